Context: an optimization exercise on an open-source flow, tuned for small area, a short achievable clock period and few clock cycles. The choices shown serve that exercise and are no tape-out recipe.
RTL that was checked went through simulation tests only; none was proved equivalent to the original.
Runs are listed by start time; runs that overlapped did not see each other's results, and the first one shown may already differ from the original design.
Not every run is shown, and edits may drop behaviour that the tests do not exercise.
Function not checked in runs 6 to 8, 11, 13, 15 to 17, 23, 24, 31, 32, 34, 35, 38 and 39: the RTL went through the layout flow alone.

### design.v
module crc_channel (
    input  wire        clk,
    input  wire        rst,             
    input  wire        cmd_go,
    input  wire [2:0]  cmd_set,
    input  wire        cmd_expect_en,
    input  wire [31:0] cmd_len,
    input  wire [63:0] cmd_exp,
    input  wire        cmd_terminate,
    input  wire        in_valid,
    output wire        in_ready,
    input  wire [63:0] in_data,
    output reg         done,
    output wire [1:0]  state,
    output reg  [7:0]  code,
    output reg         match,
    output reg  [63:0] result
);
    localparam [7:0] DONE_OK          = 8'h00;
    localparam [7:0] REJECTED_INVALID = 8'h10;
    localparam [7:0] ABORTED_FAULT    = 8'h21;
    localparam [7:0] FAILED_CHECK     = 8'h32;
    localparam [1:0] S_IDLE = 2'd0;
    localparam [1:0] S_RUN  = 2'd1;
    localparam [1:0] S_FIN  = 2'd2;
    reg [1:0]  st;
    reg [2:0]  set_q;
    reg        exp_en_q;
    reg [63:0] exp_q;
    reg [31:0] remaining;
    reg [63:0] crc_q;
    function [63:0] set_init(input [2:0] s);
        case (s)
            3'd0:    set_init = 64'h0000_0000_FFFF_FFFF;
            3'd1:    set_init = 64'h0000_0000_FFFF_FFFF;
            3'd2:    set_init = 64'h0000_0000_0000_FFFF;
            3'd3:    set_init = 64'h0000_0000_0000_00FF;
            default: set_init = 64'h0;
        endcase
    endfunction
    function [63:0] set_xorout(input [2:0] s);
        case (s)
            3'd0:    set_xorout = 64'h0000_0000_FFFF_FFFF;
            3'd1:    set_xorout = 64'h0000_0000_FFFF_FFFF;
            3'd3:    set_xorout = 64'h0000_0000_0000_00FF;
            default: set_xorout = 64'h0;
        endcase
    endfunction
    function [63:0] crc_byte(input [2:0] s, input [63:0] c, input [7:0] b);
        integer i;
        reg [63:0] r;
        begin
            r = c;
            case (s)
                3'd0: begin
                    r[31:0] = r[31:0] ^ {24'h0, b};
                    for (i = 0; i < 8; i = i + 1)
                        r[31:0] = r[0] ? ((r[31:0] >> 1) ^ 32'hEDB8_8320) : (r[31:0] >> 1);
                end
                3'd1: begin
                    r[31:0] = r[31:0] ^ {24'h0, b};
                    for (i = 0; i < 8; i = i + 1)
                        r[31:0] = r[0] ? ((r[31:0] >> 1) ^ 32'h82F6_3B78) : (r[31:0] >> 1);
                end
                3'd2: begin
                    r[15:0] = r[15:0] ^ {b, 8'h0};
                    for (i = 0; i < 8; i = i + 1)
                        r[15:0] = r[15] ? ((r[15:0] << 1) ^ 16'h1021) : (r[15:0] << 1);
                end
                3'd3: begin
                    r[7:0] = r[7:0] ^ b;
                    for (i = 0; i < 8; i = i + 1)
                        r[7:0] = r[7] ? ((r[7:0] << 1) ^ 8'h2F) : (r[7:0] << 1);
                end
                default: begin
                    r = r ^ {b, 56'h0};
                    for (i = 0; i < 8; i = i + 1)
                        r = r[63] ? ((r << 1) ^ 64'h42F0_E1EB_A9EA_3693) : (r << 1);
                end
            endcase
            crc_byte = r;
        end
    endfunction
    function [63:0] crc_beat(input [2:0] s, input [63:0] c, input [63:0] d, input [3:0] nbytes);
        integer k;
        reg [63:0] r;
        begin
            r = c;
            for (k = 0; k < 8; k = k + 1)
                if (k < nbytes)
                    r = crc_byte(s, r, d[8*k +: 8]);
            crc_beat = r;
        end
    endfunction
    wire        beat      = (st == S_RUN) && in_valid;
    wire        last_beat = (remaining <= 32'd8);
    wire [3:0]  beat_len  = last_beat ? remaining[3:0] : 4'd8;
    wire [63:0] crc_next  = crc_beat(set_q, crc_q, in_data, beat_len);
    wire [63:0] final_val = crc_q ^ set_xorout(set_q);
    assign in_ready = (st == S_RUN);
    assign state    = (st == S_IDLE) ? 2'd0 : 2'd1;
    always @(posedge clk) begin
        if (rst) begin
            st        <= S_IDLE;
            set_q     <= 3'd0;
            exp_en_q  <= 1'b0;
            exp_q     <= 64'h0;
            remaining <= 32'h0;
            crc_q     <= 64'h0;
            done      <= 1'b0;
            code      <= 8'h00;
            match     <= 1'b0;
            result    <= 64'h0;
        end else begin
            done <= 1'b0;
            case (st)
                S_IDLE: begin
                    if (cmd_go) begin
                        if (cmd_set > 3'd4) begin
                            code <= REJECTED_INVALID;
                            done <= 1'b1;
                        end else if (cmd_len == 32'd0) begin
                            code <= DONE_OK;
                            done <= 1'b1;
                        end else begin
                            set_q     <= cmd_set;
                            exp_en_q  <= cmd_expect_en;
                            exp_q     <= cmd_exp;
                            remaining <= cmd_len;
                            crc_q     <= set_init(cmd_set);
                            st        <= S_RUN;
                        end
                    end
                end
                S_RUN: begin
                    if (cmd_terminate) begin
                        code <= ABORTED_FAULT;
                        done <= 1'b1;
                        st   <= S_IDLE;
                    end else if (beat) begin
                        crc_q     <= crc_next;
                        remaining <= remaining - {28'h0, beat_len};
                        if (last_beat)
                            st <= S_FIN;
                    end
                end
                S_FIN: begin
                    if (cmd_terminate) begin
                        code <= ABORTED_FAULT;
                    end else begin
                        result <= final_val;
                        if (exp_en_q) begin
                            match <= (final_val == exp_q);
                            code  <= (final_val == exp_q) ? DONE_OK : FAILED_CHECK;
                        end else begin
                            code  <= DONE_OK;
                        end
                    end
                    done <= 1'b1;
                    st   <= S_IDLE;
                end
                default: st <= S_IDLE;
            endcase
        end
    end
endmodule
### run.sh
#!/bin/bash
# synth_recipe.tcl (not shown) runs the flow's synth.tcl, then flattens the netlist and writes it again
# the make line also repeats each setting of config.mk as NAME=value (left out here)
make -C /OpenROAD-flow-scripts/flow DESIGN_CONFIG=/design/flow/config.mk WORK_HOME=/design/flow/orfs CLKGATE_MAP_FILE= SYNTH_SCRIPT=/design/flow/synth_recipe.tcl finish
### constraint.sdc
create_clock -name core_clock -period 20.0 [get_ports {clk}]
set_input_delay 4.0000 -clock core_clock [delete_from_list [all_inputs] [get_ports {clk}]]
set_output_delay 4.0000 -clock core_clock [all_outputs]
set_load 0.01 [all_outputs]
### config.mk
export PLATFORM = sky130hd
export DESIGN_NAME = crc_channel
export DESIGN_NICKNAME = crc_channel
export VERILOG_FILES = /design/flow/design.v
export SDC_FILE = /design/flow/constraint.sdc
export NUM_CORES = 4
export LEC_CHECK = 0
export CAP_MARGIN = 20
export CORE_MARGIN = 2
export CORE_UTILIZATION = 40
export SLEW_MARGIN = 20
==> metrics.md, run 1 <==
| Metric | Value |
|---|---|
| Status | `timing/DRC/antenna clean` |
| RSZ-0062 raised after global routing | `false` |
| Placed cells | `8,660` |
| Initial detailed-routing violation count | `7,928` |
| Seq cells post-synth | `236` |
| Syn avg cell area | `8.137 sq um` |
| Total routed wirelength | `298,300 um` |
| CTS root buf | `clkbuf_16` |
| # port buffers | `240` |
| Pre-antenna DRT Iters | `6` |
| Routed length per placed instance | `34.20 um` |
| Setup crit start kind | `input pin` |
| Slowest stage delay, CP | `810 ps` |
| Period Utilization, post-route | `0.9747` |
| Vias in the first global route | `51,240` |
| Tightest Pin Transition | `1309 ps` |
| Initial Util | `0.4036` |
| Critical path buffers and inverters | `8` |
| Gr usage total | `0.4247` |
| Sequential area share after synthesis | `0.09018` |
| H-tree depth | `1` |
| Clock latency on the worst-skew pair | `610 ps` |
| # DRC | `0` |
| Met3 usage | `0.08612` |
| Fin Clk Skew | `43.83 ps` |
| FFs w/ async S/R, synth | `0` |
| Library cells used by synthesis | `120` |
| FP Rows | `132` |
| Commonest register cell after synthesis | `dfxtp_1` |
| Hold Path Stages | `2` |
| CTS Sinks | `236` |
| Crit. path cell count | `52` |
| Die ar. | `133,900 sq um` |
| CP Capture Type | `flop` |
| Grt peak-use layer | `met2` |
| Non-Filler Instances | `8,721` |
| Critical Path Most Common Cell | `buf_4` |
| EDFF count, synth | `0` |
| YS warnings | `1` |
| Worst R2R Path Depth | `53` |
| Max Clk Rate | `0.05130 GHz` |
| Critical path type | `in2reg` |
| Slowest cell on crit path | `clkdlybuf4s50_1` |
| Fill cells | `13,080` |
| R2r setup slk | `3670 ps` |
| Final hold vios | `0` |
| Die width | `365.9 um` |
| Vias per std cell | `6.233` |
| Core Region | `129,800 sq um` |
| P&R area growth vs syn | `18.26%` |
| Die H | `365.9 um` |
| First-pass GRT wire length | `409,300 um` |
| Crit path max-delay family | `XOR/XNOR gates` |
| ANT nets after route | `0` |
| Setup TNS | `0 ps` |
| Final #Nets | `7,125` |
| Fraction of layout cells with a size suffix above 1 | `0.1598` |
| Largest net degree at the start of global routing | `100` |
| Hpwl dp | `229,200 um` |
| Total CTS buffers | `27` |
| Final Setup Violations | `0` |
| Crit path max fanout | `9` |
| Worst EP arrival | `20,000 ps` |
| Syn Std Cell Area | `52,390 sq um` |
| Clock slew seen by the registers of the worst setup and hold paths | `60 ps` |
| Most common cell after layout, fill and taps aside | `xnor2_1` |
| Gpl congestion | `1.031` |
| CP required | `20,500 ps` |
| Met2 usage | `0.6347` |
| Routing usage on met1 | `0.5663` |
| Initial antenna violation count | `16` |
| Relative slew slack | `0.1272` |
| Total grt overflow | `0` |
| Via count | `54,360` |
| Hold buffer count at CTS | `0` |
| Min-Delay Path Class | `reg2reg` |
| TritonCTS clock tree | `done` |
| Placement Setup Slack | `-108.5 ps` |
| Final worst slack | `507.0 ps` |
| Number of max-slew violations in the final report | `0` |
| Max Cap Viol | `0` |
| Tmin final | `19,490 ps` |
| I/O pin cnt | `246` |
| Most frequent cells in the layout | `xnor2_1 (1,502), buf_4 (729), nand2_1 (651), xor2_1 (593), a21oi_1 (513)` |
| Maximum clock path buffer count | `3` |
| Synth Instances | `6,438` |
## registers in the layout (all words and copies together), names as in the netlist
name and flops:
code 4, crc_q 64, result 64, done 1
exp_q 64, set_q 3, remaining 32, match 1
st 2, exp_en_q 1
## worst min-delay path: cells and delay by family (launching register included)
family / cells / cell delay, ps
AOI/OAI and AO/OA: 1 / 50
and+or+nand+nor: 1 / 50
DFF: 1 / 310
## routing by layer
| metal | routed length (um) | part of all wire |
|---|---|---|
| met2 | 125300 | 0.42 |
| met1 | 119600 | 0.40 |
| met5 | 281 | 0.00094 |
| met3 | 31870 | 0.11 |
| met4 | 21310 | 0.071 |
## per-stage QoR
stage	area [sq um]	hold slack (ps)	utilization
2_1_floorplan	52400	446.6	-
3_3_place_gp	60810	446.0	0.4684
3_5_place_dp	60820	448.7	0.4685
4_1_cts	61750	459.3	0.4757
5_1_grt	61940	474.9	0.4771
6_report	61950	457.5	0.4773
## synth_stat cells, types with 38 or more instances
cell         n  area, sq um
a21oi_1    520         2603
a31oi_1     42        262.8
mux2i_1     59        590.6
dfxtp_1    236         4725
o21ai_0    262         1311
nand2_1    657         2466
nor3_1      61        305.3
xor3_1      40        950.9
xnor2_1   1509        13220
nand3_1     73        365.4
nor2_1     435         1633
xor2_1     597         5229
xor2_2      38        618.1
o221ai_1   100        875.8
buf_2       51        255.2
buf_1       84        315.3
a221oi_1    83        727.0
xnor3_1    222         5000
a22oi_1     61        457.9
o22ai_1     56        350.3
a211oi_1   102        765.7
clkbuf_1   326         1224
nor4_1      38        237.7
xnor2_2     74         1204
## cell type report
type                       count  area, sq um  area share
sequential                   236         4733     0.07640
clock inverter                 9        123.9    0.001999
antenna                        9        22.52   0.0003635
inverter                      38        143.9    0.002322
multi-input combinational   5669        45870      0.7404
timing repair buffer         979         8065      0.1302
tap                         1742         2180     0.03518
clock buffer                  39        812.0     0.01311
## worst paths after layout
check,from,end
max,in_data[1],crc_q[27]
min,code[1],code[1]
max reg2reg,set_q[2],crc_q[27]
min reg2reg,code[1],code[1]
## timing repair
action	4_1_cts	5_1_grt
gates resized for setup	0	16
hold endpoints to repair	0	0
setup buffers	0	3
setup endpoints to repair	0	32
## cell families (layout without fill, tap and decap cells)
group | after synthesis | in the layout | synth area share
XOR/XNOR | 2530 | 2530 | 0.5259
AO/OA/AOI/OAI | 1577 | 1577 | 0.2024
AND/OR/NAND/NOR | 1486 | 1486 | 0.1247
buffers and inverters | 537 | 1065 | 0.04263
flip-flops | 236 | 236 | 0.09018
multiplexers | 65 | 65 | 0.01287
adder cells (fa/ha/maj) | 5 | 5 | 0.001194
other | 2 | 15 | 0.0001434
Testbench counts, summed over its fixed seeds: cycles 18,581.
Power of run 1 is left out: the tool's default activity adds up to more than one toggle a clock period on the data nets, which glitch-free logic cannot reach.
==> run 2: too many edits to list; what changed since run 1 <==
design.v: 166 -> 2053 lines; modules unchanged: 0
  crc_channel: edited, 166 -> 2053 lines, shown in part
==> module crc_channel, changes in run 2, first 47 of 2160 lines <==
@@ -20,147 +20,2034 @@
     localparam [7:0] REJECTED_INVALID = 8'h10;
     localparam [7:0] ABORTED_FAULT    = 8'h21;
     localparam [7:0] FAILED_CHECK     = 8'h32;
-    localparam [1:0] S_IDLE = 2'd0;
-    localparam [1:0] S_RUN  = 2'd1;
-    localparam [1:0] S_FIN  = 2'd2;
-    reg [1:0]  st;
-    reg [2:0]  set_q;
+    reg        run_q;       
+    reg        rdy_q;       
+    reg        valid_q;     
+    reg        first_q;     
+    reg [4:0]  sel_q;       
+    reg [2:0]  u_q;         
     reg        exp_en_q;
     reg [63:0] exp_q;
-    reg [31:0] remaining;
-    reg [63:0] crc_q;
-    function [63:0] set_init(input [2:0] s);
-        case (s)
-            3'd0:    set_init = 64'h0000_0000_FFFF_FFFF;
-            3'd1:    set_init = 64'h0000_0000_FFFF_FFFF;
-            3'd2:    set_init = 64'h0000_0000_0000_FFFF;
-            3'd3:    set_init = 64'h0000_0000_0000_00FF;
-            default: set_init = 64'h0;
+    reg [31:0] rem_q;       
+    reg [63:0] data_q;      
+    reg [63:0] prev_q;      
+    reg [63:0] crc_q;       
+    function [63:0] ist0(input [2:0] p);
+        case (p)
+            3'd0: ist0 = 64'h00000000FFFFFFFF;
+            3'd1: ist0 = 64'h00000000F0958FD9;
+            3'd2: ist0 = 64'h000000009A1C9D90;
+            3'd3: ist0 = 64'h00000000A32E2681;
+            3'd4: ist0 = 64'h000000009226F562;
+            3'd5: ist0 = 64'h00000000F47BF9CC;
+            3'd6: ist0 = 64'h00000000AF4C9D16;
+            3'd7: ist0 = 64'h0000000046865AA9;
         endcase
     endfunction
-    function [63:0] set_xorout(input [2:0] s);
-        case (s)
-            3'd0:    set_xorout = 64'h0000_0000_FFFF_FFFF;
-            3'd1:    set_xorout = 64'h0000_0000_FFFF_FFFF;
-            3'd3:    set_xorout = 64'h0000_0000_0000_00FF;
==> run 2 against run 1 <==
Still clean on timing, DRC and antenna. Worst setup slack better by 10000 ps. Area after synthesis down 24%. Worst hold slack better by 10 ps. Clock-buffer cell count up 10. Synthesized cell count down 47%. Final cell count down 42%. Non-clock buffer count down 567. Critical endpoint is now match. Largest cell class unchanged.
==> metrics.md, run 2 <==
| Metric | Value |
|---|---|
| Post-CTS setup buffers | `0 (unchanged)` |
| Placed cells | `4,952 (-43%)` |
| Metal2 WL | `95,260 um (-24%)` |
| Status | `timing/DRC/antenna clean` |
| Commonest register cell after synthesis | `edfxtp_1` |
| Final #Nets | `3,878 (-46%)` |
| Gpl congestion | `1.135 (+10%)` |
| Total routed wirelength | `237,700 um (-20%)` |
| Highest Signal Layer | `met5` |
| Worst EP arrival | `9760 ps (-10,240 ps)` |
| Relative slew slack | `0.07350 (-0.05370)` |
| Most frequent cells in the layout | `xnor2_1 (776), xnor3_1 (387), xor2_1 (278), clkdlybuf4s50_1 (239), edfxtp_1 (225)` |
| ANT nets after route | `0 (unchanged)` |
| Routed length per placed instance | `47.21 um (+38%)` |
| Post-synth top area share | `0.2200 (-0.03228)` |
| Fin Clk Skew | `72.36 ps (+28.53 ps)` |
| Total grt overflow | `0 (unchanged)` |
| Synth top area cells | `xnor3_1 (22%), xnor2_1 (18%), edfxtp_1 (17%)` |
| Sequential area share after synthesis | `0.2378 (+0.1476)` |
| Hpwl dp | `188,200 um (-18%)` |
| H-tree depth | `2 (+1)` |
| Setup TNS | `0 ps (unchanged)` |
| Final hold vios | `0 (unchanged)` |
| Resized cells post-CTS | `0 (unchanged)` |
| Vias per std cell | `6.316 (+1.3%)` |
| Final Setup Violations | `0 (unchanged)` |
| Max Clk Rate | `0.1088 GHz (+110%)` |
| Most common cell after layout, fill and taps aside | `xnor2_1` |
| Hold wc startpoint | `result[57]` |
| CTS root buf | `clkbuf_16` |
| Core Util, Final | `0.4644 (-0.01281)` |
| Min-Delay Path Class | `reg2reg` |
| Pre-antenna DRT Iters | `5 (-1)` |
| Clock latency on the worst-skew pair | `650 ps (+40 ps)` |
| TritonCTS clock tree | `done` |
| I/O pin cnt | `246 (unchanged)` |
| Library cells used by synthesis | `91 (-24%)` |
| Number of max-slew violations in the final report | `0 (unchanged)` |
| Die ar. | `102,600 sq um (-23%)` |
| Syn Std Cell Area | `40,030 sq um (-24%)` |
| Initial detailed-routing violation count | `5,005 (-37%)` |
| Clock slew seen by the registers of the worst setup and hold paths | `60 ps (about the same)` |
| Fraction of layout cells with a size suffix above 1 | `0.1230 (-0.03687)` |
| Tightest Pin Transition | `1380 ps (+70.63 ps)` |
| # port buffers | `240 (unchanged)` |
| Setup crit start kind | `flop` |
| Die H | `320.3 um (-12%)` |
| EDFF count, synth | `225 (+225)` |
| FP Rows | `116 (-12%)` |
| Most frequent cells after synthesis | `xnor2_1 (805), xnor3_1 (391), xor2_1 (288)` |
| Via count | `31,810 (-41%)` |
| Synth Instances | `3,444 (-47%)` |
| Met3 routed WL | `30,590 um (-4.0%)` |
| Non-Filler Instances | `5,036 (-42%)` |
| CP required | `20,570 ps (+70 ps)` |
| YS warnings | `1 (unchanged)` |
| Total CTS buffers | `42 (+56%)` |
| # DRC | `0 (unchanged)` |
| Maximum clock path buffer count | `3 (unchanged)` |
| Gr usage total | `0.4593 (+0.03452)` |
| Seq cells post-synth | `363 (+54%)` |
| Syn avg cell area | `11.62 sq um (+43%)` |
| Critical Path Start | `u_q[0]` |
| Initial Util | `0.4014 (-0.002125)` |
| Period Utilization, post-route | `0.4595 (-0.5151)` |
| Reg-to-Reg Start | `u_q[0]` |
| Count leader, synth | `xnor2_1` |
| CTS Sinks | `363 (+54%)` |
| Core Region | `99,710 sq um (-23%)` |
| First-pass GRT wire length | `305,400 um (-25%)` |
| Area leader, netlist | `xnor3_1` |
| Tmin final | `9190 ps (-10,300 ps)` |
| Max Cap Viol | `0 (unchanged)` |
| Die width | `320.3 um (-12%)` |
| M1 WL | `90,330 um (-24%)` |
| Critical path type | `reg2reg` |
| Crit path max fanout | `116 (+107)` |
| P&R area growth vs syn | `15.70%` |
| RSZ-0062 raised after global routing | `false` |
| Initial antenna violation count | `13 (-3)` |
| CP Capture Type | `flop` |
| FFs w/ async S/R, synth | `0 (unchanged)` |
| Hold buffer count at CTS | `0 (unchanged)` |
| Largest net degree at the start of global routing | `117 (+17%)` |
| Vias in the first global route | `30,490 (-41%)` |
run 2: changes by cell type in the layout (fill, tap and decap cells not counted), sizes merged, moves of 225 or more:
cell,delta
o21ai,-267
nor2,-251
xnor2,-745
xor2,-343
edfxtp,+225
buf,-567
a21oi,-426
nand2,-500
run 2: routing by layer:
metal / up-vias / global-route usage
met3: 680 / 0.1808
met2: 2483 / 0.6414
met5: - / 0
li1: 12570 / -
met4: 10 / 0.3363
met1: 16060 / 0.5722
run 2: final timing paths:
check                    end  slack, ps  cells past startpoint
setup / recovery       match      10810                     17
setup reg to reg       match      10810                     17
hold reg to reg   result[57]        470                      2
hold / removal    result[57]        470                      2
run 2: area by class of cell:
class / instances / area (sq um)
clock buffers: 49 / 1087
diodes: 5 / 12.51
multi-input cells: 2824 / 29740
clock inverters: 29 / 387.9
fillers: 9230 / 53400
inverters: 56 / 211.5
repair buffers: 412 / 3726
well taps: 1298 / 1624
flip-flops and latches: 363 / 9524
run 2: cell families after synthesis:
logic type                 share of synthesized area
adders and majority gates                   0.003126
buffers and inverters                        0.03235
AOI/OAI and AO/OA                            0.06821
muxes                                        0.05595
DFF                                           0.2378
xor gates and xnor gates                      0.5217
and+or+nand+nor                              0.08071
other                                     0.00009369
run 2: per-stage QoR:
stage / area [sq um] / setup WS [ps] / hold slack [ps]
final: 46310 / 10810 / 467.6
after global routing: 46300 / 10760 / 499.1
after CTS: 46250 / 11210 / 469.0
after detailed placement: 44780 / 11250 / 448.9
after global placement: 44750 / 10900 / 445.7
after floorplan: 40040 / 13660 / 476.2
run 2: critical path: stages (launching register included):
cell and delay [ps]:
edfxtp_1 950, buf_12 570, mux2i_1 290, mux4_2 550, xnor2_2 160, buf_4 400
xor3_1 1000, xor2_1 950, xor2_1 480, xnor3_1 450, a222oi_1 880, mux2i_1 520
o211ai_1 270, nor3b_1 280, nand4_1 120, or4_4 470, or3_1 370, a21oi_1 120
Testbench counts for the RTL of run 2, summed over its fixed seeds: cycles 17,301.
Power of run 2 is left out for the same reason.
==> run 3: changes to the inputs <==
--- a/design.v
+++ b/design.v
@@ -23,13 +23,13 @@
     reg        run_q;       
     reg        rdy_q;       
     reg        valid_q;     
-    reg        first_q;     
     reg [4:0]  sel_q;       
-    reg [2:0]  u_q;         
+    reg [2:0]  k_q;         
+    reg [7:0]  mask_q;      
     reg        exp_en_q;
-    reg [63:0] exp_q;
-    reg [31:0] rem_q;       
-    reg [63:0] data_q;      
+    reg [63:0] xexp_q;      
+    reg [31:3] rem_q;       
+    reg [63:0] rot_q;       
     reg [63:0] prev_q;      
     reg [63:0] crc_q;       
     function [63:0] ist0(input [2:0] p);
@@ -92,12 +92,17 @@
             3'd7: ist4 = 64'h0000000000000000;
         endcase
     endfunction
-    wire [119:0] pair   = {data_q, prev_q[63:8]};
-    wire [63:0]  window = pair >> {u_q, 3'b000};
-    wire [63:0]  init_st = ({64{sel_q[0]}} & ist0(~u_q)) | ({64{sel_q[1]}} & ist1(~u_q)) |
-                           ({64{sel_q[2]}} & ist2(~u_q)) | ({64{sel_q[3]}} & ist3(~u_q)) |
-                           ({64{sel_q[4]}} & ist4(~u_q));
-    wire [63:0]  x = window ^ (first_q ? init_st : crc_q);
+    wire [2:0]   kin    = run_q ? k_q : cmd_len[2:0];
+    wire [127:0] dd     = {in_data, in_data};
+    wire [63:0]  rot_in = dd >> {kin, 3'b000};
+    wire [63:0]  window;
+    genvar gj;
+    generate
+        for (gj = 0; gj < 8; gj = gj + 1) begin : g_win
+            assign window[8*gj +: 8] = mask_q[gj] ? rot_q[8*gj +: 8] : prev_q[8*gj +: 8];
+        end
+    endgenerate
+    wire [63:0]  x = window ^ crc_q;
     wire c0 = x[12] ^ x[13];
     wire c1 = x[18] ^ x[36];
     wire c2 = x[14] ^ x[42];
@@ -1972,39 +1977,48 @@
     assign nat_new[63] = (sel_q[4] & y4_63);
     wire [63:0] xorout  = {32'h0, {24{sel_q[0] | sel_q[1]}}, {8{sel_q[0] | sel_q[1] | sel_q[3]}}};
     wire [63:0] res_new = nat_new ^ xorout;
-    wire        eq      = (res_new == exp_q);
-    wire idle    = !run_q;
-    wire invalid = cmd_set[2] & (cmd_set[1] | cmd_set[0]);
-    wire len0    = (cmd_len == 32'd0);
-    wire len_le8 = (cmd_len[31:4] == 28'd0) && !(cmd_len[3] && cmd_len[2:0] != 3'd0);
-    wire start   = idle && cmd_go && !invalid && !len0;
-    wire take    = in_valid && rdy_q;
-    wire proc    = run_q && valid_q;
-    wire last    = (rem_q[31:4] == 28'd0) && !(rem_q[3] && rem_q[2:0] != 3'd0);
-    wire gt16    = (rem_q[31:5] != 27'd0) || (rem_q[4] && rem_q[3:0] != 4'd0);
-    wire term    = run_q && cmd_terminate;
-    wire fin     = proc && last && !cmd_terminate;
+    wire        eq      = (nat_new == xexp_q);
+    wire       idle    = !run_q;
+    wire       invalid = cmd_set[2] & (cmd_set[1] | cmd_set[0]);
+    wire       len0    = (cmd_len == 32'd0);
+    wire       len_le8 = (cmd_len[31:4] == 28'd0) && !(cmd_len[3] && cmd_len[2:0] != 3'd0);
+    wire       start   = idle && cmd_go && !invalid && !len0;
+    wire       take    = in_valid && rdy_q;
+    wire       proc    = run_q && valid_q;
+    wire       knz     = (k_q != 3'd0);
+    wire       last    = (rem_q[31:4] == 28'd0) && !(rem_q[3] && knz);
+    wire       gt16    = (rem_q[31:5] != 27'd0) || (rem_q[4] && (rem_q[3] || knz));
+    wire       term    = run_q && cmd_terminate;
+    wire       fin     = proc && last && !cmd_terminate;
+    wire [4:0] sel_in  = (cmd_set == 3'd0) ? 5'b00001 :
+                         (cmd_set == 3'd1) ? 5'b00010 :
+                         (cmd_set == 3'd2) ? 5'b00100 :
+                         (cmd_set == 3'd3) ? 5'b01000 : 5'b10000;
+    wire [63:0] xo_in  = {32'h0, {24{sel_in[0] | sel_in[1]}}, {8{sel_in[0] | sel_in[1] | sel_in[3]}}};
+    wire [2:0]  p_in   = 3'd0 - cmd_len[2:0];
+    wire [63:0] init_in = ({64{sel_in[0]}} & ist0(p_in)) | ({64{sel_in[1]}} & ist1(p_in)) |
+                          ({64{sel_in[2]}} & ist2(p_in)) | ({64{sel_in[3]}} & ist3(p_in)) |
+                          ({64{sel_in[4]}} & ist4(p_in));
+    integer i;
     assign in_ready = rdy_q;
     assign state    = {1'b0, run_q};
     always @(posedge clk) begin
-        data_q  <= in_data;
+        rot_q   <= rot_in;
         valid_q <= take;
         if (idle) begin
-            sel_q    <= (cmd_set == 3'd0) ? 5'b00001 :
-                        (cmd_set == 3'd1) ? 5'b00010 :
-                        (cmd_set == 3'd2) ? 5'b00100 :
-                        (cmd_set == 3'd3) ? 5'b01000 : 5'b10000;
-            u_q      <= cmd_len[2:0] - 3'd1;
+            sel_q    <= sel_in;
+            k_q      <= cmd_len[2:0];
+            for (i = 0; i < 8; i = i + 1)
+                mask_q[i] <= (i >= p_in);
             exp_en_q <= cmd_expect_en;
-            exp_q    <= cmd_exp;
-            rem_q    <= cmd_len;
+            xexp_q   <= cmd_exp ^ xo_in;
+            rem_q    <= cmd_len[31:3];
+            crc_q    <= init_in;
         end else if (proc) begin
-            rem_q    <= rem_q - 32'd8;
+            rem_q    <= rem_q - 29'd1;
+            crc_q    <= st_new;
         end
-        if (proc)
-            crc_q <= st_new;
-        prev_q  <= proc ? data_q : (run_q ? prev_q : 64'h0);
-        first_q <= idle ? 1'b1 : (proc ? 1'b0 : first_q);
+        prev_q  <= proc ? rot_q : (run_q ? prev_q : 64'h0);
     end
     always @(posedge clk) begin
         if (rst) begin
==> run 3 against run 2 <==
Still clean on timing, DRC and antenna. Clock-buffer cell count up 5. Die area up 0.72%. Register-to-register slack gained 1600 ps. Non-clock buffer count increased by 30. Worst hold slack worse by 10 ps. Global-route usage decreased by 0.94 points. Cell area up 2.3%. Sequential share of layout area is 0.31 points lower. Worst setup slack better by 1500 ps. Area after synthesis is 0.73% higher. Flip-flop and latch count rose by 3. Synthesized cell count rose by 3.6%.
==> metrics.md, run 3 <==
| Metric | Value |
|---|---|
| Sequential area share after synthesis | `0.2378 (about the same)` |
| Synth Instances | `3,567 (+3.6%)` |
| Relative slew slack | `0.1442 (+0.07072)` |
| Via count | `31,790 (-0.053%)` |
| Count leader, synth | `xnor2_1` |
| P&R area growth vs syn | `17.45%` |
| Pre-antenna DRT Iters | `7 (+2)` |
| Tightest Pin Transition | `1275 ps (-105.3 ps)` |
| Commonest register cell after synthesis | `edfxtp_1` |
| TritonCTS clock tree | `done` |
| Most frequent cells after synthesis | `xnor2_1 (918), xnor3_1 (433), nand2_1 (318)` |
| CTS Sinks | `366 (+0.83%)` |
| # port buffers | `240 (unchanged)` |
| Slowest cell on crit path | `clkdlybuf4s50_1` |
| CP required | `20,300 ps (-270 ps)` |
| Largest net degree at the start of global routing | `76 (-35%)` |
| Total grt overflow | `0 (unchanged)` |
| CP Capture Type | `flop` |
| Initial detailed-routing violation count | `5,034 (+0.58%)` |
| Min-Delay Path Class | `reg2reg` |
| Final Setup Violations | `0 (unchanged)` |
| Post-synthesis mux area share | `0.05074 (-0.005213)` |
| Setup crit start kind | `input pin` |
| Critical path type | `in2reg` |
| Total routed wirelength | `234,900 um (-1.2%)` |
| Compound-cell area share of the yosys netlist | `0.05397 (-0.01424)` |
| Seq cells post-synth | `366 (+0.83%)` |
| Gr usage total | `0.4498 (-0.009412)` |
| Multi-input logic area | `30,620 sq um (+3.0%)` |
| Vias per std cell | `6.116 (-3.2%)` |
| YS warnings | `1 (unchanged)` |
| Gpl congestion | `1.126 (-0.77%)` |
| Highest Signal Layer | `met5` |
| Synthesized-area fraction occupied by adder cells | `0.002793 (-0.0003328)` |
| Metal2 WL | `93,460 um (-1.9%)` |
| Maximum clock path buffer count | `3 (unchanged)` |
| FFs w/ async S/R, synth | `0 (unchanged)` |
| Status | `timing/DRC/antenna clean` |
| Post-CTS setup buffers | `0 (unchanged)` |
| EDFF count, synth | `226 (+0.44%)` |
| # DRC | `0 (unchanged)` |
| Die H | `321.5 um (+0.36%)` |
| M1 WL | `90,580 um (+0.28%)` |
| Tmin final | `7671 ps (-1519 ps)` |
| Total CTS buffers | `42 (unchanged)` |
| Library cells used by synthesis | `75 (-18%)` |
| Largest family of logic cells by synthesized area | `XOR/XNOR gates` |
| Crit path max-delay family | `buffers and inverters` |
| Initial Util | `0.4032 (+0.001737)` |
| Simple-gate share of the synthesized area | `0.08053 (-0.0001777)` |
| Fin Clk Skew | `35.39 ps (-36.97 ps)` |
| Number of max-slew violations in the final report | `0 (unchanged)` |
| Met3 routed WL | `29,940 um (-2.1%)` |
| Reg area | `9593 sq um (+0.72%)` |
| H-tree depth | `2 (unchanged)` |
| Area leader, netlist | `xnor3_1` |
| CTS root buf | `clkbuf_16` |
| FP Rows | `116 (unchanged)` |
| Crit path max fanout | `34 (-71%)` |
| Hold buffer count at CTS | `0 (unchanged)` |
| Post-synth top area share | `0.2419 (+0.02188)` |
| Die ar. | `103,300 sq um (+0.72%)` |
| RSZ-0062 raised after global routing | `false` |
| Worst EP arrival | `7970 ps (-1790 ps)` |
| Syn avg cell area | `11.30 sq um (-2.7%)` |
| Die width | `321.5 um (+0.36%)` |
| Xor and xnor area share after synthesis | `0.5500 (+0.02827)` |
| Final #Nets | `4,038 (+4.1%)` |
| Final hold vios | `0 (unchanged)` |
| Syn Std Cell Area | `40,320 sq um (+0.73%)` |
| First-pass GRT wire length | `300,700 um (-1.5%)` |
| Initial antenna violation count | `9 (-4)` |
| Fraction of layout cells with a size suffix above 1 | `0.1156 (-0.007395)` |
| I/O pin cnt | `246 (unchanged)` |
| Critical path buffers and inverters | `4 (+2)` |
| Clock slew seen by the registers of the worst setup and hold paths | `60 ps (about the same)` |
| Period Utilization, post-route | `0.3836 (-0.07595)` |
| Most common cell after layout, fill and taps aside | `xnor2_1` |
| Routed length per placed instance | `45.18 um (-4.3%)` |
| Max Cap Viol | `0 (unchanged)` |
| Hpwl dp | `183,900 um (-2.3%)` |
| Slowest stage delay, CP | `1050 ps (+50 ps)` |
| Crit-path cells | `clkdlybuf4s50_1 -> inv_1 -> ha_1 -> ha_1 -> buf_4 -> inv_1 -> nor2_1 -> o32ai_1 -> a2111oi_0 -> a41oi_1` |
| Max Clk Rate | `0.1304 GHz (+20%)` |
| ANT nets after route | `0 (unchanged)` |
| Synth top area cells | `xnor3_1 (24%), xnor2_1 (20%), edfxtp_1 (17%)` |
| Core Region | `100,000 sq um (+0.29%)` |
| Most frequent cells in the layout | `xnor2_1 (862), xnor3_1 (431), nand2_1 (317), xor2_1 (257), clkdlybuf4s50_1 (239)` |
| Clock latency on the worst-skew pair | `620 ps (-30 ps)` |
| Vias in the first global route | `30,060 (-1.4%)` |
| Setup TNS | `0 ps (unchanged)` |
| Resized cells post-CTS | `0 (unchanged)` |
| Fill cells | `9,184 (-0.50%)` |
==> run 3: cell count changes in the layout (fill, tap and decap cells not counted), moves of 28 or more <==
cell | previous run | this run
xnor2_1 | 776 | 862
mux4_2 | 39 | 0
buf_4 | 169 | 201
nand2b_1 | 37 | 9
xnor3_1 | 387 | 431
nand2_1 | 157 | 317
mux2i_1 | 121 | 175
==> run 3: path summary, 6_finish.rpt <==
path | to | cells after the start | start | slack [ps]
max | crc_q[3] | 10 | cmd_len[0] | 12330
min | result[39] | 2 | result[39] | 460
max reg2reg | code[5] | 16 | mask_q[1] | 12430
min reg2reg | result[39] | 2 | result[39] | 460
==> run 3: layout make-up <==
cell class | count | share of cell area
Multi-Input combinational cell | 2976 | 0.6467
Antenna cell | 6 | 0.0003171
Tap cell | 1298 | 0.03430
Clock inverter | 24 | 0.006447
Sequential cell | 366 | 0.2026
Timing Repair Buffer | 442 | 0.08307
Inverter | 32 | 0.002589
Clock buffer | 54 | 0.02402
==> run 3: through the flow <==
stage | hold slack (ps) | instances | cell area (sq um) | util | setup slack (ps)
3_5_place_dp | 449.4 | 5113 | 45840 | 0.4584 | 11800
2_1_floorplan | 476.1 | 3571 | 40330 | - | 13530
4_1_cts | 457.7 | 5191 | 47290 | 0.4729 | 12430
5_1_grt | 488.2 | 5192 | 47340 | 0.4734 | 12140
3_3_place_gp | 442.7 | 5112 | 45780 | 0.4578 | 11840
6_report | 457.2 | 5198 | 47350 | 0.4735 | 12330
==> run 3: cells by family after synthesis <==
family                   after synthesis
buffers and inverters                229
other                                  1
multiplexers                         194
flip-flops                           366
adder cells (fa/ha/maj)                9
XOR/XNOR                            1722
AO/OA/AOI/OAI                        325
AND/OR/NAND/NOR                      721
==> run 3: worst register-to-register path, cell delays in order (launching register included) <==
cell      delay [ps]
edfxtp_1         770
mux2i_1          770
xnor2_4          170
buf_4            380
xnor2_4          170
buf_4            410
xnor2_2          450
xnor2_1         1110
xnor3_1          880
a222oi_1         790
xnor2_1          140
nor2_1           220
nand4_1          120
nor4_1           320
nand4_1          370
a21oi_1          270
o31ai_1           80
==> run 3: routing by layer <==
layer | GRT usage | vias up
met4 | 0.3217 | 6
met5 | 0.002364 | -
met3 | 0.1751 | 640
li1 | - | 12920
met2 | 0.6225 | 2288
met1 | 0.5688 | 15940
Testbench counts for the RTL of run 3, summed over its fixed seeds: cycles 17,301.
Power of run 3 is left out for the same reason.
==> run 4: changes to the inputs <==
--- a/config.mk
+++ b/config.mk
@@ -5,7 +5,7 @@
 export SDC_FILE = /design/flow/constraint.sdc
 export NUM_CORES = 4
 export LEC_CHECK = 0
-export CAP_MARGIN = 20
+export CAP_MARGIN = 50
 export CORE_MARGIN = 2
 export CORE_UTILIZATION = 40
-export SLEW_MARGIN = 20
+export SLEW_MARGIN = 70
==> run 4 against run 3 <==
Register-to-register slack improved by 580 ps. Highest routed layer unchanged. Area after synthesis unchanged. Wire length up 1.2%. Synthesized cell count unchanged. Worst setup slack improved by 680 ps. Maximum frequency increased by 9.7%.
==> metrics.md, run 4 <==
| Metric | Value |
|---|---|
| Clock latency on the worst-skew pair | `640 ps (+20 ps)` |
| Post-CTS setup buffers | `0 (unchanged)` |
| Most frequent cells in the layout | `xnor2_1 (661), xnor3_1 (390), nand2_1 (312), buf_4 (257), xnor2_2 (243)` |
| Total CTS buffers | `42 (unchanged)` |
| Final hold vios | `0 (unchanged)` |
| Setup TNS | `0 ps (unchanged)` |
| Routed length per placed instance | `43.61 um (-3.5%)` |
| Syn avg cell area | `11.30 sq um (unchanged)` |
| Hold buffer count at CTS | `0 (unchanged)` |
| Crit path max fanout | `13 (-62%)` |
| EDFF count, synth | `226 (unchanged)` |
| Crit-path cells | `buf_2 -> buf_4 -> buf_2 -> mux2i_2 -> xor2_2 -> buf_4 -> xnor2_4 -> buf_4 -> xnor2_1 -> buf_4 -> xnor3_1 -> xnor3_1 -> a222oi_1 -> clkdlybuf4s50_1 -> buf_1 -> clkdlybuf4s25_1 -> xnor2_1 -> nor2_1 -> nand4_1 -> nor4_1 -> nand4_1 -> a21oi_1 -> o31ai_1` |
| Critical Path Most Common Cell | `buf_4` |
| Post-synthesis mux area share | `0.05074 (unchanged)` |
| FFs w/ async S/R, synth | `0 (unchanged)` |
| Core Region | `100,000 sq um (unchanged)` |
| RSZ-0062 raised after global routing | `false` |
| Post-synth top area share | `0.2419 (unchanged)` |
| Gr usage total | `0.4572 (+0.007362)` |
| ANT nets after route | `0 (unchanged)` |
| Number of max-slew violations in the final report | `0 (unchanged)` |
| Simple-gate share of the synthesized area | `0.08053 (unchanged)` |
| Largest net degree at the start of global routing | `70 (-7.9%)` |
| Worst EP arrival | `7510 ps (-460 ps)` |
| Total grt overflow | `0 (unchanged)` |
| Setup crit start kind | `flop` |
| Final Setup Violations | `0 (unchanged)` |
| Pre-antenna DRT Iters | `6 (-1)` |
| Sequential area share after synthesis | `0.2378 (unchanged)` |
| Critical path type | `reg2reg` |
| Max Cap Viol | `0 (unchanged)` |
| CTS Sinks | `366 (unchanged)` |
| Syn Std Cell Area | `40,320 sq um (unchanged)` |
| Fraction of layout cells with a size suffix above 1 | `0.2548 (+0.1393)` |
| Die ar. | `103,300 sq um (unchanged)` |
| Die width | `321.5 um (unchanged)` |
| CP Capture Type | `flop` |
| Commonest register cell after synthesis | `edfxtp_1` |
| Slowest cell on crit path | `clkdlybuf4s50_1` |
| Fin Clk Skew | `51.42 ps (+16.03 ps)` |
| Most frequent cells after synthesis | `xnor2_1 (918), xnor3_1 (433), nand2_1 (318)` |
| Critical path buffers and inverters | `9 (+5)` |
| Library cells used by synthesis | `75 (unchanged)` |
| Max Clk Rate | `0.1430 GHz (+9.7%)` |
| Synth top area cells | `xnor3_1 (24%), xnor2_1 (20%), edfxtp_1 (17%)` |
| Total routed wirelength | `237,800 um (+1.2%)` |
| CP required | `20,520 ps (+220 ps)` |
| I/O pin cnt | `246 (unchanged)` |
| Tmin final | `6992 ps (-679.1 ps)` |
| Synth Instances | `3,567 (unchanged)` |
| P&R area growth vs syn | `30.61%` |
| Final hold slack | `454.7 ps (-2.454 ps)` |
| Vias in the first global route | `31,560 (+5.0%)` |
| Relative slew slack | `0.6315 (+0.4872)` |
| Via count | `33,070 (+4.0%)` |
| Die H | `321.5 um (unchanged)` |
| Tightest Pin Transition | `552.8 ps (-721.7 ps)` |
| Vias per std cell | `6.066 (-0.81%)` |
| Gpl congestion | `1.126 (unchanged)` |
| Hpwl dp | `189,100 um (+2.8%)` |
| Fill cells | `8,721 (-5.0%)` |
| Clock slew seen by the registers of the worst setup and hold paths | `60 ps (about the same)` |
| Initial antenna violation count | `12 (+3)` |
| Period Utilization, post-route | `0.3496 (-0.03396)` |
| YS warnings | `1 (unchanged)` |
| Reg area | `9593 sq um (unchanged)` |
| First-pass GRT wire length | `307,000 um (+2.1%)` |
| Crit path max-delay family | `buffers and inverters` |
| Final #Nets | `4,288 (+6.2%)` |
| Synthesized-area fraction occupied by adder cells | `0.002793 (unchanged)` |
| FP Rows | `116 (unchanged)` |
| CTS root buf | `clkbuf_16` |
| TritonCTS clock tree | `done` |
| Maximum clock path buffer count | `3 (unchanged)` |
| Resized cells post-CTS | `0 (unchanged)` |
| H-tree depth | `2 (unchanged)` |
| # port buffers | `240 (unchanged)` |
| Count leader, synth | `xnor2_1` |
| Slowest stage delay, CP | `610 ps (-440 ps)` |
| # DRC | `0 (unchanged)` |
| Initial Util | `0.4032 (unchanged)` |
| Most common cell after layout, fill and taps aside | `xnor2_1` |
| Xor and xnor area share after synthesis | `0.5500 (unchanged)` |
| Largest family of logic cells by synthesized area | `XOR/XNOR gates` |
| Seq cells post-synth | `366 (unchanged)` |
| Multi-input logic area | `33,790 sq um (+10%)` |
| Compound-cell area share of the yosys netlist | `0.05397 (unchanged)` |
| Min-Delay Path Class | `reg2reg` |
| Initial detailed-routing violation count | `4,726 (-6.1%)` |
| Area leader, netlist | `xnor3_1` |
| Status | `timing/DRC/antenna clean` |
[run 4: cell count changes in the layout (fill, tap and decap cells not counted), sizes merged, moves of 2 or more]
| cell | before | now |
|---|---|---|
| inv | 35 | 32 |
| clkbuf | 54 | 62 |
| clkdlybuf4s25 | 0 | 4 |
| diode | 6 | 10 |
| clkdlybuf4s15 | 0 | 2 |
| buf | 203 | 443 |
[run 4: stage by stage]
| step | cell area (sq um) | utilization | setup slack, ps | instances |
|---|---|---|---|---|
| 6_report | 52660 | 0.5266 | 13010 | 5452 |
| 5_1_grt | 52630 | 0.5263 | 12800 | 5442 |
| 4_1_cts | 52110 | 0.5211 | 13470 | 5433 |
| 3_5_place_dp | 50610 | 0.5061 | 12970 | 5355 |
| 3_3_place_gp | 45780 | 0.4578 | 11840 | 5112 |
| 2_1_floorplan | 40330 | - | 13530 | 3571 |
[run 4: cell families (layout without fill, tap and decap cells)]
group | Yosys count | count (layout)
xor gates and xnor gates | 1722 | 1722
and+or+nand+nor | 721 | 721
DFF | 366 | 366
AOI/OAI and AO/OA | 325 | 325
buffers and inverters | 229 | 802
muxes | 194 | 194
adders and majority gates | 9 | 9
other | 1 | 15
[run 4: area by class of cell]
type,count,share of cell area
Inverter,32,0.002376
Tap cell,1298,0.03084
Timing Repair Buffer,692,0.1140
Antenna cell,10,0.0004752
Clock buffer,59,0.02376
Sequential cell,366,0.1822
Multi-Input combinational cell,2976,0.6418
Clock inverter,19,0.004633
[run 4: worst register-to-register path: cells and delay by family (launching register included)]
family	cells	cell delay (ps)
AOI/OAI and AO/OA	3	730
xor gates and xnor gates	6	1500
and+or+nand+nor	4	960
muxes	1	400
buffers and inverters	9	2810
DFF	1	480
[run 4: layer usage]
metal / vias up / share of wire / track usage
met1: 16500 / 0.38 / 0.5688
met3: 708 / 0.13 / 0.1975
met2: 2439 / 0.40 / 0.6333
met5: - / 0.00086 / 0
li1: 13420 / - / -
met4: 8 / 0.089 / 0.3195
[run 4: path summary, 6_finish.rpt]
check | start | to | slack (ps) | cells after the start
min | result[61] | result[61] | 450 | 2
min reg2reg | result[61] | result[61] | 450 | 2
max | mask_q[4] | code[5] | 13010 | 23
max reg2reg | mask_q[4] | code[5] | 13010 | 23
Power of run 4 is left out for the same reason.
==> run 5: changes to the inputs <==
--- a/config.mk
+++ b/config.mk
@@ -5,7 +5,8 @@
 export SDC_FILE = /design/flow/constraint.sdc
 export NUM_CORES = 4
 export LEC_CHECK = 0
-export CAP_MARGIN = 50
+export CAP_MARGIN = 20
 export CORE_MARGIN = 2
-export CORE_UTILIZATION = 40
-export SLEW_MARGIN = 70
+export CORE_UTILIZATION = 50
+export PLACE_DENSITY = 0.7
+export SLEW_MARGIN = 20
==> run 5 against run 4 <==
Global-route usage increased by 9.5 points. Still clean on timing, DRC and antenna. Maximum frequency decreased by 7.9%. Wire length decreased by 2.6%. Worst setup slack got worse by 600 ps. Flip-flop and latch count unchanged. Utilization increased by 5.7 points. Register-to-register slack got worse by 550 ps. Highest routed layer unchanged. Clock skew increased by 29 ps. Via count increased by 3.1%.
==> metrics.md, run 5 <==
| Metric | Value |
|---|---|
| Placed cells | `4,868 (-9.1%)` |
| Number of max-slew violations in the final report | `0 (unchanged)` |
| FFs w/ async S/R, synth | `0 (unchanged)` |
| # DRC | `0 (unchanged)` |
| Syn Std Cell Area | `40,320 sq um (unchanged)` |
| Pre-antenna DRT Iters | `8 (+2)` |
| Vias in the first global route | `31,860 (+0.97%)` |
| Most common cell after layout, fill and taps aside | `xnor2_1` |
| Resized cells post-CTS | `0 (unchanged)` |
| Most frequent cells after synthesis | `xnor2_1 (918), xnor3_1 (433), nand2_1 (318)` |
| TritonCTS clock tree | `done` |
| Placement-stage cell area | `45,340 sq um (-10%)` |
| Area leader, netlist | `xnor3_1` |
| Non-Filler Instances | `4,957 (-9.1%)` |
| Clock slew seen by the registers of the worst setup and hold paths | `60 ps (about the same)` |
| Final #Nets | `4,031 (-6.0%)` |
| Commonest register cell after synthesis | `edfxtp_1` |
| CP required | `20,270 ps (-250 ps)` |
| Library cells used by synthesis | `75 (unchanged)` |
| FP Rows | `104 (-10%)` |
| Initial antenna violation count | `23 (+11)` |
| # port buffers | `240 (unchanged)` |
| Total CTS buffers | `40 (-4.8%)` |
| Routed length per placed instance | `46.71 um (+7.1%)` |
| Relative slew slack | `0.03157 (-0.5999)` |
| Design area | `46,800 sq um (-11%)` |
| ANT nets after route | `0 (unchanged)` |
| Seq cells post-synth | `366 (unchanged)` |
| Fin Clk Skew | `80.22 ps (+28.80 ps)` |
| Maximum clock path buffer count | `3 (unchanged)` |
| Sequential area share after synthesis | `0.2378 (unchanged)` |
| RSZ-0062 raised after global routing | `false` |
| CTS Sinks | `366 (unchanged)` |
| Status | `timing/DRC/antenna clean` |
| Total routed wirelength | `231,500 um (-2.6%)` |
| Most frequent cells in the layout | `xnor2_1 (871), xnor3_1 (432), nand2_1 (317), xor2_1 (257), clkdlybuf4s50_1 (239)` |
| Fraction of layout cells with a size suffix above 1 | `0.1112 (-0.1436)` |
| Gr usage total | `0.5520 (+0.09477)` |
| CP Capture Type | `flop` |
| Hold buffer count at CTS | `0 (unchanged)` |
| Hpwl dp | `176,600 um (-6.6%)` |
| H-tree depth | `2 (unchanged)` |
| Core Region | `80,160 sq um (-20%)` |
| First-pass GRT wire length | `298,000 um (-2.9%)` |
| Tmin final | `7595 ps (+602.3 ps)` |
| Die ar. | `82,920 sq um (-20%)` |
| EDFF count, synth | `226 (unchanged)` |
| Post-CTS setup buffers | `0 (unchanged)` |
| Die H | `288.0 um (-10%)` |
| Setup crit start kind | `input pin` |
| Initial Util | `0.5030 (+0.09981)` |
| Min-Delay Path Class | `reg2reg` |
| Crit path max fanout | `45 (+32)` |
| Setup TNS | `0 ps (unchanged)` |
| Synth top area cells | `xnor3_1 (24%), xnor2_1 (20%), edfxtp_1 (17%)` |
| Critical path type | `in2reg` |
| Max Cap Viol | `0 (unchanged)` |
| Via count | `34,110 (+3.1%)` |
| Max Clk Rate | `0.1317 GHz (-7.9%)` |
| P&R area growth vs syn | `16.09%` |
| Clock latency on the worst-skew pair | `640 ps (about the same)` |
| Syn avg cell area | `11.30 sq um (unchanged)` |
| Initial detailed-routing violation count | `6,075 (+29%)` |
| Largest net degree at the start of global routing | `86 (+23%)` |
| Total grt overflow | `0 (unchanged)` |
| Worst EP arrival | `7860 ps (+350 ps)` |
| Post-synth top area share | `0.2419 (unchanged)` |
| Period Utilization, post-route | `0.3797 (+0.03011)` |
| Count leader, synth | `xnor2_1` |
| CTS root buf | `clkbuf_16` |
| Tightest Pin Transition | `1442 ps (+889.5 ps)` |
| Vias per std cell | `6.880 (+13%)` |
| Synth Instances | `3,567 (unchanged)` |
| Final hold vios | `0 (unchanged)` |
| I/O pin cnt | `246 (unchanged)` |
| Gpl congestion | `1.173 (+4.2%)` |
| Final Setup Violations | `0 (unchanged)` |
| YS warnings | `1 (unchanged)` |
| Die width | `288.0 um (-10%)` |
run 5: logic make-up (layout without fill, tap and decap cells):
group / Yosys count / after routing / share of synthesized area
flip-flops: 366 / 366 / 0.2378
multiplexers: 194 / 194 / 0.05074
AO/OA/AOI/OAI: 325 / 325 / 0.05397
AND/OR/NAND/NOR: 721 / 721 / 0.08053
XOR/XNOR: 1722 / 1722 / 0.5500
buffers and inverters: 229 / 543 / 0.02402
adder cells (fa/ha/maj): 9 / 9 / 0.002793
other: 1 / 17 / 0.00009301
run 5: final timing paths:
check                   from         end  slack [ps]  cells after the start
hold / removal    result[39]  result[39]         460                      2
hold reg to reg   result[39]  result[39]         460                      2
setup / recovery  cmd_len[0]    crc_q[3]       12410                     10
setup reg to reg   mask_q[1]     code[5]       12460                     15
run 5: area by class of cell:
class	instances	area [sq um]
Sequential cell	366	9593
Clock inverter	22	188.9
Clock buffer	52	1129
Tap cell	1060	1326
Timing Repair Buffer	437	3891
Antenna cell	12	30.03
Inverter	32	122.6
Multi-Input combinational cell	2976	30520
Fill cell	6466	33350
run 5: per-layer routing:
metal  up-vias  global-route usage  wire, um
met3      1028              0.3067     38360
met5         -                   0        80
met2      3426              0.7453     89420
li1      12880                   -         -
met4        12              0.4328     24100
met1     16760              0.6420     79580
run 5: worst max-delay path, cell delays in order:
cell and delay (ps):
clkdlybuf4s50_1 1070, inv_1 360, ha_1 400, ha_1 340, buf_4 430, inv_1 390
nor2_1 250, o32ai_1 120, a2111oi_0 400, a41oi_1 90
run 5: through the flow:
step | util | worst slack (ps) | hold WS, ps
2_1_floorplan | - | 13530 | 476.1
3_3_place_gp | 0.5654 | 12120 | 442.7
3_5_place_dp | 0.5656 | 12020 | 450.2
4_1_cts | 0.5820 | 12590 | 458.6
5_1_grt | 0.5835 | 12350 | 477.5
6_report | 0.5839 | 12410 | 463.7
Power of run 5 is left out for the same reason.
==> run 6: changes to the inputs <==
--- a/design.v
+++ b/design.v
@@ -23,6 +23,8 @@
     reg        run_q;       
     reg        rdy_q;       
     reg        valid_q;     
+    reg        first_q;     
+    reg        pend_q;      
     reg [4:0]  sel_q;       
     reg [2:0]  k_q;         
     reg [7:0]  mask_q;      
@@ -32,56 +34,56 @@
     reg [63:0] rot_q;       
     reg [63:0] prev_q;      
     reg [63:0] crc_q;       
-    function [63:0] ist0(input [2:0] p);
-        case (p)
+    function [63:0] ist0(input [2:0] k);
+        case (k)
             3'd0: ist0 = 64'h00000000FFFFFFFF;
-            3'd1: ist0 = 64'h00000000F0958FD9;
-            3'd2: ist0 = 64'h000000009A1C9D90;
-            3'd3: ist0 = 64'h00000000A32E2681;
+            3'd1: ist0 = 64'h0000000046865AA9;
+            3'd2: ist0 = 64'h00000000AF4C9D16;
+            3'd3: ist0 = 64'h00000000F47BF9CC;
             3'd4: ist0 = 64'h000000009226F562;
-            3'd5: ist0 = 64'h00000000F47BF9CC;
-            3'd6: ist0 = 64'h00000000AF4C9D16;
-            3'd7: ist0 = 64'h0000000046865AA9;
+            3'd5: ist0 = 64'h00000000A32E2681;
+            3'd6: ist0 = 64'h000000009A1C9D90;
+            3'd7: ist0 = 64'h00000000F0958FD9;
         endcase
     endfunction
-    function [63:0] ist1(input [2:0] p);
-        case (p)
+    function [63:0] ist1(input [2:0] k);
+        case (k)
             3'd0: ist1 = 64'h00000000FFFFFFFF;
-            3'd1: ist1 = 64'h00000000A942E6BC;
-            3'd2: ist1 = 64'h000000002804363B;
-            3'd3: ist1 = 64'h0000000096DB52A8;
+            3'd1: ist1 = 64'h00000000F145FF88;
+            3'd2: ist1 = 64'h0000000008DE2648;
+            3'd3: ist1 = 64'h00000000CBAA9B55;
             3'd4: ist1 = 64'h00000000641F6454;
-            3'd5: ist1 = 64'h00000000CBAA9B55;
-            3'd6: ist1 = 64'h0000000008DE2648;
-            3'd7: ist1 = 64'h00000000F145FF88;
+            3'd5: ist1 = 64'h0000000096DB52A8;
+            3'd6: ist1 = 64'h000000002804363B;
+            3'd7: ist1 = 64'h00000000A942E6BC;
         endcase
     endfunction
-    function [63:0] ist2(input [2:0] p);
-        case (p)
+    function [63:0] ist2(input [2:0] k);
+        case (k)
             3'd0: ist2 = 64'h000000000000FFFF;
-            3'd1: ist2 = 64'h0000000000000C1E;
-            3'd2: ist2 = 64'h000000000000CF84;
-            3'd3: ist2 = 64'h000000000000712D;
+            3'd1: ist2 = 64'h000000000000B18D;
+            3'd2: ist2 = 64'h00000000000025F1;
+            3'd3: ist2 = 64'h0000000000003EDA;
             3'd4: ist2 = 64'h0000000000003754;
-            3'd5: ist2 = 64'h0000000000003EDA;
-            3'd6: ist2 = 64'h00000000000025F1;
-            3'd7: ist2 = 64'h000000000000B18D;
+            3'd5: ist2 = 64'h000000000000712D;
+            3'd6: ist2 = 64'h000000000000CF84;
+            3'd7: ist2 = 64'h0000000000000C1E;
         endcase
     endfunction
-    function [63:0] ist3(input [2:0] p);
-        case (p)
+    function [63:0] ist3(input [2:0] k);
+        case (k)
             3'd0: ist3 = 64'h00000000000000FF;
-            3'd1: ist3 = 64'h000000000000007D;
-            3'd2: ist3 = 64'h00000000000000C9;
-            3'd3: ist3 = 64'h0000000000000041;
+            3'd1: ist3 = 64'h000000000000000F;
+            3'd2: ist3 = 64'h000000000000009A;
+            3'd3: ist3 = 64'h0000000000000044;
             3'd4: ist3 = 64'h000000000000005A;
-            3'd5: ist3 = 64'h0000000000000044;
-            3'd6: ist3 = 64'h000000000000009A;
-            3'd7: ist3 = 64'h000000000000000F;
+            3'd5: ist3 = 64'h0000000000000041;
+            3'd6: ist3 = 64'h00000000000000C9;
+            3'd7: ist3 = 64'h000000000000007D;
         endcase
     endfunction
-    function [63:0] ist4(input [2:0] p);
-        case (p)
+    function [63:0] ist4(input [2:0] k);
+        case (k)
             3'd0: ist4 = 64'h0000000000000000;
             3'd1: ist4 = 64'h0000000000000000;
             3'd2: ist4 = 64'h0000000000000000;
@@ -102,7 +104,10 @@
             assign window[8*gj +: 8] = mask_q[gj] ? rot_q[8*gj +: 8] : prev_q[8*gj +: 8];
         end
     endgenerate
-    wire [63:0]  x = window ^ crc_q;
+    wire [63:0]  init_st = ({64{sel_q[0]}} & ist0(k_q)) | ({64{sel_q[1]}} & ist1(k_q)) |
+                           ({64{sel_q[2]}} & ist2(k_q)) | ({64{sel_q[3]}} & ist3(k_q)) |
+                           ({64{sel_q[4]}} & ist4(k_q));
+    wire [63:0]  x = window ^ (first_q ? init_st : crc_q);
     wire c0 = x[12] ^ x[13];
     wire c1 = x[18] ^ x[36];
     wire c2 = x[14] ^ x[42];
@@ -1846,7 +1851,6 @@
     wire y4_63_t4 = y4_63_t1 ^ y4_63_t2;
     wire y4_63 = y4_63_t3 ^ y4_63_t4;
     wire [63:0] st_new;      
-    wire [63:0] nat_new;     
     assign st_new[0] = (sel_q[0] & y0_0) | (sel_q[1] & y1_0) | (sel_q[2] & y2_8) | (sel_q[3] & y3_0) | (sel_q[4] & y4_56);
     assign st_new[1] = (sel_q[0] & y0_1) | (sel_q[1] & y1_1) | (sel_q[2] & y2_9) | (sel_q[3] & y3_1) | (sel_q[4] & y4_57);
     assign st_new[2] = (sel_q[0] & y0_2) | (sel_q[1] & y1_2) | (sel_q[2] & y2_10) | (sel_q[3] & y3_2) | (sel_q[4] & y4_58);
@@ -1911,73 +1915,74 @@
     assign st_new[61] = (sel_q[4] & y4_5);
     assign st_new[62] = (sel_q[4] & y4_6);
     assign st_new[63] = (sel_q[4] & y4_7);
-    assign nat_new[0] = (sel_q[0] & y0_0) | (sel_q[1] & y1_0) | (sel_q[2] & y2_0) | (sel_q[3] & y3_0) | (sel_q[4] & y4_0);
-    assign nat_new[1] = (sel_q[0] & y0_1) | (sel_q[1] & y1_1) | (sel_q[2] & y2_1) | (sel_q[3] & y3_1) | (sel_q[4] & y4_1);
-    assign nat_new[2] = (sel_q[0] & y0_2) | (sel_q[1] & y1_2) | (sel_q[2] & y2_2) | (sel_q[3] & y3_2) | (sel_q[4] & y4_2);
-    assign nat_new[3] = (sel_q[0] & y0_3) | (sel_q[1] & y1_3) | (sel_q[2] & y2_3) | (sel_q[3] & y3_3) | (sel_q[4] & y4_3);
-    assign nat_new[4] = (sel_q[0] & y0_4) | (sel_q[1] & y1_4) | (sel_q[2] & y2_4) | (sel_q[3] & y3_4) | (sel_q[4] & y4_4);
-    assign nat_new[5] = (sel_q[0] & y0_5) | (sel_q[1] & y1_5) | (sel_q[2] & y2_5) | (sel_q[3] & y3_5) | (sel_q[4] & y4_5);
-    assign nat_new[6] = (sel_q[0] & y0_6) | (sel_q[1] & y1_6) | (sel_q[2] & y2_6) | (sel_q[3] & y3_6) | (sel_q[4] & y4_6);
-    assign nat_new[7] = (sel_q[0] & y0_7) | (sel_q[1] & y1_7) | (sel_q[2] & y2_7) | (sel_q[3] & y3_7) | (sel_q[4] & y4_7);
-    assign nat_new[8] = (sel_q[0] & y0_8) | (sel_q[1] & y1_8) | (sel_q[2] & y2_8) | (sel_q[4] & y4_8);
-    assign nat_new[9] = (sel_q[0] & y0_9) | (sel_q[1] & y1_9) | (sel_q[2] & y2_9) | (sel_q[4] & y4_9);
-    assign nat_new[10] = (sel_q[0] & y0_10) | (sel_q[1] & y1_10) | (sel_q[2] & y2_10) | (sel_q[4] & y4_10);
-    assign nat_new[11] = (sel_q[0] & y0_11) | (sel_q[1] & y1_11) | (sel_q[2] & y2_11) | (sel_q[4] & y4_11);
-    assign nat_new[12] = (sel_q[0] & y0_12) | (sel_q[1] & y1_12) | (sel_q[2] & y2_12) | (sel_q[4] & y4_12);
-    assign nat_new[13] = (sel_q[0] & y0_13) | (sel_q[1] & y1_13) | (sel_q[2] & y2_13) | (sel_q[4] & y4_13);
-    assign nat_new[14] = (sel_q[0] & y0_14) | (sel_q[1] & y1_14) | (sel_q[2] & y2_14) | (sel_q[4] & y4_14);
-    assign nat_new[15] = (sel_q[0] & y0_15) | (sel_q[1] & y1_15) | (sel_q[2] & y2_15) | (sel_q[4] & y4_15);
-    assign nat_new[16] = (sel_q[0] & y0_16) | (sel_q[1] & y1_16) | (sel_q[4] & y4_16);
-    assign nat_new[17] = (sel_q[0] & y0_17) | (sel_q[1] & y1_17) | (sel_q[4] & y4_17);
-    assign nat_new[18] = (sel_q[0] & y0_18) | (sel_q[1] & y1_18) | (sel_q[4] & y4_18);
-    assign nat_new[19] = (sel_q[0] & y0_19) | (sel_q[1] & y1_19) | (sel_q[4] & y4_19);
-    assign nat_new[20] = (sel_q[0] & y0_20) | (sel_q[1] & y1_20) | (sel_q[4] & y4_20);
-    assign nat_new[21] = (sel_q[0] & y0_21) | (sel_q[1] & y1_21) | (sel_q[4] & y4_21);
-    assign nat_new[22] = (sel_q[0] & y0_22) | (sel_q[1] & y1_22) | (sel_q[4] & y4_22);
-    assign nat_new[23] = (sel_q[0] & y0_23) | (sel_q[1] & y1_23) | (sel_q[4] & y4_23);
-    assign nat_new[24] = (sel_q[0] & y0_24) | (sel_q[1] & y1_24) | (sel_q[4] & y4_24);
-    assign nat_new[25] = (sel_q[0] & y0_25) | (sel_q[1] & y1_25) | (sel_q[4] & y4_25);
-    assign nat_new[26] = (sel_q[0] & y0_26) | (sel_q[1] & y1_26) | (sel_q[4] & y4_26);
-    assign nat_new[27] = (sel_q[0] & y0_27) | (sel_q[1] & y1_27) | (sel_q[4] & y4_27);
-    assign nat_new[28] = (sel_q[0] & y0_28) | (sel_q[1] & y1_28) | (sel_q[4] & y4_28);
-    assign nat_new[29] = (sel_q[0] & y0_29) | (sel_q[1] & y1_29) | (sel_q[4] & y4_29);
-    assign nat_new[30] = (sel_q[0] & y0_30) | (sel_q[1] & y1_30) | (sel_q[4] & y4_30);
-    assign nat_new[31] = (sel_q[0] & y0_31) | (sel_q[1] & y1_31) | (sel_q[4] & y4_31);
-    assign nat_new[32] = (sel_q[4] & y4_32);
-    assign nat_new[33] = (sel_q[4] & y4_33);
-    assign nat_new[34] = (sel_q[4] & y4_34);
-    assign nat_new[35] = (sel_q[4] & y4_35);
-    assign nat_new[36] = (sel_q[4] & y4_36);
-    assign nat_new[37] = (sel_q[4] & y4_37);
-    assign nat_new[38] = (sel_q[4] & y4_38);
-    assign nat_new[39] = (sel_q[4] & y4_39);
-    assign nat_new[40] = (sel_q[4] & y4_40);
-    assign nat_new[41] = (sel_q[4] & y4_41);
-    assign nat_new[42] = (sel_q[4] & y4_42);
-    assign nat_new[43] = (sel_q[4] & y4_43);
-    assign nat_new[44] = (sel_q[4] & y4_44);
-    assign nat_new[45] = (sel_q[4] & y4_45);
-    assign nat_new[46] = (sel_q[4] & y4_46);
-    assign nat_new[47] = (sel_q[4] & y4_47);
-    assign nat_new[48] = (sel_q[4] & y4_48);
-    assign nat_new[49] = (sel_q[4] & y4_49);
-    assign nat_new[50] = (sel_q[4] & y4_50);
-    assign nat_new[51] = (sel_q[4] & y4_51);
-    assign nat_new[52] = (sel_q[4] & y4_52);
-    assign nat_new[53] = (sel_q[4] & y4_53);
-    assign nat_new[54] = (sel_q[4] & y4_54);
-    assign nat_new[55] = (sel_q[4] & y4_55);
-    assign nat_new[56] = (sel_q[4] & y4_56);
-    assign nat_new[57] = (sel_q[4] & y4_57);
-    assign nat_new[58] = (sel_q[4] & y4_58);
-    assign nat_new[59] = (sel_q[4] & y4_59);
-    assign nat_new[60] = (sel_q[4] & y4_60);
-    assign nat_new[61] = (sel_q[4] & y4_61);
-    assign nat_new[62] = (sel_q[4] & y4_62);
-    assign nat_new[63] = (sel_q[4] & y4_63);
+    wire [63:0] nat;         
+    assign nat[0] = (sel_q[0] & crc_q[0]) | (sel_q[1] & crc_q[0]) | (sel_q[2] & crc_q[8]) | (sel_q[3] & crc_q[0]) | (sel_q[4] & crc_q[56]);
+    assign nat[1] = (sel_q[0] & crc_q[1]) | (sel_q[1] & crc_q[1]) | (sel_q[2] & crc_q[9]) | (sel_q[3] & crc_q[1]) | (sel_q[4] & crc_q[57]);
+    assign nat[2] = (sel_q[0] & crc_q[2]) | (sel_q[1] & crc_q[2]) | (sel_q[2] & crc_q[10]) | (sel_q[3] & crc_q[2]) | (sel_q[4] & crc_q[58]);
+    assign nat[3] = (sel_q[0] & crc_q[3]) | (sel_q[1] & crc_q[3]) | (sel_q[2] & crc_q[11]) | (sel_q[3] & crc_q[3]) | (sel_q[4] & crc_q[59]);
+    assign nat[4] = (sel_q[0] & crc_q[4]) | (sel_q[1] & crc_q[4]) | (sel_q[2] & crc_q[12]) | (sel_q[3] & crc_q[4]) | (sel_q[4] & crc_q[60]);
+    assign nat[5] = (sel_q[0] & crc_q[5]) | (sel_q[1] & crc_q[5]) | (sel_q[2] & crc_q[13]) | (sel_q[3] & crc_q[5]) | (sel_q[4] & crc_q[61]);
+    assign nat[6] = (sel_q[0] & crc_q[6]) | (sel_q[1] & crc_q[6]) | (sel_q[2] & crc_q[14]) | (sel_q[3] & crc_q[6]) | (sel_q[4] & crc_q[62]);
+    assign nat[7] = (sel_q[0] & crc_q[7]) | (sel_q[1] & crc_q[7]) | (sel_q[2] & crc_q[15]) | (sel_q[3] & crc_q[7]) | (sel_q[4] & crc_q[63]);
+    assign nat[8] = (sel_q[0] & crc_q[8]) | (sel_q[1] & crc_q[8]) | (sel_q[2] & crc_q[0]) | (sel_q[4] & crc_q[48]);
+    assign nat[9] = (sel_q[0] & crc_q[9]) | (sel_q[1] & crc_q[9]) | (sel_q[2] & crc_q[1]) | (sel_q[4] & crc_q[49]);
+    assign nat[10] = (sel_q[0] & crc_q[10]) | (sel_q[1] & crc_q[10]) | (sel_q[2] & crc_q[2]) | (sel_q[4] & crc_q[50]);
+    assign nat[11] = (sel_q[0] & crc_q[11]) | (sel_q[1] & crc_q[11]) | (sel_q[2] & crc_q[3]) | (sel_q[4] & crc_q[51]);
+    assign nat[12] = (sel_q[0] & crc_q[12]) | (sel_q[1] & crc_q[12]) | (sel_q[2] & crc_q[4]) | (sel_q[4] & crc_q[52]);
+    assign nat[13] = (sel_q[0] & crc_q[13]) | (sel_q[1] & crc_q[13]) | (sel_q[2] & crc_q[5]) | (sel_q[4] & crc_q[53]);
+    assign nat[14] = (sel_q[0] & crc_q[14]) | (sel_q[1] & crc_q[14]) | (sel_q[2] & crc_q[6]) | (sel_q[4] & crc_q[54]);
+    assign nat[15] = (sel_q[0] & crc_q[15]) | (sel_q[1] & crc_q[15]) | (sel_q[2] & crc_q[7]) | (sel_q[4] & crc_q[55]);
+    assign nat[16] = (sel_q[0] & crc_q[16]) | (sel_q[1] & crc_q[16]) | (sel_q[4] & crc_q[40]);
+    assign nat[17] = (sel_q[0] & crc_q[17]) | (sel_q[1] & crc_q[17]) | (sel_q[4] & crc_q[41]);
+    assign nat[18] = (sel_q[0] & crc_q[18]) | (sel_q[1] & crc_q[18]) | (sel_q[4] & crc_q[42]);
+    assign nat[19] = (sel_q[0] & crc_q[19]) | (sel_q[1] & crc_q[19]) | (sel_q[4] & crc_q[43]);
+    assign nat[20] = (sel_q[0] & crc_q[20]) | (sel_q[1] & crc_q[20]) | (sel_q[4] & crc_q[44]);
+    assign nat[21] = (sel_q[0] & crc_q[21]) | (sel_q[1] & crc_q[21]) | (sel_q[4] & crc_q[45]);
+    assign nat[22] = (sel_q[0] & crc_q[22]) | (sel_q[1] & crc_q[22]) | (sel_q[4] & crc_q[46]);
+    assign nat[23] = (sel_q[0] & crc_q[23]) | (sel_q[1] & crc_q[23]) | (sel_q[4] & crc_q[47]);
+    assign nat[24] = (sel_q[0] & crc_q[24]) | (sel_q[1] & crc_q[24]) | (sel_q[4] & crc_q[32]);
+    assign nat[25] = (sel_q[0] & crc_q[25]) | (sel_q[1] & crc_q[25]) | (sel_q[4] & crc_q[33]);
+    assign nat[26] = (sel_q[0] & crc_q[26]) | (sel_q[1] & crc_q[26]) | (sel_q[4] & crc_q[34]);
+    assign nat[27] = (sel_q[0] & crc_q[27]) | (sel_q[1] & crc_q[27]) | (sel_q[4] & crc_q[35]);
+    assign nat[28] = (sel_q[0] & crc_q[28]) | (sel_q[1] & crc_q[28]) | (sel_q[4] & crc_q[36]);
+    assign nat[29] = (sel_q[0] & crc_q[29]) | (sel_q[1] & crc_q[29]) | (sel_q[4] & crc_q[37]);
+    assign nat[30] = (sel_q[0] & crc_q[30]) | (sel_q[1] & crc_q[30]) | (sel_q[4] & crc_q[38]);
+    assign nat[31] = (sel_q[0] & crc_q[31]) | (sel_q[1] & crc_q[31]) | (sel_q[4] & crc_q[39]);
+    assign nat[32] = (sel_q[4] & crc_q[24]);
+    assign nat[33] = (sel_q[4] & crc_q[25]);
+    assign nat[34] = (sel_q[4] & crc_q[26]);
+    assign nat[35] = (sel_q[4] & crc_q[27]);
+    assign nat[36] = (sel_q[4] & crc_q[28]);
+    assign nat[37] = (sel_q[4] & crc_q[29]);
+    assign nat[38] = (sel_q[4] & crc_q[30]);
+    assign nat[39] = (sel_q[4] & crc_q[31]);
+    assign nat[40] = (sel_q[4] & crc_q[16]);
+    assign nat[41] = (sel_q[4] & crc_q[17]);
+    assign nat[42] = (sel_q[4] & crc_q[18]);
+    assign nat[43] = (sel_q[4] & crc_q[19]);
+    assign nat[44] = (sel_q[4] & crc_q[20]);
+    assign nat[45] = (sel_q[4] & crc_q[21]);
+    assign nat[46] = (sel_q[4] & crc_q[22]);
+    assign nat[47] = (sel_q[4] & crc_q[23]);
+    assign nat[48] = (sel_q[4] & crc_q[8]);
+    assign nat[49] = (sel_q[4] & crc_q[9]);
+    assign nat[50] = (sel_q[4] & crc_q[10]);
+    assign nat[51] = (sel_q[4] & crc_q[11]);
+    assign nat[52] = (sel_q[4] & crc_q[12]);
+    assign nat[53] = (sel_q[4] & crc_q[13]);
+    assign nat[54] = (sel_q[4] & crc_q[14]);
+    assign nat[55] = (sel_q[4] & crc_q[15]);
+    assign nat[56] = (sel_q[4] & crc_q[0]);
+    assign nat[57] = (sel_q[4] & crc_q[1]);
+    assign nat[58] = (sel_q[4] & crc_q[2]);
+    assign nat[59] = (sel_q[4] & crc_q[3]);
+    assign nat[60] = (sel_q[4] & crc_q[4]);
+    assign nat[61] = (sel_q[4] & crc_q[5]);
+    assign nat[62] = (sel_q[4] & crc_q[6]);
+    assign nat[63] = (sel_q[4] & crc_q[7]);
     wire [63:0] xorout  = {32'h0, {24{sel_q[0] | sel_q[1]}}, {8{sel_q[0] | sel_q[1] | sel_q[3]}}};
-    wire [63:0] res_new = nat_new ^ xorout;
-    wire        eq      = (nat_new == xexp_q);
+    wire [63:0] res_new = nat ^ xorout;
+    wire        eq      = (nat == xexp_q);
     wire       idle    = !run_q;
     wire       invalid = cmd_set[2] & (cmd_set[1] | cmd_set[0]);
     wire       len0    = (cmd_len == 32'd0);
@@ -1988,17 +1993,12 @@
     wire       knz     = (k_q != 3'd0);
     wire       last    = (rem_q[31:4] == 28'd0) && !(rem_q[3] && knz);
     wire       gt16    = (rem_q[31:5] != 27'd0) || (rem_q[4] && (rem_q[3] || knz));
-    wire       term    = run_q && cmd_terminate;
-    wire       fin     = proc && last && !cmd_terminate;
     wire [4:0] sel_in  = (cmd_set == 3'd0) ? 5'b00001 :
                          (cmd_set == 3'd1) ? 5'b00010 :
                          (cmd_set == 3'd2) ? 5'b00100 :
                          (cmd_set == 3'd3) ? 5'b01000 : 5'b10000;
     wire [63:0] xo_in  = {32'h0, {24{sel_in[0] | sel_in[1]}}, {8{sel_in[0] | sel_in[1] | sel_in[3]}}};
     wire [2:0]  p_in   = 3'd0 - cmd_len[2:0];
-    wire [63:0] init_in = ({64{sel_in[0]}} & ist0(p_in)) | ({64{sel_in[1]}} & ist1(p_in)) |
-                          ({64{sel_in[2]}} & ist2(p_in)) | ({64{sel_in[3]}} & ist3(p_in)) |
-                          ({64{sel_in[4]}} & ist4(p_in));
     integer i;
     assign in_ready = rdy_q;
     assign state    = {1'b0, run_q};
@@ -2013,17 +2013,19 @@
             exp_en_q <= cmd_expect_en;
             xexp_q   <= cmd_exp ^ xo_in;
             rem_q    <= cmd_len[31:3];
-            crc_q    <= init_in;
         end else if (proc) begin
             rem_q    <= rem_q - 29'd1;
-            crc_q    <= st_new;
         end
+        if (proc)
+            crc_q <= st_new;
         prev_q  <= proc ? rot_q : (run_q ? prev_q : 64'h0);
+        first_q <= idle ? 1'b1 : (proc ? 1'b0 : first_q);
     end
     always @(posedge clk) begin
         if (rst) begin
             run_q  <= 1'b0;
             rdy_q  <= 1'b1;
+            pend_q <= 1'b0;
             done   <= 1'b0;
             code   <= 8'h00;
             match  <= 1'b0;
@@ -2031,7 +2033,8 @@
         end else begin
             done <= 1'b0;
             if (idle) begin
-                rdy_q <= !(start && in_valid && len_le8);
+                rdy_q  <= !(start && in_valid && len_le8);
+                pend_q <= 1'b0;
                 if (cmd_go) begin
                     if (invalid) begin
                         code <= REJECTED_INVALID;
@@ -2043,12 +2046,13 @@
                         run_q <= 1'b1;
                     end
                 end
-            end else if (term) begin
-                code  <= ABORTED_FAULT;
-                done  <= 1'b1;
-                run_q <= 1'b0;
-                rdy_q <= 1'b1;
-            end else if (fin) begin
+            end else if (cmd_terminate) begin
+                code   <= ABORTED_FAULT;
+                done   <= 1'b1;
+                run_q  <= 1'b0;
+                rdy_q  <= 1'b1;
+                pend_q <= 1'b0;
+            end else if (pend_q) begin
                 result <= res_new;
                 if (exp_en_q) begin
                     match <= eq;
@@ -2056,11 +2060,13 @@
                 end else begin
                     code  <= DONE_OK;
                 end
-                done  <= 1'b1;
-                run_q <= 1'b0;
-                rdy_q <= 1'b1;
+                done   <= 1'b1;
+                run_q  <= 1'b0;
+                rdy_q  <= 1'b1;
+                pend_q <= 1'b0;
             end else begin
-                rdy_q <= valid_q ? (take ? gt16 : !last) : (take ? !last : 1'b1);
+                pend_q <= proc && last;
+                rdy_q  <= valid_q ? (take ? gt16 : !last) : (take ? !last : 1'b1);
             end
         end
     end
--- a/config.mk
+++ b/config.mk
@@ -7,6 +7,5 @@
 export LEC_CHECK = 0
 export CAP_MARGIN = 20
 export CORE_MARGIN = 2
-export CORE_UTILIZATION = 50
-export PLACE_DENSITY = 0.7
+export CORE_UTILIZATION = 40
 export SLEW_MARGIN = 20
==> run 6 against run 5 <==
Cell area fell by 0.12%. Worst hold slack got worse by 15 ps. Still clean on timing, DRC and antenna. Clock-buffer cell count rose by 9. Global-route usage fell by 11 points. Clock skew fell by 24 ps. Maximum frequency rose by 13%. Via count fell by 5.8%. Sequential share of layout area rose by 2.9 points. Highest routed layer unchanged. Final cell count rose by 7.4%. Critical path depth rose by 4. Area after synthesis fell by 0.60%.
==> metrics.md, run 6 <==
| Metric | Value |
|---|---|
| R2r setup slk | `13,290 ps (+830 ps)` |
| Placement-stage cell area | `45,220 sq um (-0.26%)` |
| Syn avg cell area | `10.77 sq um (-4.7%)` |
| Clock latency on the worst-skew pair | `630 ps (about the same)` |
| Gpl congestion | `1.112 (-5.2%)` |
| YS warnings | `1 (unchanged)` |
| CTS root buf | `clkbuf_16` |
| Final Setup Violations | `0 (unchanged)` |
| Fraction of layout cells with a size suffix above 1 | `0.1099 (-0.001274)` |
| Status | `timing/DRC/antenna clean` |
| Max Clk Rate | `0.1491 GHz (+13%)` |
| Reg area | `10,920 sq um (+14%)` |
| Fill cells | `9,315 (+44%)` |
| CP required | `20,250 ps (-20 ps)` |
| Crit path max fanout | `64 (+42%)` |
| I/O pin cnt | `246 (unchanged)` |
| Number of max-slew violations in the final report | `0 (unchanged)` |
| Worst r2r dst | `crc_q[14]` |
| Syn Std Cell Area | `40,080 sq um (-0.60%)` |
| FP Rows | `116 (+12%)` |
| First-pass GRT wire length | `295,600 um (-0.82%)` |
| Sequential area share after synthesis | `0.2722 (+0.03439)` |
| TritonCTS clock tree | `done` |
| Setup TNS | `0 ps (unchanged)` |
| Metal2 WL | `89,140 um (-0.32%)` |
| Library cells used by synthesis | `71 (-5.3%)` |
| EDFF count, synth | `226 (unchanged)` |
| Die width | `320.5 um (+11%)` |
| Most common cell after layout, fill and taps aside | `xnor2_1` |
| Synth top area cells | `xnor2_1 (21%), edfxtp_1 (17%), xnor3_1 (15%)` |
| Initial detailed-routing violation count | `4,944 (-19%)` |
| Largest net degree at the start of global routing | `147 (+71%)` |
| Most frequent cells in the layout | `xnor2_1 (929), xor2_1 (340), nand2_1 (304), xnor3_1 (271), clkdlybuf4s50_1 (239)` |
| Most frequent cells after synthesis | `xnor2_1 (968), xor2_1 (348), nand2_1 (305)` |
| CP Capture Type | `flop` |
| P&R area growth vs syn | `16.64%` |
| Routed length per placed instance | `43.12 um (-7.7%)` |
| CTS Sinks | `432 (+18%)` |
| Post-synth top area share | `0.2115 (-0.03033)` |
| Reg-to-Reg Start | `first_q` |
| Worst R2R Path Depth | `14 (-1)` |
| Period Utilization, post-route | `0.3353 (-0.04446)` |
| Via count | `32,130 (-5.8%)` |
| Hold Path Stages | `2 (unchanged)` |
| Total CTS buffers | `44 (+10%)` |
| Total routed wirelength | `229,600 um (-0.83%)` |
| Maximum clock path buffer count | `3 (unchanged)` |
| Tmin final | `6705 ps (-889.2 ps)` |
| Gr usage total | `0.4389 (-0.1130)` |
| Core Region | `99,710 sq um (+24%)` |
| H-tree depth | `2 (unchanged)` |
| Pre-antenna DRT Iters | `6 (-2)` |
| Initial antenna violation count | `13 (-43%)` |
| Min-Delay Path Class | `reg2reg` |
| Hpwl dp | `179,900 um (+1.9%)` |
| Tightest Pin Transition | `1343 ps (-98.99 ps)` |
| Synth Instances | `3,721 (+4.3%)` |
| Commonest register cell after synthesis | `edfxtp_1` |
| ANT nets after route | `0 (unchanged)` |
| Count leader, synth | `xnor2_1` |
| Initial Util | `0.4019 (-0.1010)` |
| Die H | `320.5 um (+11%)` |
| Hold buffer count at CTS | `0 (unchanged)` |
| Clock slew seen by the registers of the worst setup and hold paths | `70 ps (about the same)` |
| Die ar. | `102,700 sq um (+24%)` |
| Resized cells post-CTS | `0 (unchanged)` |
| Design area | `46,750 sq um (-0.12%)` |
| Hold wc startpoint | `result[53]` |
| M1 WL | `90,850 um (+14%)` |
| # DRC | `0 (unchanged)` |
| Total grt overflow | `0 (unchanged)` |
| Setup crit start kind | `flop` |
| Final hold vios | `0 (unchanged)` |
| Critical path type | `reg2reg` |
| Hold EP | `result[53]` |
| Vias in the first global route | `30,490 (-4.3%)` |
| Max Cap Viol | `0 (unchanged)` |
| Worst EP arrival | `6960 ps (-900 ps)` |
| Area leader, netlist | `xnor2_1` |
| RSZ-0062 raised after global routing | `false` |
| # port buffers | `240 (unchanged)` |
| Highest Signal Layer | `met5` |
| Final hold slack | `448.7 ps (-14.99 ps)` |
| Fin Clk Skew | `56.46 ps (-23.76 ps)` |
| Vias per std cell | `6.034 (-12%)` |
| Post-CTS setup buffers | `0 (unchanged)` |
| Final #Nets | `4,167 (+3.4%)` |
| Met3 routed WL | `32,080 um (-16%)` |
| Relative slew slack | `0.09803 (+0.06646)` |
| Multi-input logic area | `28,730 sq um (-5.9%)` |
| Seq cells post-synth | `432 (+18%)` |
| FFs w/ async S/R, synth | `0 (unchanged)` |
[run 6: changes by cell type in the layout (fill, tap and decap cells not counted), moves of 29 or more]
cell	previous run	this run
xor2_1	257	340
nor3_1	20	49
nand3_1	15	52
dfxtp_1	139	204
xnor2_1	871	929
a22oi_1	32	80
xnor3_1	432	271
[run 6: critical path, stage by stage (launching register included)]
cell	delay (ps)
dfxtp_2	600
buf_4	730
nor2b_1	240
xnor2_4	180
buf_4	400
xor3_2	520
buf_4	310
xnor2_2	580
buf_4	360
xor2_2	90
buf_4	220
xnor2_1	600
xnor3_1	520
a222oi_1	510
o21ai_0	380
[run 6: cells by family after synthesis]
| logic type | after synthesis | synth area share |
|---|---|---|
| flops | 432 | 0.2722 |
| mux | 195 | 0.04961 |
| buf+inv | 250 | 0.02860 |
| fa+ha+maj | 13 | 0.004059 |
| compound gates | 376 | 0.06472 |
| other cells | 1 | 0.00009357 |
| xor+xnor | 1699 | 0.4953 |
| simple gates | 755 | 0.08542 |
[run 6: how the worst max path moves through the flow]
stage | depth (start not counted) | startpoint | to
after detailed placement | 7 | cmd_len[0] | rot_q[9]
final | 14 | first_q | crc_q[14]
after floorplan | 9 | cmd_len[1] | ist0$func$/design/flow/design.v:107$5471.$result[19]
after CTS | 14 | first_q | crc_q[14]
after global routing | 12 | first_q | crc_q[13]
after global placement | 7 | cmd_len[0] | rot_q[9]
[run 6: routing by layer]
layer | vias to the layer above | track usage
li1 | 13180 | -
met1 | 15890 | 0.5679
met2 | 2422 | 0.5958
met3 | 623 | 0.1902
met4 | 12 | 0.2715
met5 | - | 0
[run 6: cell type report]
cell class | instances | area share
antenna | 6 | 0.0003212
clock buffer | 61 | 0.02738
clock inverter | 21 | 0.004470
inverter | 34 | 0.002757
multi-input combinational | 3043 | 0.6145
sequential | 432 | 0.2335
tap | 1298 | 0.03474
timing repair buffer | 430 | 0.08230
[run 6: metrics by stage]
step                        util  std cells  setup slack, ps
after floorplan                -       3725            14240
after global placement    0.4531       5236            13370
after detailed placement  0.4535       5237            13340
after CTS                 0.4684       5319            13700
after global routing      0.4687       5319            13480
final                     0.4688       5325            13290
Power of run 6 is left out for the same reason.
==> run 7: too many edits to list; what changed since run 6 <==
design.v: 2073 -> 3822 lines; modules unchanged: 0
  crc_channel: edited, 2073 -> 3815 lines, shown in part
  crc_x2: new, 7 lines
==> module crc_channel as of run 7, first 53 of 3815 lines <==
module crc_channel (
    input  wire        clk,
    input  wire        rst,             
    input  wire        cmd_go,
    input  wire [2:0]  cmd_set,
    input  wire        cmd_expect_en,
    input  wire [31:0] cmd_len,
    input  wire [63:0] cmd_exp,
    input  wire        cmd_terminate,
    input  wire        in_valid,
    output wire        in_ready,
    input  wire [63:0] in_data,
    output reg         done,
    output wire [1:0]  state,
    output reg  [7:0]  code,
    output reg         match,
    output reg  [63:0] result
);
    localparam [7:0] DONE_OK          = 8'h00;
    localparam [7:0] REJECTED_INVALID = 8'h10;
    localparam [7:0] ABORTED_FAULT    = 8'h21;
    localparam [7:0] FAILED_CHECK     = 8'h32;
    reg        run_q;       
    reg        rdy_q;       
    reg        valid_q;     
    reg        first_q;     
    reg        pend_q;      
    reg [4:0]  sel_q;       
    reg [2:0]  k_q;         
    reg [7:0]  mask_q;      
    reg        exp_en_q;
    reg [63:0] xexp_q;      
    reg [31:3] rem_q;       
    reg [63:0] rot_q;       
    reg [63:0] prev_q;      
    reg [63:0] crc_q;       
    function [63:0] ist0(input [2:0] k);
        case (k)
            3'd0: ist0 = 64'h00000000FFFFFFFF;
            3'd1: ist0 = 64'h0000000046865AA9;
            3'd2: ist0 = 64'h00000000AF4C9D16;
            3'd3: ist0 = 64'h00000000F47BF9CC;
            3'd4: ist0 = 64'h000000009226F562;
            3'd5: ist0 = 64'h00000000A32E2681;
            3'd6: ist0 = 64'h000000009A1C9D90;
            3'd7: ist0 = 64'h00000000F0958FD9;
        endcase
    endfunction
    function [63:0] ist1(input [2:0] k);
        case (k)
            3'd0: ist1 = 64'h00000000FFFFFFFF;
            3'd1: ist1 = 64'h00000000F145FF88;
            3'd2: ist1 = 64'h0000000008DE2648;
==> module crc_x2 as of run 7 <==
module crc_x2 (
    input  wire a,
    input  wire b,
    output wire y
);
    assign y = a ^ b;
endmodule
--- a/config.mk
+++ b/config.mk
@@ -9,3 +9,4 @@
 export CORE_MARGIN = 2
 export CORE_UTILIZATION = 40
 export SLEW_MARGIN = 20
+export SYNTH_HIERARCHICAL = 1
==> run 7 against run 6 <==
Still clean on timing, DRC and antenna. Final cell count rose by 3.9%. First-iteration DRC count is 1.7% higher. Die area down 8.1%. Utilization grew 1.3 points. Register-to-register slack worse by 260 ps. Wire length decreased by 7.2%. Cell area shrank 5.8%. Critical endpoint unchanged. Highest routed layer unchanged.
==> metrics.md, run 7 <==
| Metric | Value |
|---|---|
| CTS root buf | `clkbuf_16` |
| Xor and xnor area share after synthesis | `0.4487 (-0.04652)` |
| Simple-gate share of the synthesized area | `0.1058 (+0.02035)` |
| Die ar. | `94,420 sq um (-8.1%)` |
| Synth Instances | `3,946 (+6.0%)` |
| Design area | `44,050 sq um (-5.8%)` |
| Gpl congestion | `1.101 (-1.0%)` |
| EDFF count, synth | `226 (unchanged)` |
| Worst EP arrival | `7290 ps (+330 ps)` |
| Clock slew seen by the registers of the worst setup and hold paths | `60 ps (about the same)` |
| Hold EP | `result[55]` |
| Vias per std cell | `5.910 (-2.1%)` |
| FFs w/ async S/R, synth | `0 (unchanged)` |
| CTS Sinks | `432 (unchanged)` |
| Largest net degree at the start of global routing | `81 (-45%)` |
| Relative slew slack | `0.1341 (+0.03606)` |
| Area leader, netlist | `xor2_1` |
| Die H | `307.3 um (-4.1%)` |
| Initial detailed-routing violation count | `5,029 (+1.7%)` |
| Routing usage on met1 | `0.5713 (+0.003415)` |
| CP required | `20,330 ps (+80 ps)` |
| P&R area growth vs syn | `19.73%` |
| Fill cells | `8,676 (-6.9%)` |
| Total routed wirelength | `213,200 um (-7.2%)` |
| Max Cap Viol | `0 (unchanged)` |
| Synthesized-area fraction occupied by adder cells | `0.004421 (+0.0003626)` |
| Sequential area share after synthesis | `0.2966 (+0.02432)` |
| Grt peak-use layer | `met2` |
| Hold wc startpoint | `result[55]` |
| Via count | `32,700 (+1.8%)` |
| Synth top area cells | `xor2_1 (43%), edfxtp_1 (18%), dfxtp_1 (11%)` |
| Total CTS buffers | `51 (+16%)` |
| Largest family of logic cells by synthesized area | `XOR/XNOR gates` |
| TritonCTS clock tree | `done` |
| Seq cells post-synth | `432 (unchanged)` |
| Fraction of layout cells with a size suffix above 1 | `0.09304 (-0.01688)` |
| Critical path type | `reg2reg` |
| Setup TNS | `0 ps (unchanged)` |
| Status | `timing/DRC/antenna clean` |
| First-pass GRT wire length | `277,900 um (-6.0%)` |
| Met2 usage | `0.6256 (+0.02983)` |
| Compound-cell area share of the yosys netlist | `0.07128 (+0.006564)` |
| # DRC | `0 (unchanged)` |
| Min-Delay Path Class | `reg2reg` |
| Die width | `307.3 um (-4.1%)` |
| Resized cells post-CTS | `0 (unchanged)` |
| Setup crit start kind | `flop` |
| Vias in the first global route | `30,640 (+0.50%)` |
| Number of max-slew violations in the final report | `0 (unchanged)` |
| Post-synth top area share | `0.4295 (+0.2179)` |
| R2r setup slk | `13,040 ps (-260 ps)` |
| RSZ-0062 raised after global routing | `false` |
| Reg-to-Reg Start | `sel_q[0]` |
| Most common cell after layout, fill and taps aside | `xor2_1` |
| Syn Std Cell Area | `36,790 sq um (-8.2%)` |
| Hold Path Stages | `2 (unchanged)` |
| Period Utilization, post-route | `0.3481 (+0.01279)` |
| Max Clk Rate | `0.1437 GHz (-3.7%)` |
| Most frequent cells in the layout | `xor2_1 (1,739), nand2_1 (330), clkdlybuf4s50_1 (239), edfxtp_1 (226), buf_4 (226)` |
| ANT nets after route | `0 (unchanged)` |
| Count leader, synth | `xor2_1` |
| Hold buffer count at CTS | `0 (unchanged)` |
| Hpwl dp | `163,500 um (-9.1%)` |
| Core Region | `91,390 sq um (-8.3%)` |
| CP Capture Type | `flop` |
| Crit path max fanout | `42 (-34%)` |
| Library cells used by synthesis | `61 (-14%)` |
| Total grt overflow | `0 (unchanged)` |
| Post-CTS setup buffers | `0 (unchanged)` |
| Placement-stage cell area | `42,340 sq um (-6.4%)` |
| YS warnings | `7 (+6)` |
| Final hold slack | `447.4 ps (-1.284 ps)` |
| Final #Nets | `4,483 (+7.6%)` |
| H-tree depth | `2 (unchanged)` |
| Routed length per placed instance | `38.53 um (-11%)` |
| Clock latency on the worst-skew pair | `660 ps (+30 ps)` |
| Post-synthesis mux area share | `0.05033 (+0.0007251)` |
| Met3 usage | `0.1497 (-0.04044)` |
| # port buffers | `240 (unchanged)` |
| Fin Clk Skew | `63.79 ps (+7.331 ps)` |
| Worst r2r dst | `crc_q[14]` |
| Worst R2R Path Depth | `15 (+1)` |
| FP Rows | `111 (-4.3%)` |
| Initial Util | `0.4026 (+0.0006500)` |
| Final hold vios | `0 (unchanged)` |
| Most frequent cells after synthesis | `xor2_1 (1,804), nand2_1 (330), edfxtp_1 (226)` |
| I/O pin cnt | `246 (unchanged)` |
| Tmin final | `6961 ps (+255.8 ps)` |
| Tightest Pin Transition | `1290 ps (-53.70 ps)` |
| Gr usage total | `0.4404 (+0.001428)` |
| Pre-antenna DRT Iters | `6 (unchanged)` |
| Initial antenna violation count | `8 (-5)` |
| Syn avg cell area | `9.323 sq um (-13%)` |
| Commonest register cell after synthesis | `edfxtp_1` |
| Maximum clock path buffer count | `3 (unchanged)` |
| Final Setup Violations | `0 (unchanged)` |
==> run 7: cell count changes in the layout (fill, tap and decap cells not counted), sizes merged, moves of 25 or more <==
| cell | change |
|---|---|
| and2 | +30 |
| and3 | +25 |
| xnor3 | -277 |
| nand2 | +25 |
| xnor2 | -954 |
| xor2 | +1436 |
| buf | +39 |
| a21oi | +27 |
==> run 7: kinds of logic after synthesis <==
family	after synthesis
XOR/XNOR	1885
adder cells (fa/ha/maj)	13
other	1
multiplexers	185
buffers and inverters	210
AO/OA/AOI/OAI	395
AND/OR/NAND/NOR	825
flip-flops	432
==> run 7: stage by stage <==
stage / worst slack, ps / std cells / utilization
floorplan: 14060 / 3950 / -
global placement: 13300 / 5429 / 0.4630
detailed placement: 13220 / 5431 / 0.4633
CTS: 13500 / 5525 / 0.4814
global route: 13310 / 5528 / 0.4819
finish: 13040 / 5532 / 0.4820
==> run 7: how the worst max path moves through the flow <==
stage | start | end | slack [ps] | cells past startpoint
after floorplan | cmd_len[1] | ist0$func$/design/flow/design.v:107$5471.$result[19] | 14060 | 9
after global placement | cmd_len[1] | rot_q[58] | 13300 | 9
after detailed placement | cmd_len[1] | rot_q[42] | 13220 | 9
after CTS | sel_q[0] | crc_q[14] | 13500 | 15
after global routing | sel_q[0] | crc_q[27] | 13310 | 16
final | sel_q[0] | crc_q[14] | 13040 | 15
==> run 7: area by class of cell <==
cell class | count | area [sq um] | share of cell area
Inverter | 37 | 141.4 | 0.003210
Sequential cell | 432 | 10920 | 0.2478
Clock inverter | 21 | 195.2 | 0.004431
Multi-Input combinational cell | 3308 | 25700 | 0.5835
Timing Repair Buffer | 471 | 4139 | 0.09397
Antenna cell | 4 | 10.01 | 0.0002272
Clock buffer | 73 | 1459 | 0.03312
Tap cell | 1186 | 1484 | 0.03369
==> run 7: worst max-delay path: stages (launching register included) <==
cell and delay, ps:
edfxtp_1 320, buf_4 230, buf_4 610, a222oi_1 240, a21oi_1 710, xnor2_1 200, buf_4 350, xor2_1 180
buf_4 410, xor2_2 840, xor2_1 820, xor2_1 540, xor2_1 150, xor2_1 180, a22oi_1 630, nand2_1 130
==> run 7: modules after synthesis, one instance, submodules excluded <==
module	flops+latches	copies in the design
crc_x2	0	1742
crc_channel	432	1
==> run 7: layer usage <==
layer / up-vias / part of all wire
met1: 16010 / 0.40
met4: 2 / 0.075
met2: 2262 / 0.40
met5: - / 0.000070
li1: 13820 / -
met3: 602 / 0.12
Power of run 7 is left out for the same reason.
==> run 8: changes to the inputs <==
==> flow/run.sh (new file) <==
#!/bin/bash
# The standard layout (standard.sh: standard synthesis, floorplan, placement,
# CTS, routing, finish), with one change: the buffers that buffer_ports puts on
# every input and output port are sky130_fd_sc_hd__buf_2 cells instead of the
# cell buffer_ports picks by itself (clkdlybuf4s50_1, a delay cell).
# make's full output goes to flow_make.log here; each ORFS step also writes its
# own log under orfs/logs/.
set -euo pipefail
bash standard.sh 'BUFFER_PORTS_ARGS=-buffer_cell sky130_fd_sc_hd__buf_2' finish > flow_make.log 2>&1
==> standard.sh (new file) <==
#!/bin/bash
# synth_recipe.tcl (not shown) runs the flow's synth.tcl, then flattens the netlist and writes it again
# the make line also repeats each setting of config.mk as NAME=value (left out here)
make -C /OpenROAD-flow-scripts/flow DESIGN_CONFIG=/design/flow/config.mk WORK_HOME=/design/flow/orfs CLKGATE_MAP_FILE= SYNTH_SCRIPT=/design/flow/synth_recipe.tcl "${@:-finish}"
removed: run.sh
==> run 8 against run 7 <==
Maximum frequency increased by 8.8%. Die area stayed put. Cell area is 2.5% lower. Global-route usage is 0.69 points lower. Worst hold slack worse by 2.0 ps. Still clean.
==> metrics.md, run 8 <==
| Metric | Value |
|---|---|
| P&R area growth vs syn | `16.73%` |
| Clock slew seen by the registers of the worst setup and hold paths | `60 ps (about the same)` |
| Sequential area share after synthesis | `0.2966 (unchanged)` |
| CTS Sinks | `432 (unchanged)` |
| Syn avg cell area | `9.323 sq um (unchanged)` |
| Critical Path Most Common Cell | `xor2_1` |
| Slowest cell on crit path | `xor2_1` |
| Area leader, netlist | `xor2_1` |
| Final Setup Violations | `0 (unchanged)` |
| Final hold vios | `0 (unchanged)` |
| Crit path max fanout | `73 (+74%)` |
| Tmin final | `6396 ps (-565.3 ps)` |
| Slowest stage delay, CP | `990 ps (+150 ps)` |
| Reg-to-Reg Start | `first_q` |
| TritonCTS clock tree | `done` |
| Routed length per placed instance | `37.83 um (-1.8%)` |
| EDFF count, synth | `226 (unchanged)` |
| Initial detailed-routing violation count | `5,177 (+2.9%)` |
| Min-Delay Path Class | `reg2reg` |
| Clock latency on the worst-skew pair | `650 ps (about the same)` |
| Post-synth top area share | `0.4295 (unchanged)` |
| Critical Path Start | `first_q` |
| I/O pin cnt | `246 (unchanged)` |
| First-pass GRT wire length | `275,000 um (-1.1%)` |
| Status | `timing/DRC/antenna clean` |
| Crit-path cells | `buf_4 -> inv_2 -> a21oi_1 -> xor2_1 -> buf_4 -> xor2_1 -> buf_4 -> xor2_1 -> xor2_1 -> xor2_1 -> xor2_1 -> xor2_1 -> a222oi_1 -> inv_1` |
| Crit path max-delay family | `XOR/XNOR gates` |
| YS warnings | `7 (unchanged)` |
| H-tree depth | `2 (unchanged)` |
| Most common cell after layout, fill and taps aside | `xor2_1` |
| Worst r2r dst | `crc_q[25]` |
| Relative slew slack | `0.1198 (-0.01428)` |
| FP Rows | `111 (unchanged)` |
| Core Region | `91,390 sq um (unchanged)` |
| Die H | `307.3 um (unchanged)` |
| Crit. path cell count | `14 (-1)` |
| Number of max-slew violations in the final report | `0 (unchanged)` |
| Hpwl dp | `158,800 um (-2.9%)` |
| ANT nets after route | `0 (unchanged)` |
| Library cells used by synthesis | `61 (unchanged)` |
| Pre-antenna DRT Iters | `8 (+2)` |
| Seq cells post-synth | `432 (unchanged)` |
| Vias in the first global route | `30,750 (+0.36%)` |
| Critical path buffers and inverters | `5 (+1)` |
| Gpl congestion | `1.126 (+2.2%)` |
| Hold buffer count at CTS | `0 (unchanged)` |
| Initial Util | `0.4026 (unchanged)` |
| Core Util, Final | `0.4699 (-0.01208)` |
| Vias per std cell | `5.906 (about the same)` |
| Period Utilization, post-route | `0.3198 (-0.02827)` |
| Maximum clock path buffer count | `3 (unchanged)` |
| Post-CTS setup buffers | `0 (unchanged)` |
| Die ar. | `94,420 sq um (unchanged)` |
| FFs w/ async S/R, synth | `0 (unchanged)` |
| # port buffers | `240 (unchanged)` |
| Setup TNS | `0 ps (unchanged)` |
| Most frequent cells in the layout | `xor2_1 (1,727), nand2_1 (330), buf_2 (240), edfxtp_1 (226), buf_4 (219)` |
| # DRC | `0 (unchanged)` |
| Worst EP arrival | `6760 ps (-530 ps)` |
| Largest net degree at the start of global routing | `161 (+99%)` |
| Total routed wirelength | `209,000 um (-2.0%)` |
| Critical path endpoint | `crc_q[25]` |
| Fill cells | `8,872 (+2.3%)` |
| RSZ-0062 raised after global routing | `false` |
| Tightest Pin Transition | `1319 ps (+29.57 ps)` |
| Resized cells post-CTS | `0 (unchanged)` |
| Count leader, synth | `xor2_1` |
| Max Clk Rate | `0.1564 GHz (+8.8%)` |
| Synth Instances | `3,946 (unchanged)` |
| Fraction of layout cells with a size suffix above 1 | `0.1495 (+0.05647)` |
| Via count | `32,620 (-0.22%)` |
| Total grt overflow | `0 (unchanged)` |
| CP Capture Type | `flop` |
| Final #Nets | `4,474 (-0.20%)` |
| Max Cap Viol | `0 (unchanged)` |
| R2r setup slk | `13,600 ps (+570 ps)` |
| Setup crit start kind | `flop` |
| Syn Std Cell Area | `36,790 sq um (unchanged)` |
| Gr usage total | `0.4335 (-0.006903)` |
| CP required | `20,360 ps (+30 ps)` |
| CTS root buf | `clkbuf_16` |
| Synth top area cells | `xor2_1 (43%), edfxtp_1 (18%), dfxtp_1 (11%)` |
| Most frequent cells after synthesis | `xor2_1 (1,804), nand2_1 (330), edfxtp_1 (226)` |
| Commonest register cell after synthesis | `edfxtp_1` |
| Initial antenna violation count | `4 (-4)` |
| Critical path type | `reg2reg` |
| Die width | `307.3 um (unchanged)` |
| Fin Clk Skew | `52.14 ps (-11.65 ps)` |
| Worst R2R Path Depth | `14 (-1)` |
| Total CTS buffers | `50 (-2.0%)` |
-- run 8: cell type report --
cell class | count | area, sq um | area share
diodes | 4 | 10.01 | 0.0002331
clock inverters | 37 | 334.1 | 0.007779
repair buffers | 463 | 2919 | 0.06797
inverters | 37 | 141.4 | 0.003292
well taps | 1186 | 1484 | 0.03456
clock buffers | 57 | 1339 | 0.03118
flip-flops and latches | 432 | 10920 | 0.2542
multi-input cells | 3308 | 25800 | 0.6008
-- run 8: worst register-to-register path, stage by stage (launching register included) --
cell	delay, ps
dfxtp_2	310
buf_4	570
inv_2	460
a21oi_1	440
xor2_1	180
buf_4	330
xor2_1	270
buf_4	240
xor2_1	860
xor2_1	1000
xor2_1	190
xor2_1	220
xor2_1	170
a222oi_1	800
inv_1	80
-- run 8: routing by layer --
layer,global-route usage,part of all wire,vias up
met5,0,0.00011,-
met4,0.2870,0.081,4
met3,0.1752,0.13,641
met2,0.6005,0.39,2322
met1,0.5501,0.39,15860
li1,-,-,13800
-- run 8: worst min path at each step --
stage                 endpoint  depth (start not counted)  slack [ps]       start
finish              result[54]                          2         450  result[54]
global route        result[54]                          2         460  result[54]
CTS                 result[54]                          2         450  result[54]
detailed placement  result[54]                          2         440  result[54]
global placement    result[55]                          2         440  result[55]
floorplan           result[32]                          2         480  result[32]
-- run 8: kinds of logic after synthesis --
logic type / Yosys count / synth area share
XOR/XNOR: 1885 / 0.4487
AND/OR/NAND/NOR: 825 / 0.1058
flip-flops: 432 / 0.2966
AO/OA/AOI/OAI: 395 / 0.07128
buffers and inverters: 210 / 0.02279
multiplexers: 185 / 0.05033
adder cells (fa/ha/maj): 13 / 0.004421
other: 1 / 0.0001019
-- run 8: Yosys stat by module, one instance, submodules excluded --
| module | cells inside | area [sq um] | flops+latches |
|---|---|---|---|
| crc_channel | 2204 | 21530 | 432 |
| crc_x2 | 1 | 8.758 | 0 |
-- run 8: metrics by stage --
stage / std cells / worst slack [ps] / hold WS (ps) / area [sq um]
after floorplan: 3950 / 14060 / 476.2 / 36810
after global placement: 5423 / 13560 / 435.7 / 41090
after detailed placement: 5425 / 13500 / 442.6 / 41200
after CTS: 5519 / 14030 / 448.7 / 42880
after global routing: 5520 / 13690 / 463.4 / 42930
final: 5524 / 13600 / 445.4 / 42940
Power of run 8 is left out for the same reason.
==> run 9: changes to the inputs <==
--- a/design.v
+++ b/design.v
@@ -23,7 +23,6 @@
     reg        run_q;       
     reg        rdy_q;       
     reg        valid_q;     
-    reg        first_q;     
     reg        pend_q;      
     reg [4:0]  sel_q;       
     reg [2:0]  k_q;         
@@ -34,66 +33,6 @@
     reg [63:0] rot_q;       
     reg [63:0] prev_q;      
     reg [63:0] crc_q;       
-    function [63:0] ist0(input [2:0] k);
-        case (k)
-            3'd0: ist0 = 64'h00000000FFFFFFFF;
-            3'd1: ist0 = 64'h0000000046865AA9;
-            3'd2: ist0 = 64'h00000000AF4C9D16;
-            3'd3: ist0 = 64'h00000000F47BF9CC;
-            3'd4: ist0 = 64'h000000009226F562;
-            3'd5: ist0 = 64'h00000000A32E2681;
-            3'd6: ist0 = 64'h000000009A1C9D90;
-            3'd7: ist0 = 64'h00000000F0958FD9;
-        endcase
-    endfunction
-    function [63:0] ist1(input [2:0] k);
-        case (k)
-            3'd0: ist1 = 64'h00000000FFFFFFFF;
-            3'd1: ist1 = 64'h00000000F145FF88;
-            3'd2: ist1 = 64'h0000000008DE2648;
-            3'd3: ist1 = 64'h00000000CBAA9B55;
-            3'd4: ist1 = 64'h00000000641F6454;
-            3'd5: ist1 = 64'h0000000096DB52A8;
-            3'd6: ist1 = 64'h000000002804363B;
-            3'd7: ist1 = 64'h00000000A942E6BC;
-        endcase
-    endfunction
-    function [63:0] ist2(input [2:0] k);
-        case (k)
-            3'd0: ist2 = 64'h000000000000FFFF;
-            3'd1: ist2 = 64'h000000000000B18D;
-            3'd2: ist2 = 64'h00000000000025F1;
-            3'd3: ist2 = 64'h0000000000003EDA;
-            3'd4: ist2 = 64'h0000000000003754;
-            3'd5: ist2 = 64'h000000000000712D;
-            3'd6: ist2 = 64'h000000000000CF84;
-            3'd7: ist2 = 64'h0000000000000C1E;
-        endcase
-    endfunction
-    function [63:0] ist3(input [2:0] k);
-        case (k)
-            3'd0: ist3 = 64'h00000000000000FF;
-            3'd1: ist3 = 64'h000000000000000F;
-            3'd2: ist3 = 64'h000000000000009A;
-            3'd3: ist3 = 64'h0000000000000044;
-            3'd4: ist3 = 64'h000000000000005A;
-            3'd5: ist3 = 64'h0000000000000041;
-            3'd6: ist3 = 64'h00000000000000C9;
-            3'd7: ist3 = 64'h000000000000007D;
-        endcase
-    endfunction
-    function [63:0] ist4(input [2:0] k);
-        case (k)
-            3'd0: ist4 = 64'h0000000000000000;
-            3'd1: ist4 = 64'h0000000000000000;
-            3'd2: ist4 = 64'h0000000000000000;
-            3'd3: ist4 = 64'h0000000000000000;
-            3'd4: ist4 = 64'h0000000000000000;
-            3'd5: ist4 = 64'h0000000000000000;
-            3'd6: ist4 = 64'h0000000000000000;
-            3'd7: ist4 = 64'h0000000000000000;
-        endcase
-    endfunction
     wire [2:0]   kin    = run_q ? k_q : cmd_len[2:0];
     wire [127:0] dd     = {in_data, in_data};
     wire [63:0]  rot_in = dd >> {kin, 3'b000};
@@ -104,10 +43,7 @@
             assign window[8*gj +: 8] = mask_q[gj] ? rot_q[8*gj +: 8] : prev_q[8*gj +: 8];
         end
     endgenerate
-    wire [63:0]  init_st = ({64{sel_q[0]}} & ist0(k_q)) | ({64{sel_q[1]}} & ist1(k_q)) |
-                           ({64{sel_q[2]}} & ist2(k_q)) | ({64{sel_q[3]}} & ist3(k_q)) |
-                           ({64{sel_q[4]}} & ist4(k_q));
-    wire [63:0]  x = window ^ (first_q ? init_st : crc_q);
+    wire [63:0]  x = window ^ crc_q;
     wire c0;
     crc_x2 u_c0 (.a(x[12]), .b(x[13]), .y(c0));
     wire c1;
@@ -3741,6 +3677,47 @@
                          (cmd_set == 3'd3) ? 5'b01000 : 5'b10000;
     wire [63:0] xo_in  = {32'h0, {24{sel_in[0] | sel_in[1]}}, {8{sel_in[0] | sel_in[1] | sel_in[3]}}};
     wire [2:0]  p_in   = 3'd0 - cmd_len[2:0];
+    wire [7:0]  k_in;
+    genvar gk;
+    generate
+        for (gk = 0; gk < 8; gk = gk + 1) begin : g_k
+            assign k_in[gk] = (cmd_len[2:0] == gk);
+        end
+    endgenerate
+    wire [63:0] ist0 = ({64{k_in[0]}} & 64'h00000000FFFFFFFF) |
+                      ({64{k_in[1]}} & 64'h0000000046865AA9) |
+                      ({64{k_in[2]}} & 64'h00000000AF4C9D16) |
+                      ({64{k_in[3]}} & 64'h00000000F47BF9CC) |
+                      ({64{k_in[4]}} & 64'h000000009226F562) |
+                      ({64{k_in[5]}} & 64'h00000000A32E2681) |
+                      ({64{k_in[6]}} & 64'h000000009A1C9D90) |
+                      ({64{k_in[7]}} & 64'h00000000F0958FD9);
+    wire [63:0] ist1 = ({64{k_in[0]}} & 64'h00000000FFFFFFFF) |
+                      ({64{k_in[1]}} & 64'h00000000F145FF88) |
+                      ({64{k_in[2]}} & 64'h0000000008DE2648) |
+                      ({64{k_in[3]}} & 64'h00000000CBAA9B55) |
+                      ({64{k_in[4]}} & 64'h00000000641F6454) |
+                      ({64{k_in[5]}} & 64'h0000000096DB52A8) |
+                      ({64{k_in[6]}} & 64'h000000002804363B) |
+                      ({64{k_in[7]}} & 64'h00000000A942E6BC);
+    wire [63:0] ist2 = ({64{k_in[0]}} & 64'h000000000000FFFF) |
+                      ({64{k_in[1]}} & 64'h000000000000B18D) |
+                      ({64{k_in[2]}} & 64'h00000000000025F1) |
+                      ({64{k_in[3]}} & 64'h0000000000003EDA) |
+                      ({64{k_in[4]}} & 64'h0000000000003754) |
+                      ({64{k_in[5]}} & 64'h000000000000712D) |
+                      ({64{k_in[6]}} & 64'h000000000000CF84) |
+                      ({64{k_in[7]}} & 64'h0000000000000C1E);
+    wire [63:0] ist3 = ({64{k_in[0]}} & 64'h00000000000000FF) |
+                      ({64{k_in[1]}} & 64'h000000000000000F) |
+                      ({64{k_in[2]}} & 64'h000000000000009A) |
+                      ({64{k_in[3]}} & 64'h0000000000000044) |
+                      ({64{k_in[4]}} & 64'h000000000000005A) |
+                      ({64{k_in[5]}} & 64'h0000000000000041) |
+                      ({64{k_in[6]}} & 64'h00000000000000C9) |
+                      ({64{k_in[7]}} & 64'h000000000000007D);
+    wire [63:0] ist4 = 64'h0;
+    wire [63:0] init_in = ({64{sel_in[0]}} & ist0) | ({64{sel_in[1]}} & ist1) | ({64{sel_in[2]}} & ist2) | ({64{sel_in[3]}} & ist3) | ({64{sel_in[4]}} & ist4);
     integer i;
     assign in_ready = rdy_q;
     assign state    = {1'b0, run_q};
@@ -3758,10 +3735,11 @@
         end else if (proc) begin
             rem_q    <= rem_q - 29'd1;
         end
-        if (proc)
+        if (idle)
+            crc_q <= init_in;
+        else if (proc)
             crc_q <= st_new;
         prev_q  <= proc ? rot_q : (run_q ? prev_q : 64'h0);
-        first_q <= idle ? 1'b1 : (proc ? 1'b0 : first_q);
     end
     always @(posedge clk) begin
         if (rst) begin
==> run 9 against run 8 <==
Worst hold slack gained 3.1 ps. Critical path type unchanged. First-iteration DRC count shrank 1.0%. Flip-flop and latch count shrank 65. Still clean. Final cell count shrank 3.1%. Register-to-register slack gained 70 ps. Clock-buffer cell count shrank 5. Maximum frequency grew 1.0%.
==> metrics.md, run 9 <==
| Metric | Value |
|---|---|
| Placement Setup Slack | `13,220 ps (-283.8 ps)` |
| Resized cells post-CTS | `0 (unchanged)` |
| Routed length per placed instance | `39.60 um (+4.7%)` |
| Clock latency on the worst-skew pair | `590 ps (-60 ps)` |
| First-pass GRT wire length | `274,700 um (about the same)` |
| # port buffers | `240 (unchanged)` |
| Max Cap Viol | `0 (unchanged)` |
| Clock slew seen by the registers of the worst setup and hold paths | `60 ps (about the same)` |
| Placed cells | `5,274 (-2.8%)` |
| Post-CTS setup buffers | `0 (unchanged)` |
| YS warnings | `7 (unchanged)` |
| Library cells used by synthesis | `69 (+13%)` |
| Post-synth top area share | `0.4412 (+0.01173)` |
| # DRC | `0 (unchanged)` |
| Hpwl dp | `163,700 um (+3.1%)` |
| Tmin final | `6330 ps (-65.50 ps)` |
| Total routed wirelength | `212,100 um (+1.5%)` |
| Synth top area cells | `xor2_1 (44%), edfxtp_1 (19%), dfxtp_1 (8.0%)` |
| Core Region | `87,020 sq um (-4.8%)` |
| TritonCTS clock tree | `done` |
| Syn avg cell area | `9.248 sq um (-0.81%)` |
| Seq cells post-synth | `367 (-15%)` |
| Fill cells | `8,439 (-4.9%)` |
| Max Clk Rate | `0.1580 GHz (+1.0%)` |
| Area leader, netlist | `xor2_1` |
| Count leader, synth | `xor2_1` |
| Vias in the first global route | `30,090 (-2.2%)` |
| Final #Nets | `4,341 (-3.0%)` |
| EDFF count, synth | `226 (unchanged)` |
| Most frequent cells after synthesis | `xor2_1 (1,774), nand2_1 (313), edfxtp_1 (226)` |
| Commonest register cell after synthesis | `edfxtp_1` |
| Fin Clk Skew | `34.42 ps (-17.72 ps)` |
| CTS Sinks | `367 (-15%)` |
| Synth Instances | `3,808 (-3.5%)` |
| Final worst slack | `13,670 ps (+65.50 ps)` |
| Min-Delay Path Class | `reg2reg` |
| Setup crit start kind | `flop` |
| Most common cell after layout, fill and taps aside | `xor2_1` |
| RSZ-0062 raised after global routing | `false` |
| Syn Std Cell Area | `35,220 sq um (-4.3%)` |
| Gr usage total | `0.4565 (+0.02304)` |
| Final hold vios | `0 (unchanged)` |
| Pre-antenna DRT Iters | `8 (unchanged)` |
| Hold buffer count at CTS | `0 (unchanged)` |
| FFs w/ async S/R, synth | `0 (unchanged)` |
| Fraction of layout cells with a size suffix above 1 | `0.1602 (+0.01064)` |
| Total CTS buffers | `41 (-18%)` |
| Die width | `300.7 um (-2.1%)` |
| Largest net degree at the start of global routing | `151 (-6.2%)` |
| Setup TNS | `0 ps (unchanged)` |
| Relative slew slack | `0.1523 (+0.03252)` |
| ANT nets after route | `0 (unchanged)` |
| Initial detailed-routing violation count | `5,125 (-1.0%)` |
| FP Rows | `108 (-2.7%)` |
| Sequential area share after synthesis | `0.2729 (-0.02370)` |
| Tightest Pin Transition | `1267 ps (-51.97 ps)` |
| H-tree depth | `2 (unchanged)` |
| Gpl congestion | `1.133 (+0.65%)` |
| Worst EP arrival | `6600 ps (-160 ps)` |
| Initial antenna violation count | `10 (+6)` |
| Number of max-slew violations in the final report | `0 (unchanged)` |
| CP Capture Type | `flop` |
| Crit path max fanout | `10 (-86%)` |
| Vias per std cell | `6.028 (+2.1%)` |
| Total grt overflow | `0 (unchanged)` |
| I/O pin cnt | `246 (unchanged)` |
| Period Utilization, post-route | `0.3165 (-0.003275)` |
| CTS root buf | `clkbuf_16` |
| P&R area growth vs syn | `17.00%` |
| Non-Filler Instances | `5,355 (-3.1%)` |
| Die ar. | `90,430 sq um (-4.2%)` |
| Maximum clock path buffer count | `3 (unchanged)` |
| Critical path type | `reg2reg` |
| Status | `timing/DRC/antenna clean` |
| Via count | `32,280 (-1.0%)` |
| CP required | `20,270 ps (-90 ps)` |
| Initial Util | `0.4047 (+0.002091)` |
| Final Setup Violations | `0 (unchanged)` |
| Most frequent cells in the layout | `xor2_1 (1,710), nand2_1 (312), buf_4 (247), buf_2 (243), edfxtp_1 (226)` |
| Die H | `300.7 um (-2.1%)` |
-- run 9: changes by cell type after synthesis, moves of 11 or more --
cell / previous run / this run
a21oi_1: 130 / 114
a22oi_1: 76 / 45
a31oi_1: 2 / 21
and2_1: 43 / 3
and3_1: 85 / 103
clkbuf_1: 127 / 138
dfxtp_1: 206 / 141
inv_1: 34 / 18
nand2_1: 330 / 313
nor2_1: 163 / 150
nor2b_1: 30 / 2
xnor2_1: 81 / 128
xor2_1: 1804 / 1774
-- run 9: path summary, 6_finish.rpt --
kind	end	startpoint	slack, ps	cells past startpoint
worst max-delay path	crc_q[13]	mask_q[4]	13670	13
worst min-delay path	result[37]	result[37]	450	2
worst max register to register	crc_q[13]	mask_q[4]	13670	13
worst min register to register	result[37]	result[37]	450	2
-- run 9: modules after synthesis (local to each module, per instance) --
module       area (sq um)  copies in the design  flops+latches
crc_channel         19960                     1            367
crc_x2              8.758                  1742              0
-- run 9: routing by layer --
metal  part of all wire  up-vias  global-route usage  routed length [um]
met4              0.079        8              0.3038               16790
met1               0.40    15880              0.5925               84510
met5            0.00074        -                   0                 156
met2               0.40     2366              0.6275               84110
li1                   -    13410                   -                   -
met3               0.12      616              0.1691               26480
-- run 9: logic make-up after synthesis --
group | share of synthesized area
AOI/OAI and AO/OA | 0.07347
muxes | 0.05489
DFF | 0.2729
xor gates and xnor gates | 0.4730
other | 0.0001065
adders and majority gates | 0.003198
and+or+nand+nor | 0.09696
buffers and inverters | 0.02547
-- run 9: cell type report --
cell class                 count  area, sq um  area share
clock inverter                24        257.7    0.006256
tap                         1155         1445     0.03507
antenna                        4        10.01   0.0002429
timing repair buffer         492         3102     0.07528
sequential                   367         9614      0.2333
clock buffer                  52         1225     0.02973
inverter                      21        81.33    0.001974
multi-input combinational   3240        25470      0.6181
-- run 9: per-stage QoR --
| stage | area (sq um) | util | hold slack, ps |
|---|---|---|---|
| final | 41200 | 0.4735 | 448.5 |
| after CTS | 41150 | 0.4729 | 449.5 |
| after global routing | 41190 | 0.4733 | 468.0 |
| after global placement | 39660 | 0.4557 | 437.4 |
| after floorplan | 35230 | - | 476.2 |
| after detailed placement | 39670 | 0.4559 | 442.9 |
-- run 9: critical path, cell delays in order (launching register included) --
cell	delay [ps]
edfxtp_1	720
mux2i_1	460
xnor2_4	150
buf_4	380
xor2_2	160
buf_4	320
xor2_1	970
xor2_1	200
buf_4	250
xor2_1	260
xor2_1	770
xor2_1	150
a222oi_1	1000
a31oi_1	170
Testbench counts for the RTL of run 9, summed over its fixed seeds: cycles 18,581.
Power of run 9 is left out for the same reason.
==> run 10: changes to the inputs <==
==> run.sh (new file) <==
#!/bin/bash
# synth_recipe.tcl (not shown) runs the flow's synth.tcl, then flattens the netlist and writes it again
# the make line also repeats each setting of config.mk as NAME=value (left out here)
make -C /OpenROAD-flow-scripts/flow DESIGN_CONFIG=/design/flow/config.mk WORK_HOME=/design/flow/orfs CLKGATE_MAP_FILE= SYNTH_SCRIPT=/design/flow/synth_recipe.tcl finish
removed: flow/run.sh
removed: standard.sh
==> run 10 against run 9 <==
Critical path depth is 4 lower. Via count shrank 1.1%. Worst setup slack got worse by 490 ps. Area after synthesis stayed put. Highest routed layer unchanged. Maximum frequency fell by 7.1%. Still clean. Utilization grew 1.2 points. Die area did not move.
==> metrics.md, run 10 <==
| Metric | Value |
|---|---|
| Seq cells post-synth | `367 (unchanged)` |
| H-tree depth | `2 (unchanged)` |
| TritonCTS clock tree | `done` |
| Placement-stage cell area | `40,710 sq um (+2.6%)` |
| R2r setup slk | `13,820 ps (+150 ps)` |
| Tmin final | `6816 ps (+485.9 ps)` |
| Crit path max fanout | `19 (+9)` |
| ANT nets after route | `0 (unchanged)` |
| Worst R2R Path Depth | `11 (-2)` |
| Period Utilization, post-route | `0.3408 (+0.02430)` |
| Min-Delay Path Class | `reg2reg` |
| Vias in the first global route | `30,310 (+0.74%)` |
| Total routed wirelength | `203,800 um (-3.9%)` |
| Most common cell after layout, fill and taps aside | `xor2_1` |
| Design area | `42,220 sq um (+2.5%)` |
| Post-synth top area share | `0.4412 (unchanged)` |
| Initial antenna violation count | `7 (-3)` |
| Critical path buffers and inverters | `2 (-1)` |
| Library cells used by synthesis | `69 (unchanged)` |
| FFs w/ async S/R, synth | `0 (unchanged)` |
| Worst r2r dst | `crc_q[13]` |
| Commonest register cell after synthesis | `edfxtp_1` |
| Initial Util | `0.4047 (unchanged)` |
| FP Rows | `108 (unchanged)` |
| # DRC | `0 (unchanged)` |
| I/O pin cnt | `246 (unchanged)` |
| Die ar. | `90,430 sq um (unchanged)` |
| Clock latency on the worst-skew pair | `590 ps (about the same)` |
| Critical Path Start | `cmd_len[1]` |
| Final worst slack | `13,180 ps (-485.9 ps)` |
| Gr usage total | `0.4393 (-0.01717)` |
| Die width | `300.7 um (unchanged)` |
| Sequential area share after synthesis | `0.2729 (unchanged)` |
| Post-CTS setup buffers | `0 (unchanged)` |
| Initial detailed-routing violation count | `4,675 (-8.8%)` |
| Final Setup Violations | `0 (unchanged)` |
| Syn avg cell area | `9.248 sq um (unchanged)` |
| Via count | `31,920 (-1.1%)` |
| Crit path max-delay family | `buffers and inverters` |
| Maximum clock path buffer count | `3 (unchanged)` |
| Synth Instances | `3,808 (unchanged)` |
| Fraction of layout cells with a size suffix above 1 | `0.09824 (-0.06192)` |
| First-pass GRT wire length | `267,500 um (-2.6%)` |
| Critical path type | `in2reg` |
| Fin Clk Skew | `24.52 ps (-9.902 ps)` |
| CP Capture Type | `flop` |
| Setup crit start kind | `input pin` |
| Tightest Pin Transition | `1413 ps (+145.9 ps)` |
| Crit. path cell count | `9 (-4)` |
| Count leader, synth | `xor2_1` |
| Most frequent cells in the layout | `xor2_1 (1,717), nand2_1 (312), buf_4 (242), clkdlybuf4s50_1 (239), edfxtp_1 (226)` |
| YS warnings | `7 (unchanged)` |
| Area leader, netlist | `xor2_1` |
| Total CTS buffers | `43 (+4.9%)` |
| Vias per std cell | `5.965 (-1.1%)` |
| Placement Setup Slack | `12,690 ps (-523.7 ps)` |
| Final #Nets | `4,337 (-0.092%)` |
| Hold buffer count at CTS | `0 (unchanged)` |
| CTS root buf | `clkbuf_16` |
| Largest net degree at the start of global routing | `147 (-2.6%)` |
| Status | `timing/DRC/antenna clean` |
| Relative slew slack | `0.05791 (-0.09442)` |
| Routed length per placed instance | `38.09 um (-3.8%)` |
| Die H | `300.7 um (unchanged)` |
| Max Cap Viol | `0 (unchanged)` |
| Synth top area cells | `xor2_1 (44%), edfxtp_1 (19%), dfxtp_1 (8.0%)` |
| Slowest cell on crit path | `clkdlybuf4s50_1` |
| P&R area growth vs syn | `19.87%` |
| Total grt overflow | `0 (unchanged)` |
| RSZ-0062 raised after global routing | `false` |
| Clock slew seen by the registers of the worst setup and hold paths | `60 ps (about the same)` |
| Most frequent cells after synthesis | `xor2_1 (1,774), nand2_1 (313), edfxtp_1 (226)` |
| Pre-antenna DRT Iters | `6 (-2)` |
| Final hold vios | `0 (unchanged)` |
| Setup TNS | `0 ps (unchanged)` |
| Worst EP arrival | `7100 ps (+500 ps)` |
| Reg-to-Reg Start | `mask_q[5]` |
| Core Region | `87,020 sq um (unchanged)` |
| Critical path endpoint | `crc_q[7]` |
| Placed cells | `5,267 (-0.13%)` |
| Slowest stage delay, CP | `930 ps (-70 ps)` |
| Gpl congestion | `1.159 (+2.3%)` |
| Max Clk Rate | `0.1467 GHz (-7.1%)` |
| CP required | `20,290 ps (+20 ps)` |
| # port buffers | `240 (unchanged)` |
| EDFF count, synth | `226 (unchanged)` |
| Syn Std Cell Area | `35,220 sq um (unchanged)` |
| Resized cells post-CTS | `0 (unchanged)` |
| Hpwl dp | `156,000 um (-4.7%)` |
| Non-Filler Instances | `5,351 (-0.075%)` |
| CTS Sinks | `367 (unchanged)` |
| Crit-path cells | `clkdlybuf4s50_1 -> inv_1 -> ha_1 -> ha_1 -> nand2b_1 -> nand2b_1 -> mux2_2 -> o21ai_0 -> a31oi_1` |
| Number of max-slew violations in the final report | `0 (unchanged)` |
[run 10: cell types whose count changed in the layout (fill, tap and decap cells not counted), sizes merged]
cell,previous run,this run
clkbuf,52,66
clkdlybuf4s50,0,239
diode,4,2
clkinvlp,1,0
clkinv,18,10
bufinv,3,1
buf,492,247
inv,23,24
[run 10: final cells by class]
class / instances / area, sq um
fillers: 8394 / 44810
inverters: 21 / 82.58
repair buffers: 486 / 4274
flip-flops and latches: 367 / 9614
clock buffers: 66 / 1294
clock inverters: 14 / 150.1
multi-input cells: 3240 / 25350
well taps: 1155 / 1445
diodes: 2 / 5.005
[run 10: kinds of logic (layout without fill, tap and decap cells)]
family	count (synthesis)	in the layout	share of synthesized area
buf+inv	205	587	0.02547
flops	367	367	0.2729
compound gates	388	388	0.07347
other cells	1	7	0.0001065
fa+ha+maj	9	9	0.003198
simple gates	743	743	0.09696
mux	193	193	0.05489
xor+xnor	1902	1902	0.4730
[run 10: modules after synthesis, one instance, submodules excluded]
module | times used | cell area [sq um] | cells inside | flip-flops and latches
crc_channel | 1 | 19960 | 2066 | 367
crc_x2 | 1742 | 8.758 | 1 | 0
[run 10: per-layer routing]
layer | GRT usage | part of all wire
met4 | 0.2844 | 0.080
met3 | 0.1646 | 0.13
met2 | 0.6114 | 0.40
met1 | 0.5650 | 0.39
met5 | 0.01005 | 0.00082
[run 10: how the worst min path moves through the flow]
stage                 end        from  slack, ps  depth (start not counted)
4_1_cts        result[47]  result[47]        450                          2
2_1_floorplan  result[19]  result[19]        480                          2
6_report       result[53]  result[53]        450                          2
3_3_place_gp   result[34]  result[34]        440                          2
3_5_place_dp   result[44]  result[44]        450                          2
5_1_grt        result[38]  result[38]        480                          2
[run 10: metrics by stage]
step	hold slack, ps	util
finish	452.5	0.4851
detailed placement	446.1	0.4678
global route	475.6	0.4850
global placement	439.9	0.4674
CTS	453.5	0.4844
floorplan	476.2	-
[run 10: worst reg2reg max path, delay by kind of cell, from the launching register on]
family	cells	cell delay (ps)
flip-flops	1	970
XOR/XNOR	6	2720
multiplexers	1	320
AO/OA/AOI/OAI	2	1080
buffers and inverters	2	790
Power of run 10 is left out for the same reason.
==> run 11: changes to the inputs <==
--- a/design.v
+++ b/design.v
@@ -21,6 +21,7 @@
     localparam [7:0] ABORTED_FAULT    = 8'h21;
     localparam [7:0] FAILED_CHECK     = 8'h32;
     reg        run_q;       
+    reg        st_q;        
     reg        rdy_q;       
     reg        valid_q;     
     reg        pend_q;      
@@ -30,20 +31,23 @@
     reg        exp_en_q;
     reg [63:0] xexp_q;      
     reg [31:3] rem_q;       
-    reg [63:0] rot_q;       
-    reg [63:0] prev_q;      
+    reg [63:0] head_q;      
+    reg [55:0] tail_q;      
+    reg [55:0] prev_q;      
     reg [63:0] crc_q;       
     wire [2:0]   kin    = run_q ? k_q : cmd_len[2:0];
     wire [127:0] dd     = {in_data, in_data};
     wire [63:0]  rot_in = dd >> {kin, 3'b000};
-    wire [63:0]  window;
+    wire [7:0]   m_in;
+    wire [63:0]  head_in, tail_in;
     genvar gj;
     generate
         for (gj = 0; gj < 8; gj = gj + 1) begin : g_win
-            assign window[8*gj +: 8] = mask_q[gj] ? rot_q[8*gj +: 8] : prev_q[8*gj +: 8];
+            assign head_in[8*gj +: 8] = m_in[gj] ? rot_in[8*gj +: 8] : 8'h00;
+            assign tail_in[8*gj +: 8] = m_in[gj] ? 8'h00 : rot_in[8*gj +: 8];
         end
     endgenerate
-    wire [63:0]  x = window ^ crc_q;
+    wire [63:0]  x = head_q ^ {8'h00, prev_q} ^ crc_q;
     wire c0;
     crc_x2 u_c0 (.a(x[12]), .b(x[13]), .y(c0));
     wire c1;
@@ -3677,6 +3681,13 @@
                          (cmd_set == 3'd3) ? 5'b01000 : 5'b10000;
     wire [63:0] xo_in  = {32'h0, {24{sel_in[0] | sel_in[1]}}, {8{sel_in[0] | sel_in[1] | sel_in[3]}}};
     wire [2:0]  p_in   = 3'd0 - cmd_len[2:0];
+    wire [7:0]  mask_in;
+    generate
+        for (gj = 0; gj < 8; gj = gj + 1) begin : g_mask
+            assign mask_in[gj] = (gj >= p_in);
+        end
+    endgenerate
+    assign m_in = run_q ? mask_q : mask_in;
     wire [7:0]  k_in;
     genvar gk;
     generate
@@ -3720,15 +3731,15 @@
     wire [63:0] init_in = ({64{sel_in[0]}} & ist0) | ({64{sel_in[1]}} & ist1) | ({64{sel_in[2]}} & ist2) | ({64{sel_in[3]}} & ist3) | ({64{sel_in[4]}} & ist4);
     integer i;
     assign in_ready = rdy_q;
-    assign state    = {1'b0, run_q};
+    assign state    = {1'b0, st_q};
     always @(posedge clk) begin
-        rot_q   <= rot_in;
+        head_q  <= head_in;
+        tail_q  <= tail_in[55:0];
         valid_q <= take;
         if (idle) begin
             sel_q    <= sel_in;
             k_q      <= cmd_len[2:0];
-            for (i = 0; i < 8; i = i + 1)
-                mask_q[i] <= (i >= p_in);
+            mask_q   <= mask_in;
             exp_en_q <= cmd_expect_en;
             xexp_q   <= cmd_exp ^ xo_in;
             rem_q    <= cmd_len[31:3];
@@ -3739,11 +3750,12 @@
             crc_q <= init_in;
         else if (proc)
             crc_q <= st_new;
-        prev_q  <= proc ? rot_q : (run_q ? prev_q : 64'h0);
+        prev_q  <= proc ? tail_q : (run_q ? prev_q : 56'h0);
     end
     always @(posedge clk) begin
         if (rst) begin
             run_q  <= 1'b0;
+            st_q   <= 1'b0;
             rdy_q  <= 1'b1;
             pend_q <= 1'b0;
             done   <= 1'b0;
@@ -3764,12 +3776,14 @@
                         done <= 1'b1;
                     end else begin
                         run_q <= 1'b1;
+                        st_q   <= 1'b1;
                     end
                 end
             end else if (cmd_terminate) begin
                 code   <= ABORTED_FAULT;
                 done   <= 1'b1;
                 run_q  <= 1'b0;
+                st_q   <= 1'b0;
                 rdy_q  <= 1'b1;
                 pend_q <= 1'b0;
             end else if (pend_q) begin
@@ -3782,6 +3796,7 @@
                 end
                 done   <= 1'b1;
                 run_q  <= 1'b0;
+                st_q   <= 1'b0;
                 rdy_q  <= 1'b1;
                 pend_q <= 1'b0;
             end else begin
==> flow/run.sh (new file) <==
#!/bin/bash
# The standard layout (standard.sh: standard synthesis, floorplan, placement,
# CTS, routing, finish), with one change: the buffers that buffer_ports puts on
# every input and output port are sky130_fd_sc_hd__buf_2 cells instead of the
# cell buffer_ports picks by itself (clkdlybuf4s50_1, a delay cell).
# make's full output goes to flow_make.log here; each ORFS step also writes its
# own log under orfs/logs/.
set -euo pipefail
bash standard.sh 'BUFFER_PORTS_ARGS=-buffer_cell sky130_fd_sc_hd__buf_2' finish > flow_make.log 2>&1
==> standard.sh (new file) <==
#!/bin/bash
# synth_recipe.tcl (not shown) runs the flow's synth.tcl, then flattens the netlist and writes it again
# the make line also repeats each setting of config.mk as NAME=value (left out here)
make -C /OpenROAD-flow-scripts/flow DESIGN_CONFIG=/design/flow/config.mk WORK_HOME=/design/flow/orfs CLKGATE_MAP_FILE= SYNTH_SCRIPT=/design/flow/synth_recipe.tcl "${@:-finish}"
removed: run.sh
==> run 11 against run 10 <==
Still clean on timing, DRC and antenna. First-iteration DRC count increased by 14%. Clock skew increased by 23 ps. Synthesized cell count increased by 2.5%. Final cell count increased by 2.8%. Non-clock buffer count unchanged. Critical path depth decreased by 1. Flip-flop and latch count increased by 58. Utilization decreased by 1.4 points. Sequential share of layout area increased by 2.0 points. Critical path type unchanged. Highest routed layer unchanged.
==> metrics.md, run 11 <==
| Metric | Value |
|---|---|
| Status | `timing/DRC/antenna clean` |
| Commonest register cell after synthesis | `edfxtp_1` |
| Synth Instances | `3,904 (+2.5%)` |
| First-pass GRT wire length | `288,200 um (+7.7%)` |
| Area leader, netlist | `xor2_1` |
| Number of max-slew violations in the final report | `0 (unchanged)` |
| Maximum clock path buffer count | `3 (unchanged)` |
| Sequential area share after synthesis | `0.2901 (+0.01724)` |
| Resized cells post-CTS | `0 (unchanged)` |
| Slowest stage delay, CP | `590 ps (-340 ps)` |
| I/O pin cnt | `246 (unchanged)` |
| TritonCTS clock tree | `done` |
| Post-CTS setup buffers | `0 (unchanged)` |
| CTS Sinks | `425 (+16%)` |
| Pre-antenna DRT Iters | `8 (+2)` |
| RSZ-0062 raised after global routing | `false` |
| Routing usage on met1 | `0.6007 (+0.03575)` |
| Largest family of logic cells by synthesized area | `XOR/XNOR gates` |
| Tightest Pin Transition | `1320 ps (-92.80 ps)` |
| Final #Nets | `4,446 (+2.5%)` |
| Clock slew seen by the registers of the worst setup and hold paths | `60 ps (about the same)` |
| Compound-cell area share of the yosys netlist | `0.07490 (+0.001427)` |
| Most frequent cells in the layout | `xor2_1 (1,708), nor2_1 (254), buf_4 (246), buf_2 (240), edfxtp_1 (219)` |
| P&R area growth vs syn | `16.92%` |
| Count leader, synth | `xor2_1` |
| Die H | `307.7 um (+2.3%)` |
| Most common cell after layout, fill and taps aside | `xor2_1` |
| YS warnings | `7 (unchanged)` |
| Max Clk Rate | `0.1512 GHz (+3.0%)` |
| CP required | `20,550 ps (+260 ps)` |
| Hold buffer count at CTS | `0 (unchanged)` |
| Grt peak-use layer | `met2` |
| CP Capture Type | `flop` |
| # DRC | `0 (unchanged)` |
| Crit path max-delay family | `buffers and inverters` |
| Tmin final | `6615 ps (-201.3 ps)` |
| Setup crit start kind | `input pin` |
| Total CTS buffers | `49 (+14%)` |
| Synth top area cells | `xor2_1 (42%), edfxtp_1 (18%), dfxtp_1 (11%)` |
| Worst EP arrival | `7170 ps (+70 ps)` |
| Met3 usage | `0.1581 (-0.006498)` |
| Total grt overflow | `0 (unchanged)` |
| Post-synth top area share | `0.4196 (-0.02161)` |
| Max Cap Viol | `0 (unchanged)` |
| Synthesized-area fraction occupied by adder cells | `0.003053 (-0.0001446)` |
| Gpl congestion | `1.090 (-6.0%)` |
| EDFF count, synth | `219 (-3.1%)` |
| Crit-path cells | `buf_2 -> inv_1 -> ha_1 -> nor2_1 -> a211oi_1 -> a21oi_1 -> clkinv_1 -> nor2_1` |
| Slowest cell on crit path | `nor2_1` |
| Setup TNS | `0 ps (unchanged)` |
| Final Setup Violations | `0 (unchanged)` |
| Met2 usage | `0.6336 (+0.02212)` |
| Die ar. | `94,650 sq um (+4.7%)` |
| Die width | `307.7 um (+2.3%)` |
| Vias per std cell | `6.027 (+1.0%)` |
| Seq cells post-synth | `425 (+16%)` |
| Clock latency on the worst-skew pair | `630 ps (+40 ps)` |
| Largest net degree at the start of global routing | `76 (-48%)` |
| FFs w/ async S/R, synth | `0 (unchanged)` |
| CTS root buf | `clkbuf_16` |
| H-tree depth | `2 (unchanged)` |
| Core Region | `91,520 sq um (+5.2%)` |
| Initial Util | `0.4030 (-0.001676)` |
| Crit path max fanout | `18 (-1)` |
| Syn avg cell area | `9.448 sq um (+2.2%)` |
| Critical path buffers and inverters | `3 (+1)` |
| Min-Delay Path Class | `reg2reg` |
| Critical path type | `in2reg` |
| Via count | `33,170 (+3.9%)` |
| Period Utilization, post-route | `0.3307 (-0.01006)` |
| Final hold vios | `0 (unchanged)` |
| Fin Clk Skew | `47.60 ps (+23.08 ps)` |
| FP Rows | `111 (+2.8%)` |
| Relative slew slack | `0.1190 (+0.06112)` |
| Hpwl dp | `172,500 um (+11%)` |
| Critical Path Most Common Cell | `nor2_1` |
| # port buffers | `240 (unchanged)` |
| Fraction of layout cells with a size suffix above 1 | `0.1562 (+0.05795)` |
| Gr usage total | `0.4609 (+0.02158)` |
| Core Util, Final | `0.4712 (-0.01390)` |
| Post-synthesis mux area share | `0.05390 (-0.0009896)` |
| Simple-gate share of the synthesized area | `0.09373 (-0.003231)` |
| Most frequent cells after synthesis | `xor2_1 (1,767), nor2_1 (255), edfxtp_1 (219)` |
| Xor and xnor area share after synthesis | `0.4611 (-0.01189)` |
| Total routed wirelength | `223,900 um (+9.8%)` |
| Syn Std Cell Area | `36,880 sq um (+4.7%)` |
| ANT nets after route | `0 (unchanged)` |
| Vias in the first global route | `30,880 (+1.9%)` |
| Initial detailed-routing violation count | `5,345 (+14%)` |
| Routed length per placed instance | `40.69 um (+6.8%)` |
| Initial antenna violation count | `15 (+8)` |
| Library cells used by synthesis | `77 (+12%)` |
[run 11: cell count changes in the layout (fill, tap and decap cells not counted), sizes merged, moves of 10 or more]
cell           delta
nor3             +17
o21ai            +18
xnor2            +47
buf             +239
a22oi            -18
nand2           -181
dfxtp            +65
clkdlybuf4s50   -239
nor2            +105
o21a             +11
nand4b           +10
[run 11: Yosys stat by module (local to each module, per instance)]
module,flops+latches,cells inside
crc_x2,0,1
crc_channel,425,2162
[run 11: area by class of cell]
| cell class | instances | area, sq um |
|---|---|---|
| Clock buffer | 71 | 1483 |
| Fill cell | 8880 | 48400 |
| Timing Repair Buffer | 486 | 3048 |
| Clock inverter | 21 | 277.8 |
| Multi-Input combinational cell | 3283 | 26020 |
| Antenna cell | 8 | 20.02 |
| Inverter | 23 | 88.84 |
| Sequential cell | 425 | 10700 |
| Tap cell | 1186 | 1484 |
[run 11: cells by family after synthesis]
logic type | count (synthesis)
compound gates | 418
xor+xnor | 1942
fa+ha+maj | 9
buf+inv | 200
flops | 425
mux | 198
other cells | 1
simple gates | 711
[run 11: path summary, 6_finish.rpt]
| path | slack (ps) | to | cells after the start | startpoint |
|---|---|---|---|---|
| worst max-delay path | 13390 | tail_q[20] | 8 | cmd_len[0] |
| worst max register to register | 13790 | crc_q[3] | 11 | crc_q[61] |
| worst min-delay path | 450 | result[43] | 2 | result[43] |
| worst min register to register | 450 | result[43] | 2 | result[43] |
[run 11: worst min-delay path, cell delays in order (launching register included)]
cell	delay [ps]
dfxtp_1	310
nand2_1	50
a21oi_1	50
[run 11: routing by layer]
layer  vias to the layer above  wire length [um]
met2                      2389             87880
met3                       653             27310
met4                        12             18850
li1                      13830                 -
met5                         -               230
met1                     16280             89630
[run 11: through the flow]
step	setup WS [ps]	instances	instance area, sq um	hold WS [ps]
2_1_floorplan	14000	3908	36900	450.4
3_3_place_gp	12990	5403	41280	437.3
3_5_place_dp	12910	5403	41300	445.3
4_1_cts	13540	5495	43060	452.2
5_1_grt	13220	5497	43110	472.6
6_report	13390	5503	43130	451.1
Power of run 11 is left out for the same reason.
==> run 12: changes to the inputs <==
==> design.v: back to that of run 9 <==
--- a/config.mk
+++ b/config.mk
@@ -7,6 +7,7 @@
 export LEC_CHECK = 0
 export CAP_MARGIN = 20
 export CORE_MARGIN = 2
-export CORE_UTILIZATION = 40
+export CORE_UTILIZATION = 50
+export PLACE_DENSITY = 0.7
 export SLEW_MARGIN = 20
 export SYNTH_HIERARCHICAL = 1
==> run 12 against run 11 <==
Utilization up 11 points. Global-route usage up 8.2 points. Critical path depth up 5. Synthesized cell count down 2.5%. Wire length down 8.7%. Via count up 2.0%. Critical endpoint is now crc_q[13]. Highest routed layer unchanged. First-iteration DRC count up 20%. Still clean. Register-to-register slack worse by 90 ps. Worst setup slack better by 310 ps. Critical path type is now reg2reg.
==> metrics.md, run 12 <==
| Metric | Value |
|---|---|
| Crit path max-delay family | `XOR/XNOR gates` |
| Crit path max fanout | `10 (-8)` |
| Final hold vios | `0 (unchanged)` |
| Synth Instances | `3,808 (-2.5%)` |
| CTS root buf | `clkbuf_16` |
| FFs w/ async S/R, synth | `0 (unchanged)` |
| Area leader, netlist | `xor2_1` |
| Tightest Pin Transition | `1392 ps (+71.59 ps)` |
| Max Clk Rate | `0.1587 GHz (+5.0%)` |
| CP Capture Type | `flop` |
| Gr usage total | `0.5424 (+0.08153)` |
| Final worst slack | `13,700 ps (+313.9 ps)` |
| Syn avg cell area | `9.248 sq um (-2.1%)` |
| Hold wc startpoint | `result[62]` |
| Hpwl dp | `151,800 um (-12%)` |
| H-tree depth | `2 (unchanged)` |
| Most common cell after layout, fill and taps aside | `xor2_1` |
| Post-synth top area share | `0.4412 (+0.02161)` |
| Routed length per placed instance | `40.01 um (-1.7%)` |
| # port buffers | `240 (unchanged)` |
| Core Util, Final | `0.5788 (+0.1076)` |
| Die width | `269.4 um (-12%)` |
| Final #Nets | `4,310 (-3.1%)` |
| Met3 routed WL | `33,220 um (+22%)` |
| TritonCTS clock tree | `done` |
| Hold EP | `result[62]` |
| # DRC | `0 (unchanged)` |
| Highest Signal Layer | `met5` |
| Most frequent cells after synthesis | `xor2_1 (1,774), nand2_1 (313), edfxtp_1 (226)` |
| Period Utilization, post-route | `0.3151 (-0.01570)` |
| Die H | `269.4 um (-12%)` |
| Fin Clk Skew | `34.40 ps (-13.20 ps)` |
| Critical path type | `reg2reg` |
| Hold buffer count at CTS | `0 (unchanged)` |
| RSZ-0062 raised after global routing | `false` |
| Status | `timing/DRC/antenna clean` |
| Worst R2R Path Depth | `13 (+2)` |
| Gpl congestion | `1.179 (+8.2%)` |
| Total CTS buffers | `37 (-24%)` |
| Reg-to-Reg Start | `mask_q[4]` |
| Largest net degree at the start of global routing | `148 (+95%)` |
| Critical path buffers and inverters | `3 (unchanged)` |
| YS warnings | `7 (unchanged)` |
| Relative slew slack | `0.07205 (-0.04699)` |
| Initial detailed-routing violation count | `6,417 (+20%)` |
| Maximum clock path buffer count | `3 (unchanged)` |
| EDFF count, synth | `226 (+3.2%)` |
| Worst EP arrival | `6560 ps (-610 ps)` |
| Number of max-slew violations in the final report | `0 (unchanged)` |
| Worst r2r dst | `crc_q[13]` |
| Clock latency on the worst-skew pair | `580 ps (-50 ps)` |
| Final Setup Violations | `0 (unchanged)` |
| Min-Delay Path Class | `reg2reg` |
| Clock slew seen by the registers of the worst setup and hold paths | `70 ps (about the same)` |
| Count leader, synth | `xor2_1` |
| Max Cap Viol | `0 (unchanged)` |
| Initial Util | `0.5038 (+0.1008)` |
| Seq cells post-synth | `367 (-14%)` |
| Initial antenna violation count | `6 (-9)` |
| P&R area growth vs syn | `14.89%` |
| Pre-antenna DRT Iters | `10 (+2)` |
| Final hold slack | `448.5 ps (-2.533 ps)` |
| CTS Sinks | `367 (-14%)` |
| Total routed wirelength | `204,400 um (-8.7%)` |
| Resized cells post-CTS | `0 (unchanged)` |
| Setup crit start kind | `flop` |
| Critical Path Most Common Cell | `xor2_1` |
| Post-CTS setup buffers | `0 (unchanged)` |
| Library cells used by synthesis | `69 (-10%)` |
| M1 WL | `73,440 um (-18%)` |
| R2r setup slk | `13,700 ps (-90 ps)` |
| CP required | `20,260 ps (-290 ps)` |
| Core Region | `69,910 sq um (-24%)` |
| FP Rows | `97 (-13%)` |
| First-pass GRT wire length | `268,600 um (-6.8%)` |
| Vias in the first global route | `31,790 (+2.9%)` |
| Slowest cell on crit path | `xor2_1` |
| Vias per std cell | `6.626 (+9.9%)` |
| Fraction of layout cells with a size suffix above 1 | `0.1504 (-0.005740)` |
| I/O pin cnt | `246 (unchanged)` |
| Commonest register cell after synthesis | `edfxtp_1` |
| Setup TNS | `0 ps (unchanged)` |
| Slowest stage delay, CP | `960 ps (+370 ps)` |
| Sequential area share after synthesis | `0.2729 (-0.01724)` |
| Via count | `33,840 (+2.0%)` |
| Synth top area cells | `xor2_1 (44%), edfxtp_1 (19%), dfxtp_1 (8.0%)` |
| Syn Std Cell Area | `35,220 sq um (-4.5%)` |
| Placement Setup Slack | `13,400 ps (+493.4 ps)` |
| Crit-path cells | `mux2i_1 -> xnor2_1 -> buf_4 -> xor2_2 -> buf_4 -> xor2_1 -> xor2_2 -> buf_4 -> xor2_1 -> xor2_1 -> xor2_1 -> a222oi_1 -> a31oi_1` |
| Total grt overflow | `0 (unchanged)` |
| ANT nets after route | `0 (unchanged)` |
| Metal2 WL | `77,160 um (-12%)` |
| Die ar. | `72,570 sq um (-23%)` |
| Most frequent cells in the layout | `xor2_1 (1,719), nand2_1 (312), buf_2 (241), edfxtp_1 (226), buf_4 (221)` |
| Hold Path Stages | `2 (unchanged)` |
| Tmin final | `6301 ps (-313.9 ps)` |
run 12: cell types whose count changed after synthesis, sizes merged, moves of 23 or more:
cell	previous run	this run
nand2	132	313
nor2	255	150
dfxtp	206	141
xnor2	175	128
clkbuf	117	145
buf	60	37
run 12: final cells by class:
cell class	count	area, sq um
sequential	367	9613
tap	940	1176
timing repair buffer	465	2900
fill	5911	29450
multi-input combinational	3240	25360
antenna	7	17.52
clock inverter	21	200.2
inverter	21	81.33
clock buffer	47	1111
run 12: cell families (layout without fill, tap and decap cells):
group,Yosys count,in the layout,synth area share
AOI/OAI and AO/OA,388,388,0.07347
and+or+nand+nor,743,743,0.09696
xor gates and xnor gates,1902,1902,0.4730
DFF,367,367,0.2729
buffers and inverters,205,554,0.02547
adders and majority gates,9,9,0.003198
other,1,12,0.0001065
muxes,193,193,0.05489
run 12: how the worst max path moves through the flow:
stage / from / endpoint / cells past startpoint / slack, ps
floorplan: cmd_len[0] / crc_q[7] / 10 / 13900
global placement: cmd_len[2] / crc_q[7] / 8 / 13430
detailed placement: cmd_len[0] / crc_q[7] / 9 / 13400
CTS: mask_q[2] / crc_q[19] / 14 / 13970
global route: cmd_len[2] / crc_q[13] / 8 / 13680
finish: mask_q[4] / crc_q[13] / 13 / 13700
run 12: worst reg2reg max path, stage by stage, from the launching register on:
cell      delay, ps
edfxtp_1        910
mux2i_1         320
xnor2_1         170
buf_4           400
xor2_2          160
buf_4           340
xor2_1          840
xor2_2          190
buf_4           290
xor2_1          220
xor2_1          960
xor2_1          160
a222oi_1        880
a31oi_1         170
run 12: modules after synthesis, one instance, submodules excluded:
module       cells  area (sq um)  copies in the design
crc_x2           1         8.758                  1742
crc_channel   2066         19960                     1
run 12: metrics by stage:
stage,instance area (sq um),cells
floorplan,35230,3812
global placement,39080,5030
detailed placement,39080,5030
CTS,40390,5098
global route,40450,5102
finish,40460,5108
run 12: routing by layer:
| layer | GRT usage | vias up |
|---|---|---|
| met3 | 0.2551 | 1034 |
| met1 | 0.6650 | 16000 |
| met4 | 0.4133 | 6 |
| met2 | 0.7294 | 3459 |
| li1 | - | 13340 |
| met5 | 0 | - |
Testbench counts for the RTL of run 12, summed over its fixed seeds: cycles 18,581.
Power of run 12 is left out for the same reason.
==> run 13: changes to the inputs <==
--- a/design.v
+++ b/design.v
@@ -21,6 +21,7 @@
     localparam [7:0] ABORTED_FAULT    = 8'h21;
     localparam [7:0] FAILED_CHECK     = 8'h32;
     reg        run_q;       
+    reg        st_q;        
     reg        rdy_q;       
     reg        valid_q;     
     reg        pend_q;      
@@ -30,20 +31,22 @@
     reg        exp_en_q;
     reg [63:0] xexp_q;      
     reg [31:3] rem_q;       
-    reg [63:0] rot_q;       
-    reg [63:0] prev_q;      
+    reg [63:0] head_q;      
+    reg [55:0] tail_q;      
     reg [63:0] crc_q;       
     wire [2:0]   kin    = run_q ? k_q : cmd_len[2:0];
     wire [127:0] dd     = {in_data, in_data};
     wire [63:0]  rot_in = dd >> {kin, 3'b000};
-    wire [63:0]  window;
+    wire [7:0]   m_in;
+    wire [63:0]  head_in, tail_in;
     genvar gj;
     generate
         for (gj = 0; gj < 8; gj = gj + 1) begin : g_win
-            assign window[8*gj +: 8] = mask_q[gj] ? rot_q[8*gj +: 8] : prev_q[8*gj +: 8];
+            assign head_in[8*gj +: 8] = m_in[gj] ? rot_in[8*gj +: 8] : 8'h00;
+            assign tail_in[8*gj +: 8] = m_in[gj] ? 8'h00 : rot_in[8*gj +: 8];
         end
     endgenerate
-    wire [63:0]  x = window ^ crc_q;
+    wire [63:0]  x = head_q ^ crc_q;
     wire c0;
     crc_x2 u_c0 (.a(x[12]), .b(x[13]), .y(c0));
     wire c1;
@@ -3677,6 +3680,13 @@
                          (cmd_set == 3'd3) ? 5'b01000 : 5'b10000;
     wire [63:0] xo_in  = {32'h0, {24{sel_in[0] | sel_in[1]}}, {8{sel_in[0] | sel_in[1] | sel_in[3]}}};
     wire [2:0]  p_in   = 3'd0 - cmd_len[2:0];
+    wire [7:0]  mask_in;
+    generate
+        for (gj = 0; gj < 8; gj = gj + 1) begin : g_mask
+            assign mask_in[gj] = (gj >= p_in);
+        end
+    endgenerate
+    assign m_in = run_q ? mask_q : mask_in;
     wire [7:0]  k_in;
     genvar gk;
     generate
@@ -3720,15 +3730,15 @@
     wire [63:0] init_in = ({64{sel_in[0]}} & ist0) | ({64{sel_in[1]}} & ist1) | ({64{sel_in[2]}} & ist2) | ({64{sel_in[3]}} & ist3) | ({64{sel_in[4]}} & ist4);
     integer i;
     assign in_ready = rdy_q;
-    assign state    = {1'b0, run_q};
+    assign state    = {1'b0, st_q};
     always @(posedge clk) begin
-        rot_q   <= rot_in;
+        head_q  <= head_in;
+        tail_q  <= tail_in[55:0];
         valid_q <= take;
         if (idle) begin
             sel_q    <= sel_in;
             k_q      <= cmd_len[2:0];
-            for (i = 0; i < 8; i = i + 1)
-                mask_q[i] <= (i >= p_in);
+            mask_q   <= mask_in;
             exp_en_q <= cmd_expect_en;
             xexp_q   <= cmd_exp ^ xo_in;
             rem_q    <= cmd_len[31:3];
@@ -3738,12 +3748,12 @@
         if (idle)
             crc_q <= init_in;
         else if (proc)
-            crc_q <= st_new;
-        prev_q  <= proc ? rot_q : (run_q ? prev_q : 64'h0);
+            crc_q <= st_new ^ {8'h00, tail_q & {56{!last}}};
     end
     always @(posedge clk) begin
         if (rst) begin
             run_q  <= 1'b0;
+            st_q   <= 1'b0;
             rdy_q  <= 1'b1;
             pend_q <= 1'b0;
             done   <= 1'b0;
@@ -3764,12 +3774,14 @@
                         done <= 1'b1;
                     end else begin
                         run_q <= 1'b1;
+                        st_q   <= 1'b1;
                     end
                 end
             end else if (cmd_terminate) begin
                 code   <= ABORTED_FAULT;
                 done   <= 1'b1;
                 run_q  <= 1'b0;
+                st_q   <= 1'b0;
                 rdy_q  <= 1'b1;
                 pend_q <= 1'b0;
             end else if (pend_q) begin
@@ -3782,6 +3794,7 @@
                 end
                 done   <= 1'b1;
                 run_q  <= 1'b0;
+                st_q   <= 1'b0;
                 rdy_q  <= 1'b1;
                 pend_q <= 1'b0;
             end else begin
--- a/config.mk
+++ b/config.mk
@@ -7,7 +7,6 @@
 export LEC_CHECK = 0
 export CAP_MARGIN = 20
 export CORE_MARGIN = 2
-export CORE_UTILIZATION = 50
-export PLACE_DENSITY = 0.7
+export CORE_UTILIZATION = 40
 export SLEW_MARGIN = 20
 export SYNTH_HIERARCHICAL = 1
==> run 13 against run 12 <==
Maximum frequency decreased by 4.1%. Area after synthesis decreased by 0.11%. Critical path depth decreased by 5. Cell area increased by 0.47%. Utilization decreased by 11 points. Worst setup slack got worse by 270 ps. Final cell count increased by 5.5%. Non-clock buffer count unchanged. Sequential share of layout area decreased by 1.6 points. Wire length increased by 4.4%. Still clean. Worst hold slack improved by 2.6 ps.
==> metrics.md, run 13 <==
| Metric | Value |
|---|---|
| Worst r2r dst | `crc_q[9]` |
| Tightest Pin Transition | `1369 ps (-22.52 ps)` |
| FP Rows | `108 (+11%)` |
| Total routed wirelength | `213,400 um (+4.4%)` |
| Largest net degree at the start of global routing | `75 (-49%)` |
| Maximum clock path buffer count | `3 (unchanged)` |
| EDFF count, synth | `163 (-28%)` |
| Resized cells post-CTS | `0 (unchanged)` |
| ANT nets after route | `0 (unchanged)` |
| Die ar. | `90,330 sq um (+24%)` |
| P&R area growth vs syn | `15.56%` |
| Routed length per placed instance | `39.60 um (-1.0%)` |
| Most frequent cells after synthesis | `xor2_1 (1,838), nor2_1 (288), dfxtp_1 (206)` |
| Core Region | `87,020 sq um (+24%)` |
| R2r setup slk | `13,810 ps (+110 ps)` |
| CP Capture Type | `flop` |
| Synth Instances | `3,874 (+1.7%)` |
| Post-synth top area share | `0.4576 (+0.01642)` |
| Period Utilization, post-route | `0.3287 (+0.01364)` |
| Worst EP arrival | `7050 ps (+490 ps)` |
| Clock slew seen by the registers of the worst setup and hold paths | `60 ps (about the same)` |
| Tmin final | `6574 ps (+272.7 ps)` |
| Fraction of layout cells with a size suffix above 1 | `0.1532 (+0.002711)` |
| Gr usage total | `0.4568 (-0.08558)` |
| Vias per std cell | `6.105 (-7.9%)` |
| Max Clk Rate | `0.1521 GHz (-4.1%)` |
| Count leader, synth | `xor2_1` |
| Critical Path Most Common Cell | `ha_1` |
| Post-synthesis mux area share | `0.05478 (-0.0001173)` |
| Initial detailed-routing violation count | `5,556 (-13%)` |
| Compound-cell area share of the yosys netlist | `0.08522 (+0.01175)` |
| Pre-antenna DRT Iters | `8 (-2)` |
| Simple-gate share of the synthesized area | `0.09241 (-0.004553)` |
| # port buffers | `240 (unchanged)` |
| Final hold vios | `0 (unchanged)` |
| Total grt overflow | `0 (unchanged)` |
| Critical path type | `in2reg` |
| Library cells used by synthesis | `77 (+12%)` |
| Max Cap Viol | `0 (unchanged)` |
| RSZ-0062 raised after global routing | `false` |
| Xor and xnor area share after synthesis | `0.4835 (+0.01048)` |
| Fill cells | `8,598 (+45%)` |
| FFs w/ async S/R, synth | `0 (unchanged)` |
| Worst R2R Path Depth | `12 (-1)` |
| Slowest cell on crit path | `o32ai_2` |
| Met2 usage | `0.6133 (-0.1161)` |
| Crit-path cells | `buf_2 -> inv_1 -> ha_1 -> ha_1 -> nand2_1 -> o32ai_2 -> clkinv_1 -> nor2_1` |
| Most frequent cells in the layout | `xor2_1 (1,762), nor2_1 (287), buf_2 (240), buf_4 (225), dfxtp_1 (205)` |
| Hpwl dp | `165,400 um (+9.0%)` |
| Number of max-slew violations in the final report | `0 (unchanged)` |
| I/O pin cnt | `246 (unchanged)` |
| Initial antenna violation count | `8 (+2)` |
| CP required | `20,480 ps (+220 ps)` |
| H-tree depth | `2 (unchanged)` |
| Reg-to-Reg Start | `crc_q[25]` |
| Syn avg cell area | `9.080 sq um (-1.8%)` |
| Synthesized-area fraction occupied by adder cells | `0.003201 (+0.000003526)` |
| Initial Util | `0.4042 (-0.09953)` |
| Die width | `300.6 um (+12%)` |
| Synth top area cells | `xor2_1 (46%), edfxtp_1 (14%), dfxtp_1 (12%)` |
| Final #Nets | `4,381 (+1.6%)` |
| Final Setup Violations | `0 (unchanged)` |
| Setup crit start kind | `input pin` |
| Relative slew slack | `0.08397 (+0.01192)` |
| Hold Path Stages | `2 (unchanged)` |
| Sequential area share after synthesis | `0.2564 (-0.01649)` |
| CTS Sinks | `369 (+0.54%)` |
| First-pass GRT wire length | `275,200 um (+2.5%)` |
| Hold EP | `result[38]` |
| Vias in the first global route | `29,850 (-6.1%)` |
| # DRC | `0 (unchanged)` |
| CTS root buf | `clkbuf_16` |
| Core Util, Final | `0.4671 (-0.1117)` |
| Area leader, netlist | `xor2_1` |
| Crit path max fanout | `16 (+6)` |
| Post-CTS setup buffers | `0 (unchanged)` |
| Met3 usage | `0.1768 (-0.07829)` |
| Seq cells post-synth | `369 (+0.54%)` |
| Final hold slack | `451.2 ps (+2.643 ps)` |
| Via count | `32,900 (-2.8%)` |
| Clock latency on the worst-skew pair | `560 ps (-20 ps)` |
| Die H | `300.6 um (+12%)` |
| Routing usage on met1 | `0.6287 (-0.03632)` |
| Gpl congestion | `1.107 (-6.2%)` |
| Largest family of logic cells by synthesized area | `XOR/XNOR gates` |
| Min-Delay Path Class | `reg2reg` |
| Total CTS buffers | `37 (unchanged)` |
| Status | `timing/DRC/antenna clean` |
| Hold buffer count at CTS | `0 (unchanged)` |
| YS warnings | `7 (unchanged)` |
| Hold wc startpoint | `result[38]` |
| Slowest stage delay, CP | `870 ps (-90 ps)` |
| TritonCTS clock tree | `done` |
| Grt peak-use layer | `met1` |
| Commonest register cell after synthesis | `dfxtp_1` |
| Syn Std Cell Area | `35,180 sq um (-0.11%)` |
| Most common cell after layout, fill and taps aside | `xor2_1` |
| Setup TNS | `0 ps (unchanged)` |
| Fin Clk Skew | `19.15 ps (-15.25 ps)` |
[run 13: cell types whose count changed after synthesis, sizes merged, moves of 24 or more]
cell    delta
o21ai     +61
xnor2     -24
xor2      +64
buf       +38
clkbuf    -41
nand2    -159
nor2     +138
edfxtp    -63
dfxtp     +65
and3      -77
[run 13: modules after synthesis, one instance, submodules excluded]
module / cells / flip-flops and latches / times used
crc_channel: 2132 / 369 / 1
crc_x2: 1 / 0 / 1742
[run 13: worst max path at each step]
stage | from | end | slack [ps] | cells after the start
after floorplan | cmd_len[0] | crc_q[4] | 13620 | 10
after global placement | cmd_len[2] | crc_q[12] | 13050 | 8
after detailed placement | cmd_len[0] | crc_q[12] | 13040 | 9
after CTS | cmd_len[0] | crc_q[12] | 13600 | 9
after global routing | cmd_len[0] | crc_q[12] | 13330 | 9
final | cmd_len[0] | tail_q[36] | 13430 | 8
[run 13: kinds of logic after synthesis]
group	Yosys count
AOI/OAI and AO/OA	456
and+or+nand+nor	700
buffers and inverters	205
xor gates and xnor gates	1942
muxes	192
other	1
DFF	369
adders and majority gates	9
[run 13: layout make-up]
type | instances | area [sq um] | area share
Clock inverter | 13 | 130.1 | 0.003201
Multi-Input combinational cell | 3304 | 25970 | 0.6390
Clock buffer | 54 | 1081 | 0.02659
Sequential cell | 369 | 9022 | 0.2220
Timing Repair Buffer | 465 | 2890 | 0.07110
Antenna cell | 3 | 7.507 | 0.0001847
Inverter | 26 | 100.1 | 0.002462
Tap cell | 1155 | 1445 | 0.03555
[run 13: worst max-delay path, delay by kind of cell]
kind                       cells  cell delay, ps
adders and majority gates      2             770
buffers and inverters          3            1020
and+or+nand+nor                2             360
AOI/OAI and AO/OA              1             870
[run 13: layer usage]
metal  wire [um]  up-vias
li1            -    13530
met1       88800    16380
met2       82030     2465
met3       29240      523
met4       13110        6
met5         220        -
[run 13: stage by stage]
stage / cell area (sq um) / cells / worst slack (ps)
floorplan: 35190 / 3878 / 13620
global placement: 39370 / 5317 / 13050
detailed placement: 39410 / 5319 / 13040
CTS: 40620 / 5386 / 13600
global route: 40640 / 5386 / 13330
finish: 40650 / 5389 / 13430
Power of run 13 is left out for the same reason.
==> run 14: changes to the inputs <==
==> design.v: back to that of run 9 <==
--- a/config.mk
+++ b/config.mk
@@ -7,6 +7,7 @@
 export LEC_CHECK = 0
 export CAP_MARGIN = 20
 export CORE_MARGIN = 2
-export CORE_UTILIZATION = 40
-export SLEW_MARGIN = 20
+export CORE_UTILIZATION = 50
+export PLACE_DENSITY = 0.7
+export SLEW_MARGIN = 50
 export SYNTH_HIERARCHICAL = 1
==> run 14 against run 13 <==
Register-to-register slack improved by 30 ps. First-iteration DRC count is 18% higher. Clock-buffer cell count shrank 1. Flip-flop and latch count down 2. Worst hold slack worse by 2.6 ps. Maximum frequency grew 6.7%. Global-route usage grew 8.9 points. Wire length decreased by 3.4%. Clock skew rose by 30 ps. Via count is 3.9% higher. Critical path type is now reg2reg.
==> metrics.md, run 14 <==
| Metric | Value |
|---|---|
| Clock latency on the worst-skew pair | `600 ps (+40 ps)` |
| Min-Delay Path Class | `reg2reg` |
| Critical path type | `reg2reg` |
| Total CTS buffers | `37 (unchanged)` |
| Largest family of logic cells by synthesized area | `XOR/XNOR gates` |
| Relative slew slack | `0.4233 (+0.3393)` |
| Clock slew seen by the registers of the worst setup and hold paths | `70 ps (about the same)` |
| Final Setup Violations | `0 (unchanged)` |
| Number of max-slew violations in the final report | `0 (unchanged)` |
| Hold buffer count at CTS | `0 (unchanged)` |
| Initial antenna violation count | `14 (+6)` |
| Vias in the first global route | `32,070 (+7.4%)` |
| Tmin final | `6163 ps (-411.0 ps)` |
| Initial Util | `0.5038 (+0.09953)` |
| FP Rows | `97 (-10%)` |
| Largest net degree at the start of global routing | `148 (+97%)` |
| Most common cell after layout, fill and taps aside | `xor2_1` |
| CP Capture Type | `flop` |
| Crit-path cells | `mux2i_1 -> xnor2_2 -> buf_4 -> xor2_2 -> buf_4 -> xor2_2 -> buf_4 -> xor2_1 -> buf_4 -> xor2_1 -> xor2_2 -> xor2_1 -> a222oi_1 -> o21ai_0` |
| Hpwl dp | `151,800 um (-8.2%)` |
| Tightest Pin Transition | `865.0 ps (-504.4 ps)` |
| Slowest cell on crit path | `edfxtp_1` |
| Max Cap Viol | `0 (unchanged)` |
| Crit path max fanout | `11 (-5)` |
| Syn avg cell area | `9.248 sq um (+1.8%)` |
| Area leader, netlist | `xor2_1` |
| Final hold vios | `0 (unchanged)` |
| Count leader, synth | `xor2_1` |
| Resized cells post-CTS | `0 (unchanged)` |
| Synth top area cells | `xor2_1 (44%), edfxtp_1 (19%), dfxtp_1 (8.0%)` |
| Synth Instances | `3,808 (-1.7%)` |
| Routed length per placed instance | `40.22 um (+1.6%)` |
| Post-CTS setup buffers | `0 (unchanged)` |
| Via count | `34,180 (+3.9%)` |
| Most frequent cells after synthesis | `xor2_1 (1,774), nand2_1 (313), edfxtp_1 (226)` |
| Sequential area share after synthesis | `0.2729 (+0.01649)` |
| Critical Path Most Common Cell | `buf_4` |
| I/O pin cnt | `246 (unchanged)` |
| Initial detailed-routing violation count | `6,535 (+18%)` |
| TritonCTS clock tree | `done` |
| Total grt overflow | `0 (unchanged)` |
| P&R area growth vs syn | `17.86%` |
| Final #Nets | `4,329 (-1.2%)` |
| Setup crit start kind | `flop` |
| # port buffers | `240 (unchanged)` |
| Gr usage total | `0.5461 (+0.08928)` |
| Total routed wirelength | `206,200 um (-3.4%)` |
| Core Region | `69,910 sq um (-20%)` |
| Die width | `269.4 um (-10%)` |
| Gpl congestion | `1.179 (+6.6%)` |
| CTS root buf | `clkbuf_16` |
| Vias per std cell | `6.667 (+9.2%)` |
| Setup TNS | `0 ps (unchanged)` |
| H-tree depth | `2 (unchanged)` |
| Seq cells post-synth | `367 (-0.54%)` |
| # DRC | `0 (unchanged)` |
| Fin Clk Skew | `48.76 ps (+29.61 ps)` |
| Status | `timing/DRC/antenna clean` |
| Commonest register cell after synthesis | `edfxtp_1` |
| Syn Std Cell Area | `35,220 sq um (+0.11%)` |
| Slowest stage delay, CP | `830 ps (-40 ps)` |
| Xor and xnor area share after synthesis | `0.4730 (-0.01048)` |
| Maximum clock path buffer count | `3 (unchanged)` |
| Most frequent cells in the layout | `xor2_1 (1,632), nand2_1 (312), buf_2 (249), edfxtp_1 (226), buf_4 (216)` |
| CP required | `20,270 ps (-210 ps)` |
| Period Utilization, post-route | `0.3081 (-0.02055)` |
| Worst EP arrival | `6440 ps (-610 ps)` |
| Fraction of layout cells with a size suffix above 1 | `0.1744 (+0.02125)` |
| Die ar. | `72,570 sq um (-20%)` |
| Hold wc startpoint | `result[61]` |
| Library cells used by synthesis | `69 (-10%)` |
| FFs w/ async S/R, synth | `0 (unchanged)` |
| EDFF count, synth | `226 (+39%)` |
| Reg-to-Reg Start | `mask_q[0]` |
| Compound-cell area share of the yosys netlist | `0.07347 (-0.01175)` |
| YS warnings | `7 (unchanged)` |
| ANT nets after route | `0 (unchanged)` |
| Die H | `269.4 um (-10%)` |
| Pre-antenna DRT Iters | `12 (+4)` |
| Critical Path Start | `mask_q[0]` |
| Post-synth top area share | `0.4412 (-0.01642)` |
| First-pass GRT wire length | `270,600 um (-1.7%)` |
| RSZ-0062 raised after global routing | `false` |
| Simple-gate share of the synthesized area | `0.09696 (+0.004553)` |
| CTS Sinks | `367 (-0.54%)` |
| Post-synthesis mux area share | `0.05489 (+0.0001173)` |
| Max Clk Rate | `0.1623 GHz (+6.7%)` |
| Synthesized-area fraction occupied by adder cells | `0.003198 (-0.000003526)` |
run 14: worst max-delay path: cells and delay by family (launching register included):
family / cells / cell delay, ps
flip-flops: 1 / 830
AO/OA/AOI/OAI: 2 / 930
multiplexers: 1 / 390
buffers and inverters: 4 / 1390
XOR/XNOR: 7 / 2210
run 14: logic make-up after synthesis:
kind of cell             count (synthesis)
AO/OA/AOI/OAI                          388
XOR/XNOR                              1902
adder cells (fa/ha/maj)                  9
buffers and inverters                  205
flip-flops                             367
multiplexers                           193
other                                    1
AND/OR/NAND/NOR                        743
run 14: routing by layer:
| layer | up-vias | wire (um) | global-route usage |
|---|---|---|---|
| met5 | - | 107 | 0 |
| met4 | 14 | 21730 | 0.4311 |
| met3 | 1144 | 35150 | 0.2876 |
| met2 | 3520 | 77520 | 0.7307 |
| met1 | 16170 | 71670 | 0.6478 |
| li1 | 13330 | - | - |
run 14: stage by stage:
step	hold slack, ps	instance area (sq um)	utilization	setup WS (ps)	cells
finish	448.6	41500	0.5937	13840	5126
global route	467.6	41490	0.5936	13770	5122
CTS	448.3	41220	0.5897	14130	5113
detailed placement	439.7	39940	0.5713	13560	5045
global placement	437.1	39080	0.5591	13430	5030
floorplan	476.2	35230	-	13900	3812
run 14: layout make-up:
| class | instances | area [sq um] |
|---|---|---|
| diodes | 6 | 15.01 |
| clock buffers | 53 | 1100 |
| clock inverters | 15 | 185.2 |
| fillers | 5847 | 28400 |
| inverters | 21 | 83.83 |
| multi-input cells | 3240 | 26190 |
| flip-flops and latches | 367 | 9613 |
| well taps | 940 | 1176 |
| repair buffers | 484 | 3138 |
run 14: path summary, 6_finish.rpt:
path | endpoint | cells past startpoint | slack, ps
setup reg to reg | crc_q[16] | 14 | 13840
hold / removal | result[61] | 2 | 450
hold reg to reg | result[61] | 2 | 450
setup / recovery | crc_q[16] | 14 | 13840
run 14: Yosys stat by module (local to each module, per instance):
module	flip-flops and latches	copies in the design	cell area, sq um
crc_x2	0	1742	8.758
crc_channel	367	1	19960
Testbench counts for the RTL of run 14, summed over its fixed seeds: cycles 18,581.
Power of run 14 is left out for the same reason.
==> run 15: changes to the inputs <==
--- a/design.v
+++ b/design.v
@@ -21,29 +21,60 @@
     localparam [7:0] ABORTED_FAULT    = 8'h21;
     localparam [7:0] FAILED_CHECK     = 8'h32;
     reg        run_q;       
+    reg        st_q;        
     reg        rdy_q;       
     reg        valid_q;     
     reg        pend_q;      
+    reg        first_q;     
+    reg        nb_q;        
     reg [4:0]  sel_q;       
     reg [2:0]  k_q;         
     reg [7:0]  mask_q;      
     reg        exp_en_q;
     reg [63:0] xexp_q;      
     reg [31:3] rem_q;       
-    reg [63:0] rot_q;       
-    reg [63:0] prev_q;      
+    reg [63:0] head_q;      
+    reg [55:0] tail_q;      
     reg [63:0] crc_q;       
+    wire       idle    = !run_q;
+    wire       invalid = cmd_set[2] & (cmd_set[1] | cmd_set[0]);
+    wire       len0    = (cmd_len == 32'd0);
+    wire       len_le8 = (cmd_len[31:4] == 28'd0) && !(cmd_len[3] && cmd_len[2:0] != 3'd0);
+    wire       start   = idle && cmd_go && !invalid && !len0;
+    wire       take    = in_valid && rdy_q;
+    wire       proc    = run_q && valid_q;
+    wire       knz     = (k_q != 3'd0);
+    wire       last    = (rem_q[31:4] == 28'd0) && !(rem_q[3] && knz);
+    wire       gt16    = (rem_q[31:5] != 27'd0) || (rem_q[4] && (rem_q[3] || knz));
+    wire [4:0] sel_in  = (cmd_set == 3'd0) ? 5'b00001 :
+                         (cmd_set == 3'd1) ? 5'b00010 :
+                         (cmd_set == 3'd2) ? 5'b00100 :
+                         (cmd_set == 3'd3) ? 5'b01000 : 5'b10000;
     wire [2:0]   kin    = run_q ? k_q : cmd_len[2:0];
-    wire [127:0] dd     = {in_data, in_data};
+    wire [4:0]   sel_fb = idle ? sel_in : (nb_q ? sel_q : 5'b00000);    
+    wire [63:0]  inv_in = {32'h0, {16{sel_fb[0] | sel_fb[1]}}, {8{sel_fb[0] | sel_fb[1] | sel_fb[2]}},
+                           {8{sel_fb[0] | sel_fb[1] | sel_fb[2] | sel_fb[3]}}};
+    wire [63:0]  d_in   = in_data ^ inv_in;
+    wire [127:0] dd     = {d_in, d_in};
     wire [63:0]  rot_in = dd >> {kin, 3'b000};
-    wire [63:0]  window;
+    wire [7:0]   m_in;
+    wire [63:0]  head_in, tail_in;
     genvar gj;
     generate
         for (gj = 0; gj < 8; gj = gj + 1) begin : g_win
-            assign window[8*gj +: 8] = mask_q[gj] ? rot_q[8*gj +: 8] : prev_q[8*gj +: 8];
+            assign head_in[8*gj +: 8] = m_in[gj] ? rot_in[8*gj +: 8] : 8'h00;
+            assign tail_in[8*gj +: 8] = m_in[gj] ? 8'h00 : rot_in[8*gj +: 8];
         end
     endgenerate
-    wire [63:0]  x = window ^ crc_q;
+    wire [63:0]  x = head_q ^ crc_q;
+    wire [63:0]  ovf = ({64{sel_q[0] & (k_q == 3'd1)}} & 64'h0000000000FFFFFF) |
+                       ({64{sel_q[0] & (k_q == 3'd2)}} & 64'h000000000000FFFF) |
+                       ({64{sel_q[0] & (k_q == 3'd3)}} & 64'h00000000000000FF) |
+                       ({64{sel_q[1] & (k_q == 3'd1)}} & 64'h0000000000FFFFFF) |
+                       ({64{sel_q[1] & (k_q == 3'd2)}} & 64'h000000000000FFFF) |
+                       ({64{sel_q[1] & (k_q == 3'd3)}} & 64'h00000000000000FF) |
+                       ({64{sel_q[2] & (k_q == 3'd1)}} & 64'h00000000000000FF);
+    wire [63:0]  add_new = last ? (first_q ? ovf : 64'h0) : {8'h00, tail_q};
     wire c0;
     crc_x2 u_c0 (.a(x[12]), .b(x[13]), .y(c0));
     wire c1;
@@ -3661,74 +3692,26 @@
     wire [63:0] xorout  = {32'h0, {24{sel_q[0] | sel_q[1]}}, {8{sel_q[0] | sel_q[1] | sel_q[3]}}};
     wire [63:0] res_new = nat ^ xorout;
     wire        eq      = (nat == xexp_q);
-    wire       idle    = !run_q;
-    wire       invalid = cmd_set[2] & (cmd_set[1] | cmd_set[0]);
-    wire       len0    = (cmd_len == 32'd0);
-    wire       len_le8 = (cmd_len[31:4] == 28'd0) && !(cmd_len[3] && cmd_len[2:0] != 3'd0);
-    wire       start   = idle && cmd_go && !invalid && !len0;
-    wire       take    = in_valid && rdy_q;
-    wire       proc    = run_q && valid_q;
-    wire       knz     = (k_q != 3'd0);
-    wire       last    = (rem_q[31:4] == 28'd0) && !(rem_q[3] && knz);
-    wire       gt16    = (rem_q[31:5] != 27'd0) || (rem_q[4] && (rem_q[3] || knz));
-    wire [4:0] sel_in  = (cmd_set == 3'd0) ? 5'b00001 :
-                         (cmd_set == 3'd1) ? 5'b00010 :
-                         (cmd_set == 3'd2) ? 5'b00100 :
-                         (cmd_set == 3'd3) ? 5'b01000 : 5'b10000;
     wire [63:0] xo_in  = {32'h0, {24{sel_in[0] | sel_in[1]}}, {8{sel_in[0] | sel_in[1] | sel_in[3]}}};
     wire [2:0]  p_in   = 3'd0 - cmd_len[2:0];
-    wire [7:0]  k_in;
-    genvar gk;
+    wire [7:0]  mask_in;
     generate
-        for (gk = 0; gk < 8; gk = gk + 1) begin : g_k
-            assign k_in[gk] = (cmd_len[2:0] == gk);
+        for (gj = 0; gj < 8; gj = gj + 1) begin : g_mask
+            assign mask_in[gj] = (gj >= p_in);
         end
     endgenerate
-    wire [63:0] ist0 = ({64{k_in[0]}} & 64'h00000000FFFFFFFF) |
-                      ({64{k_in[1]}} & 64'h0000000046865AA9) |
-                      ({64{k_in[2]}} & 64'h00000000AF4C9D16) |
-                      ({64{k_in[3]}} & 64'h00000000F47BF9CC) |
-                      ({64{k_in[4]}} & 64'h000000009226F562) |
-                      ({64{k_in[5]}} & 64'h00000000A32E2681) |
-                      ({64{k_in[6]}} & 64'h000000009A1C9D90) |
-                      ({64{k_in[7]}} & 64'h00000000F0958FD9);
-    wire [63:0] ist1 = ({64{k_in[0]}} & 64'h00000000FFFFFFFF) |
-                      ({64{k_in[1]}} & 64'h00000000F145FF88) |
-                      ({64{k_in[2]}} & 64'h0000000008DE2648) |
-                      ({64{k_in[3]}} & 64'h00000000CBAA9B55) |
-                      ({64{k_in[4]}} & 64'h00000000641F6454) |
-                      ({64{k_in[5]}} & 64'h0000000096DB52A8) |
-                      ({64{k_in[6]}} & 64'h000000002804363B) |
-                      ({64{k_in[7]}} & 64'h00000000A942E6BC);
-    wire [63:0] ist2 = ({64{k_in[0]}} & 64'h000000000000FFFF) |
-                      ({64{k_in[1]}} & 64'h000000000000B18D) |
-                      ({64{k_in[2]}} & 64'h00000000000025F1) |
-                      ({64{k_in[3]}} & 64'h0000000000003EDA) |
-                      ({64{k_in[4]}} & 64'h0000000000003754) |
-                      ({64{k_in[5]}} & 64'h000000000000712D) |
-                      ({64{k_in[6]}} & 64'h000000000000CF84) |
-                      ({64{k_in[7]}} & 64'h0000000000000C1E);
-    wire [63:0] ist3 = ({64{k_in[0]}} & 64'h00000000000000FF) |
-                      ({64{k_in[1]}} & 64'h000000000000000F) |
-                      ({64{k_in[2]}} & 64'h000000000000009A) |
-                      ({64{k_in[3]}} & 64'h0000000000000044) |
-                      ({64{k_in[4]}} & 64'h000000000000005A) |
-                      ({64{k_in[5]}} & 64'h0000000000000041) |
-                      ({64{k_in[6]}} & 64'h00000000000000C9) |
-                      ({64{k_in[7]}} & 64'h000000000000007D);
-    wire [63:0] ist4 = 64'h0;
-    wire [63:0] init_in = ({64{sel_in[0]}} & ist0) | ({64{sel_in[1]}} & ist1) | ({64{sel_in[2]}} & ist2) | ({64{sel_in[3]}} & ist3) | ({64{sel_in[4]}} & ist4);
+    assign m_in = run_q ? mask_q : mask_in;
     integer i;
     assign in_ready = rdy_q;
-    assign state    = {1'b0, run_q};
+    assign state    = {1'b0, st_q};
     always @(posedge clk) begin
-        rot_q   <= rot_in;
+        head_q  <= head_in;
+        tail_q  <= tail_in[55:0];
         valid_q <= take;
         if (idle) begin
             sel_q    <= sel_in;
             k_q      <= cmd_len[2:0];
-            for (i = 0; i < 8; i = i + 1)
-                mask_q[i] <= (i >= p_in);
+            mask_q   <= mask_in;
             exp_en_q <= cmd_expect_en;
             xexp_q   <= cmd_exp ^ xo_in;
             rem_q    <= cmd_len[31:3];
@@ -3736,14 +3719,16 @@
             rem_q    <= rem_q - 29'd1;
         end
         if (idle)
-            crc_q <= init_in;
+            crc_q <= 64'h0;
         else if (proc)
-            crc_q <= st_new;
-        prev_q  <= proc ? rot_q : (run_q ? prev_q : 64'h0);
+            crc_q <= st_new ^ add_new;
+        first_q <= idle ? 1'b1 : (proc ? 1'b0 : first_q);
+        nb_q    <= (idle | nb_q) & !take;
     end
     always @(posedge clk) begin
         if (rst) begin
             run_q  <= 1'b0;
+            st_q   <= 1'b0;
             rdy_q  <= 1'b1;
             pend_q <= 1'b0;
             done   <= 1'b0;
@@ -3764,12 +3749,14 @@
                         done <= 1'b1;
                     end else begin
                         run_q <= 1'b1;
+                        st_q   <= 1'b1;
                     end
                 end
             end else if (cmd_terminate) begin
                 code   <= ABORTED_FAULT;
                 done   <= 1'b1;
                 run_q  <= 1'b0;
+                st_q   <= 1'b0;
                 rdy_q  <= 1'b1;
                 pend_q <= 1'b0;
             end else if (pend_q) begin
@@ -3782,6 +3769,7 @@
                 end
                 done   <= 1'b1;
                 run_q  <= 1'b0;
+                st_q   <= 1'b0;
                 rdy_q  <= 1'b1;
                 pend_q <= 1'b0;
             end else begin
--- a/config.mk
+++ b/config.mk
@@ -9,5 +9,5 @@
 export CORE_MARGIN = 2
 export CORE_UTILIZATION = 50
 export PLACE_DENSITY = 0.7
-export SLEW_MARGIN = 50
+export SLEW_MARGIN = 20
 export SYNTH_HIERARCHICAL = 1
==> run 15 against run 14 <==
Worst setup slack got worse by 360 ps. Clock-buffer cell count decreased by 5. Die area decreased by 2.3%. Flip-flop and latch count increased by 4. Critical path depth decreased by 5.
==> metrics.md, run 15 <==
| Metric | Value |
|---|---|
| Status | `timing/DRC/antenna clean` |
| Min-Delay Path Class | `reg2reg` |
| Synth Instances | `3,925 (+3.1%)` |
| Maximum clock path buffer count | `3 (unchanged)` |
| Number of max-slew violations in the final report | `0 (unchanged)` |
| Clock slew seen by the registers of the worst setup and hold paths | `60 ps (about the same)` |
| Core Util, Final | `0.5809 (-0.01281)` |
| Synth top area cells | `xor2_1 (49%), dfxtp_1 (16%), edfxtp_1 (8.6%)` |
| # DRC | `0 (unchanged)` |
| Worst EP arrival | `6920 ps (+480 ps)` |
| Seq cells post-synth | `371 (+1.1%)` |
| Design area | `39,700 sq um (-4.3%)` |
| Fin Clk Skew | `36.99 ps (-11.77 ps)` |
| Crit path max fanout | `10 (-1)` |
| Resized cells post-CTS | `0 (unchanged)` |
| Post-synth top area share | `0.4879 (+0.04670)` |
| Relative slew slack | `0.1370 (-0.2863)` |
| Tmin final | `6527 ps (+364.4 ps)` |
| Most common cell after layout, fill and taps aside | `xor2_1` |
| FP Rows | `96 (-1.0%)` |
| Final worst slack | `13,470 ps (-364.4 ps)` |
| Area leader, netlist | `xor2_1` |
| Fraction of layout cells with a size suffix above 1 | `0.1508 (-0.02363)` |
| Core Region | `68,350 sq um (-2.2%)` |
| Max Cap Viol | `0 (unchanged)` |
| RSZ-0062 raised after global routing | `false` |
| Post-CTS setup buffers | `0 (unchanged)` |
| Most frequent cells after synthesis | `xor2_1 (1,915), dfxtp_1 (272), nor2_1 (260)` |
| Pre-antenna DRT Iters | `11 (-1)` |
| CTS root buf | `clkbuf_16` |
| Count leader, synth | `xor2_1` |
| First-pass GRT wire length | `269,100 um (-0.56%)` |
| Largest net degree at the start of global routing | `170 (+15%)` |
| # port buffers | `240 (unchanged)` |
| Critical path type | `in2reg` |
| Hpwl dp | `153,600 um (+1.1%)` |
| CP Capture Type | `flop` |
| Die width | `266.2 um (-1.2%)` |
| Period Utilization, post-route | `0.3264 (+0.01822)` |
| Hold buffer count at CTS | `0 (unchanged)` |
| TritonCTS clock tree | `done` |
| Max Clk Rate | `0.1532 GHz (-5.6%)` |
| Setup TNS | `0 ps (unchanged)` |
| ANT nets after route | `0 (unchanged)` |
| CP required | `20,390 ps (+120 ps)` |
| H-tree depth | `2 (unchanged)` |
| Final #Nets | `4,443 (+2.6%)` |
| Hold wc startpoint | `result[39]` |
| Placement-stage cell area | `38,410 sq um (-3.8%)` |
| FFs w/ async S/R, synth | `0 (unchanged)` |
| Die ar. | `70,870 sq um (-2.3%)` |
| Final hold vios | `0 (unchanged)` |
| Critical Path Start | `cmd_len[0]` |
| Total CTS buffers | `37 (unchanged)` |
| Total grt overflow | `0 (unchanged)` |
| EDFF count, synth | `99 (-56%)` |
| Most frequent cells in the layout | `xor2_1 (1,849), dfxtp_1 (270), nor2_1 (257), buf_4 (244), buf_2 (242)` |
| I/O pin cnt | `246 (unchanged)` |
| Commonest register cell after synthesis | `dfxtp_1` |
| Clock latency on the worst-skew pair | `580 ps (-20 ps)` |
| Initial antenna violation count | `8 (-6)` |
| Placement Setup Slack | `13,130 ps (-422.2 ps)` |
| Via count | `34,450 (+0.81%)` |
| Die H | `266.2 um (-1.2%)` |
| P&R area growth vs syn | `15.49%` |
| Library cells used by synthesis | `64 (-7.2%)` |
| Initial detailed-routing violation count | `6,611 (+1.2%)` |
| Vias per std cell | `6.641 (-0.39%)` |
| Syn avg cell area | `8.758 sq um (-5.3%)` |
| Reg-to-Reg Start | `crc_q[19]` |
| Vias in the first global route | `31,900 (-0.54%)` |
| Tightest Pin Transition | `1295 ps (+429.5 ps)` |
| Final Setup Violations | `0 (unchanged)` |
| Gr usage total | `0.5618 (+0.01567)` |
| Total routed wirelength | `205,900 um (-0.14%)` |
| Routed length per placed instance | `39.68 um (-1.3%)` |
| Setup crit start kind | `input pin` |
| Initial Util | `0.5030 (-0.0007746)` |
| Sequential area share after synthesis | `0.2449 (-0.02799)` |
| Gpl congestion | `1.203 (+2.0%)` |
| CTS Sinks | `371 (+1.1%)` |
| YS warnings | `7 (unchanged)` |
| Syn Std Cell Area | `34,380 sq um (-2.4%)` |
[run 15: cell type report]
type / count / area [sq um]
Fill cell: 5916 / 28640
Antenna cell: 8 / 20.02
Multi-Input combinational cell: 3344 / 25760
Inverter: 23 / 88.84
Timing Repair Buffer: 492 / 3112
Tap cell: 882 / 1104
Clock inverter: 20 / 165.2
Clock buffer: 48 / 1031
Sequential cell: 371 / 8421
[run 15: final timing paths]
check	end	slack, ps	cells after the start
max	head_q[29]	13470	9
min	result[39]	450	2
max reg2reg	crc_q[30]	14030	13
min reg2reg	result[39]	450	2
[run 15: worst max-delay path: stages]
cell	delay (ps)
buf_2	180
inv_1	120
ha_1	240
ha_1	400
nor2_1	90
a21oi_1	750
clkinv_1	550
nand2_1	410
o22ai_1	160
[run 15: modules after synthesis, one instance, submodules excluded]
module | copies in the design | flops+latches | cells inside | area, sq um
crc_x2 | 1742 | 0 | 1 | 8.758
crc_channel | 1 | 371 | 2183 | 19120
[run 15: through the flow]
stage	std cells	hold slack, ps
floorplan	3929	450.0
global placement	5104	438.2
detailed placement	5107	442.5
CTS	5175	451.5
global route	5181	467.2
finish	5188	450.5
[run 15: metal layers]
| layer | GRT usage | part of all wire |
|---|---|---|
| met1 | 0.6662 | 0.35 |
| met2 | 0.7274 | 0.37 |
| met3 | 0.3256 | 0.18 |
| met4 | 0.4411 | 0.098 |
| met5 | 0 | 0.00056 |
[run 15: cells by family after synthesis]
logic type / after synthesis / synth area share
xor+xnor: 1993 / 0.5078
simple gates: 746 / 0.09827
compound gates: 519 / 0.09984
flops: 371 / 0.2449
buf+inv: 214 / 0.02508
mux: 76 / 0.02224
fa+ha+maj: 5 / 0.001820
other cells: 1 / 0.0001091
Power of run 15 is left out for the same reason.
==> run 16: changes to the inputs <==
--- a/config.mk
+++ b/config.mk
@@ -7,7 +7,6 @@
 export LEC_CHECK = 0
 export CAP_MARGIN = 20
 export CORE_MARGIN = 2
-export CORE_UTILIZATION = 50
-export PLACE_DENSITY = 0.7
+export CORE_UTILIZATION = 40
 export SLEW_MARGIN = 20
 export SYNTH_HIERARCHICAL = 1
==> run 16 against run 15 <==
Clock-buffer cell count grew 7. Critical path depth increased by 5. Worst hold slack got worse by 2.4 ps. Worst setup slack hardly changed. Still clean.
==> metrics.md, run 16 <==
| Metric | Value |
|---|---|
| Status | `timing/DRC/antenna clean` |
| Relative slew slack | `0.1124 (-0.02462)` |
| Initial antenna violation count | `4 (-4)` |
| Number of max-slew violations in the final report | `0 (unchanged)` |
| Gpl congestion | `1.126 (-6.5%)` |
| Routed length per placed instance | `39.43 um (-0.64%)` |
| Most common cell after layout, fill and taps aside | `xor2_1` |
| Worst EP arrival | `6930 ps (about the same)` |
| Clock slew seen by the registers of the worst setup and hold paths | `70 ps (about the same)` |
| Hold Path Stages | `2 (unchanged)` |
| Total routed wirelength | `214,800 um (+4.3%)` |
| EDFF count, synth | `99 (unchanged)` |
| Sequential area share after synthesis | `0.2449 (unchanged)` |
| Max Clk Rate | `0.1532 GHz (about the same)` |
| Final worst slack | `13,470 ps (+0.3000 ps)` |
| Final #Nets | `4,448 (+0.11%)` |
| Hpwl dp | `167,500 um (+9.1%)` |
| Most frequent cells after synthesis | `xor2_1 (1,915), dfxtp_1 (272), nor2_1 (260)` |
| Area leader, netlist | `xor2_1` |
| H-tree depth | `2 (unchanged)` |
| Maximum clock path buffer count | `3 (unchanged)` |
| TritonCTS clock tree | `done` |
| ANT nets after route | `0 (unchanged)` |
| Vias in the first global route | `30,190 (-5.3%)` |
| Fraction of layout cells with a size suffix above 1 | `0.1560 (+0.005206)` |
| Total CTS buffers | `37 (unchanged)` |
| Die ar. | `88,300 sq um (+25%)` |
| Non-Filler Instances | `5,447 (+5.0%)` |
| Max Cap Viol | `0 (unchanged)` |
| Hold buffer count at CTS | `0 (unchanged)` |
| P&R area growth vs syn | `17.19%` |
| Crit path max fanout | `10 (unchanged)` |
| YS warnings | `7 (unchanged)` |
| Period Utilization, post-route | `0.3263 (about the same)` |
| Fin Clk Skew | `20.41 ps (-16.58 ps)` |
| Core Region | `85,150 sq um (+25%)` |
| Design area | `40,290 sq um (+1.5%)` |
| Post-CTS setup buffers | `0 (unchanged)` |
| Gr usage total | `0.4681 (-0.09369)` |
| Min-Delay Path Class | `reg2reg` |
| Setup crit start kind | `flop` |
| Seq cells post-synth | `371 (unchanged)` |
| CTS root buf | `clkbuf_16` |
| Synth Instances | `3,925 (unchanged)` |
| Library cells used by synthesis | `64 (unchanged)` |
| Syn avg cell area | `8.758 sq um (unchanged)` |
| I/O pin cnt | `246 (unchanged)` |
| Largest net degree at the start of global routing | `78 (-54%)` |
| Post-synth top area share | `0.4879 (unchanged)` |
| Die width | `297.2 um (+12%)` |
| Critical path type | `reg2reg` |
| Synth top area cells | `xor2_1 (49%), dfxtp_1 (16%), edfxtp_1 (8.6%)` |
| RSZ-0062 raised after global routing | `false` |
| FFs w/ async S/R, synth | `0 (unchanged)` |
| Initial Util | `0.4037 (-0.09925)` |
| Final hold vios | `0 (unchanged)` |
| Placement Setup Slack | `13,170 ps (+39.00 ps)` |
| Tmin final | `6527 ps (-0.3000 ps)` |
| Setup TNS | `0 ps (unchanged)` |
| Die H | `297.2 um (+12%)` |
| CP required | `20,400 ps (about the same)` |
| Syn Std Cell Area | `34,380 sq um (unchanged)` |
| Vias per std cell | `6.075 (-8.5%)` |
| Via count | `33,090 (-4.0%)` |
| Placed cells | `5,376 (+5.3%)` |
| Most frequent cells in the layout | `xor2_1 (1,834), dfxtp_1 (270), nor2_1 (256), buf_4 (254), buf_2 (241)` |
| # port buffers | `240 (unchanged)` |
| Fill cells | `8,427 (+42%)` |
| Tightest Pin Transition | `1327 ps (+32.44 ps)` |
| CP Capture Type | `flop` |
| Final Setup Violations | `0 (unchanged)` |
| First-pass GRT wire length | `278,300 um (+3.4%)` |
| # DRC | `0 (unchanged)` |
| CTS Sinks | `371 (unchanged)` |
| Placement-stage cell area | `38,930 sq um (+1.4%)` |
| Pre-antenna DRT Iters | `8 (-3)` |
| Initial detailed-routing violation count | `5,326 (-19%)` |
| Commonest register cell after synthesis | `dfxtp_1` |
| Clock latency on the worst-skew pair | `560 ps (-20 ps)` |
| Count leader, synth | `xor2_1` |
| FP Rows | `107 (+11%)` |
| Total grt overflow | `0 (unchanged)` |
| Worst R2R Path Depth | `14 (+1)` |
| Resized cells post-CTS | `0 (unchanged)` |
run 16: cell count changes in the layout (fill, tap and decap cells not counted), moves of 2 or more:
cell,delta
buf_4,+10
clkbuf_8,+7
clkbuf_4,-2
clkinv_1,-2
xor2_4,+3
xor2_2,+12
inv_6,-3
xor2_1,-15
diode_2,-7
run 16: critical path, stage by stage, from the launching register on:
cell	delay, ps
dfxtp_1	790
xor2_1	640
buf_4	390
xor2_1	260
buf_4	280
xor2_2	690
buf_4	280
xor2_1	150
buf_4	420
xor2_1	210
xor2_1	740
xor2_1	220
a221oi_1	980
xnor2_1	190
o21ai_0	80
run 16: worst paths after layout:
kind                                    to  slack [ps]  startpoint
worst max-delay path             crc_q[15]       13470   crc_q[12]
worst min-delay path            result[40]         450  result[40]
worst max register to register   crc_q[15]       13470   crc_q[12]
worst min register to register  result[40]         450  result[40]
run 16: layout make-up:
cell class                      instances  area (sq um)  share of cell area
Inverter                               23         88.84            0.002205
Tap cell                             1144          1431             0.03553
Clock inverter                         12         130.1            0.003230
Multi-Input combinational cell       3344         25910              0.6432
Clock buffer                           55          1149             0.02851
Timing Repair Buffer                  497          3148             0.07814
Antenna cell                            1         2.502          0.00006212
Sequential cell                       371          8423              0.2091
run 16: cell families (layout without fill, tap and decap cells):
logic type / after synthesis / count (layout) / share of synthesized area
muxes: 76 / 76 / 0.02224
xor gates and xnor gates: 1993 / 1993 / 0.5078
buffers and inverters: 214 / 587 / 0.02508
adders and majority gates: 5 / 5 / 0.001820
other: 1 / 6 / 0.0001091
AOI/OAI and AO/OA: 519 / 519 / 0.09984
and+or+nand+nor: 746 / 746 / 0.09827
DFF: 371 / 371 / 0.2449
run 16: Yosys stat by module, one instance, submodules excluded:
module	flops+latches	copies in the design	cell area, sq um	cells
crc_channel	371	1	19120	2183
crc_x2	0	1742	8.758	1
run 16: metal layers:
layer | wire, um | part of all wire | vias to the layer above | GRT usage
li1 | - | - | 13660 | -
met1 | 87010 | 0.41 | 16340 | 0.6254
met2 | 82390 | 0.38 | 2507 | 0.6327
met3 | 29930 | 0.14 | 587 | 0.1830
met4 | 15420 | 0.072 | 4 | 0.2695
met5 | 27 | 0.00013 | - | 0
run 16: metrics by stage:
stage | hold slack [ps] | utilization
detailed placement | 439.7 | 0.4572
global route | 468.2 | 0.4731
CTS | 448.1 | 0.4722
global placement | 437.2 | 0.4571
finish | 448.1 | 0.4731
floorplan | 450.0 | -
Power of run 16 is left out for the same reason.
==> run 17: changes to the inputs <==
--- a/design.v
+++ b/design.v
@@ -29,7 +29,7 @@
     reg        nb_q;        
     reg [4:0]  sel_q;       
     reg [2:0]  k_q;         
-    reg [7:0]  mask_q;      
+    reg [7:0]  kd_q;        
     reg        exp_en_q;
     reg [63:0] xexp_q;      
     reg [31:3] rem_q;       
@@ -50,22 +50,22 @@
                          (cmd_set == 3'd1) ? 5'b00010 :
                          (cmd_set == 3'd2) ? 5'b00100 :
                          (cmd_set == 3'd3) ? 5'b01000 : 5'b10000;
-    wire [2:0]   kin    = run_q ? k_q : cmd_len[2:0];
-    wire [4:0]   sel_fb = idle ? sel_in : (nb_q ? sel_q : 5'b00000);    
-    wire [63:0]  inv_in = {32'h0, {16{sel_fb[0] | sel_fb[1]}}, {8{sel_fb[0] | sel_fb[1] | sel_fb[2]}},
-                           {8{sel_fb[0] | sel_fb[1] | sel_fb[2] | sel_fb[3]}}};
-    wire [63:0]  d_in   = in_data ^ inv_in;
-    wire [127:0] dd     = {d_in, d_in};
-    wire [63:0]  rot_in = dd >> {kin, 3'b000};
-    wire [7:0]   m_in;
-    wire [63:0]  head_in, tail_in;
     genvar gj;
-    generate
-        for (gj = 0; gj < 8; gj = gj + 1) begin : g_win
-            assign head_in[8*gj +: 8] = m_in[gj] ? rot_in[8*gj +: 8] : 8'h00;
-            assign tail_in[8*gj +: 8] = m_in[gj] ? 8'h00 : rot_in[8*gj +: 8];
-        end
-    endgenerate
+    wire [3:0]   inv_b;     
+    assign inv_b[0] = idle ? !cmd_set[2] : (nb_q & !sel_q[4]);
+    assign inv_b[1] = idle ? (!cmd_set[2] & !(cmd_set[1] & cmd_set[0])) : (nb_q & (sel_q[0] | sel_q[1] | sel_q[2]));
+    assign inv_b[2] = idle ? (!cmd_set[2] & !cmd_set[1]) : (nb_q & (sel_q[0] | sel_q[1]));
+    assign inv_b[3] = inv_b[2];
+    wire [63:0]  d_in = in_data ^ {32'h0, {8{inv_b[3]}}, {8{inv_b[2]}}, {8{inv_b[1]}}, {8{inv_b[0]}}};
+    wire [63:0]  head_in, tail_in;
+    crc_lane0 u_lane0 (.d(d_in), .len_lo(cmd_len[2:0]), .run(run_q), .kd_q(kd_q), .head(head_in[7:0]), .tail(tail_in[7:0]));
+    crc_lane1 u_lane1 (.d(d_in), .len_lo(cmd_len[2:0]), .run(run_q), .kd_q(kd_q), .head(head_in[15:8]), .tail(tail_in[15:8]));
+    crc_lane2 u_lane2 (.d(d_in), .len_lo(cmd_len[2:0]), .run(run_q), .kd_q(kd_q), .head(head_in[23:16]), .tail(tail_in[23:16]));
+    crc_lane3 u_lane3 (.d(d_in), .len_lo(cmd_len[2:0]), .run(run_q), .kd_q(kd_q), .head(head_in[31:24]), .tail(tail_in[31:24]));
+    crc_lane4 u_lane4 (.d(d_in), .len_lo(cmd_len[2:0]), .run(run_q), .kd_q(kd_q), .head(head_in[39:32]), .tail(tail_in[39:32]));
+    crc_lane5 u_lane5 (.d(d_in), .len_lo(cmd_len[2:0]), .run(run_q), .kd_q(kd_q), .head(head_in[47:40]), .tail(tail_in[47:40]));
+    crc_lane6 u_lane6 (.d(d_in), .len_lo(cmd_len[2:0]), .run(run_q), .kd_q(kd_q), .head(head_in[55:48]), .tail(tail_in[55:48]));
+    crc_lane7 u_lane7 (.d(d_in), .len_lo(cmd_len[2:0]), .run(run_q), .kd_q(kd_q), .head(head_in[63:56]), .tail(tail_in[63:56]));
     wire [63:0]  x = head_q ^ crc_q;
     wire [63:0]  ovf = ({64{sel_q[0] & (k_q == 3'd1)}} & 64'h0000000000FFFFFF) |
                        ({64{sel_q[0] & (k_q == 3'd2)}} & 64'h000000000000FFFF) |
@@ -3693,14 +3693,12 @@
     wire [63:0] res_new = nat ^ xorout;
     wire        eq      = (nat == xexp_q);
     wire [63:0] xo_in  = {32'h0, {24{sel_in[0] | sel_in[1]}}, {8{sel_in[0] | sel_in[1] | sel_in[3]}}};
-    wire [2:0]  p_in   = 3'd0 - cmd_len[2:0];
-    wire [7:0]  mask_in;
+    wire [7:0]  kd_in;
     generate
-        for (gj = 0; gj < 8; gj = gj + 1) begin : g_mask
-            assign mask_in[gj] = (gj >= p_in);
+        for (gj = 0; gj < 8; gj = gj + 1) begin : g_kd
+            assign kd_in[gj] = (cmd_len[2:0] == gj);
         end
     endgenerate
-    assign m_in = run_q ? mask_q : mask_in;
     integer i;
     assign in_ready = rdy_q;
     assign state    = {1'b0, st_q};
@@ -3711,7 +3709,7 @@
         if (idle) begin
             sel_q    <= sel_in;
             k_q      <= cmd_len[2:0];
-            mask_q   <= mask_in;
+            kd_q     <= kd_in;
             exp_en_q <= cmd_expect_en;
             xexp_q   <= cmd_exp ^ xo_in;
             rem_q    <= cmd_len[31:3];
@@ -3779,6 +3777,199 @@
         end
     end
 endmodule
+module crc_lane0 (
+    input  wire [63:0] d,
+    input  wire [2:0]  len_lo,      
+    input  wire        run,
+    input  wire [7:0]  kd_q,        
+    output wire [7:0]  head,
+    output wire [7:0]  tail
+);
+    wire [7:0] kx;
+    genvar k;
+    generate
+        for (k = 0; k < 8; k = k + 1) begin : g_k
+            assign kx[k] = run ? kd_q[k] : (len_lo == k);
+        end
+    endgenerate
+    assign head = ({8{kx[0]}} & d[7:0]);
+    assign tail = ({8{kx[1]}} & d[15:8]) |
+                  ({8{kx[2]}} & d[23:16]) |
+                  ({8{kx[3]}} & d[31:24]) |
+                  ({8{kx[4]}} & d[39:32]) |
+                  ({8{kx[5]}} & d[47:40]) |
+                  ({8{kx[6]}} & d[55:48]) |
+                  ({8{kx[7]}} & d[63:56]);
+endmodule
+module crc_lane1 (
+    input  wire [63:0] d,
+    input  wire [2:0]  len_lo,      
+    input  wire        run,
+    input  wire [7:0]  kd_q,        
+    output wire [7:0]  head,
+    output wire [7:0]  tail
+);
+    wire [7:0] kx;
+    genvar k;
+    generate
+        for (k = 0; k < 8; k = k + 1) begin : g_k
+            assign kx[k] = run ? kd_q[k] : (len_lo == k);
+        end
+    endgenerate
+    assign head = ({8{kx[0]}} & d[15:8]) |
+                  ({8{kx[7]}} & d[7:0]);
+    assign tail = ({8{kx[1]}} & d[23:16]) |
+                  ({8{kx[2]}} & d[31:24]) |
+                  ({8{kx[3]}} & d[39:32]) |
+                  ({8{kx[4]}} & d[47:40]) |
+                  ({8{kx[5]}} & d[55:48]) |
+                  ({8{kx[6]}} & d[63:56]);
+endmodule
+module crc_lane2 (
+    input  wire [63:0] d,
+    input  wire [2:0]  len_lo,      
+    input  wire        run,
+    input  wire [7:0]  kd_q,        
+    output wire [7:0]  head,
+    output wire [7:0]  tail
+);
+    wire [7:0] kx;
+    genvar k;
+    generate
+        for (k = 0; k < 8; k = k + 1) begin : g_k
+            assign kx[k] = run ? kd_q[k] : (len_lo == k);
+        end
+    endgenerate
+    assign head = ({8{kx[0]}} & d[23:16]) |
+                  ({8{kx[6]}} & d[7:0]) |
+                  ({8{kx[7]}} & d[15:8]);
+    assign tail = ({8{kx[1]}} & d[31:24]) |
+                  ({8{kx[2]}} & d[39:32]) |
+                  ({8{kx[3]}} & d[47:40]) |
+                  ({8{kx[4]}} & d[55:48]) |
+                  ({8{kx[5]}} & d[63:56]);
+endmodule
+module crc_lane3 (
+    input  wire [63:0] d,
+    input  wire [2:0]  len_lo,      
+    input  wire        run,
+    input  wire [7:0]  kd_q,        
+    output wire [7:0]  head,
+    output wire [7:0]  tail
+);
+    wire [7:0] kx;
+    genvar k;
+    generate
+        for (k = 0; k < 8; k = k + 1) begin : g_k
+            assign kx[k] = run ? kd_q[k] : (len_lo == k);
+        end
+    endgenerate
+    assign head = ({8{kx[0]}} & d[31:24]) |
+                  ({8{kx[5]}} & d[7:0]) |
+                  ({8{kx[6]}} & d[15:8]) |
+                  ({8{kx[7]}} & d[23:16]);
+    assign tail = ({8{kx[1]}} & d[39:32]) |
+                  ({8{kx[2]}} & d[47:40]) |
+                  ({8{kx[3]}} & d[55:48]) |
+                  ({8{kx[4]}} & d[63:56]);
+endmodule
+module crc_lane4 (
+    input  wire [63:0] d,
+    input  wire [2:0]  len_lo,      
+    input  wire        run,
+    input  wire [7:0]  kd_q,        
+    output wire [7:0]  head,
+    output wire [7:0]  tail
+);
+    wire [7:0] kx;
+    genvar k;
+    generate
+        for (k = 0; k < 8; k = k + 1) begin : g_k
+            assign kx[k] = run ? kd_q[k] : (len_lo == k);
+        end
+    endgenerate
+    assign head = ({8{kx[0]}} & d[39:32]) |
+                  ({8{kx[4]}} & d[7:0]) |
+                  ({8{kx[5]}} & d[15:8]) |
+                  ({8{kx[6]}} & d[23:16]) |
+                  ({8{kx[7]}} & d[31:24]);
+    assign tail = ({8{kx[1]}} & d[47:40]) |
+                  ({8{kx[2]}} & d[55:48]) |
+                  ({8{kx[3]}} & d[63:56]);
+endmodule
+module crc_lane5 (
+    input  wire [63:0] d,
+    input  wire [2:0]  len_lo,      
+    input  wire        run,
+    input  wire [7:0]  kd_q,        
+    output wire [7:0]  head,
+    output wire [7:0]  tail
+);
+    wire [7:0] kx;
+    genvar k;
+    generate
+        for (k = 0; k < 8; k = k + 1) begin : g_k
+            assign kx[k] = run ? kd_q[k] : (len_lo == k);
+        end
+    endgenerate
+    assign head = ({8{kx[0]}} & d[47:40]) |
+                  ({8{kx[3]}} & d[7:0]) |
+                  ({8{kx[4]}} & d[15:8]) |
+                  ({8{kx[5]}} & d[23:16]) |
+                  ({8{kx[6]}} & d[31:24]) |
+                  ({8{kx[7]}} & d[39:32]);
+    assign tail = ({8{kx[1]}} & d[55:48]) |
+                  ({8{kx[2]}} & d[63:56]);
+endmodule
+module crc_lane6 (
+    input  wire [63:0] d,
+    input  wire [2:0]  len_lo,      
+    input  wire        run,
+    input  wire [7:0]  kd_q,        
+    output wire [7:0]  head,
+    output wire [7:0]  tail
+);
+    wire [7:0] kx;
+    genvar k;
+    generate
+        for (k = 0; k < 8; k = k + 1) begin : g_k
+            assign kx[k] = run ? kd_q[k] : (len_lo == k);
+        end
+    endgenerate
+    assign head = ({8{kx[0]}} & d[55:48]) |
+                  ({8{kx[2]}} & d[7:0]) |
+                  ({8{kx[3]}} & d[15:8]) |
+                  ({8{kx[4]}} & d[23:16]) |
+                  ({8{kx[5]}} & d[31:24]) |
+                  ({8{kx[6]}} & d[39:32]) |
+                  ({8{kx[7]}} & d[47:40]);
+    assign tail = ({8{kx[1]}} & d[63:56]);
+endmodule
+module crc_lane7 (
+    input  wire [63:0] d,
+    input  wire [2:0]  len_lo,      
+    input  wire        run,
+    input  wire [7:0]  kd_q,        
+    output wire [7:0]  head,
+    output wire [7:0]  tail
+);
+    wire [7:0] kx;
+    genvar k;
+    generate
+        for (k = 0; k < 8; k = k + 1) begin : g_k
+            assign kx[k] = run ? kd_q[k] : (len_lo == k);
+        end
+    endgenerate
+    assign head = ({8{kx[0]}} & d[63:56]) |
+                  ({8{kx[1]}} & d[7:0]) |
+                  ({8{kx[2]}} & d[15:8]) |
+                  ({8{kx[3]}} & d[23:16]) |
+                  ({8{kx[4]}} & d[31:24]) |
+                  ({8{kx[5]}} & d[39:32]) |
+                  ({8{kx[6]}} & d[47:40]) |
+                  ({8{kx[7]}} & d[55:48]);
+    assign tail = 8'h00;
+endmodule
 module crc_x2 (
     input  wire a,
     input  wire b,
==> run 17 against run 16 <==
Still clean on timing, DRC and antenna. Cell area up 4.3%. Flip-flop and latch count stayed put. Worst hold slack worse by 2.1 ps. Register-to-register slack improved by 150 ps. Non-clock buffer count is 18 lower. Sequential share of layout area shrank 0.60 points. First-iteration DRC count up 19%. Largest cell class unchanged. Highest routed layer unchanged.
==> metrics.md, run 17 <==
| Metric | Value |
|---|---|
| Worst R2R Path Depth | `14 (unchanged)` |
| Worst EP arrival | `7030 ps (+100 ps)` |
| Relative slew slack | `0.1082 (-0.004143)` |
| Initial antenna violation count | `8 (+4)` |
| YS warnings | `7 (unchanged)` |
| Largest net degree at the start of global routing | `113 (+45%)` |
| CTS root buf | `clkbuf_16` |
| Period Utilization, post-route | `0.3295 (+0.003180)` |
| Syn Std Cell Area | `36,170 sq um (+5.2%)` |
| Max Clk Rate | `0.1517 GHz (-0.96%)` |
| Total grt overflow | `0 (unchanged)` |
| Tmin final | `6590 ps (+63.60 ps)` |
| H-tree depth | `2 (unchanged)` |
| Final hold vios | `0 (unchanged)` |
| Total CTS buffers | `43 (+16%)` |
| Max Cap Viol | `0 (unchanged)` |
| Status | `timing/DRC/antenna clean` |
| First-pass GRT wire length | `315,300 um (+13%)` |
| Hpwl dp | `184,200 um (+10%)` |
| Final #Nets | `4,626 (+4.0%)` |
| I/O pin cnt | `246 (unchanged)` |
| Resized cells post-CTS | `0 (unchanged)` |
| Post-CTS setup buffers | `0 (unchanged)` |
| Initial Util | `0.4024 (-0.001313)` |
| CTS Sinks | `371 (unchanged)` |
| Clock latency on the worst-skew pair | `620 ps (+60 ps)` |
| Die width | `304.7 um (+2.5%)` |
| Maximum clock path buffer count | `3 (unchanged)` |
| Min-Delay Path Class | `reg2reg` |
| Final Setup Violations | `0 (unchanged)` |
| Vias in the first global route | `34,120 (+13%)` |
| Hold Path Stages | `2 (unchanged)` |
| Placement Setup Slack | `13,020 ps (-151.2 ps)` |
| Number of max-slew violations in the final report | `0 (unchanged)` |
| R2r setup slk | `13,620 ps (+150 ps)` |
| Gr usage total | `0.5037 (+0.03560)` |
| Pre-antenna DRT Iters | `11 (+3)` |
| Critical path type | `in2reg` |
| FP Rows | `110 (+2.8%)` |
| Non-Filler Instances | `5,673 (+4.1%)` |
| Gpl congestion | `1.123 (-0.20%)` |
| Die ar. | `92,840 sq um (+5.1%)` |
| Most common cell after layout, fill and taps aside | `xor2_1` |
| TritonCTS clock tree | `done` |
| Hold EP | `result[59]` |
| Fin Clk Skew | `44.80 ps (+24.40 ps)` |
| Tightest Pin Transition | `1337 ps (+9.589 ps)` |
| Clock slew seen by the registers of the worst setup and hold paths | `60 ps (about the same)` |
| Crit path max fanout | `53 (+43)` |
| Syn avg cell area | `8.796 sq um (+0.42%)` |
| ANT nets after route | `0 (unchanged)` |
| Vias per std cell | `6.506 (+7.1%)` |
| Worst r2r dst | `crc_q[7]` |
| Initial detailed-routing violation count | `6,337 (+19%)` |
| Setup crit start kind | `input pin` |
| Via count | `36,910 (+12%)` |
| Core Region | `89,870 sq um (+5.6%)` |
| Fraction of layout cells with a size suffix above 1 | `0.1556 (-0.0004135)` |
| Hold buffer count at CTS | `0 (unchanged)` |
| Hold wc startpoint | `result[59]` |
| # port buffers | `240 (unchanged)` |
| CP Capture Type | `flop` |
| Most frequent cells in the layout | `xor2_1 (1,794), dfxtp_1 (259), buf_2 (241), buf_4 (233), nand2_1 (219)` |
| # DRC | `0 (unchanged)` |
| CP required | `20,440 ps (+40 ps)` |
| Placed cells | `5,582 (+3.8%)` |
| Core Util, Final | `0.4676 (-0.005534)` |
| Final worst slack | `13,410 ps (-63.60 ps)` |
| RSZ-0062 raised after global routing | `false` |
| Routed length per placed instance | `42.74 um (+8.4%)` |
| Synth Instances | `4,112 (+4.8%)` |
| Die H | `304.7 um (+2.5%)` |
| P&R area growth vs syn | `16.20%` |
| Total routed wirelength | `242,500 um (+13%)` |
| Setup TNS | `0 ps (unchanged)` |
| Reg-to-Reg Start | `crc_q[26]` |
==> run 17: through the flow <==
| stage | hold slack (ps) | instance area [sq um] |
|---|---|---|
| 4_1_cts | 449.1 | 41870 |
| 6_report | 446.0 | 42030 |
| 2_1_floorplan | 434.2 | 36180 |
| 5_1_grt | 470.4 | 42000 |
| 3_5_place_dp | 442.5 | 40500 |
| 3_3_place_gp | 437.8 | 40390 |
==> run 17: area by class of cell <==
class	count	area, sq um
clock buffer	56	1185
timing repair buffer	479	3037
clock inverter	20	183.9
inverter	55	209.0
tap	1176	1471
fill	8867	47850
multi-input combinational	3506	27380
sequential	371	8536
antenna	10	25.02
==> run 17: worst max-delay path, stage by stage <==
cell and delay, ps:
buf_2 90, buf_4 290, nor3_1 620, nand2_1 120, o41ai_1 970, a21oi_1 330, a2111oi_0 480, a221oi_1 130
==> run 17: worst max-delay path by stage <==
stage | from | end | slack [ps]
3_3_place_gp | cmd_len[0] | code[4] | 13040
2_1_floorplan | cmd_set[2] | head_q[59] | 13780
6_report | cmd_len[0] | code[4] | 13410
3_5_place_dp | cmd_len[0] | code[4] | 13020
5_1_grt | cmd_len[0] | code[4] | 13360
4_1_cts | cmd_len[0] | code[4] | 13630
==> run 17: metal layers <==
layer  global-route usage  vias to the layer above  wire length [um]
met5            0.0005168                        -                40
met4               0.4385                        6             26180
met3               0.1686                      949             29540
met2               0.7342                     3098             99720
met1               0.5910                    17940             87000
li1                     -                    14920                 -
Power of run 17 is left out for the same reason.
==> run 18: changes to the inputs <==
--- a/design.v
+++ b/design.v
@@ -29,7 +29,7 @@
     reg        nb_q;        
     reg [4:0]  sel_q;       
     reg [2:0]  k_q;         
-    reg [7:0]  kd_q;        
+    reg [7:0]  mask_q;      
     reg        exp_en_q;
     reg [63:0] xexp_q;      
     reg [31:3] rem_q;       
@@ -50,22 +50,22 @@
                          (cmd_set == 3'd1) ? 5'b00010 :
                          (cmd_set == 3'd2) ? 5'b00100 :
                          (cmd_set == 3'd3) ? 5'b01000 : 5'b10000;
-    genvar gj;
-    wire [3:0]   inv_b;     
-    assign inv_b[0] = idle ? !cmd_set[2] : (nb_q & !sel_q[4]);
-    assign inv_b[1] = idle ? (!cmd_set[2] & !(cmd_set[1] & cmd_set[0])) : (nb_q & (sel_q[0] | sel_q[1] | sel_q[2]));
-    assign inv_b[2] = idle ? (!cmd_set[2] & !cmd_set[1]) : (nb_q & (sel_q[0] | sel_q[1]));
-    assign inv_b[3] = inv_b[2];
-    wire [63:0]  d_in = in_data ^ {32'h0, {8{inv_b[3]}}, {8{inv_b[2]}}, {8{inv_b[1]}}, {8{inv_b[0]}}};
+    wire [2:0]   kin    = run_q ? k_q : cmd_len[2:0];
+    wire [4:0]   sel_fb = idle ? sel_in : (nb_q ? sel_q : 5'b00000);    
+    wire [63:0]  inv_in = {32'h0, {16{sel_fb[0] | sel_fb[1]}}, {8{sel_fb[0] | sel_fb[1] | sel_fb[2]}},
+                           {8{sel_fb[0] | sel_fb[1] | sel_fb[2] | sel_fb[3]}}};
+    wire [63:0]  d_in   = in_data ^ inv_in;
+    wire [127:0] dd     = {d_in, d_in};
+    wire [63:0]  rot_in = dd >> {kin, 3'b000};
+    wire [7:0]   m_in;
     wire [63:0]  head_in, tail_in;
-    crc_lane0 u_lane0 (.d(d_in), .len_lo(cmd_len[2:0]), .run(run_q), .kd_q(kd_q), .head(head_in[7:0]), .tail(tail_in[7:0]));
-    crc_lane1 u_lane1 (.d(d_in), .len_lo(cmd_len[2:0]), .run(run_q), .kd_q(kd_q), .head(head_in[15:8]), .tail(tail_in[15:8]));
-    crc_lane2 u_lane2 (.d(d_in), .len_lo(cmd_len[2:0]), .run(run_q), .kd_q(kd_q), .head(head_in[23:16]), .tail(tail_in[23:16]));
-    crc_lane3 u_lane3 (.d(d_in), .len_lo(cmd_len[2:0]), .run(run_q), .kd_q(kd_q), .head(head_in[31:24]), .tail(tail_in[31:24]));
-    crc_lane4 u_lane4 (.d(d_in), .len_lo(cmd_len[2:0]), .run(run_q), .kd_q(kd_q), .head(head_in[39:32]), .tail(tail_in[39:32]));
-    crc_lane5 u_lane5 (.d(d_in), .len_lo(cmd_len[2:0]), .run(run_q), .kd_q(kd_q), .head(head_in[47:40]), .tail(tail_in[47:40]));
-    crc_lane6 u_lane6 (.d(d_in), .len_lo(cmd_len[2:0]), .run(run_q), .kd_q(kd_q), .head(head_in[55:48]), .tail(tail_in[55:48]));
-    crc_lane7 u_lane7 (.d(d_in), .len_lo(cmd_len[2:0]), .run(run_q), .kd_q(kd_q), .head(head_in[63:56]), .tail(tail_in[63:56]));
+    genvar gj;
+    generate
+        for (gj = 0; gj < 8; gj = gj + 1) begin : g_win
+            assign head_in[8*gj +: 8] = m_in[gj] ? rot_in[8*gj +: 8] : 8'h00;
+            assign tail_in[8*gj +: 8] = m_in[gj] ? 8'h00 : rot_in[8*gj +: 8];
+        end
+    endgenerate
     wire [63:0]  x = head_q ^ crc_q;
     wire [63:0]  ovf = ({64{sel_q[0] & (k_q == 3'd1)}} & 64'h0000000000FFFFFF) |
                        ({64{sel_q[0] & (k_q == 3'd2)}} & 64'h000000000000FFFF) |
@@ -3693,12 +3693,20 @@
     wire [63:0] res_new = nat ^ xorout;
     wire        eq      = (nat == xexp_q);
     wire [63:0] xo_in  = {32'h0, {24{sel_in[0] | sel_in[1]}}, {8{sel_in[0] | sel_in[1] | sel_in[3]}}};
-    wire [7:0]  kd_in;
-    generate
-        for (gj = 0; gj < 8; gj = gj + 1) begin : g_kd
-            assign kd_in[gj] = (cmd_len[2:0] == gj);
-        end
-    endgenerate
+    reg [7:0]   mask_in;
+    always @(*) begin
+        case (cmd_len[2:0])
+            3'd0: mask_in = 8'hFF;
+            3'd1: mask_in = 8'h80;
+            3'd2: mask_in = 8'hC0;
+            3'd3: mask_in = 8'hE0;
+            3'd4: mask_in = 8'hF0;
+            3'd5: mask_in = 8'hF8;
+            3'd6: mask_in = 8'hFC;
+            default: mask_in = 8'hFE;
+        endcase
+    end
+    assign m_in = run_q ? mask_q : mask_in;
     integer i;
     assign in_ready = rdy_q;
     assign state    = {1'b0, st_q};
@@ -3709,7 +3717,7 @@
         if (idle) begin
             sel_q    <= sel_in;
             k_q      <= cmd_len[2:0];
-            kd_q     <= kd_in;
+            mask_q   <= mask_in;
             exp_en_q <= cmd_expect_en;
             xexp_q   <= cmd_exp ^ xo_in;
             rem_q    <= cmd_len[31:3];
@@ -3777,199 +3785,6 @@
         end
     end
 endmodule
-module crc_lane0 (
-    input  wire [63:0] d,
-    input  wire [2:0]  len_lo,      
-    input  wire        run,
-    input  wire [7:0]  kd_q,        
-    output wire [7:0]  head,
-    output wire [7:0]  tail
-);
-    wire [7:0] kx;
-    genvar k;
-    generate
-        for (k = 0; k < 8; k = k + 1) begin : g_k
-            assign kx[k] = run ? kd_q[k] : (len_lo == k);
-        end
-    endgenerate
-    assign head = ({8{kx[0]}} & d[7:0]);
-    assign tail = ({8{kx[1]}} & d[15:8]) |
-                  ({8{kx[2]}} & d[23:16]) |
-                  ({8{kx[3]}} & d[31:24]) |
-                  ({8{kx[4]}} & d[39:32]) |
-                  ({8{kx[5]}} & d[47:40]) |
-                  ({8{kx[6]}} & d[55:48]) |
-                  ({8{kx[7]}} & d[63:56]);
-endmodule
-module crc_lane1 (
-    input  wire [63:0] d,
-    input  wire [2:0]  len_lo,      
-    input  wire        run,
-    input  wire [7:0]  kd_q,        
-    output wire [7:0]  head,
-    output wire [7:0]  tail
-);
-    wire [7:0] kx;
-    genvar k;
-    generate
-        for (k = 0; k < 8; k = k + 1) begin : g_k
-            assign kx[k] = run ? kd_q[k] : (len_lo == k);
-        end
-    endgenerate
-    assign head = ({8{kx[0]}} & d[15:8]) |
-                  ({8{kx[7]}} & d[7:0]);
-    assign tail = ({8{kx[1]}} & d[23:16]) |
-                  ({8{kx[2]}} & d[31:24]) |
-                  ({8{kx[3]}} & d[39:32]) |
-                  ({8{kx[4]}} & d[47:40]) |
-                  ({8{kx[5]}} & d[55:48]) |
-                  ({8{kx[6]}} & d[63:56]);
-endmodule
-module crc_lane2 (
-    input  wire [63:0] d,
-    input  wire [2:0]  len_lo,      
-    input  wire        run,
-    input  wire [7:0]  kd_q,        
-    output wire [7:0]  head,
-    output wire [7:0]  tail
-);
-    wire [7:0] kx;
-    genvar k;
-    generate
-        for (k = 0; k < 8; k = k + 1) begin : g_k
-            assign kx[k] = run ? kd_q[k] : (len_lo == k);
-        end
-    endgenerate
-    assign head = ({8{kx[0]}} & d[23:16]) |
-                  ({8{kx[6]}} & d[7:0]) |
-                  ({8{kx[7]}} & d[15:8]);
-    assign tail = ({8{kx[1]}} & d[31:24]) |
-                  ({8{kx[2]}} & d[39:32]) |
-                  ({8{kx[3]}} & d[47:40]) |
-                  ({8{kx[4]}} & d[55:48]) |
-                  ({8{kx[5]}} & d[63:56]);
-endmodule
-module crc_lane3 (
-    input  wire [63:0] d,
-    input  wire [2:0]  len_lo,      
-    input  wire        run,
-    input  wire [7:0]  kd_q,        
-    output wire [7:0]  head,
-    output wire [7:0]  tail
-);
-    wire [7:0] kx;
-    genvar k;
-    generate
-        for (k = 0; k < 8; k = k + 1) begin : g_k
-            assign kx[k] = run ? kd_q[k] : (len_lo == k);
-        end
-    endgenerate
-    assign head = ({8{kx[0]}} & d[31:24]) |
-                  ({8{kx[5]}} & d[7:0]) |
-                  ({8{kx[6]}} & d[15:8]) |
-                  ({8{kx[7]}} & d[23:16]);
-    assign tail = ({8{kx[1]}} & d[39:32]) |
-                  ({8{kx[2]}} & d[47:40]) |
-                  ({8{kx[3]}} & d[55:48]) |
-                  ({8{kx[4]}} & d[63:56]);
-endmodule
-module crc_lane4 (
-    input  wire [63:0] d,
-    input  wire [2:0]  len_lo,      
-    input  wire        run,
-    input  wire [7:0]  kd_q,        
-    output wire [7:0]  head,
-    output wire [7:0]  tail
-);
-    wire [7:0] kx;
-    genvar k;
-    generate
-        for (k = 0; k < 8; k = k + 1) begin : g_k
-            assign kx[k] = run ? kd_q[k] : (len_lo == k);
-        end
-    endgenerate
-    assign head = ({8{kx[0]}} & d[39:32]) |
-                  ({8{kx[4]}} & d[7:0]) |
-                  ({8{kx[5]}} & d[15:8]) |
-                  ({8{kx[6]}} & d[23:16]) |
-                  ({8{kx[7]}} & d[31:24]);
-    assign tail = ({8{kx[1]}} & d[47:40]) |
-                  ({8{kx[2]}} & d[55:48]) |
-                  ({8{kx[3]}} & d[63:56]);
-endmodule
-module crc_lane5 (
-    input  wire [63:0] d,
-    input  wire [2:0]  len_lo,      
-    input  wire        run,
-    input  wire [7:0]  kd_q,        
-    output wire [7:0]  head,
-    output wire [7:0]  tail
-);
-    wire [7:0] kx;
-    genvar k;
-    generate
-        for (k = 0; k < 8; k = k + 1) begin : g_k
-            assign kx[k] = run ? kd_q[k] : (len_lo == k);
-        end
-    endgenerate
-    assign head = ({8{kx[0]}} & d[47:40]) |
-                  ({8{kx[3]}} & d[7:0]) |
-                  ({8{kx[4]}} & d[15:8]) |
-                  ({8{kx[5]}} & d[23:16]) |
-                  ({8{kx[6]}} & d[31:24]) |
-                  ({8{kx[7]}} & d[39:32]);
-    assign tail = ({8{kx[1]}} & d[55:48]) |
-                  ({8{kx[2]}} & d[63:56]);
-endmodule
-module crc_lane6 (
-    input  wire [63:0] d,
-    input  wire [2:0]  len_lo,      
-    input  wire        run,
-    input  wire [7:0]  kd_q,        
-    output wire [7:0]  head,
-    output wire [7:0]  tail
-);
-    wire [7:0] kx;
-    genvar k;
-    generate
-        for (k = 0; k < 8; k = k + 1) begin : g_k
-            assign kx[k] = run ? kd_q[k] : (len_lo == k);
-        end
-    endgenerate
-    assign head = ({8{kx[0]}} & d[55:48]) |
-                  ({8{kx[2]}} & d[7:0]) |
-                  ({8{kx[3]}} & d[15:8]) |
-                  ({8{kx[4]}} & d[23:16]) |
-                  ({8{kx[5]}} & d[31:24]) |
-                  ({8{kx[6]}} & d[39:32]) |
-                  ({8{kx[7]}} & d[47:40]);
-    assign tail = ({8{kx[1]}} & d[63:56]);
-endmodule
-module crc_lane7 (
-    input  wire [63:0] d,
-    input  wire [2:0]  len_lo,      
-    input  wire        run,
-    input  wire [7:0]  kd_q,        
-    output wire [7:0]  head,
-    output wire [7:0]  tail
-);
-    wire [7:0] kx;
-    genvar k;
-    generate
-        for (k = 0; k < 8; k = k + 1) begin : g_k
-            assign kx[k] = run ? kd_q[k] : (len_lo == k);
-        end
-    endgenerate
-    assign head = ({8{kx[0]}} & d[63:56]) |
-                  ({8{kx[1]}} & d[7:0]) |
-                  ({8{kx[2]}} & d[15:8]) |
-                  ({8{kx[3]}} & d[23:16]) |
-                  ({8{kx[4]}} & d[31:24]) |
-                  ({8{kx[5]}} & d[39:32]) |
-                  ({8{kx[6]}} & d[47:40]) |
-                  ({8{kx[7]}} & d[55:48]);
-    assign tail = 8'h00;
-endmodule
 module crc_x2 (
     input  wire a,
     input  wire b,
==> run 18 against run 17 <==
Area after synthesis decreased by 5.4%. Largest cell class unchanged. Cell area fell by 4.7%. Register-to-register slack improved by 440 ps. Worst hold slack improved by 6.0 ps. Clock-buffer cell count shrank 6. Non-clock buffer count grew 18. Utilization is 0.36 points higher. Still clean on timing, DRC and antenna. Worst setup slack improved by 450 ps. Critical endpoint is now head_q[46]. Maximum frequency increased by 7.3%. Critical path depth grew 2.
==> metrics.md, run 18 <==
| Metric | Value |
|---|---|
| Status | `timing/DRC/antenna clean` |
| Final Setup Violations | `0 (unchanged)` |
| Vias in the first global route | `29,990 (-12%)` |
| Min-Delay Path Class | `reg2reg` |
| Sequential area share after synthesis | `0.2460` |
| Placed cells | `5,383 (-3.6%)` |
| Critical path type | `in2reg` |
| Max Clk Rate | `0.1629 GHz (+7.3%)` |
| Gr usage total | `0.4787 (-0.02507)` |
| # port buffers | `240 (unchanged)` |
| Slowest cell on crit path | `buf_4` |
| Relative slew slack | `0.1430 (+0.03482)` |
| Area leader, netlist | `xor2_1` |
| FP Rows | `107 (-2.7%)` |
| Commonest register cell after synthesis | `dfxtp_1` |
| TritonCTS clock tree | `done` |
| RSZ-0062 raised after global routing | `false` |
| Synth top area cells | `xor2_1 (48%), dfxtp_1 (16%), edfxtp_1 (8.7%)` |
| EDFF count, synth | `99` |
| Post-synth top area share | `0.4829` |
| Fin Clk Skew | `38.40 ps (-6.398 ps)` |
| CP Capture Type | `flop` |
| Total grt overflow | `0 (unchanged)` |
| Routed length per placed instance | `39.72 um (-7.1%)` |
| Total CTS buffers | `38 (-12%)` |
| Reg-to-Reg Start | `crc_q[52]` |
| Crit path max-delay family | `buffers and inverters` |
| Maximum clock path buffer count | `3 (unchanged)` |
| Worst EP arrival | `6570 ps (-460 ps)` |
| Hpwl dp | `168,500 um (-8.5%)` |
| Critical Path Start | `cmd_len[0]` |
| Crit path max fanout | `45 (-15%)` |
| Synth Instances | `3,925 (-4.5%)` |
| Largest net degree at the start of global routing | `150 (+33%)` |
| Final hold vios | `0 (unchanged)` |
| YS warnings | `7 (unchanged)` |
| Tightest Pin Transition | `1281 ps (-55.45 ps)` |
| Placement-stage cell area | `38,730 sq um (-4.4%)` |
| Critical path buffers and inverters | `4 (+2)` |
| FFs w/ async S/R, synth | `0` |
| Most frequent cells in the layout | `xor2_1 (1,817), nor2_1 (324), dfxtp_1 (270), buf_4 (254), buf_2 (242)` |
| Total routed wirelength | `217,000 um (-11%)` |
| Clock latency on the worst-skew pair | `580 ps (-40 ps)` |
| Post-CTS setup buffers | `0 (unchanged)` |
| Syn Std Cell Area | `34,230 sq um (-5.4%)` |
| Non-Filler Instances | `5,463 (-3.7%)` |
| Pre-antenna DRT Iters | `6 (-5)` |
| I/O pin cnt | `246 (unchanged)` |
| Count leader, synth | `xor2_1` |
| Number of max-slew violations in the final report | `0 (unchanged)` |
| Clock slew seen by the registers of the worst setup and hold paths | `70 ps (about the same)` |
| Most frequent cells after synthesis | `xor2_1 (1,887), nor2_1 (326), dfxtp_1 (272)` |
| Slowest stage delay, CP | `460 ps (-510 ps)` |
| Setup crit start kind | `input pin` |
| # DRC | `0 (unchanged)` |
| Gpl congestion | `1.123 (about the same)` |
| Fraction of layout cells with a size suffix above 1 | `0.1531 (-0.002428)` |
| Max Cap Viol | `0 (unchanged)` |
| Library cells used by synthesis | `61` |
| Seq cells post-synth | `371` |
| Die ar. | `87,920 sq um (-5.3%)` |
| Most common cell after layout, fill and taps aside | `xor2_1` |
| H-tree depth | `2 (unchanged)` |
| Multi-input logic area | `25,680 sq um (-6.2%)` |
| Final #Nets | `4,450 (-3.8%)` |
| Period Utilization, post-route | `0.3070 (-0.02255)` |
| Via count | `33,260 (-9.9%)` |
| First-pass GRT wire length | `277,800 um (-12%)` |
| Reg area | `8426 sq um (-1.3%)` |
| ANT nets after route | `0 (unchanged)` |
| Die width | `296.5 um (-2.7%)` |
| CTS Sinks | `371 (unchanged)` |
| Resized cells post-CTS | `0 (unchanged)` |
| Fill cells | `8,316 (-6.2%)` |
| P&R area growth vs syn | `17.05%` |
| R2r setup slk | `14,060 ps (+440 ps)` |
| CP required | `20,430 ps (about the same)` |
| Crit-path cells | `buf_2 -> mux2i_4 -> buf_4 -> inv_2 -> buf_4 -> and2_1 -> a211oi_1 -> nor2_1 -> a22oi_1 -> nor2_1` |
| Initial Util | `0.4026 (about the same)` |
| Setup TNS | `0 ps (unchanged)` |
| Vias per std cell | `6.088 (-6.4%)` |
| Die H | `296.5 um (-2.7%)` |
| Initial detailed-routing violation count | `5,568 (-12%)` |
| Hold buffer count at CTS | `0 (unchanged)` |
| Hold wc startpoint | `result[23]` |
| Syn avg cell area | `8.720 sq um (-0.86%)` |
| CTS root buf | `clkbuf_16` |
| Design area | `40,060 sq um (-4.7%)` |
| Initial antenna violation count | `7 (-1)` |
| Tmin final | `6139 ps (-451.0 ps)` |
| Core Region | `85,010 sq um (-5.4%)` |
-- run 18: changes by cell type in the layout (fill, tap and decap cells not counted), sizes merged, moves of 27 or more --
cell	change
inv	-42
xnor2	+63
a22oi	-101
a21oi	+39
a211oi	+33
a222oi	-40
nor2	+150
o22ai	+27
nand4	-41
o21ai	-55
nand3	-77
mux2i	+59
-- run 18: layout make-up --
| type | count | share of cell area |
|---|---|---|
| Multi-Input combinational cell | 3353 | 0.6410 |
| Sequential cell | 371 | 0.2103 |
| Timing Repair Buffer | 497 | 0.07833 |
| Tap cell | 1144 | 0.03573 |
| Clock buffer | 50 | 0.02692 |
| Clock inverter | 20 | 0.005341 |
| Inverter | 19 | 0.001843 |
| Antenna cell | 9 | 0.0005622 |
-- run 18: final timing paths --
path / to / cells past startpoint
hold reg to reg: result[23] / 2
setup / recovery: head_q[46] / 10
hold / removal: result[23] / 2
setup reg to reg: crc_q[43] / 11
-- run 18: worst register-to-register path, delay by kind of cell, from the launching register on --
family,cells,cell delay (ps)
flip-flops,1,500
AND/OR/NAND/NOR,1,160
XOR/XNOR,8,4560
AO/OA/AOI/OAI,1,220
buffers and inverters,1,440
-- run 18: metrics by stage --
step | worst slack [ps] | hold WS (ps) | utilization
after floorplan | 14040 | 431.7 | -
after global placement | 13430 | 438.7 | 0.4555
after detailed placement | 13420 | 445.3 | 0.4556
after CTS | 13960 | 453.4 | 0.4708
after global routing | 13740 | 465.4 | 0.4710
final | 13860 | 452.0 | 0.4712
-- run 18: kinds of logic (layout without fill, tap and decap cells) --
| kind of cell | after synthesis | in the layout | synth area share |
|---|---|---|---|
| AND/OR/NAND/NOR | 762 | 762 | 0.09973 |
| XOR/XNOR | 1991 | 1991 | 0.5095 |
| buffers and inverters | 205 | 586 | 0.02347 |
| adder cells (fa/ha/maj) | 1 | 1 | 0.0003655 |
| flip-flops | 371 | 371 | 0.2460 |
| AO/OA/AOI/OAI | 526 | 526 | 0.1010 |
| other | 1 | 14 | 0.0001096 |
| multiplexers | 68 | 68 | 0.01989 |
-- run 18: per-layer routing --
| metal | up-vias | global-route usage | wire, um |
|---|---|---|---|
| met5 | - | 0 | 27 |
| met4 | 4 | 0.2982 | 16860 |
| met3 | 628 | 0.1843 | 30180 |
| met2 | 2682 | 0.6463 | 83480 |
| met1 | 16290 | 0.6329 | 86470 |
| li1 | 13650 | - | - |
-- run 18: per-module statistics from Yosys, one instance, submodules excluded --
module | cells | copies in the design | cell area, sq um | flops+latches
crc_channel | 2183 | 1 | 18970 | 371
crc_x2 | 1 | 1742 | 8.758 | 0
Testbench counts for the RTL of run 18, summed over its fixed seeds: cycles 18,581.
Power of run 18 is left out for the same reason.
==> run 19: changes to the inputs <==
--- a/config.mk
+++ b/config.mk
@@ -8,5 +8,5 @@
 export CAP_MARGIN = 20
 export CORE_MARGIN = 2
 export CORE_UTILIZATION = 40
-export SLEW_MARGIN = 20
+export SLEW_MARGIN = 50
 export SYNTH_HIERARCHICAL = 1
==> run 19 against run 18 <==
Area after synthesis did not move. Flip-flop and latch count unchanged. First-iteration DRC count grew 0.16%. Highest routed layer unchanged. Global-route usage increased by 0.26 points.
==> metrics.md, run 19 <==
| Metric | Value |
|---|---|
| Number of max-slew violations in the final report | `0 (unchanged)` |
| First-pass GRT wire length | `279,200 um (+0.51%)` |
| Hold wc startpoint | `result[48]` |
| Initial Util | `0.4026 (unchanged)` |
| Final Setup Violations | `0 (unchanged)` |
| Met3 usage | `0.1816 (-0.002764)` |
| Crit path max fanout | `45 (unchanged)` |
| Die H | `296.5 um (unchanged)` |
| Status | `timing/DRC/antenna clean` |
| YS warnings | `7 (unchanged)` |
| Crit-path cells | `buf_2 -> mux2i_4 -> buf_4 -> inv_2 -> buf_4 -> and2_1 -> a211oi_1 -> nor2_1 -> a22oi_1 -> nor2_1` |
| Routing usage on met1 | `0.6376 (+0.004773)` |
| Max Cap Viol | `0 (unchanged)` |
| Most frequent cells after synthesis | `xor2_1 (1,887), nor2_1 (326), dfxtp_1 (272)` |
| Hold Path Stages | `2 (unchanged)` |
| Core Region | `85,010 sq um (unchanged)` |
| Total routed wirelength | `217,500 um (+0.21%)` |
| Pre-antenna DRT Iters | `6 (unchanged)` |
| CTS root buf | `clkbuf_16` |
| Most frequent cells in the layout | `xor2_1 (1,721), nor2_1 (323), dfxtp_1 (269), buf_4 (252), buf_2 (247)` |
| Routed length per placed instance | `39.79 um (+0.16%)` |
| FP Rows | `107 (unchanged)` |
| CTS Sinks | `371 (unchanged)` |
| Worst r2r dst | `crc_q[6]` |
| Largest net degree at the start of global routing | `150 (unchanged)` |
| Gr usage total | `0.4812 (+0.002590)` |
| Synth top area cells | `xor2_1 (48%), dfxtp_1 (16%), edfxtp_1 (8.7%)` |
| RSZ-0062 raised after global routing | `false` |
| ANT nets after route | `0 (unchanged)` |
| Hpwl dp | `169,100 um (+0.36%)` |
| Syn avg cell area | `8.720 sq um (unchanged)` |
| P&R area growth vs syn | `20.02%` |
| CP Capture Type | `flop` |
| Library cells used by synthesis | `61 (unchanged)` |
| Total CTS buffers | `37 (-2.6%)` |
| Hold EP | `result[48]` |
| Worst R2R Path Depth | `14 (+3)` |
| Crit path max-delay family | `buffers and inverters` |
| Min-Delay Path Class | `reg2reg` |
| Fin Clk Skew | `51.54 ps (+13.13 ps)` |
| Max Clk Rate | `0.1643 GHz (+0.84%)` |
| Die ar. | `87,920 sq um (unchanged)` |
| Tmin final | `6088 ps (-51.10 ps)` |
| Slowest stage delay, CP | `450 ps (about the same)` |
| EDFF count, synth | `99 (unchanged)` |
| Critical path buffers and inverters | `4 (unchanged)` |
| Relative slew slack | `0.4035 (+0.2605)` |
| Final hold vios | `0 (unchanged)` |
| Count leader, synth | `xor2_1` |
| Hold buffer count at CTS | `0 (unchanged)` |
| Fraction of layout cells with a size suffix above 1 | `0.1800 (+0.02685)` |
| CP required | `20,450 ps (+20 ps)` |
| Post-synth top area share | `0.4829 (unchanged)` |
| FFs w/ async S/R, synth | `0 (unchanged)` |
| Vias in the first global route | `30,250 (+0.87%)` |
| R2r setup slk | `14,480 ps (+420 ps)` |
| Seq cells post-synth | `371 (unchanged)` |
| Clock slew seen by the registers of the worst setup and hold paths | `70 ps (about the same)` |
| Critical path type | `in2reg` |
| Die width | `296.5 um (unchanged)` |
| Final #Nets | `4,462 (+0.27%)` |
| Slowest cell on crit path | `buf_4` |
| Period Utilization, post-route | `0.3044 (-0.002555)` |
| Sequential area share after synthesis | `0.2460 (unchanged)` |
| Worst EP arrival | `6530 ps (-40 ps)` |
| Syn Std Cell Area | `34,230 sq um (unchanged)` |
| Initial antenna violation count | `11 (+4)` |
| Vias per std cell | `6.069 (-0.30%)` |
| Tightest Pin Transition | `891.7 ps (-389.4 ps)` |
| Clock latency on the worst-skew pair | `580 ps (about the same)` |
| Resized cells post-CTS | `0 (unchanged)` |
| Reg-to-Reg Start | `crc_q[15]` |
| Setup crit start kind | `input pin` |
| Total grt overflow | `0 (unchanged)` |
| Initial detailed-routing violation count | `5,577 (+0.16%)` |
| # port buffers | `240 (unchanged)` |
| Setup TNS | `0 ps (unchanged)` |
| Maximum clock path buffer count | `3 (unchanged)` |
| H-tree depth | `2 (unchanged)` |
| Via count | `33,180 (-0.25%)` |
| Grt peak-use layer | `met2` |
| Commonest register cell after synthesis | `dfxtp_1` |
| Post-CTS setup buffers | `0 (unchanged)` |
| Synth Instances | `3,925 (unchanged)` |
| Area leader, netlist | `xor2_1` |
| # DRC | `0 (unchanged)` |
| Gpl congestion | `1.123 (unchanged)` |
| Most common cell after layout, fill and taps aside | `xor2_1` |
| I/O pin cnt | `246 (unchanged)` |
| Met2 usage | `0.6552 (+0.008833)` |
| TritonCTS clock tree | `done` |
run 19: worst max path at each step:
stage	from	to	slack (ps)	cells past startpoint
2_1_floorplan	cmd_set[2]	head_q[62]	14040	9
3_3_place_gp	cmd_len[0]	tail_q[46]	13430	10
5_1_grt	cmd_len[0]	tail_q[37]	13740	11
6_report	cmd_len[0]	head_q[46]	13910	10
4_1_cts	cmd_len[0]	tail_q[5]	14010	11
3_5_place_dp	cmd_len[0]	tail_q[46]	13430	10
run 19: metrics by stage:
stage / setup slack, ps / hold WS, ps / std cells / util / cell area [sq um]
after global routing: 13740 / 465.7 / 5462 / 0.4831 / 41070
after detailed placement: 13430 / 445.8 / 5394 / 0.4665 / 39660
after floorplan: 14040 / 431.7 / 3929 / - / 34240
final: 13910 / 455.8 / 5466 / 0.4832 / 41080
after CTS: 14010 / 449.6 / 5458 / 0.4809 / 40890
after global placement: 13430 / 438.7 / 5381 / 0.4555 / 38720
run 19: per-module statistics from Yosys, one instance, submodules excluded:
module	copies in the design	cells	flops+latches
crc_x2	1742	1	0
crc_channel	1	2183	371
run 19: cell families after synthesis:
kind of cell	Yosys count	synth area share
compound gates	526	0.1010
other cells	1	0.0001096
mux	68	0.01989
fa+ha+maj	1	0.0003655
flops	371	0.2460
simple gates	762	0.09973
buf+inv	205	0.02347
xor+xnor	1991	0.5095
run 19: routing by layer:
metal / part of all wire / routed length (um)
met5: 0.00026 / 57
met4: 0.075 / 16370
met3: 0.14 / 30050
met2: 0.39 / 84330
met1: 0.40 / 86650
run 19: area by class of cell:
type | count | area [sq um]
clock inverter | 12 | 142.6
fill | 8243 | 43940
clock buffer | 52 | 1082
timing repair buffer | 510 | 3281
multi-input combinational | 3353 | 26630
antenna | 5 | 12.51
sequential | 371 | 8427
tap | 1144 | 1431
inverter | 19 | 73.82
run 19: tightest hold or removal path: stages (launching register included):
cell and delay [ps]:
dfxtp_1 310, nand2_1 50, a21oi_1 50
Power of run 19 is left out for the same reason.
==> run 20: changes to the inputs <==
--- a/config.mk
+++ b/config.mk
@@ -8,5 +8,6 @@
 export CAP_MARGIN = 20
 export CORE_MARGIN = 2
 export CORE_UTILIZATION = 40
-export SLEW_MARGIN = 50
+export CTS_BUF_LIST = sky130_fd_sc_hd__clkbuf_8
+export SLEW_MARGIN = 20
 export SYNTH_HIERARCHICAL = 1
==> run 20 against run 19 <==
Still clean on timing, DRC and antenna. Worst setup slack better by 19 ps. Non-clock buffer count shrank 13. Register-to-register slack lost 550 ps. Flip-flop and latch count unchanged. Synthesized cell count did not move. Critical path type is now reg2reg. Largest cell class unchanged. Highest routed layer unchanged.
==> metrics.md, run 20 <==
| Metric | Value |
|---|---|
| YS warnings | `7 (unchanged)` |
| Non-Filler Instances | `5,489 (+0.42%)` |
| Final hold vios | `0 (unchanged)` |
| Syn Std Cell Area | `34,230 sq um (unchanged)` |
| Library cells used by synthesis | `61 (unchanged)` |
| Post-CTS setup buffers | `0 (unchanged)` |
| Initial Util | `0.4026 (unchanged)` |
| Vias in the first global route | `30,030 (-0.72%)` |
| Pre-antenna DRT Iters | `8 (+2)` |
| Fin Clk Skew | `46.45 ps (-5.084 ps)` |
| Syn avg cell area | `8.720 sq um (unchanged)` |
| Final #Nets | `4,468 (+0.13%)` |
| # DRC | `0 (unchanged)` |
| Largest net degree at the start of global routing | `150 (unchanged)` |
| Via count | `33,090 (-0.25%)` |
| Slowest cell on crit path | `xor2_1` |
| Core Region | `85,010 sq um (unchanged)` |
| Maximum clock path buffer count | `3 (unchanged)` |
| Synth Instances | `3,925 (unchanged)` |
| Fill cells | `8,367 (+1.5%)` |
| Fraction of layout cells with a size suffix above 1 | `0.1575 (-0.02249)` |
| Crit path max fanout | `9 (-80%)` |
| Clock latency on the worst-skew pair | `680 ps (+100 ps)` |
| Placed cells | `5,383 (-0.20%)` |
| Setup TNS | `0 ps (unchanged)` |
| Max Clk Rate | `0.1648 GHz (+0.31%)` |
| I/O pin cnt | `246 (unchanged)` |
| Die H | `296.5 um (unchanged)` |
| Number of max-slew violations in the final report | `0 (unchanged)` |
| Period Utilization, post-route | `0.3035 (-0.0009450)` |
| Hold buffer count at CTS | `0 (unchanged)` |
| Initial antenna violation count | `6 (-5)` |
| Count leader, synth | `xor2_1` |
| Total grt overflow | `0 (unchanged)` |
| Slowest stage delay, CP | `1070 ps (+620 ps)` |
| Critical Path Most Common Cell | `xor2_1` |
| Area leader, netlist | `xor2_1` |
| TritonCTS clock tree | `done` |
| Most common cell after layout, fill and taps aside | `xor2_1` |
| Post-synth top area share | `0.4829 (unchanged)` |
| CP Capture Type | `flop` |
| Total routed wirelength | `216,600 um (-0.38%)` |
| Clock slew seen by the registers of the worst setup and hold paths | `70 ps (about the same)` |
| Resized cells post-CTS | `0 (unchanged)` |
| # port buffers | `240 (unchanged)` |
| RSZ-0062 raised after global routing | `false` |
| Vias per std cell | `6.029 (-0.67%)` |
| Status | `timing/DRC/antenna clean` |
| Critical path buffers and inverters | `3 (-1)` |
| Seq cells post-synth | `371 (unchanged)` |
| ANT nets after route | `0 (unchanged)` |
| Max Cap Viol | `0 (unchanged)` |
| Gr usage total | `0.4783 (-0.002959)` |
| Sequential area share after synthesis | `0.2460 (unchanged)` |
| CTS Sinks | `371 (unchanged)` |
| Gpl congestion | `1.123 (unchanged)` |
| Synth top area cells | `xor2_1 (48%), dfxtp_1 (16%), edfxtp_1 (8.7%)` |
| Crit path max-delay family | `XOR/XNOR gates` |
| Setup crit start kind | `flop` |
| Initial detailed-routing violation count | `5,384 (-3.5%)` |
| FP Rows | `107 (unchanged)` |
| Die ar. | `87,920 sq um (unchanged)` |
| FFs w/ async S/R, synth | `0 (unchanged)` |
| EDFF count, synth | `99 (unchanged)` |
| Min-Delay Path Class | `reg2reg` |
| Routed length per placed instance | `39.47 um (-0.80%)` |
| Crit-path cells | `xor2_1 -> buf_4 -> xor2_4 -> buf_4 -> xor2_2 -> buf_4 -> xor2_1 -> xor2_1 -> xor2_1 -> xor2_1 -> a222oi_1 -> xor2_1 -> mux2i_1 -> nor2_1` |
| CP required | `20,500 ps (+50 ps)` |
| Die width | `296.5 um (unchanged)` |
| Most frequent cells in the layout | `xor2_1 (1,817), nor2_1 (324), dfxtp_1 (270), buf_4 (254), buf_2 (241)` |
| H-tree depth | `2 (unchanged)` |
| CTS root buf | `clkbuf_8` |
| Tightest Pin Transition | `1332 ps (+440.5 ps)` |
| P&R area growth vs syn | `16.78%` |
| Worst EP arrival | `6570 ps (+40 ps)` |
| Commonest register cell after synthesis | `dfxtp_1` |
| Hpwl dp | `168,500 um (-0.36%)` |
| First-pass GRT wire length | `277,700 um (-0.54%)` |
| Final Setup Violations | `0 (unchanged)` |
| Total CTS buffers | `56 (+51%)` |
| Tmin final | `6069 ps (-18.90 ps)` |
| Critical path type | `reg2reg` |
| Relative slew slack | `0.1089 (-0.2947)` |
| Most frequent cells after synthesis | `xor2_1 (1,887), nor2_1 (326), dfxtp_1 (272)` |
-- run 20: cell counts after synthesis --
Identical to the previous run, type by type.
-- run 20: layer usage --
metal	routed length (um)	up-vias	global-route usage
met5	61	-	0
met4	17360	8	0.3014
met3	30170	668	0.1801
met2	83050	2666	0.6448
met1	86000	16050	0.6345
li1	-	13700	-
-- run 20: Yosys stat by module, one instance, submodules excluded --
module       flops+latches  times used
crc_channel            371           1
crc_x2                   0        1742
-- run 20: cells by family after synthesis --
logic type               share of synthesized area
AND/OR/NAND/NOR                            0.09973
AO/OA/AOI/OAI                               0.1010
XOR/XNOR                                    0.5095
adder cells (fa/ha/maj)                  0.0003655
flip-flops                                  0.2460
multiplexers                               0.01989
other                                    0.0001096
buffers and inverters                      0.02347
-- run 20: cell type report --
type                       instances  area [sq um]  share of cell area
tap                             1144          1431             0.03581
clock buffer                      74          1018             0.02548
antenna                            2         5.005           0.0001252
multi-input combinational       3353         25680              0.6425
inverter                          19         73.82            0.001847
timing repair buffer             497          3144             0.07867
clock inverter                    29         191.4            0.004790
sequential                       371          8426              0.2108
-- run 20: final timing paths --
path | startpoint | to | slack [ps] | depth (start not counted)
hold / removal | result[23] | result[23] | 450 | 2
setup reg to reg | crc_q[49] | crc_q[27] | 13930 | 14
setup / recovery | crc_q[49] | crc_q[27] | 13930 | 14
hold reg to reg | result[23] | result[23] | 450 | 2
-- run 20: tightest hold or removal path, delay by kind of cell (launching register included) --
family,cells,cell delay [ps]
compound gates,1,50
flops,1,310
simple gates,1,50
-- run 20: stage by stage --
stage | utilization | hold slack (ps) | setup WS [ps] | area (sq um)
global route | 0.4701 | 466.6 | 13850 | 39960
CTS | 0.4699 | 450.6 | 14080 | 39940
floorplan | - | 431.7 | 14040 | 34240
global placement | 0.4555 | 438.7 | 13430 | 38720
detailed placement | 0.4556 | 445.3 | 13420 | 38730
finish | 0.4701 | 450.1 | 13930 | 39970
Power of run 20 is left out for the same reason.
==> run 21: changes to the inputs <==
--- a/design.v
+++ b/design.v
@@ -29,17 +29,18 @@
     reg        nb_q;        
     reg [4:0]  sel_q;       
     reg [2:0]  k_q;         
-    reg [7:0]  mask_q;      
+    reg [7:0]  mh_q;        
+    reg [6:0]  mt_q;        
+    reg        rj_q;        
+    reg        z_q;         
     reg        exp_en_q;
     reg [63:0] xexp_q;      
     reg [31:3] rem_q;       
-    reg [63:0] head_q;      
-    reg [55:0] tail_q;      
+    reg [63:0] rot_q;       
     reg [63:0] crc_q;       
     wire       idle    = !run_q;
     wire       invalid = cmd_set[2] & (cmd_set[1] | cmd_set[0]);
     wire       len0    = (cmd_len == 32'd0);
-    wire       len_le8 = (cmd_len[31:4] == 28'd0) && !(cmd_len[3] && cmd_len[2:0] != 3'd0);
     wire       start   = idle && cmd_go && !invalid && !len0;
     wire       take    = in_valid && rdy_q;
     wire       proc    = run_q && valid_q;
@@ -57,16 +58,18 @@
     wire [63:0]  d_in   = in_data ^ inv_in;
     wire [127:0] dd     = {d_in, d_in};
     wire [63:0]  rot_in = dd >> {kin, 3'b000};
-    wire [7:0]   m_in;
-    wire [63:0]  head_in, tail_in;
+    wire [63:0]  head, tail;
     genvar gj;
     generate
         for (gj = 0; gj < 8; gj = gj + 1) begin : g_win
-            assign head_in[8*gj +: 8] = m_in[gj] ? rot_in[8*gj +: 8] : 8'h00;
-            assign tail_in[8*gj +: 8] = m_in[gj] ? 8'h00 : rot_in[8*gj +: 8];
+            assign head[8*gj +: 8] = rot_q[8*gj +: 8] & {8{mh_q[gj]}};
+        end
+        for (gj = 0; gj < 7; gj = gj + 1) begin : g_tail
+            assign tail[8*gj +: 8] = rot_q[8*gj +: 8] & {8{mt_q[gj]}};
         end
     endgenerate
-    wire [63:0]  x = head_q ^ crc_q;
+    assign tail[63:56] = 8'h00;
+    wire [63:0]  x = head ^ crc_q;
     wire [63:0]  ovf = ({64{sel_q[0] & (k_q == 3'd1)}} & 64'h0000000000FFFFFF) |
                        ({64{sel_q[0] & (k_q == 3'd2)}} & 64'h000000000000FFFF) |
                        ({64{sel_q[0] & (k_q == 3'd3)}} & 64'h00000000000000FF) |
@@ -74,7 +77,7 @@
                        ({64{sel_q[1] & (k_q == 3'd2)}} & 64'h000000000000FFFF) |
                        ({64{sel_q[1] & (k_q == 3'd3)}} & 64'h00000000000000FF) |
                        ({64{sel_q[2] & (k_q == 3'd1)}} & 64'h00000000000000FF);
-    wire [63:0]  add_new = last ? (first_q ? ovf : 64'h0) : {8'h00, tail_q};
+    wire [63:0]  add_new = last ? (first_q ? ovf : 64'h0) : tail;
     wire c0;
     crc_x2 u_c0 (.a(x[12]), .b(x[13]), .y(c0));
     wire c1;
@@ -3706,18 +3709,17 @@
             default: mask_in = 8'hFE;
         endcase
     end
-    assign m_in = run_q ? mask_q : mask_in;
     integer i;
     assign in_ready = rdy_q;
     assign state    = {1'b0, st_q};
     always @(posedge clk) begin
-        head_q  <= head_in;
-        tail_q  <= tail_in[55:0];
+        rot_q   <= rot_in;
         valid_q <= take;
         if (idle) begin
             sel_q    <= sel_in;
             k_q      <= cmd_len[2:0];
-            mask_q   <= mask_in;
+            mh_q     <= mask_in;
+            mt_q     <= ~mask_in[6:0];
             exp_en_q <= cmd_expect_en;
             xexp_q   <= cmd_exp ^ xo_in;
             rem_q    <= cmd_len[31:3];
@@ -3737,6 +3739,8 @@
             st_q   <= 1'b0;
             rdy_q  <= 1'b1;
             pend_q <= 1'b0;
+            rj_q   <= 1'b0;
+            z_q    <= 1'b0;
             done   <= 1'b0;
             code   <= 8'h00;
             match  <= 1'b0;
@@ -3744,19 +3748,17 @@
         end else begin
             done <= 1'b0;
             if (idle) begin
-                rdy_q  <= !(start && in_valid && len_le8);
+                rdy_q  <= 1'b1;
                 pend_q <= 1'b0;
-                if (cmd_go) begin
-                    if (invalid) begin
-                        code <= REJECTED_INVALID;
-                        done <= 1'b1;
-                    end else if (len0) begin
-                        code <= DONE_OK;
-                        done <= 1'b1;
-                    end else begin
-                        run_q <= 1'b1;
-                        st_q   <= 1'b1;
-                    end
+                rj_q   <= cmd_go && invalid;
+                z_q    <= cmd_go && !invalid && len0;
+                if (start) begin
+                    run_q <= 1'b1;
+                    st_q  <= 1'b1;
+                end
+                if (rj_q || z_q) begin
+                    code <= rj_q ? REJECTED_INVALID : DONE_OK;
+                    done <= 1'b1;
                 end
             end else if (cmd_terminate) begin
                 code   <= ABORTED_FAULT;
--- a/config.mk
+++ b/config.mk
@@ -8,6 +8,5 @@
 export CAP_MARGIN = 20
 export CORE_MARGIN = 2
 export CORE_UTILIZATION = 40
-export CTS_BUF_LIST = sky130_fd_sc_hd__clkbuf_8
 export SLEW_MARGIN = 20
 export SYNTH_HIERARCHICAL = 1
==> run 21 against run 20 <==
Still clean on timing, DRC and antenna. Register-to-register slack gained 150 ps. Area after synthesis down 2.7%. Clock skew down 15 ps. Utilization about the same. Maximum frequency is 2.6% higher. Sequential share of layout area is 1.4 points lower. Cell area shrank 3.2%.
==> metrics.md, run 21 <==
| Metric | Value |
|---|---|
| Sequential area share after synthesis | `0.2282 (-0.01772)` |
| ANT nets after route | `0 (unchanged)` |
| Max Cap Viol | `0 (unchanged)` |
| TritonCTS clock tree | `done` |
| Worst r2r dst | `crc_q[3]` |
| FFs w/ async S/R, synth | `0 (unchanged)` |
| Min-Delay Path Class | `reg2reg` |
| Critical path buffers and inverters | `1 (-2)` |
| Number of max-slew violations in the final report | `0 (unchanged)` |
| Initial detailed-routing violation count | `5,157 (-4.2%)` |
| Slowest stage delay, CP | `950 ps (-120 ps)` |
| Final hold vios | `0 (unchanged)` |
| Die ar. | `85,540 sq um (-2.7%)` |
| Critical path type | `reg2reg` |
| Fin Clk Skew | `31.41 ps (-15.04 ps)` |
| P&R area growth vs syn | `16.22%` |
| Resized cells post-CTS | `0 (unchanged)` |
| Routed length per placed instance | `37.43 um (-5.2%)` |
| Gpl congestion | `1.152 (+2.6%)` |
| Die H | `292.5 um (-1.4%)` |
| Tightest Pin Transition | `1373 ps (+40.45 ps)` |
| Hold EP | `result[50]` |
| Xor and xnor area share after synthesis | `0.5215 (+0.01202)` |
| Clock latency on the worst-skew pair | `560 ps (-120 ps)` |
| # DRC | `0 (unchanged)` |
| Tmin final | `5915 ps (-154.6 ps)` |
| RSZ-0062 raised after global routing | `false` |
| Fill cells | `8,069 (-3.6%)` |
| Library cells used by synthesis | `66 (+8.2%)` |
| Most frequent cells after synthesis | `xor2_1 (1,849), nand2_1 (289), dfxtp_1 (210)` |
| Seq cells post-synth | `323 (-13%)` |
| EDFF count, synth | `113 (+14%)` |
| FP Rows | `105 (-1.9%)` |
| Multi-input logic area | `25,530 sq um (-0.58%)` |
| Design area | `38,680 sq um (-3.2%)` |
| Post-synthesis mux area share | `0.03917 (+0.01928)` |
| Vias per std cell | `6.082 (+0.88%)` |
| CTS root buf | `clkbuf_16` |
| Hold wc startpoint | `result[50]` |
| Clock slew seen by the registers of the worst setup and hold paths | `60 ps (about the same)` |
| Max Clk Rate | `0.1691 GHz (+2.6%)` |
| Total CTS buffers | `35 (-38%)` |
| Largest family of logic cells by synthesized area | `XOR/XNOR gates` |
| Fraction of layout cells with a size suffix above 1 | `0.1572 (-0.0003348)` |
| Gr usage total | `0.4428 (-0.03552)` |
| Final Setup Violations | `0 (unchanged)` |
| Count leader, synth | `xor2_1` |
| Synth top area cells | `xor2_1 (49%), dfxtp_1 (13%), edfxtp_1 (10%)` |
| Slowest cell on crit path | `xor2_1` |
| Critical Path Most Common Cell | `xor2_1` |
| Hold Path Stages | `2 (unchanged)` |
| I/O pin cnt | `246 (unchanged)` |
| Placement-stage cell area | `37,370 sq um (-3.5%)` |
| Status | `timing/DRC/antenna clean` |
| Worst EP arrival | `6340 ps (-230 ps)` |
| Total routed wirelength | `195,900 um (-9.6%)` |
| Pre-antenna DRT Iters | `7 (-1)` |
| Vias in the first global route | `29,450 (-2.0%)` |
| Worst R2R Path Depth | `12 (-2)` |
| CP Capture Type | `flop` |
| Synth Instances | `3,819 (-2.7%)` |
| Setup crit start kind | `flop` |
| Period Utilization, post-route | `0.2957 (-0.007730)` |
| Syn Std Cell Area | `33,290 sq um (-2.7%)` |
| Core Region | `82,240 sq um (-3.3%)` |
| Via count | `31,830 (-3.8%)` |
| Final worst slack | `14,090 ps (+154.6 ps)` |
| Most common cell after layout, fill and taps aside | `xor2_1` |
| Commonest register cell after synthesis | `dfxtp_1` |
| CTS Sinks | `323 (-13%)` |
| Syn avg cell area | `8.716 sq um (about the same)` |
| CP required | `20,430 ps (-70 ps)` |
| Crit path max-delay family | `XOR/XNOR gates` |
| R2r setup slk | `14,090 ps (+150 ps)` |
| # port buffers | `240 (unchanged)` |
| Reg area | `7602 sq um (-9.8%)` |
| Crit-path cells | `nand2_1 -> xnor2_1 -> buf_4 -> xor2_1 -> xor2_1 -> xor2_1 -> xor2_1 -> xor2_1 -> a222oi_1 -> nand2_1 -> xor2_1 -> o21ai_0` |
| Final #Nets | `4,298 (-3.8%)` |
| Maximum clock path buffer count | `3 (unchanged)` |
| Initial Util | `0.4047 (+0.002141)` |
| YS warnings | `7 (unchanged)` |
| H-tree depth | `2 (unchanged)` |
| Reg-to-Reg Start | `mh_q[4]` |
| Compound-cell area share of the yosys netlist | `0.08740 (-0.01358)` |
| Most frequent cells in the layout | `xor2_1 (1,789), nand2_1 (289), buf_2 (241), buf_4 (217), dfxtp_1 (208)` |
| Setup TNS | `0 ps (unchanged)` |
| First-pass GRT wire length | `256,900 um (-7.5%)` |
| Hpwl dp | `150,300 um (-11%)` |
| Initial antenna violation count | `10 (+4)` |
| Crit path max fanout | `8 (-1)` |
| Total grt overflow | `0 (unchanged)` |
| Post-synth top area share | `0.4865 (+0.003633)` |
| Placement Setup Slack | `13,820 ps (+397.7 ps)` |
| Relative slew slack | `0.08182 (-0.02706)` |
| Hold buffer count at CTS | `0 (unchanged)` |
| Post-CTS setup buffers | `0 (unchanged)` |
| Simple-gate share of the synthesized area | `0.09833 (-0.001395)` |
| Synthesized-area fraction occupied by adder cells | `0.0003759 (+0.00001032)` |
| Largest net degree at the start of global routing | `135 (-10%)` |
| Die width | `292.5 um (-1.4%)` |
| Area leader, netlist | `xor2_1` |
==> run 21: cell families (layout without fill, tap and decap cells) <==
group,after synthesis,in the layout
multiplexers,121,121
adder cells (fa/ha/maj),1,1
AO/OA/AOI/OAI,469,469
buffers and inverters,210,542
XOR/XNOR,1982,1982
other,1,13
flip-flops,323,323
AND/OR/NAND/NOR,712,712
==> run 21: per-layer routing <==
layer  up-vias  track usage  part of all wire
li1      13210            -                 -
met1     15440       0.5733              0.39
met2      2519       0.5998              0.39
met3       661       0.1892              0.15
met4         6       0.2733             0.076
met5         -            0           0.00021
==> run 21: worst max-delay path by stage <==
stage	startpoint	to	slack, ps	cells after the start
5_1_grt	mh_q[4]	crc_q[0]	14200	15
2_1_floorplan	cmd_set[2]	rot_q[61]	14090	8
4_1_cts	crc_q[13]	crc_q[3]	14220	15
3_3_place_gp	cmd_len[0]	rot_q[48]	13500	9
3_5_place_dp	cmd_set[2]	rot_q[61]	13820	9
6_report	mh_q[4]	crc_q[3]	14090	12
==> run 21: per-module statistics from Yosys (local to each module, per instance) <==
| module | cell area (sq um) | flip-flops and latches |
|---|---|---|
| crc_x2 | 8.758 | 0 |
| crc_channel | 18030 | 323 |
==> run 21: metrics by stage <==
stage / util / std cells / hold WS [ps]
floorplan: - / 3823 / 445.6
global placement: 0.4540 / 5157 / 437.4
detailed placement: 0.4544 / 5159 / 444.0
CTS: 0.4697 / 5223 / 451.3
global route: 0.4702 / 5227 / 471.8
finish: 0.4704 / 5233 / 449.3
==> run 21: area by class of cell <==
type,count,share of cell area
Clock inverter,15,0.004916
Inverter,17,0.001779
Clock buffer,49,0.02749
Multi-Input combinational cell,3290,0.6599
Antenna cell,8,0.0005175
Tap cell,1070,0.03461
Timing Repair Buffer,461,0.07429
Sequential cell,323,0.1965
==> run 21: worst min-delay path, cell delays in order (launching register included) <==
cell and delay [ps]:
dfxtp_1 310, nand2_1 50, a21oi_1 50
Testbench counts for the RTL of run 21, summed over its fixed seeds: cycles 18,581.
Power of run 21 is left out for the same reason.
==> run 22: changes to the inputs <==
--- a/config.mk
+++ b/config.mk
@@ -5,8 +5,9 @@
 export SDC_FILE = /design/flow/constraint.sdc
 export NUM_CORES = 4
 export LEC_CHECK = 0
-export CAP_MARGIN = 20
+export CAP_MARGIN = 50
 export CORE_MARGIN = 2
 export CORE_UTILIZATION = 40
-export SLEW_MARGIN = 20
+export CTS_BUF_LIST = sky130_fd_sc_hd__clkbuf_8
+export SLEW_MARGIN = 50
 export SYNTH_HIERARCHICAL = 1
==> run 22 against run 21 <==
Non-clock buffer count is 9 higher. Global-route usage increased by 0.18 points. Flip-flop and latch count is the same. Final cell count up 0.65%. Via count shrank 0.36%. Maximum frequency increased by 5.3%. Register-to-register slack gained 300 ps. Die area unchanged. Clock skew rose by 34 ps. Largest cell class unchanged.
==> metrics.md, run 22 <==
| Metric | Value |
|---|---|
| Commonest register cell after synthesis | `dfxtp_1` |
| Non-Filler Instances | `5,267 (+0.65%)` |
| Slowest cell on crit path | `xor2_4` |
| Die H | `292.5 um (unchanged)` |
| Post-CTS setup buffers | `0 (unchanged)` |
| Worst EP arrival | `6190 ps (-150 ps)` |
| Library cells used by synthesis | `66 (unchanged)` |
| Syn avg cell area | `8.716 sq um (unchanged)` |
| Gr usage total | `0.4446 (+0.001805)` |
| # DRC | `0 (unchanged)` |
| YS warnings | `7 (unchanged)` |
| Max Clk Rate | `0.1780 GHz (+5.3%)` |
| Core Region | `82,240 sq um (unchanged)` |
| Critical path buffers and inverters | `5 (+4)` |
| Via count | `31,710 (-0.36%)` |
| CTS Sinks | `323 (unchanged)` |
| Total routed wirelength | `196,600 um (+0.35%)` |
| Most frequent cells in the layout | `xor2_1 (1,702), nand2_1 (288), buf_2 (242), buf_4 (212), dfxtp_1 (207)` |
| P&R area growth vs syn | `18.96%` |
| Final worst slack | `14,380 ps (+297.4 ps)` |
| RSZ-0062 raised after global routing | `false` |
| Min-Delay Path Class | `reg2reg` |
| Setup TNS | `0 ps (unchanged)` |
| Vias in the first global route | `29,550 (+0.35%)` |
| Crit path max-delay family | `XOR/XNOR gates` |
| # port buffers | `240 (unchanged)` |
| Setup crit start kind | `flop` |
| R2r setup slk | `14,380 ps (+300 ps)` |
| Seq cells post-synth | `323 (unchanged)` |
| Tmin final | `5617 ps (-297.4 ps)` |
| Final Setup Violations | `0 (unchanged)` |
| Critical Path Most Common Cell | `xor2_1` |
| Routed length per placed instance | `37.32 um (-0.30%)` |
| First-pass GRT wire length | `257,500 um (+0.22%)` |
| Placement Setup Slack | `13,830 ps (+15.30 ps)` |
| Resized cells post-CTS | `0 (unchanged)` |
| TritonCTS clock tree | `done` |
| Initial antenna violation count | `6 (-4)` |
| Final hold vios | `0 (unchanged)` |
| Sequential area share after synthesis | `0.2282 (unchanged)` |
| Tightest Pin Transition | `878.5 ps (-494.1 ps)` |
| CP Capture Type | `flop` |
| EDFF count, synth | `113 (unchanged)` |
| Die width | `292.5 um (unchanged)` |
| Status | `timing/DRC/antenna clean` |
| CP required | `20,570 ps (+140 ps)` |
| Clock slew seen by the registers of the worst setup and hold paths | `60 ps (about the same)` |
| Fraction of layout cells with a size suffix above 1 | `0.1848 (+0.02763)` |
| H-tree depth | `2 (unchanged)` |
| Crit path max fanout | `11 (+3)` |
| Crit-path cells | `nand2_1 -> xnor2_1 -> buf_4 -> xor2_1 -> buf_4 -> xor2_1 -> buf_4 -> xor2_4 -> buf_4 -> xor2_1 -> xor2_1 -> xor2_1 -> a222oi_1 -> clkbuf_2 -> nand2_1 -> xor2_1 -> o21ai_0` |
| Critical path type | `reg2reg` |
| Core Util, Final | `0.4815 (+0.01108)` |
| Most frequent cells after synthesis | `xor2_1 (1,849), nand2_1 (289), dfxtp_1 (210)` |
| Relative slew slack | `0.4124 (+0.3305)` |
| Syn Std Cell Area | `33,290 sq um (unchanged)` |
| CTS root buf | `clkbuf_8` |
| Maximum clock path buffer count | `3 (unchanged)` |
| FFs w/ async S/R, synth | `0 (unchanged)` |
| Post-synth top area share | `0.4865 (unchanged)` |
| Most common cell after layout, fill and taps aside | `xor2_1` |
| Clock latency on the worst-skew pair | `710 ps (+150 ps)` |
| Hold buffer count at CTS | `0 (unchanged)` |
| Hpwl dp | `150,700 um (+0.29%)` |
| Number of max-slew violations in the final report | `0 (unchanged)` |
| I/O pin cnt | `246 (unchanged)` |
| Total CTS buffers | `53 (+51%)` |
| Pre-antenna DRT Iters | `6 (-1)` |
| Final #Nets | `4,325 (+0.63%)` |
| Synth top area cells | `xor2_1 (49%), dfxtp_1 (13%), edfxtp_1 (10%)` |
| Synth Instances | `3,819 (unchanged)` |
| Total grt overflow | `0 (unchanged)` |
| Period Utilization, post-route | `0.2809 (-0.01487)` |
| Count leader, synth | `xor2_1` |
| FP Rows | `105 (unchanged)` |
| Initial Util | `0.4047 (unchanged)` |
| Die ar. | `85,540 sq um (unchanged)` |
| Gpl congestion | `1.152 (unchanged)` |
| Max Cap Viol | `0 (unchanged)` |
| Fin Clk Skew | `65.08 ps (+33.67 ps)` |
| Vias per std cell | `6.021 (-1.0%)` |
| Slowest stage delay, CP | `690 ps (-260 ps)` |
| ANT nets after route | `0 (unchanged)` |
| Placed cells | `5,169 (+0.19%)` |
| Initial detailed-routing violation count | `4,535 (-12%)` |
| Largest net degree at the start of global routing | `135 (unchanged)` |
| Area leader, netlist | `xor2_1` |
[run 22: cell counts after synthesis]
No cell type changed its count.
[run 22: final timing paths]
check	cells after the start	endpoint	startpoint
hold / removal	2	result[50]	result[50]
setup / recovery	17	crc_q[3]	mh_q[1]
setup reg to reg	17	crc_q[3]	mh_q[1]
hold reg to reg	2	result[50]	result[50]
[run 22: per-module statistics from Yosys, one instance, submodules excluded]
module | copies in the design | cells inside | area [sq um] | flip-flops and latches
crc_channel | 1 | 2077 | 18030 | 323
crc_x2 | 1742 | 1 | 8.758 | 0
[run 22: final cells by class]
class / instances / area, sq um
inverters: 17 / 73.82
fillers: 7988 / 42650
repair buffers: 470 / 2998
flip-flops and latches: 323 / 7604
clock buffers: 67 / 922.1
clock inverters: 27 / 209.0
multi-input cells: 3290 / 26440
diodes: 3 / 7.507
well taps: 1070 / 1339
[run 22: through the flow]
step / hold WS [ps] / instance area (sq um)
after detailed placement: 444.4 / 38250
after floorplan: 445.6 / 33300
after global placement: 437.4 / 37340
after CTS: 452.4 / 39380
final: 450.3 / 39600
after global routing: 470.4 / 39590
[run 22: kinds of logic after synthesis]
kind of cell / Yosys count / synth area share
fa+ha+maj: 1 / 0.0003758
mux: 121 / 0.03917
simple gates: 712 / 0.09833
xor+xnor: 1982 / 0.5215
buf+inv: 210 / 0.02485
compound gates: 469 / 0.08740
flops: 323 / 0.2282
other cells: 1 / 0.0001127
[run 22: worst min-delay path: cells and delay by family (launching register included)]
family           cells  cell delay (ps)
AND/OR/NAND/NOR      1               50
flip-flops           1              310
AO/OA/AOI/OAI        1               50
[run 22: routing by layer]
metal  GRT usage  wire length, um  vias up
met4      0.2886            15400        6
met3      0.2087            29470      643
met5     0.01645              324        -
met2      0.5924            74970     2406
met1      0.5657            76400    15490
li1            -                -    13170
Power of run 22 is left out for the same reason.
==> run 23: changes to the inputs <==
--- a/design.v
+++ b/design.v
@@ -69,7 +69,7 @@
         end
     endgenerate
     assign tail[63:56] = 8'h00;
-    wire [63:0]  x = head ^ crc_q;
+    wire [63:0]  x = head ^ (crc_q & {64{!first_q}});
     wire [63:0]  ovf = ({64{sel_q[0] & (k_q == 3'd1)}} & 64'h0000000000FFFFFF) |
                        ({64{sel_q[0] & (k_q == 3'd2)}} & 64'h000000000000FFFF) |
                        ({64{sel_q[0] & (k_q == 3'd3)}} & 64'h00000000000000FF) |
@@ -3726,9 +3726,7 @@
         end else if (proc) begin
             rem_q    <= rem_q - 29'd1;
         end
-        if (idle)
-            crc_q <= 64'h0;
-        else if (proc)
+        if (proc)
             crc_q <= st_new ^ add_new;
         first_q <= idle ? 1'b1 : (proc ? 1'b0 : first_q);
         nb_q    <= (idle | nb_q) & !take;
--- a/config.mk
+++ b/config.mk
@@ -5,7 +5,7 @@
 export SDC_FILE = /design/flow/constraint.sdc
 export NUM_CORES = 4
 export LEC_CHECK = 0
-export CAP_MARGIN = 50
+export CAP_MARGIN = 20
 export CORE_MARGIN = 2
 export CORE_UTILIZATION = 40
 export CTS_BUF_LIST = sky130_fd_sc_hd__clkbuf_8
==> run 23 against run 22 <==
Sequential share of layout area increased by 1.4 points. Register-to-register slack got worse by 160 ps. Flip-flop and latch count unchanged. Non-clock buffer count increased by 12. Global-route usage increased by 3.0 points.
==> metrics.md, run 23 <==
| Metric | Value |
|---|---|
| Maximum clock path buffer count | `3 (unchanged)` |
| Gpl congestion | `1.138 (-1.2%)` |
| # port buffers | `240 (unchanged)` |
| Gr usage total | `0.4747 (+0.03013)` |
| Library cells used by synthesis | `64 (-3.0%)` |
| Die width | `292.8 um (+0.10%)` |
| I/O pin cnt | `246 (unchanged)` |
| Final #Nets | `4,228 (-2.2%)` |
| Final Setup Violations | `0 (unchanged)` |
| Seq cells post-synth | `323 (unchanged)` |
| FP Rows | `105 (unchanged)` |
| Final hold vios | `0 (unchanged)` |
| Fin Clk Skew | `84.89 ps (+19.81 ps)` |
| Total routed wirelength | `209,000 um (+6.3%)` |
| First-pass GRT wire length | `269,900 um (+4.8%)` |
| EDFF count, synth | `177 (+57%)` |
| Crit path max fanout | `10 (-1)` |
| CTS Sinks | `323 (unchanged)` |
| Largest net degree at the start of global routing | `154 (+14%)` |
| Total CTS buffers | `58 (+9.4%)` |
| Core Region | `82,370 sq um (+0.16%)` |
| Routed length per placed instance | `40.30 um (+8.0%)` |
| Most common cell after layout, fill and taps aside | `xor2_1` |
| Hold buffer count at CTS | `0 (unchanged)` |
| Die H | `292.8 um (+0.10%)` |
| Resized cells post-CTS | `0 (unchanged)` |
| P&R area growth vs syn | `19.99%` |
| Relative slew slack | `0.4129 (+0.0005640)` |
| Count leader, synth | `xor2_1` |
| Max Cap Viol | `0 (unchanged)` |
| Post-synth top area share | `0.4913 (+0.004755)` |
| ANT nets after route | `0 (unchanged)` |
| Worst EP arrival | `6250 ps (+60 ps)` |
| Tightest Pin Transition | `877.6 ps (-0.8434 ps)` |
| Crit path max-delay family | `XOR/XNOR gates` |
| Initial antenna violation count | `10 (+4)` |
| CP Capture Type | `flop` |
| Crit-path cells | `nor2b_1 -> xnor2_4 -> buf_4 -> xor2_1 -> buf_4 -> xor2_2 -> xor2_1 -> xor2_1 -> xor2_1 -> xor2_1 -> a222oi_1 -> nand2_1 -> xnor2_1` |
| CP required | `20,480 ps (-90 ps)` |
| Die ar. | `85,710 sq um (+0.21%)` |
| Setup TNS | `0 ps (unchanged)` |
| H-tree depth | `2 (unchanged)` |
| Fraction of layout cells with a size suffix above 1 | `0.1930 (+0.008250)` |
| Synth Instances | `3,656 (-4.3%)` |
| Critical Path Most Common Cell | `xor2_1` |
| Initial detailed-routing violation count | `4,819 (+6.3%)` |
| Most frequent cells in the layout | `xor2_1 (1,735), nand2_1 (286), buf_2 (243), buf_4 (226), edfxtp_1 (177)` |
| Status | `timing/DRC/antenna clean` |
| Via count | `31,200 (-1.6%)` |
| Commonest register cell after synthesis | `edfxtp_1` |
| Total grt overflow | `0 (unchanged)` |
| FFs w/ async S/R, synth | `0 (unchanged)` |
| Period Utilization, post-route | `0.2887 (+0.007870)` |
| CTS root buf | `clkbuf_8` |
| Clock latency on the worst-skew pair | `730 ps (+20 ps)` |
| Post-CTS setup buffers | `0 (unchanged)` |
| Slowest stage delay, CP | `860 ps (+170 ps)` |
| Vias per std cell | `6.015 (-0.10%)` |
| Syn avg cell area | `9.124 sq um (+4.7%)` |
| Hpwl dp | `161,700 um (+7.3%)` |
| Critical path buffers and inverters | `2 (-3)` |
| Sequential area share after synthesis | `0.2470 (+0.01873)` |
| RSZ-0062 raised after global routing | `false` |
| Vias in the first global route | `29,210 (-1.2%)` |
| Pre-antenna DRT Iters | `6 (unchanged)` |
| Setup crit start kind | `flop` |
| Clock slew seen by the registers of the worst setup and hold paths | `70 ps (about the same)` |
| YS warnings | `7 (unchanged)` |
| Number of max-slew violations in the final report | `0 (unchanged)` |
| Max Clk Rate | `0.1732 GHz (-2.7%)` |
| Tmin final | `5775 ps (+157.4 ps)` |
| Min-Delay Path Class | `reg2reg` |
| Area leader, netlist | `xor2_1` |
| # DRC | `0 (unchanged)` |
| TritonCTS clock tree | `done` |
| Synth top area cells | `xor2_1 (49%), edfxtp_1 (16%), dfxtp_1 (8.8%)` |
| R2r setup slk | `14,230 ps (-160 ps)` |
| Slowest cell on crit path | `edfxtp_1` |
| Syn Std Cell Area | `33,360 sq um (+0.21%)` |
| Critical path type | `reg2reg` |
| Most frequent cells after synthesis | `xor2_1 (1,871), nand2_1 (286), edfxtp_1 (177)` |
| Initial Util | `0.4049 (about the same)` |
run 23: cell types whose count changed in the layout (fill, tap and decap cells not counted), moves of 12 or more:
cell	delta
edfxtp_1	+64
dfxtp_1	-63
a22oi_1	+15
o21ai_0	-58
o211ai_1	-12
xor2_1	+33
nand3_1	-51
a21oi_1	-29
a31oi_1	-18
buf_4	+14
nor2_1	-24
nor2b_1	+54
run 23: Yosys stat by module (local to each module, per instance):
module,cells,cell area (sq um),times used
crc_x2,1,8.758,1742
crc_channel,1914,18100,1
run 23: path summary, 6_finish.rpt:
check,from,endpoint,cells past startpoint
hold / removal,result[51],result[51],2
hold reg to reg,result[51],result[51],2
setup / recovery,crc_q[38],crc_q[1],13
setup reg to reg,crc_q[38],crc_q[1],13
run 23: routing by layer:
metal	wire, um	vias to the layer above	global-route usage
li1	-	12760	-
met1	80420	15290	0.5971
met2	81150	2439	0.6486
met3	29380	699	0.2002
met4	18010	12	0.3336
met5	80	-	0
run 23: area by class of cell:
| class | count | area, sq um |
|---|---|---|
| clock buffer | 74 | 1018 |
| inverter | 19 | 76.32 |
| multi-input combinational | 3174 | 26010 |
| timing repair buffer | 482 | 3107 |
| antenna | 9 | 22.52 |
| sequential | 323 | 8240 |
| clock inverter | 36 | 212.7 |
| fill | 8033 | 42350 |
| tap | 1070 | 1339 |
run 23: worst min-delay path, delay by kind of cell (launching register included):
| family | cells | cell delay, ps |
|---|---|---|
| DFF | 1 | 300 |
| AOI/OAI and AO/OA | 1 | 50 |
| and+or+nand+nor | 1 | 50 |
run 23: stage by stage:
step,hold WS (ps),area [sq um],setup WS [ps],util,std cells
floorplan,434.4,33370,13810,-,3660
global placement,435.6,37730,13630,0.4580,5055
detailed placement,439.7,38640,13610,0.4691,5064
CTS,448.0,39870,14320,0.4840,5174
global route,466.3,40010,14120,0.4857,5183
finish,446.0,40020,14230,0.4859,5187
run 23: logic make-up (layout without fill, tap and decap cells):
logic type,Yosys count,count (layout),synth area share
xor+xnor,2005,2005,0.5265
simple gates,663,663,0.09310
compound gates,379,379,0.07465
flops,323,323,0.2470
buf+inv,163,611,0.01924
mux,121,121,0.03909
fa+ha+maj,1,1,0.0003750
other cells,1,14,0.0001124
Power of run 23 is left out for the same reason.
==> run 24: changes to the inputs <==
--- a/config.mk
+++ b/config.mk
@@ -9,5 +9,5 @@
 export CORE_MARGIN = 2
 export CORE_UTILIZATION = 40
 export CTS_BUF_LIST = sky130_fd_sc_hd__clkbuf_8
-export SLEW_MARGIN = 50
+export SLEW_MARGIN = 65
 export SYNTH_HIERARCHICAL = 1
==> run 24 against run 23 <==
First-iteration DRC count fell by 8.6%. Global-route usage up 0.25 points. Area after synthesis unchanged. Sequential share of layout area is 1.1 points lower. Final cell count rose by 1.0%. Wire length up 0.30%. Via count increased by 1.0%. Non-clock buffer count up 58. Clock-buffer cell count up 2. Cell area up 5.9%. Critical endpoint is now rot_q[12]. Largest cell class unchanged.
==> metrics.md, run 24 <==
| Metric | Value |
|---|---|
| # port buffers | `240 (unchanged)` |
| Synth top area cells | `xor2_1 (49%), edfxtp_1 (16%), dfxtp_1 (8.8%)` |
| Most frequent cells in the layout | `xor2_1 (1,601), nand2_1 (286), buf_4 (254), buf_2 (247), xor2_2 (183)` |
| Seq cells post-synth | `323 (unchanged)` |
| Die width | `292.8 um (unchanged)` |
| Worst EP arrival | `6340 ps (+90 ps)` |
| Count leader, synth | `xor2_1` |
| Fill cells | `7,773 (-3.2%)` |
| Post-CTS setup buffers | `0 (unchanged)` |
| Crit path max fanout | `30 (+20)` |
| Number of max-slew violations in the final report | `0 (unchanged)` |
| FFs w/ async S/R, synth | `0 (unchanged)` |
| Slowest cell on crit path | `buf_4` |
| Final worst slack | `14,260 ps (+30.00 ps)` |
| Placement-stage cell area | `40,760 sq um (+5.5%)` |
| Routed length per placed instance | `40.01 um (-0.73%)` |
| Relative slew slack | `0.5614 (+0.1485)` |
| Commonest register cell after synthesis | `edfxtp_1` |
| Die ar. | `85,710 sq um (unchanged)` |
| Fin Clk Skew | `67.36 ps (-17.53 ps)` |
| Critical path buffers and inverters | `5 (+3)` |
| Status | `timing/DRC/antenna clean` |
| # DRC | `0 (unchanged)` |
| Initial Util | `0.4049 (unchanged)` |
| Syn avg cell area | `9.124 sq um (unchanged)` |
| Most frequent cells after synthesis | `xor2_1 (1,871), nand2_1 (286), edfxtp_1 (177)` |
| Total grt overflow | `0 (unchanged)` |
| CTS Sinks | `323 (unchanged)` |
| P&R area growth vs syn | `27.07%` |
| Clock slew seen by the registers of the worst setup and hold paths | `60 ps (about the same)` |
| Tmin final | `5745 ps (-30.00 ps)` |
| Die H | `292.8 um (unchanged)` |
| Most common cell after layout, fill and taps aside | `xor2_1` |
| Clock latency on the worst-skew pair | `740 ps (about the same)` |
| Vias per std cell | `6.014 (about the same)` |
| Resized cells post-CTS | `0 (unchanged)` |
| Syn Std Cell Area | `33,360 sq um (unchanged)` |
| Library cells used by synthesis | `64 (unchanged)` |
| Sequential area share after synthesis | `0.2470 (unchanged)` |
| Setup crit start kind | `input pin` |
| Maximum clock path buffer count | `3 (unchanged)` |
| Core Region | `82,370 sq um (unchanged)` |
| TritonCTS clock tree | `done` |
| Critical path type | `in2reg` |
| Setup TNS | `0 ps (unchanged)` |
| Hold buffer count at CTS | `0 (unchanged)` |
| Hpwl dp | `164,000 um (+1.5%)` |
| Crit-path cells | `buf_2 -> mux2i_4 -> buf_4 -> buf_12 -> inv_2 -> buf_4 -> mux2_2 -> mux2_2 -> o21ai_0` |
| Total CTS buffers | `57 (-1.7%)` |
| Period Utilization, post-route | `0.2872 (-0.001500)` |
| CTS root buf | `clkbuf_8` |
| Crit path max-delay family | `buffers and inverters` |
| Max Cap Viol | `0 (unchanged)` |
| RSZ-0062 raised after global routing | `false` |
| ANT nets after route | `0 (unchanged)` |
| CP required | `20,600 ps (+120 ps)` |
| Post-synth top area share | `0.4913 (unchanged)` |
| Design area | `42,390 sq um (+5.9%)` |
| Slowest stage delay, CP | `500 ps (-360 ps)` |
| Gpl congestion | `1.138 (unchanged)` |
| FP Rows | `105 (unchanged)` |
| Final hold vios | `0 (unchanged)` |
| Tightest Pin Transition | `655.6 ps (-222.0 ps)` |
| Gr usage total | `0.4772 (+0.002473)` |
| Placement Setup Slack | `13,600 ps (-4.500 ps)` |
| First-pass GRT wire length | `271,100 um (+0.44%)` |
| Synth Instances | `3,656 (unchanged)` |
| Via count | `31,520 (+1.0%)` |
| Initial antenna violation count | `5 (-5)` |
| Min-Delay Path Class | `reg2reg` |
| Area leader, netlist | `xor2_1` |
| YS warnings | `7 (unchanged)` |
| Pre-antenna DRT Iters | `8 (+2)` |
| Initial detailed-routing violation count | `4,406 (-8.6%)` |
| Final Setup Violations | `0 (unchanged)` |
| Final #Nets | `4,285 (+1.3%)` |
| Max Clk Rate | `0.1741 GHz (+0.52%)` |
| Vias in the first global route | `29,260 (+0.16%)` |
| Fraction of layout cells with a size suffix above 1 | `0.2375 (+0.04447)` |
| Total routed wirelength | `209,700 um (+0.30%)` |
| Largest net degree at the start of global routing | `76 (-51%)` |
| H-tree depth | `2 (unchanged)` |
| CP Capture Type | `flop` |
| I/O pin cnt | `246 (unchanged)` |
| EDFF count, synth | `177 (unchanged)` |
-- run 24: cell counts after synthesis --
Identical to the previous run, type by type.
-- run 24: routing by layer --
layer  global-route usage  part of all wire
met3               0.2081              0.14
met1               0.5951              0.38
met2               0.6397              0.38
met5             0.002269           0.00019
met4               0.3655             0.093
-- run 24: final cells by class --
class,instances,area [sq um],area share
antenna,7,17.52,0.0004133
clock buffer,76,1046,0.02468
clock inverter,32,230.2,0.005432
inverter,19,81.33,0.001919
multi-input combinational,3174,27810,0.6562
sequential,323,8243,0.1945
tap,1070,1339,0.03159
timing repair buffer,540,3615,0.08528
-- run 24: tightest hold or removal path, stage by stage, from the launching register on --
cell and delay [ps]:
dfxtp_1 300, nand2_1 50, a21oi_1 50
-- run 24: modules after synthesis, one instance, submodules excluded --
module | copies in the design | flip-flops and latches | cells | area [sq um]
crc_x2 | 1742 | 0 | 1 | 8.758
crc_channel | 1 | 323 | 1914 | 18100
-- run 24: cell families after synthesis --
kind of cell    after synthesis  synth area share
xor+xnor                   2005            0.5265
buf+inv                     163           0.01924
simple gates                663           0.09310
compound gates              379           0.07465
mux                         121           0.03909
other cells                   1         0.0001124
flops                       323            0.2470
fa+ha+maj                     1         0.0003750
-- run 24: path summary, 6_finish.rpt --
path	end	cells after the start	startpoint	slack, ps
min	result[51]	2	result[51]	440
max reg2reg	crc_q[0]	16	mh_q[6]	14360
max	rot_q[12]	9	cmd_len[0]	14260
min reg2reg	result[51]	2	result[51]	440
-- run 24: metrics by stage --
step	std cells	utilization	hold WS [ps]
2_1_floorplan	3660	-	434.4
3_3_place_gp	5055	0.4580	435.6
3_5_place_dp	5116	0.4948	439.7
4_1_cts	5224	0.5103	448.0
5_1_grt	5235	0.5144	466.7
6_report	5241	0.5146	443.8
Power of run 24 is left out for the same reason.
==> run 25: changes to the inputs <==
--- a/design.v
+++ b/design.v
@@ -69,7 +69,7 @@
         end
     endgenerate
     assign tail[63:56] = 8'h00;
-    wire [63:0]  x = head ^ (crc_q & {64{!first_q}});
+    wire [63:0]  x = head ^ crc_q;
     wire [63:0]  ovf = ({64{sel_q[0] & (k_q == 3'd1)}} & 64'h0000000000FFFFFF) |
                        ({64{sel_q[0] & (k_q == 3'd2)}} & 64'h000000000000FFFF) |
                        ({64{sel_q[0] & (k_q == 3'd3)}} & 64'h00000000000000FF) |
@@ -3726,7 +3726,9 @@
         end else if (proc) begin
             rem_q    <= rem_q - 29'd1;
         end
-        if (proc)
+        if (idle)
+            crc_q <= 64'h0;
+        else if (proc)
             crc_q <= st_new ^ add_new;
         first_q <= idle ? 1'b1 : (proc ? 1'b0 : first_q);
         nb_q    <= (idle | nb_q) & !take;
--- a/config.mk
+++ b/config.mk
@@ -9,5 +9,5 @@
 export CORE_MARGIN = 2
 export CORE_UTILIZATION = 40
 export CTS_BUF_LIST = sky130_fd_sc_hd__clkbuf_8
-export SLEW_MARGIN = 65
+export SLEW_MARGIN = 50
 export SYNTH_HIERARCHICAL = 1
==> run 25 against run 24 <==
Still clean. Cell area decreased by 6.6%. Worst hold slack better by 6.6 ps. Via count up 0.63%. Sequential share of layout area fell by 0.24 points. Register-to-register slack better by 20 ps. Global-route usage decreased by 3.3 points. Flip-flop and latch count unchanged. Area after synthesis fell by 0.21%. Critical path depth increased by 8. Final cell count increased by 0.50%. Wire length fell by 6.3%. First-iteration DRC count is 2.9% higher. Critical endpoint is now crc_q[3]. Largest cell class unchanged. Highest routed layer unchanged.
==> metrics.md, run 25 <==
| Metric | Value |
|---|---|
| Status | `timing/DRC/antenna clean` |
| Final Setup Violations | `0 (unchanged)` |
| # port buffers | `240 (unchanged)` |
| CP Capture Type | `flop` |
| Most frequent cells after synthesis | `xor2_1 (1,849), nand2_1 (289), dfxtp_1 (210)` |
| CTS root buf | `clkbuf_8` |
| Max Cap Viol | `0 (unchanged)` |
| Initial detailed-routing violation count | `4,535 (+2.9%)` |
| I/O pin cnt | `246 (unchanged)` |
| Setup TNS | `0 ps (unchanged)` |
| # DRC | `0 (unchanged)` |
| Count leader, synth | `xor2_1` |
| Maximum clock path buffer count | `3 (unchanged)` |
| TritonCTS clock tree | `done` |
| H-tree depth | `2 (unchanged)` |
| Gr usage total | `0.4446 (-0.03260)` |
| Synth Instances | `3,819 (+4.5%)` |
| Synthesized-area fraction occupied by adder cells | `0.0003759 (+0.0000007896)` |
| Total CTS buffers | `53 (-7.0%)` |
| Vias in the first global route | `29,550 (+1.0%)` |
| Post-synthesis mux area share | `0.03917 (+0.00008228)` |
| Period Utilization, post-route | `0.2809 (-0.006370)` |
| Critical path type | `reg2reg` |
| First-pass GRT wire length | `257,500 um (-5.0%)` |
| Syn Std Cell Area | `33,290 sq um (-0.21%)` |
| Area leader, netlist | `xor2_1` |
| Fin Clk Skew | `65.08 ps (-2.279 ps)` |
| Sequential area share after synthesis | `0.2282 (-0.01873)` |
| Core Region | `82,240 sq um (-0.16%)` |
| Clock latency on the worst-skew pair | `710 ps (-30 ps)` |
| Die width | `292.5 um (-0.10%)` |
| Commonest register cell after synthesis | `dfxtp_1` |
| Most frequent cells in the layout | `xor2_1 (1,702), nand2_1 (288), buf_2 (242), buf_4 (212), dfxtp_1 (207)` |
| Post-CTS setup buffers | `0 (unchanged)` |
| Tmin final | `5617 ps (-127.4 ps)` |
| Seq cells post-synth | `323 (unchanged)` |
| Min-Delay Path Class | `reg2reg` |
| Gpl congestion | `1.152 (+1.2%)` |
| EDFF count, synth | `113 (-36%)` |
| Final #Nets | `4,325 (+0.93%)` |
| FP Rows | `105 (unchanged)` |
| Most common cell after layout, fill and taps aside | `xor2_1` |
| ANT nets after route | `0 (unchanged)` |
| RSZ-0062 raised after global routing | `false` |
| Simple-gate share of the synthesized area | `0.09833 (+0.005233)` |
| Vias per std cell | `6.021 (+0.13%)` |
| Routed length per placed instance | `37.32 um (-6.7%)` |
| Xor and xnor area share after synthesis | `0.5215 (-0.004944)` |
| Compound-cell area share of the yosys netlist | `0.08740 (+0.01275)` |
| Die ar. | `85,540 sq um (-0.20%)` |
| Via count | `31,710 (+0.63%)` |
| Library cells used by synthesis | `66 (+3.1%)` |
| CTS Sinks | `323 (unchanged)` |
| Synth top area cells | `xor2_1 (49%), dfxtp_1 (13%), edfxtp_1 (10%)` |
| Tightest Pin Transition | `878.5 ps (+222.9 ps)` |
| CP required | `20,570 ps (-30 ps)` |
| Initial antenna violation count | `6 (+1)` |
| Initial Util | `0.4047 (about the same)` |
| Max Clk Rate | `0.1780 GHz (+2.3%)` |
| Largest net degree at the start of global routing | `135 (+78%)` |
| Hpwl dp | `150,700 um (-8.1%)` |
| YS warnings | `7 (unchanged)` |
| Fraction of layout cells with a size suffix above 1 | `0.1848 (-0.05272)` |
| Post-synth top area share | `0.4865 (-0.004755)` |
| Worst EP arrival | `6190 ps (-150 ps)` |
| Pre-antenna DRT Iters | `6 (-2)` |
| P&R area growth vs syn | `18.96%` |
| Final hold vios | `0 (unchanged)` |
| Largest family of logic cells by synthesized area | `XOR/XNOR gates` |
| Total grt overflow | `0 (unchanged)` |
| Relative slew slack | `0.4124 (-0.1491)` |
| Hold buffer count at CTS | `0 (unchanged)` |
| Total routed wirelength | `196,600 um (-6.3%)` |
| Clock slew seen by the registers of the worst setup and hold paths | `60 ps (about the same)` |
| Crit path max fanout | `11 (-63%)` |
| FFs w/ async S/R, synth | `0 (unchanged)` |
| Die H | `292.5 um (-0.10%)` |
| Syn avg cell area | `8.716 sq um (-4.5%)` |
| Resized cells post-CTS | `0 (unchanged)` |
| Setup crit start kind | `flop` |
| Fill cells | `7,988 (+2.8%)` |
| Number of max-slew violations in the final report | `0 (unchanged)` |
-- run 25: routing by layer --
layer,wire (um),track usage
met1,76400,0.5657
met2,74970,0.5924
met3,29470,0.2087
met4,15400,0.2886
met5,324,0.01645
-- run 25: cell families after synthesis --
kind of cell    after synthesis
compound gates              469
xor+xnor                   1982
fa+ha+maj                     1
buf+inv                     210
flops                       323
mux                         121
other cells                   1
simple gates                712
-- run 25: path summary, 6_finish.rpt --
path,start,cells after the start,to,slack [ps]
worst max-delay path,mh_q[1],17,crc_q[3],14380
worst min-delay path,result[50],2,result[50],450
worst max register to register,mh_q[1],17,crc_q[3],14380
worst min register to register,result[50],2,result[50],450
-- run 25: per-module statistics from Yosys, one instance, submodules excluded --
module       cell area [sq um]  flops+latches
crc_x2                   8.758              0
crc_channel              18030            323
-- run 25: area by class of cell --
class,count,area [sq um],share of cell area
clock inverters,27,209.0,0.005277
inverters,17,73.82,0.001864
flip-flops and latches,323,7604,0.1920
multi-input cells,3290,26440,0.6678
clock buffers,67,922.1,0.02329
repair buffers,470,2998,0.07571
well taps,1070,1339,0.03381
diodes,3,7.507,0.0001896
-- run 25: critical path: stages, from the launching register on --
cell and delay [ps]:
edfxtp_1 550, nand2_1 110, xnor2_1 170, buf_4 430
xor2_1 180, buf_4 470, xor2_1 360, buf_4 270
xor2_4 690, buf_4 320, xor2_1 210, xor2_1 490
xor2_1 130, a222oi_1 360, clkbuf_2 230, nand2_1 170
xor2_1 200, o21ai_0 170
-- run 25: stage by stage --
stage / utilization / hold slack [ps] / area, sq um / setup WS (ps) / std cells
after floorplan: - / 445.6 / 33300 / 14090 / 3823
after global placement: 0.4540 / 437.4 / 37340 / 13500 / 5157
after CTS: 0.4789 / 452.4 / 39380 / 14480 / 5263
after detailed placement: 0.4651 / 444.4 / 38250 / 13830 / 5169
final: 0.4815 / 450.3 / 39600 / 14380 / 5267
after global routing: 0.4814 / 470.4 / 39590 / 14430 / 5266
Testbench counts for the RTL of run 25, summed over its fixed seeds: cycles 18,581.
Power of run 25 is left out for the same reason.
==> run 26: changes to the inputs <==
--- a/config.mk
+++ b/config.mk
@@ -7,7 +7,8 @@
 export LEC_CHECK = 0
 export CAP_MARGIN = 20
 export CORE_MARGIN = 2
-export CORE_UTILIZATION = 40
+export CORE_UTILIZATION = 50
 export CTS_BUF_LIST = sky130_fd_sc_hd__clkbuf_8
+export PLACE_DENSITY = 0.7
 export SLEW_MARGIN = 50
 export SYNTH_HIERARCHICAL = 1
==> run 26 against run 25 <==
Worst hold slack gained 4.9 ps. Clock-buffer cell count is 6 lower. Cell area fell by 1.3%. Area after synthesis unchanged. First-iteration DRC count grew 36%. Synthesized cell count unchanged. Sequential share of layout area up 0.25 points. Utilization rose by 11 points. Final cell count down 3.8%. Wire length fell by 1.7%. Register-to-register slack about the same.
==> metrics.md, run 26 <==
| Metric | Value |
|---|---|
| H-tree depth | `2 (unchanged)` |
| Relative slew slack | `0.4161 (+0.003742)` |
| Worst EP arrival | `6120 ps (-70 ps)` |
| I/O pin cnt | `246 (unchanged)` |
| Sequential area share after synthesis | `0.2282 (unchanged)` |
| P&R area growth vs syn | `17.44%` |
| EDFF count, synth | `113 (unchanged)` |
| Most common cell after layout, fill and taps aside | `xor2_1` |
| Post-CTS setup buffers | `0 (unchanged)` |
| # port buffers | `240 (unchanged)` |
| ANT nets after route | `0 (unchanged)` |
| Slowest stage delay, CP | `470 ps (-220 ps)` |
| CP Capture Type | `flop` |
| Fraction of layout cells with a size suffix above 1 | `0.1806 (-0.004140)` |
| Core Region | `65,860 sq um (-20%)` |
| Vias in the first global route | `30,200 (+2.2%)` |
| Syn Std Cell Area | `33,290 sq um (unchanged)` |
| CTS Sinks | `323 (unchanged)` |
| Final #Nets | `4,324 (-0.023%)` |
| Most frequent cells in the layout | `xor2_1 (1,717), nand2_1 (288), buf_2 (246), buf_4 (216), dfxtp_1 (208)` |
| Routed length per placed instance | `38.14 um (+2.2%)` |
| Number of max-slew violations in the final report | `0 (unchanged)` |
| Maximum clock path buffer count | `3 (unchanged)` |
| Fill cells | `5,829 (-27%)` |
| CP required | `20,490 ps (-80 ps)` |
| First-pass GRT wire length | `252,300 um (-2.0%)` |
| Seq cells post-synth | `323 (unchanged)` |
| Resized cells post-CTS | `0 (unchanged)` |
| Gpl congestion | `1.235 (+7.3%)` |
| Setup TNS | `0 ps (unchanged)` |
| Largest net degree at the start of global routing | `80 (-41%)` |
| Gr usage total | `0.5453 (+0.1007)` |
| Pre-antenna DRT Iters | `8 (+2)` |
| Critical path buffers and inverters | `4 (-1)` |
| Die ar. | `68,650 sq um (-20%)` |
| Fin Clk Skew | `34.61 ps (-30.48 ps)` |
| Slowest cell on crit path | `buf_4` |
| Final hold vios | `0 (unchanged)` |
| Syn avg cell area | `8.716 sq um (unchanged)` |
| Count leader, synth | `xor2_1` |
| TritonCTS clock tree | `done` |
| Period Utilization, post-route | `0.2815 (+0.0005850)` |
| Status | `timing/DRC/antenna clean` |
| FP Rows | `94 (-10%)` |
| Total grt overflow | `0 (unchanged)` |
| # DRC | `0 (unchanged)` |
| Initial detailed-routing violation count | `6,145 (+36%)` |
| FFs w/ async S/R, synth | `0 (unchanged)` |
| Vias per std cell | `6.552 (+8.8%)` |
| Final Setup Violations | `0 (unchanged)` |
| Tightest Pin Transition | `872.9 ps (-5.594 ps)` |
| Critical path type | `in2reg` |
| Die H | `262.0 um (-10%)` |
| Area leader, netlist | `xor2_1` |
| Crit-path cells | `buf_2 -> mux2i_4 -> buf_4 -> inv_2 -> buf_4 -> o211ai_1 -> a21boi_0 -> mux2_2` |
| Commonest register cell after synthesis | `dfxtp_1` |
| Library cells used by synthesis | `66 (unchanged)` |
| Synth top area cells | `xor2_1 (49%), dfxtp_1 (13%), edfxtp_1 (10%)` |
| Max Clk Rate | `0.1777 GHz (-0.21%)` |
| Die width | `262.0 um (-10%)` |
| Most frequent cells after synthesis | `xor2_1 (1,849), nand2_1 (289), dfxtp_1 (210)` |
| Synth Instances | `3,819 (unchanged)` |
| RSZ-0062 raised after global routing | `false` |
| Clock slew seen by the registers of the worst setup and hold paths | `70 ps (about the same)` |
| Total CTS buffers | `50 (-5.7%)` |
| Tmin final | `5629 ps (+11.70 ps)` |
| Max Cap Viol | `0 (unchanged)` |
| Clock latency on the worst-skew pair | `630 ps (-80 ps)` |
| YS warnings | `7 (unchanged)` |
| Crit path max fanout | `33 (+22)` |
| Critical Path Most Common Cell | `buf_4` |
| Setup crit start kind | `input pin` |
| Total routed wirelength | `193,200 um (-1.7%)` |
| Via count | `33,190 (+4.7%)` |
| Crit path max-delay family | `buffers and inverters` |
| Initial Util | `0.5054 (+0.1006)` |
| Post-synth top area share | `0.4865 (unchanged)` |
| CTS root buf | `clkbuf_8` |
| Hpwl dp | `146,100 um (-3.1%)` |
| Hold buffer count at CTS | `0 (unchanged)` |
| Initial antenna violation count | `6 (unchanged)` |
| Min-Delay Path Class | `reg2reg` |
-- run 26: cell count changes in the layout (fill, tap and decap cells not counted), moves of 3 or more --
cell,previous run,this run
buf_2,242,246
xor2_4,25,21
clkbuf_8,68,61
clkdlybuf4s18_2,6,1
diode_2,3,6
xor2_1,1702,1717
xor2_2,122,111
buf_4,212,216
-- run 26: Yosys stat by module, one instance, submodules excluded --
module | cells inside | cell area (sq um)
crc_x2 | 1 | 8.758
crc_channel | 2077 | 18030
-- run 26: worst paths after layout --
kind / from / end / slack, ps / depth (start not counted)
max reg2reg: rot_q[63] / crc_q[9] / 14380 / 15
max: cmd_len[1] / rot_q[51] / 14370 / 8
min: result[34] / result[34] / 460 / 2
min reg2reg: result[34] / result[34] / 460 / 2
-- run 26: stage by stage --
step | setup slack (ps) | hold WS (ps) | cell area (sq um) | std cells | util
2_1_floorplan | 14090 | 445.6 | 33300 | 3823 | -
3_3_place_gp | 13560 | 439.5 | 37030 | 4952 | 0.5622
3_5_place_dp | 13800 | 445.1 | 37760 | 4961 | 0.5734
4_1_cts | 14420 | 453.8 | 38860 | 5055 | 0.5900
5_1_grt | 14290 | 468.3 | 39080 | 5061 | 0.5933
6_report | 14370 | 455.3 | 39090 | 5066 | 0.5935
-- run 26: per-layer routing --
layer,vias up,wire [um],GRT usage
met2,3149,72230,0.7006
met1,15950,69760,0.6623
li1,13210,-,-
met5,-,293,0.02292
met4,12,16880,0.3825
met3,881,34070,0.3261
-- run 26: area by class of cell --
type	instances	area, sq um	area share
diodes	6	15.01	0.0003841
clock buffers	61	839.6	0.02148
clock inverters	33	257.7	0.006594
inverters	17	73.82	0.001888
multi-input cells	3290	26260	0.6717
flip-flops and latches	323	7605	0.1945
well taps	864	1081	0.02766
repair buffers	472	2963	0.07580
-- run 26: worst min-delay path: stages (launching register included) --
cell and delay (ps):
dfxtp_1 310, nand2_1 50, a21oi_1 50
-- run 26: kinds of logic after synthesis --
kind of cell               count (synthesis)  share of synthesized area
and+or+nand+nor                          712                    0.09833
xor gates and xnor gates                1982                     0.5215
muxes                                    121                    0.03917
other                                      1                  0.0001127
adders and majority gates                  1                  0.0003758
AOI/OAI and AO/OA                        469                    0.08740
DFF                                      323                     0.2282
buffers and inverters                    210                    0.02485
Power of run 26 is left out for the same reason.
==> run 27: changes to the inputs <==
--- a/config.mk
+++ b/config.mk
@@ -7,8 +7,7 @@
 export LEC_CHECK = 0
 export CAP_MARGIN = 20
 export CORE_MARGIN = 2
-export CORE_UTILIZATION = 50
-export CTS_BUF_LIST = sky130_fd_sc_hd__clkbuf_8
-export PLACE_DENSITY = 0.7
+export CORE_UTILIZATION = 40
+export CTS_BUF_LIST = sky130_fd_sc_hd__clkbuf_4
 export SLEW_MARGIN = 50
 export SYNTH_HIERARCHICAL = 1
==> run 27 against run 26 <==
Clock-buffer cell count is 62 higher. Cell area up 1.2%. Utilization shrank 11 points. Non-clock buffer count stayed put. Final cell count rose by 5.3%. Worst setup slack lost 460 ps. Synthesized cell count is the same. Still clean on timing, DRC and antenna.
==> metrics.md, run 27 <==
| Metric | Value |
|---|---|
| Status | `timing/DRC/antenna clean` |
| Pre-antenna DRT Iters | `8 (unchanged)` |
| Largest net degree at the start of global routing | `135 (+69%)` |
| Largest family of logic cells by synthesized area | `XOR/XNOR gates` |
| Gr usage total | `0.4463 (-0.09896)` |
| Area leader, netlist | `xor2_1` |
| Relative slew slack | `0.3935 (-0.02257)` |
| Final #Nets | `4,357 (+0.76%)` |
| ANT nets after route | `0 (unchanged)` |
| EDFF count, synth | `113 (unchanged)` |
| Simple-gate share of the synthesized area | `0.09833 (unchanged)` |
| CTS Sinks | `323 (unchanged)` |
| Die ar. | `85,540 sq um (+25%)` |
| # port buffers | `240 (unchanged)` |
| Min-Delay Path Class | `reg2reg` |
| CTS root buf | `clkbuf_4` |
| Synth Instances | `3,819 (unchanged)` |
| Synthesized-area fraction occupied by adder cells | `0.0003759 (unchanged)` |
| Period Utilization, post-route | `0.3044 (+0.02290)` |
| First-pass GRT wire length | `258,200 um (+2.3%)` |
| Final Setup Violations | `0 (unchanged)` |
| Tmin final | `6087 ps (+457.9 ps)` |
| I/O pin cnt | `246 (unchanged)` |
| Setup TNS | `0 ps (unchanged)` |
| Syn avg cell area | `8.716 sq um (unchanged)` |
| Critical path type | `reg2reg` |
| Die H | `292.5 um (+12%)` |
| Routed length per placed instance | `36.98 um (-3.1%)` |
| Clock latency on the worst-skew pair | `850 ps (+220 ps)` |
| Placement Setup Slack | `13,830 ps (+29.70 ps)` |
| Setup crit start kind | `flop` |
| Tightest Pin Transition | `906.6 ps (+33.74 ps)` |
| YS warnings | `7 (unchanged)` |
| Post-CTS setup buffers | `0 (unchanged)` |
| Vias per std cell | `6.054 (-7.6%)` |
| Worst EP arrival | `6820 ps (+700 ps)` |
| Final worst slack | `13,910 ps (-457.9 ps)` |
| Initial Util | `0.4047 (-0.1006)` |
| Resized cells post-CTS | `0 (unchanged)` |
| Total routed wirelength | `197,200 um (+2.1%)` |
| FP Rows | `105 (+12%)` |
| Final hold vios | `0 (unchanged)` |
| Vias in the first global route | `29,790 (-1.4%)` |
| Critical Path Most Common Cell | `xor2_1` |
| Initial detailed-routing violation count | `5,022 (-18%)` |
| Max Clk Rate | `0.1643 GHz (-7.5%)` |
| Number of max-slew violations in the final report | `0 (unchanged)` |
| Most common cell after layout, fill and taps aside | `xor2_1` |
| CP Capture Type | `flop` |
| Hold buffer count at CTS | `0 (unchanged)` |
| # DRC | `0 (unchanged)` |
| Post-synthesis mux area share | `0.03917 (unchanged)` |
| H-tree depth | `3 (+1)` |
| Slowest cell on crit path | `xor2_4` |
| Fin Clk Skew | `79.43 ps (+44.82 ps)` |
| Maximum clock path buffer count | `3 (unchanged)` |
| Compound-cell area share of the yosys netlist | `0.08740 (unchanged)` |
| Gpl congestion | `1.152 (-6.8%)` |
| Syn Std Cell Area | `33,290 sq um (unchanged)` |
| Initial antenna violation count | `8 (+2)` |
| Fraction of layout cells with a size suffix above 1 | `0.1951 (+0.01442)` |
| Commonest register cell after synthesis | `dfxtp_1` |
| P&R area growth vs syn | `18.84%` |
| Count leader, synth | `xor2_1` |
| TritonCTS clock tree | `done` |
| Crit-path cells | `nand2_1 -> xnor2_1 -> buf_4 -> xor2_1 -> buf_4 -> xor2_1 -> buf_4 -> xor2_4 -> buf_4 -> xor2_1 -> xor2_1 -> xor2_1 -> a222oi_1 -> clkbuf_2 -> dlymetal6s2s_1 -> nand2_1 -> xor2_1 -> o21ai_0` |
| Synth top area cells | `xor2_1 (49%), dfxtp_1 (13%), edfxtp_1 (10%)` |
| Hpwl dp | `150,700 um (+3.2%)` |
| Max Cap Viol | `0 (unchanged)` |
| CP required | `20,730 ps (+240 ps)` |
| Seq cells post-synth | `323 (unchanged)` |
| Most frequent cells in the layout | `xor2_1 (1,703), nand2_1 (288), buf_2 (242), buf_4 (212), dfxtp_1 (207)` |
| Core Region | `82,240 sq um (+25%)` |
| RSZ-0062 raised after global routing | `false` |
| Total CTS buffers | `83 (+66%)` |
| Post-synth top area share | `0.4865 (unchanged)` |
| Most frequent cells after synthesis | `xor2_1 (1,849), nand2_1 (289), dfxtp_1 (210)` |
| Library cells used by synthesis | `66 (unchanged)` |
| Critical path buffers and inverters | `6 (+2)` |
| Crit path max fanout | `11 (-67%)` |
| Xor and xnor area share after synthesis | `0.5215 (unchanged)` |
| Sequential area share after synthesis | `0.2282 (unchanged)` |
| Total grt overflow | `0 (unchanged)` |
| FFs w/ async S/R, synth | `0 (unchanged)` |
| Crit path max-delay family | `XOR/XNOR gates` |
| Via count | `32,290 (-2.7%)` |
| Die width | `292.5 um (+12%)` |
| Slowest stage delay, CP | `710 ps (+240 ps)` |
| Clock slew seen by the registers of the worst setup and hold paths | `80 ps (about the same)` |
[run 27: cell counts after synthesis]
No cell type changed its count.
[run 27: per-stage QoR]
step                std cells    util  hold WS, ps  cell area (sq um)
floorplan                3823       -        445.6              33300
global placement         5157  0.4540        437.4              37340
detailed placement       5169  0.4651        444.4              38250
CTS                      5322  0.4782        451.7              39330
global route             5328  0.4808        472.0              39540
finish                   5334  0.4810        450.1              39560
[run 27: area by class of cell]
| class | instances | area (sq um) |
|---|---|---|
| inverters | 17 | 73.82 |
| well taps | 1070 | 1339 |
| multi-input cells | 3290 | 26410 |
| diodes | 9 | 22.52 |
| clock buffers | 123 | 923.4 |
| repair buffers | 472 | 3025 |
| clock inverters | 30 | 156.4 |
| flip-flops and latches | 323 | 7604 |
| fillers | 8013 | 42680 |
[run 27: final timing paths]
kind / startpoint / to / slack (ps) / cells after the start
worst max register to register: mh_q[1] / crc_q[3] / 13910 / 18
worst max-delay path: mh_q[1] / crc_q[3] / 13910 / 18
worst min-delay path: result[50] / result[50] / 450 / 2
worst min register to register: result[50] / result[50] / 450 / 2
[run 27: logic make-up (layout without fill, tap and decap cells)]
family | count (synthesis) | count (layout)
other | 1 | 14
AND/OR/NAND/NOR | 712 | 712
flip-flops | 323 | 323
buffers and inverters | 210 | 642
AO/OA/AOI/OAI | 469 | 469
multiplexers | 121 | 121
XOR/XNOR | 1982 | 1982
adder cells (fa/ha/maj) | 1 | 1
[run 27: worst register-to-register path, cell delays in order (launching register included)]
cell            delay, ps
edfxtp_1              550
nand2_1               110
xnor2_1               170
buf_4                 420
xor2_1                200
buf_4                 460
xor2_1                360
buf_4                 270
xor2_4                710
buf_4                 320
xor2_1                220
xor2_1                480
xor2_1                130
a222oi_1              500
clkbuf_2              250
dlymetal6s2s_1        250
nand2_1               210
xor2_1                210
o21ai_0               170
[run 27: Yosys stat by module (local to each module, per instance)]
module,cells,times used,flops+latches,area (sq um)
crc_channel,2077,1,323,18030
crc_x2,1,1742,0,8.758
[run 27: metal layers]
layer / wire, um / track usage / share of wire / up-vias
li1: - / - / - / 13310
met2: 76350 / 0.6034 / 0.39 / 2554
met3: 28110 / 0.1969 / 0.14 / 683
met4: 14900 / 0.2801 / 0.076 / 2
met5: 17 / 0 / 0.000086 / -
met1: 77850 / 0.5738 / 0.39 / 15750
Power of run 27 is left out for the same reason.
==> run 28: changes to the inputs <==
==> flow/run.sh (replaced) <==
#!/bin/bash
# The standard layout (standard.sh: standard synthesis, floorplan, placement,
# CTS, routing, finish), with one change: the buffers that buffer_ports puts on
# every input and output port are sky130_fd_sc_hd__buf_1 cells instead of the
# cell buffer_ports picks by itself (clkdlybuf4s50_1, a delay cell).
# make's full output goes to flow_make.log here; each ORFS step also writes its
# own log under orfs/logs/.
set -euo pipefail
bash standard.sh 'BUFFER_PORTS_ARGS=-buffer_cell sky130_fd_sc_hd__buf_1' finish > flow_make.log 2>&1
--- a/config.mk
+++ b/config.mk
@@ -8,6 +8,6 @@
 export CAP_MARGIN = 20
 export CORE_MARGIN = 2
 export CORE_UTILIZATION = 40
-export CTS_BUF_LIST = sky130_fd_sc_hd__clkbuf_4
+export CTS_BUF_LIST = sky130_fd_sc_hd__clkbuf_8
 export SLEW_MARGIN = 50
 export SYNTH_HIERARCHICAL = 1
==> run 28 against run 27 <==
Critical path depth down 9. Critical endpoint is now rot_q[27]. Register-to-register slack improved by 610 ps. Non-clock buffer count is 12 higher. Maximum frequency increased by 7.1%. Utilization fell by 0.15 points. Largest cell class unchanged. Synthesized cell count unchanged. Still clean. Clock-buffer cell count shrank 61. Clock skew fell by 45 ps. Via count is 0.70% lower.
==> metrics.md, run 28 <==
| Metric | Value |
|---|---|
| Core Region | `82,240 sq um (unchanged)` |
| Tightest Pin Transition | `876.4 ps (-30.23 ps)` |
| Met3 routed WL | `30,020 um (+6.8%)` |
| YS warnings | `7 (unchanged)` |
| Maximum clock path buffer count | `3 (unchanged)` |
| Area leader, netlist | `xor2_1` |
| Total routed wirelength | `206,700 um (+4.8%)` |
| # port buffers | `240 (unchanged)` |
| Final hold vios | `0 (unchanged)` |
| FFs w/ async S/R, synth | `0 (unchanged)` |
| H-tree depth | `2 (-1)` |
| Initial detailed-routing violation count | `4,801 (-4.4%)` |
| Syn Std Cell Area | `33,290 sq um (unchanged)` |
| Slowest stage delay, CP | `360 ps (-350 ps)` |
| Routed length per placed instance | `39.14 um (+5.8%)` |
| Die width | `292.5 um (unchanged)` |
| Metal2 WL | `78,250 um (+2.5%)` |
| Resized cells post-CTS | `0 (unchanged)` |
| I/O pin cnt | `246 (unchanged)` |
| EDFF count, synth | `113 (unchanged)` |
| Crit path max fanout | `25 (+14)` |
| Count leader, synth | `xor2_1` |
| Highest Signal Layer | `met5` |
| Number of max-slew violations in the final report | `0 (unchanged)` |
| Period Utilization, post-route | `0.2841 (-0.02026)` |
| Fin Clk Skew | `34.02 ps (-45.41 ps)` |
| Vias in the first global route | `30,060 (+0.92%)` |
| CTS root buf | `clkbuf_8` |
| Gpl congestion | `1.148 (-0.35%)` |
| Seq cells post-synth | `323 (unchanged)` |
| Max Cap Viol | `0 (unchanged)` |
| Commonest register cell after synthesis | `dfxtp_1` |
| Library cells used by synthesis | `66 (unchanged)` |
| Die ar. | `85,540 sq um (unchanged)` |
| ANT nets after route | `0 (unchanged)` |
| Gr usage total | `0.4698 (+0.02343)` |
| Pre-antenna DRT Iters | `6 (-2)` |
| Die H | `292.5 um (unchanged)` |
| Critical path type | `in2reg` |
| Most frequent cells after synthesis | `xor2_1 (1,849), nand2_1 (289), dfxtp_1 (210)` |
| CP required | `20,520 ps (-210 ps)` |
| Synth Instances | `3,819 (unchanged)` |
| Final #Nets | `4,337 (-0.46%)` |
| Post-synth top area share | `0.4865 (unchanged)` |
| Fill cells | `8,104 (+1.1%)` |
| TritonCTS clock tree | `done` |
| P&R area growth vs syn | `18.47%` |
| Worst EP arrival | `6200 ps (-620 ps)` |
| First-pass GRT wire length | `269,800 um (+4.5%)` |
| Post-CTS setup buffers | `0 (unchanged)` |
| Clock slew seen by the registers of the worst setup and hold paths | `60 ps (-20 ps)` |
| Slowest cell on crit path | `buf_1` |
| Final Setup Violations | `0 (unchanged)` |
| FP Rows | `105 (unchanged)` |
| M1 WL | `82,730 um (+6.3%)` |
| Sequential area share after synthesis | `0.2282 (unchanged)` |
| # DRC | `0 (unchanged)` |
| Max Clk Rate | `0.1760 GHz (+7.1%)` |
| CP Capture Type | `flop` |
| Status | `timing/DRC/antenna clean` |
| Relative slew slack | `0.4138 (+0.02022)` |
| Most common cell after layout, fill and taps aside | `xor2_1` |
| Hpwl dp | `160,800 um (+6.7%)` |
| Setup crit start kind | `input pin` |
| Tmin final | `5682 ps (-405.2 ps)` |
| Fraction of layout cells with a size suffix above 1 | `0.1298 (-0.06528)` |
| Most frequent cells in the layout | `xor2_1 (1,695), nand2_1 (288), buf_1 (239), buf_4 (228), dfxtp_1 (208)` |
| Crit-path cells | `buf_1 -> o31ai_4 -> buf_4 -> a211oi_2 -> buf_4 -> xor2_1 -> mux2_2 -> mux2i_1 -> mux2_2` |
| Total grt overflow | `0 (unchanged)` |
| Largest net degree at the start of global routing | `102 (-24%)` |
| Hold buffer count at CTS | `0 (unchanged)` |
| Clock latency on the worst-skew pair | `650 ps (-200 ps)` |
| Vias per std cell | `6.071 (+0.28%)` |
| R2r setup slk | `14,520 ps (+610 ps)` |
| Setup TNS | `0 ps (unchanged)` |
| Initial antenna violation count | `2 (-6)` |
| RSZ-0062 raised after global routing | `false` |
| Total CTS buffers | `51 (-39%)` |
| CTS Sinks | `323 (unchanged)` |
| Synth top area cells | `xor2_1 (49%), dfxtp_1 (13%), edfxtp_1 (10%)` |
| Min-Delay Path Class | `reg2reg` |
| Via count | `32,070 (-0.70%)` |
| Syn avg cell area | `8.716 sq um (unchanged)` |
| Initial Util | `0.4047 (unchanged)` |
## run 28: per-module statistics from Yosys, one instance, submodules excluded
module       copies in the design  cell area, sq um  cells inside
crc_channel                     1             18030          2077
crc_x2                       1742             8.758             1
## run 28: path summary, 6_finish.rpt
kind	start	to	depth (start not counted)
worst min register to register	result[51]	result[51]	2
worst max register to register	mh_q[5]	crc_q[17]	13
worst min-delay path	result[51]	result[51]	2
worst max-delay path	cmd_set[2]	rot_q[27]	9
## run 28: through the flow
stage | area (sq um) | setup WS [ps] | util | hold WS, ps | cells
final | 39430 | 14320 | 0.4795 | 447.0 | 5282
after CTS | 39330 | 14360 | 0.4782 | 450.7 | 5276
after global routing | 39420 | 14230 | 0.4793 | 468.9 | 5277
after global placement | 37250 | 13350 | 0.4529 | 438.1 | 5172
after detailed placement | 38320 | 13690 | 0.4660 | 441.9 | 5183
after floorplan | 33300 | 14090 | - | 445.6 | 3823
## run 28: area by class of cell
| class | count | area [sq um] | share of cell area |
|---|---|---|---|
| inverter | 17 | 76.32 | 0.001936 |
| multi-input combinational | 3290 | 26610 | 0.6747 |
| sequential | 323 | 7602 | 0.1928 |
| timing repair buffer | 484 | 2790 | 0.07076 |
| clock inverter | 31 | 153.9 | 0.003903 |
| clock buffer | 62 | 853.3 | 0.02164 |
| tap | 1070 | 1339 | 0.03395 |
| antenna | 5 | 12.51 | 0.0003173 |
## run 28: cells by family after synthesis
group | count (synthesis) | synth area share
AOI/OAI and AO/OA | 469 | 0.08740
adders and majority gates | 1 | 0.0003758
DFF | 323 | 0.2282
buffers and inverters | 210 | 0.02485
xor gates and xnor gates | 1982 | 0.5215
other | 1 | 0.0001127
muxes | 121 | 0.03917
and+or+nand+nor | 712 | 0.09833
## run 28: routing by layer
metal  GRT usage  vias up
li1            -    13210
met1      0.6119    15770
met2      0.6245     2411
met3      0.2129      664
met4      0.2873        4
met5           0        -
## run 28: critical path, delay by kind of cell
family | cells | cell delay (ps)
XOR/XNOR | 1 | 280
AO/OA/AOI/OAI | 2 | 350
multiplexers | 3 | 610
buffers and inverters | 3 | 940
Power of run 28 is left out for the same reason.
==> run 29: changes to the inputs <==
==> flow/run.sh (replaced) <==
#!/bin/bash
# The standard layout (standard.sh: standard synthesis, floorplan, placement,
# CTS, routing, finish), with one change: the buffers that buffer_ports puts on
# every input and output port are sky130_fd_sc_hd__buf_2 cells instead of the
# cell buffer_ports picks by itself (clkdlybuf4s50_1, a delay cell).
# make's full output goes to flow_make.log here; each ORFS step also writes its
# own log under orfs/logs/.
set -euo pipefail
bash standard.sh 'BUFFER_PORTS_ARGS=-buffer_cell sky130_fd_sc_hd__buf_2' finish > flow_make.log 2>&1
--- a/config.mk
+++ b/config.mk
@@ -9,5 +9,5 @@
 export CORE_MARGIN = 2
 export CORE_UTILIZATION = 40
 export CTS_BUF_LIST = sky130_fd_sc_hd__clkbuf_8
-export SLEW_MARGIN = 50
+export SLEW_MARGIN = 40
 export SYNTH_HIERARCHICAL = 1
==> run 29 against run 28 <==
Still clean on timing, DRC and antenna. Sequential share of layout area increased by 0.25 points. Critical path depth increased by 6. Global-route usage decreased by 2.5 points. First-iteration DRC count increased by 7.9%. Maximum frequency decreased by 6.1%. Synthesized cell count unchanged. Utilization decreased by 0.62 points. Die area unchanged. Register-to-register slack got worse by 570 ps. Worst hold slack improved by 2.4 ps. Critical path type is now reg2reg.
==> metrics.md, run 29 <==
| Metric | Value |
|---|---|
| Critical path type | `reg2reg` |
| Maximum clock path buffer count | `3 (unchanged)` |
| Synth top area cells | `xor2_1 (49%), dfxtp_1 (13%), edfxtp_1 (10%)` |
| Routed length per placed instance | `37.27 um (-4.8%)` |
| Number of max-slew violations in the final report | `0 (unchanged)` |
| # DRC | `0 (unchanged)` |
| Most frequent cells in the layout | `xor2_1 (1,758), nand2_1 (288), buf_2 (244), buf_4 (214), dfxtp_1 (208)` |
| Tmin final | `6052 ps (+370.3 ps)` |
| Clock slew seen by the registers of the worst setup and hold paths | `90 ps (+30 ps)` |
| Commonest register cell after synthesis | `dfxtp_1` |
| CP required | `20,550 ps (+30 ps)` |
| Syn Std Cell Area | `33,290 sq um (unchanged)` |
| Post-CTS setup buffers | `0 (unchanged)` |
| Via count | `31,740 (-1.0%)` |
| Die ar. | `85,540 sq um (unchanged)` |
| Sequential area share after synthesis | `0.2282 (unchanged)` |
| Library cells used by synthesis | `66 (unchanged)` |
| Worst EP arrival | `6610 ps (+410 ps)` |
| Most frequent cells after synthesis | `xor2_1 (1,849), nand2_1 (289), dfxtp_1 (210)` |
| First-pass GRT wire length | `257,700 um (-4.5%)` |
| Tightest Pin Transition | `1059 ps (+182.3 ps)` |
| Post-synth top area share | `0.4865 (unchanged)` |
| TritonCTS clock tree | `done` |
| Clock latency on the worst-skew pair | `690 ps (+40 ps)` |
| Gpl congestion | `1.152 (+0.35%)` |
| Status | `timing/DRC/antenna clean` |
| Total grt overflow | `0 (unchanged)` |
| CP Capture Type | `flop` |
| Total CTS buffers | `53 (+3.9%)` |
| Gr usage total | `0.4447 (-0.02504)` |
| FFs w/ async S/R, synth | `0 (unchanged)` |
| Seq cells post-synth | `323 (unchanged)` |
| Critical path buffers and inverters | `4 (+1)` |
| RSZ-0062 raised after global routing | `false` |
| Setup TNS | `0 ps (unchanged)` |
| FP Rows | `105 (unchanged)` |
| Slowest cell on crit path | `a222oi_1` |
| Final #Nets | `4,320 (-0.39%)` |
| Vias in the first global route | `29,630 (-1.4%)` |
| P&R area growth vs syn | `16.95%` |
| ANT nets after route | `0 (unchanged)` |
| Crit-path cells | `xnor2_1 -> buf_4 -> xor2_1 -> buf_4 -> xor2_1 -> buf_4 -> xor2_4 -> buf_4 -> xor2_1 -> xor2_1 -> xor2_1 -> a222oi_1 -> nand2_1 -> xor2_1 -> o21ai_0` |
| EDFF count, synth | `113 (unchanged)` |
| Worst R2R Path Depth | `15 (+2)` |
| Fin Clk Skew | `64.40 ps (+30.38 ps)` |
| Max Cap Viol | `0 (unchanged)` |
| Crit path max fanout | `11 (-56%)` |
| Final hold vios | `0 (unchanged)` |
| Final Setup Violations | `0 (unchanged)` |
| Setup crit start kind | `flop` |
| Vias per std cell | `6.020 (-0.84%)` |
| H-tree depth | `2 (unchanged)` |
| Period Utilization, post-route | `0.3026 (+0.01851)` |
| CTS root buf | `clkbuf_8` |
| Initial detailed-routing violation count | `5,178 (+7.9%)` |
| Syn avg cell area | `8.716 sq um (unchanged)` |
| Hold buffer count at CTS | `0 (unchanged)` |
| Slowest stage delay, CP | `800 ps (+440 ps)` |
| Die H | `292.5 um (unchanged)` |
| Total routed wirelength | `196,500 um (-4.9%)` |
| Core Region | `82,240 sq um (unchanged)` |
| Fraction of layout cells with a size suffix above 1 | `0.1678 (+0.03804)` |
| Resized cells post-CTS | `0 (unchanged)` |
| Most common cell after layout, fill and taps aside | `xor2_1` |
| Die width | `292.5 um (unchanged)` |
| Relative slew slack | `0.2918 (-0.1219)` |
| CTS Sinks | `323 (unchanged)` |
| Hold Path Stages | `2 (unchanged)` |
| Area leader, netlist | `xor2_1` |
| Crit. path cell count | `15 (+6)` |
| Initial Util | `0.4047 (unchanged)` |
| Count leader, synth | `xor2_1` |
| I/O pin cnt | `246 (unchanged)` |
| Crit path max-delay family | `XOR/XNOR gates` |
| Synth Instances | `3,819 (unchanged)` |
| Max Clk Rate | `0.1652 GHz (-6.1%)` |
| Min-Delay Path Class | `reg2reg` |
| Hpwl dp | `150,300 um (-6.5%)` |
| YS warnings | `7 (unchanged)` |
| Largest net degree at the start of global routing | `135 (+32%)` |
| # port buffers | `240 (unchanged)` |
| Critical Path Most Common Cell | `xor2_1` |
| Initial antenna violation count | `9 (+7)` |
| Pre-antenna DRT Iters | `8 (+2)` |
run 29: cell counts after synthesis:
No cell type changed its count.
run 29: final timing paths:
kind | start | end | slack, ps
setup reg to reg | crc_q[13] | crc_q[3] | 13950
hold / removal | result[50] | result[50] | 450
hold reg to reg | result[50] | result[50] | 450
setup / recovery | crc_q[13] | crc_q[3] | 13950
run 29: kinds of logic after synthesis:
logic type / count (synthesis) / synth area share
and+or+nand+nor: 712 / 0.09833
muxes: 121 / 0.03917
adders and majority gates: 1 / 0.0003758
AOI/OAI and AO/OA: 469 / 0.08740
xor gates and xnor gates: 1982 / 0.5215
DFF: 323 / 0.2282
buffers and inverters: 210 / 0.02485
other: 1 / 0.0001127
run 29: layout make-up:
type | instances | area, sq um
fillers | 8047 | 43320
diodes | 7 | 17.52
clock buffers | 64 | 880.8
clock inverters | 36 | 153.9
inverters | 17 | 71.32
multi-input cells | 3290 | 25960
flip-flops and latches | 323 | 7602
well taps | 1070 | 1339
repair buffers | 465 | 2905
run 29: worst register-to-register path, cell delays in order, from the launching register on:
cell and delay, ps:
dfxtp_1 670, xnor2_1 180, buf_4 410, xor2_1 190, buf_4 430, xor2_1 380, buf_4 270, xor2_4 690
buf_4 310, xor2_1 210, xor2_1 470, xor2_1 130, a222oi_1 800, nand2_1 340, xor2_1 260, o21ai_0 170
run 29: stage by stage:
stage	instance area (sq um)	utilization	setup slack, ps	std cells	hold slack (ps)
6_report	38930	0.4733	13950	5272	449.3
5_1_grt	38910	0.4732	14160	5267	470.6
4_1_cts	38850	0.4724	14440	5260	451.3
3_3_place_gp	37340	0.4540	13500	5157	437.4
3_5_place_dp	37820	0.4598	13800	5160	442.2
2_1_floorplan	33300	-	14090	3823	445.6
run 29: Yosys stat by module, one instance, submodules excluded:
module	cells	flip-flops and latches	copies in the design	cell area, sq um
crc_x2	1	0	1742	8.758
crc_channel	2077	323	1	18030
run 29: layer usage:
| layer | global-route usage | wire length, um | vias up |
|---|---|---|---|
| li1 | - | - | 13210 |
| met1 | 0.5693 | 76550 | 15400 |
| met2 | 0.5961 | 75050 | 2468 |
| met3 | 0.1976 | 28840 | 649 |
| met4 | 0.2902 | 15830 | 8 |
| met5 | 0.01588 | 225 | - |
Power of run 29 is left out for the same reason.
==> run 30: changes to the inputs <==
--- a/config.mk
+++ b/config.mk
@@ -9,5 +9,5 @@
 export CORE_MARGIN = 2
 export CORE_UTILIZATION = 40
 export CTS_BUF_LIST = sky130_fd_sc_hd__clkbuf_8
-export SLEW_MARGIN = 40
+export SLEW_MARGIN = 58
 export SYNTH_HIERARCHICAL = 1
==> run 30 against run 29 <==
Final cell count is 0.49% higher. Critical path depth is 6 lower. Highest routed layer unchanged. Die area stayed put. Still clean on timing, DRC and antenna. Cell area is 4.4% higher. Global-route usage is 0.062 points higher. Flip-flop and latch count stayed put. Register-to-register slack better by 630 ps. Worst hold slack worse by 1.1 ps.
==> metrics.md, run 30 <==
| Metric | Value |
|---|---|
| Status | `timing/DRC/antenna clean` |
| Critical path buffers and inverters | `3 (-1)` |
| Maximum clock path buffer count | `3 (unchanged)` |
| Fill cells | `7,924 (-1.5%)` |
| Fraction of layout cells with a size suffix above 1 | `0.2027 (+0.03483)` |
| Synth top area cells | `xor2_1 (49%), dfxtp_1 (13%), edfxtp_1 (10%)` |
| Crit path max fanout | `25 (+14)` |
| Largest net degree at the start of global routing | `94 (-30%)` |
| Max Clk Rate | `0.1824 GHz (+10%)` |
| FFs w/ async S/R, synth | `0 (unchanged)` |
| Vias per std cell | `6.042 (+0.37%)` |
| Sequential area share after synthesis | `0.2282 (unchanged)` |
| Pre-antenna DRT Iters | `8 (unchanged)` |
| Tmin final | `5482 ps (-570.2 ps)` |
| Compound-cell area share of the yosys netlist | `0.08740 (unchanged)` |
| M1 WL | `77,670 um (+1.5%)` |
| Die H | `292.5 um (unchanged)` |
| RSZ-0062 raised after global routing | `false` |
| Seq cells post-synth | `323 (unchanged)` |
| Gpl congestion | `1.152 (unchanged)` |
| Slowest stage delay, CP | `440 ps (-360 ps)` |
| First-pass GRT wire length | `257,900 um (about the same)` |
| Gr usage total | `0.4453 (+0.0006244)` |
| Vias in the first global route | `29,660 (+0.10%)` |
| Synth Instances | `3,819 (unchanged)` |
| Relative slew slack | `0.5030 (+0.2112)` |
| Resized cells post-CTS | `0 (unchanged)` |
| Metal2 WL | `75,690 um (+0.86%)` |
| Via count | `32,010 (+0.86%)` |
| Commonest register cell after synthesis | `dfxtp_1` |
| Clock latency on the worst-skew pair | `680 ps (about the same)` |
| Met3 routed WL | `27,560 um (-4.4%)` |
| Die ar. | `85,540 sq um (unchanged)` |
| Highest Signal Layer | `met5` |
| Core Region | `82,240 sq um (unchanged)` |
| Synthesized-area fraction occupied by adder cells | `0.0003759 (unchanged)` |
| Final hold vios | `0 (unchanged)` |
| Syn avg cell area | `8.716 sq um (unchanged)` |
| CP required | `20,550 ps (about the same)` |
| Most common cell after layout, fill and taps aside | `xor2_1` |
| Final #Nets | `4,349 (+0.67%)` |
| CTS Sinks | `323 (unchanged)` |
| EDFF count, synth | `113 (unchanged)` |
| Total CTS buffers | `53 (unchanged)` |
| Clock slew seen by the registers of the worst setup and hold paths | `60 ps (-30 ps)` |
| Total routed wirelength | `196,400 um (about the same)` |
| Min-Delay Path Class | `reg2reg` |
| Crit-path cells | `buf_2 -> o31ai_4 -> buf_4 -> a211oi_2 -> buf_4 -> xor2_1 -> a21oi_1 -> mux2_2 -> mux2_2` |
| P&R area growth vs syn | `22.11%` |
| Xor and xnor area share after synthesis | `0.5215 (unchanged)` |
| YS warnings | `7 (unchanged)` |
| Setup crit start kind | `input pin` |
| Simple-gate share of the synthesized area | `0.09833 (unchanged)` |
| Worst EP arrival | `6040 ps (-570 ps)` |
| Critical path type | `in2reg` |
| Setup TNS | `0 ps (unchanged)` |
| Routed length per placed instance | `37.08 um (-0.52%)` |
| Hpwl dp | `151,500 um (+0.77%)` |
| I/O pin cnt | `246 (unchanged)` |
| Area leader, netlist | `xor2_1` |
| Initial Util | `0.4047 (unchanged)` |
| Most frequent cells after synthesis | `xor2_1 (1,849), nand2_1 (289), dfxtp_1 (210)` |
| ANT nets after route | `0 (unchanged)` |
| Die width | `292.5 um (unchanged)` |
| TritonCTS clock tree | `done` |
| Syn Std Cell Area | `33,290 sq um (unchanged)` |
| Post-CTS setup buffers | `0 (unchanged)` |
| CTS root buf | `clkbuf_8` |
| H-tree depth | `2 (unchanged)` |
| Largest family of logic cells by synthesized area | `XOR/XNOR gates` |
| Initial detailed-routing violation count | `4,909 (-5.2%)` |
| Fin Clk Skew | `73.13 ps (+8.734 ps)` |
| # DRC | `0 (unchanged)` |
| Crit path max-delay family | `buffers and inverters` |
| CP Capture Type | `flop` |
| Most frequent cells in the layout | `xor2_1 (1,653), nand2_1 (288), buf_2 (245), buf_4 (211), dfxtp_1 (206)` |
| Library cells used by synthesis | `66 (unchanged)` |
| Post-synthesis mux area share | `0.03917 (unchanged)` |
| Tightest Pin Transition | `742.9 ps (-315.8 ps)` |
| Max Cap Viol | `0 (unchanged)` |
| # port buffers | `240 (unchanged)` |
| FP Rows | `105 (unchanged)` |
| Count leader, synth | `xor2_1` |
| Initial antenna violation count | `9 (unchanged)` |
| Total grt overflow | `0 (unchanged)` |
| Period Utilization, post-route | `0.2741 (-0.02851)` |
| Number of max-slew violations in the final report | `0 (unchanged)` |
| Slowest cell on crit path | `buf_4` |
| Final Setup Violations | `0 (unchanged)` |
| Hold buffer count at CTS | `0 (unchanged)` |
| Post-synth top area share | `0.4865 (unchanged)` |
-- run 30: cell count changes in the layout (fill, tap and decap cells not counted), sizes merged, moves of 3 or more --
cell           previous run  this run
inv                      47        30
bufinv                    0         4
clkbuf                   67        70
clkinv                    5        12
diode                     7         4
buf                     462       486
clkdlybuf4s15             0         6
-- run 30: final timing paths --
kind	to	start	slack (ps)	depth (start not counted)
setup / recovery	rot_q[61]	cmd_set[1]	14520	9
hold / removal	result[50]	result[50]	450	2
setup reg to reg	crc_q[0]	mh_q[4]	14580	16
hold reg to reg	result[50]	result[50]	450	2
-- run 30: metal layers --
metal  track usage  vias to the layer above
li1              -                    13210
met2        0.6001                     2498
met3        0.1896                      680
met4        0.2846                        6
met5             0                        -
met1        0.5768                    15610
-- run 30: final cells by class --
type	count	area [sq um]	area share
multi-input combinational	3290	27090	0.6664
antenna	4	10.01	0.0002463
inverter	17	76.32	0.001878
clock buffer	69	949.7	0.02336
tap	1070	1339	0.03294
timing repair buffer	494	3322	0.08173
clock inverter	31	256.5	0.006310
sequential	323	7605	0.1871
-- run 30: tightest hold or removal path, stage by stage, from the launching register on --
cell and delay [ps]:
dfxtp_1 310, nand2_1 50, a21oi_1 50
-- run 30: per-stage QoR --
step / cells / instance area [sq um] / util / hold slack, ps / setup WS, ps
global route: 5295 / 40640 / 0.4941 / 472.9 / 14440
CTS: 5285 / 40290 / 0.4899 / 452.2 / 14540
global placement: 5157 / 37340 / 0.4540 / 437.4 / 13500
finish: 5298 / 40650 / 0.4942 / 448.2 / 14520
detailed placement: 5185 / 39080 / 0.4752 / 444.0 / 13840
floorplan: 3823 / 33300 / - / 445.6 / 14090
-- run 30: logic make-up (layout without fill, tap and decap cells) --
logic type	after synthesis	in the layout
adder cells (fa/ha/maj)	1	1
multiplexers	121	121
XOR/XNOR	1982	1982
buffers and inverters	210	611
flip-flops	323	323
AND/OR/NAND/NOR	712	712
other	1	9
AO/OA/AOI/OAI	469	469
-- run 30: modules after synthesis, one instance, submodules excluded --
module / times used / area [sq um]
crc_x2: 1742 / 8.758
crc_channel: 1 / 18030
Power of run 30 is left out for the same reason.
--- run 31: outline of the changes from run 30 ---
design.v: 3796 -> 3720 lines; modules unchanged: 1
  crc_channel: edited, 3789 -> 3713 lines, shown in part
==> module crc_channel, changes in run 31, first 52 of 4015 lines <==
@@ -493,7 +493,7 @@
     wire c206;
     crc_x2 u_c206 (.a(c76), .b(c93), .y(c206));
     wire c207;
-    crc_x2 u_c207 (.a(x[6]), .b(x[24]), .y(c207));
+    crc_x2 u_c207 (.a(x[24]), .b(c88), .y(c207));
     wire c208;
     crc_x2 u_c208 (.a(x[6]), .b(x[49]), .y(c208));
     wire c209;
@@ -511,7 +511,7 @@
     wire c215;
     crc_x2 u_c215 (.a(x[23]), .b(x[33]), .y(c215));
     wire c216;
-    crc_x2 u_c216 (.a(x[24]), .b(x[58]), .y(c216));
+    crc_x2 u_c216 (.a(x[24]), .b(x[59]), .y(c216));
     wire c217;
     crc_x2 u_c217 (.a(x[25]), .b(x[41]), .y(c217));
     wire c218;
@@ -519,7 +519,7 @@
     wire c219;
     crc_x2 u_c219 (.a(x[29]), .b(x[35]), .y(c219));
     wire c220;
-    crc_x2 u_c220 (.a(x[30]), .b(x[59]), .y(c220));
+    crc_x2 u_c220 (.a(x[53]), .b(x[58]), .y(c220));
     wire c221;
     crc_x2 u_c221 (.a(x[1]), .b(c66), .y(c221));
     wire c222;
@@ -527,489 +527,549 @@
     wire c223;
     crc_x2 u_c223 (.a(x[3]), .b(c71), .y(c223));
     wire c224;
-    crc_x2 u_c224 (.a(x[7]), .b(c27), .y(c224));
+    crc_x2 u_c224 (.a(x[6]), .b(c11), .y(c224));
     wire c225;
-    crc_x2 u_c225 (.a(x[8]), .b(c12), .y(c225));
+    crc_x2 u_c225 (.a(x[7]), .b(c27), .y(c225));
     wire c226;
-    crc_x2 u_c226 (.a(x[9]), .b(c8), .y(c226));
+    crc_x2 u_c226 (.a(x[8]), .b(c12), .y(c226));
     wire c227;
-    crc_x2 u_c227 (.a(x[12]), .b(c22), .y(c227));
+    crc_x2 u_c227 (.a(x[9]), .b(c8), .y(c227));
     wire c228;
-    crc_x2 u_c228 (.a(x[20]), .b(c0), .y(c228));
+    crc_x2 u_c228 (.a(x[12]), .b(c22), .y(c228));
     wire c229;
-    crc_x2 u_c229 (.a(x[20]), .b(c61), .y(c229));
+    crc_x2 u_c229 (.a(x[20]), .b(c0), .y(c229));
     wire c230;
-    crc_x2 u_c230 (.a(x[21]), .b(c58), .y(c230));
+    crc_x2 u_c230 (.a(x[20]), .b(c61), .y(c230));
     wire c231;
==> run 31 against run 30 <==
Final cell count shrank 0.87%. Critical path depth grew 1. First-iteration DRC count grew 7.3%. Wire length grew 5.6%. Cell area shrank 1.4%. Global-route usage grew 3.0 points.
==> metrics.md, run 31 <==
| Metric | Value |
|---|---|
| Critical path buffers and inverters | `4 (+1)` |
| Critical Path Most Common Cell | `buf_4` |
| Gpl congestion | `1.166 (+1.3%)` |
| CP Capture Type | `flop` |
| Min-Delay Path Class | `reg2reg` |
| CTS root buf | `clkbuf_8` |
| Worst EP arrival | `6530 ps (+490 ps)` |
| Vias in the first global route | `29,540 (-0.40%)` |
| Fin Clk Skew | `61.76 ps (-11.37 ps)` |
| Maximum clock path buffer count | `3 (unchanged)` |
| Hold wc startpoint | `result[50]` |
| Reg-to-Reg Start | `mh_q[4]` |
| Synth Instances | `3,781 (-1.0%)` |
| Setup crit start kind | `input pin` |
| # DRC | `0 (unchanged)` |
| Crit path max-delay family | `buffers and inverters` |
| Crit path max fanout | `41 (+64%)` |
| Syn avg cell area | `8.715 sq um (about the same)` |
| Count leader, synth | `xor2_1` |
| YS warnings | `7 (unchanged)` |
| P&R area growth vs syn | `21.56%` |
| Relative slew slack | `0.5090 (+0.005905)` |
| Final #Nets | `4,308 (-0.94%)` |
| Post-synth top area share | `0.4813 (-0.005186)` |
| Hold buffer count at CTS | `0 (unchanged)` |
| Clock slew seen by the registers of the worst setup and hold paths | `60 ps (about the same)` |
| Pre-antenna DRT Iters | `7 (-1)` |
| FP Rows | `105 (unchanged)` |
| Max Clk Rate | `0.1662 GHz (-8.9%)` |
| Seq cells post-synth | `323 (unchanged)` |
| Number of max-slew violations in the final report | `0 (unchanged)` |
| Die width | `291.0 um (-0.50%)` |
| Hold EP | `result[50]` |
| Slowest stage delay, CP | `560 ps (+120 ps)` |
| Core Region | `81,850 sq um (-0.48%)` |
| TritonCTS clock tree | `done` |
| Sequential area share after synthesis | `0.2306 (+0.002305)` |
| Final Setup Violations | `0 (unchanged)` |
| First-pass GRT wire length | `270,400 um (+4.9%)` |
| Initial Util | `0.4026 (-0.002117)` |
| Library cells used by synthesis | `66 (unchanged)` |
| Max Cap Viol | `0 (unchanged)` |
| RSZ-0062 raised after global routing | `false` |
| ANT nets after route | `0 (unchanged)` |
| I/O pin cnt | `246 (unchanged)` |
| Setup TNS | `0 ps (unchanged)` |
| Fill cells | `7,888 (-0.45%)` |
| CTS Sinks | `323 (unchanged)` |
| # port buffers | `240 (unchanged)` |
| Gr usage total | `0.4751 (+0.02973)` |
| Hold Path Stages | `2 (unchanged)` |
| Area leader, netlist | `xor2_1` |
| Hpwl dp | `162,600 um (+7.4%)` |
| Die H | `291.0 um (-0.50%)` |
| Post-CTS setup buffers | `0 (unchanged)` |
| Status | `timing/DRC/antenna clean` |
| Crit-path cells | `buf_2 -> mux2i_4 -> buf_4 -> clkinv_2 -> buf_4 -> mux2i_1 -> xnor2_1 -> nor2_1 -> a21oi_1 -> mux2_2` |
| Multi-input logic area | `26,810 sq um (-1.0%)` |
| Vias per std cell | `6.097 (+0.93%)` |
| Worst R2R Path Depth | `15 (-1)` |
| Commonest register cell after synthesis | `dfxtp_1` |
| CP required | `20,510 ps (-40 ps)` |
| FFs w/ async S/R, synth | `0 (unchanged)` |
| Die ar. | `84,690 sq um (-0.99%)` |
| Synth top area cells | `xor2_1 (48%), dfxtp_1 (13%), edfxtp_1 (10%)` |
| Slowest cell on crit path | `clkinv_2` |
| Total routed wirelength | `207,500 um (+5.6%)` |
| Tmin final | `6018 ps (+536.3 ps)` |
| Fraction of layout cells with a size suffix above 1 | `0.2051 (+0.002421)` |
| Reg area | `7609 sq um (about the same)` |
| Worst r2r dst | `crc_q[11]` |
| Tightest Pin Transition | `734.1 ps (-8.828 ps)` |
| Most frequent cells after synthesis | `xor2_1 (1,811), nand2_1 (289), dfxtp_1 (210)` |
| EDFF count, synth | `113 (unchanged)` |
| Most frequent cells in the layout | `xor2_1 (1,604), nand2_1 (288), buf_2 (248), buf_4 (218), dfxtp_1 (203)` |
| Initial antenna violation count | `6 (-3)` |
| Period Utilization, post-route | `0.3009 (+0.02682)` |
| Resized cells post-CTS | `0 (unchanged)` |
| Critical path type | `in2reg` |
| Largest net degree at the start of global routing | `104 (+11%)` |
| Via count | `32,020 (+0.050%)` |
| Total grt overflow | `0 (unchanged)` |
| R2r setup slk | `14,660 ps (+80 ps)` |
| Routed length per placed instance | `39.50 um (+6.5%)` |
| Initial detailed-routing violation count | `5,266 (+7.3%)` |
| Total CTS buffers | `51 (-3.8%)` |
| Clock latency on the worst-skew pair | `660 ps (-20 ps)` |
| Most common cell after layout, fill and taps aside | `xor2_1` |
| Syn Std Cell Area | `32,950 sq um (-1.0%)` |
| Final hold vios | `0 (unchanged)` |
| H-tree depth | `2 (unchanged)` |
[run 31: cell types whose count changed in the layout (fill, tap and decap cells not counted), sizes merged]
cell           previous run  this run
bufinv                    4         2
clkbuf                   70        63
clkdlybuf4s15             6         3
xor2                   1849      1811
clkinvlp                  2         0
inv                      30        31
diode                     4         3
clkinv                   12        17
buf                     486       487
[run 31: cell type report]
cell class	instances	share of cell area
Sequential cell	323	0.1899
Clock inverter	33	0.005029
Timing Repair Buffer	493	0.07915
Tap cell	1070	0.03342
Antenna cell	3	0.0001874
Clock buffer	61	0.02096
Inverter	17	0.001968
Multi-Input combinational cell	3252	0.6694
[run 31: modules after synthesis, one instance, submodules excluded]
module | cells | flip-flops and latches | area [sq um] | times used
crc_channel | 2077 | 323 | 18030 | 1
crc_x2 | 1 | 0 | 8.758 | 1704
[run 31: worst max-delay path by stage]
stage / from / to / slack, ps / depth (start not counted)
CTS: cmd_len[0] / rot_q[16] / 14160 / 10
detailed placement: cmd_len[0] / rot_q[18] / 13490 / 10
finish: cmd_len[0] / rot_q[16] / 13980 / 10
global route: cmd_len[0] / rot_q[48] / 13810 / 10
floorplan: cmd_set[2] / rot_q[61] / 14090 / 8
global placement: cmd_len[0] / rot_q[16] / 13450 / 10
[run 31: logic make-up (layout without fill, tap and decap cells)]
family                     Yosys count  in the layout  share of synthesized area
AOI/OAI and AO/OA                  469            469                    0.08828
xor gates and xnor gates          1944           1944                     0.5167
adders and majority gates            1              1                  0.0003796
buffers and inverters              210            604                    0.02510
DFF                                323            323                     0.2305
muxes                              121            121                    0.03956
other                                1              8                  0.0001138
and+or+nand+nor                    712            712                    0.09933
[run 31: metrics by stage]
stage               worst slack [ps]  cells  area, sq um  utilization  hold WS (ps)
floorplan                      14090   3785        32970            -         445.6
global route                   13810   5251        40060       0.4894         466.8
CTS                            14160   5242        39740       0.4856         449.5
finish                         13980   5252        40060       0.4894         449.6
detailed placement             13490   5148        38700       0.4728         440.6
global placement               13450   5125        37050       0.4527         439.0
[run 31: tightest hold or removal path, stage by stage (launching register included)]
cell and delay (ps):
dfxtp_1 310, nand2_1 50, a21oi_1 50
[run 31: metal layers]
metal	up-vias	GRT usage	wire length, um
li1	13080	-	-
met1	15700	0.6168	81550
met2	2601	0.6258	78390
met3	640	0.2213	31550
met4	4	0.2986	15960
met5	-	0	18
Power of run 31 is left out for the same reason.
==> run 32: changes to the inputs <==
--- a/config.mk
+++ b/config.mk
@@ -7,7 +7,8 @@
 export LEC_CHECK = 0
 export CAP_MARGIN = 20
 export CORE_MARGIN = 2
-export CORE_UTILIZATION = 40
+export CORE_UTILIZATION = 50
 export CTS_BUF_LIST = sky130_fd_sc_hd__clkbuf_8
+export PLACE_DENSITY = 0.7
 export SLEW_MARGIN = 58
 export SYNTH_HIERARCHICAL = 1
==> run 32 against run 31 <==
Via count is 6.0% higher. Maximum frequency is 8.0% higher. Largest cell class unchanged. Cell area is 0.79% lower. Non-clock buffer count is 14 lower. Flip-flop and latch count stayed put.
==> metrics.md, run 32 <==
| Metric | Value |
|---|---|
| Status | `timing/DRC/antenna clean` |
| I/O pin cnt | `246 (unchanged)` |
| Area leader, netlist | `xor2_1` |
| Initial Util | `0.5030 (+0.1004)` |
| CTS root buf | `clkbuf_8` |
| Most common cell after layout, fill and taps aside | `xor2_1` |
| Commonest register cell after synthesis | `dfxtp_1` |
| Library cells used by synthesis | `66 (unchanged)` |
| Most frequent cells in the layout | `xor2_1 (1,601), nand2_1 (288), buf_2 (247), buf_4 (203), dfxtp_1 (201)` |
| Post-synth top area share | `0.4813 (unchanged)` |
| Largest family of logic cells by synthesized area | `XOR/XNOR gates` |
| # port buffers | `240 (unchanged)` |
| Total routed wirelength | `198,400 um (-4.4%)` |
| # DRC | `0 (unchanged)` |
| CP required | `20,550 ps (+40 ps)` |
| Initial detailed-routing violation count | `6,989 (+33%)` |
| Clock latency on the worst-skew pair | `670 ps (about the same)` |
| EDFF count, synth | `113 (unchanged)` |
| Fin Clk Skew | `80.68 ps (+18.91 ps)` |
| Synth Instances | `3,781 (unchanged)` |
| Die ar. | `67,970 sq um (-20%)` |
| Hold buffer count at CTS | `0 (unchanged)` |
| Final hold vios | `0 (unchanged)` |
| FFs w/ async S/R, synth | `0 (unchanged)` |
| Gpl congestion | `1.224 (+5.0%)` |
| Critical path type | `in2reg` |
| Maximum clock path buffer count | `3 (unchanged)` |
| Tightest Pin Transition | `750.3 ps (+16.20 ps)` |
| Pre-antenna DRT Iters | `11 (+4)` |
| RSZ-0062 raised after global routing | `false` |
| H-tree depth | `2 (unchanged)` |
| Die width | `260.7 um (-10%)` |
| Total grt overflow | `0 (unchanged)` |
| Crit path max fanout | `25 (-39%)` |
| Vias per std cell | `6.741 (+11%)` |
| Core Region | `65,510 sq um (-20%)` |
| Vias in the first global route | `31,120 (+5.4%)` |
| TritonCTS clock tree | `done` |
| FP Rows | `94 (-10%)` |
| Total CTS buffers | `48 (-5.9%)` |
| Multi-input logic area | `26,860 sq um (+0.17%)` |
| Post-synthesis mux area share | `0.03956 (unchanged)` |
| Max Cap Viol | `0 (unchanged)` |
| Xor and xnor area share after synthesis | `0.5167 (unchanged)` |
| Compound-cell area share of the yosys netlist | `0.08828 (unchanged)` |
| Fill cells | `5,354 (-32%)` |
| Post-CTS setup buffers | `0 (unchanged)` |
| Reg area | `7611 sq um (about the same)` |
| Number of max-slew violations in the final report | `0 (unchanged)` |
| P&R area growth vs syn | `20.60%` |
| Largest net degree at the start of global routing | `90 (-13%)` |
| Resized cells post-CTS | `0 (unchanged)` |
| Seq cells post-synth | `323 (unchanged)` |
| Final #Nets | `4,291 (-0.39%)` |
| Via count | `33,940 (+6.0%)` |
| CTS Sinks | `323 (unchanged)` |
| Fraction of layout cells with a size suffix above 1 | `0.2031 (-0.001997)` |
| Hpwl dp | `150,600 um (-7.4%)` |
| Setup TNS | `0 ps (unchanged)` |
| Syn Std Cell Area | `32,950 sq um (unchanged)` |
| First-pass GRT wire length | `259,600 um (-4.0%)` |
| Min-Delay Path Class | `reg2reg` |
| Synthesized-area fraction occupied by adder cells | `0.0003797 (unchanged)` |
| Count leader, synth | `xor2_1` |
| Initial antenna violation count | `10 (+4)` |
| ANT nets after route | `0 (unchanged)` |
| Period Utilization, post-route | `0.2786 (-0.02234)` |
| Synth top area cells | `xor2_1 (48%), dfxtp_1 (13%), edfxtp_1 (10%)` |
| Syn avg cell area | `8.715 sq um (unchanged)` |
| Tmin final | `5571 ps (-446.9 ps)` |
| Clock slew seen by the registers of the worst setup and hold paths | `60 ps (about the same)` |
| Gr usage total | `0.5668 (+0.09170)` |
| Simple-gate share of the synthesized area | `0.09933 (unchanged)` |
| Setup crit start kind | `input pin` |
| Worst EP arrival | `6130 ps (-400 ps)` |
| Relative slew slack | `0.4994 (-0.009559)` |
| Max Clk Rate | `0.1795 GHz (+8.0%)` |
| Final Setup Violations | `0 (unchanged)` |
| CP Capture Type | `flop` |
| Die H | `260.7 um (-10%)` |
| Routed length per placed instance | `39.40 um (-0.25%)` |
| Sequential area share after synthesis | `0.2306 (unchanged)` |
| YS warnings | `7 (unchanged)` |
| Most frequent cells after synthesis | `xor2_1 (1,811), nand2_1 (289), dfxtp_1 (210)` |
==> run 32: per-module statistics from Yosys (local to each module, per instance) <==
module	cell area [sq um]	copies in the design	cells inside
crc_x2	8.758	1704	1
crc_channel	18030	1	2077
==> run 32: cells by family (layout without fill, tap and decap cells) <==
group                    after synthesis  after routing
other                                  1             14
buffers and inverters                210            586
AO/OA/AOI/OAI                        469            469
adder cells (fa/ha/maj)                1              1
flip-flops                           323            323
multiplexers                         121            121
XOR/XNOR                            1944           1944
AND/OR/NAND/NOR                      712            712
==> run 32: final timing paths <==
kind	slack [ps]	depth (start not counted)	end	start
worst max register to register	14490	16	crc_q[2]	mh_q[6]
worst max-delay path	14430	9	rot_q[11]	cmd_set[1]
worst min-delay path	450	2	result[39]	result[39]
worst min register to register	450	2	result[39]	result[39]
==> run 32: routing by layer <==
layer,vias up,global-route usage,share of wire
li1,13050,-,-
met1,15980,0.6616,0.34
met2,3748,0.7384,0.37
met3,1140,0.3636,0.19
met4,20,0.3973,0.096
met5,-,0.04772,0.0024
==> run 32: per-stage QoR <==
step / util / setup slack, ps / cell area [sq um] / hold slack, ps / instances
floorplan: - / 14090 / 32970 / 445.6 / 3785
global placement: 0.5589 / 13540 / 36610 / 437.3 / 4906
detailed placement: 0.5854 / 13860 / 38350 / 443.5 / 4929
CTS: 0.6011 / 14470 / 39380 / 453.8 / 5019
global route: 0.6064 / 14360 / 39720 / 472.7 / 5027
finish: 0.6066 / 14430 / 39740 / 454.0 / 5034
==> run 32: final cells by class <==
type,count,area share
Tap cell,864,0.02720
Sequential cell,323,0.1915
Antenna cell,9,0.0005667
Inverter,17,0.002015
Clock buffer,56,0.01939
Clock inverter,34,0.006391
Multi-Input combinational cell,3252,0.6758
Timing Repair Buffer,479,0.07707
==> run 32: critical path, stage by stage <==
cell      delay, ps
buf_2           160
o31ai_4         250
buf_4           440
a211oi_2         90
buf_4           230
xor2_1          190
mux2_2          310
mux2_2          280
o21ai_0         160
Power of run 32 is left out for the same reason.
==> run 33: changes to the inputs <==
--- a/design.v
+++ b/design.v
@@ -51,13 +51,25 @@
                          (cmd_set == 3'd1) ? 5'b00010 :
                          (cmd_set == 3'd2) ? 5'b00100 :
                          (cmd_set == 3'd3) ? 5'b01000 : 5'b10000;
-    wire [2:0]   kin    = run_q ? k_q : cmd_len[2:0];
+    wire [2:0]   kin0, kin1, kin2, kin3;
+    crc_ksel0 u_ksel0 (.kq(k_q), .len(cmd_len[2:0]), .run(run_q), .k(kin0));
+    crc_ksel1 u_ksel1 (.kq(k_q), .len(cmd_len[2:0]), .run(run_q), .k(kin1));
+    crc_ksel2 u_ksel2 (.kq(k_q), .len(cmd_len[2:0]), .run(run_q), .k(kin2));
+    crc_ksel3 u_ksel3 (.kq(k_q), .len(cmd_len[2:0]), .run(run_q), .k(kin3));
     wire [4:0]   sel_fb = idle ? sel_in : (nb_q ? sel_q : 5'b00000);    
     wire [63:0]  inv_in = {32'h0, {16{sel_fb[0] | sel_fb[1]}}, {8{sel_fb[0] | sel_fb[1] | sel_fb[2]}},
                            {8{sel_fb[0] | sel_fb[1] | sel_fb[2] | sel_fb[3]}}};
     wire [63:0]  d_in   = in_data ^ inv_in;
-    wire [127:0] dd     = {d_in, d_in};
-    wire [63:0]  rot_in = dd >> {kin, 3'b000};
+    wire [63:0]  rs0, rs1, rot_in;
+    genvar gb;
+    generate
+        for (gb = 0; gb < 64; gb = gb + 1) begin : g_rot
+            wire [2:0] ks = (gb < 16) ? kin0 : (gb < 32) ? kin1 : (gb < 48) ? kin2 : kin3;
+            assign rs0[gb]    = ks[0] ? d_in[(gb + 8) % 64] : d_in[gb];
+            assign rs1[gb]    = ks[1] ? rs0[(gb + 16) % 64] : rs0[gb];
+            assign rot_in[gb] = ks[2] ? rs1[(gb + 32) % 64] : rs1[gb];
+        end
+    endgenerate
     wire [63:0]  head, tail;
     genvar gj;
     generate
@@ -3711,6 +3723,38 @@
         end
     end
 endmodule
+module crc_ksel0 (
+    input  wire [2:0] kq,
+    input  wire [2:0] len,
+    input  wire       run,
+    output wire [2:0] k
+);
+    assign k = run ? kq : len;
+endmodule
+module crc_ksel1 (
+    input  wire [2:0] kq,
+    input  wire [2:0] len,
+    input  wire       run,
+    output wire [2:0] k
+);
+    assign k = run ? kq : len;
+endmodule
+module crc_ksel2 (
+    input  wire [2:0] kq,
+    input  wire [2:0] len,
+    input  wire       run,
+    output wire [2:0] k
+);
+    assign k = run ? kq : len;
+endmodule
+module crc_ksel3 (
+    input  wire [2:0] kq,
+    input  wire [2:0] len,
+    input  wire       run,
+    output wire [2:0] k
+);
+    assign k = run ? kq : len;
+endmodule
 module crc_x2 (
     input  wire a,
     input  wire b,
--- a/config.mk
+++ b/config.mk
@@ -7,8 +7,7 @@
 export LEC_CHECK = 0
 export CAP_MARGIN = 20
 export CORE_MARGIN = 2
-export CORE_UTILIZATION = 50
+export CORE_UTILIZATION = 40
 export CTS_BUF_LIST = sky130_fd_sc_hd__clkbuf_8
-export PLACE_DENSITY = 0.7
 export SLEW_MARGIN = 58
 export SYNTH_HIERARCHICAL = 1
==> run 33 against run 32 <==
Still clean on timing, DRC and antenna. First-iteration DRC count decreased by 28%. Utilization down 12 points. Flip-flop and latch count stayed put. Critical path type unchanged. Highest routed layer unchanged.
==> metrics.md, run 33 <==
| Metric | Value |
|---|---|
| Critical path type | `in2reg` |
| Hold buffer count at CTS | `0 (unchanged)` |
| Core Region | `81,850 sq um (+25%)` |
| Routed length per placed instance | `37.74 um (-4.2%)` |
| Most frequent cells after synthesis | `xor2_1 (1,796), dfxtp_1 (207), nand2_1 (185)` |
| Fraction of layout cells with a size suffix above 1 | `0.2072 (+0.004169)` |
| Synth top area cells | `xor2_1 (48%), dfxtp_1 (13%), edfxtp_1 (11%)` |
| TritonCTS clock tree | `done` |
| Resized cells post-CTS | `0 (unchanged)` |
| Min-Delay Path Class | `reg2reg` |
| Most frequent cells in the layout | `xor2_1 (1,608), buf_2 (249), buf_4 (205), dfxtp_1 (202), nand2_1 (185)` |
| Fill cells | `7,927 (+48%)` |
| Maximum clock path buffer count | `3 (unchanged)` |
| Hpwl dp | `149,600 um (-0.66%)` |
| Period Utilization, post-route | `0.2678 (-0.01080)` |
| Clock latency on the worst-skew pair | `620 ps (-50 ps)` |
| # port buffers | `240 (unchanged)` |
| Final hold vios | `0 (unchanged)` |
| Initial antenna violation count | `5 (-5)` |
| Die width | `291.2 um (+12%)` |
| First-pass GRT wire length | `254,500 um (-1.9%)` |
| Total grt overflow | `0 (unchanged)` |
| # DRC | `0 (unchanged)` |
| Relative slew slack | `0.5075 (+0.008132)` |
| Library cells used by synthesis | `65 (-1.5%)` |
| Syn Std Cell Area | `33,000 sq um (+0.14%)` |
| Most common cell after layout, fill and taps aside | `xor2_1` |
| Max Clk Rate | `0.1867 GHz (+4.0%)` |
| Gpl congestion | `1.141 (-6.8%)` |
| Pre-antenna DRT Iters | `6 (-5)` |
| Placed cells | `5,030 (+2.0%)` |
| FP Rows | `105 (+12%)` |
| Final Setup Violations | `0 (unchanged)` |
| Area leader, netlist | `xor2_1` |
| Gr usage total | `0.4415 (-0.1252)` |
| Crit path max fanout | `17 (-32%)` |
| CTS root buf | `clkbuf_8` |
| Initial detailed-routing violation count | `5,000 (-28%)` |
| Setup TNS | `0 ps (unchanged)` |
| CP Capture Type | `flop` |
| Final #Nets | `4,186 (-2.4%)` |
| Largest net degree at the start of global routing | `95 (+5.6%)` |
| Worst EP arrival | `5850 ps (-280 ps)` |
| Seq cells post-synth | `323 (unchanged)` |
| Non-Filler Instances | `5,129 (+1.9%)` |
| Via count | `31,060 (-8.5%)` |
| Total CTS buffers | `51 (+6.3%)` |
| Number of max-slew violations in the final report | `0 (unchanged)` |
| Post-CTS setup buffers | `0 (unchanged)` |
| RSZ-0062 raised after global routing | `false` |
| Count leader, synth | `xor2_1` |
| Placement-stage cell area | `38,490 sq um (+0.37%)` |
| EDFF count, synth | `116 (+2.7%)` |
| ANT nets after route | `0 (unchanged)` |
| Status | `timing/DRC/antenna clean` |
| Vias in the first global route | `28,980 (-6.9%)` |
| Die H | `291.2 um (+12%)` |
| Vias per std cell | `6.056 (-10%)` |
| YS warnings | `7 (unchanged)` |
| Tmin final | `5355 ps (-215.9 ps)` |
| H-tree depth | `2 (unchanged)` |
| Max Cap Viol | `0 (unchanged)` |
| Design area | `39,770 sq um (about the same)` |
| CTS Sinks | `323 (unchanged)` |
| Final hold slack | `449.1 ps (-4.897 ps)` |
| Die ar. | `84,810 sq um (+25%)` |
| Synth Instances | `3,666 (-3.0%)` |
| Tightest Pin Transition | `736.2 ps (-14.06 ps)` |
| CP required | `20,500 ps (-50 ps)` |
| Commonest register cell after synthesis | `dfxtp_1` |
| Sequential area share after synthesis | `0.2311 (+0.0005778)` |
| Post-synth top area share | `0.4767 (-0.004675)` |
| Clock slew seen by the registers of the worst setup and hold paths | `60 ps (about the same)` |
| Fin Clk Skew | `37.73 ps (-42.94 ps)` |
| Setup crit start kind | `input pin` |
| Initial Util | `0.4032 (-0.09982)` |
| Total routed wirelength | `193,600 um (-2.4%)` |
| Syn avg cell area | `9.002 sq um (+3.3%)` |
| FFs w/ async S/R, synth | `0 (unchanged)` |
| P&R area growth vs syn | `20.51% (about the same)` |
| I/O pin cnt | `246 (unchanged)` |
==> run 33: changes by cell type in the layout (fill, tap and decap cells not counted), sizes merged, moves of 16 or more <==
| cell | before | now |
|---|---|---|
| nand2 | 291 | 185 |
| nor2 | 154 | 138 |
| xnor2 | 133 | 159 |
| a22oi | 34 | 50 |
| a311oi | 5 | 24 |
| mux2 | 34 | 61 |
| mux2i | 83 | 112 |
| o21ai | 134 | 94 |
==> run 33: cells by family after synthesis <==
family,after synthesis,share of synthesized area
XOR/XNOR,1955,0.5189
AND/OR/NAND/NOR,546,0.07708
AO/OA/AOI/OAI,460,0.09228
flip-flops,323,0.2311
buffers and inverters,206,0.02506
multiplexers,173,0.05479
adder cells (fa/ha/maj),2,0.0006824
other,1,0.0001136
==> run 33: final timing paths <==
check	from	to	slack (ps)	depth (start not counted)
setup / recovery	cmd_len[1]	rot_q[48]	14640	6
hold reg to reg	result[63]	result[63]	450	2
setup reg to reg	mh_q[0]	crc_q[18]	14650	17
hold / removal	result[63]	result[63]	450	2
==> run 33: stage by stage <==
stage	setup slack [ps]	util
6_report	14640	0.4859
5_1_grt	14510	0.4859
4_1_cts	14730	0.4830
3_5_place_dp	14110	0.4703
3_3_place_gp	13820	0.4509
2_1_floorplan	13970	-
==> run 33: per-module statistics from Yosys (local to each module, per instance) <==
module	cell area [sq um]	cells	copies in the design	flops+latches
crc_ksel2	33.78	3	1	0
crc_ksel1	33.78	3	1	0
crc_ksel0	33.78	3	1	0
crc_ksel3	33.78	3	1	0
crc_channel	17940	1950	1	323
crc_x2	8.758	1	1704	0
==> run 33: cell type report <==
class	count	area, sq um	area share
multi-input combinational	3141	26580	0.6684
sequential	323	7636	0.1920
timing repair buffer	480	3097	0.07787
tap	1070	1339	0.03366
clock buffer	64	880.8	0.02215
clock inverter	31	157.7	0.003964
inverter	19	76.32	0.001919
antenna	1	2.502	0.00006292
==> run 33: worst max-delay path, stage by stage <==
cell      delay (ps)
buf_2            200
mux2_2           430
clkinv_1         580
nor2_1           260
a21oi_1           80
mux2_2           290
==> run 33: layer usage <==
layer | GRT usage | vias up | routed length, um
met5 | 0 | - | 236
met1 | 0.5842 | 15200 | 76970
met3 | 0.1822 | 602 | 27810
met4 | 0.2479 | 12 | 13490
met2 | 0.5997 | 2456 | 75070
li1 | - | 12790 | -
Testbench counts for the RTL of run 33, summed over its fixed seeds: cycles 18,581.
Power of run 33 is left out for the same reason.
## Run 34: large edit since run 33, in outline
design.v: 3764 -> 3836 lines; modules unchanged: 5
  crc_channel: edited, 3725 -> 3790 lines, shown in part
  crc_x2b: new, 7 lines
==> module crc_channel, changes in run 34, first 32 of 1393 lines <==
@@ -82,6 +82,71 @@
     endgenerate
     assign tail[63:56] = 8'h00;
     wire [63:0]  x = head ^ crc_q;
+    wire [63:0]  xb;
+    crc_x2b u_xb0 (.a(head[0]), .b(crc_q[0]), .y(xb[0]));
+    crc_x2b u_xb1 (.a(head[1]), .b(crc_q[1]), .y(xb[1]));
+    crc_x2b u_xb2 (.a(head[2]), .b(crc_q[2]), .y(xb[2]));
+    crc_x2b u_xb3 (.a(head[3]), .b(crc_q[3]), .y(xb[3]));
+    crc_x2b u_xb4 (.a(head[4]), .b(crc_q[4]), .y(xb[4]));
+    crc_x2b u_xb5 (.a(head[5]), .b(crc_q[5]), .y(xb[5]));
+    crc_x2b u_xb6 (.a(head[6]), .b(crc_q[6]), .y(xb[6]));
+    crc_x2b u_xb7 (.a(head[7]), .b(crc_q[7]), .y(xb[7]));
+    crc_x2b u_xb8 (.a(head[8]), .b(crc_q[8]), .y(xb[8]));
+    crc_x2b u_xb9 (.a(head[9]), .b(crc_q[9]), .y(xb[9]));
+    crc_x2b u_xb10 (.a(head[10]), .b(crc_q[10]), .y(xb[10]));
+    crc_x2b u_xb11 (.a(head[11]), .b(crc_q[11]), .y(xb[11]));
+    crc_x2b u_xb12 (.a(head[12]), .b(crc_q[12]), .y(xb[12]));
+    crc_x2b u_xb13 (.a(head[13]), .b(crc_q[13]), .y(xb[13]));
+    crc_x2b u_xb14 (.a(head[14]), .b(crc_q[14]), .y(xb[14]));
+    crc_x2b u_xb15 (.a(head[15]), .b(crc_q[15]), .y(xb[15]));
+    crc_x2b u_xb16 (.a(head[16]), .b(crc_q[16]), .y(xb[16]));
+    crc_x2b u_xb17 (.a(head[17]), .b(crc_q[17]), .y(xb[17]));
+    crc_x2b u_xb18 (.a(head[18]), .b(crc_q[18]), .y(xb[18]));
+    crc_x2b u_xb19 (.a(head[19]), .b(crc_q[19]), .y(xb[19]));
+    crc_x2b u_xb20 (.a(head[20]), .b(crc_q[20]), .y(xb[20]));
+    crc_x2b u_xb21 (.a(head[21]), .b(crc_q[21]), .y(xb[21]));
+    crc_x2b u_xb22 (.a(head[22]), .b(crc_q[22]), .y(xb[22]));
+    crc_x2b u_xb23 (.a(head[23]), .b(crc_q[23]), .y(xb[23]));
+    crc_x2b u_xb24 (.a(head[24]), .b(crc_q[24]), .y(xb[24]));
+    crc_x2b u_xb25 (.a(head[25]), .b(crc_q[25]), .y(xb[25]));
+    crc_x2b u_xb26 (.a(head[26]), .b(crc_q[26]), .y(xb[26]));
==> module crc_x2b as of run 34 <==
module crc_x2b (
    input  wire a,
    input  wire b,
    output wire y
);
    assign y = a ^ b;
endmodule
==> run 34 against run 33 <==
Clock skew rose by 39 ps. Worst setup slack lost 590 ps. Flip-flop and latch count did not move.
==> metrics.md, run 34 <==
| Metric | Value |
|---|---|
| EDFF count, synth | `116 (unchanged)` |
| Crit path max fanout | `25 (+8)` |
| Final #Nets | `4,373 (+4.5%)` |
| Post-synth top area share | `0.4972 (+0.02058)` |
| CTS root buf | `clkbuf_8` |
| Via count | `32,530 (+4.7%)` |
| Status | `timing/DRC/antenna clean` |
| RSZ-0062 raised after global routing | `false` |
| Hold buffer count at CTS | `0 (unchanged)` |
| Vias in the first global route | `30,490 (+5.2%)` |
| Commonest register cell after synthesis | `dfxtp_1` |
| Multi-input logic area | `28,820 sq um (+8.4%)` |
| Gr usage total | `0.5075 (+0.06593)` |
| Reg area | `7650 sq um (+0.18%)` |
| Initial antenna violation count | `7 (+2)` |
| Critical path type | `in2reg` |
| # DRC | `0 (unchanged)` |
| Resized cells post-CTS | `0 (unchanged)` |
| CP Capture Type | `flop` |
| Clock latency on the worst-skew pair | `700 ps (+80 ps)` |
| Worst EP arrival | `6490 ps (+640 ps)` |
| Maximum clock path buffer count | `3 (unchanged)` |
| FP Rows | `106 (+0.95%)` |
| YS warnings | `7 (unchanged)` |
| Period Utilization, post-route | `0.2974 (+0.02964)` |
| Synth top area cells | `xor2_1 (50%), dfxtp_1 (12%), edfxtp_1 (10%)` |
| Initial detailed-routing violation count | `5,150 (+3.0%)` |
| Fraction of layout cells with a size suffix above 1 | `0.2445 (+0.03728)` |
| Die width | `294.8 um (+1.2%)` |
| Die H | `294.8 um (+1.2%)` |
| P&R area growth vs syn | `27.00%` |
| Met3 routed WL | `28,730 um (+3.3%)` |
| Fill cells | `7,822 (-1.3%)` |
| Sequential area share after synthesis | `0.2255 (-0.005592)` |
| Max Clk Rate | `0.1681 GHz (-10%)` |
| FFs w/ async S/R, synth | `0 (unchanged)` |
| Crit-path cells | `buf_2 -> nor2_4 -> buf_4 -> o2bb2ai_4 -> buf_4 -> a311oi_4 -> buf_4 -> xnor2_1 -> mux2i_1 -> mux2i_1 -> mux2_2` |
| Largest net degree at the start of global routing | `94 (-1.1%)` |
| Highest Signal Layer | `met5` |
| Critical Path Most Common Cell | `buf_4` |
| Seq cells post-synth | `323 (unchanged)` |
| Total CTS buffers | `54 (+5.9%)` |
| Tightest Pin Transition | `717.5 ps (-18.67 ps)` |
| CTS Sinks | `323 (unchanged)` |
| TritonCTS clock tree | `done` |
| Tmin final | `5948 ps (+592.7 ps)` |
| Total grt overflow | `0 (unchanged)` |
| Clock slew seen by the registers of the worst setup and hold paths | `60 ps (about the same)` |
| Library cells used by synthesis | `65 (unchanged)` |
| Relative slew slack | `0.5200 (+0.01249)` |
| Number of max-slew violations in the final report | `0 (unchanged)` |
| Most frequent cells in the layout | `xor2_1 (1,623), buf_2 (252), buf_4 (248), xor2_2 (203), dfxtp_1 (191)` |
| Pre-antenna DRT Iters | `7 (+1)` |
| Most frequent cells after synthesis | `xor2_1 (1,920), dfxtp_1 (207), nand2_1 (168)` |
| Most common cell after layout, fill and taps aside | `xor2_1` |
| Fin Clk Skew | `76.36 ps (+38.62 ps)` |
| I/O pin cnt | `246 (unchanged)` |
| Post-CTS setup buffers | `0 (unchanged)` |
| Vias per std cell | `6.037 (-0.32%)` |
| Synth Instances | `3,768 (+2.8%)` |
| Syn avg cell area | `8.975 sq um (-0.29%)` |
| Initial Util | `0.4041 (+0.0009105)` |
| Slowest cell on crit path | `a311oi_4` |
| Die ar. | `86,890 sq um (+2.4%)` |
| Syn Std Cell Area | `33,820 sq um (+2.5%)` |
| M1 WL | `81,360 um (+5.7%)` |
| CP required | `20,550 ps (+50 ps)` |
| Routed length per placed instance | `41.63 um (+10%)` |
| Final Setup Violations | `0 (unchanged)` |
| Setup TNS | `0 ps (unchanged)` |
| Min-Delay Path Class | `reg2reg` |
| First-pass GRT wire length | `288,600 um (+13%)` |
| ANT nets after route | `0 (unchanged)` |
| H-tree depth | `2 (unchanged)` |
| Core Region | `83,690 sq um (+2.2%)` |
| # port buffers | `240 (unchanged)` |
| Count leader, synth | `xor2_1` |
| Max Cap Viol | `0 (unchanged)` |
| Final hold vios | `0 (unchanged)` |
| Metal2 WL | `89,240 um (+19%)` |
| Gpl congestion | `1.174 (+2.9%)` |
| Slowest stage delay, CP | `470 ps (-110 ps)` |
| Hpwl dp | `183,000 um (+22%)` |
| Total routed wirelength | `224,300 um (+16%)` |
| Area leader, netlist | `xor2_1` |
| Setup crit start kind | `input pin` |
-- run 34: changes by cell type in the layout (fill, tap and decap cells not counted), moves of 14 or more --
cell,change
a22oi_1,-14
buf_4,+43
nand2_1,-19
xor2_4,+60
xnor2_1,-48
o21ai_1,+16
a21boi_0,-15
buf_6,+19
a31oi_1,+16
nand4_1,+17
and2_1,+55
xor2_2,+49
xor2_1,+15
-- run 34: cells by family after synthesis --
| family | synth area share |
|---|---|
| fa+ha+maj | 0.0003699 |
| xor+xnor | 0.5244 |
| simple gates | 0.09283 |
| buf+inv | 0.02371 |
| compound gates | 0.08158 |
| other cells | 0.0001109 |
| mux | 0.05143 |
| flops | 0.2255 |
-- run 34: final cells by class --
class | count | share of cell area
Antenna cell | 5 | 0.0002913
Clock buffer | 64 | 0.02051
Clock inverter | 38 | 0.005856
Inverter | 18 | 0.001690
Multi-Input combinational cell | 3253 | 0.6711
Sequential cell | 323 | 0.1781
Tap cell | 1134 | 0.03304
Timing Repair Buffer | 553 | 0.08941
-- run 34: worst paths after layout --
| check | cells after the start | end | slack (ps) | from |
|---|---|---|---|---|
| setup / recovery | 11 | rot_q[50] | 14050 | cmd_set[2] |
| hold / removal | 2 | result[47] | 450 | result[47] |
| setup reg to reg | 15 | crc_q[3] | 14260 | rot_q[25] |
| hold reg to reg | 2 | result[47] | 450 | result[47] |
-- run 34: metrics by stage --
| step | instance area [sq um] | hold slack, ps | instances | setup WS, ps | utilization |
|---|---|---|---|---|---|
| 2_1_floorplan | 33830 | 445.6 | 3772 | 14150 | - |
| 3_3_place_gp | 38510 | 438.4 | 5223 | 13340 | 0.4602 |
| 3_5_place_dp | 41340 | 445.0 | 5266 | 13390 | 0.4940 |
| 4_1_cts | 42470 | 452.6 | 5368 | 14070 | 0.5075 |
| 5_1_grt | 42940 | 462.4 | 5384 | 13940 | 0.5131 |
| 6_report | 42950 | 453.7 | 5388 | 14050 | 0.5132 |
-- run 34: worst max-delay path: cells and delay by family --
| family | cells | cell delay, ps |
|---|---|---|
| AND/OR/NAND/NOR | 1 | 50 |
| AO/OA/AOI/OAI | 2 | 640 |
| XOR/XNOR | 1 | 100 |
| multiplexers | 3 | 660 |
| buffers and inverters | 4 | 1000 |
-- run 34: layer usage --
layer  vias to the layer above  global-route usage
li1                      13210                   -
met1                     15860              0.6000
met2                      2676              0.7109
met3                       776              0.1983
met4                         4              0.4435
met5                         -           0.0005672
-- run 34: Yosys stat by module (local to each module, per instance) --
| module | cells | area [sq um] |
|---|---|---|
| crc_ksel1 | 3 | 33.78 |
| crc_x2 | 1 | 8.758 |
| crc_ksel0 | 3 | 33.78 |
| crc_ksel3 | 3 | 33.78 |
| crc_x2b | 1 | 8.758 |
| crc_ksel2 | 3 | 33.78 |
| crc_channel | 1988 | 18200 |
Power of run 34 is left out for the same reason.
==> run 35: too many edits to list; what changed since run 34 <==
design.v: 3836 -> 3804 lines; modules unchanged: 5
  crc_channel: edited, 3790 -> 3765 lines, shown in part
  removed: crc_x2b
==> module crc_channel, changes in run 35, first 38 of 1487 lines <==
@@ -26,7 +26,6 @@
     reg        valid_q;     
     reg        pend_q;      
     reg        first_q;     
-    reg        nb_q;        
     reg [4:0]  sel_q;       
     reg [2:0]  k_q;         
     reg [7:0]  mh_q;        
@@ -56,10 +55,7 @@
     crc_ksel1 u_ksel1 (.kq(k_q), .len(cmd_len[2:0]), .run(run_q), .k(kin1));
     crc_ksel2 u_ksel2 (.kq(k_q), .len(cmd_len[2:0]), .run(run_q), .k(kin2));
     crc_ksel3 u_ksel3 (.kq(k_q), .len(cmd_len[2:0]), .run(run_q), .k(kin3));
-    wire [4:0]   sel_fb = idle ? sel_in : (nb_q ? sel_q : 5'b00000);    
-    wire [63:0]  inv_in = {32'h0, {16{sel_fb[0] | sel_fb[1]}}, {8{sel_fb[0] | sel_fb[1] | sel_fb[2]}},
-                           {8{sel_fb[0] | sel_fb[1] | sel_fb[2] | sel_fb[3]}}};
-    wire [63:0]  d_in   = in_data ^ inv_in;
+    wire [63:0]  d_in   = in_data;
     wire [63:0]  rs0, rs1, rot_in;
     genvar gb;
     generate
@@ -82,71 +78,6 @@
     endgenerate
     assign tail[63:56] = 8'h00;
     wire [63:0]  x = head ^ crc_q;
-    wire [63:0]  xb;
-    crc_x2b u_xb0 (.a(head[0]), .b(crc_q[0]), .y(xb[0]));
-    crc_x2b u_xb1 (.a(head[1]), .b(crc_q[1]), .y(xb[1]));
-    crc_x2b u_xb2 (.a(head[2]), .b(crc_q[2]), .y(xb[2]));
-    crc_x2b u_xb3 (.a(head[3]), .b(crc_q[3]), .y(xb[3]));
-    crc_x2b u_xb4 (.a(head[4]), .b(crc_q[4]), .y(xb[4]));
-    crc_x2b u_xb5 (.a(head[5]), .b(crc_q[5]), .y(xb[5]));
-    crc_x2b u_xb6 (.a(head[6]), .b(crc_q[6]), .y(xb[6]));
-    crc_x2b u_xb7 (.a(head[7]), .b(crc_q[7]), .y(xb[7]));
-    crc_x2b u_xb8 (.a(head[8]), .b(crc_q[8]), .y(xb[8]));
-    crc_x2b u_xb9 (.a(head[9]), .b(crc_q[9]), .y(xb[9]));
-    crc_x2b u_xb10 (.a(head[10]), .b(crc_q[10]), .y(xb[10]));
-    crc_x2b u_xb11 (.a(head[11]), .b(crc_q[11]), .y(xb[11]));
-    crc_x2b u_xb12 (.a(head[12]), .b(crc_q[12]), .y(xb[12]));
==> run 35 against run 34 <==
Worst hold slack worse by 2.4 ps. Via count down 6.1%. Still clean on timing, DRC and antenna. Final cell count shrank 5.4%. Critical endpoint is now crc_q[0].
==> metrics.md, run 35 <==
| Metric | Value |
|---|---|
| CP required | `20,370 ps (-180 ps)` |
| Via count | `30,530 (-6.1%)` |
| Syn avg cell area | `9.113 sq um (+1.5%)` |
| YS warnings | `7 (unchanged)` |
| Commonest register cell after synthesis | `edfxtp_1` |
| FP Rows | `105 (-0.94%)` |
| # port buffers | `240 (unchanged)` |
| Setup crit start kind | `flop` |
| Period Utilization, post-route | `0.2756 (-0.02178)` |
| Final Setup Violations | `0 (unchanged)` |
| Tightest Pin Transition | `691.7 ps (-25.82 ps)` |
| Largest net degree at the start of global routing | `79 (-16%)` |
| EDFF count, synth | `180 (+55%)` |
| Synth Instances | `3,628 (-3.7%)` |
| Pre-antenna DRT Iters | `7 (unchanged)` |
| P&R area growth vs syn | `22.06%` |
| Critical Path Start | `mh_q[4]` |
| Final worst slack | `14,490 ps (+435.6 ps)` |
| Core Region | `81,980 sq um (-2.0%)` |
| Post-CTS setup buffers | `0 (unchanged)` |
| Reg area | `8252 sq um (+7.9%)` |
| Max Clk Rate | `0.1814 GHz (+7.9%)` |
| Post-synth top area share | `0.4760 (-0.02122)` |
| Maximum clock path buffer count | `3 (unchanged)` |
| Final #Nets | `4,158 (-4.9%)` |
| Sequential area share after synthesis | `0.2495 (+0.02393)` |
| Routed length per placed instance | `39.58 um (-4.9%)` |
| Library cells used by synthesis | `58 (-11%)` |
| Syn Std Cell Area | `33,060 sq um (-2.2%)` |
| Tmin final | `5512 ps (-435.6 ps)` |
| Initial detailed-routing violation count | `5,125 (-0.49%)` |
| Gr usage total | `0.4627 (-0.04481)` |
| CP Capture Type | `flop` |
| TritonCTS clock tree | `done` |
| Vias per std cell | `5.987 (-0.83%)` |
| Die H | `291.5 um (-1.1%)` |
| Placement Setup Slack | `13,960 ps (+569.5 ps)` |
| Seq cells post-synth | `322 (-0.31%)` |
| Most frequent cells in the layout | `xor2_1 (1,571), buf_2 (251), nand2_1 (239), buf_4 (201), edfxtp_1 (180)` |
| Die ar. | `84,970 sq um (-2.2%)` |
| Fraction of layout cells with a size suffix above 1 | `0.2140 (-0.03053)` |
| Worst EP arrival | `5880 ps (-610 ps)` |
| Reg-to-Reg Start | `mh_q[4]` |
| Total grt overflow | `0 (unchanged)` |
| Setup TNS | `0 ps (unchanged)` |
| Fin Clk Skew | `47.24 ps (-29.12 ps)` |
| Core Util, Final | `0.4923 (-0.02093)` |
| # DRC | `0 (unchanged)` |
| Critical path type | `reg2reg` |
| Most common cell after layout, fill and taps aside | `xor2_1` |
| CTS root buf | `clkbuf_8` |
| Number of max-slew violations in the final report | `0 (unchanged)` |
| Total routed wirelength | `201,800 um (-10%)` |
| Total CTS buffers | `48 (-11%)` |
| Vias in the first global route | `28,870 (-5.3%)` |
| Initial Util | `0.4033 (-0.0007935)` |
| RSZ-0062 raised after global routing | `false` |
| Clock latency on the worst-skew pair | `630 ps (-70 ps)` |
| Gpl congestion | `1.123 (-4.3%)` |
| Relative slew slack | `0.5373 (+0.01727)` |
| Resized cells post-CTS | `0 (unchanged)` |
| ANT nets after route | `0 (unchanged)` |
| Crit path max fanout | `10 (-60%)` |
| I/O pin cnt | `246 (unchanged)` |
| Min-Delay Path Class | `reg2reg` |
| Multi-input logic area | `26,640 sq um (-7.6%)` |
| Status | `timing/DRC/antenna clean` |
| Hold wc startpoint | `result[59]` |
| Initial antenna violation count | `5 (-2)` |
| FFs w/ async S/R, synth | `0 (unchanged)` |
| Synth top area cells | `xor2_1 (48%), edfxtp_1 (16%), dfxtp_1 (8.6%)` |
| Clock slew seen by the registers of the worst setup and hold paths | `70 ps (about the same)` |
| Hold buffer count at CTS | `0 (unchanged)` |
| Hpwl dp | `159,200 um (-13%)` |
| Final hold vios | `0 (unchanged)` |
| H-tree depth | `2 (unchanged)` |
| CTS Sinks | `322 (-0.31%)` |
| Max Cap Viol | `0 (unchanged)` |
| First-pass GRT wire length | `263,200 um (-8.8%)` |
| Die width | `291.5 um (-1.1%)` |
| Most frequent cells after synthesis | `xor2_1 (1,797), nand2_1 (240), edfxtp_1 (180)` |
| Area leader, netlist | `xor2_1` |
| Fill cells | `7,901 (+1.0%)` |
| Count leader, synth | `xor2_1` |
==> run 35: changes by cell type after synthesis, moves of 22 or more <==
cell / change
xor2_1: -123
xnor2_1: +49
dfxtp_1: -65
nand2_1: +72
a31oi_1: -22
and2_1: -54
edfxtp_1: +64
==> run 35: final cells by class <==
type,instances,share of cell area
Sequential cell,322,0.2045
Inverter,17,0.001767
Tap cell,1070,0.03317
Multi-Input combinational cell,3121,0.6601
Clock inverter,34,0.004682
Clock buffer,56,0.01910
Timing Repair Buffer,478,0.07667
Antenna cell,1,0.00006201
==> run 35: through the flow <==
step                      hold WS (ps)  area [sq um]  instances
after global routing             470.5         40360       5099
after floorplan                  441.3         33080       3632
final                            451.3         40360       5099
after detailed placement         444.1         39020       5002
after CTS                        453.0         39980       5092
after global placement           438.4         37040       4976
==> run 35: kinds of logic (layout without fill, tap and decap cells) <==
| logic type | after synthesis | in the layout | synth area share |
|---|---|---|---|
| flip-flops | 322 | 322 | 0.2495 |
| AND/OR/NAND/NOR | 603 | 603 | 0.08303 |
| AO/OA/AOI/OAI | 419 | 419 | 0.08144 |
| multiplexers | 142 | 142 | 0.04469 |
| buffers and inverters | 189 | 585 | 0.02407 |
| adder cells (fa/ha/maj) | 1 | 1 | 0.0003784 |
| XOR/XNOR | 1951 | 1951 | 0.5168 |
| other | 1 | 6 | 0.0001134 |
==> run 35: worst paths after layout <==
| path | to | slack [ps] | depth (start not counted) |
|---|---|---|---|
| max | crc_q[0] | 14490 | 16 |
| min | result[59] | 450 | 2 |
| max reg2reg | crc_q[0] | 14490 | 16 |
| min reg2reg | result[59] | 450 | 2 |
==> run 35: worst max-delay path, stage by stage (launching register included) <==
cell	delay [ps]
edfxtp_1	530
nand2_1	110
xnor2_1	320
buf_4	390
xor2_1	240
buf_4	310
xor2_2	570
xor2_1	550
buf_4	290
xor2_1	280
xor2_2	550
xor2_1	130
a222oi_1	300
nand2_1	170
xor2_1	180
xnor2_1	130
a21o_1	170
==> run 35: Yosys stat by module (local to each module, per instance) <==
module,copies in the design,flip-flops and latches,area [sq um]
crc_x2,1704,0,8.758
crc_ksel1,1,0,33.78
crc_ksel0,1,0,33.78
crc_ksel3,1,0,33.78
crc_ksel2,1,0,33.78
crc_channel,1,322,18000
==> run 35: routing by layer <==
layer  global-route usage  routed length, um  vias up  part of all wire
met5                    0                 41        -           0.00020
li1                     -                  -    12610                 -
met3               0.2036              28980      529              0.14
met2               0.6346              79650     2352              0.39
met1               0.5981              79220    15030              0.39
met4               0.2648              13920        6             0.069
Power of run 35 is left out for the same reason.
==> run 36: changes to the inputs <==
==> design.v: back to that of run 33 <==
--- a/config.mk
+++ b/config.mk
@@ -9,5 +9,5 @@
 export CORE_MARGIN = 2
 export CORE_UTILIZATION = 40
 export CTS_BUF_LIST = sky130_fd_sc_hd__clkbuf_8
-export SLEW_MARGIN = 58
+export SLEW_MARGIN = 50
 export SYNTH_HIERARCHICAL = 1
==> run 36 against run 35 <==
Still clean on timing, DRC and antenna. Critical path depth is 1 lower. First-iteration DRC count shrank 3.6%. Cell area is 3.7% lower. Flip-flop and latch count increased by 1. Maximum frequency shrank 1.4%. Worst setup slack worse by 79 ps. Sequential share of layout area is 0.80 points lower. Global-route usage decreased by 2.3 points. Clock-buffer cell count grew 3. Worst hold slack barely moved. Register-to-register slack lost 80 ps. Utilization fell by 1.8 points. Largest cell class unchanged. Highest routed layer unchanged.
==> metrics.md, run 36 <==
| Metric | Value |
|---|---|
| Hold Path Stages | `2 (unchanged)` |
| Max Clk Rate | `0.1789 GHz (-1.4%)` |
| Initial detailed-routing violation count | `4,943 (-3.6%)` |
| Total routed wirelength | `193,100 um (-4.3%)` |
| CTS root buf | `clkbuf_8` |
| Tightest Pin Transition | `882.7 ps (+190.9 ps)` |
| Clock latency on the worst-skew pair | `640 ps (about the same)` |
| Slowest cell on crit path | `edfxtp_1` |
| Maximum clock path buffer count | `3 (unchanged)` |
| Vias in the first global route | `28,770 (-0.33%)` |
| Crit path max-delay family | `XOR/XNOR gates` |
| Met3 routed WL | `28,740 um (-0.83%)` |
| Number of max-slew violations in the final report | `0 (unchanged)` |
| Fin Clk Skew | `58.19 ps (+10.95 ps)` |
| Initial antenna violation count | `4 (-1)` |
| Fraction of layout cells with a size suffix above 1 | `0.1907 (-0.02330)` |
| Post-synth top area share | `0.4767 (+0.0006370)` |
| Critical path buffers and inverters | `3 (unchanged)` |
| Max Cap Viol | `0 (unchanged)` |
| H-tree depth | `2 (unchanged)` |
| Library cells used by synthesis | `65 (+12%)` |
| Final hold vios | `0 (unchanged)` |
| Crit path max fanout | `10 (unchanged)` |
| Worst EP arrival | `6050 ps (+170 ps)` |
| Core Region | `81,850 sq um (-0.16%)` |
| Area leader, netlist | `xor2_1` |
| CP required | `20,460 ps (+90 ps)` |
| Setup crit start kind | `flop` |
| Period Utilization, post-route | `0.2795 (+0.003925)` |
| Vias per std cell | `6.028 (+0.69%)` |
| Sequential area share after synthesis | `0.2311 (-0.01833)` |
| Syn avg cell area | `9.002 sq um (-1.2%)` |
| Gr usage total | `0.4396 (-0.02306)` |
| M1 WL | `76,420 um (-3.5%)` |
| ANT nets after route | `0 (unchanged)` |
| Slowest stage delay, CP | `600 ps (+30 ps)` |
| Pre-antenna DRT Iters | `8 (+1)` |
| FFs w/ async S/R, synth | `0 (unchanged)` |
| Relative slew slack | `0.4096 (-0.1277)` |
| Most common cell after layout, fill and taps aside | `xor2_1` |
| Seq cells post-synth | `323 (+0.31%)` |
| Reg area | `7632 sq um (-7.5%)` |
| Synth top area cells | `xor2_1 (48%), dfxtp_1 (13%), edfxtp_1 (11%)` |
| Critical path type | `reg2reg` |
| Setup TNS | `0 ps (unchanged)` |
| Most frequent cells after synthesis | `xor2_1 (1,796), dfxtp_1 (207), nand2_1 (185)` |
| Total grt overflow | `0 (unchanged)` |
| Die width | `291.2 um (about the same)` |
| Commonest register cell after synthesis | `dfxtp_1` |
| RSZ-0062 raised after global routing | `false` |
| First-pass GRT wire length | `253,300 um (-3.7%)` |
| Post-CTS setup buffers | `0 (unchanged)` |
| Largest net degree at the start of global routing | `95 (+20%)` |
| Routed length per placed instance | `37.74 um (-4.6%)` |
| Final Setup Violations | `0 (unchanged)` |
| Hold buffer count at CTS | `0 (unchanged)` |
| Die H | `291.2 um (about the same)` |
| Syn Std Cell Area | `33,000 sq um (-0.19%)` |
| YS warnings | `7 (unchanged)` |
| Total CTS buffers | `50 (+4.2%)` |
| Multi-input logic area | `25,880 sq um (-2.9%)` |
| Clock slew seen by the registers of the worst setup and hold paths | `70 ps (about the same)` |
| Critical Path Most Common Cell | `xor2_1` |
| # port buffers | `240 (unchanged)` |
| EDFF count, synth | `116 (-36%)` |
| TritonCTS clock tree | `done` |
| Hpwl dp | `148,700 um (-6.6%)` |
| Initial Util | `0.4032 (about the same)` |
| Crit-path cells | `nand2_1 -> xnor2_1 -> buf_4 -> xor2_2 -> buf_4 -> xor2_1 -> xor2_1 -> buf_4 -> xor2_1 -> xor2_1 -> xor2_1 -> a222oi_1 -> nand2_1 -> a32oi_1 -> o21ai_0` |
| Gpl congestion | `1.141 (+1.6%)` |
| Tmin final | `5591 ps (+78.50 ps)` |
| Resized cells post-CTS | `0 (unchanged)` |
| Synth Instances | `3,666 (+1.0%)` |
| Worst R2R Path Depth | `15 (-1)` |
| Status | `timing/DRC/antenna clean` |
| Via count | `30,850 (+1.0%)` |
| Crit. path cell count | `15 (-1)` |
| # DRC | `0 (unchanged)` |
| Final #Nets | `4,172 (+0.34%)` |
| FP Rows | `105 (unchanged)` |
| Die ar. | `84,810 sq um (-0.19%)` |
| Fill cells | `8,146 (+3.1%)` |
| I/O pin cnt | `246 (unchanged)` |
| CTS Sinks | `323 (+0.31%)` |
| CP Capture Type | `flop` |
| Most frequent cells in the layout | `xor2_1 (1,663), buf_2 (246), buf_4 (206), dfxtp_1 (205), nand2_1 (185)` |
| Metal2 WL | `74,180 um (-6.9%)` |
| Count leader, synth | `xor2_1` |
| Min-Delay Path Class | `reg2reg` |
| P&R area growth vs syn | `17.73%` |
| Highest Signal Layer | `met5` |
## run 36: changes by cell type after synthesis, sizes merged, moves of 16 or more
| cell | delta |
|---|---|
| a21o | -17 |
| mux2 | +16 |
| nand2 | -55 |
| clkbuf | +30 |
| edfxtp | -64 |
| dfxtp | +65 |
## run 36: worst paths after layout
check / start / end / slack [ps]
worst max-delay path: mh_q[4] / crc_q[6] / 14410
worst min-delay path: result[52] / result[52] / 450
worst max register to register: mh_q[4] / crc_q[6] / 14410
worst min register to register: result[52] / result[52] / 450
## run 36: layout make-up
| class | count | area share |
|---|---|---|
| well taps | 1070 | 0.03446 |
| flip-flops and latches | 323 | 0.1965 |
| clock inverters | 34 | 0.004187 |
| inverters | 19 | 0.001900 |
| multi-input cells | 3141 | 0.6660 |
| diodes | 4 | 0.0002576 |
| repair buffers | 467 | 0.07581 |
| clock buffers | 59 | 0.02090 |
## run 36: stage by stage
step	worst slack, ps	hold slack [ps]	std cells	util	area, sq um
global placement	13820	439.6	5006	0.4509	36910
global route	14530	471.5	5113	0.4746	38840
floorplan	13970	434.4	3670	-	33020
detailed placement	14090	442.6	5019	0.4609	37730
finish	14410	450.9	5117	0.4747	38850
CTS	14740	451.7	5112	0.4728	38700
## run 36: cell families after synthesis
kind of cell    synth area share
xor+xnor                  0.5189
flops                     0.2311
buf+inv                  0.02506
simple gates             0.07708
fa+ha+maj              0.0006824
mux                      0.05479
compound gates           0.09228
other cells            0.0001136
## run 36: worst register-to-register path, cell delays in order (launching register included)
cell and delay [ps]:
edfxtp_1 600, nand2_1 130, xnor2_1 160, buf_4 470
xor2_2 600, buf_4 330, xor2_1 570, xor2_1 210
buf_4 250, xor2_1 580, xor2_1 250, xor2_1 250
a222oi_1 270, nand2_1 370, a32oi_1 290, o21ai_0 100
## run 36: per-module statistics from Yosys, one instance, submodules excluded
| module | cell area [sq um] | times used |
|---|---|---|
| crc_channel | 17940 | 1 |
| crc_ksel0 | 33.78 | 1 |
| crc_ksel1 | 33.78 | 1 |
| crc_ksel2 | 33.78 | 1 |
| crc_ksel3 | 33.78 | 1 |
| crc_x2 | 8.758 | 1704 |
## run 36: metal layers
layer / track usage / vias to the layer above
li1: - / 12800
met1: 0.5709 / 15100
met2: 0.5926 / 2372
met3: 0.1985 / 574
met4: 0.2560 / 4
met5: 0 / -
Testbench counts for the RTL of run 36, summed over its fixed seeds: cycles 18,581.
Power of run 36 is left out for the same reason.
==> run 37: changes to the inputs <==
--- a/config.mk
+++ b/config.mk
@@ -9,5 +9,6 @@
 export CORE_MARGIN = 2
 export CORE_UTILIZATION = 40
 export CTS_BUF_LIST = sky130_fd_sc_hd__clkbuf_8
-export SLEW_MARGIN = 50
+export PLACE_DENSITY = 0.65
+export SLEW_MARGIN = 58
 export SYNTH_HIERARCHICAL = 1
==> run 37 against run 36 <==
Still clean on timing, DRC and antenna. Register-to-register slack gained 140 ps. Cell area grew 2.7%. Final cell count grew 0.23%. Die area is the same. Non-clock buffer count grew 19. Worst hold slack lost 3.4 ps. Via count grew 0.76%. Global-route usage grew 3.2 points. Critical path depth shrank 6. Worst setup slack lost 140 ps. Clock skew shrank 25 ps. Critical path type is now in2reg. Critical endpoint is now rot_q[2].
==> metrics.md, run 37 <==
| Metric | Value |
|---|---|
| # port buffers | `240 (unchanged)` |
| Slowest stage delay, CP | `480 ps (-120 ps)` |
| Most frequent cells in the layout | `xor2_1 (1,585), buf_2 (247), buf_4 (215), dfxtp_1 (201), nand2_1 (185)` |
| Max Cap Viol | `0 (unchanged)` |
| Largest net degree at the start of global routing | `93 (-2.1%)` |
| Grt peak-use layer | `met2` |
| ANT nets after route | `0 (unchanged)` |
| Total grt overflow | `0 (unchanged)` |
| Crit-path cells | `buf_2 -> nor2_2 -> o2bb2ai_4 -> a311oi_2 -> buf_4 -> xnor2_1 -> mux2i_1 -> mux2_2 -> mux2i_1` |
| Met3 usage | `0.1942 (-0.004352)` |
| Critical Path Most Common Cell | `mux2i_1` |
| EDFF count, synth | `116 (unchanged)` |
| Fraction of layout cells with a size suffix above 1 | `0.2117 (+0.02103)` |
| Area leader, netlist | `xor2_1` |
| Period Utilization, post-route | `0.2863 (+0.006780)` |
| Total routed wirelength | `206,300 um (+6.8%)` |
| Min-Delay Path Class | `reg2reg` |
| Count leader, synth | `xor2_1` |
| Synth top area cells | `xor2_1 (48%), dfxtp_1 (13%), edfxtp_1 (11%)` |
| Initial antenna violation count | `4 (unchanged)` |
| Library cells used by synthesis | `65 (unchanged)` |
| Sequential area share after synthesis | `0.2311 (unchanged)` |
| Gpl congestion | `1.131 (-0.89%)` |
| Final Setup Violations | `0 (unchanged)` |
| Resized cells post-CTS | `0 (unchanged)` |
| Setup TNS | `0 ps (unchanged)` |
| Die ar. | `84,810 sq um (unchanged)` |
| Worst EP arrival | `6190 ps (+140 ps)` |
| TritonCTS clock tree | `done` |
| CTS Sinks | `323 (unchanged)` |
| Crit path max fanout | `8 (-2)` |
| Die H | `291.2 um (unchanged)` |
| Post-synth top area share | `0.4767 (unchanged)` |
| Fin Clk Skew | `33.05 ps (-25.13 ps)` |
| Initial Util | `0.4032 (unchanged)` |
| Syn avg cell area | `9.002 sq um (unchanged)` |
| Tmin final | `5727 ps (+135.6 ps)` |
| Slowest cell on crit path | `mux2i_1` |
| Max Clk Rate | `0.1746 GHz (-2.4%)` |
| CTS root buf | `clkbuf_8` |
| Most frequent cells after synthesis | `xor2_1 (1,796), dfxtp_1 (207), nand2_1 (185)` |
| Routed length per placed instance | `40.23 um (+6.6%)` |
| CP required | `20,470 ps (about the same)` |
| I/O pin cnt | `246 (unchanged)` |
| Critical path type | `in2reg` |
| Vias in the first global route | `28,860 (+0.30%)` |
| # DRC | `0 (unchanged)` |
| Relative slew slack | `0.5027 (+0.09314)` |
| Die width | `291.2 um (unchanged)` |
| Clock latency on the worst-skew pair | `630 ps (about the same)` |
| Post-CTS setup buffers | `0 (unchanged)` |
| Met2 usage | `0.6327 (+0.04017)` |
| Number of max-slew violations in the final report | `0 (unchanged)` |
| Setup crit start kind | `input pin` |
| H-tree depth | `2 (unchanged)` |
| Syn Std Cell Area | `33,000 sq um (unchanged)` |
| Total CTS buffers | `48 (-4.0%)` |
| Routing usage on met1 | `0.6311 (+0.06016)` |
| Initial detailed-routing violation count | `5,126 (+3.7%)` |
| Pre-antenna DRT Iters | `6 (-2)` |
| First-pass GRT wire length | `266,900 um (+5.4%)` |
| Vias per std cell | `6.059 (+0.52%)` |
| CP Capture Type | `flop` |
| Final #Nets | `4,189 (+0.41%)` |
| Gr usage total | `0.4718 (+0.03214)` |
| Final hold vios | `0 (unchanged)` |
| Maximum clock path buffer count | `3 (unchanged)` |
| FFs w/ async S/R, synth | `0 (unchanged)` |
| Clock slew seen by the registers of the worst setup and hold paths | `100 ps (+30 ps)` |
| Seq cells post-synth | `323 (unchanged)` |
| Synth Instances | `3,666 (unchanged)` |
| Tightest Pin Transition | `743.4 ps (-139.2 ps)` |
| FP Rows | `105 (unchanged)` |
| Status | `timing/DRC/antenna clean` |
| Via count | `31,080 (+0.76%)` |
| RSZ-0062 raised after global routing | `false` |
| YS warnings | `7 (unchanged)` |
| Hold buffer count at CTS | `0 (unchanged)` |
| Commonest register cell after synthesis | `dfxtp_1` |
| Core Region | `81,850 sq um (unchanged)` |
| Most common cell after layout, fill and taps aside | `xor2_1` |
| Hpwl dp | `162,300 um (+9.1%)` |
| P&R area growth vs syn | `20.85%` |
[run 37: through the flow]
step,setup slack [ps],area [sq um],util,hold slack [ps],cells
CTS,14420,39730,0.4854,450.0,5127
floorplan,13970,33020,-,434.4,3670
finish,14270,39880,0.4873,447.5,5129
detailed placement,13780,38820,0.4743,442.3,5039
global placement,13610,37050,0.4526,437.5,5016
global route,14330,39880,0.4872,460.6,5127
[run 37: layer usage]
metal | wire, um | part of all wire | vias to the layer above
met5 | 23 | 0.00011 | -
met4 | 14510 | 0.070 | 4
met3 | 30890 | 0.15 | 540
met2 | 78720 | 0.38 | 2521
met1 | 82200 | 0.40 | 15230
li1 | - | - | 12780
[run 37: worst paths after layout]
path / startpoint / endpoint / slack [ps] / depth (start not counted)
worst max-delay path: cmd_set[2] / rot_q[2] / 14270 / 9
worst max register to register: crc_q[25] / crc_q[12] / 14550 / 13
worst min register to register: result[48] / result[48] / 450 / 2
worst min-delay path: result[48] / result[48] / 450 / 2
[run 37: worst max-delay path: cells and delay by family]
kind	cells	cell delay, ps
AOI/OAI and AO/OA	2	550
buffers and inverters	2	470
and+or+nand+nor	1	90
xor gates and xnor gates	1	170
muxes	3	900
[run 37: area by class of cell]
type	instances	area (sq um)
timing repair buffer	486	3123
clock inverter	33	150.1
multi-input combinational	3141	26790
sequential	323	7637
inverter	19	76.32
antenna	2	5.005
tap	1070	1339
clock buffer	55	757.0
fill	7787	41970
[run 37: cell families (layout without fill, tap and decap cells)]
group	count (synthesis)	in the layout	synth area share
xor gates and xnor gates	1955	1955	0.5189
and+or+nand+nor	546	546	0.07708
AOI/OAI and AO/OA	460	460	0.09228
DFF	323	323	0.2311
buffers and inverters	206	593	0.02506
muxes	173	173	0.05479
adders and majority gates	2	2	0.0006824
other	1	7	0.0001136
[run 37: Yosys stat by module, one instance, submodules excluded]
| module | cells inside | flops+latches | cell area [sq um] |
|---|---|---|---|
| crc_ksel2 | 3 | 0 | 33.78 |
| crc_ksel1 | 3 | 0 | 33.78 |
| crc_ksel0 | 3 | 0 | 33.78 |
| crc_channel | 1950 | 323 | 17940 |
| crc_x2 | 1 | 0 | 8.758 |
| crc_ksel3 | 3 | 0 | 33.78 |
Power of run 37 is left out for the same reason.
==> run 38: changes to the inputs <==
--- a/design.v
+++ b/design.v
@@ -30,11 +30,10 @@
     reg [4:0]  sel_q;       
     reg [2:0]  k_q;         
     reg [7:0]  mh_q;        
-    reg [6:0]  mt_q;        
     reg        rj_q;        
     reg        z_q;         
     reg        exp_en_q;
-    reg [63:0] xexp_q;      
+    reg [63:0] exp_q;       
     reg [31:3] rem_q;       
     reg [63:0] rot_q;       
     reg [63:0] crc_q;       
@@ -77,7 +76,7 @@
             assign head[8*gj +: 8] = rot_q[8*gj +: 8] & {8{mh_q[gj]}};
         end
         for (gj = 0; gj < 7; gj = gj + 1) begin : g_tail
-            assign tail[8*gj +: 8] = rot_q[8*gj +: 8] & {8{mt_q[gj]}};
+            assign tail[8*gj +: 8] = rot_q[8*gj +: 8] & {8{!mh_q[gj]}};
         end
     endgenerate
     assign tail[63:56] = 8'h00;
@@ -3630,8 +3629,7 @@
     assign nat[63] = (sel_q[4] & crc_q[7]);
     wire [63:0] xorout  = {32'h0, {24{sel_q[0] | sel_q[1]}}, {8{sel_q[0] | sel_q[1] | sel_q[3]}}};
     wire [63:0] res_new = nat ^ xorout;
-    wire        eq      = (nat == xexp_q);
-    wire [63:0] xo_in  = {32'h0, {24{sel_in[0] | sel_in[1]}}, {8{sel_in[0] | sel_in[1] | sel_in[3]}}};
+    wire        eq      = (res_new == exp_q);
     reg [7:0]   mask_in;
     always @(*) begin
         case (cmd_len[2:0])
@@ -3645,7 +3643,6 @@
             default: mask_in = 8'hFE;
         endcase
     end
-    integer i;
     assign in_ready = rdy_q;
     assign state    = {1'b0, st_q};
     always @(posedge clk) begin
@@ -3655,9 +3652,8 @@
             sel_q    <= sel_in;
             k_q      <= cmd_len[2:0];
             mh_q     <= mask_in;
-            mt_q     <= ~mask_in[6:0];
             exp_en_q <= cmd_expect_en;
-            xexp_q   <= cmd_exp ^ xo_in;
+            exp_q    <= cmd_exp;
             rem_q    <= cmd_len[31:3];
         end else if (proc) begin
             rem_q    <= rem_q - 29'd1;
--- a/config.mk
+++ b/config.mk
@@ -9,6 +9,5 @@
 export CORE_MARGIN = 2
 export CORE_UTILIZATION = 40
 export CTS_BUF_LIST = sky130_fd_sc_hd__clkbuf_8
-export PLACE_DENSITY = 0.65
 export SLEW_MARGIN = 58
 export SYNTH_HIERARCHICAL = 1
==> run 38 against run 37 <==
Still clean on timing, DRC and antenna. Sequential share of layout area decreased by 0.53 points. Final cell count about the same. Flip-flop and latch count decreased by 7. Global-route usage increased by 0.18 points. Cell area about the same. Utilization increased by 0.71 points. Synthesized cell count decreased by 0.27%. Critical endpoint is now rot_q[26]. Largest cell class unchanged.
==> metrics.md, run 38 <==
| Metric | Value |
|---|---|
| Fill cells | `7,745 (-0.54%)` |
| Synth Instances | `3,656 (-0.27%)` |
| Multi-input logic area | `26,840 sq um (+0.19%)` |
| Final worst slack | `14,440 ps (+165.4 ps)` |
| Most frequent cells in the layout | `xor2_1 (1,544), buf_2 (257), dfxtp_1 (204), buf_4 (201), nand2_1 (200)` |
| Syn avg cell area | `8.925 sq um (-0.86%)` |
| First-pass GRT wire length | `263,300 um (-1.4%)` |
| Vias in the first global route | `28,880 (+0.059%)` |
| Total routed wirelength | `204,200 um (-1.1%)` |
| Min-Delay Path Class | `reg2reg` |
| Placement Setup Slack | `13,850 ps (+64.40 ps)` |
| Worst r2r dst | `crc_q[0]` |
| Total grt overflow | `0 (unchanged)` |
| ANT nets after route | `0 (unchanged)` |
| Via count | `31,140 (+0.20%)` |
| Relative slew slack | `0.4946 (-0.008106)` |
| Sequential area share after synthesis | `0.2273 (-0.003810)` |
| CP Capture Type | `flop` |
| Library cells used by synthesis | `70 (+7.7%)` |
| Met3 usage | `0.2025 (+0.008345)` |
| Post-CTS setup buffers | `0 (unchanged)` |
| Synth top area cells | `xor2_1 (47%), dfxtp_1 (13%), edfxtp_1 (10%)` |
| Count leader, synth | `xor2_1` |
| Die width | `289.6 um (-0.56%)` |
| # DRC | `0 (unchanged)` |
| Final #Nets | `4,194 (+0.12%)` |
| CP required | `20,490 ps (+20 ps)` |
| Tightest Pin Transition | `755.5 ps (+12.12 ps)` |
| Initial Util | `0.4044 (+0.001241)` |
| Resized cells post-CTS | `0 (unchanged)` |
| Worst EP arrival | `6060 ps (-130 ps)` |
| Final Setup Violations | `0 (unchanged)` |
| Clock slew seen by the registers of the worst setup and hold paths | `70 ps (-30 ps)` |
| Clock latency on the worst-skew pair | `630 ps (about the same)` |
| Most frequent cells after synthesis | `xor2_1 (1,754), dfxtp_1 (207), nand2_1 (200)` |
| Grt peak-use layer | `met2` |
| EDFF count, synth | `109 (-6.0%)` |
| Met2 usage | `0.6461 (+0.01337)` |
| FFs w/ async S/R, synth | `0 (unchanged)` |
| CTS Sinks | `316 (-2.2%)` |
| Fraction of layout cells with a size suffix above 1 | `0.2129 (+0.001216)` |
| Routed length per placed instance | `39.79 um (-1.1%)` |
| Slowest cell on crit path | `buf_4` |
| Tmin final | `5561 ps (-165.4 ps)` |
| Reg area | `7426 sq um (-2.8%)` |
| YS warnings | `7 (unchanged)` |
| Maximum clock path buffer count | `3 (unchanged)` |
| Hpwl dp | `159,700 um (-1.6%)` |
| P&R area growth vs syn | `22.23%` |
| Status | `timing/DRC/antenna clean` |
| Gr usage total | `0.4735 (+0.001784)` |
| Period Utilization, post-route | `0.2781 (-0.008270)` |
| Final hold vios | `0 (unchanged)` |
| R2r setup slk | `14,600 ps (+50 ps)` |
| I/O pin cnt | `246 (unchanged)` |
| Gpl congestion | `1.131 (about the same)` |
| H-tree depth | `2 (unchanged)` |
| FP Rows | `104 (-0.95%)` |
| Hold buffer count at CTS | `0 (unchanged)` |
| CTS root buf | `clkbuf_8` |
| Max Cap Viol | `0 (unchanged)` |
| Hold wc startpoint | `result[57]` |
| Setup crit start kind | `input pin` |
| Number of max-slew violations in the final report | `0 (unchanged)` |
| Commonest register cell after synthesis | `dfxtp_1` |
| Critical path type | `in2reg` |
| Crit-path cells | `buf_2 -> o32ai_4 -> buf_4 -> nor3_4 -> buf_4 -> buf_4 -> xnor2_1 -> a211o_1 -> o21ai_0 -> mux2i_1` |
| Critical Path Start | `cmd_set[2]` |
| Vias per std cell | `6.069 (+0.16%)` |
| Total CTS buffers | `46 (-4.2%)` |
| Initial detailed-routing violation count | `5,390 (+5.2%)` |
| # port buffers | `240 (unchanged)` |
| Most common cell after layout, fill and taps aside | `xor2_1` |
| Routing usage on met1 | `0.6130 (-0.01806)` |
| Initial antenna violation count | `8 (+4)` |
| TritonCTS clock tree | `done` |
| Setup TNS | `0 ps (unchanged)` |
| Crit path max fanout | `26 (+18)` |
| Max Clk Rate | `0.1798 GHz (+3.0%)` |
| RSZ-0062 raised after global routing | `false` |
| Area leader, netlist | `xor2_1` |
| Seq cells post-synth | `316 (-2.2%)` |
| Die ar. | `83,870 sq um (-1.1%)` |
| Fin Clk Skew | `60.94 ps (+27.88 ps)` |
| Hold EP | `result[57]` |
| Hold Path Stages | `2 (unchanged)` |
| Reg-to-Reg Start | `mh_q[4]` |
| Pre-antenna DRT Iters | `9 (+3)` |
| Core Region | `80,680 sq um (-1.4%)` |
| Critical Path Most Common Cell | `buf_4` |
| Largest net degree at the start of global routing | `87 (-6.5%)` |
| Worst R2R Path Depth | `15 (+2)` |
| Die H | `289.6 um (-0.56%)` |
| Post-synth top area share | `0.4708 (-0.005845)` |
| Slowest stage delay, CP | `480 ps (about the same)` |
| Syn Std Cell Area | `32,630 sq um (-1.1%)` |
## run 38: changes by cell type after synthesis, sizes merged, moves of 13 or more
cell    change
a21oi      +66
xor2       -42
nor2b      +40
nand3      -36
mux2i      -26
xnor2      +25
a211oi     +24
mux2       -24
a311oi     -22
nor3       -17
a21boi     -15
nand2      +15
nor2       -13
## run 38: routing by layer
| layer | vias to the layer above | wire length [um] |
|---|---|---|
| li1 | 12750 | - |
| met1 | 15280 | 79930 |
| met2 | 2491 | 79720 |
| met3 | 620 | 29140 |
| met4 | 0 | 15380 |
| met5 | - | 0 |
## run 38: final cells by class
class                   instances  area share
multi-input cells            3152      0.6731
flip-flops and latches        316      0.1862
repair buffers                490     0.08044
well taps                    1060     0.03325
clock buffers                  60     0.02071
clock inverters                26    0.003733
inverters                      18    0.002008
diodes                          9   0.0005647
## run 38: kinds of logic (layout without fill, tap and decap cells)
group | Yosys count | count (layout) | share of synthesized area
XOR/XNOR | 1938 | 1938 | 0.5202
AND/OR/NAND/NOR | 558 | 558 | 0.08563
AO/OA/AOI/OAI | 527 | 527 | 0.1033
flip-flops | 316 | 316 | 0.2273
buffers and inverters | 192 | 594 | 0.02385
multiplexers | 123 | 123 | 0.03915
adder cells (fa/ha/maj) | 1 | 1 | 0.0003834
other | 1 | 14 | 0.0001149
## run 38: modules after synthesis, one instance, submodules excluded
module	times used	cell area, sq um	cells
crc_channel	1	17570	1940
crc_ksel1	1	33.78	3
crc_ksel2	1	33.78	3
crc_ksel0	1	33.78	3
crc_x2	1704	8.758	1
crc_ksel3	1	33.78	3
## run 38: metrics by stage
stage	util	instances	hold WS (ps)	cell area, sq um
floorplan	-	3660	445.6	32640
finish	0.4943	5131	450.4	39880
CTS	0.4908	5115	450.0	39590
global placement	0.4535	4990	436.5	36590
detailed placement	0.4787	5029	441.5	38620
global route	0.4943	5130	464.1	39880
## run 38: critical path: cells and delay by family
kind | cells | cell delay [ps]
XOR/XNOR | 1 | 170
multiplexers | 1 | 120
AO/OA/AOI/OAI | 3 | 650
buffers and inverters | 4 | 990
AND/OR/NAND/NOR | 1 | 90
## run 38: worst max-delay path by stage
stage / end / slack [ps] / cells after the start
global route: rot_q[24] / 14340 / 10
finish: rot_q[26] / 14440 / 10
floorplan: rot_q[24] / 14290 / 7
CTS: rot_q[27] / 14490 / 10
detailed placement: rot_q[26] / 13850 / 10
global placement: rot_q[25] / 13470 / 8
Power of run 38 is left out for the same reason.
==> run 39: changes to the inputs <==
--- a/design.v
+++ b/design.v
@@ -30,10 +30,11 @@
     reg [4:0]  sel_q;       
     reg [2:0]  k_q;         
     reg [7:0]  mh_q;        
+    reg [6:0]  mt_q;        
     reg        rj_q;        
     reg        z_q;         
     reg        exp_en_q;
-    reg [63:0] exp_q;       
+    reg [63:0] xexp_q;      
     reg [31:3] rem_q;       
     reg [63:0] rot_q;       
     reg [63:0] crc_q;       
@@ -76,7 +77,7 @@
             assign head[8*gj +: 8] = rot_q[8*gj +: 8] & {8{mh_q[gj]}};
         end
         for (gj = 0; gj < 7; gj = gj + 1) begin : g_tail
-            assign tail[8*gj +: 8] = rot_q[8*gj +: 8] & {8{!mh_q[gj]}};
+            assign tail[8*gj +: 8] = rot_q[8*gj +: 8] & {8{mt_q[gj]}};
         end
     endgenerate
     assign tail[63:56] = 8'h00;
@@ -3629,10 +3630,12 @@
     assign nat[63] = (sel_q[4] & crc_q[7]);
     wire [63:0] xorout  = {32'h0, {24{sel_q[0] | sel_q[1]}}, {8{sel_q[0] | sel_q[1] | sel_q[3]}}};
     wire [63:0] res_new = nat ^ xorout;
-    wire        eq      = (res_new == exp_q);
+    wire        eq      = (nat == xexp_q);
+    wire [63:0] xo_in  = {32'h0, {24{sel_in[0] | sel_in[1]}}, {8{sel_in[0] | sel_in[1] | sel_in[3]}}};
+    wire [2:0]  kmask = run_q ? k_q : cmd_len[2:0];
     reg [7:0]   mask_in;
     always @(*) begin
-        case (cmd_len[2:0])
+        case (kmask)
             3'd0: mask_in = 8'hFF;
             3'd1: mask_in = 8'h80;
             3'd2: mask_in = 8'hC0;
@@ -3643,17 +3646,19 @@
             default: mask_in = 8'hFE;
         endcase
     end
+    integer i;
     assign in_ready = rdy_q;
     assign state    = {1'b0, st_q};
     always @(posedge clk) begin
         rot_q   <= rot_in;
+        mh_q    <= mask_in;
         valid_q <= take;
         if (idle) begin
             sel_q    <= sel_in;
             k_q      <= cmd_len[2:0];
-            mh_q     <= mask_in;
+            mt_q     <= ~mask_in[6:0];
             exp_en_q <= cmd_expect_en;
-            exp_q    <= cmd_exp;
+            xexp_q   <= cmd_exp ^ xo_in;
             rem_q    <= cmd_len[31:3];
         end else if (proc) begin
             rem_q    <= rem_q - 29'd1;
==> run 39 against run 38 <==
Still clean on timing, DRC and antenna. Worst setup slack lost 86 ps. Utilization shrank 0.40 points. Critical path depth did not move. Final cell count grew 0.80%. Highest routed layer is now met5.
==> metrics.md, run 39 <==
| Metric | Value |
|---|---|
| Largest net degree at the start of global routing | `80 (-8.0%)` |
| Initial detailed-routing violation count | `4,627 (-14%)` |
| Initial Util | `0.4023 (-0.002123)` |
| Sequential area share after synthesis | `0.2290 (+0.001645)` |
| Multi-input logic area | `26,970 sq um (+0.48%)` |
| Relative slew slack | `0.5208 (+0.02621)` |
| Post-CTS setup buffers | `0 (unchanged)` |
| Syn avg cell area | `8.902 sq um (-0.25%)` |
| # DRC | `0 (unchanged)` |
| Most frequent cells in the layout | `xor2_1 (1,572), buf_2 (257), nand2_1 (226), dfxtp_1 (210), buf_4 (200)` |
| TritonCTS clock tree | `done` |
| Synth Instances | `3,693 (+1.0%)` |
| Synth top area cells | `xor2_1 (47%), dfxtp_1 (13%), edfxtp_1 (9.7%)` |
| Commonest register cell after synthesis | `dfxtp_1` |
| Most common cell after layout, fill and taps aside | `xor2_1` |
| P&R area growth vs syn | `21.88%` |
| CP required | `20,450 ps (-40 ps)` |
| Max Clk Rate | `0.1771 GHz (-1.5%)` |
| Via count | `31,130 (-0.026%)` |
| Fill cells | `7,921 (+2.3%)` |
| Max Cap Viol | `0 (unchanged)` |
| # port buffers | `240 (unchanged)` |
| Initial antenna violation count | `5 (-3)` |
| Final #Nets | `4,227 (+0.79%)` |
| FFs w/ async S/R, synth | `0 (unchanged)` |
| Worst EP arrival | `6090 ps (+30 ps)` |
| ANT nets after route | `0 (unchanged)` |
| Gpl congestion | `1.120 (-0.96%)` |
| CTS Sinks | `323 (+2.2%)` |
| CP Capture Type | `flop` |
| H-tree depth | `2 (unchanged)` |
| Syn Std Cell Area | `32,880 sq um (+0.76%)` |
| Die width | `290.7 um (+0.37%)` |
| EDFF count, synth | `106 (-2.8%)` |
| Period Utilization, post-route | `0.2823 (+0.004280)` |
| Hold buffer count at CTS | `0 (unchanged)` |
| Clock slew seen by the registers of the worst setup and hold paths | `60 ps (about the same)` |
| Grt peak-use layer | `met2` |
| Crit path max fanout | `8 (-69%)` |
| Total CTS buffers | `51 (+11%)` |
| R2r setup slk | `14,730 ps (+130 ps)` |
| Routing usage on met1 | `0.6115 (-0.001528)` |
| Die ar. | `84,500 sq um (+0.74%)` |
| Routed length per placed instance | `39.60 um (-0.49%)` |
| Met3 usage | `0.2034 (+0.0009144)` |
| Gr usage total | `0.4690 (-0.004529)` |
| Resized cells post-CTS | `0 (unchanged)` |
| Setup TNS | `0 ps (unchanged)` |
| Tightest Pin Transition | `718.2 ps (-37.36 ps)` |
| Setup crit start kind | `input pin` |
| Fin Clk Skew | `70.79 ps (+9.852 ps)` |
| Critical path type | `in2reg` |
| Library cells used by synthesis | `70 (unchanged)` |
| Total grt overflow | `0 (unchanged)` |
| Maximum clock path buffer count | `3 (unchanged)` |
| Vias in the first global route | `29,010 (+0.45%)` |
| Most frequent cells after synthesis | `xor2_1 (1,779), nand2_1 (227), dfxtp_1 (217)` |
| I/O pin cnt | `246 (unchanged)` |
| Core Region | `81,720 sq um (+1.3%)` |
| Final Setup Violations | `0 (unchanged)` |
| Post-synth top area share | `0.4739 (+0.003130)` |
| Total routed wirelength | `204,800 um (+0.31%)` |
| Status | `timing/DRC/antenna clean` |
| Min-Delay Path Class | `reg2reg` |
| YS warnings | `7 (unchanged)` |
| CTS root buf | `clkbuf_8` |
| First-pass GRT wire length | `265,800 um (+0.96%)` |
| Final hold vios | `0 (unchanged)` |
| RSZ-0062 raised after global routing | `false` |
| Seq cells post-synth | `323 (+2.2%)` |
| Pre-antenna DRT Iters | `6 (-3)` |
| Met2 usage | `0.6348 (-0.01128)` |
| Reg area | `7538 sq um (+1.5%)` |
| FP Rows | `105 (+0.96%)` |
| Area leader, netlist | `xor2_1` |
| Clock latency on the worst-skew pair | `640 ps (about the same)` |
| Count leader, synth | `xor2_1` |
| Vias per std cell | `6.020 (-0.82%)` |
| Die H | `290.7 um (+0.37%)` |
| Number of max-slew violations in the final report | `0 (unchanged)` |
| Fraction of layout cells with a size suffix above 1 | `0.2122 (-0.0007542)` |
| Tmin final | `5647 ps (+85.60 ps)` |
| Hpwl dp | `160,200 um (+0.30%)` |
[run 39: area by class of cell]
| type | instances | area share |
|---|---|---|
| multi-input combinational | 3172 | 0.6732 |
| sequential | 323 | 0.1881 |
| timing repair buffer | 484 | 0.07616 |
| tap | 1070 | 0.03341 |
| clock buffer | 64 | 0.02198 |
| clock inverter | 32 | 0.004528 |
| inverter | 25 | 0.002467 |
| antenna | 2 | 0.0001249 |
[run 39: path summary, 6_finish.rpt]
check,start,end,depth (start not counted)
setup / recovery,cmd_set[2],rot_q[41],10
hold / removal,result[32],result[32],2
setup reg to reg,rot_q[12],crc_q[13],16
hold reg to reg,result[32],result[32],2
[run 39: kinds of logic after synthesis]
group / Yosys count / share of synthesized area
xor+xnor: 1947 / 0.5187
compound gates: 464 / 0.09073
simple gates: 587 / 0.08270
flops: 323 / 0.2290
fa+ha+maj: 1 / 0.0003805
other cells: 1 / 0.0001141
mux: 168 / 0.05347
buf+inv: 202 / 0.02493
[run 39: Yosys stat by module (local to each module, per instance)]
module / times used / flip-flops and latches
crc_ksel1: 1 / 0
crc_ksel2: 1 / 0
crc_channel: 1 / 323
crc_ksel0: 1 / 0
crc_ksel3: 1 / 0
crc_x2: 1704 / 0
[run 39: metrics by stage]
step | hold WS (ps) | util | instances | instance area (sq um) | setup WS [ps]
detailed placement | 440.2 | 0.4744 | 5070 | 38770 | 13860
global placement | 436.0 | 0.4508 | 5036 | 36840 | 13470
finish | 444.8 | 0.4903 | 5172 | 40070 | 14350
global route | 463.0 | 0.4903 | 5170 | 40060 | 14330
CTS | 449.2 | 0.4874 | 5166 | 39830 | 14450
floorplan | 440.5 | - | 3697 | 32890 | 14150
[run 39: worst max-delay path, stage by stage]
cell       delay, ps
buf_2            180
nor2_2            90
o2bb2ai_4        220
a311oi_4         390
buf_4            260
buf_2            230
xnor2_1          110
mux2_2           280
mux2i_1          210
mux2i_1          110
[run 39: metal layers]
metal / up-vias / wire length, um
met4: 8 / 14870
met1: 15250 / 81240
li1: 12850 / -
met3: 578 / 29380
met5: - / 64
met2: 2449 / 79240
Power of run 39 is left out for the same reason.
==> run 40: changes to the inputs <==
--- a/design.v
+++ b/design.v
@@ -3632,10 +3632,9 @@
     wire [63:0] res_new = nat ^ xorout;
     wire        eq      = (nat == xexp_q);
     wire [63:0] xo_in  = {32'h0, {24{sel_in[0] | sel_in[1]}}, {8{sel_in[0] | sel_in[1] | sel_in[3]}}};
-    wire [2:0]  kmask = run_q ? k_q : cmd_len[2:0];
     reg [7:0]   mask_in;
     always @(*) begin
-        case (kmask)
+        case (cmd_len[2:0])
             3'd0: mask_in = 8'hFF;
             3'd1: mask_in = 8'h80;
             3'd2: mask_in = 8'hC0;
@@ -3651,11 +3650,11 @@
     assign state    = {1'b0, st_q};
     always @(posedge clk) begin
         rot_q   <= rot_in;
-        mh_q    <= mask_in;
         valid_q <= take;
         if (idle) begin
             sel_q    <= sel_in;
             k_q      <= cmd_len[2:0];
+            mh_q     <= mask_in;
             mt_q     <= ~mask_in[6:0];
             exp_en_q <= cmd_expect_en;
             xexp_q   <= cmd_exp ^ xo_in;
--- a/config.mk
+++ b/config.mk
@@ -9,5 +9,6 @@
 export CORE_MARGIN = 2
 export CORE_UTILIZATION = 40
 export CTS_BUF_LIST = sky130_fd_sc_hd__clkbuf_8
+export GPL_TIMING_DRIVEN = 0
 export SLEW_MARGIN = 58
 export SYNTH_HIERARCHICAL = 1
==> run 40 against run 39 <==
Critical path depth decreased by 1. Final cell count grew 7.5%. Maximum frequency shrank 6.9%. Clock-buffer cell count is 6 lower. First-iteration DRC count up 14%. Worst setup slack got worse by 420 ps. Global-route usage up 0.44 points.
==> metrics.md, run 40 <==
| Metric | Value |
|---|---|
| Initial Util | `0.4032 (+0.0008829)` |
| H-tree depth | `2 (unchanged)` |
| Crit-path cells | `buf_2 -> mux2_2 -> clkbuf_1 -> buf_1 -> clkbuf_1 -> nand2_1 -> o21ai_0 -> o21ai_0 -> mux2i_2` |
| Fraction of layout cells with a size suffix above 1 | `0.3004 (+0.08825)` |
| Final Setup Violations | `0 (unchanged)` |
| Commonest register cell after synthesis | `dfxtp_1` |
| Most frequent cells in the layout | `xor2_1 (1,477), buf_2 (410), dfxtp_1 (206), nand2_1 (185), xor2_4 (184)` |
| YS warnings | `7 (unchanged)` |
| Most frequent cells after synthesis | `xor2_1 (1,796), dfxtp_1 (207), nand2_1 (185)` |
| Gr usage total | `0.4734 (+0.004373)` |
| Max Clk Rate | `0.1649 GHz (-6.9%)` |
| Die ar. | `84,810 sq um (+0.38%)` |
| First-pass GRT wire length | `270,800 um (+1.9%)` |
| Initial detailed-routing violation count | `5,261 (+14%)` |
| # DRC | `0 (unchanged)` |
| Fin Clk Skew | `26.39 ps (-44.40 ps)` |
| TritonCTS clock tree | `done` |
| Total routed wirelength | `206,400 um (+0.79%)` |
| Multi-input logic area | `29,580 sq um (+9.7%)` |
| Period Utilization, post-route | `0.3032 (+0.02086)` |
| CTS Sinks | `323 (unchanged)` |
| Pre-antenna DRT Iters | `8 (+2)` |
| Final worst slack | `13,940 ps (-417.2 ps)` |
| Post-synth top area share | `0.4767 (+0.002715)` |
| Area leader, netlist | `xor2_1` |
| Min-Delay Path Class | `reg2reg` |
| FFs w/ async S/R, synth | `0 (unchanged)` |
| Relative slew slack | `0.5131 (-0.007748)` |
| I/O pin cnt | `246 (unchanged)` |
| Tmin final | `6064 ps (+417.2 ps)` |
| FP Rows | `105 (unchanged)` |
| Critical path type | `in2reg` |
| Placement-stage cell area | `44,390 sq um (+14%)` |
| Max Cap Viol | `0 (unchanged)` |
| Hpwl dp | `180,100 um (+12%)` |
| Maximum clock path buffer count | `3 (unchanged)` |
| Gpl congestion | `1.144 (+2.1%)` |
| Synth Instances | `3,666 (-0.73%)` |
| Most common cell after layout, fill and taps aside | `xor2_1` |
| Highest Signal Layer | `met5` |
| EDFF count, synth | `116 (+9.4%)` |
| Largest net degree at the start of global routing | `30 (-63%)` |
| Vias in the first global route | `31,070 (+7.1%)` |
| CTS root buf | `clkbuf_8` |
| Status | `timing/DRC/antenna clean` |
| Tightest Pin Transition | `730.4 ps (+12.23 ps)` |
| Worst EP arrival | `6510 ps (+420 ps)` |
| Vias per std cell | `5.952 (-1.1%)` |
| Final hold vios | `0 (unchanged)` |
| Synth top area cells | `xor2_1 (48%), dfxtp_1 (13%), edfxtp_1 (11%)` |
| Metal2 WL | `78,620 um (-0.78%)` |
| Reg-to-Reg Start | `mh_q[0]` |
| Hold buffer count at CTS | `0 (unchanged)` |
| Resized cells post-CTS | `0 (unchanged)` |
| Crit path max fanout | `11 (+3)` |
| Via count | `33,080 (+6.3%)` |
| Syn avg cell area | `9.002 sq um (+1.1%)` |
| Reg area | `7629 sq um (+1.2%)` |
| Placement Setup Slack | `13,220 ps (-641.4 ps)` |
| Design area | `45,510 sq um (+14%)` |
| RSZ-0062 raised after global routing | `false` |
| CP Capture Type | `flop` |
| Worst r2r dst | `crc_q[3]` |
| Sequential area share after synthesis | `0.2311 (+0.002165)` |
| Worst R2R Path Depth | `20 (+4)` |
| Final #Nets | `4,612 (+9.1%)` |
| Die H | `291.2 um (+0.19%)` |
| Initial antenna violation count | `8 (+3)` |
| Setup TNS | `0 ps (unchanged)` |
| # port buffers | `238 (-0.83%)` |
| Setup crit start kind | `input pin` |
| Clock latency on the worst-skew pair | `610 ps (-30 ps)` |
| Number of max-slew violations in the final report | `0 (unchanged)` |
| Clock slew seen by the registers of the worst setup and hold paths | `60 ps (about the same)` |
| Fill cells | `7,434 (-6.1%)` |
| Die width | `291.2 um (+0.19%)` |
| Critical Path Start | `cmd_len[0]` |
| ANT nets after route | `0 (unchanged)` |
| P&R area growth vs syn | `37.91%` |
| Slowest cell on crit path | `buf_1` |
| Seq cells post-synth | `323 (unchanged)` |
| Total CTS buffers | `47 (-7.8%)` |
| Total grt overflow | `0 (unchanged)` |
| Syn Std Cell Area | `33,000 sq um (+0.38%)` |
| Critical path endpoint | `rot_q[61]` |
| Core Region | `81,850 sq um (+0.16%)` |
| Routed length per placed instance | `37.14 um (-6.2%)` |
| Library cells used by synthesis | `65 (-7.1%)` |
| M1 WL | `80,040 um (-1.5%)` |
| R2r setup slk | `14,210 ps (-520 ps)` |
| Met3 routed WL | `32,110 um (+9.3%)` |
| Count leader, synth | `xor2_1` |
| Post-CTS setup buffers | `0 (unchanged)` |
| Slowest stage delay, CP | `440 ps (+50 ps)` |
| CP required | `20,450 ps (about the same)` |
[run 40: cell types whose count changed in the layout (fill, tap and decap cells not counted), moves of 21 or more]
cell / before / now
xor2_1: 1572 / 1477
buf_2: 257 / 410
buf_6: 15 / 126
clkbuf_2: 1 / 62
clkbuf_1: 0 / 78
xor2_4: 60 / 184
xnor2_1: 163 / 103
o21ai_1: 51 / 0
xnor2_2: 1 / 56
o21ai_0: 67 / 94
buf_1: 6 / 27
nand2_1: 226 / 185
[run 40: per-stage QoR]
| stage | util | hold slack [ps] | std cells |
|---|---|---|---|
| after floorplan | - | 434.4 | 3670 |
| after detailed placement | 0.5423 | 445.7 | 5460 |
| final | 0.5561 | 449.1 | 5558 |
| after global routing | 0.5558 | 465.1 | 5551 |
| after CTS | 0.5539 | 452.4 | 5547 |
| after global placement | 0.4343 | 438.0 | 4978 |
[run 40: worst min-delay path by stage]
stage / cells past startpoint / slack [ps] / startpoint / endpoint
global route: 2 / 470 / result[62] / result[62]
finish: 2 / 450 / result[63] / result[63]
global placement: 2 / 440 / result[57] / result[57]
detailed placement: 2 / 450 / result[42] / result[42]
floorplan: 2 / 430 / st_q / st_q
CTS: 2 / 450 / result[62] / result[62]
[run 40: cells by family (layout without fill, tap and decap cells)]
kind of cell	after synthesis	in the layout	synth area share
compound gates	460	460	0.09228
flops	323	323	0.2311
buf+inv	206	1016	0.02506
simple gates	546	546	0.07708
mux	173	173	0.05479
other cells	1	13	0.0001136
fa+ha+maj	2	2	0.0006824
xor+xnor	1955	1955	0.5189
[run 40: routing by layer]
layer / vias to the layer above / track usage
met5: - / 0
met4: 12 / 0.2785
met3: 645 / 0.2286
met2: 2627 / 0.6316
met1: 16190 / 0.6112
li1: 13610 / -
[run 40: per-module statistics from Yosys, one instance, submodules excluded]
module       times used  flops+latches  cells inside  area (sq um)
crc_ksel1             1              0             3         33.78
crc_ksel0             1              0             3         33.78
crc_ksel3             1              0             3         33.78
crc_ksel2             1              0             3         33.78
crc_channel           1            323          1950         17940
crc_x2             1704              0             1         8.758
[run 40: critical path, delay by kind of cell]
family / cells / cell delay [ps]
buffers and inverters: 4 / 1430
multiplexers: 2 / 630
AO/OA/AOI/OAI: 2 / 340
AND/OR/NAND/NOR: 1 / 90
[run 40: final cells by class]
type | instances | share of cell area
Timing Repair Buffer | 723 | 0.1116
Antenna cell | 8 | 0.0004399
Sequential cell | 323 | 0.1676
Buffer | 187 | 0.01853
Inverter | 19 | 0.001622
Tap cell | 1070 | 0.02942
Clock buffer | 58 | 0.01754
Clock inverter | 29 | 0.003354
Multi-Input combinational cell | 3141 | 0.6499
Testbench counts for the RTL of run 40, summed over its fixed seeds: cycles 18,581.
Power of run 40 is left out for the same reason.
==> run 41: changes to the inputs <==
--- a/config.mk
+++ b/config.mk
@@ -9,6 +9,6 @@
 export CORE_MARGIN = 2
 export CORE_UTILIZATION = 40
 export CTS_BUF_LIST = sky130_fd_sc_hd__clkbuf_8
-export GPL_TIMING_DRIVEN = 0
+export GPL_ROUTABILITY_DRIVEN = 0
 export SLEW_MARGIN = 58
 export SYNTH_HIERARCHICAL = 1
==> run 41 against run 40 <==
Register-to-register slack better by 330 ps. Worst hold slack worse by 1.6 ps. Clock skew is 8.8 ps higher. Non-clock buffer count is 465 lower. Synthesized cell count stayed put. Die area stayed put. Maximum frequency is 11% higher. Final cell count is 8.4% lower. Flip-flop and latch count stayed put. Critical path depth is 7 higher. Sequential share of layout area is 2.7 points higher. First-iteration DRC count is 20% higher. Critical path type is now reg2reg.
==> metrics.md, run 41 <==
| Metric | Value |
|---|---|
| Setup TNS | `0 ps (unchanged)` |
| Syn avg cell area | `9.002 sq um (unchanged)` |
| Max Clk Rate | `0.1832 GHz (+11%)` |
| Critical path type | `reg2reg` |
| Hold buffer count at CTS | `0 (unchanged)` |
| Post-CTS setup buffers | `0 (unchanged)` |
| Critical path buffers and inverters | `4 (unchanged)` |
| EDFF count, synth | `116 (unchanged)` |
| Status | `timing/DRC/antenna clean` |
| Initial antenna violation count | `8 (unchanged)` |
| Pre-antenna DRT Iters | `14 (+6)` |
| Syn Std Cell Area | `33,000 sq um (unchanged)` |
| Max Cap Viol | `0 (unchanged)` |
| Final #Nets | `4,150 (-10%)` |
| Most common cell after layout, fill and taps aside | `xor2_1` |
| Vias in the first global route | `28,970 (-6.8%)` |
| Initial detailed-routing violation count | `6,338 (+20%)` |
| Most frequent cells in the layout | `xor2_1 (1,635), buf_2 (247), dfxtp_1 (200), nand2_1 (185), buf_4 (162)` |
| Crit path max-delay family | `XOR/XNOR gates` |
| Tmin final | `5460 ps (-604.1 ps)` |
| YS warnings | `7 (unchanged)` |
| Relative slew slack | `0.4721 (-0.04099)` |
| Resized cells post-CTS | `0 (unchanged)` |
| # port buffers | `240 (+0.84%)` |
| Post-synth top area share | `0.4767 (unchanged)` |
| Tightest Pin Transition | `789.2 ps (+58.80 ps)` |
| I/O pin cnt | `246 (unchanged)` |
| CTS root buf | `clkbuf_8` |
| Routed length per placed instance | `33.80 um (-9.0%)` |
| Worst EP arrival | `5920 ps (-590 ps)` |
| Final Setup Violations | `0 (unchanged)` |
| Die width | `291.2 um (unchanged)` |
| Count leader, synth | `xor2_1` |
| RSZ-0062 raised after global routing | `false` |
| Fin Clk Skew | `35.21 ps (+8.821 ps)` |
| Die ar. | `84,810 sq um (unchanged)` |
| Total grt overflow | `0 (unchanged)` |
| CP Capture Type | `flop` |
| Final hold vios | `0 (unchanged)` |
| Total routed wirelength | `172,100 um (-17%)` |
| Synth Instances | `3,666 (unchanged)` |
| First-pass GRT wire length | `230,400 um (-15%)` |
| Core Region | `81,850 sq um (unchanged)` |
| Min-Delay Path Class | `reg2reg` |
| Crit-path cells | `nand2_1 -> xnor2_4 -> buf_4 -> xor2_1 -> buf_4 -> xor2_2 -> buf_4 -> xor2_2 -> xor2_1 -> xor2_1 -> xor2_1 -> a222oi_1 -> inv_1 -> a221oi_4 -> o211a_1 -> o21ai_0` |
| FP Rows | `105 (unchanged)` |
| Commonest register cell after synthesis | `dfxtp_1` |
| Slowest stage delay, CP | `690 ps (+250 ps)` |
| TritonCTS clock tree | `done` |
| Hpwl dp | `122,100 um (-32%)` |
| P&R area growth vs syn | `18.93%` |
| Largest net degree at the start of global routing | `98 (+230%)` |
| Crit path max fanout | `11 (unchanged)` |
| Critical Path Most Common Cell | `xor2_1` |
| Die H | `291.2 um (unchanged)` |
| # DRC | `0 (unchanged)` |
| H-tree depth | `2 (unchanged)` |
| Number of max-slew violations in the final report | `0 (unchanged)` |
| Setup crit start kind | `flop` |
| Gr usage total | `0.3890 (-0.08435)` |
| Initial Util | `0.4032 (unchanged)` |
| Total CTS buffers | `50 (+6.4%)` |
| Seq cells post-synth | `323 (unchanged)` |
| Maximum clock path buffer count | `3 (unchanged)` |
| Library cells used by synthesis | `65 (unchanged)` |
| Area leader, netlist | `xor2_1` |
| Vias per std cell | `6.243 (+4.9%)` |
| FFs w/ async S/R, synth | `0 (unchanged)` |
| Slowest cell on crit path | `edfxtp_1` |
| CTS Sinks | `323 (unchanged)` |
| CP required | `20,460 ps (about the same)` |
| Final hold slack | `447.5 ps (-1.566 ps)` |
| ANT nets after route | `0 (unchanged)` |
| Period Utilization, post-route | `0.2730 (-0.03021)` |
| Clock latency on the worst-skew pair | `600 ps (about the same)` |
| Fraction of layout cells with a size suffix above 1 | `0.1919 (-0.1085)` |
| Clock slew seen by the registers of the worst setup and hold paths | `60 ps (about the same)` |
| Via count | `31,780 (-3.9%)` |
| Synth top area cells | `xor2_1 (48%), dfxtp_1 (13%), edfxtp_1 (11%)` |
| Most frequent cells after synthesis | `xor2_1 (1,796), dfxtp_1 (207), nand2_1 (185)` |
| Sequential area share after synthesis | `0.2311 (unchanged)` |
[run 41: final timing paths]
kind	from	endpoint	slack (ps)	depth (start not counted)
setup / recovery	mh_q[6]	crc_q[7]	14540	16
setup reg to reg	mh_q[6]	crc_q[7]	14540	16
hold / removal	result[44]	result[44]	450	2
hold reg to reg	result[44]	result[44]	450	2
[run 41: cell families (layout without fill, tap and decap cells)]
group,after synthesis,count (layout),share of synthesized area
buffers and inverters,206,553,0.02506
XOR/XNOR,1955,1955,0.5189
adder cells (fa/ha/maj),2,2,0.0006824
other,1,9,0.0001136
AO/OA/AOI/OAI,460,460,0.09228
AND/OR/NAND/NOR,546,546,0.07708
multiplexers,173,173,0.05479
flip-flops,323,323,0.2311
[run 41: per-stage QoR]
stage          utilization  instance area, sq um  setup WS [ps]  std cells
2_1_floorplan            -                 33020          13970       3670
3_3_place_gp        0.4445                 36380          13840       4965
3_5_place_dp        0.4583                 37510          14060       4989
4_1_cts             0.4700                 38470          14670       5078
5_1_grt             0.4795                 39250          14530       5091
6_report            0.4795                 39250          14540       5091
[run 41: per-layer routing]
metal / GRT usage / wire length, um / vias up
li1: - / - / 12740
met2: 0.5134 / 64380 / 2955
met1: 0.4662 / 62020 / 15120
met5: 0.06750 / 1005 / -
met3: 0.2394 / 30350 / 944
met4: 0.2333 / 14320 / 26
[run 41: worst min-delay path, stage by stage, from the launching register on]
cell and delay (ps):
dfxtp_1 310, nand2_1 50, a21oi_1 50
[run 41: final cells by class]
cell class	instances	area, sq um
fillers	7803	42600
multi-input cells	3141	26360
flip-flops and latches	323	7641
repair buffers	445	2868
well taps	1070	1339
clock buffers	59	812.0
clock inverters	30	146.4
inverters	19	76.32
diodes	4	10.01
[run 41: modules after synthesis, one instance, submodules excluded]
module | cells inside | copies in the design
crc_channel | 1950 | 1
crc_ksel0 | 3 | 1
crc_ksel2 | 3 | 1
crc_ksel3 | 3 | 1
crc_ksel1 | 3 | 1
crc_x2 | 1 | 1704
Power of run 41 is left out for the same reason.

-- what the ideal ports hide --
Ports are ideal in the flow. The routed layouts listed here were re-timed in OpenROAD.
Step 1 sets driving cells, clkbuf_16 on the clock port and buf_2 on the other inputs (assumed; they add their load-dependent delay and slew).
Step 2 times the ports against the registers' clock, not the clock port: input delays grow and output delays shrink by t, the midpoint of the rising clock arrivals with the driver on.
Slacks: ideal / step 1 / step 2; pairs: ideal / step 1.
run	t (ns)	slack for setup (ns)	worst hold slack (ns)	slew at the worst register clock pin (ns)	worst slew at a driven data input, ns
run 1	0.651	0.507 / 0.515 / -0.137	0.457 / 0.457 / 0.457	0.09 / 0.09	0.08
run 2	0.696	10.810 / 10.810 / 10.810	0.468 / 0.468 / 0.468	0.07 / 0.07	0.10
run 3	0.681	12.329 / 12.381 / 11.700	0.457 / 0.457 / 0.457	0.07 / 0.07	0.08
run 4	0.692	13.008 / 13.008 / 12.925	0.455 / 0.455 / 0.455	0.07 / 0.07	0.09
run 5	0.673	12.405 / 12.458 / 11.785	0.464 / 0.464 / 0.464	0.08 / 0.08	0.08
run 6	0.655	13.295 / 13.295 / 13.295	0.449 / 0.449 / 0.449	0.09 / 0.09	0.07
run 7	0.703	13.039 / 13.039 / 13.039	0.447 / 0.447 / 0.447	0.07 / 0.07	0.09
run 8	0.700	13.604 / 13.604 / 13.604	0.445 / 0.445 / 0.445	0.08 / 0.08	0.07
run 9	0.643	13.670 / 13.659 / 13.016	0.449 / 0.449 / 0.449	0.07 / 0.07	0.09
run 10	0.651	13.184 / 13.186 / 12.534	0.453 / 0.453 / 0.453	0.07 / 0.07	0.11
run 11	0.679	13.385 / 13.427 / 12.748	0.451 / 0.451 / 0.451	0.07 / 0.07	0.08
run 12	0.623	13.699 / 13.699 / 13.255	0.449 / 0.449 / 0.449	0.08 / 0.08	0.09
run 13	0.618	13.426 / 13.436 / 12.818	0.451 / 0.451 / 0.451	0.08 / 0.08	0.07
run 14	0.633	13.837 / 13.837 / 13.356	0.449 / 0.449 / 0.449	0.08 / 0.08	0.08
run 15	0.615	13.473 / 13.509 / 12.893	0.450 / 0.450 / 0.450	0.07 / 0.07	0.09
run 16	0.613	13.473 / 13.473 / 13.025	0.448 / 0.448 / 0.448	0.08 / 0.08	0.07
run 17	0.673	13.410 / 13.463 / 12.790	0.446 / 0.446 / 0.446	0.06 / 0.06	0.08
run 18	0.619	13.861 / 13.887 / 13.268	0.452 / 0.452 / 0.452	0.10 / 0.10	0.10
run 19	0.617	13.912 / 13.938 / 13.322	0.456 / 0.456 / 0.456	0.09 / 0.09	0.09
run 20	0.707	13.931 / 13.931 / 13.326	0.450 / 0.450 / 0.450	0.11 / 0.11	0.07
run 21	0.588	14.085 / 14.085 / 13.731	0.449 / 0.449 / 0.449	0.07 / 0.07	0.09
run 22	0.718	14.383 / 14.383 / 13.774	0.450 / 0.450 / 0.450	0.08 / 0.08	0.08
run 23	0.769	14.225 / 14.225 / 13.530	0.446 / 0.446 / 0.446	0.08 / 0.08	0.08
run 24	0.780	14.255 / 14.280 / 13.500	0.444 / 0.444 / 0.444	0.09 / 0.09	0.08
run 25	0.718	14.383 / 14.383 / 13.774	0.450 / 0.450 / 0.450	0.08 / 0.08	0.08
run 26	0.663	14.371 / 14.347 / 13.684	0.455 / 0.455 / 0.455	0.09 / 0.09	0.08
run 27	0.855	13.913 / 13.913 / 13.784	0.450 / 0.450 / 0.450	0.09 / 0.09	0.09
run 28	0.670	14.318 / 14.332 / 13.662	0.447 / 0.447 / 0.447	0.07 / 0.07	0.09
run 29	0.699	13.948 / 13.948 / 13.744	0.449 / 0.449 / 0.449	0.09 / 0.09	0.09
run 30	0.686	14.518 / 14.539 / 13.853	0.448 / 0.448 / 0.448	0.08 / 0.08	0.09
run 31	0.686	13.982 / 13.988 / 13.302	0.450 / 0.450 / 0.450	0.07 / 0.07	0.07
run 32	0.687	14.429 / 14.462 / 13.775	0.454 / 0.454 / 0.454	0.08 / 0.08	0.11
run 33	0.648	14.645 / 14.631 / 13.983	0.449 / 0.449 / 0.449	0.11 / 0.11	0.06
run 34	0.727	14.052 / 14.079 / 13.352	0.454 / 0.454 / 0.454	0.07 / 0.07	0.09
run 35	0.665	14.488 / 14.488 / 13.837	0.451 / 0.451 / 0.451	0.09 / 0.09	0.10
run 36	0.669	14.409 / 14.409 / 14.039	0.451 / 0.451 / 0.451	0.08 / 0.08	0.06
run 37	0.665	14.273 / 14.306 / 13.641	0.447 / 0.447 / 0.447	0.10 / 0.10	0.07
run 38	0.641	14.439 / 14.441 / 13.800	0.450 / 0.450 / 0.450	0.08 / 0.08	0.09
run 39	0.666	14.353 / 14.382 / 13.715	0.445 / 0.445 / 0.445	0.09 / 0.09	0.08
run 40	0.653	13.936 / 13.929 / 13.277	0.449 / 0.449 / 0.449	0.07 / 0.07	0.09
run 41	0.643	14.540 / 14.540 / 13.985	0.448 / 0.448 / 0.448	0.07 / 0.07	0.08
Met with ideal ports but missed after step 2: setup timing in run 1. The setup slack of run 24, which loses most, moves by +0.025 ns with the drivers and by -0.755 ns with both steps.
